Context: an optimization exercise on an open-source flow, tuned for small area, a short achievable clock period and few clock cycles per item. The choices shown serve that exercise and are no tape-out recipe. The RTL was checked by simulation tests, not by an equivalence proof against the original design. Order is by start time. A run may have started before the one above it ended, and the first run may already hold edits. Some runs may be left out. An edit can pass the tests and still lose a function that they never use. No activity file was given, so power comes from the tool's default toggle rates.

===== flow/constraint.sdc =====
create_clock -name core_clock -period 18.0 [get_ports {clk}]
set_input_delay 3.6000 -clock core_clock [delete_from_list [all_inputs] [get_ports {clk}]]
set_output_delay 3.6000 -clock core_clock [all_outputs]
set_load 0.01 [all_outputs]

===== flow/run.sh =====
#!/bin/bash
# synth_recipe.tcl (not shown) runs the flow's synth.tcl, then flattens the netlist and writes it again
# the make line also repeats each setting of config.mk as NAME=value (left out here)
make -C /OpenROAD-flow-scripts/flow DESIGN_CONFIG=/design/flow/config.mk WORK_HOME=/design/flow/orfs CLKGATE_MAP_FILE= SYNTH_SCRIPT=/design/flow/synth_recipe.tcl finish

===== flow/config.mk =====
export PLATFORM = sky130hd
export DESIGN_NAME = damask_px
export DESIGN_NICKNAME = damask_px
export VERILOG_FILES = /design/flow/design.v
export SDC_FILE = /design/flow/constraint.sdc
export NUM_CORES = 4
export LEC_CHECK = 0
export CAP_MARGIN = 20
export CORE_MARGIN = 2
export CORE_UTILIZATION = 40
export SLEW_MARGIN = 20

===== flow/design.v =====
module damask_px (
    input  wire         clk,
    input  wire         rst,         
    input  wire         start,       
    input  wire [47:0]  l16,         
    input  wire [15:0]  seam,        
    input  wire [15:0]  lscale,      
    input  wire [191:0] m,           
    input  wire [47:0]  ug,          
    input  wire [47:0]  uo,          
    input  wire [143:0] c_mat,       
    input  wire [47:0]  ga,          
    input  wire [23:0]  lgo,         
    input  wire [11:0]  cls,         
    input  wire [2:0]   pfl,         
    input  wire         dark,        
    input  wire         lowg_en,
    input  wire         dither_en,
    input  wire [1:0]   pos_u,       
    input  wire [1:0]   pos_v,       
    output reg          lg_rd,       
    output reg  [3:0]   lg_cls,      
    output reg  [5:0]   lg_idx,      
    input  wire [15:0]  lg_data,     
    output reg          done,        
    output reg  [47:0]  code,        
    output reg  [2:0]   clip         
);
    localparam [3:0] S_IDLE = 4'd0,
                     S_G    = 4'd1,
                     S_X    = 4'd2,
                     S_D    = 4'd3,
                     S_E    = 4'd4,
                     S_H    = 4'd5,
                     S_Q    = 4'd6,
                     S_LG0  = 4'd7,
                     S_LG1  = 4'd8,
                     S_LG2  = 4'd9,
                     S_LG3  = 4'd10,
                     S_LG4  = 4'd11,
                     S_OUT  = 4'd12;
    localparam signed [47:0] QMAX = 48'sd1048560;
    reg [3:0]  state;
    reg [1:0]  li;           
    reg [1:0]  lj;           
    reg [16:0]        g;     
    reg [17:0]        x0, x1, x2;
    reg signed [20:0] d0, d1, d2;
    reg signed [20:0] e0, e1, e2;
    reg signed [20:0] h0, h1, h2;
    reg [19:0]        q0, q1, q2;
    reg [19:0]        r0, r1, r2;
    reg signed [47:0] acc;
    function [15:0] sel16x3;
        input [47:0] v;
        input [1:0]  i;
        sel16x3 = v[16*i +: 16];
    endfunction
    wire [15:0] m_ij  = m[16*(4*li + lj) +: 16];
    wire [15:0] m_i3  = m[16*(4*li + 3) +: 16];
    wire [15:0] c_ij  = c_mat[16*(3*li + lj) +: 16];
    wire [15:0] l16_i = sel16x3(l16, li);
    wire [15:0] ug_i  = sel16x3(ug, li);
    wire [15:0] uo_i  = sel16x3(uo, li);
    wire [15:0] ga_i  = sel16x3(ga, li);
    wire [7:0]  lgo_i = lgo[8*li +: 8];
    wire [3:0]  cls_i = cls[4*li +: 4];
    reg [17:0]        x_j;
    reg signed [20:0] d_i, e_j, h_i;
    reg [19:0]        q_i;
    always @(*) begin
        case (lj)
            2'd0:    begin x_j = x0; e_j = e0; end
            2'd1:    begin x_j = x1; e_j = e1; end
            default: begin x_j = x2; e_j = e2; end
        endcase
        case (li)
            2'd0:    begin d_i = d0; h_i = h0; q_i = q0; end
            2'd1:    begin d_i = d1; h_i = h1; q_i = q1; end
            default: begin d_i = d2; h_i = h2; q_i = q2; end
        endcase
    end
    reg signed [21:0] mul_a;
    reg signed [17:0] mul_b;
    wire signed [39:0] prod = mul_a * mul_b;
    always @(*) begin
        mul_a = 22'sd0;
        mul_b = 18'sd0;
        case (state)
            S_G: begin
                mul_a = $signed({6'd0, seam});
                mul_b = $signed({2'd0, lscale});
            end
            S_X: begin
                mul_a = $signed({6'd0, l16_i});
                mul_b = $signed({1'b0, g});
            end
            S_D: begin
                mul_a = $signed({4'd0, x_j});
                mul_b = {{2{m_ij[15]}}, m_ij};
            end
            S_E: begin
                mul_a = {d_i[20], d_i};
                mul_b = $signed({2'd0, ug_i});
            end
            S_H: begin
                mul_a = {e_j[20], e_j};
                mul_b = {{2{c_ij[15]}}, c_ij};
            end
            S_Q: begin
                mul_a = {h_i[20], h_i};
                mul_b = $signed({2'd0, ga_i});
            end
            S_LG2: begin     
                mul_a = $signed({6'd0, lg_data});
                mul_b = $signed({8'd0, 10'd512 - {1'b0, q_i[8:0]}});
            end
            S_LG3: begin     
                mul_a = $signed({6'd0, lg_data});
                mul_b = $signed({9'd0, q_i[8:0]});
            end
            S_LG4: begin     
                mul_a = $signed({6'd0, 16'd16384 - q_i[15:0]});
                mul_b = {{10{lgo_i[7]}}, lgo_i};
            end
            default: ;
        endcase
    end
    wire signed [47:0] prod_w = {{8{prod[39]}}, prod};
    function signed [20:0] sat20;
        input signed [47:0] v;
        if (v > 48'sd1048575)
            sat20 = 21'sd1048575;
        else if (v < -48'sd1048576)
            sat20 = -21'sd1048576;
        else
            sat20 = v[20:0];
    endfunction
    function [19:0] clampq;
        input signed [47:0] v;
        if (v < 48'sd0)
            clampq = 20'd0;
        else if (v > QMAX)
            clampq = QMAX[19:0];
        else
            clampq = v[19:0];
    endfunction
    function [3:0] dither_t;
        input [1:0] row;
        input [1:0] col;
        case ({row, col})
            4'h0: dither_t = 4'd0;   4'h1: dither_t = 4'd8;
            4'h2: dither_t = 4'd2;   4'h3: dither_t = 4'd10;
            4'h4: dither_t = 4'd12;  4'h5: dither_t = 4'd4;
            4'h6: dither_t = 4'd14;  4'h7: dither_t = 4'd6;
            4'h8: dither_t = 4'd3;   4'h9: dither_t = 4'd11;
            4'hA: dither_t = 4'd1;   4'hB: dither_t = 4'd9;
            4'hC: dither_t = 4'd15;  4'hD: dither_t = 4'd7;
            4'hE: dither_t = 4'd13;  default: dither_t = 4'd5;
        endcase
    endfunction
    function [15:0] final_code;
        input [19:0] r;
        input [1:0]  row;
        input [1:0]  col;
        input        en;
        input        off;
        reg   [20:0] s;
        begin
            s = {1'b0, r} + (en ? {17'd0, dither_t(row, col)} : 21'd8);
            if (off)
                final_code = 16'd0;
            else if (s[20:4] > 17'd65535)
                final_code = 16'hFFFF;
            else
                final_code = s[19:4];
        end
    endfunction
    wire lg_needed = lowg_en && (q_i != 20'd0) && (q_i < 20'd16384);
    wire signed [47:0] g_full  = (prod_w + 48'sd16384) >>> 15;
    wire signed [47:0] x_full  = (prod_w + 48'sd8192) >>> 14;
    wire signed [47:0] m3_w    = $signed({{16{m_i3[15]}}, m_i3, 16'd0});
    wire signed [47:0] uo_w    = $signed({{32{uo_i[15]}}, uo_i});
    wire signed [47:0] d_full  = (acc + prod_w + m3_w + 48'sd4096) >>> 13;
    wire signed [47:0] e_full  = ((prod_w + 48'sd16384) >>> 15) + uo_w;
    wire signed [47:0] h_full  = (acc + prod_w + 48'sd4096) >>> 13;
    wire signed [47:0] q_full  = (prod_w + 48'sd512) >>> 10;
    wire signed [47:0] y_full  = ((acc + 48'sd256) >>> 9)
                                 + ((prod_w + 48'sd8192) >>> 14);
    always @(posedge clk) begin
        if (rst) begin
            state  <= S_IDLE;
            li     <= 2'd0;
            lj     <= 2'd0;
            done   <= 1'b0;
            lg_rd  <= 1'b0;
            lg_cls <= 4'd0;
            lg_idx <= 6'd0;
        end else begin
            done  <= 1'b0;
            lg_rd <= 1'b0;
            case (state)
                S_IDLE: begin
                    if (start)
                        state <= S_G;
                end
                S_G: begin
                    g     <= g_full[16:0];
                    li    <= 2'd0;
                    state <= S_X;
                end
                S_X: begin
                    case (li)
                        2'd0:    x0 <= (x_full > 48'sd262143) ? 18'h3FFFF : x_full[17:0];
                        2'd1:    x1 <= (x_full > 48'sd262143) ? 18'h3FFFF : x_full[17:0];
                        default: x2 <= (x_full > 48'sd262143) ? 18'h3FFFF : x_full[17:0];
                    endcase
                    if (li == 2'd2) begin
                        li    <= 2'd0;
                        lj    <= 2'd0;
                        state <= S_D;
                    end else
                        li <= li + 2'd1;
                end
                S_D: begin
                    if (lj == 2'd0)
                        acc <= prod_w;
                    else
                        acc <= acc + prod_w;
                    if (lj == 2'd2) begin
                        case (li)
                            2'd0:    d0 <= sat20(d_full);
                            2'd1:    d1 <= sat20(d_full);
                            default: d2 <= sat20(d_full);
                        endcase
                        lj <= 2'd0;
                        if (li == 2'd2) begin
                            li    <= 2'd0;
                            state <= S_E;
                        end else
                            li <= li + 2'd1;
                    end else
                        lj <= lj + 2'd1;
                end
                S_E: begin
                    case (li)
                        2'd0:    e0 <= sat20(e_full);
                        2'd1:    e1 <= sat20(e_full);
                        default: e2 <= sat20(e_full);
                    endcase
                    if (li == 2'd2) begin
                        li    <= 2'd0;
                        lj    <= 2'd0;
                        state <= S_H;
                    end else
                        li <= li + 2'd1;
                end
                S_H: begin
                    if (lj == 2'd0)
                        acc <= prod_w;
                    else
                        acc <= acc + prod_w;
                    if (lj == 2'd2) begin
                        case (li)
                            2'd0:    h0 <= sat20(h_full);
                            2'd1:    h1 <= sat20(h_full);
                            default: h2 <= sat20(h_full);
                        endcase
                        lj <= 2'd0;
                        if (li == 2'd2) begin
                            li    <= 2'd0;
                            state <= S_Q;
                        end else
                            li <= li + 2'd1;
                    end else
                        lj <= lj + 2'd1;
                end
                S_Q: begin
                    case (li)
                        2'd0: begin q0 <= clampq(q_full); clip[0] <= (q_full >= QMAX); end
                        2'd1: begin q1 <= clampq(q_full); clip[1] <= (q_full >= QMAX); end
                        default: begin q2 <= clampq(q_full); clip[2] <= (q_full >= QMAX); end
                    endcase
                    if (li == 2'd2) begin
                        li    <= 2'd0;
                        state <= S_LG0;
                    end else
                        li <= li + 2'd1;
                end
                S_LG0: begin
                    if (lg_needed) begin
                        lg_rd  <= 1'b1;
                        lg_cls <= cls_i;
                        lg_idx <= {1'b0, q_i[13:9]};
                        state  <= S_LG1;
                    end else begin
                        case (li)
                            2'd0:    r0 <= q0;
                            2'd1:    r1 <= q1;
                            default: r2 <= q2;
                        endcase
                        if (li == 2'd2)
                            state <= S_OUT;
                        else
                            li <= li + 2'd1;
                    end
                end
                S_LG1: begin
                    lg_rd  <= 1'b1;
                    lg_idx <= {1'b0, q_i[13:9]} + 6'd1;
                    state  <= S_LG2;
                end
                S_LG2: begin
                    acc   <= prod_w;
                    state <= S_LG3;
                end
                S_LG3: begin
                    acc   <= acc + prod_w;
                    state <= S_LG4;
                end
                S_LG4: begin
                    case (li)
                        2'd0:    r0 <= clampq(y_full);
                        2'd1:    r1 <= clampq(y_full);
                        default: r2 <= clampq(y_full);
                    endcase
                    if (li == 2'd2)
                        state <= S_OUT;
                    else begin
                        li    <= li + 2'd1;
                        state <= S_LG0;
                    end
                end
                S_OUT: begin
                    code[15:0]  <= final_code(r0, pos_v,        pos_u,        dither_en, pfl[0] | dark);
                    code[31:16] <= final_code(r1, pos_v + 2'd1, pos_u + 2'd2, dither_en, pfl[1] | dark);
                    code[47:32] <= final_code(r2, pos_v + 2'd2, pos_u + 2'd1, dither_en, pfl[2] | dark);
                    done        <= 1'b1;
                    state       <= S_IDLE;
                end
                default: state <= S_IDLE;
            endcase
        end
    end
endmodule

==> impl_metrics.json, run 1 <==
{
  "outcome": "timing/DRC/antenna clean",
  "dieArea_sq_um": 132600,
  "fin_crit_ns": 17.40,
  "routed_wl_microns": 264900,
  "cts_max_level": 2,
  "drv_slew": 0,
  "synth.area.top_cells": "edfxtp_1 (28%), fa_1 (15%), ha_1 (6.3%)",
  "synthSimpleGateAreaFrac_pct": 15.07,
  "synth_cell_types": 103,
  "path_class": "primary input to register",
  "tightest_slew_ns": 1.221,
  "grt_pass1_wl_microns": 365700,
  "yosysWarningCount": 1,
  "hpwl_microns": 222900,
  "synth_comb_area_leader": "adder cells",
  "min_period_over_period_pct": 96.69,
  "wl_per_cell_microns": 31.93,
  "ys_async_sr_fraction_pct": 0,
  "clock_sinks": 499,
  "hold_buffers": 0,
  "nets": 7759,
  "cts_buffer_depth": 3,
  "clk_latency_ns": 0.69,
  "drive_above_1_share_pct": 11.54,
  "cp-start-kind": "primary input",
  "grt_max_degree": 72,
  "crit_slowest_cell": "clkdlybuf4s50_1",
  "grt_pass1_vias": 47903,
  "fmax_mhz": 57.46,
  "fp.dieH_microns": 364.1,
  "area.growth.synth_to_final_pct": 26.20,
  "finalSetupViolCount": 0,
  "timing.slew.headroom_pct": 18.59,
  "antenna_found_initial": 72,
  "portBuffers": 687,
  "clock_skew_ns": 0.07118,
  "n_fill_cell": 12105,
  "via_per_inst": 5.889,
  "synth_top_area_share_pct": 27.73,
  "avgSynthCellArea_sq_um": 9.308,
  "track_usage_pct": 39.40,
  "grt_setup_unrepaired": "false",
  "synth_nets": 6847,
  "drc_errors": 0,
  "initial_core_util_pct": 40.16,
  "synth-edff-count": 479,
  "slowest_delay_ns": 0.73,
  "synthMuxAreaShare_pct": 7.111,
  "cp_max_fo": 16,
  "pin_count": 688,
  "core_sq_um": 129200,
  "ys_top_cells_by_count": "nand2_1 (613), inv_1 (582), edfxtp_1 (479)",
  "synth_top_cell_by_area": "edfxtp_1",
  "vias": 48853,
  "hold_viol": 0,
  "max_cap_violations": 0,
  "clk_transition_reported_paths_ns": 0.06,
  "rows": 132,
  "place_congestion": 1.061,
  "synth_area_sq_um": 51870,
  "synth-compound-area-share_pct": 15.89,
  "ys_ff_latch": 499,
  "end_kind": "register",
  "syn_inst": 5573,
  "synth_fa_ha_area_share_pct": 21.29,
  "cts_tree": "done",
  "cp.arrival_ns": 17.89,
  "hold_class": "register to register",
  "multi_input_area_sq_um": 34020,
  "regArea_sq_um": 14800,
  "synth_xor_area_share_pct": 5.786,
  "cts_buffers": 55,
  "cts_setup_buffers": 0,
  "ant_nets": 0,
  "tns_ns": 0,
  "drt_first_pass_iters": 6,
  "synth-seq-area-share_pct": 28.50,
  "drt_iter0_drc": 5864,
  "synth_most_common_cell": "nand2_1",
  "crit_required_ns": 18.49,
  "cp_common_cell": "fa_1",
  "synth_flop_cell": "edfxtp_1",
  "cts-root-buf": "clkbuf_16",
  "overflow": 0,
  "dieWidth_microns": 364.1,
  "cts_resized": 0
}
## final cells by class
cell class                 instances  area share, %
tap                             1742          3.329
multi-input combinational       4213          51.96
sequential                       499          22.61
antenna                           28         0.1070
inverter                         588          3.371
clock inverter                    31         0.6632
clock buffer                      67          2.171
timing repair buffer            1128          15.79
## cell usage in the layout, fill, tap and decap left out, drive strengths merged, types with 90 or more instances in the layout
| cell type | count |
|---|---|
| nand2 | 613 |
| a21oi | 440 |
| nor3 | 90 |
| mux4 | 92 |
| clkdlybuf4s50 | 687 |
| edfxtp | 479 |
| o21ai | 246 |
| mux2i | 139 |
| fa | 388 |
| xnor2 | 229 |
| xor2 | 112 |
| inv | 583 |
| ha | 261 |
| a21o | 106 |
| buf | 441 |
| nand3 | 118 |
| nor2 | 451 |
## metrics by stage
stage | hold WS [ns] | setup WS (ns) | cells | cell area, sq um | util [%]
2_1_floorplan | 0.4755 | 1.580 | 5573 | 51870 | -
3_3_place_gp | 0.4508 | 0.3272 | 8167 | 63470 | 49.14
3_5_place_dp | 0.4569 | 0.3409 | 8170 | 63520 | 49.18
4_1_cts | 0.4663 | 0.9801 | 8268 | 65380 | 50.62
5_1_grt | 0.4945 | 0.006263 | 8292 | 65460 | 50.68
6_report | 0.4634 | 0.5956 | 8296 | 65470 | 50.69
## state kept, by name, summed over array words and instances (netlist names), 20 cells and up
register / flops
h0: 21
q1: 20
acc: 48
e1: 21
e2: 21
d0: 21
r0: 20
e0: 21
r1: 20
h1: 21
d2: 21
h2: 21
code: 48
r2: 20
d1: 21
q0: 20
q2: 20
## critical path: cells and delay by family
family | cells | cell delay, ns
adders and majority gates | 9 | 4.22
AOI/OAI and AO/OA | 22 | 5.40
and+or+nand+nor | 9 | 1.26
xor gates and xnor gates | 2 | 0.48
buffers and inverters | 11 | 2.04
muxes | 2 | 0.85
## final timing paths
kind	startpoint	to	slack [ns]	depth (start not counted)
worst max-delay path	m[135]	d2[11]	0.60	55
worst min-delay path	lg_idx[0]	lg_idx[0]	0.46	2
worst max register to register	li[0]	d2[11]	1.29	60
worst min register to register	lg_idx[0]	lg_idx[0]	0.46	2
## cell families (layout without fill, tap and decap cells)
group	count (synthesis)	after routing
AND/OR/NAND/NOR	1685	1685
other	0	28
adder cells (fa/ha/maj)	650	650
flip-flops	499	499
multiplexers	251	251
buffers and inverters	861	1814
AO/OA/AOI/OAI	1286	1286
XOR/XNOR	341	341
## routing by layer
layer	vias to the layer above	wire, microns	track usage, %
li1	21418	-	-
met1	24358	109600	53.33
met2	2625	115000	60.03
met3	444	24450	7.477
met4	8	15780	20.35
met5	-	57	0
Testbench counts, summed over its fixed seeds: cycles 331,404, pixels 9,600.
Power of run 1 is not shown: default switching activity piles up to over one toggle a cycle in this logic, so the estimate is an artifact.
==> run 2, diff against run 1 <==
==> flow/design.v (replaced) <==
module damask_px (
    input  wire         clk,
    input  wire         rst,         
    input  wire         start,       
    input  wire [47:0]  l16,         
    input  wire [15:0]  seam,        
    input  wire [15:0]  lscale,      
    input  wire [191:0] m,           
    input  wire [47:0]  ug,          
    input  wire [47:0]  uo,          
    input  wire [143:0] c_mat,       
    input  wire [47:0]  ga,          
    input  wire [23:0]  lgo,         
    input  wire [11:0]  cls,         
    input  wire [2:0]   pfl,         
    input  wire         dark,        
    input  wire         lowg_en,
    input  wire         dither_en,
    input  wire [1:0]   pos_u,       
    input  wire [1:0]   pos_v,       
    output reg          lg_rd,       
    output reg  [3:0]   lg_cls,      
    output reg  [5:0]   lg_idx,      
    input  wire [15:0]  lg_data,     
    output reg          done,        
    output wire [47:0]  code,        
    output reg  [2:0]   clip         
);
    localparam [3:0] T_NONE = 4'd0,
                     T_G    = 4'd1,      
                     T_X    = 4'd2,      
                     T_D    = 4'd3,      
                     T_E    = 4'd4,      
                     T_H    = 4'd5,      
                     T_Q    = 4'd6,      
                     T_LGO  = 4'd7,      
                     T_L1   = 4'd8,      
                     T_L2   = 4'd9;      
    localparam [20:0] QMAX = 21'd1048560;
    reg        run;
    reg [5:0]  cyc;          
    reg [3:0]  t1_typ, t2_typ;
    reg [1:0]  t1_i, t2_i;
    reg        t1_cont, t1_last, t2_last;
    reg        l3_v;         
    reg [1:0]  l3_i;
    reg signed [20:0] aop;
    reg signed [16:0] bop;
    reg signed [30:0] plo;
    reg signed [28:0] phi;
    reg signed [37:0] acc;
    reg [20:0] xr0, xr1, xr2;
    reg [20:0] dr0, dr1, dr2;
    reg [3:0]  tq0, tq1, tq2;    
    reg [2:0]  off;              
    reg        lowg_r;
    reg [1:0]  ord0, ord1, ord2;
    reg [1:0]  nlg;
    assign code = {xr2[15:0], xr1[15:0], xr0[15:0]};
    function [3:0] dither_t;
        input [1:0] row;
        input [1:0] col;
        case ({row, col})
            4'h0: dither_t = 4'd0;   4'h1: dither_t = 4'd8;
            4'h2: dither_t = 4'd2;   4'h3: dither_t = 4'd10;
            4'h4: dither_t = 4'd12;  4'h5: dither_t = 4'd4;
            4'h6: dither_t = 4'd14;  4'h7: dither_t = 4'd6;
            4'h8: dither_t = 4'd3;   4'h9: dither_t = 4'd11;
            4'hA: dither_t = 4'd1;   4'hB: dither_t = 4'd9;
            4'hC: dither_t = 4'd15;  4'hD: dither_t = 4'd7;
            4'hE: dither_t = 4'd13;  default: dither_t = 4'd5;
        endcase
    endfunction
    function [20:0] mkcode;
        input [20:0] r;
        input [3:0]  t;
        input        o;
        reg   [19:0] s;
        begin
            s = r[19:0] + {16'd0, t};
            mkcode = o ? 21'd0 : {5'd0, s[19:4]};
        end
    endfunction
    function [20:0] sel3;
        input [1:0]  i;
        input [20:0] a0, a1, a2;
        case (i)
            2'd0:    sel3 = a0;
            2'd1:    sel3 = a1;
            default: sel3 = a2;
        endcase
    endfunction
    reg [3:0] op_typ;
    reg [1:0] op_i, op_j;
    always @(*) begin
        op_typ = T_NONE; op_i = 2'd0; op_j = 2'd0;
        case (cyc + 6'd1)
            6'd1:  begin op_typ = T_G; end
            6'd3:  begin op_typ = T_X; op_i = 2'd0; end
            6'd4:  begin op_typ = T_X; op_i = 2'd1; end
            6'd5:  begin op_typ = T_X; op_i = 2'd2; end
            6'd6:  begin op_typ = T_D; op_i = 2'd0; op_j = 2'd0; end
            6'd7:  begin op_typ = T_D; op_i = 2'd0; op_j = 2'd1; end
            6'd8:  begin op_typ = T_D; op_i = 2'd0; op_j = 2'd2; end
            6'd9:  begin op_typ = T_D; op_i = 2'd1; op_j = 2'd0; end
            6'd10: begin op_typ = T_D; op_i = 2'd1; op_j = 2'd1; end
            6'd11: begin op_typ = T_D; op_i = 2'd1; op_j = 2'd2; end
            6'd12: begin op_typ = T_D; op_i = 2'd2; op_j = 2'd0; end
            6'd13: begin op_typ = T_D; op_i = 2'd2; op_j = 2'd1; end
            6'd14: begin op_typ = T_D; op_i = 2'd2; op_j = 2'd2; end
            6'd15: begin op_typ = T_E; op_i = 2'd0; end
            6'd16: begin op_typ = T_E; op_i = 2'd1; end
            6'd17: begin op_typ = T_E; op_i = 2'd2; end
            6'd18: begin op_typ = T_H; op_i = 2'd0; op_j = 2'd0; end
            6'd19: begin op_typ = T_H; op_i = 2'd0; op_j = 2'd1; end
            6'd20: begin op_typ = T_H; op_i = 2'd0; op_j = 2'd2; end
            6'd21: begin op_typ = T_H; op_i = 2'd1; op_j = 2'd0; end
            6'd22: begin op_typ = T_H; op_i = 2'd1; op_j = 2'd1; end
            6'd23: begin op_typ = T_H; op_i = 2'd1; op_j = 2'd2; end
            6'd24: begin op_typ = T_H; op_i = 2'd2; op_j = 2'd0; end
            6'd25: begin op_typ = T_H; op_i = 2'd2; op_j = 2'd1; end
            6'd26: begin op_typ = T_H; op_i = 2'd2; op_j = 2'd2; end
            6'd27: begin op_typ = T_Q; op_i = 2'd0; end
            6'd28: begin op_typ = T_Q; op_i = 2'd1; end
            6'd29: begin op_typ = T_Q; op_i = 2'd2; end
            6'd30: begin op_typ = T_LGO; op_i = 2'd0; end
            6'd31: begin op_typ = T_LGO; op_i = 2'd1; end
            6'd32: begin op_typ = T_LGO; op_i = 2'd2; end
            default: ;
        endcase
    end
    wire [5:0] lc    = cyc - 6'd32;
    wire       in_lg = run && (cyc >= 6'd32);
    wire need0 = lowg_r && (xr0[19:0] != 20'd0) && (xr0[19:0] < 20'd16384);
    wire need1 = lowg_r && (xr1[19:0] != 20'd0) && (xr1[19:0] < 20'd16384);
    wire need2 = lowg_r && (xr2[19:0] != 20'd0) && (xr2[19:0] < 20'd16384);
    wire eval  = run && (cyc == 6'd31);
    wire any_need = need0 | need1 | need2;
    reg [1:0] e_ord0, e_ord1, e_ord2, e_n;
    always @(*) begin
        e_ord0 = 2'd0; e_ord1 = 2'd0; e_ord2 = 2'd2; e_n = 2'd0;
        case ({need2, need1, need0})
            3'b001: begin e_ord0 = 2'd0; e_n = 2'd1; end
            3'b010: begin e_ord0 = 2'd1; e_n = 2'd1; end
            3'b100: begin e_ord0 = 2'd2; e_n = 2'd1; end
            3'b011: begin e_ord0 = 2'd0; e_ord1 = 2'd1; e_n = 2'd2; end
            3'b101: begin e_ord0 = 2'd0; e_ord1 = 2'd2; e_n = 2'd2; end
            3'b110: begin e_ord0 = 2'd1; e_ord1 = 2'd2; e_n = 2'd2; end
            3'b111: begin e_ord0 = 2'd0; e_ord1 = 2'd1; e_n = 2'd3; end
            default: ;
        endcase
    end
    function [1:0] ordk;
        input [1:0] k;
        input [1:0] o0, o1, o2;
        case (k)
            2'd0:    ordk = o0;
            2'd1:    ordk = o1;
            default: ordk = o2;
        endcase
    endfunction
    wire [5:0] rn      = lc + 6'd1;
    wire [1:0] rn_k    = rn[2:1];
    wire       rn_v    = (rn < {3'd0, nlg, 1'b0});
    wire [1:0] rn_lamp = ordk(rn_k, ord0, ord1, ord2);
    wire       lg_odd  = lc[0];
    wire [1:0] lk      = lg_odd ? lc[2:1] : (lc[2:1] - 2'd1);    
    wire       lk_v    = (lc != 6'd0) && (lc < {3'd0, nlg, 1'b0} + 6'd1);
    wire [1:0] lk_lamp = ordk(lk, ord0, ord1, ord2);
    wire [20:0] xq_e  = sel3(e_ord0, xr0, xr1, xr2);
    wire [20:0] xq_rn = sel3(rn_lamp, xr0, xr1, xr2);
    reg [3:0] n_typ;
    reg [1:0] n_i, n_j;
    always @(*) begin
        n_typ = T_NONE; n_i = 2'd0; n_j = 2'd0;
        if (!run) begin
            if (start) n_typ = T_G;
        end else if (in_lg) begin
            if (lk_v) begin
                n_typ = lg_odd ? T_L1 : T_L2;
                n_i   = lk_lamp;
            end
        end else if (eval && !any_need) begin
            n_typ = T_NONE;
        end else begin
            n_typ = op_typ; n_i = op_i; n_j = op_j;
        end
    end
    wire signed [37:0] s = {{7{plo[30]}}, plo} + {{9{phi[28]}}, phi, 9'd0} + acc;
    wire signed [24:0] s13 = s[37:13];
    wire signed [22:0] s15 = s[37:15];
    wire signed [27:0] s10 = s[37:10];
    wire signed [28:0] s9  = s[37:9];
    function [20:0] sat20_25;
        input signed [24:0] v;
        if (v > 25'sd1048575)       sat20_25 = 21'h0FFFFF;
        else if (v < -25'sd1048576) sat20_25 = 21'h100000;
        else                        sat20_25 = v[20:0];
    endfunction
    function [20:0] sat20_23;
        input signed [22:0] v;
        if (v > 23'sd1048575)       sat20_23 = 21'h0FFFFF;
        else if (v < -23'sd1048576) sat20_23 = 21'h100000;
        else                        sat20_23 = v[20:0];
    endfunction
    wire [20:0] r_g   = {4'd0, s[31:15]};
    wire [20:0] r_x   = (s[37:32] != 6'd0) ? 21'h03FFFF : {3'd0, s[31:14]};
    wire [20:0] r_d13 = sat20_25(s13);
    wire [20:0] r_e15 = sat20_23(s15);
    wire        q_hi  = !s10[27] && (s10 >= 28'sd1048560);
    wire [20:0] r_q   = s10[27] ? 21'd0 : (q_hi ? QMAX : {1'b0, s10[19:0]});
    wire [20:0] r_y   = s9[28] ? 21'd0 :
                        ((s9 >= 29'sd1048560) ? QMAX : {1'b0, s9[19:0]});
    wire [20:0] r_lgo = s[34:14];
    reg [20:0] a_nx;
    reg [16:0] b_nx;
    wire [20:0] xq_n = sel3(n_i, xr0, xr1, xr2);
    always @(*) begin
        a_nx = aop;
        b_nx = bop;
        case (n_typ)
            T_G: begin
                a_nx = {5'd0, seam};
                b_nx = {1'b0, lscale};
            end
            T_X: begin
                if (t2_typ == T_G) a_nx = r_g;
                b_nx = {1'b0, l16[16*n_i +: 16]};
            end
            T_D: begin
                a_nx = sel3(n_j, xr0, xr1, xr2);
                b_nx = {m[16*(4*n_i+n_j)+15], m[16*(4*n_i+n_j) +: 16]};
            end
            T_E: begin
                a_nx = sel3(n_i, dr0, dr1, dr2);
                b_nx = {1'b0, ug[16*n_i +: 16]};
            end
            T_H: begin
                a_nx = sel3(n_j, dr0, dr1, dr2);
                b_nx = {c_mat[16*(3*n_i+n_j)+15], c_mat[16*(3*n_i+n_j) +: 16]};
            end
            T_Q: begin
                a_nx = xq_n;
                b_nx = {1'b0, ga[16*n_i +: 16]};
            end
            T_LGO: begin
                a_nx = 21'd16384 - {1'b0, xq_n[19:0]};
                b_nx = {{9{lgo[8*n_i+7]}}, lgo[8*n_i +: 8]};
            end
            T_L1: begin
                a_nx = {5'd0, lg_data};
                b_nx = {7'd0, 10'd512 - {1'b0, xq_n[8:0]}};
            end
            T_L2: begin
                a_nx = {5'd0, lg_data};
                b_nx = {8'd0, xq_n[8:0]};
            end
            default: ;
        endcase
    end
    reg [37:0] acc_nx;
    wire [15:0] m3_1  = m[16*(4*t1_i+3) +: 16];
    wire [15:0] uo_1  = uo[16*t1_i +: 16];
    wire [20:0] dr_1  = sel3(t1_i, dr0, dr1, dr2);
    always @(*) begin
        acc_nx = acc;
        if (t1_cont)
            acc_nx = s;
        else case (t1_typ)
            T_G:   acc_nx = 38'd16384;
            T_X:   acc_nx = 38'd8192;
            T_D:   acc_nx = {{6{m3_1[15]}}, m3_1, 16'h1000};
            T_E:   acc_nx = {{7{uo_1[15]}}, uo_1, 15'h4000};
            T_H:   acc_nx = 38'd4096;
            T_Q:   acc_nx = 38'd512;
            T_LGO: acc_nx = 38'd8192;
            T_L1:  acc_nx = {{8{dr_1[20]}}, dr_1, 9'h100};
            default: ;
        endcase
    end
    always @(posedge clk) begin
        aop <= a_nx;
        bop <= b_nx;
        plo <= aop * $signed({1'b0, bop[8:0]});
        phi <= aop * $signed(bop[16:9]);
        acc <= acc_nx;
        if (!run && start) begin
            tq0    <= dither_en ? dither_t(pos_v,        pos_u)        : 4'd8;
            tq1    <= dither_en ? dither_t(pos_v + 2'd1, pos_u + 2'd2) : 4'd8;
            tq2    <= dither_en ? dither_t(pos_v + 2'd2, pos_u + 2'd1) : 4'd8;
            off    <= pfl | {3{dark}};
            lowg_r <= lowg_en;
        end
        case (t2_typ)
            T_X: case (t2_i)
                    2'd0: xr0 <= r_x;  2'd1: xr1 <= r_x;  default: xr2 <= r_x;
                 endcase
            T_D: if (t2_last) case (t2_i)
                    2'd0: dr0 <= r_d13;  2'd1: dr1 <= r_d13;  default: dr2 <= r_d13;
                 endcase
            T_E: case (t2_i)
                    2'd0: dr0 <= r_e15;  2'd1: dr1 <= r_e15;  default: dr2 <= r_e15;
                 endcase
            T_H: if (t2_last) case (t2_i)
                    2'd0: xr0 <= r_d13;  2'd1: xr1 <= r_d13;  default: xr2 <= r_d13;
                 endcase
            T_Q: case (t2_i)
                    2'd0: begin xr0 <= r_q; clip[0] <= q_hi; end
                    2'd1: begin xr1 <= r_q; clip[1] <= q_hi; end
                    default: begin xr2 <= r_q; clip[2] <= q_hi; end
                 endcase
            T_LGO: case (t2_i)
                    2'd0: dr0 <= r_lgo;  2'd1: dr1 <= r_lgo;  default: dr2 <= r_lgo;
                 endcase
            T_L2: case (t2_i)
                    2'd0: xr0 <= r_y;  2'd1: xr1 <= r_y;  default: xr2 <= r_y;
                 endcase
            default: ;
        endcase
        if (eval) begin
            if (!need0) xr0 <= mkcode(xr0, tq0, off[0]);
            if (!need1) xr1 <= mkcode(xr1, tq1, off[1]);
            if (!need2) xr2 <= mkcode(xr2, tq2, off[2]);
        end
        if (l3_v) case (l3_i)
            2'd0:    xr0 <= mkcode(xr0, tq0, off[0]);
            2'd1:    xr1 <= mkcode(xr1, tq1, off[1]);
            default: xr2 <= mkcode(xr2, tq2, off[2]);
        endcase
        if (eval) begin
            ord0 <= e_ord0; ord1 <= e_ord1; ord2 <= e_ord2;
            nlg  <= e_n;
        end
    end
    always @(posedge clk) begin
        if (rst) begin
            run     <= 1'b0;
            cyc     <= 6'd0;
            done    <= 1'b0;
            lg_rd   <= 1'b0;
            lg_cls  <= 4'd0;
            lg_idx  <= 6'd0;
            t1_typ  <= T_NONE;
            t2_typ  <= T_NONE;
            t1_cont <= 1'b0;
            t1_last <= 1'b0;
            t2_last <= 1'b0;
            t1_i    <= 2'd0;
            t2_i    <= 2'd0;
            l3_v    <= 1'b0;
            l3_i    <= 2'd0;
        end else begin
            done   <= 1'b0;
            lg_rd  <= 1'b0;
            t1_typ  <= n_typ;
            t1_i    <= n_i;
            t1_cont <= (n_typ == T_L2) ||
                       ((n_typ == T_D || n_typ == T_H) && n_j != 2'd0);
            t1_last <= (n_j == 2'd2);
            t2_typ  <= t1_typ;
            t2_i    <= t1_i;
            t2_last <= t1_last;
            l3_v    <= (t2_typ == T_L2);
            l3_i    <= t2_i;
            if (!run) begin
                if (start) begin
                    run <= 1'b1;
                    cyc <= 6'd1;
                end
            end else begin
                cyc <= cyc + 6'd1;
                if (eval) begin
                    if (!any_need) begin
                        done <= 1'b1;
                        run  <= 1'b0;
                    end else begin
                        lg_rd  <= 1'b1;
                        lg_cls <= cls[4*e_ord0 +: 4];
                        lg_idx <= {1'b0, xq_e[13:9]};
                    end
                end
                if (in_lg) begin
                    if (rn_v) begin
                        lg_rd  <= 1'b1;
                        lg_cls <= cls[4*rn_lamp +: 4];
                        lg_idx <= {1'b0, xq_rn[13:9]} + {5'd0, rn[0]};
                    end
                    if (lc == {3'd0, nlg, 1'b0} + 6'd3) begin
                        done <= 1'b1;
                        run  <= 1'b0;
                    end
                end
            end
        end
    end
endmodule
--- a/flow/config.mk
+++ b/flow/config.mk
@@ -5,6 +5,7 @@
 export SDC_FILE = /design/flow/constraint.sdc
 export NUM_CORES = 4
 export LEC_CHECK = 0
+export ABC_CLOCK_PERIOD_IN_PS = 4500
 export CAP_MARGIN = 20
 export CORE_MARGIN = 2
 export CORE_UTILIZATION = 40
==> impl_metrics.json, run 2 <==
{
  "clk_transition_reported_paths_ns": 0.06,
  "timing.slew.headroom_pct": 25.04,
  "min_period_over_period_pct": 42.40,
  "end_kind": "register",
  "met1_usage_pct": 52.07,
  "avgSynthCellArea_sq_um": 8.299,
  "place_congestion": 1.047,
  "antenna_found_initial": 23,
  "overflow": 0,
  "dp.cells": 6420,
  "portBuffers": 687,
  "vias": 40920,
  "finalSetupViolCount": 0,
  "nets": 6333,
  "max_cap_violations": 0,
  "pin_count": 688,
  "fin_crit_ns": 7.632,
  "synth_cell_types": 86,
  "outcome": "timing/DRC/antenna clean",
  "fmax_mhz": 131.0,
  "drive_above_1_share_pct": 6.202,
  "grt_pass1_vias": 38915,
  "grt_pass1_wl_microns": 290800,
  "initial_core_util_pct": 40.37,
  "worstPathCellList": "ha_1 > nand3_1 > xor2_1 > a41oi_1 > a311oi_1 > o21ai_0 > nand2_1 > nand2_2 > buf_4 > ha_1 > buf_4 > a22o_1 > a21oi_1 > nand3_1 > nor2_1 > and3_1 > and2_1 > a21o_1 > xor2_1 > a222oi_1 > o2111ai_1 > o21a_1",
  "synth.area.top_cells": "fa_1 (17%), edfxtp_1 (12%), dfxtp_1 (8.2%)",
  "cp.arrival_ns": 7.99,
  "drc_errors": 0,
  "cp-start-kind": "register",
  "r2r_end": "aop[15]",
  "drv_slew": 0,
  "clock_skew_ns": 0.03974,
  "cts_buffers": 43,
  "synth_nets": 5846,
  "path_class": "register to register",
  "crit_slowest_cell": "a311oi_1",
  "grt_setup_unrepaired": "false",
  "via_per_inst": 6.283,
  "stdcell_area_sq_um": 48500,
  "synth_area_sq_um": 39040,
  "cts_max_level": 2,
  "grtUsageMet3_pct": 14.70,
  "routed_wl_microns": 210400,
  "endpoint": "aop[15]",
  "dieArea_sq_um": 100100,
  "synth_top_area_share_pct": 16.51,
  "yosysWarningCount": 1,
  "ant_nets": 0,
  "cts-root-buf": "clkbuf_16",
  "drt_first_pass_iters": 7,
  "tns_ns": 0,
  "ys_top_cells_by_count": "nand2_1 (506), inv_1 (395), nor2_1 (334)",
  "area.growth.synth_to_final_pct": 24.23,
  "tightest_slew_ns": 1.113,
  "synth-edff-count": 162,
  "synth_most_common_cell": "nand2_1",
  "grt_max_degree": 69,
  "fin_cells": 6513,
  "cts_tree": "done",
  "crit_required_ns": 18.36,
  "largest_reg_flops": 38,
  "reg2reg_slack_ns": 10.37,
  "cts_resized": 0,
  "clock_sinks": 322,
  "cp_max_fo": 43,
  "hold_class": "register to register",
  "synth_top_cell_by_area": "fa_1",
  "rows": 114,
  "fp.dieH_microns": 316.4,
  "hpwl_microns": 169400,
  "cts_setup_buffers": 0,
  "wl_per_cell_microns": 32.31,
  "hold_buffers": 0,
  "ys_async_sr_fraction_pct": 0,
  "slowest_delay_ns": 0.84,
  "core_sq_um": 96710,
  "reg.largest.list": "acc x38, plo x31, phi x29",
  "regArea_sq_um": 8073,
  "largest-register": "acc",
  "ys_ff_latch": 322,
  "busiest_layer": "met2",
  "use_met2_pct": 59.50,
  "mostFrequentLayoutCell": "clkdlybuf4s50_1",
  "n_fill_cell": 9434,
  "crit_path_start": "cyc[0]",
  "drt_iter0_drc": 5870,
  "syn_inst": 4704,
  "hold_slack_ns": 0.4390,
  "multi_input_area_sq_um": 28030,
  "layout_common_cells": "clkdlybuf4s50_1 (686), nand2_1 (503), inv_1 (394), nor2_1 (329), fa_1 (322)",
  "clk_latency_ns": 0.61,
  "dieWidth_microns": 316.4,
  "track_usage_pct": 40.84,
  "synth_flop_cell": "edfxtp_1",
  "r2r_cells": 22,
  "cts_buffer_depth": 3,
  "reg2reg_from": "cyc[0]",
  "synth-seq-area-share_pct": 20.67,
  "hold_viol": 0,
  "placed_area_sq_um": 47020
}
## run 2: changes by cell type after synthesis, moves of 109 or more
| cell | delta |
|---|---|
| xnor2_1 | -109 |
| a21oi_1 | -123 |
| and2_1 | +215 |
| edfxtp_1 | -317 |
| inv_1 | -187 |
| dfxtp_1 | +140 |
| nor2_1 | -117 |
## run 2: kinds of logic (layout without fill, tap and decap cells)
| group | count (synthesis) | count (layout) | share of synthesized area (%) |
|---|---|---|---|
| fa+ha+maj | 517 | 517 | 22.76 |
| compound gates | 1340 | 1340 | 22.48 |
| other cells | 0 | 13 | 0 |
| mux | 138 | 138 | 4.670 |
| simple gates | 1427 | 1427 | 17.33 |
| flops | 322 | 322 | 20.67 |
| xor+xnor | 185 | 185 | 4.150 |
| buf+inv | 775 | 1295 | 7.942 |
## run 2: cell type report
| cell class | count | share of cell area [%] |
|---|---|---|
| Antenna cell | 13 | 0.06707 |
| Clock buffer | 55 | 2.332 |
| Clock inverter | 23 | 0.5650 |
| Inverter | 399 | 3.088 |
| Multi-Input combinational cell | 3607 | 57.80 |
| Sequential cell | 322 | 16.64 |
| Tap cell | 1276 | 3.292 |
| Timing Repair Buffer | 818 | 16.21 |
## run 2: how the worst min path moves through the flow
stage | startpoint | to | slack (ns) | cells past startpoint
finish | t1_last | t2_last | 0.44 | 1
global route | t1_last | t2_last | 0.46 | 1
CTS | t1_last | t2_last | 0.43 | 1
detailed placement | t1_last | t2_last | 0.42 | 1
global placement | t1_last | t2_last | 0.43 | 1
floorplan | t1_last | t2_last | 0.41 | 1
## run 2: stage by stage
stage / utilization [%] / setup WS (ns)
CTS: 50.07 / 10.62
detailed placement: 48.62 / 10.63
finish: 50.15 / 10.37
global route: 50.14 / 10.08
floorplan: - / 11.93
global placement: 48.61 / 10.66
## run 2: worst max-delay path: cells and delay by family (launching register included)
| family | cells | cell delay, ns |
|---|---|---|
| DFF | 1 | 0.57 |
| buffers and inverters | 2 | 0.67 |
| xor gates and xnor gates | 2 | 0.70 |
| and+or+nand+nor | 7 | 1.77 |
| AOI/OAI and AO/OA | 9 | 3.03 |
| adders and majority gates | 2 | 0.58 |
## run 2: routing by layer
layer	part of all wire (%)	routed length (microns)
met5	0.048	102
met3	13	28240
met2	42	87550
met4	7.4	15580
met1	38	78960
Testbench counts for the RTL of run 2, summed over its fixed seeds: cycles 324,854, pixels 9,600.
Power of run 2 is not shown: the default activity estimate is doubtful for this run.
==> run 3, diff against run 2 <==
--- a/flow/design.v
+++ b/flow/design.v
@@ -46,8 +46,7 @@
     reg [1:0]  l3_i;
     reg signed [20:0] aop;
     reg signed [16:0] bop;
-    reg signed [30:0] plo;
-    reg signed [28:0] phi;
+    reg [37:0] cs_s, cs_c;      
     reg signed [37:0] acc;
     reg [20:0] xr0, xr1, xr2;
     reg [20:0] dr0, dr1, dr2;
@@ -90,45 +89,48 @@
             default: sel3 = a2;
         endcase
     endfunction
-    reg [3:0] op_typ;
-    reg [1:0] op_i, op_j;
-    always @(*) begin
-        op_typ = T_NONE; op_i = 2'd0; op_j = 2'd0;
-        case (cyc + 6'd1)
-            6'd1:  begin op_typ = T_G; end
-            6'd3:  begin op_typ = T_X; op_i = 2'd0; end
-            6'd4:  begin op_typ = T_X; op_i = 2'd1; end
-            6'd5:  begin op_typ = T_X; op_i = 2'd2; end
-            6'd6:  begin op_typ = T_D; op_i = 2'd0; op_j = 2'd0; end
-            6'd7:  begin op_typ = T_D; op_i = 2'd0; op_j = 2'd1; end
-            6'd8:  begin op_typ = T_D; op_i = 2'd0; op_j = 2'd2; end
-            6'd9:  begin op_typ = T_D; op_i = 2'd1; op_j = 2'd0; end
-            6'd10: begin op_typ = T_D; op_i = 2'd1; op_j = 2'd1; end
-            6'd11: begin op_typ = T_D; op_i = 2'd1; op_j = 2'd2; end
-            6'd12: begin op_typ = T_D; op_i = 2'd2; op_j = 2'd0; end
-            6'd13: begin op_typ = T_D; op_i = 2'd2; op_j = 2'd1; end
-            6'd14: begin op_typ = T_D; op_i = 2'd2; op_j = 2'd2; end
-            6'd15: begin op_typ = T_E; op_i = 2'd0; end
-            6'd16: begin op_typ = T_E; op_i = 2'd1; end
-            6'd17: begin op_typ = T_E; op_i = 2'd2; end
-            6'd18: begin op_typ = T_H; op_i = 2'd0; op_j = 2'd0; end
-            6'd19: begin op_typ = T_H; op_i = 2'd0; op_j = 2'd1; end
-            6'd20: begin op_typ = T_H; op_i = 2'd0; op_j = 2'd2; end
-            6'd21: begin op_typ = T_H; op_i = 2'd1; op_j = 2'd0; end
-            6'd22: begin op_typ = T_H; op_i = 2'd1; op_j = 2'd1; end
-            6'd23: begin op_typ = T_H; op_i = 2'd1; op_j = 2'd2; end
-            6'd24: begin op_typ = T_H; op_i = 2'd2; op_j = 2'd0; end
-            6'd25: begin op_typ = T_H; op_i = 2'd2; op_j = 2'd1; end
-            6'd26: begin op_typ = T_H; op_i = 2'd2; op_j = 2'd2; end
-            6'd27: begin op_typ = T_Q; op_i = 2'd0; end
-            6'd28: begin op_typ = T_Q; op_i = 2'd1; end
-            6'd29: begin op_typ = T_Q; op_i = 2'd2; end
-            6'd30: begin op_typ = T_LGO; op_i = 2'd0; end
-            6'd31: begin op_typ = T_LGO; op_i = 2'd1; end
-            6'd32: begin op_typ = T_LGO; op_i = 2'd2; end
-            default: ;
+    localparam [3:0] A_HOLD = 4'd0, A_G = 4'd1, A_X = 4'd2,    
+                     A_D = 4'd5,                               
+                     A_QN = 4'd8,                              
+                     A_LG = 4'd11;
+    localparam [5:0] B_L16 = 6'd1, B_M = 6'd4, B_UG = 6'd13, B_C = 6'd16,
+                     B_GA = 6'd25, B_LGO = 6'd28, B_F1 = 6'd31, B_F = 6'd34;
+    function [17:0] mainop;
+        input [5:0] c;
+        case (c)
+            6'd3: mainop = 18'h08041;    
+            6'd4: mainop = 18'h09002;    
+            6'd5: mainop = 18'h0a003;    
+            6'd6: mainop = 18'h0c084;    
+            6'd7: mainop = 18'h0c8c5;    
+            6'd8: mainop = 18'h0cd06;    
+            6'd9: mainop = 18'h0d087;    
+            6'd10: mainop = 18'h0d8c8;    
+            6'd11: mainop = 18'h0dd09;    
+            6'd12: mainop = 18'h0e08a;    
+            6'd13: mainop = 18'h0e8cb;    
+            6'd14: mainop = 18'h0ed0c;    
+            6'd15: mainop = 18'h1014d;    
+            6'd16: mainop = 18'h1118e;    
+            6'd17: mainop = 18'h121cf;    
+            6'd18: mainop = 18'h14150;    
+            6'd19: mainop = 18'h14991;    
+            6'd20: mainop = 18'h14dd2;    
+            6'd21: mainop = 18'h15153;    
+            6'd22: mainop = 18'h15994;    
+            6'd23: mainop = 18'h15dd5;    
+            6'd24: mainop = 18'h16156;    
+            6'd25: mainop = 18'h16997;    
+            6'd26: mainop = 18'h16dd8;    
+            6'd27: mainop = 18'h18099;    
+            6'd28: mainop = 18'h190da;    
+            6'd29: mainop = 18'h1a11b;    
+            6'd30: mainop = 18'h1c21c;    
+            6'd31: mainop = 18'h1d25d;    
+            6'd32: mainop = 18'h1e29e;    
+            default: mainop = 18'h00000;
         endcase
-    end
+    endfunction
     wire [5:0] lc    = cyc - 6'd32;
     wire       in_lg = run && (cyc >= 6'd32);
     wire need0 = lowg_r && (xr0[19:0] != 20'd0) && (xr0[19:0] < 20'd16384);
@@ -163,30 +165,611 @@
     wire [1:0] rn_k    = rn[2:1];
     wire       rn_v    = (rn < {3'd0, nlg, 1'b0});
     wire [1:0] rn_lamp = ordk(rn_k, ord0, ord1, ord2);
-    wire       lg_odd  = lc[0];
-    wire [1:0] lk      = lg_odd ? lc[2:1] : (lc[2:1] - 2'd1);    
-    wire       lk_v    = (lc != 6'd0) && (lc < {3'd0, nlg, 1'b0} + 6'd1);
-    wire [1:0] lk_lamp = ordk(lk, ord0, ord1, ord2);
     wire [20:0] xq_e  = sel3(e_ord0, xr0, xr1, xr2);
     wire [20:0] xq_rn = sel3(rn_lamp, xr0, xr1, xr2);
-    reg [3:0] n_typ;
-    reg [1:0] n_i, n_j;
-    always @(*) begin
-        n_typ = T_NONE; n_i = 2'd0; n_j = 2'd0;
-        if (!run) begin
-            if (start) n_typ = T_G;
-        end else if (in_lg) begin
-            if (lk_v) begin
-                n_typ = lg_odd ? T_L1 : T_L2;
-                n_i   = lk_lamp;
-            end
-        end else if (eval && !any_need) begin
-            n_typ = T_NONE;
-        end else begin
-            n_typ = op_typ; n_i = op_i; n_j = op_j;
-        end
-    end
-    wire signed [37:0] s = {{7{plo[30]}}, plo} + {{9{phi[28]}}, phi, 9'd0} + acc;
+    wire [5:0] ln      = lc + 6'd1;
+    wire [1:0] lk      = ln[0] ? ln[2:1] : (ln[2:1] - 2'd1);
+    wire       lk_v    = (ln != 6'd0) && (ln < {3'd0, nlg, 1'b0} + 6'd1);
+    wire [1:0] lk_lamp = ordk(lk, ord0, ord1, ord2);
+    wire [17:0] lgop   = !lk_v ? 18'd0 :
+                         {(ln[0] ? T_L1 : T_L2), lk_lamp, !ln[0], 1'b0, A_LG,
+                          (ln[0] ? B_F1 : B_F) + {4'd0, lk_lamp}};
+    wire [17:0] p_nx = in_lg ? lgop :
+                       (eval || !run) ? 18'd0 : mainop(cyc + 6'd2);
+    reg [3:0] p_typ;
+    reg [1:0] p_i;
+    reg       p_cont, p_last;
+    reg [3:0] p_as;
+    reg [5:0] p_bs;
+    wire bo0 = bop[0] ^ 1'b0;
+    wire bt0 = (bop[1] & ~bop[0] & ~1'b0) | (~bop[1] & bop[0] & 1'b0);
+    wire bn0 = bop[1];
+    wire pp0_0 = ((bo0 & aop[0]) | (bt0 & 1'b0)) ^ bn0;
+    wire pp0_1 = ((bo0 & aop[1]) | (bt0 & aop[0])) ^ bn0;
+    wire pp0_2 = ((bo0 & aop[2]) | (bt0 & aop[1])) ^ bn0;
+    wire pp0_3 = ((bo0 & aop[3]) | (bt0 & aop[2])) ^ bn0;
+    wire pp0_4 = ((bo0 & aop[4]) | (bt0 & aop[3])) ^ bn0;
+    wire pp0_5 = ((bo0 & aop[5]) | (bt0 & aop[4])) ^ bn0;
+    wire pp0_6 = ((bo0 & aop[6]) | (bt0 & aop[5])) ^ bn0;
+    wire pp0_7 = ((bo0 & aop[7]) | (bt0 & aop[6])) ^ bn0;
+    wire pp0_8 = ((bo0 & aop[8]) | (bt0 & aop[7])) ^ bn0;
+    wire pp0_9 = ((bo0 & aop[9]) | (bt0 & aop[8])) ^ bn0;
+    wire pp0_10 = ((bo0 & aop[10]) | (bt0 & aop[9])) ^ bn0;
+    wire pp0_11 = ((bo0 & aop[11]) | (bt0 & aop[10])) ^ bn0;
+    wire pp0_12 = ((bo0 & aop[12]) | (bt0 & aop[11])) ^ bn0;
+    wire pp0_13 = ((bo0 & aop[13]) | (bt0 & aop[12])) ^ bn0;
+    wire pp0_14 = ((bo0 & aop[14]) | (bt0 & aop[13])) ^ bn0;
+    wire pp0_15 = ((bo0 & aop[15]) | (bt0 & aop[14])) ^ bn0;
+    wire pp0_16 = ((bo0 & aop[16]) | (bt0 & aop[15])) ^ bn0;
+    wire pp0_17 = ((bo0 & aop[17]) | (bt0 & aop[16])) ^ bn0;
+    wire pp0_18 = ((bo0 & aop[18]) | (bt0 & aop[17])) ^ bn0;
+    wire pp0_19 = ((bo0 & aop[19]) | (bt0 & aop[18])) ^ bn0;
+    wire pp0_20 = ((bo0 & aop[20]) | (bt0 & aop[19])) ^ bn0;
+    wire pp0_21 = ((bo0 & aop[20]) | (bt0 & aop[20])) ^ bn0;
+    wire pp0_22 = ~(((bo0 & aop[20]) | (bt0 & aop[20])) ^ bn0);
+    wire bo1 = bop[2] ^ bop[1];
+    wire bt1 = (bop[3] & ~bop[2] & ~bop[1]) | (~bop[3] & bop[2] & bop[1]);
+    wire bn1 = bop[3];
+    wire pp1_0 = ((bo1 & aop[0]) | (bt1 & 1'b0)) ^ bn1;
+    wire pp1_1 = ((bo1 & aop[1]) | (bt1 & aop[0])) ^ bn1;
+    wire pp1_2 = ((bo1 & aop[2]) | (bt1 & aop[1])) ^ bn1;
+    wire pp1_3 = ((bo1 & aop[3]) | (bt1 & aop[2])) ^ bn1;
+    wire pp1_4 = ((bo1 & aop[4]) | (bt1 & aop[3])) ^ bn1;
+    wire pp1_5 = ((bo1 & aop[5]) | (bt1 & aop[4])) ^ bn1;
+    wire pp1_6 = ((bo1 & aop[6]) | (bt1 & aop[5])) ^ bn1;
+    wire pp1_7 = ((bo1 & aop[7]) | (bt1 & aop[6])) ^ bn1;
+    wire pp1_8 = ((bo1 & aop[8]) | (bt1 & aop[7])) ^ bn1;
+    wire pp1_9 = ((bo1 & aop[9]) | (bt1 & aop[8])) ^ bn1;
+    wire pp1_10 = ((bo1 & aop[10]) | (bt1 & aop[9])) ^ bn1;
+    wire pp1_11 = ((bo1 & aop[11]) | (bt1 & aop[10])) ^ bn1;
+    wire pp1_12 = ((bo1 & aop[12]) | (bt1 & aop[11])) ^ bn1;
+    wire pp1_13 = ((bo1 & aop[13]) | (bt1 & aop[12])) ^ bn1;
+    wire pp1_14 = ((bo1 & aop[14]) | (bt1 & aop[13])) ^ bn1;
+    wire pp1_15 = ((bo1 & aop[15]) | (bt1 & aop[14])) ^ bn1;
+    wire pp1_16 = ((bo1 & aop[16]) | (bt1 & aop[15])) ^ bn1;
+    wire pp1_17 = ((bo1 & aop[17]) | (bt1 & aop[16])) ^ bn1;
+    wire pp1_18 = ((bo1 & aop[18]) | (bt1 & aop[17])) ^ bn1;
+    wire pp1_19 = ((bo1 & aop[19]) | (bt1 & aop[18])) ^ bn1;
+    wire pp1_20 = ((bo1 & aop[20]) | (bt1 & aop[19])) ^ bn1;
+    wire pp1_21 = ((bo1 & aop[20]) | (bt1 & aop[20])) ^ bn1;
+    wire pp1_22 = ~(((bo1 & aop[20]) | (bt1 & aop[20])) ^ bn1);
+    wire bo2 = bop[4] ^ bop[3];
+    wire bt2 = (bop[5] & ~bop[4] & ~bop[3]) | (~bop[5] & bop[4] & bop[3]);
+    wire bn2 = bop[5];
+    wire pp2_0 = ((bo2 & aop[0]) | (bt2 & 1'b0)) ^ bn2;
+    wire pp2_1 = ((bo2 & aop[1]) | (bt2 & aop[0])) ^ bn2;
+    wire pp2_2 = ((bo2 & aop[2]) | (bt2 & aop[1])) ^ bn2;
+    wire pp2_3 = ((bo2 & aop[3]) | (bt2 & aop[2])) ^ bn2;
+    wire pp2_4 = ((bo2 & aop[4]) | (bt2 & aop[3])) ^ bn2;
+    wire pp2_5 = ((bo2 & aop[5]) | (bt2 & aop[4])) ^ bn2;
+    wire pp2_6 = ((bo2 & aop[6]) | (bt2 & aop[5])) ^ bn2;
+    wire pp2_7 = ((bo2 & aop[7]) | (bt2 & aop[6])) ^ bn2;
+    wire pp2_8 = ((bo2 & aop[8]) | (bt2 & aop[7])) ^ bn2;
+    wire pp2_9 = ((bo2 & aop[9]) | (bt2 & aop[8])) ^ bn2;
+    wire pp2_10 = ((bo2 & aop[10]) | (bt2 & aop[9])) ^ bn2;
+    wire pp2_11 = ((bo2 & aop[11]) | (bt2 & aop[10])) ^ bn2;
+    wire pp2_12 = ((bo2 & aop[12]) | (bt2 & aop[11])) ^ bn2;
+    wire pp2_13 = ((bo2 & aop[13]) | (bt2 & aop[12])) ^ bn2;
+    wire pp2_14 = ((bo2 & aop[14]) | (bt2 & aop[13])) ^ bn2;
+    wire pp2_15 = ((bo2 & aop[15]) | (bt2 & aop[14])) ^ bn2;
+    wire pp2_16 = ((bo2 & aop[16]) | (bt2 & aop[15])) ^ bn2;
+    wire pp2_17 = ((bo2 & aop[17]) | (bt2 & aop[16])) ^ bn2;
+    wire pp2_18 = ((bo2 & aop[18]) | (bt2 & aop[17])) ^ bn2;
+    wire pp2_19 = ((bo2 & aop[19]) | (bt2 & aop[18])) ^ bn2;
+    wire pp2_20 = ((bo2 & aop[20]) | (bt2 & aop[19])) ^ bn2;
+    wire pp2_21 = ((bo2 & aop[20]) | (bt2 & aop[20])) ^ bn2;
+    wire pp2_22 = ~(((bo2 & aop[20]) | (bt2 & aop[20])) ^ bn2);
+    wire bo3 = bop[6] ^ bop[5];
+    wire bt3 = (bop[7] & ~bop[6] & ~bop[5]) | (~bop[7] & bop[6] & bop[5]);
+    wire bn3 = bop[7];
+    wire pp3_0 = ((bo3 & aop[0]) | (bt3 & 1'b0)) ^ bn3;
+    wire pp3_1 = ((bo3 & aop[1]) | (bt3 & aop[0])) ^ bn3;
+    wire pp3_2 = ((bo3 & aop[2]) | (bt3 & aop[1])) ^ bn3;
+    wire pp3_3 = ((bo3 & aop[3]) | (bt3 & aop[2])) ^ bn3;
+    wire pp3_4 = ((bo3 & aop[4]) | (bt3 & aop[3])) ^ bn3;
+    wire pp3_5 = ((bo3 & aop[5]) | (bt3 & aop[4])) ^ bn3;
+    wire pp3_6 = ((bo3 & aop[6]) | (bt3 & aop[5])) ^ bn3;
+    wire pp3_7 = ((bo3 & aop[7]) | (bt3 & aop[6])) ^ bn3;
+    wire pp3_8 = ((bo3 & aop[8]) | (bt3 & aop[7])) ^ bn3;
+    wire pp3_9 = ((bo3 & aop[9]) | (bt3 & aop[8])) ^ bn3;
+    wire pp3_10 = ((bo3 & aop[10]) | (bt3 & aop[9])) ^ bn3;
+    wire pp3_11 = ((bo3 & aop[11]) | (bt3 & aop[10])) ^ bn3;
+    wire pp3_12 = ((bo3 & aop[12]) | (bt3 & aop[11])) ^ bn3;
+    wire pp3_13 = ((bo3 & aop[13]) | (bt3 & aop[12])) ^ bn3;
+    wire pp3_14 = ((bo3 & aop[14]) | (bt3 & aop[13])) ^ bn3;
+    wire pp3_15 = ((bo3 & aop[15]) | (bt3 & aop[14])) ^ bn3;
+    wire pp3_16 = ((bo3 & aop[16]) | (bt3 & aop[15])) ^ bn3;
+    wire pp3_17 = ((bo3 & aop[17]) | (bt3 & aop[16])) ^ bn3;
+    wire pp3_18 = ((bo3 & aop[18]) | (bt3 & aop[17])) ^ bn3;
+    wire pp3_19 = ((bo3 & aop[19]) | (bt3 & aop[18])) ^ bn3;
+    wire pp3_20 = ((bo3 & aop[20]) | (bt3 & aop[19])) ^ bn3;
+    wire pp3_21 = ((bo3 & aop[20]) | (bt3 & aop[20])) ^ bn3;
+    wire pp3_22 = ~(((bo3 & aop[20]) | (bt3 & aop[20])) ^ bn3);
+    wire bo4 = bop[8] ^ bop[7];
+    wire bt4 = (bop[9] & ~bop[8] & ~bop[7]) | (~bop[9] & bop[8] & bop[7]);
+    wire bn4 = bop[9];
+    wire pp4_0 = ((bo4 & aop[0]) | (bt4 & 1'b0)) ^ bn4;
+    wire pp4_1 = ((bo4 & aop[1]) | (bt4 & aop[0])) ^ bn4;
+    wire pp4_2 = ((bo4 & aop[2]) | (bt4 & aop[1])) ^ bn4;
+    wire pp4_3 = ((bo4 & aop[3]) | (bt4 & aop[2])) ^ bn4;
+    wire pp4_4 = ((bo4 & aop[4]) | (bt4 & aop[3])) ^ bn4;
+    wire pp4_5 = ((bo4 & aop[5]) | (bt4 & aop[4])) ^ bn4;
+    wire pp4_6 = ((bo4 & aop[6]) | (bt4 & aop[5])) ^ bn4;
+    wire pp4_7 = ((bo4 & aop[7]) | (bt4 & aop[6])) ^ bn4;
+    wire pp4_8 = ((bo4 & aop[8]) | (bt4 & aop[7])) ^ bn4;
+    wire pp4_9 = ((bo4 & aop[9]) | (bt4 & aop[8])) ^ bn4;
+    wire pp4_10 = ((bo4 & aop[10]) | (bt4 & aop[9])) ^ bn4;
+    wire pp4_11 = ((bo4 & aop[11]) | (bt4 & aop[10])) ^ bn4;
+    wire pp4_12 = ((bo4 & aop[12]) | (bt4 & aop[11])) ^ bn4;
+    wire pp4_13 = ((bo4 & aop[13]) | (bt4 & aop[12])) ^ bn4;
+    wire pp4_14 = ((bo4 & aop[14]) | (bt4 & aop[13])) ^ bn4;
+    wire pp4_15 = ((bo4 & aop[15]) | (bt4 & aop[14])) ^ bn4;
+    wire pp4_16 = ((bo4 & aop[16]) | (bt4 & aop[15])) ^ bn4;
+    wire pp4_17 = ((bo4 & aop[17]) | (bt4 & aop[16])) ^ bn4;
+    wire pp4_18 = ((bo4 & aop[18]) | (bt4 & aop[17])) ^ bn4;
+    wire pp4_19 = ((bo4 & aop[19]) | (bt4 & aop[18])) ^ bn4;
+    wire pp4_20 = ((bo4 & aop[20]) | (bt4 & aop[19])) ^ bn4;
+    wire pp4_21 = ((bo4 & aop[20]) | (bt4 & aop[20])) ^ bn4;
+    wire pp4_22 = ~(((bo4 & aop[20]) | (bt4 & aop[20])) ^ bn4);
+    wire bo5 = bop[10] ^ bop[9];
+    wire bt5 = (bop[11] & ~bop[10] & ~bop[9]) | (~bop[11] & bop[10] & bop[9]);
+    wire bn5 = bop[11];
+    wire pp5_0 = ((bo5 & aop[0]) | (bt5 & 1'b0)) ^ bn5;
+    wire pp5_1 = ((bo5 & aop[1]) | (bt5 & aop[0])) ^ bn5;
+    wire pp5_2 = ((bo5 & aop[2]) | (bt5 & aop[1])) ^ bn5;
+    wire pp5_3 = ((bo5 & aop[3]) | (bt5 & aop[2])) ^ bn5;
+    wire pp5_4 = ((bo5 & aop[4]) | (bt5 & aop[3])) ^ bn5;
+    wire pp5_5 = ((bo5 & aop[5]) | (bt5 & aop[4])) ^ bn5;
+    wire pp5_6 = ((bo5 & aop[6]) | (bt5 & aop[5])) ^ bn5;
+    wire pp5_7 = ((bo5 & aop[7]) | (bt5 & aop[6])) ^ bn5;
+    wire pp5_8 = ((bo5 & aop[8]) | (bt5 & aop[7])) ^ bn5;
+    wire pp5_9 = ((bo5 & aop[9]) | (bt5 & aop[8])) ^ bn5;
+    wire pp5_10 = ((bo5 & aop[10]) | (bt5 & aop[9])) ^ bn5;
+    wire pp5_11 = ((bo5 & aop[11]) | (bt5 & aop[10])) ^ bn5;
+    wire pp5_12 = ((bo5 & aop[12]) | (bt5 & aop[11])) ^ bn5;
+    wire pp5_13 = ((bo5 & aop[13]) | (bt5 & aop[12])) ^ bn5;
+    wire pp5_14 = ((bo5 & aop[14]) | (bt5 & aop[13])) ^ bn5;
+    wire pp5_15 = ((bo5 & aop[15]) | (bt5 & aop[14])) ^ bn5;
+    wire pp5_16 = ((bo5 & aop[16]) | (bt5 & aop[15])) ^ bn5;
+    wire pp5_17 = ((bo5 & aop[17]) | (bt5 & aop[16])) ^ bn5;
+    wire pp5_18 = ((bo5 & aop[18]) | (bt5 & aop[17])) ^ bn5;
+    wire pp5_19 = ((bo5 & aop[19]) | (bt5 & aop[18])) ^ bn5;
+    wire pp5_20 = ((bo5 & aop[20]) | (bt5 & aop[19])) ^ bn5;
+    wire pp5_21 = ((bo5 & aop[20]) | (bt5 & aop[20])) ^ bn5;
+    wire pp5_22 = ~(((bo5 & aop[20]) | (bt5 & aop[20])) ^ bn5);
+    wire bo6 = bop[12] ^ bop[11];
+    wire bt6 = (bop[13] & ~bop[12] & ~bop[11]) | (~bop[13] & bop[12] & bop[11]);
+    wire bn6 = bop[13];
+    wire pp6_0 = ((bo6 & aop[0]) | (bt6 & 1'b0)) ^ bn6;
+    wire pp6_1 = ((bo6 & aop[1]) | (bt6 & aop[0])) ^ bn6;
+    wire pp6_2 = ((bo6 & aop[2]) | (bt6 & aop[1])) ^ bn6;
+    wire pp6_3 = ((bo6 & aop[3]) | (bt6 & aop[2])) ^ bn6;
+    wire pp6_4 = ((bo6 & aop[4]) | (bt6 & aop[3])) ^ bn6;
+    wire pp6_5 = ((bo6 & aop[5]) | (bt6 & aop[4])) ^ bn6;
+    wire pp6_6 = ((bo6 & aop[6]) | (bt6 & aop[5])) ^ bn6;
+    wire pp6_7 = ((bo6 & aop[7]) | (bt6 & aop[6])) ^ bn6;
+    wire pp6_8 = ((bo6 & aop[8]) | (bt6 & aop[7])) ^ bn6;
+    wire pp6_9 = ((bo6 & aop[9]) | (bt6 & aop[8])) ^ bn6;
+    wire pp6_10 = ((bo6 & aop[10]) | (bt6 & aop[9])) ^ bn6;
+    wire pp6_11 = ((bo6 & aop[11]) | (bt6 & aop[10])) ^ bn6;
+    wire pp6_12 = ((bo6 & aop[12]) | (bt6 & aop[11])) ^ bn6;
+    wire pp6_13 = ((bo6 & aop[13]) | (bt6 & aop[12])) ^ bn6;
+    wire pp6_14 = ((bo6 & aop[14]) | (bt6 & aop[13])) ^ bn6;
+    wire pp6_15 = ((bo6 & aop[15]) | (bt6 & aop[14])) ^ bn6;
+    wire pp6_16 = ((bo6 & aop[16]) | (bt6 & aop[15])) ^ bn6;
+    wire pp6_17 = ((bo6 & aop[17]) | (bt6 & aop[16])) ^ bn6;
+    wire pp6_18 = ((bo6 & aop[18]) | (bt6 & aop[17])) ^ bn6;
+    wire pp6_19 = ((bo6 & aop[19]) | (bt6 & aop[18])) ^ bn6;
+    wire pp6_20 = ((bo6 & aop[20]) | (bt6 & aop[19])) ^ bn6;
+    wire pp6_21 = ((bo6 & aop[20]) | (bt6 & aop[20])) ^ bn6;
+    wire pp6_22 = ~(((bo6 & aop[20]) | (bt6 & aop[20])) ^ bn6);
+    wire bo7 = bop[14] ^ bop[13];
+    wire bt7 = (bop[15] & ~bop[14] & ~bop[13]) | (~bop[15] & bop[14] & bop[13]);
+    wire bn7 = bop[15];
+    wire pp7_0 = ((bo7 & aop[0]) | (bt7 & 1'b0)) ^ bn7;
+    wire pp7_1 = ((bo7 & aop[1]) | (bt7 & aop[0])) ^ bn7;
+    wire pp7_2 = ((bo7 & aop[2]) | (bt7 & aop[1])) ^ bn7;
+    wire pp7_3 = ((bo7 & aop[3]) | (bt7 & aop[2])) ^ bn7;
+    wire pp7_4 = ((bo7 & aop[4]) | (bt7 & aop[3])) ^ bn7;
+    wire pp7_5 = ((bo7 & aop[5]) | (bt7 & aop[4])) ^ bn7;
+    wire pp7_6 = ((bo7 & aop[6]) | (bt7 & aop[5])) ^ bn7;
+    wire pp7_7 = ((bo7 & aop[7]) | (bt7 & aop[6])) ^ bn7;
+    wire pp7_8 = ((bo7 & aop[8]) | (bt7 & aop[7])) ^ bn7;
+    wire pp7_9 = ((bo7 & aop[9]) | (bt7 & aop[8])) ^ bn7;
+    wire pp7_10 = ((bo7 & aop[10]) | (bt7 & aop[9])) ^ bn7;
+    wire pp7_11 = ((bo7 & aop[11]) | (bt7 & aop[10])) ^ bn7;
+    wire pp7_12 = ((bo7 & aop[12]) | (bt7 & aop[11])) ^ bn7;
+    wire pp7_13 = ((bo7 & aop[13]) | (bt7 & aop[12])) ^ bn7;
+    wire pp7_14 = ((bo7 & aop[14]) | (bt7 & aop[13])) ^ bn7;
+    wire pp7_15 = ((bo7 & aop[15]) | (bt7 & aop[14])) ^ bn7;
+    wire pp7_16 = ((bo7 & aop[16]) | (bt7 & aop[15])) ^ bn7;
+    wire pp7_17 = ((bo7 & aop[17]) | (bt7 & aop[16])) ^ bn7;
+    wire pp7_18 = ((bo7 & aop[18]) | (bt7 & aop[17])) ^ bn7;
+    wire pp7_19 = ((bo7 & aop[19]) | (bt7 & aop[18])) ^ bn7;
+    wire pp7_20 = ((bo7 & aop[20]) | (bt7 & aop[19])) ^ bn7;
+    wire pp7_21 = ((bo7 & aop[20]) | (bt7 & aop[20])) ^ bn7;
+    wire pp7_22 = ~(((bo7 & aop[20]) | (bt7 & aop[20])) ^ bn7);
+    wire bo8 = bop[16] ^ bop[15];
+    wire bt8 = (bop[16] & ~bop[16] & ~bop[15]) | (~bop[16] & bop[16] & bop[15]);
+    wire bn8 = bop[16];
+    wire pp8_0 = ((bo8 & aop[0]) | (bt8 & 1'b0)) ^ bn8;
+    wire pp8_1 = ((bo8 & aop[1]) | (bt8 & aop[0])) ^ bn8;
+    wire pp8_2 = ((bo8 & aop[2]) | (bt8 & aop[1])) ^ bn8;
+    wire pp8_3 = ((bo8 & aop[3]) | (bt8 & aop[2])) ^ bn8;
+    wire pp8_4 = ((bo8 & aop[4]) | (bt8 & aop[3])) ^ bn8;
+    wire pp8_5 = ((bo8 & aop[5]) | (bt8 & aop[4])) ^ bn8;
+    wire pp8_6 = ((bo8 & aop[6]) | (bt8 & aop[5])) ^ bn8;
+    wire pp8_7 = ((bo8 & aop[7]) | (bt8 & aop[6])) ^ bn8;
+    wire pp8_8 = ((bo8 & aop[8]) | (bt8 & aop[7])) ^ bn8;
+    wire pp8_9 = ((bo8 & aop[9]) | (bt8 & aop[8])) ^ bn8;
+    wire pp8_10 = ((bo8 & aop[10]) | (bt8 & aop[9])) ^ bn8;
+    wire pp8_11 = ((bo8 & aop[11]) | (bt8 & aop[10])) ^ bn8;
+    wire pp8_12 = ((bo8 & aop[12]) | (bt8 & aop[11])) ^ bn8;
+    wire pp8_13 = ((bo8 & aop[13]) | (bt8 & aop[12])) ^ bn8;
+    wire pp8_14 = ((bo8 & aop[14]) | (bt8 & aop[13])) ^ bn8;
+    wire pp8_15 = ((bo8 & aop[15]) | (bt8 & aop[14])) ^ bn8;
+    wire pp8_16 = ((bo8 & aop[16]) | (bt8 & aop[15])) ^ bn8;
+    wire pp8_17 = ((bo8 & aop[17]) | (bt8 & aop[16])) ^ bn8;
+    wire pp8_18 = ((bo8 & aop[18]) | (bt8 & aop[17])) ^ bn8;
+    wire pp8_19 = ((bo8 & aop[19]) | (bt8 & aop[18])) ^ bn8;
+    wire pp8_20 = ((bo8 & aop[20]) | (bt8 & aop[19])) ^ bn8;
+    wire pp8_21 = ((bo8 & aop[20]) | (bt8 & aop[20])) ^ bn8;
+    wire pp8_22 = ~(((bo8 & aop[20]) | (bt8 & aop[20])) ^ bn8);
+    wire hs0_0 = pp0_16 ^ pp1_14;
+    wire hc0_0 = pp0_16 & pp1_14;
+    wire hs0_1 = pp0_17 ^ pp1_15;
+    wire hc0_1 = pp0_17 & pp1_15;
+    wire hs0_2 = pp0_18 ^ pp1_16;
+    wire hc0_2 = pp0_18 & pp1_16;
+    wire hs0_3 = pp0_19 ^ pp1_17;
+    wire hc0_3 = pp0_19 & pp1_17;
+    wire hs0_4 = pp0_20 ^ pp1_18;
+    wire hc0_4 = pp0_20 & pp1_18;
+    wire hs0_5 = pp0_21 ^ pp1_19;
+    wire hc0_5 = pp0_21 & pp1_19;
+    wire fs0_0 = pp0_22 ^ pp1_20 ^ pp2_18;
+    wire fc0_0 = (pp0_22 & pp1_20) | (pp0_22 & pp2_18) | (pp1_20 & pp2_18);
+    wire hs0_6 = pp1_21 ^ pp2_19;
+    wire hc0_6 = pp1_21 & pp2_19;
+    wire hs1_7 = pp0_10 ^ pp1_8;
+    wire hc1_7 = pp0_10 & pp1_8;
+    wire hs1_8 = pp0_11 ^ pp1_9;
+    wire hc1_8 = pp0_11 & pp1_9;
+    wire fs1_1 = pp0_12 ^ pp1_10 ^ pp2_8;
+    wire fc1_1 = (pp0_12 & pp1_10) | (pp0_12 & pp2_8) | (pp1_10 & pp2_8);
+    wire hs1_9 = pp3_6 ^ pp4_4;
+    wire hc1_9 = pp3_6 & pp4_4;
+    wire fs1_2 = pp0_13 ^ pp1_11 ^ pp2_9;
+    wire fc1_2 = (pp0_13 & pp1_11) | (pp0_13 & pp2_9) | (pp1_11 & pp2_9);
+    wire hs1_10 = pp3_7 ^ pp4_5;
+    wire hc1_10 = pp3_7 & pp4_5;
+    wire fs1_3 = pp0_14 ^ pp1_12 ^ pp2_10;
+    wire fc1_3 = (pp0_14 & pp1_12) | (pp0_14 & pp2_10) | (pp1_12 & pp2_10);
+    wire fs1_4 = pp3_8 ^ pp4_6 ^ pp5_4;
+    wire fc1_4 = (pp3_8 & pp4_6) | (pp3_8 & pp5_4) | (pp4_6 & pp5_4);
+    wire hs1_11 = pp6_2 ^ pp7_0;
+    wire hc1_11 = pp6_2 & pp7_0;
+    wire fs1_5 = pp0_15 ^ pp1_13 ^ pp2_11;
+    wire fc1_5 = (pp0_15 & pp1_13) | (pp0_15 & pp2_11) | (pp1_13 & pp2_11);
+    wire fs1_6 = pp3_9 ^ pp4_7 ^ pp5_5;
+    wire fc1_6 = (pp3_9 & pp4_7) | (pp3_9 & pp5_5) | (pp4_7 & pp5_5);
+    wire hs1_12 = pp6_3 ^ pp7_1;
+    wire hc1_12 = pp6_3 & pp7_1;
+    wire fs1_7 = hs0_0 ^ pp2_12 ^ pp3_10;
+    wire fc1_7 = (hs0_0 & pp2_12) | (hs0_0 & pp3_10) | (pp2_12 & pp3_10);
+    wire fs1_8 = pp4_8 ^ pp5_6 ^ pp6_4;
+    wire fc1_8 = (pp4_8 & pp5_6) | (pp4_8 & pp6_4) | (pp5_6 & pp6_4);
+    wire fs1_9 = pp7_2 ^ pp8_0 ^ bn8;
+    wire fc1_9 = (pp7_2 & pp8_0) | (pp7_2 & bn8) | (pp8_0 & bn8);
+    wire fs1_10 = hc0_0 ^ hs0_1 ^ pp2_13;
+    wire fc1_10 = (hc0_0 & hs0_1) | (hc0_0 & pp2_13) | (hs0_1 & pp2_13);
+    wire fs1_11 = pp3_11 ^ pp4_9 ^ pp5_7;
+    wire fc1_11 = (pp3_11 & pp4_9) | (pp3_11 & pp5_7) | (pp4_9 & pp5_7);
+    wire fs1_12 = pp6_5 ^ pp7_3 ^ pp8_1;
+    wire fc1_12 = (pp6_5 & pp7_3) | (pp6_5 & pp8_1) | (pp7_3 & pp8_1);
+    wire fs1_13 = hc0_1 ^ hs0_2 ^ pp2_14;
+    wire fc1_13 = (hc0_1 & hs0_2) | (hc0_1 & pp2_14) | (hs0_2 & pp2_14);
+    wire fs1_14 = pp3_12 ^ pp4_10 ^ pp5_8;
+    wire fc1_14 = (pp3_12 & pp4_10) | (pp3_12 & pp5_8) | (pp4_10 & pp5_8);
+    wire fs1_15 = pp6_6 ^ pp7_4 ^ pp8_2;
+    wire fc1_15 = (pp6_6 & pp7_4) | (pp6_6 & pp8_2) | (pp7_4 & pp8_2);
+    wire fs1_16 = hc0_2 ^ hs0_3 ^ pp2_15;
+    wire fc1_16 = (hc0_2 & hs0_3) | (hc0_2 & pp2_15) | (hs0_3 & pp2_15);
+    wire fs1_17 = pp3_13 ^ pp4_11 ^ pp5_9;
+    wire fc1_17 = (pp3_13 & pp4_11) | (pp3_13 & pp5_9) | (pp4_11 & pp5_9);
+    wire fs1_18 = pp6_7 ^ pp7_5 ^ pp8_3;
+    wire fc1_18 = (pp6_7 & pp7_5) | (pp6_7 & pp8_3) | (pp7_5 & pp8_3);
+    wire fs1_19 = hc0_3 ^ hs0_4 ^ pp2_16;
+    wire fc1_19 = (hc0_3 & hs0_4) | (hc0_3 & pp2_16) | (hs0_4 & pp2_16);
+    wire fs1_20 = pp3_14 ^ pp4_12 ^ pp5_10;
+    wire fc1_20 = (pp3_14 & pp4_12) | (pp3_14 & pp5_10) | (pp4_12 & pp5_10);
+    wire fs1_21 = pp6_8 ^ pp7_6 ^ pp8_4;
+    wire fc1_21 = (pp6_8 & pp7_6) | (pp6_8 & pp8_4) | (pp7_6 & pp8_4);
+    wire fs1_22 = hc0_4 ^ hs0_5 ^ pp2_17;
+    wire fc1_22 = (hc0_4 & hs0_5) | (hc0_4 & pp2_17) | (hs0_5 & pp2_17);
+    wire fs1_23 = pp3_15 ^ pp4_13 ^ pp5_11;
+    wire fc1_23 = (pp3_15 & pp4_13) | (pp3_15 & pp5_11) | (pp4_13 & pp5_11);
+    wire fs1_24 = pp6_9 ^ pp7_7 ^ pp8_5;
+    wire fc1_24 = (pp6_9 & pp7_7) | (pp6_9 & pp8_5) | (pp7_7 & pp8_5);
+    wire fs1_25 = hc0_5 ^ fs0_0 ^ pp3_16;
+    wire fc1_25 = (hc0_5 & fs0_0) | (hc0_5 & pp3_16) | (fs0_0 & pp3_16);
+    wire fs1_26 = pp4_14 ^ pp5_12 ^ pp6_10;
+    wire fc1_26 = (pp4_14 & pp5_12) | (pp4_14 & pp6_10) | (pp5_12 & pp6_10);
+    wire fs1_27 = pp7_8 ^ pp8_6 ^ 1'b1;
+    wire fc1_27 = (pp7_8 & pp8_6) | (pp7_8 & 1'b1) | (pp8_6 & 1'b1);
+    wire fs1_28 = fc0_0 ^ hs0_6 ^ pp3_17;
+    wire fc1_28 = (fc0_0 & hs0_6) | (fc0_0 & pp3_17) | (hs0_6 & pp3_17);
+    wire fs1_29 = pp4_15 ^ pp5_13 ^ pp6_11;
+    wire fc1_29 = (pp4_15 & pp5_13) | (pp4_15 & pp6_11) | (pp5_13 & pp6_11);
+    wire fs1_30 = pp7_9 ^ pp8_7 ^ 1'b1;
+    wire fc1_30 = (pp7_9 & pp8_7) | (pp7_9 & 1'b1) | (pp8_7 & 1'b1);
+    wire fs1_31 = hc0_6 ^ pp1_22 ^ pp2_20;
+    wire fc1_31 = (hc0_6 & pp1_22) | (hc0_6 & pp2_20) | (pp1_22 & pp2_20);
+    wire fs1_32 = pp3_18 ^ pp4_16 ^ pp5_14;
+    wire fc1_32 = (pp3_18 & pp4_16) | (pp3_18 & pp5_14) | (pp4_16 & pp5_14);
+    wire fs1_33 = pp6_12 ^ pp7_10 ^ pp8_8;
+    wire fc1_33 = (pp6_12 & pp7_10) | (pp6_12 & pp8_8) | (pp7_10 & pp8_8);
+    wire fs1_34 = pp2_21 ^ pp3_19 ^ pp4_17;
+    wire fc1_34 = (pp2_21 & pp3_19) | (pp2_21 & pp4_17) | (pp3_19 & pp4_17);
+    wire fs1_35 = pp5_15 ^ pp6_13 ^ pp7_11;
+    wire fc1_35 = (pp5_15 & pp6_13) | (pp5_15 & pp7_11) | (pp6_13 & pp7_11);
+    wire hs1_13 = pp8_9 ^ 1'b1;
+    wire hc1_13 = pp8_9 & 1'b1;
+    wire fs1_36 = pp2_22 ^ pp3_20 ^ pp4_18;
+    wire fc1_36 = (pp2_22 & pp3_20) | (pp2_22 & pp4_18) | (pp3_20 & pp4_18);
+    wire fs1_37 = pp5_16 ^ pp6_14 ^ pp7_12;
+    wire fc1_37 = (pp5_16 & pp6_14) | (pp5_16 & pp7_12) | (pp6_14 & pp7_12);
+    wire fs1_38 = pp3_21 ^ pp4_19 ^ pp5_17;
+    wire fc1_38 = (pp3_21 & pp4_19) | (pp3_21 & pp5_17) | (pp4_19 & pp5_17);
+    wire hs1_14 = pp6_15 ^ pp7_13;
+    wire hc1_14 = pp6_15 & pp7_13;
+    wire fs1_39 = pp3_22 ^ pp4_20 ^ pp5_18;
+    wire fc1_39 = (pp3_22 & pp4_20) | (pp3_22 & pp5_18) | (pp4_20 & pp5_18);
+    wire hs1_15 = pp4_21 ^ pp5_19;
+    wire hc1_15 = pp4_21 & pp5_19;
+    wire hs2_16 = pp0_6 ^ pp1_4;
+    wire hc2_16 = pp0_6 & pp1_4;
+    wire hs2_17 = pp0_7 ^ pp1_5;
+    wire hc2_17 = pp0_7 & pp1_5;
+    wire fs2_40 = pp0_8 ^ pp1_6 ^ pp2_4;
+    wire fc2_40 = (pp0_8 & pp1_6) | (pp0_8 & pp2_4) | (pp1_6 & pp2_4);
+    wire hs2_18 = pp3_2 ^ pp4_0;
+    wire hc2_18 = pp3_2 & pp4_0;
+    wire fs2_41 = pp0_9 ^ pp1_7 ^ pp2_5;
+    wire fc2_41 = (pp0_9 & pp1_7) | (pp0_9 & pp2_5) | (pp1_7 & pp2_5);
+    wire hs2_19 = pp3_3 ^ pp4_1;
+    wire hc2_19 = pp3_3 & pp4_1;
+    wire fs2_42 = hs1_7 ^ pp2_6 ^ pp3_4;
+    wire fc2_42 = (hs1_7 & pp2_6) | (hs1_7 & pp3_4) | (pp2_6 & pp3_4);
+    wire fs2_43 = pp4_2 ^ pp5_0 ^ bn5;
+    wire fc2_43 = (pp4_2 & pp5_0) | (pp4_2 & bn5) | (pp5_0 & bn5);
+    wire fs2_44 = hc1_7 ^ hs1_8 ^ pp2_7;
+    wire fc2_44 = (hc1_7 & hs1_8) | (hc1_7 & pp2_7) | (hs1_8 & pp2_7);
+    wire fs2_45 = pp3_5 ^ pp4_3 ^ pp5_1;
+    wire fc2_45 = (pp3_5 & pp4_3) | (pp3_5 & pp5_1) | (pp4_3 & pp5_1);
+    wire fs2_46 = hc1_8 ^ fs1_1 ^ hs1_9;
+    wire fc2_46 = (hc1_8 & fs1_1) | (hc1_8 & hs1_9) | (fs1_1 & hs1_9);
+    wire fs2_47 = pp5_2 ^ pp6_0 ^ bn6;
+    wire fc2_47 = (pp5_2 & pp6_0) | (pp5_2 & bn6) | (pp6_0 & bn6);
+    wire fs2_48 = fc1_1 ^ hc1_9 ^ fs1_2;
+    wire fc2_48 = (fc1_1 & hc1_9) | (fc1_1 & fs1_2) | (hc1_9 & fs1_2);
+    wire fs2_49 = hs1_10 ^ pp5_3 ^ pp6_1;
+    wire fc2_49 = (hs1_10 & pp5_3) | (hs1_10 & pp6_1) | (pp5_3 & pp6_1);
+    wire fs2_50 = fc1_2 ^ hc1_10 ^ fs1_3;
+    wire fc2_50 = (fc1_2 & hc1_10) | (fc1_2 & fs1_3) | (hc1_10 & fs1_3);
+    wire fs2_51 = fs1_4 ^ hs1_11 ^ bn7;
+    wire fc2_51 = (fs1_4 & hs1_11) | (fs1_4 & bn7) | (hs1_11 & bn7);
+    wire fs2_52 = fc1_3 ^ fc1_4 ^ hc1_11;
+    wire fc2_52 = (fc1_3 & fc1_4) | (fc1_3 & hc1_11) | (fc1_4 & hc1_11);
+    wire fs2_53 = fs1_5 ^ fs1_6 ^ hs1_12;
+    wire fc2_53 = (fs1_5 & fs1_6) | (fs1_5 & hs1_12) | (fs1_6 & hs1_12);
+    wire fs2_54 = fc1_5 ^ fc1_6 ^ hc1_12;
+    wire fc2_54 = (fc1_5 & fc1_6) | (fc1_5 & hc1_12) | (fc1_6 & hc1_12);
+    wire fs2_55 = fs1_7 ^ fs1_8 ^ fs1_9;
+    wire fc2_55 = (fs1_7 & fs1_8) | (fs1_7 & fs1_9) | (fs1_8 & fs1_9);
+    wire fs2_56 = fc1_7 ^ fc1_8 ^ fc1_9;
+    wire fc2_56 = (fc1_7 & fc1_8) | (fc1_7 & fc1_9) | (fc1_8 & fc1_9);
+    wire fs2_57 = fs1_10 ^ fs1_11 ^ fs1_12;
+    wire fc2_57 = (fs1_10 & fs1_11) | (fs1_10 & fs1_12) | (fs1_11 & fs1_12);
+    wire fs2_58 = fc1_10 ^ fc1_11 ^ fc1_12;
+    wire fc2_58 = (fc1_10 & fc1_11) | (fc1_10 & fc1_12) | (fc1_11 & fc1_12);
+    wire fs2_59 = fs1_13 ^ fs1_14 ^ fs1_15;
+    wire fc2_59 = (fs1_13 & fs1_14) | (fs1_13 & fs1_15) | (fs1_14 & fs1_15);
+    wire fs2_60 = fc1_13 ^ fc1_14 ^ fc1_15;
+    wire fc2_60 = (fc1_13 & fc1_14) | (fc1_13 & fc1_15) | (fc1_14 & fc1_15);
+    wire fs2_61 = fs1_16 ^ fs1_17 ^ fs1_18;
+    wire fc2_61 = (fs1_16 & fs1_17) | (fs1_16 & fs1_18) | (fs1_17 & fs1_18);
+    wire fs2_62 = fc1_16 ^ fc1_17 ^ fc1_18;
+    wire fc2_62 = (fc1_16 & fc1_17) | (fc1_16 & fc1_18) | (fc1_17 & fc1_18);
+    wire fs2_63 = fs1_19 ^ fs1_20 ^ fs1_21;
+    wire fc2_63 = (fs1_19 & fs1_20) | (fs1_19 & fs1_21) | (fs1_20 & fs1_21);
+    wire fs2_64 = fc1_19 ^ fc1_20 ^ fc1_21;
+    wire fc2_64 = (fc1_19 & fc1_20) | (fc1_19 & fc1_21) | (fc1_20 & fc1_21);
+    wire fs2_65 = fs1_22 ^ fs1_23 ^ fs1_24;
+    wire fc2_65 = (fs1_22 & fs1_23) | (fs1_22 & fs1_24) | (fs1_23 & fs1_24);
+    wire fs2_66 = fc1_22 ^ fc1_23 ^ fc1_24;
+    wire fc2_66 = (fc1_22 & fc1_23) | (fc1_22 & fc1_24) | (fc1_23 & fc1_24);
+    wire fs2_67 = fs1_25 ^ fs1_26 ^ fs1_27;
+    wire fc2_67 = (fs1_25 & fs1_26) | (fs1_25 & fs1_27) | (fs1_26 & fs1_27);
+    wire fs2_68 = fc1_25 ^ fc1_26 ^ fc1_27;
+    wire fc2_68 = (fc1_25 & fc1_26) | (fc1_25 & fc1_27) | (fc1_26 & fc1_27);
+    wire fs2_69 = fs1_28 ^ fs1_29 ^ fs1_30;
+    wire fc2_69 = (fs1_28 & fs1_29) | (fs1_28 & fs1_30) | (fs1_29 & fs1_30);
+    wire fs2_70 = fc1_28 ^ fc1_29 ^ fc1_30;
+    wire fc2_70 = (fc1_28 & fc1_29) | (fc1_28 & fc1_30) | (fc1_29 & fc1_30);
+    wire fs2_71 = fs1_31 ^ fs1_32 ^ fs1_33;
+    wire fc2_71 = (fs1_31 & fs1_32) | (fs1_31 & fs1_33) | (fs1_32 & fs1_33);
+    wire fs2_72 = fc1_31 ^ fc1_32 ^ fc1_33;
+    wire fc2_72 = (fc1_31 & fc1_32) | (fc1_31 & fc1_33) | (fc1_32 & fc1_33);
+    wire fs2_73 = fs1_34 ^ fs1_35 ^ hs1_13;
+    wire fc2_73 = (fs1_34 & fs1_35) | (fs1_34 & hs1_13) | (fs1_35 & hs1_13);
+    wire fs2_74 = fc1_34 ^ fc1_35 ^ hc1_13;
+    wire fc2_74 = (fc1_34 & fc1_35) | (fc1_34 & hc1_13) | (fc1_35 & hc1_13);
+    wire fs2_75 = fs1_36 ^ fs1_37 ^ pp8_10;
+    wire fc2_75 = (fs1_36 & fs1_37) | (fs1_36 & pp8_10) | (fs1_37 & pp8_10);
+    wire fs2_76 = fc1_36 ^ fc1_37 ^ fs1_38;
+    wire fc2_76 = (fc1_36 & fc1_37) | (fc1_36 & fs1_38) | (fc1_37 & fs1_38);
+    wire fs2_77 = hs1_14 ^ pp8_11 ^ 1'b1;
+    wire fc2_77 = (hs1_14 & pp8_11) | (hs1_14 & 1'b1) | (pp8_11 & 1'b1);
+    wire fs2_78 = fc1_38 ^ hc1_14 ^ fs1_39;
+    wire fc2_78 = (fc1_38 & hc1_14) | (fc1_38 & fs1_39) | (hc1_14 & fs1_39);
+    wire fs2_79 = pp6_16 ^ pp7_14 ^ pp8_12;
+    wire fc2_79 = (pp6_16 & pp7_14) | (pp6_16 & pp8_12) | (pp7_14 & pp8_12);
+    wire fs2_80 = fc1_39 ^ hs1_15 ^ pp6_17;
+    wire fc2_80 = (fc1_39 & hs1_15) | (fc1_39 & pp6_17) | (hs1_15 & pp6_17);
+    wire fs2_81 = pp7_15 ^ pp8_13 ^ 1'b1;
+    wire fc2_81 = (pp7_15 & pp8_13) | (pp7_15 & 1'b1) | (pp8_13 & 1'b1);
+    wire fs2_82 = hc1_15 ^ pp4_22 ^ pp5_20;
+    wire fc2_82 = (hc1_15 & pp4_22) | (hc1_15 & pp5_20) | (pp4_22 & pp5_20);
+    wire fs2_83 = pp6_18 ^ pp7_16 ^ pp8_14;
+    wire fc2_83 = (pp6_18 & pp7_16) | (pp6_18 & pp8_14) | (pp7_16 & pp8_14);
+    wire fs2_84 = pp5_21 ^ pp6_19 ^ pp7_17;
+    wire fc2_84 = (pp5_21 & pp6_19) | (pp5_21 & pp7_17) | (pp6_19 & pp7_17);
+    wire hs2_20 = pp8_15 ^ 1'b1;
+    wire hc2_20 = pp8_15 & 1'b1;
+    wire fs2_85 = pp5_22 ^ pp6_20 ^ pp7_18;
+    wire fc2_85 = (pp5_22 & pp6_20) | (pp5_22 & pp7_18) | (pp6_20 & pp7_18);
+    wire hs2_21 = pp6_21 ^ pp7_19;
+    wire hc2_21 = pp6_21 & pp7_19;
+    wire hs3_22 = pp0_4 ^ pp1_2;
+    wire hc3_22 = pp0_4 & pp1_2;
+    wire hs3_23 = pp0_5 ^ pp1_3;
+    wire hc3_23 = pp0_5 & pp1_3;
+    wire fs3_86 = hs2_16 ^ pp2_2 ^ pp3_0;
+    wire fc3_86 = (hs2_16 & pp2_2) | (hs2_16 & pp3_0) | (pp2_2 & pp3_0);
+    wire fs3_87 = hc2_16 ^ hs2_17 ^ pp2_3;
+    wire fc3_87 = (hc2_16 & hs2_17) | (hc2_16 & pp2_3) | (hs2_17 & pp2_3);
+    wire fs3_88 = hc2_17 ^ fs2_40 ^ hs2_18;
+    wire fc3_88 = (hc2_17 & fs2_40) | (hc2_17 & hs2_18) | (fs2_40 & hs2_18);
+    wire fs3_89 = fc2_40 ^ hc2_18 ^ fs2_41;
+    wire fc3_89 = (fc2_40 & hc2_18) | (fc2_40 & fs2_41) | (hc2_18 & fs2_41);
+    wire fs3_90 = fc2_41 ^ hc2_19 ^ fs2_42;
+    wire fc3_90 = (fc2_41 & hc2_19) | (fc2_41 & fs2_42) | (hc2_19 & fs2_42);
+    wire fs3_91 = fc2_42 ^ fc2_43 ^ fs2_44;
+    wire fc3_91 = (fc2_42 & fc2_43) | (fc2_42 & fs2_44) | (fc2_43 & fs2_44);
+    wire fs3_92 = fc2_44 ^ fc2_45 ^ fs2_46;
+    wire fc3_92 = (fc2_44 & fc2_45) | (fc2_44 & fs2_46) | (fc2_45 & fs2_46);
+    wire fs3_93 = fc2_46 ^ fc2_47 ^ fs2_48;
+    wire fc3_93 = (fc2_46 & fc2_47) | (fc2_46 & fs2_48) | (fc2_47 & fs2_48);
+    wire fs3_94 = fc2_48 ^ fc2_49 ^ fs2_50;
+    wire fc3_94 = (fc2_48 & fc2_49) | (fc2_48 & fs2_50) | (fc2_49 & fs2_50);
+    wire fs3_95 = fc2_50 ^ fc2_51 ^ fs2_52;
+    wire fc3_95 = (fc2_50 & fc2_51) | (fc2_50 & fs2_52) | (fc2_51 & fs2_52);
+    wire fs3_96 = fc2_52 ^ fc2_53 ^ fs2_54;
+    wire fc3_96 = (fc2_52 & fc2_53) | (fc2_52 & fs2_54) | (fc2_53 & fs2_54);
+    wire fs3_97 = fc2_54 ^ fc2_55 ^ fs2_56;
+    wire fc3_97 = (fc2_54 & fc2_55) | (fc2_54 & fs2_56) | (fc2_55 & fs2_56);
+    wire fs3_98 = fc2_56 ^ fc2_57 ^ fs2_58;
+    wire fc3_98 = (fc2_56 & fc2_57) | (fc2_56 & fs2_58) | (fc2_57 & fs2_58);
+    wire fs3_99 = fc2_58 ^ fc2_59 ^ fs2_60;
+    wire fc3_99 = (fc2_58 & fc2_59) | (fc2_58 & fs2_60) | (fc2_59 & fs2_60);
+    wire fs3_100 = fc2_60 ^ fc2_61 ^ fs2_62;
+    wire fc3_100 = (fc2_60 & fc2_61) | (fc2_60 & fs2_62) | (fc2_61 & fs2_62);
+    wire fs3_101 = fc2_62 ^ fc2_63 ^ fs2_64;
+    wire fc3_101 = (fc2_62 & fc2_63) | (fc2_62 & fs2_64) | (fc2_63 & fs2_64);
+    wire fs3_102 = fc2_64 ^ fc2_65 ^ fs2_66;
+    wire fc3_102 = (fc2_64 & fc2_65) | (fc2_64 & fs2_66) | (fc2_65 & fs2_66);
+    wire fs3_103 = fc2_66 ^ fc2_67 ^ fs2_68;
+    wire fc3_103 = (fc2_66 & fc2_67) | (fc2_66 & fs2_68) | (fc2_67 & fs2_68);
+    wire fs3_104 = fc2_68 ^ fc2_69 ^ fs2_70;
+    wire fc3_104 = (fc2_68 & fc2_69) | (fc2_68 & fs2_70) | (fc2_69 & fs2_70);
+    wire fs3_105 = fc2_70 ^ fc2_71 ^ fs2_72;
+    wire fc3_105 = (fc2_70 & fc2_71) | (fc2_70 & fs2_72) | (fc2_71 & fs2_72);
+    wire fs3_106 = fc2_72 ^ fc2_73 ^ fs2_74;
+    wire fc3_106 = (fc2_72 & fc2_73) | (fc2_72 & fs2_74) | (fc2_73 & fs2_74);
+    wire fs3_107 = fc2_74 ^ fc2_75 ^ fs2_76;
+    wire fc3_107 = (fc2_74 & fc2_75) | (fc2_74 & fs2_76) | (fc2_75 & fs2_76);
+    wire fs3_108 = fc2_76 ^ fc2_77 ^ fs2_78;
+    wire fc3_108 = (fc2_76 & fc2_77) | (fc2_76 & fs2_78) | (fc2_77 & fs2_78);
+    wire fs3_109 = fc2_78 ^ fc2_79 ^ fs2_80;
+    wire fc3_109 = (fc2_78 & fc2_79) | (fc2_78 & fs2_80) | (fc2_79 & fs2_80);
+    wire fs3_110 = fc2_80 ^ fc2_81 ^ fs2_82;
+    wire fc3_110 = (fc2_80 & fc2_81) | (fc2_80 & fs2_82) | (fc2_81 & fs2_82);
+    wire fs3_111 = fc2_82 ^ fc2_83 ^ fs2_84;
+    wire fc3_111 = (fc2_82 & fc2_83) | (fc2_82 & fs2_84) | (fc2_83 & fs2_84);
+    wire fs3_112 = fc2_84 ^ hc2_20 ^ fs2_85;
+    wire fc3_112 = (fc2_84 & hc2_20) | (fc2_84 & fs2_85) | (hc2_20 & fs2_85);
+    wire fs3_113 = fc2_85 ^ hs2_21 ^ pp8_17;
+    wire fc3_113 = (fc2_85 & hs2_21) | (fc2_85 & pp8_17) | (hs2_21 & pp8_17);
+    wire fs3_114 = hc2_21 ^ pp6_22 ^ pp7_20;
+    wire fc3_114 = (hc2_21 & pp6_22) | (hc2_21 & pp7_20) | (pp6_22 & pp7_20);
+    wire hs3_24 = pp7_21 ^ pp8_19;
+    wire hc3_24 = pp7_21 & pp8_19;
+    wire hs4_25 = pp0_2 ^ pp1_0;
+    wire hc4_25 = pp0_2 & pp1_0;
+    wire hs4_26 = pp0_3 ^ pp1_1;
+    wire hc4_26 = pp0_3 & pp1_1;
+    wire fs4_115 = hs3_22 ^ pp2_0 ^ bn2;
+    wire fc4_115 = (hs3_22 & pp2_0) | (hs3_22 & bn2) | (pp2_0 & bn2);
+    wire fs4_116 = hc3_22 ^ hs3_23 ^ pp2_1;
+    wire fc4_116 = (hc3_22 & hs3_23) | (hc3_22 & pp2_1) | (hs3_23 & pp2_1);
+    wire fs4_117 = hc3_23 ^ fs3_86 ^ bn3;
+    wire fc4_117 = (hc3_23 & fs3_86) | (hc3_23 & bn3) | (fs3_86 & bn3);
+    wire fs4_118 = fc3_86 ^ fs3_87 ^ pp3_1;
+    wire fc4_118 = (fc3_86 & fs3_87) | (fc3_86 & pp3_1) | (fs3_87 & pp3_1);
+    wire fs4_119 = fc3_87 ^ fs3_88 ^ bn4;
+    wire fc4_119 = (fc3_87 & fs3_88) | (fc3_87 & bn4) | (fs3_88 & bn4);
+    wire fs4_120 = fc3_88 ^ fs3_89 ^ hs2_19;
+    wire fc4_120 = (fc3_88 & fs3_89) | (fc3_88 & hs2_19) | (fs3_89 & hs2_19);
+    wire fs4_121 = fc3_89 ^ fs3_90 ^ fs2_43;
+    wire fc4_121 = (fc3_89 & fs3_90) | (fc3_89 & fs2_43) | (fs3_90 & fs2_43);
+    wire fs4_122 = fc3_90 ^ fs3_91 ^ fs2_45;
+    wire fc4_122 = (fc3_90 & fs3_91) | (fc3_90 & fs2_45) | (fs3_91 & fs2_45);
+    wire fs4_123 = fc3_91 ^ fs3_92 ^ fs2_47;
+    wire fc4_123 = (fc3_91 & fs3_92) | (fc3_91 & fs2_47) | (fs3_92 & fs2_47);
+    wire fs4_124 = fc3_92 ^ fs3_93 ^ fs2_49;
+    wire fc4_124 = (fc3_92 & fs3_93) | (fc3_92 & fs2_49) | (fs3_93 & fs2_49);
+    wire fs4_125 = fc3_93 ^ fs3_94 ^ fs2_51;
+    wire fc4_125 = (fc3_93 & fs3_94) | (fc3_93 & fs2_51) | (fs3_94 & fs2_51);
+    wire fs4_126 = fc3_94 ^ fs3_95 ^ fs2_53;
+    wire fc4_126 = (fc3_94 & fs3_95) | (fc3_94 & fs2_53) | (fs3_95 & fs2_53);
+    wire fs4_127 = fc3_95 ^ fs3_96 ^ fs2_55;
+    wire fc4_127 = (fc3_95 & fs3_96) | (fc3_95 & fs2_55) | (fs3_96 & fs2_55);
+    wire fs4_128 = fc3_96 ^ fs3_97 ^ fs2_57;
+    wire fc4_128 = (fc3_96 & fs3_97) | (fc3_96 & fs2_57) | (fs3_97 & fs2_57);
+    wire fs4_129 = fc3_97 ^ fs3_98 ^ fs2_59;
+    wire fc4_129 = (fc3_97 & fs3_98) | (fc3_97 & fs2_59) | (fs3_98 & fs2_59);
+    wire fs4_130 = fc3_98 ^ fs3_99 ^ fs2_61;
+    wire fc4_130 = (fc3_98 & fs3_99) | (fc3_98 & fs2_61) | (fs3_99 & fs2_61);
+    wire fs4_131 = fc3_99 ^ fs3_100 ^ fs2_63;
+    wire fc4_131 = (fc3_99 & fs3_100) | (fc3_99 & fs2_63) | (fs3_100 & fs2_63);
+    wire fs4_132 = fc3_100 ^ fs3_101 ^ fs2_65;
+    wire fc4_132 = (fc3_100 & fs3_101) | (fc3_100 & fs2_65) | (fs3_101 & fs2_65);
+    wire fs4_133 = fc3_101 ^ fs3_102 ^ fs2_67;
+    wire fc4_133 = (fc3_101 & fs3_102) | (fc3_101 & fs2_67) | (fs3_102 & fs2_67);
+    wire fs4_134 = fc3_102 ^ fs3_103 ^ fs2_69;
+    wire fc4_134 = (fc3_102 & fs3_103) | (fc3_102 & fs2_69) | (fs3_103 & fs2_69);
+    wire fs4_135 = fc3_103 ^ fs3_104 ^ fs2_71;
+    wire fc4_135 = (fc3_103 & fs3_104) | (fc3_103 & fs2_71) | (fs3_104 & fs2_71);
+    wire fs4_136 = fc3_104 ^ fs3_105 ^ fs2_73;
+    wire fc4_136 = (fc3_104 & fs3_105) | (fc3_104 & fs2_73) | (fs3_105 & fs2_73);
+    wire fs4_137 = fc3_105 ^ fs3_106 ^ fs2_75;
+    wire fc4_137 = (fc3_105 & fs3_106) | (fc3_105 & fs2_75) | (fs3_106 & fs2_75);
+    wire fs4_138 = fc3_106 ^ fs3_107 ^ fs2_77;
+    wire fc4_138 = (fc3_106 & fs3_107) | (fc3_106 & fs2_77) | (fs3_107 & fs2_77);
+    wire fs4_139 = fc3_107 ^ fs3_108 ^ fs2_79;
+    wire fc4_139 = (fc3_107 & fs3_108) | (fc3_107 & fs2_79) | (fs3_108 & fs2_79);
+    wire fs4_140 = fc3_108 ^ fs3_109 ^ fs2_81;
+    wire fc4_140 = (fc3_108 & fs3_109) | (fc3_108 & fs2_81) | (fs3_109 & fs2_81);
+    wire fs4_141 = fc3_109 ^ fs3_110 ^ fs2_83;
+    wire fc4_141 = (fc3_109 & fs3_110) | (fc3_109 & fs2_83) | (fs3_110 & fs2_83);
+    wire fs4_142 = fc3_110 ^ fs3_111 ^ hs2_20;
+    wire fc4_142 = (fc3_110 & fs3_111) | (fc3_110 & hs2_20) | (fs3_111 & hs2_20);
+    wire fs4_143 = fc3_111 ^ fs3_112 ^ pp8_16;
+    wire fc4_143 = (fc3_111 & fs3_112) | (fc3_111 & pp8_16) | (fs3_112 & pp8_16);
+    wire fs4_144 = fc3_112 ^ fs3_113 ^ 1'b1;
+    wire fc4_144 = (fc3_112 & fs3_113) | (fc3_112 & 1'b1) | (fs3_113 & 1'b1);
+    wire fs4_145 = fc3_113 ^ fs3_114 ^ pp8_18;
+    wire fc4_145 = (fc3_113 & fs3_114) | (fc3_113 & pp8_18) | (fs3_114 & pp8_18);
+    wire fs4_146 = fc3_114 ^ hs3_24 ^ 1'b1;
+    wire fc4_146 = (fc3_114 & hs3_24) | (fc3_114 & 1'b1) | (hs3_24 & 1'b1);
+    wire fs4_147 = hc3_24 ^ pp7_22 ^ pp8_20;
+    wire fc4_147 = (hc3_24 & pp7_22) | (hc3_24 & pp8_20) | (pp7_22 & pp8_20);
+    wire hs4_27 = pp8_21 ^ 1'b1;
+    wire hc4_27 = pp8_21 & 1'b1;
+    wire [37:0] mul_s = {fc4_147, fc4_146, fc4_145, fc4_144, fc4_143, fc4_142, fc4_141, fc4_140, fc4_139, fc4_138, fc4_137, fc4_136, fc4_135, fc4_134, fc4_133, fc4_132, fc4_131, fc4_130, fc4_129, fc4_128, fc4_127, fc4_126, fc4_125, fc4_124, fc4_123, fc4_122, fc4_121, fc4_120, fc4_119, fc4_118, fc4_117, fc4_116, fc4_115, hc4_26, hc4_25, hs4_25, pp0_1, pp0_0};
+    wire [37:0] mul_c = {hs4_27, fs4_147, fs4_146, fs4_145, fs4_144, fs4_143, fs4_142, fs4_141, fs4_140, fs4_139, fs4_138, fs4_137, fs4_136, fs4_135, fs4_134, fs4_133, fs4_132, fs4_131, fs4_130, fs4_129, fs4_128, fs4_127, fs4_126, fs4_125, fs4_124, fs4_123, fs4_122, fs4_121, fs4_120, fs4_119, fs4_118, fs4_117, fs4_116, fs4_115, hs4_26, bn1, 1'b0, bn0};
+    wire signed [37:0] s = cs_s + cs_c + acc;
     wire signed [24:0] s13 = s[37:13];
     wire signed [22:0] s15 = s[37:15];
     wire signed [27:0] s10 = s[37:10];
@@ -214,49 +797,47 @@
     wire [20:0] r_lgo = s[34:14];
     reg [20:0] a_nx;
     reg [16:0] b_nx;
-    wire [20:0] xq_n = sel3(n_i, xr0, xr1, xr2);
     always @(*) begin
-        a_nx = aop;
-        b_nx = bop;
-        case (n_typ)
-            T_G: begin
-                a_nx = {5'd0, seam};
-                b_nx = {1'b0, lscale};
-            end
-            T_X: begin
-                if (t2_typ == T_G) a_nx = r_g;
-                b_nx = {1'b0, l16[16*n_i +: 16]};
-            end
-            T_D: begin
-                a_nx = sel3(n_j, xr0, xr1, xr2);
-                b_nx = {m[16*(4*n_i+n_j)+15], m[16*(4*n_i+n_j) +: 16]};
-            end
-            T_E: begin
-                a_nx = sel3(n_i, dr0, dr1, dr2);
-                b_nx = {1'b0, ug[16*n_i +: 16]};
-            end
-            T_H: begin
-                a_nx = sel3(n_j, dr0, dr1, dr2);
-                b_nx = {c_mat[16*(3*n_i+n_j)+15], c_mat[16*(3*n_i+n_j) +: 16]};
-            end
-            T_Q: begin
-                a_nx = xq_n;
-                b_nx = {1'b0, ga[16*n_i +: 16]};
-            end
-            T_LGO: begin
-                a_nx = 21'd16384 - {1'b0, xq_n[19:0]};
-                b_nx = {{9{lgo[8*n_i+7]}}, lgo[8*n_i +: 8]};
-            end
-            T_L1: begin
-                a_nx = {5'd0, lg_data};
-                b_nx = {7'd0, 10'd512 - {1'b0, xq_n[8:0]}};
+        if (!run) a_nx = {5'd0, seam};
+        else case (p_as)
+            A_G:      a_nx = r_g;
+            A_X:      a_nx = xr0;
+            A_X + 1:  a_nx = xr1;
+            A_X + 2:  a_nx = xr2;
+            A_D:      a_nx = dr0;
+            A_D + 1:  a_nx = dr1;
+            A_D + 2:  a_nx = dr2;
+            A_QN:     a_nx = 21'd16384 - {1'b0, xr0[19:0]};
+            A_QN + 1: a_nx = 21'd16384 - {1'b0, xr1[19:0]};
+            A_QN + 2: a_nx = 21'd16384 - {1'b0, xr2[19:0]};
+            A_LG:     a_nx = {5'd0, lg_data};
+            default:  a_nx = aop;
+        endcase
+    end
+    integer bk;
+    always @(*) begin
+        b_nx = {1'b0, lscale};
+        if (run) begin
+            b_nx = 17'd0;
+            for (bk = 0; bk < 3; bk = bk + 1) begin
+                if (p_bs == B_L16 + bk) b_nx = {1'b0, l16[16*bk +: 16]};
+                if (p_bs == B_UG + bk)  b_nx = {1'b0, ug[16*bk +: 16]};
+                if (p_bs == B_GA + bk)  b_nx = {1'b0, ga[16*bk +: 16]};
+                if (p_bs == B_LGO + bk) b_nx = {{9{lgo[8*bk+7]}}, lgo[8*bk +: 8]};
             end
-            T_L2: begin
-                a_nx = {5'd0, lg_data};
-                b_nx = {8'd0, xq_n[8:0]};
+            for (bk = 0; bk < 9; bk = bk + 1) begin
+                if (p_bs == B_M + bk)
+                    b_nx = {m[16*(4*(bk/3)+(bk%3))+15], m[16*(4*(bk/3)+(bk%3)) +: 16]};
+                if (p_bs == B_C + bk)
+                    b_nx = {c_mat[16*bk+15], c_mat[16*bk +: 16]};
             end
-            default: ;
-        endcase
+            if (p_bs == B_F1)     b_nx = {7'd0, 10'd512 - {1'b0, xr0[8:0]}};
+            if (p_bs == B_F1 + 1) b_nx = {7'd0, 10'd512 - {1'b0, xr1[8:0]}};
+            if (p_bs == B_F1 + 2) b_nx = {7'd0, 10'd512 - {1'b0, xr2[8:0]}};
+            if (p_bs == B_F)      b_nx = {8'd0, xr0[8:0]};
+            if (p_bs == B_F + 1)  b_nx = {8'd0, xr1[8:0]};
+            if (p_bs == B_F + 2)  b_nx = {8'd0, xr2[8:0]};
+        end
     end
     reg [37:0] acc_nx;
     wire [15:0] m3_1  = m[16*(4*t1_i+3) +: 16];
@@ -281,8 +862,8 @@
     always @(posedge clk) begin
         aop <= a_nx;
         bop <= b_nx;
-        plo <= aop * $signed({1'b0, bop[8:0]});
-        phi <= aop * $signed(bop[16:9]);
+        cs_s <= mul_s;
+        cs_c <= mul_c;
         acc <= acc_nx;
         if (!run && start) begin
             tq0    <= dither_en ? dither_t(pos_v,        pos_u)        : 4'd8;
@@ -342,6 +923,12 @@
             lg_idx  <= 6'd0;
             t1_typ  <= T_NONE;
             t2_typ  <= T_NONE;
+            p_typ   <= T_NONE;
+            p_i     <= 2'd0;
+            p_cont  <= 1'b0;
+            p_last  <= 1'b0;
+            p_as    <= A_HOLD;
+            p_bs    <= 6'd0;
             t1_cont <= 1'b0;
             t1_last <= 1'b0;
             t2_last <= 1'b0;
@@ -352,11 +939,18 @@
         end else begin
             done   <= 1'b0;
             lg_rd  <= 1'b0;
-            t1_typ  <= n_typ;
-            t1_i    <= n_i;
-            t1_cont <= (n_typ == T_L2) ||
-                       ((n_typ == T_D || n_typ == T_H) && n_j != 2'd0);
-            t1_last <= (n_j == 2'd2);
+            {p_typ, p_i, p_cont, p_last, p_as, p_bs} <= p_nx;
+            if (!run) begin
+                t1_typ  <= start ? T_G : T_NONE;
+                t1_i    <= 2'd0;
+                t1_cont <= 1'b0;
+                t1_last <= 1'b0;
+            end else begin
+                t1_typ  <= p_typ;
+                t1_i    <= p_i;
+                t1_cont <= p_cont;
+                t1_last <= p_last;
+            end
             t2_typ  <= t1_typ;
             t2_i    <= t1_i;
             t2_last <= t1_last;
==> impl_metrics.json, run 3 <==
{
  "outcome": "timing/DRC/antenna clean",
  "track_usage_pct": 43.98,
  "ys_ff_latch": 355,
  "ys_top_cells_by_count": "nor2_1 (508), a21oi_1 (492), nand2_1 (488)",
  "synth_flop_cell": "dfxtp_1",
  "synth.area.top_cells": "dfxtp_1 (11%), edfxtp_1 (11%), fa_1 (8.9%)",
  "antenna_found_initial": 62,
  "clock_sinks": 355,
  "syn_inst": 5134,
  "avgSynthCellArea_sq_um": 7.542,
  "dieArea_sq_um": 99310,
  "synth_area_sq_um": 38720,
  "synth_top_cell_by_area": "dfxtp_1",
  "grt_pass1_wl_microns": 312900,
  "synth_top_area_share_pct": 11.12,
  "clock_skew_ns": 0.05402,
  "cts_resized": 0,
  "p_per_area_nw_per_um2": 196.0,
  "tightest_slew_ns": 1.263,
  "routed_wl_microns": 227900,
  "ant_nets": 0,
  "vias": 44979,
  "drc_errors": 0,
  "path_class": "register to register",
  "leakage_nw": 17.84,
  "grt_max_degree": 90,
  "fin_cells": 6847,
  "synth-edff-count": 140,
  "fmax_mhz": 167.0,
  "reg2reg_slack_ns": 12.01,
  "grt_pass1_vias": 40829,
  "hpwl_microns": 181800,
  "reg.largest.list": "acc x38, cs_s x38, cs_c x37",
  "max_cap_violations": 0,
  "cts_tree": "done",
  "timing.slew.headroom_pct": 14.73,
  "dieWidth_microns": 315.1,
  "dp.cells": 6723,
  "wl_per_cell_microns": 33.29,
  "synth_nets": 6040,
  "fin_crit_ns": 5.989,
  "via_per_inst": 6.569,
  "cts_max_level": 2,
  "place_congestion": 1.129,
  "hold_class": "register to register",
  "drt_first_pass_iters": 9,
  "crit_required_ns": 18.50,
  "cts-root-buf": "clkbuf_16",
  "mostFrequentLayoutCell": "clkdlybuf4s50_1",
  "cp.arrival_ns": 6.49,
  "portBuffers": 687,
  "nets": 6401,
  "cp_max_fo": 17,
  "pin_count": 688,
  "rows": 114,
  "tns_ns": 0,
  "overflow": 0,
  "core_sq_um": 96280,
  "drt_iter0_drc": 6705,
  "cp-start-kind": "register",
  "layout_common_cells": "clkdlybuf4s50_1 (687), nor2_1 (504), a21oi_1 (491), nand2_1 (488), o21ai_0 (351)",
  "worst_ir_drop_vdd_v": 0.0002374,
  "grt_setup_unrepaired": "false",
  "yosysWarningCount": 1,
  "reg2reg_from": "acc[24]",
  "area.growth.synth_to_final_pct": 23.82,
  "synth_cell_types": 102,
  "clk_latency_ns": 0.63,
  "initial_core_util_pct": 40.22,
  "cts_buffer_depth": 3,
  "clk_transition_reported_paths_ns": 0.07,
  "cts_buffers": 45,
  "finalSetupViolCount": 0,
  "drv_slew": 0,
  "fp.dieH_microns": 315.1,
  "ys_async_sr_fraction_pct": 0,
  "cts_setup_buffers": 0,
  "crit_path_start": "acc[24]",
  "min_period_over_period_pct": 33.27,
  "synth-seq-area-share_pct": 21.97,
  "drive_above_1_share_pct": 5.840,
  "synth_most_common_cell": "nor2_1",
  "hp-start": "p_i[1]",
  "hold_buffers": 0,
  "end_kind": "register",
  "hold_viol": 0
}
-- run 3: cells by family (layout without fill, tap and decap cells) --
| logic type | count (synthesis) | count (layout) | synth area share [%] |
|---|---|---|---|
| buffers and inverters | 763 | 1160 | 7.930 |
| and+or+nand+nor | 1583 | 1583 | 18.82 |
| xor gates and xnor gates | 186 | 186 | 4.227 |
| AOI/OAI and AO/OA | 1814 | 1814 | 30.65 |
| muxes | 112 | 112 | 2.960 |
| adders and majority gates | 321 | 321 | 13.45 |
| DFF | 355 | 355 | 21.97 |
| other | 0 | 40 | 0 |
-- run 3: stage by stage --
stage	instance area (sq um)	hold slack [ns]	total power, mW	worst slack, ns	utilization [%]
detailed placement	46220	0.4120	8.177	11.71	48.01
global route	47920	0.4473	9.749	11.77	49.77
CTS	47830	0.4263	9.196	12.28	49.68
floorplan	38720	0.3290	5.084	12.83	-
finish	47940	0.4242	9.398	12.01	49.80
global placement	46210	0.4077	8.174	11.67	48.00
-- run 3: worst paths after layout --
kind                            endpoint  cells past startpoint
worst max-delay path              xr2[2]                     13
worst min-delay path             t1_i[1]                      1
worst min register to register   t1_i[1]                      1
worst max register to register    xr2[2]                     13
-- run 3: worst max-delay path, stage by stage (launching register included) --
cell and delay, ns:
edfxtp_1 0.45, fa_1 0.46, ha_1 0.49, a21oi_1 0.60, o22ai_1 0.17, o21ai_0 0.38, nand3b_1 0.26, a211oi_1 0.51
a211o_1 0.66, a21oi_1 0.23, buf_4 0.28, nor2_1 0.79, a2111oi_0 0.25, a311oi_1 0.32
-- run 3: power by group --
part | internal [mW] | switching (mW) | total, mW
combinational | 2.14 | 4.96 | 7.10
sequential | 1.16 | 0.133 | 1.30
clock | 0.581 | 0.418 | 0.999
-- run 3: routing by layer --
layer  GRT usage, %  vias to the layer above  routed length, microns
li1               -                    19481                       -
met1          56.19                    21786                   87010
met2          64.93                     3103                   97070
met3          13.21                      585                   27370
met4          26.84                       24                   16320
met5              0                        -                     146
-- run 3: final cells by class --
| type | instances | area [sq um] |
|---|---|---|
| clock inverters | 28 | 382.9 |
| diodes | 40 | 100.1 |
| flip-flops and latches | 355 | 8531 |
| repair buffers | 827 | 7928 |
| clock buffers | 55 | 1226 |
| well taps | 1276 | 1597 |
| multi-input cells | 4016 | 27240 |
| inverters | 250 | 938.4 |
| fillers | 9649 | 48340 |
Testbench counts for the RTL of run 3, summed over its fixed seeds: cycles 324,854, pixels 9,600.
==> run 4, diff against run 3 <==
--- a/flow/design.v
+++ b/flow/design.v
@@ -36,23 +36,30 @@
                      T_LGO  = 4'd7,      
                      T_L1   = 4'd8,      
                      T_L2   = 4'd9;      
+    localparam [2:0] A_HOLD = 3'd0, A_G = 3'd1, A_XS = 3'd2, A_DS = 3'd3,
+                     A_QN = 3'd4, A_LG = 3'd5;
+    localparam [5:0] B_L16 = 6'd1, B_M = 6'd4, B_UG = 6'd13, B_C = 6'd16,
+                     B_GA = 6'd25, B_LGO = 6'd28, B_F1 = 6'd31, B_F = 6'd32;
     localparam [20:0] QMAX = 21'd1048560;
     reg        run;
     reg [5:0]  cyc;          
-    reg [3:0]  t1_typ, t2_typ;
-    reg [1:0]  t1_i, t2_i;
-    reg        t1_cont, t1_last, t2_last;
-    reg        l3_v;         
-    reg [1:0]  l3_i;
+    reg [3:0]  p_typ, t1_typ, t2_typ;
+    reg [1:0]  p_i, t1_i, t2_i;
+    reg        p_cont, t1_cont;
+    reg        p_last, t1_last, t2_last;
+    reg [2:0]  p_as;
+    reg [1:0]  p_ai;
+    reg [5:0]  p_bs;
     reg signed [20:0] aop;
     reg signed [16:0] bop;
-    reg [37:0] cs_s, cs_c;      
-    reg signed [37:0] acc;
+    reg [37:0] cs_s, cs_c;       
+    reg [37:0] acc;
     reg [20:0] xr0, xr1, xr2;
     reg [20:0] dr0, dr1, dr2;
     reg [3:0]  tq0, tq1, tq2;    
     reg [2:0]  off;              
     reg        lowg_r;
+    reg [2:0]  need;             
     reg [1:0]  ord0, ord1, ord2;
     reg [1:0]  nlg;
     assign code = {xr2[15:0], xr1[15:0], xr0[15:0]};
@@ -70,16 +77,6 @@
             4'hE: dither_t = 4'd13;  default: dither_t = 4'd5;
         endcase
     endfunction
-    function [20:0] mkcode;
-        input [20:0] r;
-        input [3:0]  t;
-        input        o;
-        reg   [19:0] s;
-        begin
-            s = r[19:0] + {16'd0, t};
-            mkcode = o ? 21'd0 : {5'd0, s[19:4]};
-        end
-    endfunction
     function [20:0] sel3;
         input [1:0]  i;
         input [20:0] a0, a1, a2;
@@ -89,59 +86,58 @@
             default: sel3 = a2;
         endcase
     endfunction
-    localparam [3:0] A_HOLD = 4'd0, A_G = 4'd1, A_X = 4'd2,    
-                     A_D = 4'd5,                               
-                     A_QN = 4'd8,                              
-                     A_LG = 4'd11;
-    localparam [5:0] B_L16 = 6'd1, B_M = 6'd4, B_UG = 6'd13, B_C = 6'd16,
-                     B_GA = 6'd25, B_LGO = 6'd28, B_F1 = 6'd31, B_F = 6'd34;
-    function [17:0] mainop;
+    function [1:0] ordk;
+        input [1:0] k;
+        input [1:0] o0, o1, o2;
+        case (k)
+            2'd0:    ordk = o0;
+            2'd1:    ordk = o1;
+            default: ordk = o2;
+        endcase
+    endfunction
+    function [18:0] mainop;
         input [5:0] c;
         case (c)
-            6'd3: mainop = 18'h08041;    
-            6'd4: mainop = 18'h09002;    
-            6'd5: mainop = 18'h0a003;    
-            6'd6: mainop = 18'h0c084;    
-            6'd7: mainop = 18'h0c8c5;    
-            6'd8: mainop = 18'h0cd06;    
-            6'd9: mainop = 18'h0d087;    
-            6'd10: mainop = 18'h0d8c8;    
-            6'd11: mainop = 18'h0dd09;    
-            6'd12: mainop = 18'h0e08a;    
-            6'd13: mainop = 18'h0e8cb;    
-            6'd14: mainop = 18'h0ed0c;    
-            6'd15: mainop = 18'h1014d;    
-            6'd16: mainop = 18'h1118e;    
-            6'd17: mainop = 18'h121cf;    
-            6'd18: mainop = 18'h14150;    
-            6'd19: mainop = 18'h14991;    
-            6'd20: mainop = 18'h14dd2;    
-            6'd21: mainop = 18'h15153;    
-            6'd22: mainop = 18'h15994;    
-            6'd23: mainop = 18'h15dd5;    
-            6'd24: mainop = 18'h16156;    
-            6'd25: mainop = 18'h16997;    
-            6'd26: mainop = 18'h16dd8;    
-            6'd27: mainop = 18'h18099;    
-            6'd28: mainop = 18'h190da;    
-            6'd29: mainop = 18'h1a11b;    
-            6'd30: mainop = 18'h1c21c;    
-            6'd31: mainop = 18'h1d25d;    
-            6'd32: mainop = 18'h1e29e;    
-            default: mainop = 18'h00000;
+            6'd3: mainop = 19'h10101;    
+            6'd4: mainop = 19'h12002;    
+            6'd5: mainop = 19'h14003;    
+            6'd6: mainop = 19'h18204;    
+            6'd7: mainop = 19'h19245;    
+            6'd8: mainop = 19'h19a86;    
+            6'd9: mainop = 19'h1a207;    
+            6'd10: mainop = 19'h1b248;    
+            6'd11: mainop = 19'h1ba89;    
+            6'd12: mainop = 19'h1c20a;    
+            6'd13: mainop = 19'h1d24b;    
+            6'd14: mainop = 19'h1da8c;    
+            6'd15: mainop = 19'h2030d;    
+            6'd16: mainop = 19'h2234e;    
+            6'd17: mainop = 19'h2438f;    
+            6'd18: mainop = 19'h28310;    
+            6'd19: mainop = 19'h29351;    
+            6'd20: mainop = 19'h29b92;    
+            6'd21: mainop = 19'h2a313;    
+            6'd22: mainop = 19'h2b354;    
+            6'd23: mainop = 19'h2bb95;    
+            6'd24: mainop = 19'h2c316;    
+            6'd25: mainop = 19'h2d357;    
+            6'd26: mainop = 19'h2db98;    
+            6'd27: mainop = 19'h30219;    
+            6'd28: mainop = 19'h3225a;    
+            6'd29: mainop = 19'h3429b;    
+            6'd30: mainop = 19'h3841c;    
+            6'd31: mainop = 19'h3a45d;    
+            6'd32: mainop = 19'h3c49e;    
+            default: mainop = 19'h00000;
         endcase
     endfunction
     wire [5:0] lc    = cyc - 6'd32;
     wire       in_lg = run && (cyc >= 6'd32);
-    wire need0 = lowg_r && (xr0[19:0] != 20'd0) && (xr0[19:0] < 20'd16384);
-    wire need1 = lowg_r && (xr1[19:0] != 20'd0) && (xr1[19:0] < 20'd16384);
-    wire need2 = lowg_r && (xr2[19:0] != 20'd0) && (xr2[19:0] < 20'd16384);
-    wire eval  = run && (cyc == 6'd31);
-    wire any_need = need0 | need1 | need2;
+    wire       eval  = run && (cyc == 6'd31);
     reg [1:0] e_ord0, e_ord1, e_ord2, e_n;
     always @(*) begin
         e_ord0 = 2'd0; e_ord1 = 2'd0; e_ord2 = 2'd2; e_n = 2'd0;
-        case ({need2, need1, need0})
+        case (need)
             3'b001: begin e_ord0 = 2'd0; e_n = 2'd1; end
             3'b010: begin e_ord0 = 2'd1; e_n = 2'd1; end
             3'b100: begin e_ord0 = 2'd2; e_n = 2'd1; end
@@ -152,35 +148,22 @@
             default: ;
         endcase
     end
-    function [1:0] ordk;
-        input [1:0] k;
-        input [1:0] o0, o1, o2;
-        case (k)
-            2'd0:    ordk = o0;
-            2'd1:    ordk = o1;
-            default: ordk = o2;
-        endcase
-    endfunction
-    wire [5:0] rn      = lc + 6'd1;
-    wire [1:0] rn_k    = rn[2:1];
-    wire       rn_v    = (rn < {3'd0, nlg, 1'b0});
-    wire [1:0] rn_lamp = ordk(rn_k, ord0, ord1, ord2);
-    wire [20:0] xq_e  = sel3(e_ord0, xr0, xr1, xr2);
-    wire [20:0] xq_rn = sel3(rn_lamp, xr0, xr1, xr2);
-    wire [5:0] ln      = lc + 6'd1;
-    wire [1:0] lk      = ln[0] ? ln[2:1] : (ln[2:1] - 2'd1);
-    wire       lk_v    = (ln != 6'd0) && (ln < {3'd0, nlg, 1'b0} + 6'd1);
-    wire [1:0] lk_lamp = ordk(lk, ord0, ord1, ord2);
-    wire [17:0] lgop   = !lk_v ? 18'd0 :
-                         {(ln[0] ? T_L1 : T_L2), lk_lamp, !ln[0], 1'b0, A_LG,
-                          (ln[0] ? B_F1 : B_F) + {4'd0, lk_lamp}};
-    wire [17:0] p_nx = in_lg ? lgop :
-                       (eval || !run) ? 18'd0 : mainop(cyc + 6'd2);
-    reg [3:0] p_typ;
-    reg [1:0] p_i;
-    reg       p_cont, p_last;
-    reg [3:0] p_as;
-    reg [5:0] p_bs;
+    wire [5:0]  rn      = lc + 6'd1;
+    wire        rn_v    = (rn < {3'd0, nlg, 1'b0});
+    wire [1:0]  rn_lamp = ordk(rn[2:1], ord0, ord1, ord2);
+    wire [20:0] xq_e    = sel3(e_ord0, xr0, xr1, xr2);
+    wire [3:0]  tq_e    = (e_ord0 == 2'd0) ? tq0 : ((e_ord0 == 2'd1) ? tq1 : tq2);
+    wire [13:0] xq_e_q  = xq_e[13:0] - {10'd0, tq_e};      
+    wire [20:0] xq_rn   = sel3(rn_lamp, xr0, xr1, xr2);
+    wire [5:0]  ln      = lc + 6'd1;
+    wire [1:0]  lk      = ln[0] ? ln[2:1] : (ln[2:1] - 2'd1);
+    wire        lk_v    = (ln != 6'd0) && (ln < {3'd0, nlg, 1'b0} + 6'd1);
+    wire [1:0]  lk_lamp = ordk(lk, ord0, ord1, ord2);
+    wire [18:0] lgop    = !lk_v ? 19'd0 :
+                          {(ln[0] ? T_L1 : T_L2), lk_lamp, !ln[0], 1'b0,
+                           A_LG, lk_lamp, (ln[0] ? B_F1 : B_F)};
+    wire [18:0] p_nx = in_lg ? lgop :
+                       (eval || !run) ? 19'd0 : mainop(cyc + 6'd2);
     wire bo0 = bop[0] ^ 1'b0;
     wire bt0 = (bop[1] & ~bop[0] & ~1'b0) | (~bop[1] & bop[0] & 1'b0);
     wire bn0 = bop[1];
@@ -769,52 +752,70 @@
     wire hc4_27 = pp8_21 & 1'b1;
     wire [37:0] mul_s = {fc4_147, fc4_146, fc4_145, fc4_144, fc4_143, fc4_142, fc4_141, fc4_140, fc4_139, fc4_138, fc4_137, fc4_136, fc4_135, fc4_134, fc4_133, fc4_132, fc4_131, fc4_130, fc4_129, fc4_128, fc4_127, fc4_126, fc4_125, fc4_124, fc4_123, fc4_122, fc4_121, fc4_120, fc4_119, fc4_118, fc4_117, fc4_116, fc4_115, hc4_26, hc4_25, hs4_25, pp0_1, pp0_0};
     wire [37:0] mul_c = {hs4_27, fs4_147, fs4_146, fs4_145, fs4_144, fs4_143, fs4_142, fs4_141, fs4_140, fs4_139, fs4_138, fs4_137, fs4_136, fs4_135, fs4_134, fs4_133, fs4_132, fs4_131, fs4_130, fs4_129, fs4_128, fs4_127, fs4_126, fs4_125, fs4_124, fs4_123, fs4_122, fs4_121, fs4_120, fs4_119, fs4_118, fs4_117, fs4_116, fs4_115, hs4_26, bn1, 1'b0, bn0};
-    wire signed [37:0] s = cs_s + cs_c + acc;
-    wire signed [24:0] s13 = s[37:13];
-    wire signed [22:0] s15 = s[37:15];
-    wire signed [27:0] s10 = s[37:10];
-    wire signed [28:0] s9  = s[37:9];
-    function [20:0] sat20_25;
-        input signed [24:0] v;
-        if (v > 25'sd1048575)       sat20_25 = 21'h0FFFFF;
-        else if (v < -25'sd1048576) sat20_25 = 21'h100000;
-        else                        sat20_25 = v[20:0];
-    endfunction
-    function [20:0] sat20_23;
-        input signed [22:0] v;
-        if (v > 23'sd1048575)       sat20_23 = 21'h0FFFFF;
-        else if (v < -23'sd1048576) sat20_23 = 21'h100000;
-        else                        sat20_23 = v[20:0];
-    endfunction
-    wire [20:0] r_g   = {4'd0, s[31:15]};
-    wire [20:0] r_x   = (s[37:32] != 6'd0) ? 21'h03FFFF : {3'd0, s[31:14]};
-    wire [20:0] r_d13 = sat20_25(s13);
-    wire [20:0] r_e15 = sat20_23(s15);
-    wire        q_hi  = !s10[27] && (s10 >= 28'sd1048560);
-    wire [20:0] r_q   = s10[27] ? 21'd0 : (q_hi ? QMAX : {1'b0, s10[19:0]});
-    wire [20:0] r_y   = s9[28] ? 21'd0 :
-                        ((s9 >= 29'sd1048560) ? QMAX : {1'b0, s9[19:0]});
-    wire [20:0] r_lgo = s[34:14];
-    reg [20:0] a_nx;
-    reg [16:0] b_nx;
+    wire [37:0] s = cs_s + cs_c + acc;
+    reg [28:0] v;
+    reg [1:0]  smode;        
+    always @(*) begin
+        smode = 2'd0;
+        case (t2_typ)
+            T_X:     begin v = {{5{s[37]}}, s[37:14]}; smode = 2'd2; end
+            T_D,
+            T_H:     v = {{4{s[37]}}, s[37:13]};
+            T_Q:     begin v = {{5{s[37]}}, s[37:14]}; smode = 2'd1; end
+            T_LGO:   v = {{5{s[37]}}, s[37:14]};
+            T_L2:    begin v = {{4{s[37]}}, s[37:13]}; smode = 2'd1; end
+            default: v = {{6{s[37]}}, s[37:15]};         
+        endcase
+    end
+    reg  [3:0] t2_t;
+    reg        t2_off;
+    always @(*) begin
+        case (t2_i)
+            2'd0:    begin t2_t = tq0; t2_off = off[0]; end
+            2'd1:    begin t2_t = tq1; t2_off = off[1]; end
+            default: begin t2_t = tq2; t2_off = off[2]; end
+        endcase
+    end
+    wire v_neg  = v[28];
+    wire v_ge20 = !v_neg && (v[27:20] != 8'd0);                   
+    wire v_lt20 = v_neg && (v[27:20] != 8'hFF);                   
+    wire v_ge16 = (v[27:16] != 12'd0);
+    wire v_ge18 = (v[27:18] != 10'd0);
+    reg [20:0] r;
+    always @(*) begin
+        case (smode)
+            2'd1:    r = (v_neg || t2_off) ? 21'd0 :
+                         (v_ge16 ? 21'h00FFFF : {5'd0, v[15:0]});
+            2'd2:    r = v_ge18 ? 21'h03FFFF : {3'd0, v[17:0]};
+            default: r = v_ge20 ? 21'h0FFFFF : (v_lt20 ? 21'h100000 : v[20:0]);
+        endcase
+    end
+    wire [27:0] u      = s[37:10];
+    wire        u_neg  = s[37];
+    wire        q_pos  = !u_neg && ((u[26:4] != 23'd0) || (u[3:0] > t2_t));
+    wire        q_lt   = u_neg || (u[26:14] == 13'd0) ||
+                         ((u[26:14] == 13'd1) && (u[13:4] == 10'd0) && (u[3:0] < t2_t));
+    wire        q_clip = !u_neg && ((u[26:20] != 7'd0) ||
+                                    ((u[19:4] == 16'hFFFF) && (u[3:0] >= t2_t)));
+    wire        r_need = lowg_r && q_pos && q_lt;
+    wire [20:0] xw     = (t2_typ == T_Q && r_need) ? {1'b0, u[19:0]} : r;
+    wire [20:0] xsel = sel3(p_ai, xr0, xr1, xr2);
+    wire [20:0] dsel = sel3(p_ai, dr0, dr1, dr2);
+    wire [3:0]  tsel = (p_ai == 2'd0) ? tq0 : ((p_ai == 2'd1) ? tq1 : tq2);
+    reg  [20:0] a_nx;
     always @(*) begin
         if (!run) a_nx = {5'd0, seam};
         else case (p_as)
-            A_G:      a_nx = r_g;
-            A_X:      a_nx = xr0;
-            A_X + 1:  a_nx = xr1;
-            A_X + 2:  a_nx = xr2;
-            A_D:      a_nx = dr0;
-            A_D + 1:  a_nx = dr1;
-            A_D + 2:  a_nx = dr2;
-            A_QN:     a_nx = 21'd16384 - {1'b0, xr0[19:0]};
-            A_QN + 1: a_nx = 21'd16384 - {1'b0, xr1[19:0]};
-            A_QN + 2: a_nx = 21'd16384 - {1'b0, xr2[19:0]};
-            A_LG:     a_nx = {5'd0, lg_data};
-            default:  a_nx = aop;
+            A_G:     a_nx = r;
+            A_XS:    a_nx = xsel;
+            A_DS:    a_nx = dsel;
+            A_QN:    a_nx = {7'd1, 10'd0, tsel} - {1'b0, xsel[19:0]};
+            A_LG:    a_nx = {5'd0, lg_data};
+            default: a_nx = aop;
         endcase
     end
     integer bk;
+    reg [16:0] b_nx;
     always @(*) begin
         b_nx = {1'b0, lscale};
         if (run) begin
@@ -831,18 +832,15 @@
                 if (p_bs == B_C + bk)
                     b_nx = {c_mat[16*bk+15], c_mat[16*bk +: 16]};
             end
-            if (p_bs == B_F1)     b_nx = {7'd0, 10'd512 - {1'b0, xr0[8:0]}};
-            if (p_bs == B_F1 + 1) b_nx = {7'd0, 10'd512 - {1'b0, xr1[8:0]}};
-            if (p_bs == B_F1 + 2) b_nx = {7'd0, 10'd512 - {1'b0, xr2[8:0]}};
-            if (p_bs == B_F)      b_nx = {8'd0, xr0[8:0]};
-            if (p_bs == B_F + 1)  b_nx = {8'd0, xr1[8:0]};
-            if (p_bs == B_F + 2)  b_nx = {8'd0, xr2[8:0]};
+            if (p_bs == B_F1) b_nx = {7'd0, 10'd512 - {1'b0, xsel[8:0]}};
+            if (p_bs == B_F)  b_nx = {8'd0, xsel[8:0]};
         end
     end
-    reg [37:0] acc_nx;
-    wire [15:0] m3_1  = m[16*(4*t1_i+3) +: 16];
-    wire [15:0] uo_1  = uo[16*t1_i +: 16];
-    wire [20:0] dr_1  = sel3(t1_i, dr0, dr1, dr2);
+    reg  [37:0] acc_nx;
+    wire [15:0] m3_1 = m[16*(4*t1_i+3) +: 16];
+    wire [15:0] uo_1 = uo[16*t1_i +: 16];
+    wire [20:0] dr_1 = sel3(t1_i, dr0, dr1, dr2);
+    wire [3:0]  tq_1 = (t1_i == 2'd0) ? tq0 : ((t1_i == 2'd1) ? tq1 : tq2);
     always @(*) begin
         acc_nx = acc;
         if (t1_cont)
@@ -853,18 +851,22 @@
             T_D:   acc_nx = {{6{m3_1[15]}}, m3_1, 16'h1000};
             T_E:   acc_nx = {{7{uo_1[15]}}, uo_1, 15'h4000};
             T_H:   acc_nx = 38'd4096;
-            T_Q:   acc_nx = 38'd512;
-            T_LGO: acc_nx = 38'd8192;
+            T_Q:   acc_nx = {24'd0, tq_1, 10'h200};
+            T_LGO: acc_nx = {20'd0, tq_1, 14'h2000};
             T_L1:  acc_nx = {{8{dr_1[20]}}, dr_1, 9'h100};
             default: ;
         endcase
     end
+    wire wr_x = (t2_typ == T_X) || (t2_typ == T_H && t2_last) ||
+                (t2_typ == T_Q) || (t2_typ == T_L2);
+    wire wr_d = (t2_typ == T_D && t2_last) || (t2_typ == T_E) ||
+                (t2_typ == T_LGO);
     always @(posedge clk) begin
-        aop <= a_nx;
-        bop <= b_nx;
+        aop  <= a_nx;
+        bop  <= b_nx;
         cs_s <= mul_s;
         cs_c <= mul_c;
-        acc <= acc_nx;
+        acc  <= acc_nx;
         if (!run && start) begin
             tq0    <= dither_en ? dither_t(pos_v,        pos_u)        : 4'd8;
             tq1    <= dither_en ? dither_t(pos_v + 2'd1, pos_u + 2'd2) : 4'd8;
@@ -872,47 +874,30 @@
             off    <= pfl | {3{dark}};
             lowg_r <= lowg_en;
         end
-        case (t2_typ)
-            T_X: case (t2_i)
-                    2'd0: xr0 <= r_x;  2'd1: xr1 <= r_x;  default: xr2 <= r_x;
-                 endcase
-            T_D: if (t2_last) case (t2_i)
-                    2'd0: dr0 <= r_d13;  2'd1: dr1 <= r_d13;  default: dr2 <= r_d13;
-                 endcase
-            T_E: case (t2_i)
-                    2'd0: dr0 <= r_e15;  2'd1: dr1 <= r_e15;  default: dr2 <= r_e15;
-                 endcase
-            T_H: if (t2_last) case (t2_i)
-                    2'd0: xr0 <= r_d13;  2'd1: xr1 <= r_d13;  default: xr2 <= r_d13;
-                 endcase
-            T_Q: case (t2_i)
-                    2'd0: begin xr0 <= r_q; clip[0] <= q_hi; end
-                    2'd1: begin xr1 <= r_q; clip[1] <= q_hi; end
-                    default: begin xr2 <= r_q; clip[2] <= q_hi; end
-                 endcase
-            T_LGO: case (t2_i)
-                    2'd0: dr0 <= r_lgo;  2'd1: dr1 <= r_lgo;  default: dr2 <= r_lgo;
-                 endcase
-            T_L2: case (t2_i)
-                    2'd0: xr0 <= r_y;  2'd1: xr1 <= r_y;  default: xr2 <= r_y;
-                 endcase
-            default: ;
+        if (wr_x) case (t2_i)
+            2'd0:    xr0 <= xw;
+            2'd1:    xr1 <= xw;
+            default: xr2 <= xw;
         endcase
-        if (eval) begin
-            if (!need0) xr0 <= mkcode(xr0, tq0, off[0]);
-            if (!need1) xr1 <= mkcode(xr1, tq1, off[1]);
-            if (!need2) xr2 <= mkcode(xr2, tq2, off[2]);
-        end
-        if (l3_v) case (l3_i)
-            2'd0:    xr0 <= mkcode(xr0, tq0, off[0]);
-            2'd1:    xr1 <= mkcode(xr1, tq1, off[1]);
-            default: xr2 <= mkcode(xr2, tq2, off[2]);
+        if (wr_d) case (t2_i)
+            2'd0:    dr0 <= r;
+            2'd1:    dr1 <= r;
+            default: dr2 <= r;
+        endcase
+        if (t2_typ == T_Q) case (t2_i)
+            2'd0:    begin clip[0] <= q_clip; need[0] <= r_need; end
+            2'd1:    begin clip[1] <= q_clip; need[1] <= r_need; end
+            default: begin clip[2] <= q_clip; need[2] <= r_need; end
         endcase
         if (eval) begin
             ord0 <= e_ord0; ord1 <= e_ord1; ord2 <= e_ord2;
             nlg  <= e_n;
+            if (need[0]) xr0 <= {1'b0, xr0[19:0] - {16'd0, tq0}};
+            if (need[1]) xr1 <= {1'b0, xr1[19:0] - {16'd0, tq1}};
+            if (need[2]) xr2 <= {1'b0, xr2[19:0] - {16'd0, tq2}};
         end
     end
+    wire fin30 = run && (cyc == 6'd30) && !need[0] && !need[1] && !r_need;
     always @(posedge clk) begin
         if (rst) begin
             run     <= 1'b0;
@@ -921,25 +906,24 @@
             lg_rd   <= 1'b0;
             lg_cls  <= 4'd0;
             lg_idx  <= 6'd0;
-            t1_typ  <= T_NONE;
-            t2_typ  <= T_NONE;
             p_typ   <= T_NONE;
             p_i     <= 2'd0;
             p_cont  <= 1'b0;
             p_last  <= 1'b0;
             p_as    <= A_HOLD;
+            p_ai    <= 2'd0;
             p_bs    <= 6'd0;
+            t1_typ  <= T_NONE;
+            t1_i    <= 2'd0;
             t1_cont <= 1'b0;
             t1_last <= 1'b0;
-            t2_last <= 1'b0;
-            t1_i    <= 2'd0;
+            t2_typ  <= T_NONE;
             t2_i    <= 2'd0;
-            l3_v    <= 1'b0;
-            l3_i    <= 2'd0;
+            t2_last <= 1'b0;
         end else begin
-            done   <= 1'b0;
-            lg_rd  <= 1'b0;
-            {p_typ, p_i, p_cont, p_last, p_as, p_bs} <= p_nx;
+            done  <= 1'b0;
+            lg_rd <= 1'b0;
+            {p_typ, p_i, p_cont, p_last, p_as, p_ai, p_bs} <= p_nx;
             if (!run) begin
                 t1_typ  <= start ? T_G : T_NONE;
                 t1_i    <= 2'd0;
@@ -954,8 +938,6 @@
             t2_typ  <= t1_typ;
             t2_i    <= t1_i;
             t2_last <= t1_last;
-            l3_v    <= (t2_typ == T_L2);
-            l3_i    <= t2_i;
             if (!run) begin
                 if (start) begin
                     run <= 1'b1;
@@ -963,15 +945,14 @@
                 end
             end else begin
                 cyc <= cyc + 6'd1;
+                if (fin30) begin
+                    done <= 1'b1;
+                    run  <= 1'b0;
+                end
                 if (eval) begin
-                    if (!any_need) begin
-                        done <= 1'b1;
-                        run  <= 1'b0;
-                    end else begin
-                        lg_rd  <= 1'b1;
-                        lg_cls <= cls[4*e_ord0 +: 4];
-                        lg_idx <= {1'b0, xq_e[13:9]};
-                    end
+                    lg_rd  <= 1'b1;
+                    lg_cls <= cls[4*e_ord0 +: 4];
+                    lg_idx <= {1'b0, xq_e_q[13:9]};
                 end
                 if (in_lg) begin
                     if (rn_v) begin
@@ -979,7 +960,7 @@
                         lg_cls <= cls[4*rn_lamp +: 4];
                         lg_idx <= {1'b0, xq_rn[13:9]} + {5'd0, rn[0]};
                     end
-                    if (lc == {3'd0, nlg, 1'b0} + 6'd3) begin
+                    if (lc == {3'd0, nlg, 1'b0} + 6'd2) begin
                         done <= 1'b1;
                         run  <= 1'b0;
                     end
==> impl_metrics.json, run 4 <==
{
  "cp_max_fo": 9,
  "tns_ns": 0,
  "power_mw": 9.952,
  "dieArea_sq_um": 96220,
  "synth_flop_cell": "dfxtp_1",
  "power.internal_mw": 4.111,
  "dieWidth_microns": 310.2,
  "grtUsageMet3_pct": 17.11,
  "grt_pass1_wl_microns": 287400,
  "met1_usage_pct": 53.50,
  "place_congestion": 1.210,
  "initial_core_util_pct": 40.24,
  "portBuffers": 687,
  "synth.area.top_cells": "edfxtp_1 (11%), dfxtp_1 (11%), fa_1 (9.4%)",
  "core_sq_um": 93190,
  "cts_tree": "done",
  "crit_slowest_cell": "xnor2_2",
  "fp.dieH_microns": 310.2,
  "seqPwrFrac_pct": 13.1,
  "tightest_slew_ns": 1.256,
  "regArea_sq_um": 8583,
  "track_usage_pct": 41.99,
  "grt_max_degree": 83,
  "synth_cell_types": 105,
  "drt_iter0_drc": 6072,
  "cp-start-kind": "register",
  "yosysWarningCount": 1,
  "fin_crit_ns": 6.389,
  "clock_skew_ns": 0.05847,
  "leakage_nw": 17.30,
  "combPwrFrac_pct": 77.9,
  "mostFrequentLayoutCell": "clkdlybuf4s50_1",
  "finalSetupViolCount": 0,
  "critPathTopFamily": "compound AO/OA/AOI/OAI gates",
  "hold_buffers": 0,
  "cts-root-buf": "clkbuf_16",
  "stdcell_area_sq_um": 46590,
  "fmax_mhz": 156.5,
  "drive_above_1_share_pct": 5.452,
  "rows": 112,
  "synth_nets": 5879,
  "worst_ir_drop_vdd_v": 0.0002441,
  "use_met2_pct": 60.28,
  "ant_nets": 0,
  "clkPwrFrac_pct": 9.0,
  "cp_common_cell": "a21oi_1",
  "cts_max_level": 2,
  "synth_top_cell_by_area": "edfxtp_1",
  "routed_wl_microns": 210700,
  "cp.arrival_ns": 6.85,
  "hold_viol": 0,
  "via_per_inst": 6.420,
  "grt_setup_unrepaired": "false",
  "avgSynthCellArea_sq_um": 7.560,
  "cts_resized": 0,
  "wl_per_cell_microns": 31.46,
  "area.growth.synth_to_final_pct": 24.22,
  "max_cap_violations": 0,
  "worst-path-buf-inv": 0,
  "vias": 42997,
  "p_sw_mw": 5.840,
  "clk_latency_ns": 0.61,
  "nets": 6278,
  "synth_top_area_share_pct": 11.45,
  "worstPathCellList": "fa_1 > ha_1 > a211oi_1 > o21ai_1 > a41oi_2 > a21oi_1 > xnor2_2 > nand4b_1 > nor4_1 > a21oi_1 > o2111ai_1 > nor2_1 > a21oi_1 > o221ai_1",
  "multi_input_area_sq_um": 26110,
  "synth-edff-count": 143,
  "ys_top_cells_by_count": "nand2_1 (516), nor2_1 (509), a21oi_1 (488)",
  "overflow": 0,
  "path_class": "register to register",
  "grt_pass1_vias": 38392,
  "drt_first_pass_iters": 9,
  "cts_buffers": 41,
  "drv_slew": 0,
  "layout_common_cells": "clkdlybuf4s50_1 (687), nand2_1 (516), nor2_1 (505), a21oi_1 (488), o21ai_0 (422)",
  "p_per_area_nw_per_um2": 213.6,
  "timing.slew.headroom_pct": 16.27,
  "hold_class": "register to register",
  "outcome": "timing/DRC/antenna clean",
  "clk_transition_reported_paths_ns": 0.07,
  "cts_buffer_depth": 3,
  "drc_errors": 0,
  "ys_async_sr_fraction_pct": 0,
  "pin_count": 688,
  "crit_required_ns": 18.46,
  "synth_most_common_cell": "nand2_1",
  "cts_setup_buffers": 0,
  "busiest_layer": "met2",
  "clock_sinks": 356,
  "swShare_pct": 58.69,
  "synth-seq-area-share_pct": 22.82,
  "reg.largest.list": "acc x38, cs_s x38, cs_c x37",
  "syn_inst": 4961,
  "end_kind": "register",
  "antenna_found_initial": 71,
  "placed_area_sq_um": 45040,
  "synth_area_sq_um": 37500,
  "ys_ff_latch": 356,
  "hpwl_microns": 165900,
  "n_fill_cell": 9189,
  "min_period_over_period_pct": 35.49,
  "slowest_delay_ns": 0.90
}
-- run 4: changes by cell type in the layout (fill, tap and decap cells not counted), sizes merged, moves of 29 or more --
cell	before	now
xor2	88	57
nand3	153	107
o21ai	388	432
mux2i	92	137
a221oi	115	79
nand2	488	517
o211ai	89	60
xnor2	98	57
inv	245	276
-- run 4: worst reg2reg max path, delay by kind of cell (launching register included) --
kind | cells | cell delay [ns]
adder cells (fa/ha/maj) | 2 | 0.80
flip-flops | 1 | 0.38
AO/OA/AOI/OAI | 8 | 2.93
AND/OR/NAND/NOR | 3 | 1.26
XOR/XNOR | 1 | 0.90
-- run 4: power by group through the flow --
| stage | Clock [mW] | Sequential [mW] | Combinational (mW) |
|---|---|---|---|
| after floorplan | 0 | 1.27 | 4.05 |
| final | 0.895 | 1.30 | 7.75 |
| after CTS | 0.901 | 1.30 | 7.47 |
| after detailed placement | 0 | 1.32 | 7.44 |
| after global routing | 0.931 | 1.32 | 8.10 |
| after global placement | 0 | 1.32 | 7.40 |
-- run 4: through the flow --
step / std cells / hold slack, ns / setup WS [ns] / util, %
5_1_grt: 6680 / 0.4394 / 11.53 / 49.95
3_5_place_dp: 6571 / 0.4153 / 11.32 / 48.33
6_report: 6697 / 0.4296 / 11.61 / 49.99
4_1_cts: 6647 / 0.4295 / 11.91 / 49.85
3_3_place_gp: 6571 / 0.4124 / 11.39 / 48.33
2_1_floorplan: 4961 / 0.3290 / 12.44 / -
-- run 4: layout make-up --
class | count | share of cell area, %
diodes | 50 | 0.2686
clock buffers | 51 | 2.439
clock inverters | 25 | 0.6124
inverters | 278 | 2.240
multi-input cells | 3882 | 56.05
flip-flops and latches | 356 | 18.42
well taps | 1254 | 3.368
repair buffers | 801 | 16.60
-- run 4: cell families after synthesis --
group / share of synthesized area [%]
XOR/XNOR: 2.682
buffers and inverters: 7.767
AND/OR/NAND/NOR: 18.63
AO/OA/AOI/OAI: 29.51
flip-flops: 22.82
adder cells (fa/ha/maj): 14.31
multiplexers: 4.287
-- run 4: metal layers --
metal	routed length [microns]	part of all wire, %	vias to the layer above
met5	1016	0.48	-
met4	11500	5.5	32
met3	27900	13	490
met2	88710	42	2867
met1	81560	39	20773
li1	-	-	18835
-- run 4: final timing paths --
check / from / to / slack (ns) / cells past startpoint
min: p_i[1] / t1_i[1] / 0.43 / 1
max reg2reg: acc[2] / xr2[11] / 11.61 / 14
max: acc[2] / xr2[11] / 11.61 / 14
min reg2reg: p_i[1] / t1_i[1] / 0.43 / 1
Testbench counts for the RTL of run 4, summed over its fixed seeds: cycles 315,254, pixels 9,600.
==> run 5, diff against run 4 <==
==> flow/flow/run.sh (new file) <==
#!/bin/bash
# The standard layout (standard.sh, unchanged synthesis, floorplan,
# placement, CTS and routing), with ORFS's timing repair aimed at a 5.5 ns
# critical path: a setup slack margin of 12.5 ns on the design's 18 ns
# clock.  The clock and the constraints are the design's.
set -euo pipefail
bash standard.sh SETUP_SLACK_MARGIN=12.5 finish > layout.log 2>&1
==> flow/standard.sh (new file) <==
#!/bin/bash
# synth_recipe.tcl (not shown) runs the flow's synth.tcl, then flattens the netlist and writes it again
# the make line also repeats each setting of config.mk as NAME=value (left out here)
make -C /OpenROAD-flow-scripts/flow DESIGN_CONFIG=/design/flow/config.mk WORK_HOME=/design/flow/orfs CLKGATE_MAP_FILE= SYNTH_SCRIPT=/design/flow/synth_recipe.tcl "${@:-finish}"
removed: flow/run.sh
==> impl_metrics.json, run 5 <==
{
  "cp.arrival_ns": 6.20,
  "cts_tree": "done",
  "yosysWarningCount": 1,
  "synth_cell_types": 105,
  "nets": 6303,
  "wl_per_cell_microns": 32.12,
  "grt_pass1_vias": 38563,
  "synth_top_area_share_pct": 11.45,
  "cp-start-kind": "primary input",
  "drt_first_pass_iters": 9,
  "vias": 43527,
  "pin_count": 688,
  "ys_top_cells_by_count": "nand2_1 (516), nor2_1 (509), a21oi_1 (488)",
  "dieArea_sq_um": 96220,
  "finalSetupViolCount": 0,
  "synth.area.top_cells": "edfxtp_1 (11%), dfxtp_1 (11%), fa_1 (9.4%)",
  "cp_max_fo": 1,
  "cts_buffers": 41,
  "grt_setup_unrepaired": "true",
  "fmax_mhz": 174.3,
  "reg.largest.list": "acc x38, cs_s x38, cs_c x37",
  "dieWidth_microns": 310.2,
  "syn_inst": 4961,
  "drv_slew": 0,
  "hp-start": "p_typ[1]",
  "hold_class": "register to register",
  "place_congestion": 1.251,
  "area.growth.synth_to_final_pct": 26.07,
  "drive_above_1_share_pct": 7.051,
  "synth-edff-count": 143,
  "synth_top_cell_by_area": "edfxtp_1",
  "synth_flop_cell": "dfxtp_1",
  "stdcell_area_sq_um": 47280,
  "antenna_found_initial": 75,
  "reg2reg_from": "acc[16]",
  "cts_buffer_depth": 3,
  "hpwl_microns": 169500,
  "clock_sinks": 356,
  "outcome": "timing/DRC/antenna clean",
  "via_per_inst": 6.478,
  "hold_depth": 1,
  "placed_area_sq_um": 45070,
  "max_cap_violations": 0,
  "end_kind": "register",
  "core_sq_um": 93190,
  "reg2reg_slack_ns": 12.63,
  "crit_required_ns": 18.47,
  "cts-root-buf": "clkbuf_16",
  "routed_wl_microns": 215800,
  "portBuffers": 687,
  "overflow": 0,
  "drt_iter0_drc": 6170,
  "track_usage_pct": 42.88,
  "hold_viol": 0,
  "initial_core_util_pct": 40.24,
  "synth_area_sq_um": 37500,
  "timing.slew.headroom_pct": 24.45,
  "clock_skew_ns": 0.07030,
  "cts_max_level": 2,
  "holdPathEnd": "t1_typ[1]",
  "fin_crit_ns": 5.736,
  "avgSynthCellArea_sq_um": 7.560,
  "tns_ns": 0,
  "ys_ff_latch": 356,
  "r2r_end": "aop[3]",
  "path_class": "primary input to register",
  "fin_util_pct": 50.74,
  "synth_nets": 5879,
  "synth_most_common_cell": "nand2_1",
  "clk_transition_reported_paths_ns": 0.07,
  "grt_max_degree": 83,
  "drc_errors": 0,
  "mostFrequentLayoutCell": "clkdlybuf4s50_1",
  "min_period_over_period_pct": 31.87,
  "synth-seq-area-share_pct": 22.82,
  "ant_nets": 0,
  "layout_common_cells": "clkdlybuf4s50_1 (650), nand2_1 (516), nor2_1 (504), a21oi_1 (478), o21ai_0 (414)",
  "grt_pass1_wl_microns": 292500,
  "fp.dieH_microns": 310.2,
  "clk_latency_ns": 0.63,
  "r2r_cells": 14,
  "rows": 112,
  "ys_async_sr_fraction_pct": 0,
  "tightest_slew_ns": 1.129
}
-- run 5: cell counts after synthesis --
No cell type changed its count.
-- run 5: worst max-delay path by stage --
| stage | from | endpoint |
|---|---|---|
| 2_1_floorplan | lgo[7] | bop[11] |
| 3_3_place_gp | ug[9] | bop[9] |
| 3_5_place_dp | lgo[7] | bop[9] |
| 4_1_cts | cs_s[4] | xr2[12] |
| 5_1_grt | acc[23] | aop[12] |
| 6_report | ug[46] | bop[14] |
-- run 5: cells by family after synthesis --
group	synth area share, %
flip-flops	22.82
adder cells (fa/ha/maj)	14.31
XOR/XNOR	2.682
AO/OA/AOI/OAI	29.51
buffers and inverters	7.767
multiplexers	4.287
AND/OR/NAND/NOR	18.63
-- run 5: metrics by stage --
step,setup slack (ns),std cells,hold WS [ns]
2_1_floorplan,12.60,4961,0.3290
3_3_place_gp,11.48,6575,0.4126
3_5_place_dp,11.36,6575,0.4190
4_1_cts,12.49,6660,0.4299
5_1_grt,12.49,6712,0.4556
6_report,12.26,6719,0.4272
-- run 5: final cells by class --
cell class | instances | area (sq um)
fill | 9268 | 45910
multi-input combinational | 3883 | 26660
sequential | 356 | 8581
timing repair buffer | 825 | 7961
tap | 1254 | 1569
clock buffer | 51 | 1104
inverter | 278 | 1044
clock inverter | 25 | 247.7
antenna | 47 | 117.6
-- run 5: critical path: stages --
cell	delay, ns
clkdlybuf4s50_1	0.52
a22oi_1	0.90
nand4_1	0.29
o21ai_0	0.17
nand4_1	0.25
o21ai_0	0.18
nand3_1	0.10
o21ai_0	0.08
a31oi_1	0.10
-- run 5: per-layer routing --
layer  vias up  track usage [%]  routed length (microns)
li1      18855                -                        -
met4        40            21.71                    12450
met3       575            17.53                    30880
met5         -            5.713                      940
met2      3151            60.10                    88610
met1     20906            55.83                    82930
-- run 5: what timing repair did --
action,4_1_cts,5_1_grt
hold buffers,0,0
resized for setup,62,82
setup buffers,9,10
setup endpoints to repair,110,122
pin swaps,25,29
cloned,0,1
Power of run 5 is not shown: the default activity estimate is doubtful for this run.
==> run 6, diff against run 5 <==
==> flow/run.sh (new file) <==
#!/bin/bash
# synth_recipe.tcl (not shown) runs the flow's synth.tcl, then flattens the netlist and writes it again
# the make line also repeats each setting of config.mk as NAME=value (left out here)
make -C /OpenROAD-flow-scripts/flow DESIGN_CONFIG=/design/flow/config.mk WORK_HOME=/design/flow/orfs CLKGATE_MAP_FILE= SYNTH_SCRIPT=/design/flow/synth_recipe.tcl finish
==> flow/config.mk (replaced) <==
export PLATFORM = sky130hd
export DESIGN_NAME = damask_px
export DESIGN_NICKNAME = damask_px
export VERILOG_FILES = /design/flow/design.v
export SDC_FILE = /design/flow/constraint.sdc
export NUM_CORES = 4
export LEC_CHECK = 0
export CAP_MARGIN = 50
export CORE_MARGIN = 2
export CORE_UTILIZATION = 40
export SLEW_MARGIN = 70
removed: flow/flow/run.sh
removed: flow/standard.sh
==> impl_metrics.json, run 6 <==
{
  "outcome": "timing/DRC/antenna clean",
  "place_congestion": 1.210,
  "grt_max_degree": 72,
  "synth_most_common_cell": "nand2_1",
  "hold_class": "register to register",
  "synth_comb_area_leader": "compound AO/OA/AOI/OAI gates",
  "synth_xor_area_share_pct": 2.682,
  "fin_util_pct": 52.25,
  "cts_max_level": 2,
  "cp_max_fo": 11,
  "synth-seq-area-share_pct": 22.82,
  "cts_setup_buffers": 0,
  "hold_viol": 0,
  "overflow": 0,
  "ant_nets": 0,
  "grt_pass1_vias": 38735,
  "synth_fa_ha_area_share_pct": 14.31,
  "fmax_mhz": 170.1,
  "synthSimpleGateAreaFrac_pct": 18.63,
  "core_sq_um": 93190,
  "track_usage_pct": 42.37,
  "cts_resized": 0,
  "syn_inst": 4961,
  "avgSynthCellArea_sq_um": 7.560,
  "min_period_over_period_pct": 32.66,
  "synth_top_area_share_pct": 11.45,
  "clk_transition_reported_paths_ns": 0.06,
  "dieArea_sq_um": 96220,
  "cts_tree": "done",
  "cp-start-kind": "register",
  "clock_skew_ns": 0.08183,
  "fin_crit_ns": 5.879,
  "pin_count": 688,
  "mostFrequentLayoutCell": "clkdlybuf4s50_1",
  "yosysWarningCount": 1,
  "finalSetupViolCount": 0,
  "crit_required_ns": 18.51,
  "synth_top_cell_by_area": "edfxtp_1",
  "dp.cells": 6616,
  "cts_buffer_depth": 3,
  "hold_buffers": 0,
  "synth_nets": 5879,
  "drv_slew": 0,
  "synthMuxAreaShare_pct": 4.287,
  "area.growth.synth_to_final_pct": 29.83,
  "grt_pass1_wl_microns": 290400,
  "ys_top_cells_by_count": "nand2_1 (516), nor2_1 (509), a21oi_1 (488)",
  "via_per_inst": 6.373,
  "synth.area.top_cells": "edfxtp_1 (11%), dfxtp_1 (11%), fa_1 (9.4%)",
  "synth-edff-count": 143,
  "drc_errors": 0,
  "clock_sinks": 356,
  "layout_common_cells": "clkdlybuf4s50_1 (653), nand2_1 (499), nor2_1 (481), a21oi_1 (463), o21ai_0 (380)",
  "synth_area_sq_um": 37500,
  "reg.largest.list": "acc x38, cs_s x38, cs_c x37",
  "drt_first_pass_iters": 8,
  "cts-root-buf": "clkbuf_16",
  "routed_wl_microns": 211800,
  "path_class": "register to register",
  "hpwl_microns": 167900,
  "ys_async_sr_fraction_pct": 0,
  "ys_ff_latch": 356,
  "tightest_slew_ns": 0.5495,
  "tns_ns": 0,
  "drt_iter0_drc": 6053,
  "dieWidth_microns": 310.2,
  "fp.dieH_microns": 310.2,
  "nets": 6345,
  "cts_buffers": 41,
  "timing.slew.headroom_pct": 63.25,
  "end_kind": "register",
  "vias": 43068,
  "initial_core_util_pct": 40.24,
  "synth_cell_types": 105,
  "antenna_found_initial": 64,
  "n_fill_cell": 9066,
  "fin_cells": 6758,
  "rows": 112,
  "wl_per_cell_microns": 31.34,
  "drive_above_1_share_pct": 11.26,
  "grt_setup_unrepaired": "false",
  "portBuffers": 687,
  "clk_latency_ns": 0.62,
  "synth-compound-area-share_pct": 29.51,
  "max_cap_violations": 0,
  "synth_flop_cell": "dfxtp_1",
  "cp.arrival_ns": 6.39
}
==> run 6: cells by family after synthesis <==
kind of cell	after synthesis
multiplexers	157
XOR/XNOR	114
AND/OR/NAND/NOR	1547
AO/OA/AOI/OAI	1733
flip-flops	356
adder cells (fa/ha/maj)	331
buffers and inverters	723
==> run 6: per-stage QoR <==
stage                     hold slack [ns]  setup WS [ns]  area (sq um)
after floorplan                    0.3290          12.44         37500
after global placement             0.4124          11.39         45040
after detailed placement           0.4178          11.65         46690
after CTS                          0.4295          12.24         48160
after global routing               0.4405          11.90         48670
final                              0.4119          12.12         48690
==> run 6: critical path, stage by stage (launching register included) <==
cell,delay [ns]
dfxtp_1,0.31
inv_1,0.05
fa_1,0.41
inv_1,0.07
ha_1,0.19
inv_1,0.07
fa_1,0.43
nor2b_1,0.21
o31a_1,0.30
o221ai_4,0.15
buf_4,0.21
a2111oi_4,0.45
nor3_1,0.10
or4b_1,0.53
a211oi_2,0.29
nand3_2,0.36
o31ai_4,0.53
nand3_1,0.46
a21o_1,0.45
o21a_1,0.23
==> run 6: layer usage <==
| metal | wire (microns) | GRT usage (%) | part of all wire, % |
|---|---|---|---|
| met4 | 12510 | 21.37 | 5.9 |
| met5 | 1184 | 7.786 | 0.56 |
| met3 | 28310 | 17.33 | 13 |
| met1 | 80960 | 53.64 | 38 |
| met2 | 88800 | 61.06 | 42 |
==> run 6: path summary, 6_finish.rpt <==
kind,startpoint,to,slack (ns),depth (start not counted)
hold reg to reg,p_last,t1_last,0.41,1
setup reg to reg,cs_s[0],xr2[13],12.12,19
setup / recovery,cs_s[0],xr2[13],12.12,19
hold / removal,p_last,t1_last,0.41,1
==> run 6: area by class of cell <==
type	instances	area (sq um)	share of cell area, %
antenna	44	110.1	0.2261
clock buffer	53	1177	2.418
clock inverter	23	294.0	0.6039
inverter	278	1052	2.161
multi-input combinational	3882	27490	56.46
sequential	356	8643	17.75
tap	1254	1569	3.222
timing repair buffer	868	8357	17.16
Power of run 6 is not shown: the default activity estimate is doubtful for this run.
==> run 7, diff against run 6 <==
==> flow/flow/run.sh (new file) <==
#!/bin/bash
# The standard layout (standard.sh, unchanged synthesis, floorplan,
# placement, CTS and routing), with two settings changed:
#  - ORFS's timing repair aims at a 5 ns critical path: a setup slack margin
#    of 13 ns on the design's 18 ns clock;
#  - every input and output port is buffered with buf_4 (the default pick
#    is a slow delay buffer).
# The clock and the constraints are the design's.
set -euo pipefail
bash standard.sh SETUP_SLACK_MARGIN=13 "BUFFER_PORTS_ARGS=-buffer_cell sky130_fd_sc_hd__buf_4" finish > layout.log 2>&1
==> flow/standard.sh (new file) <==
#!/bin/bash
# synth_recipe.tcl (not shown) runs the flow's synth.tcl, then flattens the netlist and writes it again
# the make line also repeats each setting of config.mk as NAME=value (left out here)
make -C /OpenROAD-flow-scripts/flow DESIGN_CONFIG=/design/flow/config.mk WORK_HOME=/design/flow/orfs CLKGATE_MAP_FILE= SYNTH_SCRIPT=/design/flow/synth_recipe.tcl "${@:-finish}"
--- a/flow/config.mk
+++ b/flow/config.mk
@@ -5,7 +5,8 @@
 export SDC_FILE = /design/flow/constraint.sdc
 export NUM_CORES = 4
 export LEC_CHECK = 0
-export CAP_MARGIN = 50
+export ABC_CLOCK_PERIOD_IN_PS = 4500
+export CAP_MARGIN = 20
 export CORE_MARGIN = 2
 export CORE_UTILIZATION = 40
-export SLEW_MARGIN = 70
+export SLEW_MARGIN = 20
removed: flow/run.sh
==> impl_metrics.json, run 7 <==
{
  "synth_most_common_cell": "nand2_1",
  "clk_latency_ns": 0.63,
  "overflow": 0,
  "dieWidth_microns": 310.2,
  "cp_common_cell": "nand4_1",
  "rows": 112,
  "track_usage_pct": 41.97,
  "synth_fa_ha_area_share_pct": 14.31,
  "ys_top_cells_by_count": "nand2_1 (516), nor2_1 (509), a21oi_1 (488)",
  "grt_pass1_wl_microns": 288100,
  "synth_top_cell_by_area": "edfxtp_1",
  "end_kind": "register",
  "dieArea_sq_um": 96220,
  "hold_viol": 0,
  "fp.dieH_microns": 310.2,
  "vias": 42793,
  "cp-start-kind": "primary input",
  "pin_count": 688,
  "reg.largest.list": "acc x38, cs_s x38, cs_c x37",
  "max_cap_violations": 0,
  "min_period_over_period_pct": 28.49,
  "antenna_found_initial": 80,
  "fmax_mhz": 195.0,
  "synth_nets": 5879,
  "drive_above_1_share_pct": 22.40,
  "worst-path-buf-inv": 1,
  "critPathTopFamily": "compound AO/OA/AOI/OAI gates",
  "synth.area.top_cells": "edfxtp_1 (11%), dfxtp_1 (11%), fa_1 (9.4%)",
  "ys_ff_latch": 356,
  "cts_tree": "done",
  "ys_async_sr_fraction_pct": 0,
  "synth_cell_types": 105,
  "cts-root-buf": "clkbuf_16",
  "via_per_inst": 6.334,
  "layout_common_cells": "buf_4 (835), nand2_1 (507), nor2_1 (500), a21oi_1 (468), o21ai_0 (401)",
  "drt_first_pass_iters": 8,
  "area.growth.synth_to_final_pct": 24.59,
  "outcome": "timing/DRC/antenna clean",
  "worstPathCellList": "buf_4 > a22oi_1 > nand4_1 > o22ai_4 > nand4_1 > o21ai_2 > nand4_1 > a21oi_2 > a31oi_1 > o32a_1",
  "synth-seq-area-share_pct": 22.82,
  "grt_max_degree": 83,
  "synth-edff-count": 143,
  "routed_wl_microns": 210600,
  "crit_slowest_cell": "o32a_1",
  "initial_core_util_pct": 40.24,
  "core_sq_um": 93190,
  "avgSynthCellArea_sq_um": 7.560,
  "nets": 6340,
  "clk_transition_reported_paths_ns": 0.06,
  "slowest_delay_ns": 0.29,
  "grt_setup_unrepaired": "true",
  "cts_buffers": 42,
  "wl_per_cell_microns": 31.17,
  "yosysWarningCount": 1,
  "tns_ns": 0,
  "drt_iter0_drc": 5861,
  "ant_nets": 0,
  "synth_comb_area_leader": "compound AO/OA/AOI/OAI gates",
  "synthMuxAreaShare_pct": 4.287,
  "grt_pass1_vias": 38697,
  "cts_max_level": 2,
  "portBuffers": 687,
  "cp.arrival_ns": 5.62,
  "synth_top_area_share_pct": 11.45,
  "hpwl_microns": 166000,
  "path_class": "primary input to register",
  "tightest_slew_ns": 1.108,
  "syn_inst": 4961,
  "synth_flop_cell": "dfxtp_1",
  "drv_slew": 0,
  "crit_required_ns": 18.49,
  "synthSimpleGateAreaFrac_pct": 18.63,
  "hold_class": "register to register",
  "clock_sinks": 356,
  "synth-compound-area-share_pct": 29.51,
  "synth_xor_area_share_pct": 2.682,
  "cts_buffer_depth": 3,
  "hold_buffers": 0,
  "cp_max_fo": 1,
  "finalSetupViolCount": 0,
  "drc_errors": 0,
  "fin_crit_ns": 5.128,
  "timing.slew.headroom_pct": 25.85,
  "mostFrequentLayoutCell": "buf_4",
  "synth_area_sq_um": 37500,
  "clock_skew_ns": 0.05960,
  "place_congestion": 1.150
}
==> run 7: timing repair <==
action                                  CTS  global route
gates resized for setup                 108           154
endpoints found under the setup margin  152           146
cloned                                    1             0
setup buffers                            24            31
hold endpoints to repair                  0             0
pin swaps                                30            83
==> run 7: final cells by class <==
| cell class | instances | area, sq um |
|---|---|---|
| clock inverters | 25 | 327.8 |
| diodes | 47 | 117.6 |
| flip-flops and latches | 356 | 8594 |
| fillers | 9241 | 46460 |
| inverters | 278 | 1044 |
| multi-input cells | 3883 | 27270 |
| repair buffers | 861 | 6661 |
| clock buffers | 52 | 1141 |
| well taps | 1254 | 1569 |
==> run 7: cell families (layout without fill, tap and decap cells) <==
group,after synthesis,in the layout
compound gates,1733,1733
simple gates,1547,1548
buf+inv,723,1216
flops,356,356
fa+ha+maj,331,331
mux,157,157
xor+xnor,114,114
other cells,0,47
==> run 7: layer usage <==
metal  wire [microns]  global-route usage, %
met1            80390                  53.24
met2            87450                  59.61
met3            29230                  18.31
met4            12400                  21.32
met5             1134                  5.460
==> run 7: worst register-to-register path, delay by kind of cell (launching register included) <==
kind                     cells  cell delay, ns
AO/OA/AOI/OAI                7            1.71
AND/OR/NAND/NOR              4            1.47
adder cells (fa/ha/maj)      2            0.84
buffers and inverters        2            0.42
flip-flops                   1            0.40
==> run 7: final timing paths <==
check                  to  cells past startpoint  startpoint  slack (ns)
hold / removal    t1_i[0]                      1      p_i[0]        0.43
setup / recovery   bop[4]                     10      ug[36]       12.87
setup reg to reg   xr0[3]                     15     acc[27]       13.08
hold reg to reg   t1_i[0]                      1      p_i[0]        0.43
==> run 7: stage by stage <==
stage / hold slack (ns) / utilization (%) / setup WS [ns] / cell area (sq um) / std cells
floorplan: 0.3290 / - / 12.73 / 37530 / 4961
global placement: 0.4063 / 46.55 / 11.96 / 43380 / 6576
detailed placement: 0.4136 / 46.55 / 11.91 / 43380 / 6576
CTS: 0.4269 / 48.97 / 12.94 / 45640 / 6678
global route: 0.4339 / 50.10 / 12.85 / 46690 / 6743
finish: 0.4269 / 50.14 / 12.87 / 46720 / 6756
Power of run 7 is not shown: the default activity estimate is doubtful for this run.
==> run 8, diff against run 7 <==
==> flow/flow/run.sh (replaced) <==
#!/bin/bash
# The standard layout (standard.sh, unchanged synthesis, floorplan,
# placement, CTS and routing), with two settings changed:
#  - ORFS's timing repair aims at a 4.5 ns critical path: a setup slack margin
#    of 13.5 ns on the design's 18 ns clock;
#  - every input and output port is buffered with buf_4 (the default pick
#    is a slow delay buffer).
# The clock and the constraints are the design's.
set -euo pipefail
bash standard.sh SETUP_SLACK_MARGIN=13.5 "BUFFER_PORTS_ARGS=-buffer_cell sky130_fd_sc_hd__buf_4" finish > layout.log 2>&1
==> impl_metrics.json, run 8 <==
{
  "path_class": "primary input to register",
  "hpwl_microns": 168000,
  "pin_count": 688,
  "r2r_cells": 22,
  "clk_transition_reported_paths_ns": 0.06,
  "reg2reg_from": "acc[3]",
  "via_per_inst": 6.395,
  "ys_top_cells_by_count": "nand2_1 (516), nor2_1 (509), a21oi_1 (488)",
  "finalSetupViolCount": 0,
  "synth_most_common_cell": "nand2_1",
  "tns_ns": 0,
  "cts_buffers": 41,
  "fin_util_pct": 53.11,
  "synth-edff-count": 143,
  "clock_skew_ns": 0.04394,
  "mostFrequentLayoutCell": "buf_4",
  "place_congestion": 1.189,
  "antenna_found_initial": 81,
  "r2r_end": "xr0[10]",
  "synth_cell_types": 105,
  "dieArea_sq_um": 96220,
  "layout_common_cells": "buf_4 (863), nand2_1 (502), nor2_1 (493), a21oi_1 (446), o21ai_0 (372)",
  "synth.area.top_cells": "edfxtp_1 (11%), dfxtp_1 (11%), fa_1 (9.4%)",
  "syn_inst": 4961,
  "crit_slowest_cell": "a222oi_1",
  "grt_setup_unrepaired": "true",
  "clk_latency_ns": 0.61,
  "synth_flop_cell": "dfxtp_1",
  "area.growth.synth_to_final_pct": 31.97,
  "ys_async_sr_fraction_pct": 0,
  "nets": 6476,
  "fin_crit_ns": 5.156,
  "vias": 44051,
  "yosysWarningCount": 1,
  "hold_class": "register to register",
  "cts-root-buf": "clkbuf_16",
  "cp_common_cell": "nand4_1",
  "drive_above_1_share_pct": 27.79,
  "drt_iter0_drc": 6261,
  "timing.slew.headroom_pct": 22.48,
  "grt_max_degree": 83,
  "min_period_over_period_pct": 28.64,
  "core_sq_um": 93190,
  "end_kind": "register",
  "synth_top_cell_by_area": "edfxtp_1",
  "grt_pass1_vias": 40117,
  "endpoint": "bop[4]",
  "reg2reg_slack_ns": 13.09,
  "cp_max_fo": 1,
  "cp.arrival_ns": 5.64,
  "synth_nets": 5879,
  "tightest_slew_ns": 1.163,
  "cts_max_level": 2,
  "crit_path_start": "lgo[12]",
  "slowest_delay_ns": 0.39,
  "track_usage_pct": 43.41,
  "drt_first_pass_iters": 10,
  "reg.largest.list": "acc x38, cs_s x38, cs_c x37",
  "rows": 112,
  "ys_ff_latch": 356,
  "crit_required_ns": 18.49,
  "ant_nets": 0,
  "portBuffers": 687,
  "hold_viol": 0,
  "worstPathCellList": "buf_8 > a222oi_1 > nand2_1 > o22ai_4 > nand4_1 > o21ai_1 > nand4_1 > a21oi_4 > a31oi_4 > o32a_1",
  "initial_core_util_pct": 40.24,
  "routed_wl_microns": 218200,
  "cp-start-kind": "primary input",
  "cts_tree": "done",
  "drv_slew": 0,
  "avgSynthCellArea_sq_um": 7.560,
  "drc_errors": 0,
  "synth_area_sq_um": 37500,
  "hold_buffers": 0,
  "outcome": "timing/DRC/antenna clean",
  "synth_top_area_share_pct": 11.45,
  "wl_per_cell_microns": 31.67,
  "dieWidth_microns": 310.2,
  "synth-seq-area-share_pct": 22.82,
  "clock_sinks": 356,
  "fp.dieH_microns": 310.2,
  "grt_pass1_wl_microns": 297600,
  "max_cap_violations": 0,
  "cts_buffer_depth": 3,
  "overflow": 0,
  "fmax_mhz": 194.0
}
==> run 8: repair_timing <==
| item | in CTS | in global routing |
|---|---|---|
| pin swaps | 133 | 108 |
| setup buffers | 140 | 49 |
| gates resized for setup | 517 | 161 |
| setup endpoints to repair | 270 | 256 |
| gates cloned | 1 | 1 |
==> run 8: critical path, delay by kind of cell <==
family,cells,cell delay (ns)
buf+inv,1,0.12
compound gates,6,1.44
simple gates,3,0.47
==> run 8: layer usage <==
layer | global-route usage [%] | vias up | share of wire (%)
met5 | 6.370 | - | 0.59
met4 | 20.96 | 64 | 5.7
met3 | 18.54 | 628 | 14
met2 | 62.05 | 2965 | 42
met1 | 55.37 | 21171 | 38
li1 | - | 19223 | -
==> run 8: metrics by stage <==
step	instances	setup WS (ns)	hold slack (ns)	cell area, sq um
floorplan	4961	12.73	0.3290	37670
global placement	6577	11.95	0.4081	43520
detailed placement	6577	11.98	0.4165	43520
CTS	6794	12.94	0.4299	48180
global route	6882	12.81	0.4450	49480
finish	6888	12.84	0.4272	49490
==> run 8: how the worst min path moves through the flow <==
stage | startpoint | endpoint | slack (ns) | cells past startpoint
floorplan | bop[3] | cs_c[2] | 0.33 | 0
finish | p_i[1] | t1_i[1] | 0.43 | 1
global route | p_i[0] | t1_i[0] | 0.44 | 1
global placement | p_i[1] | t1_i[1] | 0.41 | 1
CTS | p_i[1] | t1_i[1] | 0.43 | 1
detailed placement | p_i[1] | t1_i[1] | 0.42 | 1
==> run 8: final cells by class <==
type	instances	area [sq um]
inverter	278	1065
clock buffer	54	1137
sequential	356	8776
antenna	43	107.6
tap	1254	1569
multi-input combinational	3884	28490
timing repair buffer	997	8119
clock inverter	22	231.5
fill	8885	43700
==> run 8: kinds of logic (layout without fill, tap and decap cells) <==
group | Yosys count | count (layout) | share of synthesized area (%)
other | 0 | 43 | 0
and+or+nand+nor | 1547 | 1548 | 18.63
muxes | 157 | 157 | 4.287
DFF | 356 | 356 | 22.82
adders and majority gates | 331 | 331 | 14.31
AOI/OAI and AO/OA | 1733 | 1734 | 29.51
xor gates and xnor gates | 114 | 114 | 2.682
buffers and inverters | 723 | 1351 | 7.767
Power of run 8 is not shown: the default activity estimate is doubtful for this run.
==> run 9, diff against run 8 <==
==> flow/flow/run.sh (replaced) <==
#!/bin/bash
# The standard layout (standard.sh, unchanged synthesis, floorplan,
# placement, CTS and routing), with two settings changed:
#  - ORFS's timing repair aims at a 5 ns critical path: a setup slack margin
#    of 13 ns on the design's 18 ns clock;
#  - every input and output port is buffered with buf_1, the smallest buffer (the default pick
#    is a slow delay buffer).
# The clock and the constraints are the design's.
set -euo pipefail
bash standard.sh SETUP_SLACK_MARGIN=13 "BUFFER_PORTS_ARGS=-buffer_cell sky130_fd_sc_hd__buf_1" finish > layout.log 2>&1
--- a/flow/config.mk
+++ b/flow/config.mk
@@ -5,7 +5,6 @@
 export SDC_FILE = /design/flow/constraint.sdc
 export NUM_CORES = 4
 export LEC_CHECK = 0
-export ABC_CLOCK_PERIOD_IN_PS = 4500
 export CAP_MARGIN = 20
 export CORE_MARGIN = 2
 export CORE_UTILIZATION = 40
==> impl_metrics.json, run 9 <==
{
  "ys_ff_latch": 356,
  "timing.slew.headroom_pct": 28.88,
  "clk_latency_ns": 0.61,
  "synth.area.top_cells": "edfxtp_1 (11%), dfxtp_1 (11%), fa_1 (9.4%)",
  "end_kind": "register",
  "drt_first_pass_iters": 7,
  "cp.arrival_ns": 5.61,
  "hp-start": "p_last",
  "synth_top_cell_by_area": "edfxtp_1",
  "grt_setup_unrepaired": "true",
  "wl_per_cell_microns": 31.22,
  "crit_path_start": "c_mat[76]",
  "cts_max_level": 2,
  "placed_area_sq_um": 40780,
  "stdcell_area_sq_um": 44300,
  "tns_ns": 0,
  "synth_most_common_cell": "nand2_1",
  "core_sq_um": 93190,
  "drive_above_1_share_pct": 10.64,
  "mostFrequentLayoutCell": "buf_1",
  "avgSynthCellArea_sq_um": 7.560,
  "synth_nets": 5879,
  "hold_viol": 0,
  "area.growth.synth_to_final_pct": 18.13,
  "cts_tree": "done",
  "pin_count": 688,
  "dieWidth_microns": 310.2,
  "synth_cell_types": 105,
  "place_congestion": 1.170,
  "initial_core_util_pct": 40.24,
  "drc_errors": 0,
  "vias": 43415,
  "min_period_over_period_pct": 28.56,
  "antenna_found_initial": 69,
  "dieArea_sq_um": 96220,
  "drt_iter0_drc": 6448,
  "hold_class": "register to register",
  "track_usage_pct": 42.04,
  "cts-root-buf": "clkbuf_16",
  "hold_slack_ns": 0.4239,
  "portBuffers": 687,
  "layout_common_cells": "buf_1 (661), nand2_1 (509), nor2_1 (499), a21oi_1 (470), o21ai_0 (399)",
  "cp_max_fo": 1,
  "routed_wl_microns": 211600,
  "crit_required_ns": 18.47,
  "grt_pass1_vias": 38908,
  "fin_crit_ns": 5.141,
  "synth_flop_cell": "dfxtp_1",
  "ys_async_sr_fraction_pct": 0,
  "reg.largest.list": "acc x38, cs_s x38, cs_c x37",
  "path_class": "primary input to register",
  "fp.dieH_microns": 310.2,
  "fin_util_pct": 47.54,
  "reg2reg_from": "acc[7]",
  "r2r_cells": 17,
  "via_per_inst": 6.406,
  "grt_max_degree": 83,
  "clock_skew_ns": 0.03338,
  "rows": 112,
  "ant_nets": 0,
  "finalSetupViolCount": 0,
  "hpwl_microns": 164800,
  "cp-start-kind": "primary input",
  "cts_buffers": 43,
  "clock_sinks": 356,
  "outcome": "timing/DRC/antenna clean",
  "synth_top_area_share_pct": 11.45,
  "synth-seq-area-share_pct": 22.82,
  "yosysWarningCount": 1,
  "grt_pass1_wl_microns": 288200,
  "nets": 6362,
  "drv_slew": 0,
  "synth_area_sq_um": 37500,
  "cts_buffer_depth": 3,
  "clk_transition_reported_paths_ns": 0.08,
  "hold_depth": 1,
  "fmax_mhz": 194.5,
  "tightest_slew_ns": 1.037,
  "synth-edff-count": 143,
  "hold_buffers": 0,
  "syn_inst": 4961,
  "overflow": 0,
  "max_cap_violations": 0,
  "ys_top_cells_by_count": "nand2_1 (516), nor2_1 (509), a21oi_1 (488)"
}
-- run 9: cell counts after synthesis --
Identical to the previous run, type by type.
-- run 9: routing by layer --
| layer | global-route usage [%] | routed length, microns |
|---|---|---|
| met2 | 59.64 | 87990 |
| met3 | 16.88 | 28090 |
| met5 | 9.808 | 1355 |
| met1 | 53.36 | 80720 |
| met4 | 22.92 | 13430 |
-- run 9: layout make-up --
type	instances	area, sq um
Antenna cell	44	110.1
Clock buffer	51	1131
Clock inverter	29	280.3
Fill cell	9499	48890
Inverter	278	1044
Multi-Input combinational cell	3884	27390
Sequential cell	356	8592
Tap cell	1254	1569
Timing Repair Buffer	881	4190
-- run 9: what timing repair did --
action | in CTS | in global routing
setup endpoints to repair | 156 | 148
pin swaps | 48 | 62
setup buffers | 44 | 31
cloned | 2 | 0
resized for setup | 138 | 163
-- run 9: cell families after synthesis --
logic type                 Yosys count  synth area share, %
DFF                                356                22.82
AOI/OAI and AO/OA                 1733                29.51
muxes                              157                4.287
adders and majority gates          331                14.31
buffers and inverters              723                7.767
and+or+nand+nor                   1547                18.63
xor gates and xnor gates           114                2.682
-- run 9: worst max-delay path, stage by stage --
cell	delay, ns
buf_1	0.08
a22o_1	0.26
a211oi_2	0.46
nand4_1	0.47
o22a_1	0.34
a221oi_2	0.26
o2bb2ai_1	0.12
-- run 9: metrics by stage --
step | setup WS, ns | cells
final | 12.86 | 6777
after global routing | 12.81 | 6771
after CTS | 12.93 | 6701
after detailed placement | 11.87 | 6575
after global placement | 11.90 | 6575
after floorplan | 12.73 | 4961
-- run 9: path summary, 6_finish.rpt --
path	endpoint	slack (ns)
setup / recovery	bop[12]	12.86
setup reg to reg	aop[4]	13.03
hold reg to reg	t1_last	0.42
hold / removal	t1_last	0.42
Power of run 9 is not shown: the default activity estimate is doubtful for this run.
==> run 10, diff against run 9 <==
--- a/flow/config.mk
+++ b/flow/config.mk
@@ -5,6 +5,7 @@
 export SDC_FILE = /design/flow/constraint.sdc
 export NUM_CORES = 4
 export LEC_CHECK = 0
+export ABC_AREA = 1
 export CAP_MARGIN = 20
 export CORE_MARGIN = 2
 export CORE_UTILIZATION = 40
==> impl_metrics.json, run 10 <==
{
  "outcome": "timing/DRC/antenna clean",
  "via_per_inst": 5.875,
  "place_congestion": 1.097,
  "ant_nets": 0,
  "synth.area.top_cells": "edfxtp_1 (12%), dfxtp_1 (12%), nand2_1 (12%)",
  "rows": 108,
  "cp_max_fo": 4,
  "vias": 39958,
  "reg.largest.list": "acc x38, cs_s x38, cs_c x37",
  "cp-start-kind": "primary input",
  "min_period_over_period_pct": 29.25,
  "overflow": 0,
  "synth_nets": 5917,
  "layout_common_cells": "nand2_1 (1068), inv_1 (688), buf_1 (677), nor2_1 (453), a21oi_1 (343)",
  "initial_core_util_pct": 40.18,
  "yosysWarningCount": 1,
  "fin_crit_ns": 5.265,
  "core_sq_um": 86350,
  "drc_errors": 0,
  "routed_wl_microns": 195100,
  "cp.arrival_ns": 5.76,
  "path_class": "primary input to register",
  "tns_ns": 0,
  "cts_buffer_depth": 3,
  "ys_ff_latch": 356,
  "mostFrequentLayoutCell": "nand2_1",
  "grt_setup_unrepaired": "true",
  "worstPathCellList": "buf_1 > inv_2 > nor2_4 > inv_2 > nand4_1 > nor2_1 > nand4_1 > nor2_2 > nand3_1 > nand2_1 > nand4_1 > nor2_1 > nand4_1 > nor2_2 > nand4_1 > nor2_2 > nand4_1 > nand2_1 > nand2_1",
  "synth-edff-count": 143,
  "synth_cell_types": 74,
  "synth_most_common_cell": "nand2_1",
  "avgSynthCellArea_sq_um": 6.941,
  "cts_buffers": 44,
  "cp_common_cell": "nand4_1",
  "timing.slew.headroom_pct": 19.01,
  "dieArea_sq_um": 89110,
  "fmax_mhz": 189.9,
  "worst-path-buf-inv": 3,
  "clk_transition_reported_paths_ns": 0.06,
  "ys_top_cells_by_count": "nand2_1 (1086), inv_1 (693), nor2_1 (483)",
  "drt_first_pass_iters": 6,
  "cts_tree": "done",
  "synth_flop_cell": "dfxtp_1",
  "area.growth.synth_to_final_pct": 17.01,
  "antenna_found_initial": 41,
  "hpwl_microns": 157900,
  "synth_top_area_share_pct": 12.38,
  "ys_async_sr_fraction_pct": 0,
  "dieWidth_microns": 298.5,
  "drt_iter0_drc": 5335,
  "clk_latency_ns": 0.62,
  "cts-root-buf": "clkbuf_16",
  "grt_pass1_wl_microns": 272100,
  "drive_above_1_share_pct": 7.918,
  "finalSetupViolCount": 0,
  "nets": 6502,
  "drv_slew": 0,
  "hold_viol": 0,
  "track_usage_pct": 42.34,
  "critPathTopFamily": "simple AND/OR/NAND/NOR gates",
  "grt_max_degree": 52,
  "crit_required_ns": 18.50,
  "cts_max_level": 2,
  "max_cap_violations": 0,
  "syn_inst": 4999,
  "fp.dieH_microns": 298.5,
  "wl_per_cell_microns": 28.68,
  "clock_skew_ns": 0.04759,
  "synth_top_cell_by_area": "edfxtp_1",
  "slowest_delay_ns": 0.22,
  "tightest_slew_ns": 1.206,
  "hold_class": "register to register",
  "clock_sinks": 356,
  "end_kind": "register",
  "crit_slowest_cell": "nor2_2",
  "grt_pass1_vias": 37846,
  "pin_count": 688,
  "synth-seq-area-share_pct": 24.67,
  "synth_area_sq_um": 34700,
  "portBuffers": 687
}
==> run 10: cell types whose count changed in the layout (fill, tap and decap cells not counted), moves of 53 or more <==
cell and delta:
a22oi_1 -86, buf_4 -79, a221oi_1 -61, o22ai_1 +124, xor2_1 +133, o21ai_0 -182
mux2i_1 -136, nand4_1 +92, nand3_1 +71, nor2b_1 -53, a21oi_1 -127, nand2_1 +559
inv_1 +425
==> run 10: worst min-delay path: stages, from the launching register on <==
cell     delay, ns
dfxtp_1       0.30
inv_1         0.04
nor2_1        0.03
==> run 10: per-layer routing <==
metal  up-vias  share of wire [%]  GRT usage (%)
li1      17750                  -              -
met1     19255                 39          54.97
met2      2435                 43          64.08
met3       498                 11          11.92
met4        20                6.2          21.92
met5         -              0.074              0
==> run 10: path summary, 6_finish.rpt <==
check	from	end	slack, ns	cells past startpoint
worst min register to register	p_typ[2]	t1_typ[2]	0.41	2
worst max register to register	cs_s[4]	xr1[13]	13.08	23
worst max-delay path	lgo[7]	bop[14]	12.74	19
worst min-delay path	p_typ[2]	t1_typ[2]	0.41	2
==> run 10: layout make-up <==
type	count	area (sq um)
antenna	26	65.06
clock buffer	55	1187
clock inverter	27	306.5
fill	9264	45750
inverter	731	2774
multi-input combinational	3655	22760
sequential	356	8566
tap	1155	1445
timing repair buffer	795	3492
timing repair inverter	1	5.005
==> run 10: kinds of logic after synthesis <==
kind of cell               after synthesis  share of synthesized area [%]
DFF                                    356                          24.67
and+or+nand+nor                       2066                          25.58
buffers and inverters                  991                          11.47
adders and majority gates              297                          14.49
xor gates and xnor gates               206                          5.319
AOI/OAI and AO/OA                     1083                          18.47
==> run 10: repair_timing <==
item,in CTS,in global routing
pin swaps,20,64
gates cloned,2,2
setup buffers,12,24
resized for setup,67,80
endpoints found under the hold margin,0,0
hold buffers,0,0
endpoints found under the setup margin,81,111
==> run 10: per-stage QoR <==
| stage | instance area [sq um] | util (%) | cells | setup WS, ns | hold WS (ns) |
|---|---|---|---|---|---|
| floorplan | 34700 | - | 4999 | 12.99 | 0.3290 |
| global placement | 38120 | 44.15 | 6652 | 12.09 | 0.3979 |
| detailed placement | 38120 | 44.15 | 6652 | 12.08 | 0.4018 |
| CTS | 39980 | 46.30 | 6748 | 12.90 | 0.4122 |
| global route | 40560 | 46.97 | 6785 | 12.62 | 0.4316 |
| finish | 40600 | 47.02 | 6801 | 12.74 | 0.4102 |
Power of run 10 is not shown: the default activity estimate is doubtful for this run.
==> run 11, diff against run 10 <==
--- a/flow/config.mk
+++ b/flow/config.mk
@@ -9,4 +9,5 @@
 export CAP_MARGIN = 20
 export CORE_MARGIN = 2
 export CORE_UTILIZATION = 40
+export CTS_BUF_LIST = sky130_fd_sc_hd__clkbuf_8
 export SLEW_MARGIN = 20
==> impl_metrics.json, run 11 <==
{
  "drt_first_pass_iters": 6,
  "slowest_delay_ns": 0.21,
  "worst_slack_ns": 12.87,
  "grt_max_degree": 52,
  "synth-seq-area-share_pct": 24.67,
  "hold_viol": 0,
  "timing.slew.headroom_pct": 25.80,
  "yosysWarningCount": 1,
  "ys_top_cells_by_count": "nand2_1 (1086), inv_1 (693), nor2_1 (483)",
  "synth_nets": 5917,
  "critPathTopFamily": "simple AND/OR/NAND/NOR gates",
  "stdcell_area_sq_um": 40610,
  "synth_most_common_cell": "nand2_1",
  "reg2reg_from": "bop[3]",
  "worstPathCellList": "buf_1 > nand2_1 > nand2_1 > a21oi_1 > nand4_1 > nor2_1 > nand4_1 > nor2_2 > nand3_1 > nand2_1 > nand4_1 > nor2_1 > nand4_1 > nor2_2 > nand4_1 > nor2_1 > nand4_1 > nand2_1 > nand2_1",
  "r2r_cells": 14,
  "clock_sinks": 356,
  "hp-start": "p_i[1]",
  "grtUsageMet3_pct": 12.85,
  "cp_max_fo": 1,
  "cts_tree": "done",
  "clk_latency_ns": 0.71,
  "crit_slowest_cell": "nor2_2",
  "fin_crit_ns": 5.133,
  "initial_core_util_pct": 40.18,
  "place_congestion": 1.097,
  "synth_top_area_share_pct": 12.38,
  "dieWidth_microns": 298.5,
  "fmax_mhz": 194.8,
  "synth_flop_cell": "dfxtp_1",
  "crit_path_start": "ug[14]",
  "ant_nets": 0,
  "hpwl_microns": 157900,
  "placed_area_sq_um": 38120,
  "drive_above_1_share_pct": 8.812,
  "nets": 6527,
  "clk_transition_reported_paths_ns": 0.07,
  "grt_pass1_vias": 38129,
  "tightest_slew_ns": 1.110,
  "hold_class": "register to register",
  "busiest_layer": "met2",
  "grt_pass1_wl_microns": 272400,
  "end_kind": "register",
  "rows": 108,
  "reg.largest.list": "acc x38, cs_s x38, cs_c x37",
  "synth_cell_types": 74,
  "use_met2_pct": 63.84,
  "portBuffers": 687,
  "antenna_found_initial": 40,
  "synth_top_cell_by_area": "edfxtp_1",
  "hold_depth": 2,
  "crit_required_ns": 18.56,
  "cp-start-kind": "primary input",
  "grt_setup_unrepaired": "true",
  "pin_count": 688,
  "drt_iter0_drc": 5129,
  "area.growth.synth_to_final_pct": 17.04,
  "drv_slew": 0,
  "outcome": "timing/DRC/antenna clean",
  "met1_usage_pct": 54.65,
  "n_fill_cell": 9269,
  "overflow": 0,
  "finalSetupViolCount": 0,
  "cts_max_level": 3,
  "cts_buffer_depth": 3,
  "via_per_inst": 5.868,
  "cp_common_cell": "nand4_1",
  "wl_per_cell_microns": 28.58,
  "synth.area.top_cells": "edfxtp_1 (12%), dfxtp_1 (12%), nand2_1 (12%)",
  "synth_area_sq_um": 34700,
  "fp.dieH_microns": 298.5,
  "cp.depth": 19,
  "vias": 40140,
  "dieArea_sq_um": 89110,
  "clock_skew_ns": 0.04804,
  "layout_common_cells": "nand2_1 (1068), inv_1 (704), buf_1 (673), nor2_1 (452), a21oi_1 (343)",
  "min_period_over_period_pct": 28.52,
  "syn_inst": 4999,
  "ys_ff_latch": 356,
  "ys_async_sr_fraction_pct": 0,
  "drc_errors": 0,
  "mostFrequentLayoutCell": "nand2_1",
  "cp.arrival_ns": 5.70,
  "synth-edff-count": 143,
  "path_class": "primary input to register",
  "avgSynthCellArea_sq_um": 6.941,
  "hold_slack_ns": 0.3890,
  "routed_wl_microns": 195500,
  "pre_cts_slack_ns": 12.08,
  "track_usage_pct": 42.47,
  "cts_buffers": 69,
  "max_cap_violations": 0,
  "tns_ns": 0,
  "worst-path-buf-inv": 1,
  "core_sq_um": 86350,
  "cts-root-buf": "clkbuf_8"
}
## run 11: cell counts after synthesis
Identical to the previous run, type by type.
## run 11: tightest hold or removal path, delay by kind of cell (launching register included)
family	cells	cell delay, ns
DFF	1	0.29
buffers and inverters	1	0.04
and+or+nand+nor	1	0.03
## run 11: area by class of cell
class	instances	area [sq um]	area share, %
diodes	22	55.05	0.1356
clock buffers	77	1060	2.610
clock inverters	48	407.9	1.004
inverters	731	2770	6.822
multi-input cells	3655	22800	56.15
flip-flops and latches	356	8594	21.16
well taps	1155	1445	3.559
repair buffers	795	3468	8.541
repair inverters	1	5.005	0.01232
## run 11: stage by stage
stage | instances | utilization (%)
3_5_place_dp | 6652 | 44.15
4_1_cts | 6790 | 46.20
6_report | 6840 | 47.03
5_1_grt | 6829 | 47.00
2_1_floorplan | 4999 | -
3_3_place_gp | 6652 | 44.15
## run 11: logic make-up after synthesis
family | Yosys count | synth area share (%)
AO/OA/AOI/OAI | 1083 | 18.47
XOR/XNOR | 206 | 5.319
flip-flops | 356 | 24.67
buffers and inverters | 991 | 11.47
AND/OR/NAND/NOR | 2066 | 25.58
adder cells (fa/ha/maj) | 297 | 14.49
## run 11: repair_timing
| action | in CTS | in global routing |
|---|---|---|
| cloned | 2 | 2 |
| setup endpoints to repair | 88 | 127 |
| setup buffers | 11 | 25 |
| pin swaps | 6 | 56 |
| gates resized for setup | 56 | 120 |
| hold buffers | 0 | 0 |
## run 11: path summary, 6_finish.rpt
kind / slack [ns] / end
setup / recovery: 12.87 / bop[14]
hold / removal: 0.39 / t1_i[1]
setup reg to reg: 13.12 / cs_c[23]
hold reg to reg: 0.39 / t1_i[1]
## run 11: layer usage
layer / vias to the layer above / wire length (microns)
met1: 19319 / 76730
li1: 17800 / -
met2: 2468 / 83490
met4: 28 / 12510
met5: - / 190
met3: 525 / 22610
Power of run 11 is not shown: the default activity estimate is doubtful for this run.
==> run 12, diff against run 11 <==
--- a/flow/config.mk
+++ b/flow/config.mk
@@ -8,6 +8,6 @@
 export ABC_AREA = 1
 export CAP_MARGIN = 20
 export CORE_MARGIN = 2
-export CORE_UTILIZATION = 40
+export CORE_UTILIZATION = 55
 export CTS_BUF_LIST = sky130_fd_sc_hd__clkbuf_8
 export SLEW_MARGIN = 20
==> impl_metrics.json, run 12 <==
{
  "cts_tree": "done",
  "tns_ns": 0,
  "grtUsageMet3_pct": 25.95,
  "clk_transition_reported_paths_ns": 0.08,
  "synth_cell_types": 74,
  "min_period_over_period_pct": 28.49,
  "max_cap_violations": 0,
  "dieArea_sq_um": 65110,
  "cts_max_level": 2,
  "area.growth.synth_to_final_pct": 15.71,
  "reg.largest.list": "acc x38, cs_s x38, cs_c x37",
  "use_met2_pct": 77.70,
  "synth_comb_area_leader": "simple AND/OR/NAND/NOR gates",
  "synth_top_area_share_pct": 12.38,
  "path_class": "primary input to register",
  "synth_nets": 5917,
  "cp_common_cell": "nand4_1",
  "core_sq_um": 62740,
  "hp-start": "p_i[0]",
  "drc_errors": 0,
  "ant_nets": 0,
  "reg2reg_slack_ns": 13.00,
  "grt_setup_unrepaired": "true",
  "hold_class": "register to register",
  "synth-compound-area-share_pct": 18.47,
  "grt_max_degree": 47,
  "nets": 6495,
  "crit_slowest_cell": "nand4_1",
  "tightest_slew_ns": 1.284,
  "clk_latency_ns": 0.75,
  "cts_buffer_depth": 3,
  "routed_wl_microns": 184800,
  "synth.area.top_cells": "edfxtp_1 (12%), dfxtp_1 (12%), nand2_1 (12%)",
  "fp.dieH_microns": 255.2,
  "drive_above_1_share_pct": 9.312,
  "synth-seq-area-share_pct": 24.67,
  "reg2reg_from": "bop[11]",
  "initial_core_util_pct": 55.31,
  "cp.arrival_ns": 5.77,
  "rows": 92,
  "synth_top_cell_by_area": "edfxtp_1",
  "n_fill_cell": 5720,
  "yosysWarningCount": 1,
  "ys_async_sr_fraction_pct": 0,
  "avgSynthCellArea_sq_um": 6.941,
  "hold_viol": 0,
  "finalSetupViolCount": 0,
  "syn_inst": 4999,
  "cp-start-kind": "primary input",
  "portBuffers": 687,
  "crit_required_ns": 18.65,
  "antenna_found_initial": 39,
  "hpwl_microns": 144400,
  "crit_path_start": "ug[15]",
  "outcome": "timing/DRC/antenna clean",
  "wl_per_cell_microns": 28.42,
  "synth_flop_cell": "dfxtp_1",
  "mostFrequentLayoutCell": "nand2_1",
  "overflow": 0,
  "via_per_inst": 6.437,
  "timing.slew.headroom_pct": 14.38,
  "drv_slew": 0,
  "hold_buffers": 0,
  "cp_max_fo": 1,
  "grt_pass1_wl_microns": 256700,
  "pin_count": 688,
  "ys_top_cells_by_count": "nand2_1 (1086), inv_1 (693), nor2_1 (483)",
  "fin_util_pct": 63.99,
  "layout_common_cells": "nand2_1 (1056), inv_1 (703), buf_1 (643), nor2_1 (454), a21oi_1 (338)",
  "synth_xor_area_share_pct": 5.319,
  "synthMuxAreaShare_pct": 0,
  "fin_crit_ns": 5.128,
  "clock_skew_ns": 0.05060,
  "cts-root-buf": "clkbuf_8",
  "place_congestion": 1.124,
  "synthSimpleGateAreaFrac_pct": 25.58,
  "busiest_layer": "met2",
  "met1_usage_pct": 61.52,
  "dieWidth_microns": 255.2,
  "fmax_mhz": 195.0,
  "drt_first_pass_iters": 11,
  "drt_iter0_drc": 7453,
  "grt_pass1_vias": 38575,
  "ys_ff_latch": 356,
  "cts_buffers": 61,
  "end_kind": "register",
  "slowest_delay_ns": 0.29,
  "vias": 41863,
  "synth_fa_ha_area_share_pct": 14.49,
  "clock_sinks": 356,
  "synth-edff-count": 143,
  "track_usage_pct": 55.01,
  "synth_most_common_cell": "nand2_1",
  "synth_area_sq_um": 34700,
  "worstPathCellList": "buf_6 > nand3_1 > nand4_1 > nand2_1 > nand4_1 > nand2_1 > nand4_1 > nand2_1 > nand4_1 > nor2_1 > nand4_1 > nor2_1 > nand4_1 > nor2_1 > nand4_1 > nor2_1 > nand3_1 > nand2_1 > nand2_1"
}
==> run 12: changes by cell type in the layout (fill, tap and decap cells not counted), sizes merged <==
cell      previous run  this run
bufinv               7         8
clkinvlp             8         7
buf                790       760
diode               22        31
and3                 7         8
clkbuf              82        76
inv                735       734
==> run 12: critical path, delay by kind of cell <==
| family | cells | cell delay (ns) |
|---|---|---|
| and+or+nand+nor | 18 | 2.06 |
| buffers and inverters | 1 | 0.12 |
==> run 12: timing repair <==
item	CTS	global route
cloned	2	3
resized for setup	91	202
setup buffers	12	12
pin swaps	21	122
setup endpoints to repair	103	134
==> run 12: kinds of logic after synthesis <==
group	count (synthesis)
xor gates and xnor gates	206
DFF	356
buffers and inverters	991
AOI/OAI and AO/OA	1083
and+or+nand+nor	2066
adders and majority gates	297
==> run 12: worst paths after layout <==
check,cells past startpoint,endpoint
hold / removal,2,t1_i[0]
hold reg to reg,2,t1_i[0]
setup reg to reg,9,cs_c[25]
setup / recovery,19,bop[15]
==> run 12: metrics by stage <==
step                setup slack, ns  instances  area [sq um]  hold slack (ns)
floorplan                     12.99       4999         34700           0.3290
global placement              12.04       6331         37620           0.3976
global route                  12.73       6486         40100           0.4271
CTS                           12.90       6458         39360           0.4101
detailed placement            11.98       6331         37630           0.4010
finish                        12.87       6504         40150           0.4079
==> run 12: metal layers <==
layer	routed length, microns	share of wire [%]
met1	60090	33
met2	72780	39
met3	29390	16
met4	22330	12
met5	258	0.14
==> run 12: cell type report <==
type	count	area (sq um)	share of cell area (%)
diodes	31	77.57	0.1932
clock buffers	66	908.4	2.263
clock inverters	47	402.9	1.004
inverters	731	2765	6.888
multi-input cells	3656	22860	56.94
flip-flops and latches	356	8612	21.45
well taps	846	1059	2.637
repair buffers	770	3458	8.614
repair inverters	1	5.005	0.01247
Power of run 12 is not shown: the default activity estimate is doubtful for this run.
==> run 13, diff against run 12 <==
==> flow/flow/run.sh (replaced) <==
#!/bin/bash
# The standard layout (standard.sh, unchanged synthesis, floorplan,
# placement, CTS and routing), with two settings changed:
#  - ORFS's timing repair aims at a 5.2 ns critical path: a setup slack margin
#    of 12.8 ns on the design's 18 ns clock;
#  - every input and output port is buffered with buf_1, the smallest buffer (the default pick
#    is a slow delay buffer).
# The clock and the constraints are the design's.
set -euo pipefail
bash standard.sh SETUP_SLACK_MARGIN=12.8 "BUFFER_PORTS_ARGS=-buffer_cell sky130_fd_sc_hd__buf_1" finish > layout.log 2>&1
--- a/flow/config.mk
+++ b/flow/config.mk
@@ -8,6 +8,6 @@
 export ABC_AREA = 1
 export CAP_MARGIN = 20
 export CORE_MARGIN = 2
-export CORE_UTILIZATION = 55
+export CORE_UTILIZATION = 40
 export CTS_BUF_LIST = sky130_fd_sc_hd__clkbuf_8
 export SLEW_MARGIN = 20
==> impl_metrics.json, run 13 <==
{
  "cts_tree": "done",
  "pin_count": 688,
  "dieArea_sq_um": 89110,
  "drv_slew": 0,
  "synth.area.top_cells": "edfxtp_1 (12%), dfxtp_1 (12%), nand2_1 (12%)",
  "cp.arrival_ns": 5.80,
  "area.growth.synth_to_final_pct": 15.58,
  "worstPathCellList": "buf_1 > nand3_2 > nand2_1 > nor2_1 > nand4_1 > nand2_1 > nand4_1 > nand2_2 > nand4_1 > nor2_2 > nand4_1 > nor2_1 > nand4_1 > nor2_1 > nand4_1 > nor2_1 > nand4_1 > nor2_2 > nor2_1",
  "synth_nets": 5917,
  "initial_core_util_pct": 40.18,
  "tightest_slew_ns": 1.406,
  "timing.slew.headroom_pct": 5.925,
  "dieWidth_microns": 298.5,
  "synth_cell_types": 74,
  "place_congestion": 1.065,
  "finalSetupViolCount": 0,
  "fp.dieH_microns": 298.5,
  "hpwl_microns": 158200,
  "antenna_found_initial": 48,
  "min_period_over_period_pct": 29.04,
  "worst-path-buf-inv": 1,
  "via_per_inst": 5.843,
  "path_class": "primary input to register",
  "drive_above_1_share_pct": 6.785,
  "hold_viol": 0,
  "syn_inst": 4999,
  "crit_slowest_cell": "nor2_2",
  "grt_max_degree": 47,
  "grt_pass1_vias": 37528,
  "crit_required_ns": 18.57,
  "ant_nets": 0,
  "routed_wl_microns": 195500,
  "core_sq_um": 86350,
  "ys_ff_latch": 356,
  "synth-edff-count": 143,
  "cts_max_level": 3,
  "synth_area_sq_um": 34700,
  "hold_depth": 2,
  "rows": 108,
  "tns_ns": 0,
  "clock_sinks": 356,
  "hold_class": "register to register",
  "avgSynthCellArea_sq_um": 6.941,
  "vias": 39802,
  "mostFrequentLayoutCell": "nand2_1",
  "clock_skew_ns": 0.05490,
  "slowest_delay_ns": 0.22,
  "synth_most_common_cell": "nand2_1",
  "r2r_cells": 14,
  "wl_per_cell_microns": 28.69,
  "drt_first_pass_iters": 9,
  "grt_setup_unrepaired": "true",
  "cp-start-kind": "primary input",
  "grt_pass1_wl_microns": 271600,
  "clk_transition_reported_paths_ns": 0.06,
  "synth_top_area_share_pct": 12.38,
  "overflow": 0,
  "ys_top_cells_by_count": "nand2_1 (1086), inv_1 (693), nor2_1 (483)",
  "cp_max_fo": 1,
  "end_kind": "register",
  "synth_top_cell_by_area": "edfxtp_1",
  "drt_iter0_drc": 4950,
  "cp.depth": 19,
  "layout_common_cells": "nand2_1 (1078), inv_1 (713), buf_1 (686), nor2_1 (458), a21oi_1 (348)",
  "nets": 6493,
  "fmax_mhz": 191.3,
  "drc_errors": 0,
  "cts_buffer_depth": 3,
  "n_fill_cell": 9331,
  "synth-seq-area-share_pct": 24.67,
  "max_cap_violations": 0,
  "synth_flop_cell": "dfxtp_1",
  "cp_common_cell": "nand4_1",
  "critPathTopFamily": "simple AND/OR/NAND/NOR gates",
  "hold_buffers": 0,
  "cts_buffers": 67,
  "ys_async_sr_fraction_pct": 0,
  "yosysWarningCount": 1,
  "reg.largest.list": "acc x38, cs_s x38, cs_c x37",
  "track_usage_pct": 42.44,
  "cts-root-buf": "clkbuf_8",
  "fin_crit_ns": 5.227,
  "clk_latency_ns": 0.70,
  "portBuffers": 687,
  "outcome": "timing/DRC/antenna clean"
}
[run 13: through the flow]
stage | area, sq um | util [%] | cells | hold slack (ns) | worst slack (ns)
3_3_place_gp | 38080 | 44.10 | 6646 | 0.3969 | 11.94
6_report | 40100 | 46.44 | 6812 | 0.4043 | 12.77
4_1_cts | 39670 | 45.94 | 6773 | 0.3981 | 12.75
3_5_place_dp | 38090 | 44.11 | 6646 | 0.4014 | 11.99
2_1_floorplan | 34700 | - | 4999 | 0.3290 | 12.89
5_1_grt | 40080 | 46.42 | 6803 | 0.4085 | 12.61
[run 13: layout make-up]
type                            instances  area (sq um)  area share [%]
Clock inverter                         47         441.7           1.101
Sequential cell                       356          8558           21.34
Tap cell                             1155          1445           3.604
Antenna cell                           27         67.56          0.1685
Inverter                              731          2763           6.889
Timing Repair Buffer                  766          3221           8.031
Clock buffer                           77          1060           2.643
Multi-Input combinational cell       3653         22550           56.22
[run 13: routing by layer]
metal  track usage (%)  share of wire [%]
met1             55.22                 40
met2             64.62                 43
met3             11.74                 11
met4             21.21                6.1
met5                 0              0.062
[run 13: logic make-up after synthesis]
logic type	Yosys count	synth area share (%)
buffers and inverters	991	11.47
and+or+nand+nor	2066	25.58
xor gates and xnor gates	206	5.319
DFF	356	24.67
adders and majority gates	297	14.49
AOI/OAI and AO/OA	1083	18.47
[run 13: worst paths after layout]
| path | startpoint | to | slack, ns |
|---|---|---|---|
| max | ug[0] | bop[0] | 12.77 |
| min | p_i[0] | t1_i[0] | 0.40 |
| max reg2reg | bop[5] | cs_c[23] | 12.91 |
| min reg2reg | p_i[0] | t1_i[0] | 0.40 |
[run 13: worst register-to-register path, stage by stage, from the launching register on]
cell and delay (ns):
dfxtp_1 0.32, buf_4 0.37, clkinvlp_4 0.46, o21ai_4 0.48, buf_4 0.28, o22ai_1 0.10, xor2_1 0.18, fa_1 0.48
inv_1 0.05, fa_1 0.42, fa_1 0.54, inv_1 0.05, fa_1 0.47, inv_1 0.06, fa_1 0.69
[run 13: timing repair]
action | CTS | global route
setup buffers | 2 | 12
pin swaps | 0 | 29
gates resized for setup | 10 | 63
gates cloned | 1 | 0
setup endpoints to repair | 42 | 106
Power of run 13 is not shown: the default activity estimate is doubtful for this run.
==> run 14, diff against run 13 <==
--- a/flow/design.v
+++ b/flow/design.v
@@ -36,7 +36,7 @@
                      T_LGO  = 4'd7,      
                      T_L1   = 4'd8,      
                      T_L2   = 4'd9;      
-    localparam [2:0] A_HOLD = 3'd0, A_G = 3'd1, A_XS = 3'd2, A_DS = 3'd3,
+    localparam [2:0] A_NONE = 3'd0, A_G = 3'd1, A_XS = 3'd2, A_DS = 3'd3,
                      A_QN = 3'd4, A_LG = 3'd5;
     localparam [5:0] B_L16 = 6'd1, B_M = 6'd4, B_UG = 6'd13, B_C = 6'd16,
                      B_GA = 6'd25, B_LGO = 6'd28, B_F1 = 6'd31, B_F = 6'd32;
@@ -99,8 +99,8 @@
         input [5:0] c;
         case (c)
             6'd3: mainop = 19'h10101;    
-            6'd4: mainop = 19'h12002;    
-            6'd5: mainop = 19'h14003;    
+            6'd4: mainop = 19'h12302;    
+            6'd5: mainop = 19'h14303;    
             6'd6: mainop = 19'h18204;    
             6'd7: mainop = 19'h19245;    
             6'd8: mainop = 19'h19a86;    
@@ -151,10 +151,10 @@
     wire [5:0]  rn      = lc + 6'd1;
     wire        rn_v    = (rn < {3'd0, nlg, 1'b0});
     wire [1:0]  rn_lamp = ordk(rn[2:1], ord0, ord1, ord2);
-    wire [20:0] xq_e    = sel3(e_ord0, xr0, xr1, xr2);
-    wire [3:0]  tq_e    = (e_ord0 == 2'd0) ? tq0 : ((e_ord0 == 2'd1) ? tq1 : tq2);
-    wire [13:0] xq_e_q  = xq_e[13:0] - {10'd0, tq_e};      
-    wire [20:0] xq_rn   = sel3(rn_lamp, xr0, xr1, xr2);
+    wire [1:0]  rd_lamp = eval ? e_ord0 : rn_lamp;
+    wire [20:0] xq_rd   = sel3(rd_lamp, xr0, xr1, xr2);
+    wire [3:0]  tq_rd   = (rd_lamp == 2'd0) ? tq0 : ((rd_lamp == 2'd1) ? tq1 : tq2);
+    wire [13:0] q_rd    = xq_rd[13:0] - {10'd0, tq_rd};
     wire [5:0]  ln      = lc + 6'd1;
     wire [1:0]  lk      = ln[0] ? ln[2:1] : (ln[2:1] - 2'd1);
     wire        lk_v    = (ln != 6'd0) && (ln < {3'd0, nlg, 1'b0} + 6'd1);
@@ -802,6 +802,7 @@
     wire [20:0] xsel = sel3(p_ai, xr0, xr1, xr2);
     wire [20:0] dsel = sel3(p_ai, dr0, dr1, dr2);
     wire [3:0]  tsel = (p_ai == 2'd0) ? tq0 : ((p_ai == 2'd1) ? tq1 : tq2);
+    wire [8:0]  f_sel = xsel[8:0] - {5'd0, tsel};           
     reg  [20:0] a_nx;
     always @(*) begin
         if (!run) a_nx = {5'd0, seam};
@@ -811,7 +812,7 @@
             A_DS:    a_nx = dsel;
             A_QN:    a_nx = {7'd1, 10'd0, tsel} - {1'b0, xsel[19:0]};
             A_LG:    a_nx = {5'd0, lg_data};
-            default: a_nx = aop;
+            default: a_nx = xsel;
         endcase
     end
     integer bk;
@@ -832,8 +833,8 @@
                 if (p_bs == B_C + bk)
                     b_nx = {c_mat[16*bk+15], c_mat[16*bk +: 16]};
             end
-            if (p_bs == B_F1) b_nx = {7'd0, 10'd512 - {1'b0, xsel[8:0]}};
-            if (p_bs == B_F)  b_nx = {8'd0, xsel[8:0]};
+            if (p_bs == B_F1) b_nx = {7'd0, 10'd512 - {1'b0, f_sel}};
+            if (p_bs == B_F)  b_nx = {8'd0, f_sel};
         end
     end
     reg  [37:0] acc_nx;
@@ -842,7 +843,7 @@
     wire [20:0] dr_1 = sel3(t1_i, dr0, dr1, dr2);
     wire [3:0]  tq_1 = (t1_i == 2'd0) ? tq0 : ((t1_i == 2'd1) ? tq1 : tq2);
     always @(*) begin
-        acc_nx = acc;
+        acc_nx = s;              
         if (t1_cont)
             acc_nx = s;
         else case (t1_typ)
@@ -860,7 +861,7 @@
     wire wr_x = (t2_typ == T_X) || (t2_typ == T_H && t2_last) ||
                 (t2_typ == T_Q) || (t2_typ == T_L2);
     wire wr_d = (t2_typ == T_D && t2_last) || (t2_typ == T_E) ||
-                (t2_typ == T_LGO);
+                (t2_typ == T_LGO) || (t2_typ == T_G);
     always @(posedge clk) begin
         aop  <= a_nx;
         bop  <= b_nx;
@@ -892,9 +893,6 @@
         if (eval) begin
             ord0 <= e_ord0; ord1 <= e_ord1; ord2 <= e_ord2;
             nlg  <= e_n;
-            if (need[0]) xr0 <= {1'b0, xr0[19:0] - {16'd0, tq0}};
-            if (need[1]) xr1 <= {1'b0, xr1[19:0] - {16'd0, tq1}};
-            if (need[2]) xr2 <= {1'b0, xr2[19:0] - {16'd0, tq2}};
         end
     end
     wire fin30 = run && (cyc == 6'd30) && !need[0] && !need[1] && !r_need;
@@ -910,7 +908,7 @@
             p_i     <= 2'd0;
             p_cont  <= 1'b0;
             p_last  <= 1'b0;
-            p_as    <= A_HOLD;
+            p_as    <= A_NONE;
             p_ai    <= 2'd0;
             p_bs    <= 6'd0;
             t1_typ  <= T_NONE;
@@ -952,13 +950,13 @@
                 if (eval) begin
                     lg_rd  <= 1'b1;
                     lg_cls <= cls[4*e_ord0 +: 4];
-                    lg_idx <= {1'b0, xq_e_q[13:9]};
+                    lg_idx <= {1'b0, q_rd[13:9]};
                 end
                 if (in_lg) begin
                     if (rn_v) begin
                         lg_rd  <= 1'b1;
                         lg_cls <= cls[4*rn_lamp +: 4];
-                        lg_idx <= {1'b0, xq_rn[13:9]} + {5'd0, rn[0]};
+                        lg_idx <= {1'b0, q_rd[13:9]} + {5'd0, rn[0]};
                     end
                     if (lc == {3'd0, nlg, 1'b0} + 6'd2) begin
                         done <= 1'b1;
==> flow/flow/run.sh (replaced) <==
#!/bin/bash
# The standard layout (standard.sh, unchanged synthesis, floorplan,
# placement, CTS and routing), with two settings changed:
#  - ORFS's timing repair aims at a 5 ns critical path: a setup slack margin
#    of 13 ns on the design's 18 ns clock;
#  - every input and output port is buffered with buf_1, the smallest buffer (the default pick
#    is a slow delay buffer).
# The clock and the constraints are the design's.
set -euo pipefail
bash standard.sh SETUP_SLACK_MARGIN=13 "BUFFER_PORTS_ARGS=-buffer_cell sky130_fd_sc_hd__buf_1" finish > layout.log 2>&1
==> impl_metrics.json, run 14 <==
{
  "vias": 35568,
  "mostFrequentLayoutCell": "nand2_1",
  "synth_top_area_share_pct": 14.08,
  "clk_latency_ns": 0.75,
  "drt_first_pass_iters": 8,
  "ant_nets": 0,
  "cp_max_fo": 1,
  "r2r_cells": 9,
  "layout_common_cells": "nand2_1 (1026), buf_1 (677), inv_1 (649), nor2_1 (385), o22ai_1 (237)",
  "hold_depth": 2,
  "yosysWarningCount": 1,
  "nets": 6041,
  "dieArea_sq_um": 83340,
  "synth_flop_cell": "dfxtp_1",
  "crit_path_start": "ug[2]",
  "hold_class": "register to register",
  "dieWidth_microns": 288.7,
  "drc_errors": 0,
  "cts_buffers": 61,
  "grt_pass1_vias": 33895,
  "hold_buffers": 0,
  "tns_ns": 0,
  "rows": 104,
  "grt_setup_unrepaired": "true",
  "fmax_mhz": 192.8,
  "routed_wl_microns": 171900,
  "r2r_end": "cs_c[22]",
  "synth-edff-count": 152,
  "ys_async_sr_fraction_pct": 0,
  "timing.slew.headroom_pct": 9.348,
  "clock_skew_ns": 0.1026,
  "track_usage_pct": 40.01,
  "grt_max_degree": 75,
  "tightest_slew_ns": 1.355,
  "synth_most_common_cell": "nand2_1",
  "fin_crit_ns": 5.187,
  "hold_viol": 0,
  "grt_pass1_wl_microns": 239300,
  "outcome": "timing/DRC/antenna clean",
  "cts_tree": "done",
  "overflow": 0,
  "syn_inst": 4516,
  "reg2reg_from": "bop[13]",
  "ys_top_cells_by_count": "nand2_1 (1053), inv_1 (645), nor2_1 (415)",
  "drt_iter0_drc": 3547,
  "drive_above_1_share_pct": 8.989,
  "synth_nets": 5424,
  "max_cap_violations": 0,
  "end_kind": "register",
  "antenna_found_initial": 57,
  "hpwl_microns": 139600,
  "ys_ff_latch": 356,
  "drv_slew": 0,
  "endpoint": "bop[2]",
  "area.growth.synth_to_final_pct": 17.76,
  "cp-start-kind": "primary input",
  "initial_core_util_pct": 40.32,
  "synth-seq-area-share_pct": 26.67,
  "cts_max_level": 2,
  "clock_sinks": 356,
  "fp.dieH_microns": 288.7,
  "path_class": "primary input to register",
  "portBuffers": 687,
  "clk_transition_reported_paths_ns": 0.06,
  "synth_area_sq_um": 32420,
  "cp.arrival_ns": 5.73,
  "crit_required_ns": 18.55,
  "avgSynthCellArea_sq_um": 7.179,
  "finalSetupViolCount": 0,
  "reg.largest.list": "acc x38, cs_s x38, cs_c x37",
  "cts-root-buf": "clkbuf_8",
  "place_congestion": 1.039,
  "cts_buffer_depth": 3,
  "synth.area.top_cells": "edfxtp_1 (14%), dfxtp_1 (13%), nand2_1 (12%)",
  "wl_per_cell_microns": 27.35,
  "synth_cell_types": 73,
  "n_fill_cell": 8554,
  "min_period_over_period_pct": 28.82,
  "via_per_inst": 5.660,
  "pin_count": 688,
  "core_sq_um": 80420,
  "synth_top_cell_by_area": "edfxtp_1",
  "reg2reg_slack_ns": 13.14
}
==> run 14: cell count changes after synthesis, sizes merged, moves of 32 or more <==
cell and change:
nand2 -32, nand3 -51, nor2 -68, a21oi -146
inv -57, o21ai -34
==> run 14: critical path, cell delays in order <==
cell	delay, ns
buf_1	0.09
nand2_2	0.13
nand2_2	0.08
a21oi_2	0.13
nand4_1	0.13
nand2_1	0.14
nand3_1	0.08
nand2_1	0.06
nand4_1	0.17
nor2_1	0.14
nand4_1	0.15
nor2_2	0.19
nand4_1	0.10
nor2_1	0.09
nand4_1	0.09
nor2_2	0.15
nand4_1	0.10
nand2_1	0.08
nand2_1	0.05
==> run 14: worst min path at each step <==
| stage | start | end | slack (ns) |
|---|---|---|---|
| floorplan | bop[1] | cs_c[0] | 0.33 |
| global placement | t1_last | t2_last | 0.39 |
| detailed placement | t1_last | t2_last | 0.39 |
| CTS | t1_last | t2_last | 0.40 |
| global route | t1_last | t2_last | 0.42 |
| finish | t1_last | t2_last | 0.40 |
==> run 14: area by class of cell <==
type | instances | area [sq um] | share of cell area (%)
Multi-Input combinational cell | 3250 | 20720 | 54.27
Sequential cell | 356 | 8657 | 22.67
Timing Repair Buffer | 789 | 3441 | 9.012
Inverter | 674 | 2554 | 6.689
Tap cell | 1060 | 1326 | 3.474
Clock buffer | 70 | 963.4 | 2.523
Clock inverter | 44 | 411.6 | 1.078
Antenna cell | 40 | 100.1 | 0.2622
Timing Repair inverter | 1 | 5.005 | 0.01311
==> run 14: stage by stage <==
stage	hold WS (ns)	util (%)	cells	cell area (sq um)	setup WS [ns]
finish	0.3991	47.48	6284	38180	12.81
global route	0.4215	47.46	6278	38160	12.64
CTS	0.4010	46.80	6216	37630	12.92
detailed placement	0.3929	44.38	6081	35690	12.00
global placement	0.3945	44.38	6081	35690	12.06
floorplan	0.3290	-	4516	32420	12.91
==> run 14: layer usage <==
metal | part of all wire [%] | up-vias | track usage [%]
li1 | - | 16114 | -
met5 | 0.017 | - | 0
met2 | 44 | 2197 | 62.85
met3 | 8.3 | 452 | 6.833
met1 | 39 | 16799 | 49.46
met4 | 8.4 | 6 | 29.60
==> run 14: repair_timing <==
action	in CTS	in global routing
cloned	2	4
hold endpoints to repair	0	0
resized for setup	104	61
pin swaps	40	51
setup buffers	19	24
endpoints found under the setup margin	106	118
==> run 14: logic make-up (layout without fill, tap and decap cells) <==
logic type                 count (synthesis)  after routing  share of synthesized area, %
and+or+nand+nor                         1871           1873                         24.54
buffers and inverters                    915           1578                         11.38
AOI/OAI and AO/OA                        866            868                         16.20
DFF                                      356            356                         26.67
adders and majority gates                287            287                         15.07
xor gates and xnor gates                 221            222                         6.121
other                                      0             40                             0
Testbench counts for the RTL of run 14, summed over its fixed seeds: cycles 315,254, pixels 9,600.
Power of run 14 is not shown: the default activity estimate is doubtful for this run.
==> run 15, diff against run 14 <==
==> flow/run.sh (new file) <==
#!/bin/bash
# synth_recipe.tcl (not shown) runs the flow's synth.tcl, then flattens the netlist and writes it again
# the make line also repeats each setting of config.mk as NAME=value (left out here)
make -C /OpenROAD-flow-scripts/flow DESIGN_CONFIG=/design/flow/config.mk WORK_HOME=/design/flow/orfs CLKGATE_MAP_FILE= SYNTH_SCRIPT=/design/flow/synth_recipe.tcl finish
removed: flow/flow/run.sh
removed: flow/standard.sh
==> impl_metrics.json, run 15 <==
{
  "synth_most_common_cell": "nand2_1",
  "synth_flop_cell": "dfxtp_1",
  "reg.largest.list": "acc x38, cs_s x38, cs_c x37",
  "crit_required_ns": 18.60,
  "cts_max_level": 2,
  "cp.arrival_ns": 6.67,
  "layout_common_cells": "nand2_1 (1053), clkdlybuf4s50_1 (687), inv_1 (654), nor2_1 (406), o22ai_1 (238)",
  "hold_class": "register to register",
  "via_per_inst": 5.636,
  "grt_pass1_wl_microns": 240200,
  "hp-start": "p_i[0]",
  "finalSetupViolCount": 0,
  "synth-compound-area-share_pct": 16.20,
  "max_cap_violations": 0,
  "hold_slack_ns": 0.3604,
  "cts_setup_buffers": 0,
  "ant_nets": 0,
  "overflow": 0,
  "yosysWarningCount": 1,
  "cts_tree": "done",
  "cts_buffers": 61,
  "rows": 104,
  "timing.slew.headroom_pct": 19.92,
  "synth-seq-area-share_pct": 26.67,
  "synth_area_sq_um": 32420,
  "min_period_over_period_pct": 33.73,
  "antenna_found_initial": 62,
  "synthMuxAreaShare_pct": 0,
  "cts_buffer_depth": 3,
  "synth_xor_area_share_pct": 6.121,
  "ys_top_cells_by_count": "nand2_1 (1053), inv_1 (645), nor2_1 (415)",
  "synthSimpleGateAreaFrac_pct": 24.54,
  "syn_inst": 4516,
  "drv_slew": 0,
  "cts_resized": 0,
  "drive_above_1_share_pct": 5.914,
  "place_congestion": 1.051,
  "grt_setup_unrepaired": "false",
  "ys_ff_latch": 356,
  "synth_top_area_share_pct": 14.08,
  "outcome": "timing/DRC/antenna clean",
  "fmax_mhz": 164.7,
  "portBuffers": 687,
  "dieArea_sq_um": 83340,
  "synth.area.top_cells": "edfxtp_1 (14%), dfxtp_1 (13%), nand2_1 (12%)",
  "synth-edff-count": 152,
  "vias": 35222,
  "nets": 5995,
  "synth_comb_area_leader": "simple AND/OR/NAND/NOR gates",
  "reg2reg_slack_ns": 11.93,
  "r2r_cells": 24,
  "grt_pass1_vias": 33855,
  "clock_skew_ns": 0.06995,
  "drt_first_pass_iters": 8,
  "holdPathEnd": "t1_i[0]",
  "path_class": "register to register",
  "drc_errors": 0,
  "dieWidth_microns": 288.7,
  "routed_wl_microns": 172600,
  "area.growth.synth_to_final_pct": 28.40,
  "hold_buffers": 0,
  "track_usage_pct": 40.23,
  "ys_async_sr_fraction_pct": 0,
  "synth_fa_ha_area_share_pct": 15.07,
  "tightest_slew_ns": 1.201,
  "reg2reg_from": "cyc[0]",
  "synth_cell_types": 73,
  "cp-start-kind": "register",
  "cts-root-buf": "clkbuf_8",
  "clock_sinks": 356,
  "clk_latency_ns": 0.74,
  "end_kind": "register",
  "grt_max_degree": 74,
  "r2r_end": "lg_idx[4]",
  "avgSynthCellArea_sq_um": 7.179,
  "core_sq_um": 80420,
  "fp.dieH_microns": 288.7,
  "synth_nets": 5424,
  "hold_depth": 2,
  "drt_iter0_drc": 3870,
  "pin_count": 688,
  "hold_viol": 0,
  "synth_top_cell_by_area": "edfxtp_1",
  "cp_max_fo": 14,
  "hpwl_microns": 141000,
  "fin_crit_ns": 6.071,
  "initial_core_util_pct": 40.32,
  "mostFrequentLayoutCell": "nand2_1",
  "tns_ns": 0,
  "clk_transition_reported_paths_ns": 0.07,
  "wl_per_cell_microns": 27.63
}
-- run 15: stage by stage --
| step | cells | util (%) | worst slack [ns] | instance area (sq um) |
|---|---|---|---|---|
| 2_1_floorplan | 4516 | - | 12.85 | 32420 |
| 3_3_place_gp | 6084 | 49.74 | 11.60 | 40000 |
| 3_5_place_dp | 6084 | 49.74 | 11.57 | 40000 |
| 4_1_cts | 6200 | 51.61 | 12.11 | 41500 |
| 5_1_grt | 6243 | 51.75 | 11.54 | 41610 |
| 6_report | 6249 | 51.76 | 11.93 | 41630 |
-- run 15: critical path: stages, from the launching register on --
cell      delay, ns
dfxtp_1        0.73
inv_1          0.36
ha_1           0.47
inv_1          0.15
ha_1           0.25
a22o_1         0.19
a21oi_1        0.75
nand2_1        0.15
nand2_2        0.35
nand2_4        0.17
inv_2          0.23
o21ai_0        0.13
ha_1           0.32
a21oi_1        0.18
o211ai_1       0.13
nor2_1         0.21
nand3_1        0.13
nand2_1        0.20
ha_1           0.23
ha_1           0.20
nand3_1        0.11
nand2_1        0.07
nand2_1        0.05
o21ai_1        0.12
a21oi_1        0.07
-- run 15: logic make-up (layout without fill, tap and decap cells) --
| family | after synthesis | after routing |
|---|---|---|
| DFF | 356 | 356 |
| buffers and inverters | 915 | 1539 |
| other | 0 | 49 |
| AOI/OAI and AO/OA | 866 | 866 |
| and+or+nand+nor | 1871 | 1871 |
| xor gates and xnor gates | 221 | 221 |
| adders and majority gates | 287 | 287 |
-- run 15: per-layer routing --
layer | up-vias | global-route usage, % | routed length, microns
met2 | 2134 | 64.55 | 77640
met5 | - | 0 | 27
met1 | 16619 | 48.84 | 66200
met3 | 425 | 7.575 | 15180
met4 | 6 | 28.07 | 13590
li1 | 16038 | - | -
-- run 15: final cells by class --
type	count	area, sq um
flip-flops and latches	356	8648
well taps	1060	1326
clock inverters	41	471.7
repair buffers	749	7342
inverters	674	2531
diodes	49	122.6
multi-input cells	3245	20150
fillers	8075	38790
clock buffers	75	1032
-- run 15: worst max path at each step --
| stage | start | end | slack, ns | depth (start not counted) |
|---|---|---|---|---|
| global route | cyc[0] | lg_idx[4] | 11.54 | 25 |
| global placement | ug[6] | bop[6] | 11.60 | 17 |
| finish | cyc[0] | lg_idx[4] | 11.93 | 24 |
| CTS | cyc[0] | lg_idx[4] | 12.11 | 24 |
| floorplan | lgo[15] | bop[7] | 12.85 | 18 |
| detailed placement | ug[6] | bop[6] | 11.57 | 17 |
Power of run 15 is not shown: the default activity estimate is doubtful for this run.
==> run 16, diff against run 15 <==
--- a/flow/design.v
+++ b/flow/design.v
@@ -62,6 +62,7 @@
     reg [2:0]  need;             
     reg [1:0]  ord0, ord1, ord2;
     reg [1:0]  nlg;
+    reg        early;            
     assign code = {xr2[15:0], xr1[15:0], xr0[15:0]};
     function [3:0] dither_t;
         input [1:0] row;
@@ -131,9 +132,10 @@
             default: mainop = 19'h00000;
         endcase
     endfunction
-    wire [5:0] lc    = cyc - 6'd32;
-    wire       in_lg = run && (cyc >= 6'd32);
+    wire [5:0] lc    = cyc - (early ? 6'd31 : 6'd32);
     wire       eval  = run && (cyc == 6'd31);
+    wire       in_lg = run && ((cyc >= 6'd32) || (eval && early));
+    wire       rd30  = run && (cyc == 6'd30) && (need[0] || need[1]);
     reg [1:0] e_ord0, e_ord1, e_ord2, e_n;
     always @(*) begin
         e_ord0 = 2'd0; e_ord1 = 2'd0; e_ord2 = 2'd2; e_n = 2'd0;
@@ -148,17 +150,22 @@
             default: ;
         endcase
     end
+    wire [1:0]  o0 = eval ? e_ord0 : ord0;
+    wire [1:0]  o1 = eval ? e_ord1 : ord1;
+    wire [1:0]  o2 = eval ? e_ord2 : ord2;
+    wire [1:0]  nl = eval ? e_n : nlg;
     wire [5:0]  rn      = lc + 6'd1;
-    wire        rn_v    = (rn < {3'd0, nlg, 1'b0});
-    wire [1:0]  rn_lamp = ordk(rn[2:1], ord0, ord1, ord2);
-    wire [1:0]  rd_lamp = eval ? e_ord0 : rn_lamp;
+    wire        rn_v    = (rn < {3'd0, nl, 1'b0});
+    wire [1:0]  rn_lamp = ordk(rn[2:1], o0, o1, o2);
+    wire [1:0]  rd_lamp = rd30 ? (need[0] ? 2'd0 : 2'd1) :
+                          ((eval && !early) ? e_ord0 : rn_lamp);
     wire [20:0] xq_rd   = sel3(rd_lamp, xr0, xr1, xr2);
     wire [3:0]  tq_rd   = (rd_lamp == 2'd0) ? tq0 : ((rd_lamp == 2'd1) ? tq1 : tq2);
     wire [13:0] q_rd    = xq_rd[13:0] - {10'd0, tq_rd};
     wire [5:0]  ln      = lc + 6'd1;
     wire [1:0]  lk      = ln[0] ? ln[2:1] : (ln[2:1] - 2'd1);
-    wire        lk_v    = (ln != 6'd0) && (ln < {3'd0, nlg, 1'b0} + 6'd1);
-    wire [1:0]  lk_lamp = ordk(lk, ord0, ord1, ord2);
+    wire        lk_v    = (ln != 6'd0) && (ln < {3'd0, nl, 1'b0} + 6'd1);
+    wire [1:0]  lk_lamp = ordk(lk, o0, o1, o2);
     wire [18:0] lgop    = !lk_v ? 19'd0 :
                           {(ln[0] ? T_L1 : T_L2), lk_lamp, !ln[0], 1'b0,
                            A_LG, lk_lamp, (ln[0] ? B_F1 : B_F)};
@@ -947,9 +954,11 @@
                     done <= 1'b1;
                     run  <= 1'b0;
                 end
-                if (eval) begin
+                if (run && cyc == 6'd30)
+                    early <= rd30;
+                if (rd30 || (eval && !early)) begin
                     lg_rd  <= 1'b1;
-                    lg_cls <= cls[4*e_ord0 +: 4];
+                    lg_cls <= cls[4*rd_lamp +: 4];
                     lg_idx <= {1'b0, q_rd[13:9]};
                 end
                 if (in_lg) begin
@@ -958,7 +967,7 @@
                         lg_cls <= cls[4*rn_lamp +: 4];
                         lg_idx <= {1'b0, q_rd[13:9]} + {5'd0, rn[0]};
                     end
-                    if (lc == {3'd0, nlg, 1'b0} + 6'd2) begin
+                    if (lc == {3'd0, nl, 1'b0} + 6'd2) begin
                         done <= 1'b1;
                         run  <= 1'b0;
                     end
==> flow/flow/run.sh (new file) <==
#!/bin/bash
# The standard layout (standard.sh, unchanged synthesis, floorplan,
# placement, CTS and routing), with two settings changed:
#  - ORFS's timing repair aims at a 5 ns critical path: a setup slack margin
#    of 13 ns on the design's 18 ns clock;
#  - every input and output port is buffered with buf_1, the smallest buffer (the default pick
#    is a slow delay buffer).
# The clock and the constraints are the design's.
set -euo pipefail
bash standard.sh SETUP_SLACK_MARGIN=13 "BUFFER_PORTS_ARGS=-buffer_cell sky130_fd_sc_hd__buf_1" finish > layout.log 2>&1
==> flow/standard.sh (new file) <==
#!/bin/bash
# synth_recipe.tcl (not shown) runs the flow's synth.tcl, then flattens the netlist and writes it again
# the make line also repeats each setting of config.mk as NAME=value (left out here)
make -C /OpenROAD-flow-scripts/flow DESIGN_CONFIG=/design/flow/config.mk WORK_HOME=/design/flow/orfs CLKGATE_MAP_FILE= SYNTH_SCRIPT=/design/flow/synth_recipe.tcl "${@:-finish}"
removed: flow/run.sh
==> impl_metrics.json, run 16 <==
{
  "outcome": "timing/DRC/antenna clean",
  "initial_core_util_pct": 40.27,
  "ys_top_cells_by_count": "nand2_1 (1069), inv_1 (693), nor2_1 (463)",
  "cts_max_level": 3,
  "drt_first_pass_iters": 6,
  "cts_buffer_depth": 3,
  "grt_pass1_vias": 34412,
  "synth-edff-count": 147,
  "tns_ns": 0,
  "drt_iter0_drc": 4331,
  "reg.largest.list": "acc x38, cs_s x38, cs_c x37",
  "clk_latency_ns": 0.72,
  "antenna_found_initial": 28,
  "cp.arrival_ns": 6.01,
  "portBuffers": 687,
  "cp-start-kind": "primary input",
  "avgSynthCellArea_sq_um": 7.081,
  "cts_tree": "done",
  "grt_setup_unrepaired": "true",
  "max_cap_violations": 0,
  "hpwl_microns": 139800,
  "busiest_layer": "met1",
  "area.growth.synth_to_final_pct": 18.66,
  "crit_required_ns": 18.58,
  "overflow": 0,
  "ys_ff_latch": 359,
  "pin_count": 688,
  "layout_common_cells": "nand2_1 (1026), inv_1 (695), buf_1 (679), nor2_1 (424), o22ai_1 (228)",
  "met1_usage_pct": 56.71,
  "syn_inst": 4647,
  "mostFrequentLayoutCell": "nand2_1",
  "path_class": "primary input to register",
  "cts-root-buf": "clkbuf_8",
  "synth_top_area_share_pct": 13.41,
  "hold_viol": 0,
  "drc_errors": 0,
  "min_period_over_period_pct": 30.14,
  "yosysWarningCount": 1,
  "finalSetupViolCount": 0,
  "synth-seq-area-share_pct": 26.31,
  "grt_pass1_wl_microns": 242500,
  "nets": 6200,
  "wl_per_cell_microns": 26.78,
  "fp.dieH_microns": 290.8,
  "synth_top_cell_by_area": "edfxtp_1",
  "end_kind": "register",
  "grtUsageMet3_pct": 11.20,
  "clock_sinks": 359,
  "synth.area.top_cells": "edfxtp_1 (13%), dfxtp_1 (13%), nand2_1 (12%)",
  "ant_nets": 0,
  "synth_flop_cell": "dfxtp_1",
  "place_congestion": 1.037,
  "synth_most_common_cell": "nand2_1",
  "cts_buffers": 66,
  "timing.slew.headroom_pct": 20.63,
  "track_usage_pct": 39.39,
  "drive_above_1_share_pct": 9.565,
  "synth_nets": 5562,
  "ys_async_sr_fraction_pct": 0,
  "core_sq_um": 81720,
  "dieWidth_microns": 290.8,
  "clock_skew_ns": 0.06413,
  "synth_area_sq_um": 32910,
  "cp_max_fo": 1,
  "synth_cell_types": 70,
  "use_met2_pct": 56.67,
  "drv_slew": 0,
  "vias": 36818,
  "hold_class": "register to register",
  "tightest_slew_ns": 1.186,
  "dieArea_sq_um": 84570,
  "grt_max_degree": 58,
  "n_fill_cell": 8618,
  "fin_crit_ns": 5.425,
  "rows": 105,
  "fmax_mhz": 184.3,
  "via_per_inst": 5.730,
  "clk_transition_reported_paths_ns": 0.06,
  "routed_wl_microns": 172100
}
==> run 16: cell count changes in the layout (fill, tap and decap cells not counted), sizes merged, moves of 25 or more <==
cell	before	now
nand2	1063	1088
a21oi	215	187
nor2	428	473
clkdlybuf4s50	687	0
inv	677	720
buf	62	802
diode	49	23
o21ai	232	258
==> run 16: routing by layer <==
layer	wire [microns]	vias to the layer above	part of all wire, %
met2	71340	2343	41
met4	5765	16	3.4
li1	-	16505	-
met5	104	-	0.060
met1	74240	17621	43
met3	20620	333	12
==> run 16: cell families (layout without fill, tap and decap cells) <==
group / after synthesis / after routing / share of synthesized area (%)
and+or+nand+nor: 1959 / 1961 / 25.18
buffers and inverters: 949 / 1631 / 11.60
AOI/OAI and AO/OA: 868 / 869 / 15.96
DFF: 359 / 359 / 26.31
adders and majority gates: 294 / 294 / 15.14
xor gates and xnor gates: 218 / 218 / 5.802
other: 0 / 23 / 0
==> run 16: per-stage QoR <==
stage | instances | setup slack, ns | instance area [sq um] | hold WS (ns) | util, %
6_report | 6425 | 12.58 | 39050 | 0.4096 | 47.78
5_1_grt | 6411 | 12.46 | 39010 | 0.4338 | 47.74
4_1_cts | 6366 | 12.69 | 38090 | 0.4096 | 46.61
3_5_place_dp | 6239 | 11.75 | 36290 | 0.4046 | 44.41
3_3_place_gp | 6238 | 11.74 | 36270 | 0.3979 | 44.39
2_1_floorplan | 4647 | 12.90 | 32920 | 0.3290 | -
==> run 16: area by class of cell <==
class	instances	area (sq um)	area share [%]
repair buffers	802	3568	9.139
inverters	714	2700	6.915
clock inverters	39	315.3	0.8075
flip-flops and latches	359	8673	22.21
clock buffers	76	1046	2.679
multi-input cells	3342	21350	54.67
well taps	1070	1339	3.429
diodes	23	57.56	0.1474
==> run 16: repair_timing <==
action,CTS,global route
endpoints found under the hold margin,0,0
cloned,2,1
hold buffers,0,0
setup endpoints to repair,164,139
gates resized for setup,94,157
pin swaps,26,76
setup buffers,10,34
==> run 16: worst paths after layout <==
| check | from | end | slack, ns | cells after the start |
|---|---|---|---|---|
| setup / recovery | ug[2] | bop[2] | 12.58 | 21 |
| setup reg to reg | bop[13] | cs_c[27] | 13.11 | 10 |
| hold / removal | p_cont | t1_cont | 0.41 | 2 |
| hold reg to reg | p_cont | t1_cont | 0.41 | 2 |
==> run 16: critical path, cell delays in order <==
cell and delay, ns:
buf_4 0.12, nand3_1 0.07, nand2_1 0.06, nor2_1 0.08
nand3_1 0.08, nand2_2 0.12, nand3_4 0.09, nand2_2 0.10
nand3_2 0.07, nand2_2 0.09, nand4_1 0.13, nor2_1 0.15
nand4_1 0.10, nor2_2 0.19, nand4_1 0.11, nor2_1 0.11
nand4_1 0.20, nor2_4 0.21, nand4_1 0.15, nand2_2 0.11
nand2_1 0.05
Testbench counts for the RTL of run 16, summed over its fixed seeds: cycles 313,241, pixels 9,600.
Power of run 16 is not shown: the default activity estimate is doubtful for this run.
==> run 17, diff against run 16 <==
==> flow/design.v: back to that of run 14 <==
--- a/flow/config.mk
+++ b/flow/config.mk
@@ -11,3 +11,4 @@
 export CORE_UTILIZATION = 40
 export CTS_BUF_LIST = sky130_fd_sc_hd__clkbuf_8
 export SLEW_MARGIN = 20
+export TNS_END_PERCENT = 20
==> impl_metrics.json, run 17 <==
{
  "clk_latency_ns": 0.73,
  "routed_wl_microns": 174100,
  "cp_max_fo": 1,
  "crit_required_ns": 18.54,
  "hold_class": "register to register",
  "nets": 6021,
  "ys_top_cells_by_count": "nand2_1 (1053), inv_1 (645), nor2_1 (415)",
  "cts_tree": "done",
  "hpwl_microns": 141500,
  "clk_transition_reported_paths_ns": 0.06,
  "rows": 104,
  "end_kind": "register",
  "synth_flop_cell": "dfxtp_1",
  "cts_buffer_depth": 3,
  "fin_cells": 6262,
  "core_sq_um": 80420,
  "fmax_mhz": 190.3,
  "fp.dieH_microns": 288.7,
  "max_cap_violations": 0,
  "drt_iter0_drc": 3894,
  "timing.slew.headroom_pct": 23.11,
  "multi_input_area_sq_um": 20570,
  "regArea_sq_um": 8656,
  "finalSetupViolCount": 0,
  "syn_inst": 4516,
  "via_per_inst": 5.660,
  "n_fill_cell": 8714,
  "tightest_slew_ns": 1.145,
  "min_period_over_period_pct": 29.19,
  "synth-edff-count": 152,
  "grt_max_degree": 75,
  "cp.arrival_ns": 5.80,
  "dieWidth_microns": 288.7,
  "grt_setup_unrepaired": "true",
  "initial_core_util_pct": 40.32,
  "mostFrequentLayoutCell": "nand2_1",
  "ys_ff_latch": 356,
  "avgSynthCellArea_sq_um": 7.179,
  "drc_errors": 0,
  "dp.cells": 6081,
  "place_congestion": 1.067,
  "path_class": "primary input to register",
  "synth_top_area_share_pct": 14.08,
  "synth_top_cell_by_area": "edfxtp_1",
  "clock_sinks": 356,
  "fin_crit_ns": 5.255,
  "synth.area.top_cells": "edfxtp_1 (14%), dfxtp_1 (13%), nand2_1 (12%)",
  "ant_nets": 0,
  "cts_max_level": 2,
  "ys_async_sr_fraction_pct": 0,
  "vias": 35442,
  "wl_per_cell_microns": 27.81,
  "antenna_found_initial": 47,
  "drive_above_1_share_pct": 7.454,
  "pin_count": 688,
  "synth_nets": 5424,
  "portBuffers": 687,
  "synth_cell_types": 73,
  "area.growth.synth_to_final_pct": 16.31,
  "grt_pass1_vias": 33676,
  "synth_most_common_cell": "nand2_1",
  "drv_slew": 0,
  "cp-start-kind": "primary input",
  "reg.largest.list": "acc x38, cs_s x38, cs_c x37",
  "clock_skew_ns": 0.07658,
  "synth_area_sq_um": 32420,
  "drt_first_pass_iters": 8,
  "hold_viol": 0,
  "cts-root-buf": "clkbuf_8",
  "cts_buffers": 61,
  "tns_ns": 0,
  "dieArea_sq_um": 83340,
  "synth-seq-area-share_pct": 26.67,
  "layout_common_cells": "nand2_1 (1040), buf_1 (683), inv_1 (652), nor2_1 (395), o22ai_1 (237)",
  "yosysWarningCount": 1,
  "overflow": 0,
  "outcome": "timing/DRC/antenna clean",
  "track_usage_pct": 40.44,
  "grt_pass1_wl_microns": 240300
}
## run 17: cell count changes after synthesis, moves of 10 or more
cell	previous run	this run
a21oi_1	184	211
clkbuf_1	155	165
inv_1	693	645
nand2_1	1069	1053
nand3_2	4	18
nor2_1	463	415
nor3_1	45	32
o21ai_0	247	206
o21ai_1	9	24
## run 17: what timing repair did
action,CTS,global route
setup endpoints to repair,98,178
setup buffers,3,21
gates resized for setup,54,48
pin swaps,15,31
hold buffers,0,0
cloned,2,3
## run 17: stage by stage
| step | cell area [sq um] | utilization [%] | setup slack, ns | hold slack [ns] |
|---|---|---|---|---|
| 4_1_cts | 37220 | 46.29 | 12.83 | 0.4038 |
| 3_3_place_gp | 35680 | 44.37 | 11.98 | 0.3905 |
| 3_5_place_dp | 35680 | 44.37 | 11.97 | 0.3954 |
| 6_report | 37710 | 46.89 | 12.75 | 0.3969 |
| 2_1_floorplan | 32420 | - | 12.86 | 0.3290 |
| 5_1_grt | 37690 | 46.87 | 12.64 | 0.4200 |
## run 17: worst max-delay path, cell delays in order
cell      delay [ns]
buf_1           0.07
nand2_1         0.26
nand4_1         0.13
nand2_1         0.08
nand4_1         0.10
a21boi_0        0.30
nand4_1         0.12
nand2_1         0.11
nand3_1         0.10
nand2_1         0.19
nand4_1         0.10
nor2_1          0.10
nand4_1         0.09
nor2_1          0.10
nand4_1         0.09
nand2_1         0.07
nand2_1         0.04
nand2_1         0.07
nand2_1         0.05
## run 17: worst paths after layout
kind              startpoint  endpoint  slack [ns]  depth (start not counted)
hold / removal       t1_last   t2_last        0.40                          2
setup / recovery      ug[12]   bop[12]       12.75                         19
hold reg to reg      t1_last   t2_last        0.40                          2
setup reg to reg     bop[15]  cs_c[20]       12.91                          9
## run 17: cells by family after synthesis
kind of cell | Yosys count | share of synthesized area [%]
AND/OR/NAND/NOR | 1871 | 24.54
buffers and inverters | 915 | 11.38
AO/OA/AOI/OAI | 866 | 16.20
flip-flops | 356 | 26.67
adder cells (fa/ha/maj) | 287 | 15.07
XOR/XNOR | 221 | 6.121
## run 17: final cells by class
| type | instances | share of cell area [%] |
|---|---|---|
| multi-input cells | 3250 | 54.54 |
| clock buffers | 65 | 2.372 |
| flip-flops and latches | 356 | 22.95 |
| inverters | 674 | 6.736 |
| repair buffers | 770 | 8.713 |
| diodes | 37 | 0.2455 |
| well taps | 1060 | 3.517 |
| clock inverters | 50 | 0.9191 |
## run 17: layer usage
layer	vias up	wire length (microns)	GRT usage [%]
met5	-	63	0
met4	10	14070	28.79
met2	2106	78560	64.46
met3	458	14770	7.899
li1	16067	-	-
met1	16801	66660	49.04
Testbench counts for the RTL of run 17, summed over its fixed seeds: cycles 315,254, pixels 9,600.
Power of run 17 is not shown: the default activity estimate is doubtful for this run.
==> run 18, diff against run 17 <==
--- a/flow/design.v
+++ b/flow/design.v
@@ -815,27 +815,44 @@
             default: a_nx = xsel;
         endcase
     end
-    integer bk;
     reg [16:0] b_nx;
     always @(*) begin
-        b_nx = {1'b0, lscale};
-        if (run) begin
-            b_nx = 17'd0;
-            for (bk = 0; bk < 3; bk = bk + 1) begin
-                if (p_bs == B_L16 + bk) b_nx = {1'b0, l16[16*bk +: 16]};
-                if (p_bs == B_UG + bk)  b_nx = {1'b0, ug[16*bk +: 16]};
-                if (p_bs == B_GA + bk)  b_nx = {1'b0, ga[16*bk +: 16]};
-                if (p_bs == B_LGO + bk) b_nx = {{9{lgo[8*bk+7]}}, lgo[8*bk +: 8]};
-            end
-            for (bk = 0; bk < 9; bk = bk + 1) begin
-                if (p_bs == B_M + bk)
-                    b_nx = {m[16*(4*(bk/3)+(bk%3))+15], m[16*(4*(bk/3)+(bk%3)) +: 16]};
-                if (p_bs == B_C + bk)
-                    b_nx = {c_mat[16*bk+15], c_mat[16*bk +: 16]};
-            end
-            if (p_bs == B_F1) b_nx = {7'd0, 10'd512 - {1'b0, f_sel}};
-            if (p_bs == B_F)  b_nx = {8'd0, f_sel};
-        end
+        if (!run) b_nx = {1'b0, lscale};
+        else case (p_bs)
+            6'd1: b_nx = {1'b0, l16[15:0]};                    
+            6'd2: b_nx = {1'b0, l16[31:16]};                   
+            6'd3: b_nx = {1'b0, l16[47:32]};                   
+            6'd4: b_nx = {m[15], m[15:0]};                     
+            6'd5: b_nx = {m[31], m[31:16]};                    
+            6'd6: b_nx = {m[47], m[47:32]};                    
+            6'd7: b_nx = {m[79], m[79:64]};                    
+            6'd8: b_nx = {m[95], m[95:80]};                    
+            6'd9: b_nx = {m[111], m[111:96]};                  
+            6'd10: b_nx = {m[143], m[143:128]};                
+            6'd11: b_nx = {m[159], m[159:144]};                
+            6'd12: b_nx = {m[175], m[175:160]};                
+            6'd13: b_nx = {1'b0, ug[15:0]};                    
+            6'd14: b_nx = {1'b0, ug[31:16]};                   
+            6'd15: b_nx = {1'b0, ug[47:32]};                   
+            6'd16: b_nx = {c_mat[15], c_mat[15:0]};            
+            6'd17: b_nx = {c_mat[31], c_mat[31:16]};           
+            6'd18: b_nx = {c_mat[47], c_mat[47:32]};           
+            6'd19: b_nx = {c_mat[63], c_mat[63:48]};           
+            6'd20: b_nx = {c_mat[79], c_mat[79:64]};           
+            6'd21: b_nx = {c_mat[95], c_mat[95:80]};           
+            6'd22: b_nx = {c_mat[111], c_mat[111:96]};         
+            6'd23: b_nx = {c_mat[127], c_mat[127:112]};        
+            6'd24: b_nx = {c_mat[143], c_mat[143:128]};        
+            6'd25: b_nx = {1'b0, ga[15:0]};                    
+            6'd26: b_nx = {1'b0, ga[31:16]};                   
+            6'd27: b_nx = {1'b0, ga[47:32]};                   
+            6'd28: b_nx = {{9{lgo[7]}}, lgo[7:0]};             
+            6'd29: b_nx = {{9{lgo[15]}}, lgo[15:8]};           
+            6'd30: b_nx = {{9{lgo[23]}}, lgo[23:16]};          
+            6'd31: b_nx = {7'd0, 10'd512 - {1'b0, f_sel}};     
+            6'd32: b_nx = {8'd0, f_sel};                       
+            default: b_nx = 17'd0;
+        endcase
     end
     reg  [37:0] acc_nx;
     wire [15:0] m3_1 = m[16*(4*t1_i+3) +: 16];
--- a/flow/config.mk
+++ b/flow/config.mk
@@ -11,4 +11,3 @@
 export CORE_UTILIZATION = 40
 export CTS_BUF_LIST = sky130_fd_sc_hd__clkbuf_8
 export SLEW_MARGIN = 20
-export TNS_END_PERCENT = 20
==> impl_metrics.json, run 18 <==
{
  "tns_ns": 0,
  "hold_viol": 0,
  "yosysWarningCount": 1,
  "cts-root-buf": "clkbuf_8",
  "ys_ff_latch": 356,
  "synth.area.top_cells": "edfxtp_1 (14%), dfxtp_1 (13%), nand2_1 (12%)",
  "pre_cts_slack_ns": 12.31,
  "hold_depth": 2,
  "cp.depth": 1,
  "worst-path-buf-inv": 1,
  "holdPathEnd": "t1_i[1]",
  "tightest_slew_ns": 1.120,
  "stdcell_area_sq_um": 37170,
  "clock_sinks": 356,
  "fin_crit_ns": 5.008,
  "drt_first_pass_iters": 6,
  "min_period_over_period_pct": 27.82,
  "multi_input_area_sq_um": 20160,
  "clock_skew_ns": 0.09532,
  "grt_pass1_wl_microns": 230900,
  "ys_async_sr_fraction_pct": 0,
  "synth_most_common_cell": "nand2_1",
  "slowest_delay_ns": 0.51,
  "drive_above_1_share_pct": 7.346,
  "pin_count": 688,
  "hold_buffers": 0,
  "fmax_mhz": 199.7,
  "drv_slew": 0,
  "hpwl_microns": 132700,
  "portBuffers": 687,
  "finalSetupViolCount": 0,
  "rows": 103,
  "max_cap_violations": 0,
  "outcome": "timing/DRC/antenna clean",
  "synth-compound-area-share_pct": 18.48,
  "synth_nets": 5215,
  "synth_top_cell_by_area": "edfxtp_1",
  "grt_pass1_vias": 32721,
  "synth-edff-count": 152,
  "synth_flop_cell": "dfxtp_1",
  "critPathTopFamily": "flip-flops",
  "end_kind": "primary output",
  "layout_common_cells": "nand2_1 (991), buf_1 (686), inv_1 (583), nor2_1 (290), o22ai_1 (234)",
  "r2r_cells": 14,
  "syn_inst": 4307,
  "dieArea_sq_um": 82390,
  "initial_core_util_pct": 40.50,
  "cts_buffer_depth": 3,
  "grt_setup_unrepaired": "true",
  "nets": 5811,
  "reg2reg_from": "bop[5]",
  "clk_latency_ns": 0.73,
  "timing.slew.headroom_pct": 24.90,
  "placed_area_sq_um": 35400,
  "crit_slowest_cell": "edfxtp_1",
  "drt_iter0_drc": 4301,
  "cts_tree": "done",
  "synth_xor_area_share_pct": 5.685,
  "via_per_inst": 5.775,
  "synth_cell_types": 71,
  "wl_per_cell_microns": 27.52,
  "drc_errors": 0,
  "dieWidth_microns": 287.0,
  "vias": 34878,
  "reg2reg_slack_ns": 13.12,
  "mostFrequentLayoutCell": "nand2_1",
  "synth_top_area_share_pct": 14.24,
  "cp_max_fo": 3,
  "ys_top_cells_by_count": "nand2_1 (992), inv_1 (577), nor2_1 (311)",
  "worst_slack_ns": 12.99,
  "crit_required_ns": 14.40,
  "avgSynthCellArea_sq_um": 7.440,
  "synth_fa_ha_area_share_pct": 15.25,
  "cts_max_level": 2,
  "routed_wl_microns": 166200,
  "synthMuxAreaShare_pct": 0,
  "grt_max_degree": 44,
  "clk_transition_reported_paths_ns": 0.07,
  "reg.largest.list": "acc x38, cs_s x38, cs_c x37",
  "hold_class": "register to register",
  "worstPathCellList": "buf_1",
  "hp-start": "p_i[1]",
  "synthSimpleGateAreaFrac_pct": 22.68,
  "regArea_sq_um": 8653,
  "overflow": 0,
  "antenna_found_initial": 40,
  "fp.dieH_microns": 287.0,
  "synth_area_sq_um": 32050,
  "r2r_end": "cs_s[25]",
  "cts_buffers": 61,
  "track_usage_pct": 38.76,
  "core_sq_um": 79130,
  "ant_nets": 0,
  "cp-start-kind": "register",
  "path_class": "register to primary output",
  "cp.arrival_ns": 1.41,
  "synth_comb_area_leader": "simple AND/OR/NAND/NOR gates",
  "area.growth.synth_to_final_pct": 15.99,
  "place_congestion": 1.041,
  "synth-seq-area-share_pct": 26.99,
  "n_fill_cell": 8291
}
## run 18: metrics by stage
step           instances  hold WS [ns]  utilization [%]
2_1_floorplan       4307        0.3290                -
3_3_place_gp        5875        0.3994            44.73
3_5_place_dp        5875        0.4037            44.74
4_1_cts             5995        0.4145            46.64
5_1_grt             6029        0.4164            46.94
6_report            6039        0.3936            46.98
## run 18: layout make-up
cell class | instances | share of cell area, %
antenna | 34 | 0.2289
clock buffer | 70 | 2.592
clock inverter | 45 | 1.205
inverter | 619 | 6.301
multi-input combinational | 3096 | 54.23
sequential | 356 | 23.28
tap | 1050 | 3.534
timing repair buffer | 769 | 8.627
## run 18: worst max path at each step
stage	startpoint	endpoint	slack (ns)
2_1_floorplan	c_mat[2]	bop[2]	13.32
3_3_place_gp	p_ai[1]	bop[5]	12.18
3_5_place_dp	c_mat[2]	bop[2]	12.31
4_1_cts	xr0[5]	code[5]	12.98
5_1_grt	xr0[5]	code[5]	12.97
6_report	xr2[5]	code[37]	12.99
## run 18: routing by layer
metal  global-route usage [%]  part of all wire [%]  vias to the layer above
li1                         -                     -                    15651
met1                    47.87                    38                    16580
met3                    9.246                    10                      413
met5                    1.163                  0.14                        -
met4                    24.87                   7.5                       16
met2                    60.55                    44                     2218
## run 18: cell families (layout without fill, tap and decap cells)
kind of cell / after synthesis / in the layout
AND/OR/NAND/NOR: 1689 / 1689
buffers and inverters: 858 / 1503
AO/OA/AOI/OAI: 909 / 912
flip-flops: 356 / 356
XOR/XNOR: 208 / 208
other: 0 / 34
adder cells (fa/ha/maj): 287 / 287
## run 18: timing repair
action | 4_1_cts | 5_1_grt
setup buffers | 5 | 5
pin swaps | 0 | 4
endpoints found under the setup margin | 52 | 80
resized for setup | 10 | 23
gates cloned | 0 | 3
Testbench counts for the RTL of run 18, summed over its fixed seeds: cycles 315,254, pixels 9,600.
Power of run 18 is not shown: the default activity estimate is doubtful for this run.
==> run 19, diff against run 18 <==
==> flow/flow/run.sh (replaced) <==
#!/bin/bash
# The standard layout (standard.sh, unchanged synthesis, floorplan,
# placement, CTS and routing), with two settings changed:
#  - ORFS's timing repair aims at a 4.6 ns critical path: a setup slack margin
#    of 13.4 ns on the design's 18 ns clock;
#  - every input and output port is buffered with buf_1, the smallest buffer (the default pick
#    is a slow delay buffer).
# The clock and the constraints are the design's.
set -euo pipefail
bash standard.sh SETUP_SLACK_MARGIN=13.4 "BUFFER_PORTS_ARGS=-buffer_cell sky130_fd_sc_hd__buf_1" finish > layout.log 2>&1
==> impl_metrics.json, run 19 <==
{
  "ys_ff_latch": 356,
  "stdcell_area_sq_um": 38190,
  "synth_top_area_share_pct": 14.24,
  "pin_count": 688,
  "syn_inst": 4307,
  "clock_skew_ns": 0.06247,
  "max_cap_violations": 0,
  "layout_common_cells": "nand2_1 (987), buf_1 (633), inv_1 (584), nor2_1 (287), o22ai_1 (233)",
  "via_per_inst": 5.779,
  "yosysWarningCount": 1,
  "synth.area.top_cells": "edfxtp_1 (14%), dfxtp_1 (13%), nand2_1 (12%)",
  "antenna_found_initial": 31,
  "slowest_delay_ns": 0.50,
  "tns_ns": 0,
  "area.growth.synth_to_final_pct": 19.17,
  "cts_buffer_depth": 3,
  "critPathTopFamily": "flip-flops",
  "overflow": 0,
  "fp.dieH_microns": 287.0,
  "grt_setup_unrepaired": "true",
  "crit_required_ns": 14.40,
  "drc_errors": 0,
  "cts_max_level": 3,
  "min_period_over_period_pct": 27.56,
  "reg.largest.list": "acc x38, cs_s x38, cs_c x37",
  "outcome": "timing/DRC/antenna clean",
  "synth_top_cell_by_area": "edfxtp_1",
  "synth_nets": 5215,
  "dieArea_sq_um": 82390,
  "core_sq_um": 79130,
  "synth_area_sq_um": 32050,
  "rows": 103,
  "drt_iter0_drc": 4159,
  "ys_top_cells_by_count": "nand2_1 (992), inv_1 (577), nor2_1 (311)",
  "clock_sinks": 356,
  "initial_core_util_pct": 40.50,
  "nets": 5879,
  "end_kind": "primary output",
  "cp.depth": 1,
  "worst_slack_ns": 13.04,
  "portBuffers": 687,
  "cts_buffers": 66,
  "hold_class": "register to register",
  "dieWidth_microns": 287.0,
  "clk_latency_ns": 0.69,
  "placed_area_sq_um": 35450,
  "ys_async_sr_fraction_pct": 0,
  "pre_cts_slack_ns": 12.21,
  "hpwl_microns": 131400,
  "hold_viol": 0,
  "worst-path-buf-inv": 1,
  "vias": 35255,
  "drt_first_pass_iters": 9,
  "ant_nets": 0,
  "drive_above_1_share_pct": 10.35,
  "cts-root-buf": "clkbuf_8",
  "routed_wl_microns": 165100,
  "crit_slowest_cell": "edfxtp_1",
  "r2r_cells": 20,
  "cp-start-kind": "register",
  "clk_transition_reported_paths_ns": 0.06,
  "fin_crit_ns": 4.960,
  "synth-edff-count": 152,
  "drv_slew": 0,
  "synth-seq-area-share_pct": 26.99,
  "cp_max_fo": 3,
  "tightest_slew_ns": 1.193,
  "grt_pass1_vias": 33130,
  "hold_buffers": 0,
  "avgSynthCellArea_sq_um": 7.440,
  "synth_most_common_cell": "nand2_1",
  "timing.slew.headroom_pct": 19.63,
  "grt_pass1_wl_microns": 229900,
  "hold_depth": 2,
  "track_usage_pct": 38.58,
  "finalSetupViolCount": 0,
  "path_class": "register to primary output",
  "cts_tree": "done",
  "grt_max_degree": 48,
  "fmax_mhz": 201.6,
  "place_congestion": 1.044,
  "mostFrequentLayoutCell": "nand2_1",
  "wl_per_cell_microns": 27.07,
  "synth_flop_cell": "dfxtp_1",
  "worstPathCellList": "buf_1",
  "synth_cell_types": 71,
  "hold_slack_ns": 0.4058,
  "n_fill_cell": 8255,
  "cp.arrival_ns": 1.36
}
-- run 19: changes by cell type in the layout (fill, tap and decap cells not counted), sizes merged --
cell | previous run | this run
buf | 768 | 797
bufinv | 7 | 10
clkbuf | 71 | 114
clkinv | 29 | 22
clkinvlp | 8 | 4
diode | 34 | 27
inv | 620 | 625
nor2 | 334 | 335
o21ai | 229 | 228
-- run 19: repair_timing --
action	CTS	global route
gates cloned	1	3
setup buffers	37	33
pin swaps	8	13
resized for setup	86	70
setup endpoints to repair	174	157
-- run 19: cells by family after synthesis --
group / share of synthesized area [%]
flip-flops: 26.99
XOR/XNOR: 5.685
buffers and inverters: 10.92
adder cells (fa/ha/maj): 15.25
AO/OA/AOI/OAI: 18.48
AND/OR/NAND/NOR: 22.68
-- run 19: cell type report --
class                      instances  area, sq um  area share, %
timing repair inverter             1        5.005        0.01311
timing repair buffer             831         3854          10.09
clock buffer                      80         1101          2.883
antenna                           27        67.56         0.1769
tap                             1050         1314          3.440
multi-input combinational       3096        20340          53.26
sequential                       356         8673          22.71
inverter                         619         2355          6.166
clock inverter                    41        480.5          1.258
-- run 19: path summary, 6_finish.rpt --
check / to / start / slack, ns
worst max-delay path: code[5] / xr0[5] / 13.04
worst max register to register: aop[9] / cs_s[29] / 13.39
worst min register to register: t1_i[1] / p_i[1] / 0.41
worst min-delay path: t1_i[1] / p_i[1] / 0.41
-- run 19: stage by stage --
stage / util, % / instances
floorplan: - / 4307
global placement: 44.79 / 5879
detailed placement: 44.80 / 5879
CTS: 47.53 / 6038
global route: 48.24 / 6096
finish: 48.26 / 6101
-- run 19: routing by layer --
| metal | global-route usage, % | wire [microns] | vias to the layer above |
|---|---|---|---|
| met5 | 0 | 68 | - |
| met4 | 27.07 | 12900 | 10 |
| met1 | 47.70 | 62280 | 16700 |
| met3 | 9.214 | 17440 | 450 |
| met2 | 59.22 | 72450 | 2335 |
| li1 | - | - | 15760 |
Power of run 19 is not shown: the default activity estimate is doubtful for this run.
==> run 20, diff against run 19 <==
--- a/flow/design.v
+++ b/flow/design.v
@@ -762,7 +762,7 @@
             T_D,
             T_H:     v = {{4{s[37]}}, s[37:13]};
             T_Q:     begin v = {{5{s[37]}}, s[37:14]}; smode = 2'd1; end
-            T_LGO:   v = {{5{s[37]}}, s[37:14]};
+            T_LGO:   v = {{13{s[37]}}, s[37:22]};       
             T_L2:    begin v = {{4{s[37]}}, s[37:13]}; smode = 2'd1; end
             default: v = {{6{s[37]}}, s[37:15]};         
         endcase
@@ -810,7 +810,7 @@
             A_G:     a_nx = r;
             A_XS:    a_nx = xsel;
             A_DS:    a_nx = dsel;
-            A_QN:    a_nx = {7'd1, 10'd0, tsel} - {1'b0, xsel[19:0]};
+            A_QN:    a_nx = {6'd0, {1'b1, 10'd0, tsel} - xsel[14:0]};    
             A_LG:    a_nx = {5'd0, lg_data};
             default: a_nx = xsel;
         endcase
@@ -846,9 +846,9 @@
             6'd25: b_nx = {1'b0, ga[15:0]};                    
             6'd26: b_nx = {1'b0, ga[31:16]};                   
             6'd27: b_nx = {1'b0, ga[47:32]};                   
-            6'd28: b_nx = {{9{lgo[7]}}, lgo[7:0]};             
-            6'd29: b_nx = {{9{lgo[15]}}, lgo[15:8]};           
-            6'd30: b_nx = {{9{lgo[23]}}, lgo[23:16]};          
+            6'd28: b_nx = {lgo[7], lgo[7:0], 8'd0};             
+            6'd29: b_nx = {lgo[15], lgo[15:8], 8'd0};           
+            6'd30: b_nx = {lgo[23], lgo[23:16], 8'd0};          
             6'd31: b_nx = {7'd0, 10'd512 - {1'b0, f_sel}};     
             6'd32: b_nx = {8'd0, f_sel};                       
             default: b_nx = 17'd0;
@@ -870,8 +870,8 @@
             T_E:   acc_nx = {{7{uo_1[15]}}, uo_1, 15'h4000};
             T_H:   acc_nx = 38'd4096;
             T_Q:   acc_nx = {24'd0, tq_1, 10'h200};
-            T_LGO: acc_nx = {20'd0, tq_1, 14'h2000};
-            T_L1:  acc_nx = {{8{dr_1[20]}}, dr_1, 9'h100};
+            T_LGO: acc_nx = {12'd0, tq_1, 22'h200000};
+            T_L1:  acc_nx = {{19{dr_1[9]}}, dr_1[9:0], 9'h100};
             default: ;
         endcase
     end
==> flow/flow/run.sh (replaced) <==
#!/bin/bash
# The standard layout (standard.sh, unchanged synthesis, floorplan,
# placement, CTS and routing), with two settings changed:
#  - ORFS's timing repair aims at a 5 ns critical path: a setup slack margin
#    of 13 ns on the design's 18 ns clock;
#  - every input and output port is buffered with buf_1, the smallest buffer (the default pick
#    is a slow delay buffer).
# The clock and the constraints are the design's.
set -euo pipefail
bash standard.sh SETUP_SLACK_MARGIN=13 "BUFFER_PORTS_ARGS=-buffer_cell sky130_fd_sc_hd__buf_1" finish > layout.log 2>&1
==> impl_metrics.json, run 20 <==
{
  "drive_above_1_share_pct": 6.231,
  "finalSetupViolCount": 0,
  "regArea_sq_um": 8651,
  "synth-edff-count": 152,
  "multi_input_area_sq_um": 19810,
  "clk_latency_ns": 0.73,
  "synth_area_sq_um": 31550,
  "r2r_cells": 19,
  "tightest_slew_ns": 1.292,
  "cts_max_level": 2,
  "crit_slowest_cell": "edfxtp_1",
  "fmax_mhz": 201.3,
  "cts_buffers": 61,
  "hp-start": "p_typ[1]",
  "synth_top_area_share_pct": 14.47,
  "cts_buffer_depth": 3,
  "initial_core_util_pct": 40.60,
  "r2r_end": "xr0[9]",
  "ys_async_sr_fraction_pct": 0,
  "rows": 102,
  "wl_per_cell_microns": 27.06,
  "dieWidth_microns": 284.9,
  "crit_required_ns": 14.40,
  "grt_max_degree": 56,
  "synth_cell_types": 70,
  "avgSynthCellArea_sq_um": 7.484,
  "syn_inst": 4216,
  "synth_most_common_cell": "nand2_1",
  "outcome": "timing/DRC/antenna clean",
  "routed_wl_microns": 160100,
  "place_congestion": 1.055,
  "cts-root-buf": "clkbuf_8",
  "core_sq_um": 77720,
  "holdPathEnd": "t1_typ[1]",
  "end_kind": "primary output",
  "synth-seq-area-share_pct": 27.41,
  "worstPathCellList": "buf_1",
  "drv_slew": 0,
  "ant_nets": 0,
  "layout_common_cells": "nand2_1 (1013), buf_1 (687), inv_1 (573), nor2_1 (286), o22ai_1 (210)",
  "cp.arrival_ns": 1.37,
  "grt_pass1_vias": 31806,
  "cts_tree": "done",
  "vias": 33641,
  "hold_buffers": 0,
  "drt_iter0_drc": 3707,
  "timing.slew.headroom_pct": 13.90,
  "reg.largest.list": "acc x38, cs_s x38, cs_c x37",
  "reg2reg_from": "cs_s[3]",
  "synth_top_cell_by_area": "edfxtp_1",
  "worst-path-buf-inv": 1,
  "hold_class": "register to register",
  "clk_transition_reported_paths_ns": 0.06,
  "overflow": 0,
  "clock_skew_ns": 0.07085,
  "nets": 5704,
  "yosysWarningCount": 1,
  "via_per_inst": 5.688,
  "cp_max_fo": 2,
  "grt_setup_unrepaired": "true",
  "synth.area.top_cells": "edfxtp_1 (14%), dfxtp_1 (13%), nand2_1 (12%)",
  "n_fill_cell": 8068,
  "reg2reg_slack_ns": 13.15,
  "synth_flop_cell": "dfxtp_1",
  "pin_count": 688,
  "clock_sinks": 356,
  "fp.dieH_microns": 284.9,
  "min_period_over_period_pct": 27.60,
  "hold_depth": 2,
  "hold_viol": 0,
  "path_class": "register to primary output",
  "slowest_delay_ns": 0.48,
  "grt_pass1_wl_microns": 223800,
  "mostFrequentLayoutCell": "nand2_1",
  "portBuffers": 687,
  "track_usage_pct": 38.05,
  "ys_ff_latch": 356,
  "crit_path_start": "xr0[6]",
  "synth_nets": 5124,
  "tns_ns": 0,
  "fin_crit_ns": 4.968,
  "fin_util_pct": 47.01,
  "cp-start-kind": "register",
  "ys_top_cells_by_count": "nand2_1 (1014), inv_1 (561), nor2_1 (300)",
  "critPathTopFamily": "flip-flops",
  "hpwl_microns": 128600,
  "drc_errors": 0,
  "antenna_found_initial": 27,
  "drt_first_pass_iters": 6,
  "area.growth.synth_to_final_pct": 15.79,
  "max_cap_violations": 0,
  "dieArea_sq_um": 81150
}
==> run 20: cell count changes in the layout (fill, tap and decap cells not counted), sizes merged, moves of 11 or more <==
cell / change
nand2: +19
nor2: -21
clkbuf: -40
o21ai: -33
inv: -34
nand3: -28
a22o: +23
o22ai: -24
nand4: +13
buf: -50
a22oi: +11
==> run 20: kinds of logic after synthesis <==
group | after synthesis | synth area share, %
xor gates and xnor gates | 212 | 5.909
adders and majority gates | 287 | 15.49
buffers and inverters | 821 | 10.58
DFF | 356 | 27.41
AOI/OAI and AO/OA | 852 | 17.59
and+or+nand+nor | 1688 | 23.02
==> run 20: per-stage QoR <==
stage | setup WS, ns | hold WS [ns] | std cells | area [sq um]
floorplan | 13.13 | 0.3290 | 4216 | 31550
global placement | 12.03 | 0.3966 | 5770 | 34830
detailed placement | 11.99 | 0.3981 | 5770 | 34830
CTS | 13.02 | 0.4117 | 5885 | 36330
global route | 12.98 | 0.4293 | 5910 | 36520
finish | 13.03 | 0.4110 | 5914 | 36530
==> run 20: how the worst max path moves through the flow <==
stage	slack, ns	cells after the start	end
5_1_grt	12.98	24	xr0[8]
3_5_place_dp	11.99	6	bop[0]
3_3_place_gp	12.03	6	bop[0]
4_1_cts	13.02	18	bop[1]
2_1_floorplan	13.13	7	bop[15]
6_report	13.03	1	code[6]
==> run 20: area by class of cell <==
class,instances,share of cell area (%)
Antenna cell,27,0.1849
Sequential cell,356,23.68
Clock inverter,40,1.144
Tap cell,1040,3.562
Timing Repair Buffer,747,8.312
Clock buffer,74,2.788
Inverter,591,6.100
Multi-Input combinational cell,3039,54.23
==> run 20: routing by layer <==
metal | up-vias | wire length (microns) | track usage, %
li1 | 15259 | - | -
met3 | 374 | 15000 | 7.072
met5 | - | 20 | 0
met4 | 4 | 13210 | 26.47
met2 | 2052 | 70900 | 59.37
met1 | 15952 | 60930 | 47.66
==> run 20: repair_timing <==
item | CTS | global route
setup endpoints to repair | 55 | 68
pin swaps | 0 | 1
setup buffers | 1 | 2
gates resized for setup | 12 | 30
Testbench counts for the RTL of run 20, summed over its fixed seeds: cycles 315,254, pixels 9,600.
Power of run 20 is not shown: the default activity estimate is doubtful for this run.
==> run 21, diff against run 20 <==
--- a/flow/config.mk
+++ b/flow/config.mk
@@ -9,5 +9,4 @@
 export CAP_MARGIN = 20
 export CORE_MARGIN = 2
 export CORE_UTILIZATION = 40
-export CTS_BUF_LIST = sky130_fd_sc_hd__clkbuf_8
 export SLEW_MARGIN = 20
==> impl_metrics.json, run 21 <==
{
  "cts-root-buf": "clkbuf_16",
  "dieArea_sq_um": 81150,
  "syn_inst": 4216,
  "grt_pass1_wl_microns": 224100,
  "drt_iter0_drc": 3844,
  "via_per_inst": 5.701,
  "timing.slew.headroom_pct": 23.77,
  "fin_crit_ns": 4.993,
  "tns_ns": 0,
  "cp.arrival_ns": 5.49,
  "cts_max_level": 2,
  "pin_count": 688,
  "synth-edff-count": 152,
  "synth_area_sq_um": 31550,
  "hpwl_microns": 128600,
  "avgSynthCellArea_sq_um": 7.484,
  "synth_flop_cell": "dfxtp_1",
  "fmax_mhz": 200.3,
  "rows": 102,
  "yosysWarningCount": 1,
  "drc_errors": 0,
  "synth_top_cell_by_area": "edfxtp_1",
  "finalSetupViolCount": 0,
  "dieWidth_microns": 284.9,
  "n_fill_cell": 8042,
  "nets": 5687,
  "mostFrequentLayoutCell": "nand2_1",
  "outcome": "timing/DRC/antenna clean",
  "core_sq_um": 77720,
  "hold_class": "register to register",
  "synth_most_common_cell": "nand2_1",
  "clk_transition_reported_paths_ns": 0.07,
  "end_kind": "register",
  "fp.dieH_microns": 284.9,
  "ys_top_cells_by_count": "nand2_1 (1014), inv_1 (561), nor2_1 (300)",
  "area.growth.synth_to_final_pct": 16.06,
  "place_congestion": 1.055,
  "track_usage_pct": 38.15,
  "clk_latency_ns": 0.63,
  "layout_common_cells": "nand2_1 (1013), buf_1 (687), inv_1 (561), nor2_1 (286), o22ai_1 (210)",
  "cts_tree": "done",
  "grt_pass1_vias": 31785,
  "routed_wl_microns": 160300,
  "drive_above_1_share_pct": 5.776,
  "synth_cell_types": 70,
  "synth-seq-area-share_pct": 27.41,
  "synth.area.top_cells": "edfxtp_1 (14%), dfxtp_1 (13%), nand2_1 (12%)",
  "wl_per_cell_microns": 27.26,
  "ant_nets": 0,
  "crit_required_ns": 18.49,
  "cts_buffers": 43,
  "drt_first_pass_iters": 7,
  "hold_viol": 0,
  "clock_sinks": 356,
  "reg.largest.list": "acc x38, cs_s x38, cs_c x37",
  "antenna_found_initial": 30,
  "synth_top_area_share_pct": 14.47,
  "drv_slew": 0,
  "grt_max_degree": 56,
  "max_cap_violations": 0,
  "path_class": "primary input to register",
  "initial_core_util_pct": 40.60,
  "regArea_sq_um": 8651,
  "tightest_slew_ns": 1.142,
  "ys_async_sr_fraction_pct": 0,
  "portBuffers": 687,
  "cts_buffer_depth": 3,
  "overflow": 0,
  "ys_ff_latch": 356,
  "clock_skew_ns": 0.04892,
  "min_period_over_period_pct": 27.74,
  "multi_input_area_sq_um": 19840,
  "vias": 33528,
  "synth_nets": 5124,
  "cp-start-kind": "primary input",
  "cp_max_fo": 1,
  "grt_setup_unrepaired": "false",
  "hold_buffers": 0
}
run 21: worst max-delay path, cell delays in order:
cell and delay, ns:
buf_1 0.10, a22o_1 0.25, a221oi_1 0.23, nand4_1 0.13, a2111oi_1 0.65, buf_4 0.26
nand4_1 0.08, nand2_1 0.13, nand2_1 0.06
run 21: timing repair:
action | CTS | global route
setup buffers | 0 | 2
pin swaps | 0 | 2
endpoints found under the setup margin | 55 | 70
gates resized for setup | 12 | 32
cloned | 0 | 1
run 21: cell families (layout without fill, tap and decap cells):
kind of cell	after synthesis	after routing	synth area share (%)
compound gates	852	852	17.59
other cells	0	28	0
buf+inv	821	1417	10.58
fa+ha+maj	287	287	15.49
xor+xnor	212	212	5.909
flops	356	356	27.41
simple gates	1688	1689	23.02
run 21: metrics by stage:
stage | area, sq um | setup slack, ns | utilization [%] | instances | hold slack (ns)
floorplan | 31550 | 13.13 | - | 4216 | 0.3290
finish | 36620 | 13.01 | 47.12 | 5881 | 0.4076
CTS | 36380 | 12.86 | 46.80 | 5849 | 0.4062
global route | 36600 | 13.00 | 47.10 | 5875 | 0.4270
global placement | 34830 | 12.03 | 44.81 | 5770 | 0.3966
detailed placement | 34830 | 11.99 | 44.81 | 5770 | 0.3981
run 21: path summary, 6_finish.rpt:
check	startpoint	endpoint	slack (ns)	cells past startpoint
setup / recovery	c_mat[17]	bop[1]	13.01	9
hold / removal	p_typ[1]	t1_typ[1]	0.41	2
setup reg to reg	cyc[0]	lg_idx[2]	13.13	21
hold reg to reg	p_typ[1]	t1_typ[1]	0.41	2
run 21: metal layers:
metal	part of all wire [%]	wire, microns	vias up	global-route usage (%)
met1	38	61170	15923	47.54
met5	0.016	25	-	0
met4	8.5	13650	4	27.09
li1	-	-	15220	-
met2	44	70270	1967	59.04
met3	9.5	15200	414	7.752
run 21: final cells by class:
cell class | instances | area share [%]
Multi-Input combinational cell | 3040 | 54.17
Sequential cell | 356 | 23.62
Timing Repair Buffer | 747 | 8.282
Inverter | 591 | 6.092
Tap cell | 1040 | 3.553
Clock buffer | 48 | 3.044
Clock inverter | 31 | 1.042
Antenna cell | 28 | 0.1913
Power of run 21 is not shown: the default activity estimate is doubtful for this run.
==> run 22, diff against run 21 <==
==> flow/run.sh (new file) <==
#!/bin/bash
# synth_recipe.tcl (not shown) runs the flow's synth.tcl, then flattens the netlist and writes it again
# the make line also repeats each setting of config.mk as NAME=value (left out here)
make -C /OpenROAD-flow-scripts/flow DESIGN_CONFIG=/design/flow/config.mk WORK_HOME=/design/flow/orfs CLKGATE_MAP_FILE= SYNTH_SCRIPT=/design/flow/synth_recipe.tcl finish
--- a/flow/config.mk
+++ b/flow/config.mk
@@ -9,4 +9,5 @@
 export CAP_MARGIN = 20
 export CORE_MARGIN = 2
 export CORE_UTILIZATION = 40
+export CTS_BUF_LIST = sky130_fd_sc_hd__clkbuf_8
 export SLEW_MARGIN = 20
removed: flow/flow/run.sh
removed: flow/standard.sh
==> impl_metrics.json, run 22 <==
{
  "worst-path-buf-inv": 3,
  "cp-start-kind": "register",
  "reg.largest.list": "acc x38, cs_s x38, cs_c x37",
  "synth_nets": 5124,
  "met1_usage_pct": 46.65,
  "grt_pass1_vias": 32043,
  "drt_first_pass_iters": 6,
  "cts_tree": "done",
  "drc_errors": 0,
  "antenna_found_initial": 35,
  "track_usage_pct": 38.63,
  "drive_above_1_share_pct": 5.885,
  "use_met2_pct": 61.22,
  "synth_area_sq_um": 31550,
  "mostFrequentLayoutCell": "nand2_1",
  "critPathTopFamily": "simple AND/OR/NAND/NOR gates",
  "stdcell_area_sq_um": 40630,
  "cp_common_cell": "nand2_1",
  "cts-root-buf": "clkbuf_8",
  "area.growth.synth_to_final_pct": 28.78,
  "cts_buffer_depth": 3,
  "hpwl_microns": 129900,
  "place_congestion": 1.056,
  "fin_crit_ns": 5.707,
  "routed_wl_microns": 161100,
  "crit_required_ns": 18.36,
  "layout_common_cells": "nand2_1 (1014), clkdlybuf4s50_1 (687), inv_1 (574), nor2_1 (288), o22ai_1 (210)",
  "core_sq_um": 77720,
  "synth-edff-count": 152,
  "cp_max_fo": 23,
  "avgSynthCellArea_sq_um": 7.484,
  "drv_slew": 0,
  "max_cap_violations": 0,
  "initial_core_util_pct": 40.60,
  "clock_skew_ns": 0.05830,
  "synth_top_cell_by_area": "edfxtp_1",
  "clk_transition_reported_paths_ns": 0.06,
  "grtUsageMet3_pct": 8.168,
  "reg2reg_slack_ns": 12.29,
  "cts_setup_buffers": 0,
  "synth_cell_types": 70,
  "synth_flop_cell": "dfxtp_1",
  "outcome": "timing/DRC/antenna clean",
  "pre_cts_slack_ns": 12.09,
  "dieWidth_microns": 284.9,
  "cts_max_level": 3,
  "cp.depth": 17,
  "busiest_layer": "met2",
  "yosysWarningCount": 1,
  "ant_nets": 0,
  "fp.dieH_microns": 284.9,
  "finalSetupViolCount": 0,
  "ys_ff_latch": 356,
  "slowest_delay_ns": 0.78,
  "cts_resized": 0,
  "grt_max_degree": 49,
  "worstPathCellList": "fa_1 > ha_1 > nand2_1 > inv_1 > nand2_1 > nor2_1 > nand4_1 > nand3_1 > xor2_1 > inv_1 > nor3_1 > nand3_1 > a21oi_1 > nand2_1 > inv_2 > nand2_2 > o21ai_1",
  "vias": 33325,
  "synth_most_common_cell": "nand2_1",
  "hold_class": "register to register",
  "end_kind": "register",
  "cp.arrival_ns": 6.07,
  "fmax_mhz": 175.2,
  "path_class": "register to register",
  "dieArea_sq_um": 81150,
  "hold_depth": 2,
  "clk_latency_ns": 0.70,
  "grt_pass1_wl_microns": 226600,
  "ys_top_cells_by_count": "nand2_1 (1014), inv_1 (561), nor2_1 (300)",
  "hold_buffers": 0,
  "wl_per_cell_microns": 27.18,
  "portBuffers": 687,
  "cts_buffers": 67,
  "synth.area.top_cells": "edfxtp_1 (14%), dfxtp_1 (13%), nand2_1 (12%)",
  "grt_setup_unrepaired": "false",
  "nets": 5715,
  "rows": 102,
  "ys_async_sr_fraction_pct": 0,
  "hold_viol": 0,
  "overflow": 0,
  "worst_slack_ns": 12.29,
  "r2r_cells": 17,
  "min_period_over_period_pct": 31.70,
  "via_per_inst": 5.622,
  "tightest_slew_ns": 1.107,
  "synth-seq-area-share_pct": 27.41,
  "synth_top_area_share_pct": 14.47,
  "drt_iter0_drc": 3682,
  "crit_slowest_cell": "o21ai_1",
  "placed_area_sq_um": 39200,
  "pin_count": 688,
  "clock_sinks": 356,
  "timing.slew.headroom_pct": 26.12,
  "syn_inst": 4216,
  "tns_ns": 0
}
-- run 22: cell counts after synthesis --
Identical to the previous run, type by type.
-- run 22: per-stage QoR --
stage	utilization (%)	hold slack, ns	cells
after global placement	50.43	0.3969	5778
after CTS	52.19	0.4072	5900
after floorplan	-	0.3290	4216
after global routing	52.28	0.4243	5927
final	52.28	0.4055	5928
after detailed placement	50.43	0.3971	5778
-- run 22: final timing paths --
check,start,endpoint
worst max-delay path,acc[17],xr2[5]
worst min-delay path,p_i[1],t1_i[1]
worst max register to register,acc[17],xr2[5]
worst min register to register,p_i[1],t1_i[1]
-- run 22: cell families (layout without fill, tap and decap cells) --
family / count (synthesis) / in the layout / synth area share [%]
simple gates: 1688 / 1688 / 23.02
other cells: 0 / 28 / 0
fa+ha+maj: 287 / 287 / 15.49
xor+xnor: 212 / 212 / 5.909
flops: 356 / 356 / 27.41
compound gates: 852 / 852 / 17.59
buf+inv: 821 / 1465 / 10.58
-- run 22: per-layer routing --
metal,vias up,wire length (microns),part of all wire [%]
met1,15710,60100,37
met3,390,14910,9.3
met5,-,13,0.0081
met4,2,12970,8.0
li1,15275,-,-
met2,1948,73130,45
-- run 22: cell type report --
type	instances	area [sq um]
fillers	7597	37090
well taps	1040	1301
inverters	591	2218
diodes	28	70.07
repair buffers	752	7365
clock buffers	76	1046
clock inverters	46	321.6
multi-input cells	3039	19660
flip-flops and latches	356	8648
-- run 22: worst min-delay path, stage by stage, from the launching register on --
cell and delay, ns:
dfxtp_1 0.29, inv_1 0.04, nor2_1 0.03
Power of run 22 is not shown: the default activity estimate is doubtful for this run.
==> run 23, diff against run 22 <==
==> flow/flow/run.sh (new file) <==
#!/bin/bash
# The standard layout (standard.sh, unchanged synthesis, floorplan,
# placement, CTS and routing), with two settings changed:
#  - ORFS's timing repair aims at a 5 ns critical path: a setup slack margin
#    of 13 ns on the design's 18 ns clock;
#  - every input and output port is buffered with buf_1, the smallest buffer (the default pick
#    is a slow delay buffer).
# The clock and the constraints are the design's.
set -euo pipefail
bash standard.sh SETUP_SLACK_MARGIN=13 "BUFFER_PORTS_ARGS=-buffer_cell sky130_fd_sc_hd__buf_1" finish > layout.log 2>&1
==> flow/standard.sh (new file) <==
#!/bin/bash
# synth_recipe.tcl (not shown) runs the flow's synth.tcl, then flattens the netlist and writes it again
# the make line also repeats each setting of config.mk as NAME=value (left out here)
make -C /OpenROAD-flow-scripts/flow DESIGN_CONFIG=/design/flow/config.mk WORK_HOME=/design/flow/orfs CLKGATE_MAP_FILE= SYNTH_SCRIPT=/design/flow/synth_recipe.tcl "${@:-finish}"
--- a/flow/config.mk
+++ b/flow/config.mk
@@ -10,4 +10,6 @@
 export CORE_MARGIN = 2
 export CORE_UTILIZATION = 40
 export CTS_BUF_LIST = sky130_fd_sc_hd__clkbuf_8
+export CTS_CLUSTER_DIAMETER = 60
+export CTS_CLUSTER_SIZE = 20
 export SLEW_MARGIN = 20
removed: flow/run.sh
==> impl_metrics.json, run 23 <==
{
  "fmax_mhz": 201.3,
  "worst_slack_ns": 13.03,
  "grt_setup_unrepaired": "true",
  "synth-seq-area-share_pct": 27.41,
  "clock_skew_ns": 0.08190,
  "hold_class": "register to register",
  "synth_area_sq_um": 31550,
  "grt_pass1_wl_microns": 223600,
  "finalSetupViolCount": 0,
  "timing.slew.headroom_pct": 21.40,
  "drive_above_1_share_pct": 5.844,
  "core_sq_um": 77720,
  "portBuffers": 687,
  "stdcell_area_sq_um": 36120,
  "cts_tree": "done",
  "ys_async_sr_fraction_pct": 0,
  "area.growth.synth_to_final_pct": 14.47,
  "reg.largest.list": "acc x38, cs_s x38, cs_c x37",
  "fin_crit_ns": 4.967,
  "hold_viol": 0,
  "synth_nets": 5124,
  "clk_transition_reported_paths_ns": 0.12,
  "nets": 5686,
  "tightest_slew_ns": 1.178,
  "synth_top_area_share_pct": 14.47,
  "grt_pass1_vias": 31710,
  "cts_max_level": 2,
  "drt_first_pass_iters": 8,
  "cp-start-kind": "register",
  "ys_ff_latch": 356,
  "end_kind": "primary output",
  "rows": 102,
  "cts-root-buf": "clkbuf_8",
  "synth_cell_types": 70,
  "path_class": "register to primary output",
  "avgSynthCellArea_sq_um": 7.484,
  "antenna_found_initial": 29,
  "placed_area_sq_um": 34830,
  "overflow": 0,
  "cp_max_fo": 2,
  "dieWidth_microns": 284.9,
  "cts_buffers": 38,
  "cts_buffer_depth": 3,
  "ant_nets": 0,
  "outcome": "timing/DRC/antenna clean",
  "pin_count": 688,
  "layout_common_cells": "nand2_1 (1013), buf_1 (687), inv_1 (562), nor2_1 (286), o22ai_1 (210)",
  "worstPathCellList": "buf_1",
  "synth.area.top_cells": "edfxtp_1 (14%), dfxtp_1 (13%), nand2_1 (12%)",
  "wl_per_cell_microns": 27.22,
  "synth_flop_cell": "dfxtp_1",
  "synth-edff-count": 152,
  "drv_slew": 0,
  "slowest_delay_ns": 0.49,
  "synth_most_common_cell": "nand2_1",
  "dieArea_sq_um": 81150,
  "hpwl_microns": 128600,
  "vias": 33552,
  "drc_errors": 0,
  "critPathTopFamily": "flip-flops",
  "crit_required_ns": 14.40,
  "cp.arrival_ns": 1.37,
  "ys_top_cells_by_count": "nand2_1 (1014), inv_1 (561), nor2_1 (300)",
  "fp.dieH_microns": 284.9,
  "clock_sinks": 356,
  "clk_latency_ns": 0.71,
  "grt_max_degree": 56,
  "crit_slowest_cell": "edfxtp_1",
  "place_congestion": 1.055,
  "via_per_inst": 5.710,
  "syn_inst": 4216,
  "tns_ns": 0,
  "max_cap_violations": 0,
  "yosysWarningCount": 1,
  "mostFrequentLayoutCell": "nand2_1",
  "min_period_over_period_pct": 27.60,
  "worst-path-buf-inv": 1,
  "routed_wl_microns": 160000,
  "pre_cts_slack_ns": 11.99,
  "synth_top_cell_by_area": "edfxtp_1",
  "track_usage_pct": 38.07,
  "initial_core_util_pct": 40.60,
  "drt_iter0_drc": 3933
}
==> run 23: final timing paths <==
check,slack [ns],to,start,cells after the start
max,13.03,code[6],xr0[6],1
min,0.42,t1_last,p_last,2
max reg2reg,13.15,lg_idx[2],cyc[0],21
min reg2reg,0.42,t1_last,p_last,2
==> run 23: through the flow <==
stage	hold slack [ns]	util, %	instances
5_1_grt	0.4335	46.46	5873
6_report	0.4163	46.47	5876
3_5_place_dp	0.3981	44.81	5770
2_1_floorplan	0.3290	-	4216
4_1_cts	0.4159	46.14	5843
3_3_place_gp	0.3966	44.81	5770
==> run 23: cell type report <==
cell class	count	area, sq um
clock buffer	41	564.3
tap	1040	1301
multi-input combinational	3039	19840
clock inverter	29	392.9
sequential	356	8651
antenna	28	70.07
inverter	591	2228
timing repair buffer	752	3074
fill	8130	41600
==> run 23: timing repair <==
| action | in CTS | in global routing |
|---|---|---|
| hold buffers | 0 | 0 |
| resized for setup | 10 | 35 |
| pin swaps | 0 | 2 |
| setup endpoints to repair | 56 | 109 |
| setup buffers | 3 | 4 |
==> run 23: kinds of logic (layout without fill, tap and decap cells) <==
family | Yosys count | in the layout | share of synthesized area (%)
AND/OR/NAND/NOR | 1688 | 1688 | 23.02
buffers and inverters | 821 | 1413 | 10.58
adder cells (fa/ha/maj) | 287 | 287 | 15.49
XOR/XNOR | 212 | 212 | 5.909
flip-flops | 356 | 356 | 27.41
other | 0 | 28 | 0
AO/OA/AOI/OAI | 852 | 852 | 17.59
==> run 23: per-layer routing <==
layer | share of wire, % | vias up | global-route usage (%) | routed length (microns)
li1 | - | 15203 | - | -
met1 | 38 | 15996 | 47.15 | 60810
met2 | 44 | 1969 | 58.94 | 70500
met3 | 9.5 | 384 | 7.664 | 15180
met4 | 8.4 | 0 | 27.87 | 13490
met5 | 0 | - | 0 | 0
Power of run 23 is not shown: the default activity estimate is doubtful for this run.
==> run 24, diff against run 23 <==
--- a/flow/config.mk
+++ b/flow/config.mk
@@ -10,6 +10,6 @@
 export CORE_MARGIN = 2
 export CORE_UTILIZATION = 40
 export CTS_BUF_LIST = sky130_fd_sc_hd__clkbuf_8
-export CTS_CLUSTER_DIAMETER = 60
-export CTS_CLUSTER_SIZE = 20
+export CTS_CLUSTER_DIAMETER = 50
+export CTS_CLUSTER_SIZE = 14
 export SLEW_MARGIN = 20
==> impl_metrics.json, run 24 <==
{
  "outcome": "timing/DRC/antenna clean",
  "drive_above_1_share_pct": 5.974,
  "vias": 33630,
  "critPathTopFamily": "adder cells",
  "hold_viol": 0,
  "reg2reg_slack_ns": 12.98,
  "timing.slew.headroom_pct": 14.15,
  "path_class": "register to register",
  "synth_cell_types": 70,
  "dieArea_sq_um": 81150,
  "synth_top_cell_by_area": "edfxtp_1",
  "reg.largest.list": "acc x38, cs_s x38, cs_c x37",
  "clk_transition_reported_paths_ns": 0.09,
  "worst-path-buf-inv": 3,
  "synth_most_common_cell": "nand2_1",
  "portBuffers": 687,
  "antenna_found_initial": 27,
  "synth_top_area_share_pct": 14.47,
  "routed_wl_microns": 160400,
  "r2r_cells": 10,
  "hold_depth": 2,
  "via_per_inst": 5.712,
  "r2r_end": "cs_c[29]",
  "clock_skew_ns": 0.08445,
  "grt_max_degree": 56,
  "n_fill_cell": 8098,
  "fp.dieH_microns": 284.9,
  "grt_pass1_wl_microns": 223600,
  "mostFrequentLayoutCell": "nand2_1",
  "tightest_slew_ns": 1.288,
  "ant_nets": 0,
  "wl_per_cell_microns": 27.24,
  "avgSynthCellArea_sq_um": 7.484,
  "crit_required_ns": 18.56,
  "tns_ns": 0,
  "max_cap_violations": 0,
  "cp_max_fo": 20,
  "clock_sinks": 356,
  "fin_crit_ns": 5.024,
  "ys_ff_latch": 356,
  "synth_area_sq_um": 31550,
  "finalSetupViolCount": 0,
  "rows": 102,
  "cts_buffers": 48,
  "dieWidth_microns": 284.9,
  "place_congestion": 1.055,
  "crit_slowest_cell": "o21ai_2",
  "cts_tree": "done",
  "drv_slew": 0,
  "cts_max_level": 2,
  "syn_inst": 4216,
  "cp-start-kind": "register",
  "pin_count": 688,
  "synth-seq-area-share_pct": 27.41,
  "fmax_mhz": 199.1,
  "synth-edff-count": 152,
  "cp.arrival_ns": 5.58,
  "worstPathCellList": "inv_2 > o21ai_2 > o22ai_1 > xor2_1 > fa_1 > fa_1 > inv_1 > fa_1 > inv_1 > fa_1",
  "synth_nets": 5124,
  "grt_setup_unrepaired": "false",
  "nets": 5692,
  "min_period_over_period_pct": 27.91,
  "ys_async_sr_fraction_pct": 0,
  "slowest_delay_ns": 0.94,
  "overflow": 0,
  "hp-start": "p_typ[1]",
  "synth_flop_cell": "dfxtp_1",
  "synth.area.top_cells": "edfxtp_1 (14%), dfxtp_1 (13%), nand2_1 (12%)",
  "clk_latency_ns": 0.72,
  "layout_common_cells": "nand2_1 (1013), buf_1 (687), inv_1 (567), nor2_1 (286), o22ai_1 (210)",
  "cts-root-buf": "clkbuf_8",
  "cp_common_cell": "fa_1",
  "track_usage_pct": 38.08,
  "ys_top_cells_by_count": "nand2_1 (1014), inv_1 (561), nor2_1 (300)",
  "area.growth.synth_to_final_pct": 14.74,
  "holdPathEnd": "t1_typ[1]",
  "hpwl_microns": 128600,
  "reg2reg_from": "bop[9]",
  "drt_iter0_drc": 3729,
  "initial_core_util_pct": 40.60,
  "grt_pass1_vias": 31800,
  "yosysWarningCount": 1,
  "drt_first_pass_iters": 8,
  "drc_errors": 0,
  "cts_buffer_depth": 3,
  "core_sq_um": 77720,
  "hold_class": "register to register",
  "end_kind": "register"
}
==> run 24: cell counts after synthesis <==
Identical to the previous run, type by type.
==> run 24: final cells by class <==
type	instances	area, sq um	area share, %
Timing Repair Buffer	747	3037	8.388
Clock buffer	49	674.4	1.863
Clock inverter	38	405.4	1.120
Antenna cell	27	67.56	0.1866
Tap cell	1040	1301	3.594
Sequential cell	356	8651	23.89
Multi-Input combinational cell	3040	19840	54.79
Inverter	591	2231	6.162
==> run 24: repair_timing <==
| item | in CTS | in global routing |
|---|---|---|
| pin swaps | 1 | 2 |
| hold buffers | 0 | 0 |
| gates cloned | 0 | 1 |
| gates resized for setup | 11 | 34 |
| setup endpoints to repair | 54 | 98 |
| setup buffers | 1 | 2 |
==> run 24: metrics by stage <==
| step | setup slack, ns | util, % | instances | cell area, sq um | hold slack (ns) |
|---|---|---|---|---|---|
| finish | 12.98 | 46.58 | 5888 | 36200 | 0.4038 |
| global route | 13.00 | 46.56 | 5883 | 36190 | 0.4296 |
| CTS | 12.95 | 46.28 | 5858 | 35970 | 0.4030 |
| detailed placement | 11.99 | 44.81 | 5770 | 34830 | 0.3981 |
| global placement | 12.03 | 44.81 | 5770 | 34830 | 0.3966 |
| floorplan | 13.13 | - | 4216 | 31550 | 0.3290 |
==> run 24: cells by family (layout without fill, tap and decap cells) <==
logic type | after synthesis | after routing | share of synthesized area, %
other cells | 0 | 27 | 0
compound gates | 852 | 852 | 17.59
flops | 356 | 356 | 27.41
simple gates | 1688 | 1689 | 23.02
fa+ha+maj | 287 | 287 | 15.49
buf+inv | 821 | 1425 | 10.58
xor+xnor | 212 | 212 | 5.909
==> run 24: per-layer routing <==
layer / global-route usage, % / routed length (microns) / vias to the layer above
met5: 0 / 41 / -
met4: 27.51 / 13240 / 6
met3: 7.968 / 16250 / 365
met2: 58.98 / 70700 / 2115
met1: 47.09 / 60170 / 15919
li1: - / - / 15225
==> run 24: worst max-delay path by stage <==
stage / startpoint / to / slack, ns / cells past startpoint
floorplan: c_mat[143] / bop[15] / 13.13 / 7
global placement: m[64] / bop[0] / 12.03 / 6
detailed placement: m[64] / bop[0] / 11.99 / 6
CTS: p_ai[1] / bop[1] / 12.95 / 18
global route: acc[17] / xr0[11] / 13.00 / 22
finish: bop[9] / cs_c[29] / 12.98 / 10
==> run 24: tightest hold or removal path, delay by kind of cell (launching register included) <==
family                 cells  cell delay (ns)
DFF                        1             0.30
buffers and inverters      1             0.04
and+or+nand+nor            1             0.03
Power of run 24 is not shown: the default activity estimate is doubtful for this run.

-- what the ideal ports hide --
In the flow no input, the clock included, has a driving cell. The finished layouts below were timed again as built, in two steps.
Step 1 sets driving cells, clkbuf_16 on the clock port and buf_2 on the other inputs (assumed; they add their load-dependent delay and slew).
Step 2 moves the port delays by t, midway between the first and last clock arrival at a register: inputs arrive t later, outputs are due t later. That takes back most of the time a late clock gives input paths.
Three values: ideal ports, drivers, drivers and shift; two values: the first two.
run | shift t [ns] | slack for setup (ns) | worst setup path at the end | worst register clock-pin slew, ns
run 1 | 0.749 | 0.596 / 0.647 / -0.102 | input to register | 0.08 / 0.08
run 2 | 0.653 | 10.368 / 10.368 / 10.368 | register to register | 0.07 / 0.07
run 3 | 0.681 | 12.011 / 12.011 / 11.591 | input to register | 0.07 / 0.07
run 4 | 0.649 | 11.611 / 11.611 / 11.194 | input to register | 0.07 / 0.07
run 5 | 0.665 | 12.264 / 12.313 / 11.648 | input to register | 0.07 / 0.07
run 6 | 0.648 | 12.121 / 12.121 / 11.590 | input to register | 0.07 / 0.07
run 7 | 0.673 | 12.872 / 12.862 / 12.189 | input to register | 0.07 / 0.07
run 8 | 0.662 | 12.844 / 12.872 / 12.210 | input to register | 0.06 / 0.06
run 9 | 0.659 | 12.859 / 12.893 / 12.233 | input to register | 0.08 / 0.08
run 10 | 0.671 | 12.735 / 12.727 / 12.056 | input to register | 0.08 / 0.08
run 11 | 0.747 | 12.867 / 12.861 / 12.114 | input to register | 0.08 / 0.08
run 12 | 0.800 | 12.872 / 12.911 / 12.111 | input to register | 0.08 / 0.08
run 13 | 0.744 | 12.773 / 12.804 / 12.060 | input to register | 0.07 / 0.07
run 14 | 0.756 | 12.813 / 12.846 / 12.089 | input to register | 0.07 / 0.07
run 15 | 0.760 | 11.929 / 11.929 / 11.362 | input to register | 0.08 / 0.08
run 16 | 0.751 | 12.575 / 12.590 / 11.839 | input to register | 0.07 / 0.07
run 17 | 0.756 | 12.745 / 12.792 / 12.036 | input to register | 0.09 / 0.09
run 18 | 0.756 | 12.992 / 12.922 / 12.327 | input to register | 0.08 / 0.08
run 19 | 0.730 | 13.040 / 12.966 / 12.528 | input to register | 0.08 / 0.08
run 20 | 0.772 | 13.032 / 12.959 / 12.395 | input to register | 0.07 / 0.07
run 21 | 0.673 | 13.007 / 13.045 / 12.383 | input to register | 0.07 / 0.07
run 22 | 0.744 | 12.293 / 12.293 / 12.049 | input to register | 0.08 / 0.08
run 23 | 0.739 | 13.032 / 12.961 / 12.357 | input to register | 0.12 / 0.12
run 24 | 0.756 | 12.976 / 12.961 / 12.410 | input to register | 0.10 / 0.10
Met with ideal ports but missed after step 2: setup timing in run 1. The setup slack of run 12, which loses most, moves by +0.039 ns with the drivers and by -0.761 ns with both steps.
